This design comes from an exercise in tuning for small area, a short achievable clock period and few clock cycles per item on the open sky130 flow, not from production work. At most, simulation tests tie the RTL to the original design; equivalence was not proved. Runs are listed by start time; runs that overlapped did not see each other's results, and the first one shown may already differ from the original design. Not every run is shown, and edits may drop behaviour that the tests do not exercise. For runs 2 to 5, 10, 13, 14, 17, 23 to 25, 29 to 31 and 43, only the layout was checked, not whether the RTL still works.

`flow/constraint.sdc`:
```
create_clock -name core_clock -period 9.0 [get_ports {clk}]
set_input_delay 1.8000 -clock core_clock [delete_from_list [all_inputs] [get_ports {clk}]]
set_output_delay 1.8000 -clock core_clock [all_outputs]
set_load 0.01 [all_outputs]
```
`flow/run.sh`:
```
#!/bin/bash
# synth_recipe.tcl (not shown) runs the flow's synth.tcl, then flattens the netlist and writes it again
# the make line also repeats each setting of config.mk as NAME=value (left out here)
make -C /OpenROAD-flow-scripts/flow DESIGN_CONFIG=/design/flow/config.mk WORK_HOME=/design/flow/orfs CLKGATE_MAP_FILE= SYNTH_SCRIPT=/design/flow/synth_recipe.tcl finish
```
`flow/config.mk`:
```
export PLATFORM = sky130hd
export DESIGN_NAME = aes_enc_core
export DESIGN_NICKNAME = aes_enc_core
export VERILOG_FILES = /design/flow/design.v
export SDC_FILE = /design/flow/constraint.sdc
export NUM_CORES = 8
export LEC_CHECK = 0
export CAP_MARGIN = 20
export CORE_MARGIN = 2
export CORE_UTILIZATION = 30
export PLACE_DENSITY = 0.45
export SLEW_MARGIN = 20
```
`flow/design.v`:
```
module aes_sbox (
    input  wire [7:0] in,
    output reg  [7:0] out
);
    always @(*) begin
        case (in)
            8'h00: out = 8'h63;
            8'h01: out = 8'h7c;
            8'h02: out = 8'h77;
            8'h03: out = 8'h7b;
            8'h04: out = 8'hf2;
            8'h05: out = 8'h6b;
            8'h06: out = 8'h6f;
            8'h07: out = 8'hc5;
            8'h08: out = 8'h30;
            8'h09: out = 8'h01;
            8'h0a: out = 8'h67;
            8'h0b: out = 8'h2b;
            8'h0c: out = 8'hfe;
            8'h0d: out = 8'hd7;
            8'h0e: out = 8'hab;
            8'h0f: out = 8'h76;
            8'h10: out = 8'hca;
            8'h11: out = 8'h82;
            8'h12: out = 8'hc9;
            8'h13: out = 8'h7d;
            8'h14: out = 8'hfa;
            8'h15: out = 8'h59;
            8'h16: out = 8'h47;
            8'h17: out = 8'hf0;
            8'h18: out = 8'had;
            8'h19: out = 8'hd4;
            8'h1a: out = 8'ha2;
            8'h1b: out = 8'haf;
            8'h1c: out = 8'h9c;
            8'h1d: out = 8'ha4;
            8'h1e: out = 8'h72;
            8'h1f: out = 8'hc0;
            8'h20: out = 8'hb7;
            8'h21: out = 8'hfd;
            8'h22: out = 8'h93;
            8'h23: out = 8'h26;
            8'h24: out = 8'h36;
            8'h25: out = 8'h3f;
            8'h26: out = 8'hf7;
            8'h27: out = 8'hcc;
            8'h28: out = 8'h34;
            8'h29: out = 8'ha5;
            8'h2a: out = 8'he5;
            8'h2b: out = 8'hf1;
            8'h2c: out = 8'h71;
            8'h2d: out = 8'hd8;
            8'h2e: out = 8'h31;
            8'h2f: out = 8'h15;
            8'h30: out = 8'h04;
            8'h31: out = 8'hc7;
            8'h32: out = 8'h23;
            8'h33: out = 8'hc3;
            8'h34: out = 8'h18;
            8'h35: out = 8'h96;
            8'h36: out = 8'h05;
            8'h37: out = 8'h9a;
            8'h38: out = 8'h07;
            8'h39: out = 8'h12;
            8'h3a: out = 8'h80;
            8'h3b: out = 8'he2;
            8'h3c: out = 8'heb;
            8'h3d: out = 8'h27;
            8'h3e: out = 8'hb2;
            8'h3f: out = 8'h75;
            8'h40: out = 8'h09;
            8'h41: out = 8'h83;
            8'h42: out = 8'h2c;
            8'h43: out = 8'h1a;
            8'h44: out = 8'h1b;
            8'h45: out = 8'h6e;
            8'h46: out = 8'h5a;
            8'h47: out = 8'ha0;
            8'h48: out = 8'h52;
            8'h49: out = 8'h3b;
            8'h4a: out = 8'hd6;
            8'h4b: out = 8'hb3;
            8'h4c: out = 8'h29;
            8'h4d: out = 8'he3;
            8'h4e: out = 8'h2f;
            8'h4f: out = 8'h84;
            8'h50: out = 8'h53;
            8'h51: out = 8'hd1;
            8'h52: out = 8'h00;
            8'h53: out = 8'hed;
            8'h54: out = 8'h20;
            8'h55: out = 8'hfc;
            8'h56: out = 8'hb1;
            8'h57: out = 8'h5b;
            8'h58: out = 8'h6a;
            8'h59: out = 8'hcb;
            8'h5a: out = 8'hbe;
            8'h5b: out = 8'h39;
            8'h5c: out = 8'h4a;
            8'h5d: out = 8'h4c;
            8'h5e: out = 8'h58;
            8'h5f: out = 8'hcf;
            8'h60: out = 8'hd0;
            8'h61: out = 8'hef;
            8'h62: out = 8'haa;
            8'h63: out = 8'hfb;
            8'h64: out = 8'h43;
            8'h65: out = 8'h4d;
            8'h66: out = 8'h33;
            8'h67: out = 8'h85;
            8'h68: out = 8'h45;
            8'h69: out = 8'hf9;
            8'h6a: out = 8'h02;
            8'h6b: out = 8'h7f;
            8'h6c: out = 8'h50;
            8'h6d: out = 8'h3c;
            8'h6e: out = 8'h9f;
            8'h6f: out = 8'ha8;
            8'h70: out = 8'h51;
            8'h71: out = 8'ha3;
            8'h72: out = 8'h40;
            8'h73: out = 8'h8f;
            8'h74: out = 8'h92;
            8'h75: out = 8'h9d;
            8'h76: out = 8'h38;
            8'h77: out = 8'hf5;
            8'h78: out = 8'hbc;
            8'h79: out = 8'hb6;
            8'h7a: out = 8'hda;
            8'h7b: out = 8'h21;
            8'h7c: out = 8'h10;
            8'h7d: out = 8'hff;
            8'h7e: out = 8'hf3;
            8'h7f: out = 8'hd2;
            8'h80: out = 8'hcd;
            8'h81: out = 8'h0c;
            8'h82: out = 8'h13;
            8'h83: out = 8'hec;
            8'h84: out = 8'h5f;
            8'h85: out = 8'h97;
            8'h86: out = 8'h44;
            8'h87: out = 8'h17;
            8'h88: out = 8'hc4;
            8'h89: out = 8'ha7;
            8'h8a: out = 8'h7e;
            8'h8b: out = 8'h3d;
            8'h8c: out = 8'h64;
            8'h8d: out = 8'h5d;
            8'h8e: out = 8'h19;
            8'h8f: out = 8'h73;
            8'h90: out = 8'h60;
            8'h91: out = 8'h81;
            8'h92: out = 8'h4f;
            8'h93: out = 8'hdc;
            8'h94: out = 8'h22;
            8'h95: out = 8'h2a;
            8'h96: out = 8'h90;
            8'h97: out = 8'h88;
            8'h98: out = 8'h46;
            8'h99: out = 8'hee;
            8'h9a: out = 8'hb8;
            8'h9b: out = 8'h14;
            8'h9c: out = 8'hde;
            8'h9d: out = 8'h5e;
            8'h9e: out = 8'h0b;
            8'h9f: out = 8'hdb;
            8'ha0: out = 8'he0;
            8'ha1: out = 8'h32;
            8'ha2: out = 8'h3a;
            8'ha3: out = 8'h0a;
            8'ha4: out = 8'h49;
            8'ha5: out = 8'h06;
            8'ha6: out = 8'h24;
            8'ha7: out = 8'h5c;
            8'ha8: out = 8'hc2;
            8'ha9: out = 8'hd3;
            8'haa: out = 8'hac;
            8'hab: out = 8'h62;
            8'hac: out = 8'h91;
            8'had: out = 8'h95;
            8'hae: out = 8'he4;
            8'haf: out = 8'h79;
            8'hb0: out = 8'he7;
            8'hb1: out = 8'hc8;
            8'hb2: out = 8'h37;
            8'hb3: out = 8'h6d;
            8'hb4: out = 8'h8d;
            8'hb5: out = 8'hd5;
            8'hb6: out = 8'h4e;
            8'hb7: out = 8'ha9;
            8'hb8: out = 8'h6c;
            8'hb9: out = 8'h56;
            8'hba: out = 8'hf4;
            8'hbb: out = 8'hea;
            8'hbc: out = 8'h65;
            8'hbd: out = 8'h7a;
            8'hbe: out = 8'hae;
            8'hbf: out = 8'h08;
            8'hc0: out = 8'hba;
            8'hc1: out = 8'h78;
            8'hc2: out = 8'h25;
            8'hc3: out = 8'h2e;
            8'hc4: out = 8'h1c;
            8'hc5: out = 8'ha6;
            8'hc6: out = 8'hb4;
            8'hc7: out = 8'hc6;
            8'hc8: out = 8'he8;
            8'hc9: out = 8'hdd;
            8'hca: out = 8'h74;
            8'hcb: out = 8'h1f;
            8'hcc: out = 8'h4b;
            8'hcd: out = 8'hbd;
            8'hce: out = 8'h8b;
            8'hcf: out = 8'h8a;
            8'hd0: out = 8'h70;
            8'hd1: out = 8'h3e;
            8'hd2: out = 8'hb5;
            8'hd3: out = 8'h66;
            8'hd4: out = 8'h48;
            8'hd5: out = 8'h03;
            8'hd6: out = 8'hf6;
            8'hd7: out = 8'h0e;
            8'hd8: out = 8'h61;
            8'hd9: out = 8'h35;
            8'hda: out = 8'h57;
            8'hdb: out = 8'hb9;
            8'hdc: out = 8'h86;
            8'hdd: out = 8'hc1;
            8'hde: out = 8'h1d;
            8'hdf: out = 8'h9e;
            8'he0: out = 8'he1;
            8'he1: out = 8'hf8;
            8'he2: out = 8'h98;
            8'he3: out = 8'h11;
            8'he4: out = 8'h69;
            8'he5: out = 8'hd9;
            8'he6: out = 8'h8e;
            8'he7: out = 8'h94;
            8'he8: out = 8'h9b;
            8'he9: out = 8'h1e;
            8'hea: out = 8'h87;
            8'heb: out = 8'he9;
            8'hec: out = 8'hce;
            8'hed: out = 8'h55;
            8'hee: out = 8'h28;
            8'hef: out = 8'hdf;
            8'hf0: out = 8'h8c;
            8'hf1: out = 8'ha1;
            8'hf2: out = 8'h89;
            8'hf3: out = 8'h0d;
            8'hf4: out = 8'hbf;
            8'hf5: out = 8'he6;
            8'hf6: out = 8'h42;
            8'hf7: out = 8'h68;
            8'hf8: out = 8'h41;
            8'hf9: out = 8'h99;
            8'hfa: out = 8'h2d;
            8'hfb: out = 8'h0f;
            8'hfc: out = 8'hb0;
            8'hfd: out = 8'h54;
            8'hfe: out = 8'hbb;
            8'hff: out = 8'h16;
            default: out = 8'h00;
        endcase
    end
endmodule
module aes_enc_core (
    input  wire         clk,
    input  wire         rst,         
    input  wire         in_valid,
    output wire         in_ready,
    input  wire         key_256,     
    input  wire [255:0] key,
    input  wire [127:0] block_in,
    output reg          out_valid,
    output wire [127:0] block_out
);
    reg         busy;
    reg         mode_256;
    reg  [3:0]  round;       
    reg  [7:0]  rcon;
    reg  [127:0] state;
    reg  [255:0] kreg;       
    wire [3:0] last_round = mode_256 ? 4'd14 : 4'd10;
    assign in_ready  = !busy;
    assign block_out = state;
    wire [31:0] kx_word  = mode_256 ? kreg[31:0] : kreg[159:128];
    wire        kx_rot   = !mode_256 || round[0];
    wire [31:0] kx_in    = kx_rot ? {kx_word[23:0], kx_word[31:24]} : kx_word;
    wire [31:0] kx_sub;
    aes_sbox u_ksb0 (.in(kx_in[31:24]), .out(kx_sub[31:24]));
    aes_sbox u_ksb1 (.in(kx_in[23:16]), .out(kx_sub[23:16]));
    aes_sbox u_ksb2 (.in(kx_in[15:8]),  .out(kx_sub[15:8]));
    aes_sbox u_ksb3 (.in(kx_in[7:0]),   .out(kx_sub[7:0]));
    wire [31:0] kx_f = kx_rot ? (kx_sub ^ {rcon, 24'h0}) : kx_sub;
    wire [31:0] nw0 = kreg[255:224] ^ kx_f;
    wire [31:0] nw1 = kreg[223:192] ^ nw0;
    wire [31:0] nw2 = kreg[191:160] ^ nw1;
    wire [31:0] nw3 = kreg[159:128] ^ nw2;
    wire [127:0] next_words = {nw0, nw1, nw2, nw3};
    wire [127:0] round_key = mode_256 ? kreg[127:0] : next_words;
    wire [127:0] sub;
    genvar i;
    generate
        for (i = 0; i < 16; i = i + 1) begin : g_sb
            aes_sbox u_sb (.in(state[127-8*i -: 8]), .out(sub[127-8*i -: 8]));
        end
    endgenerate
    wire [127:0] shifted;
    generate
        for (i = 0; i < 16; i = i + 1) begin : g_sr
            localparam integer R = i % 4;
            localparam integer C = i / 4;
            localparam integer SRC = ((C + R) % 4) * 4 + R;
            assign shifted[127-8*i -: 8] = sub[127-8*SRC -: 8];
        end
    endgenerate
    wire [127:0] mixed;
    generate
        for (i = 0; i < 4; i = i + 1) begin : g_mc
            wire [7:0] a0 = shifted[127-32*i -: 8];
            wire [7:0] a1 = shifted[119-32*i -: 8];
            wire [7:0] a2 = shifted[111-32*i -: 8];
            wire [7:0] a3 = shifted[103-32*i -: 8];
            wire [7:0] x0 = {a0[6:0], 1'b0} ^ (a0[7] ? 8'h1b : 8'h00);
            wire [7:0] x1 = {a1[6:0], 1'b0} ^ (a1[7] ? 8'h1b : 8'h00);
            wire [7:0] x2 = {a2[6:0], 1'b0} ^ (a2[7] ? 8'h1b : 8'h00);
            wire [7:0] x3 = {a3[6:0], 1'b0} ^ (a3[7] ? 8'h1b : 8'h00);
            assign mixed[127-32*i -: 8] = x0 ^ (x1 ^ a1) ^ a2 ^ a3;
            assign mixed[119-32*i -: 8] = a0 ^ x1 ^ (x2 ^ a2) ^ a3;
            assign mixed[111-32*i -: 8] = a0 ^ a1 ^ x2 ^ (x3 ^ a3);
            assign mixed[103-32*i -: 8] = (x0 ^ a0) ^ a1 ^ a2 ^ x3;
        end
    endgenerate
    wire         is_last   = (round == last_round);
    wire [127:0] round_out = (is_last ? shifted : mixed) ^ round_key;
    always @(posedge clk) begin
        if (rst) begin
            busy      <= 1'b0;
            out_valid <= 1'b0;
        end else if (!busy) begin
            out_valid <= 1'b0;
            if (in_valid) begin
                busy     <= 1'b1;
                mode_256 <= key_256;
                round    <= 4'd1;
                rcon     <= 8'h01;
                state    <= block_in ^ key[255:128];
                kreg     <= key;
            end
        end else begin
            state <= round_out;
            round <= round + 4'd1;
            if (mode_256)
                kreg <= {kreg[127:0], next_words};
            else
                kreg[255:128] <= next_words;
            if (kx_rot)
                rcon <= {rcon[6:0], 1'b0} ^ (rcon[7] ? 8'h1b : 8'h00);
            if (is_last) begin
                busy      <= 1'b0;
                out_valid <= 1'b1;
            end
        end
    end
endmodule
```
==> results of run 1 <==
[synthesized netlist by cell type, types with 156 or more instances]
cell type / n
sky130_fd_sc_hd__nand2_1: 1569
sky130_fd_sc_hd__o21ai_0: 1355
sky130_fd_sc_hd__a221oi_1: 176
sky130_fd_sc_hd__a21oi_1: 1335
sky130_fd_sc_hd__o221ai_1: 176
sky130_fd_sc_hd__o211ai_1: 366
sky130_fd_sc_hd__a31oi_1: 341
sky130_fd_sc_hd__xor2_1: 266
sky130_fd_sc_hd__edfxtp_1: 397
sky130_fd_sc_hd__o31ai_1: 164
sky130_fd_sc_hd__buf_2: 501
sky130_fd_sc_hd__xnor2_1: 626
sky130_fd_sc_hd__inv_1: 156
sky130_fd_sc_hd__nor3_1: 439
sky130_fd_sc_hd__o22ai_1: 179
sky130_fd_sc_hd__a211oi_1: 455
sky130_fd_sc_hd__nand3_1: 484
sky130_fd_sc_hd__ha_1: 249
sky130_fd_sc_hd__nor2_1: 1550
sky130_fd_sc_hd__mux2i_1: 204
sky130_fd_sc_hd__a311oi_1: 194
sky130_fd_sc_hd__clkbuf_1: 888
[sequential cells by signal, summed over array words and instances (netlist names)]
signal	cells
mode_256	1
rcon	8
busy	1
out_valid	1
kreg	256
g_mc.a0	32
round	4
g_mc.a3	32
state	128
g_mc.a1	32
g_mc.a2	32
[metrics by stage]
| stage | hold WS [ns] | instances |
|---|---|---|
| final | 0.495 | 20900 |
| after global routing | 0.512 | 20900 |
| after CTS | 0.492 | 20900 |
| after detailed placement | 0.474 | 20700 |
| after global placement | 0.456 | 20700 |
| after floorplan | 0.505 | 15100 |
[layout by cell type (no fill, tap or decap), drive strengths merged, types with 178 or more instances in the layout]
master and n:
a211oi 466, a21oi 1351, a221oi 180, a311oi 195, a31oi 344, buf 2197, clkdlybuf4s50 517, edfxtp 397
ha 249, inv 183, mux2i 212, nand2 1572, nand3 486, nor2 1571, nor3 445, o211ai 366
o21ai 1406, o221ai 178, o22ai 179, xnor2 629, xor2 266
[layer usage]
| layer | wire length [um] | global-route usage [%] |
|---|---|---|
| met1 | 301000 | 54.1 |
| met2 | 327000 | 63.8 |
| met5 | 192 | 0 |
| met4 | 63800 | 27.6 |
| met3 | 98600 | 12.9 |
[worst max-delay path, cell delays in order (launching register included)]
cell	delay, ns
sky130_fd_sc_hd__edfxtp_1	0.88
sky130_fd_sc_hd__mux2i_1	0.47
sky130_fd_sc_hd__a21o_1	0.58
sky130_fd_sc_hd__ha_1	0.36
sky130_fd_sc_hd__inv_1	0.32
sky130_fd_sc_hd__a211oi_1	0.09
sky130_fd_sc_hd__buf_4	0.19
sky130_fd_sc_hd__nor2_1	0.51
sky130_fd_sc_hd__a221oi_1	0.18
sky130_fd_sc_hd__a2111o_1	0.43
sky130_fd_sc_hd__a32oi_2	0.64
sky130_fd_sc_hd__xnor3_1	0.48
sky130_fd_sc_hd__xnor2_1	0.37
sky130_fd_sc_hd__a211o_1	0.22
sky130_fd_sc_hd__a21o_1	0.44
sky130_fd_sc_hd__nand2_1	0.30
sky130_fd_sc_hd__inv_1	0.25
sky130_fd_sc_hd__ha_1	0.47
sky130_fd_sc_hd__nand2_1	0.13
sky130_fd_sc_hd__buf_4	0.17
sky130_fd_sc_hd__a221oi_1	0.47
sky130_fd_sc_hd__a211oi_1	0.08
sky130_fd_sc_hd__a211o_1	0.33
sky130_fd_sc_hd__o31a_1	0.11
sky130_fd_sc_hd__o22ai_1	0.17
[area by class of cell]
type,count,area [um2]
Tap cell,4557,5700
Clock buffer,114,2480
Inverter,195,756
Antenna cell,22,55.1
Multi-Input combinational cell,12700,81500
Timing Repair Buffer,2715,23300
Fill cell,37000,214000
Sequential cell,527,14500
Clock inverter,42,445
[worst max path at each step]
stage             start            end  slack (ns)
3_3_place_gp   round[0]  g_mc[0].a3[0]        0.67
4_1_cts        round[0]  g_mc[0].a3[5]        0.73
5_1_grt        round[0]  g_mc[0].a3[5]        0.20
3_5_place_dp   round[0]  g_mc[0].a3[5]        0.77
6_report       round[0]  g_mc[0].a3[0]        0.22
2_1_floorplan  in_valid  g_mc[2].a1[7]        0.04
[cells by family (layout without fill, tap and decap cells)]
kind of cell / Yosys count / in the layout / synth area share, %
simple gates: 4855 / 4855 / 21.1
mux: 348 / 348 / 3.64
buf+inv: 1841 / 3066 / 7.82
other cells: 0 / 22 / 0
xor+xnor: 944 / 944 / 8.69
compound gates: 6330 / 6330 / 41.7
flops: 527 / 527 / 14.1
fa+ha+maj: 249 / 249 / 3.02
==> PnR_summary.wiki, run 1 <==
{| class="wikitable"
! Metric !! Value
|-
| Status || finished clean
|-
| Die outline area || 349,000 um2
|-
| Clock tree from TritonCTS || built
|-
| DRC || 0
|-
| Worst slew margin relative to its limit || 9.21%
|-
| Worst Hold Endpoint || out_valid
|-
| Row cnt || 215
|-
| Least-Margin Pin Slew || 1.36 ns
|-
| Number of antenna violations at the first check in global routing || 41
|-
| Number of unique standard cell types used by synthesis || 134
|-
| Quantity of gates resized following cts || 0
|-
| Worst reg2reg path startpoint || round[0]
|-
| Number of setup buffers added after CTS || 0
|-
| Global-route usage over all layers || 43.1%
|-
| Post-synthesis sequential area ratio || 14.1%
|-
| Data arrival, critical path || 9.53 ns
|-
| Final Slew Violations || 0
|-
| Worst setup slack after placement || 0.767 ns
|-
| Hold-fix buffers, CTS || 0
|-
| Synth top area share || 11.5%
|-
| Drt pass-1 iters || 9
|-
| Layout Utilization || 37.6%
|-
| Area post-placement || 126,000 um2
|-
| Max-capacitance violation count || 0
|-
| Sum of routed wire length over all layers || 791 mm
|-
| Fraction of final layout cells sized beyond drive strength 1 || 17.3%
|-
| Required time of the critical path || 9.76 ns
|-
| Top cells by area in the synthesized netlist || sky130_fd_sc_hd__edfxtp_1, sky130_fd_sc_hd__o21ai_0, sky130_fd_sc_hd__a21oi_1
|-
| Post-synthesis instance area || 103,000 um2
|-
| Total CTS buffers || 89
|-
| Number of synthesized flops with an enable pin || 397
|-
| Launch point of the worst hold path || out_valid
|-
| Register bit total from synthesis || 527
|-
| DRC violation total after the first TritonRoute iteration || 24,200
|-
| Via count of the routed design || 143,000
|-
| Reg-to-reg endpoint || g_mc[0].a3[0]
|-
| Clock Root Buffer || sky130_fd_sc_hd__clkbuf_16
|-
| Final count of hold timing violations || 0
|-
| Largest net degree at the start of global routing || 95
|-
| Setup WS post-layout || 0.224 ns
|-
| Die H || 591 um
|-
| Num ports || 518
|-
| Proportion of synthesized flip-flops having asynchronous set or reset || 0%
|-
| Std-Cell Core Area || 343,000 um2
|-
| Total grt overflow || 0
|-
| CTS HTree Levels || 3
|-
| Worst Path Max Fanout || 11
|-
| Setup violation total in the final timing report || 0
|-
| R2R setup slack || 0.22 ns
|-
| Setup skew after layout || 0.107 ns
|-
| Clock-pin transition on the worst setup and hold timing paths || 0.07 ns
|-
| Remaining number of nets flagged by the antenna check after routing || 0
|-
| Peak clock frequency supported by timing || 114 MHz
|-
| Via-per-instance ratio || 6.85
|-
| Total number of clock tree sinks || 527
|-
| Crit path time final || 8.78 ns
|-
| Summed negative setup slack over all endpoints || 0 ns
|-
| Vias in the first global route || 132,000
|-
| Post-synthesis cell count || 15,100
|-
| Number of buffers between clock root and the deepest sink || 4
|-
| Syn avg cell area || 6.84 um2
|-
| Detailed-placement wirelength estimate || 609 mm
|-
| Clock latency on the worst-skew pair || 0.92 ns
|-
| RePlAce Congestion || 1.10
|-
| Total of warnings raised by yosys || 2
|-
| Unrepaired setup endpoints after global routing || no
|-
| Critical path capture point type || flop
|-
| Final worst path period share || 97.5%
|-
| Effective utilization at floorplan || 30.1%
|-
| Critical path class || reg2reg
|-
| Depth of the most critical reg-to-reg path || 24
|-
| Most used flip-flop cell after synthesis || sky130_fd_sc_hd__edfxtp_1
|-
| Width of the chip || 591 um
|-
| Hold Crit Class || reg2reg
|-
| Area growth from synthesis to final layout || 24.7%
|-
| Area leader, netlist || sky130_fd_sc_hd__edfxtp_1
|-
| Area of all placed cells without fillers || 129,000 um2
|-
| Port Buf Inserts || 517
|-
| Number of cells on the worst hold path || 2
|-
| Wire length of the first global-routing pass || 1090 mm
|-
| Element type at the critical path start || flop
|-
| Final net count || 16,900
|-
| Detailed-route wire length per cell || 37.8 um
|-
| Net count after synthesis || 15,700
|}
Testbench counts, summed over its fixed seeds: cycles 25,040, items 1,920.
Power of run 1 is not shown: the default activity estimate is doubtful for this run.
==> run 2: changes to the inputs <==
==> flow/design.v (replaced) <==
module aes_sbox_top (
    input  wire [7:0] in,
    output wire [3:0] inv
);
    wire U0 = in[7], U1 = in[6], U2 = in[5], U3 = in[4];
    wire U4 = in[3], U5 = in[2], U6 = in[1], U7 = in[0];
    wire T1 = U0 ^ U3;
    wire T2 = U0 ^ U5;
    wire T3 = U0 ^ U6;
    wire T4 = U3 ^ U5;
    wire T5 = U4 ^ U6;
    wire T6 = T1 ^ T5;
    wire T7 = U1 ^ U2;
    wire T8 = U7 ^ T6;
    wire T9 = U7 ^ T7;
    wire T10 = T6 ^ T7;
    wire T11 = U1 ^ U5;
    wire T12 = U2 ^ U5;
    wire T13 = T3 ^ T4;
    wire T14 = T6 ^ T11;
    wire T15 = T5 ^ T11;
    wire T16 = T5 ^ T12;
    wire T17 = T9 ^ T16;
    wire T18 = U3 ^ U7;
    wire T19 = T7 ^ T18;
    wire T20 = T1 ^ T19;
    wire T21 = U6 ^ U7;
    wire T22 = T7 ^ T21;
    wire T23 = T2 ^ T22;
    wire T24 = T2 ^ T10;
    wire T25 = T20 ^ T17;
    wire T26 = T3 ^ T16;
    wire T27 = T1 ^ T12;
    wire M1 = T13 & T6;
    wire M2 = T23 & T8;
    wire M3 = T14 ^ M1;
    wire M4 = T19 & U7;
    wire M5 = M4 ^ M1;
    wire M6 = T3 & T16;
    wire M7 = T22 & T9;
    wire M8 = T26 ^ M6;
    wire M9 = T20 & T17;
    wire M10 = M9 ^ M6;
    wire M11 = T1 & T15;
    wire M12 = T4 & T27;
    wire M13 = M12 ^ M11;
    wire M14 = T2 & T10;
    wire M15 = M14 ^ M11;
    wire M16 = M3 ^ M2;
    wire M17 = M5 ^ T24;
    wire M18 = M8 ^ M7;
    wire M19 = M10 ^ M15;
    wire M20 = M16 ^ M13;
    wire M21 = M17 ^ M15;
    wire M22 = M18 ^ M13;
    wire M23 = M19 ^ T25;
    wire M24 = M22 ^ M23;
    wire M25 = M22 & M20;
    wire M26 = M21 ^ M25;
    wire M27 = M20 ^ M21;
    wire M28 = M23 ^ M25;
    wire M29 = M28 & M27;
    wire M30 = M26 & M24;
    wire M31 = M20 & M23;
    wire M32 = M27 & M31;
    wire M33 = M27 ^ M25;
    wire M34 = M21 & M22;
    wire M35 = M24 & M34;
    wire M36 = M24 ^ M25;
    wire M37 = M21 ^ M29;
    wire M38 = M32 ^ M33;
    wire M39 = M23 ^ M30;
    wire M40 = M35 ^ M36;
    assign inv = {M37, M38, M39, M40};
endmodule
module aes_sbox_bot (
    input  wire [7:0] in,
    input  wire [3:0] inv,
    output wire [7:0] out
);
    wire U0 = in[7], U1 = in[6], U2 = in[5], U3 = in[4];
    wire U4 = in[3], U5 = in[2], U6 = in[1], U7 = in[0];
    wire T1 = U0 ^ U3;
    wire T2 = U0 ^ U5;
    wire T3 = U0 ^ U6;
    wire T4 = U3 ^ U5;
    wire T5 = U4 ^ U6;
    wire T6 = T1 ^ T5;
    wire T7 = U1 ^ U2;
    wire T8 = U7 ^ T6;
    wire T9 = U7 ^ T7;
    wire T10 = T6 ^ T7;
    wire T11 = U1 ^ U5;
    wire T12 = U2 ^ U5;
    wire T13 = T3 ^ T4;
    wire T14 = T6 ^ T11;
    wire T15 = T5 ^ T11;
    wire T16 = T5 ^ T12;
    wire T17 = T9 ^ T16;
    wire T18 = U3 ^ U7;
    wire T19 = T7 ^ T18;
    wire T20 = T1 ^ T19;
    wire T21 = U6 ^ U7;
    wire T22 = T7 ^ T21;
    wire T23 = T2 ^ T22;
    wire T24 = T2 ^ T10;
    wire T25 = T20 ^ T17;
    wire T26 = T3 ^ T16;
    wire T27 = T1 ^ T12;
    wire M37 = inv[3], M38 = inv[2], M39 = inv[1], M40 = inv[0];
    wire M41 = M38 ^ M40;
    wire M42 = M37 ^ M39;
    wire M43 = M37 ^ M38;
    wire M44 = M39 ^ M40;
    wire M45 = M42 ^ M41;
    wire M46 = M44 & T6;
    wire M47 = M40 & T8;
    wire M48 = M39 & U7;
    wire M49 = M43 & T16;
    wire M50 = M38 & T9;
    wire M51 = M37 & T17;
    wire M52 = M42 & T15;
    wire M53 = M45 & T27;
    wire M54 = M41 & T10;
    wire M55 = M44 & T13;
    wire M56 = M40 & T23;
    wire M57 = M39 & T19;
    wire M58 = M43 & T3;
    wire M59 = M38 & T22;
    wire M60 = M37 & T20;
    wire M61 = M42 & T1;
    wire M62 = M45 & T4;
    wire M63 = M41 & T2;
    wire L0 = M61 ^ M62;
    wire L1 = M50 ^ M56;
    wire L2 = M46 ^ M48;
    wire L3 = M47 ^ M55;
    wire L4 = M54 ^ M58;
    wire L5 = M49 ^ M61;
    wire L6 = M62 ^ L5;
    wire L7 = M46 ^ L3;
    wire L8 = M51 ^ M59;
    wire L9 = M52 ^ M53;
    wire L10 = M53 ^ L4;
    wire L11 = M60 ^ L2;
    wire L12 = M48 ^ M51;
    wire L13 = M50 ^ L0;
    wire L14 = M52 ^ M61;
    wire L15 = M55 ^ L1;
    wire L16 = M56 ^ L0;
    wire L17 = M57 ^ L1;
    wire L18 = M58 ^ L8;
    wire L19 = M63 ^ L4;
    wire L20 = L0 ^ L1;
    wire L21 = L1 ^ L7;
    wire L22 = L3 ^ L12;
    wire L23 = L18 ^ L2;
    wire L24 = L15 ^ L9;
    wire L25 = L6 ^ L10;
    wire L26 = L7 ^ L9;
    wire L27 = L8 ^ L10;
    wire L28 = L11 ^ L14;
    wire L29 = L11 ^ L17;
    assign out[7] = L6 ^ L24;
    assign out[6] = ~(L16 ^ L26);
    assign out[5] = ~(L19 ^ L28);
    assign out[4] = L6 ^ L21;
    assign out[3] = L20 ^ L22;
    assign out[2] = L25 ^ L29;
    assign out[1] = ~(L13 ^ L27);
    assign out[0] = ~(L6 ^ L23);
endmodule
module aes_sbox (
    input  wire [7:0] in,
    output wire [7:0] out
);
    wire [3:0] inv;
    aes_sbox_top u_top (.in(in), .inv(inv));
    aes_sbox_bot u_bot (.in(in), .inv(inv), .out(out));
endmodule
module aes_enc_core (
    input  wire         clk,
    input  wire         rst,         
    input  wire         in_valid,
    output wire         in_ready,
    input  wire         key_256,     
    input  wire [255:0] key,
    input  wire [127:0] block_in,
    output reg          out_valid,
    output wire [127:0] block_out
);
    genvar i;
    reg  [127:0] st1;
    reg  [255:0] k1;
    reg          busy1, mode1, last1;
    reg  [3:0]   round1;
    reg  [7:0]   rcon1;
    reg  [191:0] m2;         
    reg  [47:0]  km2;        
    reg  [255:0] k2;
    reg          busy2, mode2, last2;
    reg  [3:0]   round2;
    reg  [7:0]   rcon2;
    reg  [127:0] out_q;
    assign block_out = out_q;
    wire order_ok = !busy1 || !mode1 || (round1 >= 4'd5);
    assign in_ready = (!busy2 || last2) && order_ok;
    wire load = in_ready;
    wire [127:0] ark = st1 ^ k1[255:128];
    wire [31:0]  kw     = mode1 ? k1[31:0] : k1[159:128];
    wire         kx_rot1 = !mode1 || round1[0];
    wire [31:0]  kx_in  = kx_rot1 ? {kw[23:0], kw[31:24]} : kw;
    wire [63:0]  inv1;
    wire [15:0]  kinv1;
    generate
        for (i = 0; i < 16; i = i + 1) begin : g_sbt
            aes_sbox_top u_t (.in(ark[127-8*i -: 8]), .inv(inv1[63-4*i -: 4]));
        end
        for (i = 0; i < 4; i = i + 1) begin : g_ksbt
            aes_sbox_top u_t (.in(kx_in[31-8*i -: 8]), .inv(kinv1[15-4*i -: 4]));
        end
    endgenerate
    wire [127:0] sub;
    generate
        for (i = 0; i < 16; i = i + 1) begin : g_sbb
            aes_sbox_bot u_b (.in(m2[191-12*i -: 8]), .inv(m2[183-12*i -: 4]),
                              .out(sub[127-8*i -: 8]));
        end
    endgenerate
    wire [127:0] shifted;
    generate
        for (i = 0; i < 16; i = i + 1) begin : g_sr
            localparam integer R = i % 4;
            localparam integer C = i / 4;
            localparam integer SRC = ((C + R) % 4) * 4 + R;
            assign shifted[127-8*i -: 8] = sub[127-8*SRC -: 8];
        end
    endgenerate
    wire [127:0] mixed;
    generate
        for (i = 0; i < 4; i = i + 1) begin : g_mc
            wire [7:0] a0 = shifted[127-32*i -: 8];
            wire [7:0] a1 = shifted[119-32*i -: 8];
            wire [7:0] a2 = shifted[111-32*i -: 8];
            wire [7:0] a3 = shifted[103-32*i -: 8];
            wire [7:0] t  = a0 ^ a1 ^ a2 ^ a3;
            wire [7:0] d0 = a0 ^ a1;
            wire [7:0] d1 = a1 ^ a2;
            wire [7:0] d2 = a2 ^ a3;
            wire [7:0] d3 = a3 ^ a0;
            wire [7:0] x0 = {d0[6:0], 1'b0} ^ (d0[7] ? 8'h1b : 8'h00);
            wire [7:0] x1 = {d1[6:0], 1'b0} ^ (d1[7] ? 8'h1b : 8'h00);
            wire [7:0] x2 = {d2[6:0], 1'b0} ^ (d2[7] ? 8'h1b : 8'h00);
            wire [7:0] x3 = {d3[6:0], 1'b0} ^ (d3[7] ? 8'h1b : 8'h00);
            assign mixed[127-32*i -: 8] = a0 ^ t ^ x0;
            assign mixed[119-32*i -: 8] = a1 ^ t ^ x1;
            assign mixed[111-32*i -: 8] = a2 ^ t ^ x2;
            assign mixed[103-32*i -: 8] = a3 ^ t ^ x3;
        end
    endgenerate
    wire [31:0] kx_sub;
    generate
        for (i = 0; i < 4; i = i + 1) begin : g_ksbb
            aes_sbox_bot u_b (.in(km2[47-12*i -: 8]), .inv(km2[39-12*i -: 4]),
                              .out(kx_sub[31-8*i -: 8]));
        end
    endgenerate
    wire        kx_rot = !mode2 || round2[0];
    wire [31:0] kx_f = kx_sub ^ {kx_rot ? rcon2 : 8'h00, 24'h0};
    wire [31:0] b0 = k2[255:224];
    wire [31:0] b1 = b0 ^ k2[223:192];
    wire [31:0] b2 = b1 ^ k2[191:160];
    wire [31:0] b3 = b2 ^ k2[159:128];
    wire [127:0] next_words = {b0 ^ kx_f, b1 ^ kx_f, b2 ^ kx_f, b3 ^ kx_f};
    wire [127:0] this_key = mode2 ? k2[127:0] : next_words;     
    always @(posedge clk) begin
        for (integer b = 0; b < 16; b = b + 1)
            m2[191-12*b -: 12] <= {ark[127-8*b -: 8], inv1[63-4*b -: 4]};
        for (integer b = 0; b < 4; b = b + 1)
            km2[47-12*b -: 12] <= {kx_in[31-8*b -: 8], kinv1[15-4*b -: 4]};
        k2     <= k1;
        mode2  <= mode1;
        round2 <= round1;
        last2  <= last1;
        rcon2  <= rcon1;
        out_q <= shifted ^ this_key;
        if (load) begin
            st1    <= block_in;
            k1     <= key;
            mode1  <= key_256;
            round1 <= 4'd1;
            last1  <= 1'b0;
            rcon1  <= 8'h01;
        end else begin
            st1    <= mixed;
            k1     <= {mode2 ? k2[127:0] : next_words, next_words};
            mode1  <= mode2;
            round1 <= round2 + 4'd1;
            last1  <= (round2 == (mode2 ? 4'd13 : 4'd9));
            rcon1  <= kx_rot ? ({rcon2[6:0], 1'b0} ^ (rcon2[7] ? 8'h1b : 8'h00)) : rcon2;
        end
    end
    always @(posedge clk) begin
        if (rst) begin
            busy1     <= 1'b0;
            busy2     <= 1'b0;
            out_valid <= 1'b0;
        end else begin
            busy2     <= busy1;
            busy1     <= load ? in_valid : (busy2 && !last2);
            out_valid <= busy2 && last2;
        end
    end
endmodule
--- a/flow/config.mk
+++ b/flow/config.mk
@@ -9,4 +9,5 @@
 export CORE_MARGIN = 2
-export CORE_UTILIZATION = 30
-export PLACE_DENSITY = 0.45
+export CORE_UTILIZATION = 45
+export PLACE_DENSITY = 0.6
+export SETUP_SLACK_MARGIN = 5
 export SLEW_MARGIN = 20
==> PnR_summary.wiki, run 2 <==
{| class="wikitable"
! Metric !! Value
|-
| Register bit total from synthesis || 1,039 (+97%)
|-
| Unrepaired setup endpoints after global routing || yes
|-
| Reg-to-reg endpoint || st1[116]
|-
| Least-Margin Pin Slew || 1.15 ns (-0.208 ns)
|-
| Max-capacitance violation count || 0 (unchanged)
|-
| Hold Crit Class || reg2reg
|-
| Vias in the first global route || 48,200 (-64%)
|-
| Required time of the critical path || 9.66 ns (-0.10 ns)
|-
| CP delay by family, top || XOR/XNOR gates
|-
| Total CTS buffers || 115 (+29%)
|-
| Worst-path cell chain || xnor3_2 > xnor3_1 > nand2_1 > xor3_1 > xor3_2 > xnor2_4 > xnor2_2 > xnor3_1 > mux2_2
|-
| Most common cell after layout, fill and taps aside || sky130_fd_sc_hd__xnor2_1
|-
| Dominant combinational cell family by area after synthesis || XOR/XNOR gates
|-
| Via-per-instance ratio || 5.35 (-22%)
|-
| Clock latency on the worst-skew pair || 0.78 ns (-0.14 ns)
|-
| Via count of the routed design || 50,300 (-65%)
|-
| Final Slew Violations || 0 (unchanged)
|-
| Top cells by area in the synthesized netlist || sky130_fd_sc_hd__dfxtp_1, sky130_fd_sc_hd__xnor2_1, sky130_fd_sc_hd__xor2_1
|-
| Simple-gate portion of the synthesized area || 9.46% (-12 points)
|-
| Largest stage delay, worst path || 0.58 ns (-0.30 ns)
|-
| Detailed-route wire length per cell || 24.4 um (-35%)
|-
| Highest-count cells in the layout ignoring fill and taps || sky130_fd_sc_hd__xnor2_1, sky130_fd_sc_hd__dfxtp_1, sky130_fd_sc_hd__nor2_1, sky130_fd_sc_hd__nand2_1, sky130_fd_sc_hd__xor2_1
|-
| DRC || 0 (unchanged)
|-
| DRC violation total after the first TritonRoute iteration || 4,525 (-81%)
|-
| Crit path time final || 3.98 ns (-4.79 ns)
|-
| Drt pass-1 iters || 8 (-1)
|-
| Fraction of final layout cells sized beyond drive strength 1 || 9.31% (-8.0 points)
|-
| Arithmetic-cell share of the synthesized area counting full adders, half adders and majority gates || 0.826% (-2.2 points)
|-
| Syn avg cell area || 9.44 um2 (+38%)
|-
| Data arrival, critical path || 4.64 ns (-4.89 ns)
|-
| Area leader, netlist || sky130_fd_sc_hd__dfxtp_1
|-
| Sum of routed wire length over all layers || 229 mm (-71%)
|-
| Setup violation total in the final timing report || 0 (unchanged)
|-
| Die outline area || 150,000 um2 (-57%)
|-
| Largest net degree at the start of global routing || 159 (+67%)
|-
| Launch point of the worst hold path || k1[106]
|-
| Critical path class || reg2reg
|-
| Row cnt || 140 (-35%)
|-
| Clock-pin transition on the worst setup and hold timing paths || 0.06 ns (about the same)
|-
| Num ports || 518 (unchanged)
|-
| Die H || 387 um (-34%)
|-
| Synthesized-area fraction occupied by xor and xnor cells || 40.0% (+31 points)
|-
| Post-synthesis cell count || 6,998 (-54%)
|-
| Clock tree from TritonCTS || built
|-
| Worst path buffer plus inverter count || 0 (-4)
|-
| Global-route usage over all layers || 29.5% (-14 points)
|-
| Commonest cells in the synthesized netlist || sky130_fd_sc_hd__xnor2_1, sky130_fd_sc_hd__dfxtp_1, sky130_fd_sc_hd__nor2_1
|-
| CTS HTree Levels || 3 (unchanged)
|-
| Summed negative setup slack over all endpoints || 0 ns (unchanged)
|-
| Most used flip-flop cell after synthesis || sky130_fd_sc_hd__dfxtp_1
|-
| Area growth from synthesis to final layout || 18.3%
|-
| Number of cells on the worst hold path || 0 (-2)
|-
| Total number of clock tree sinks || 1,039 (+97%)
|-
| Total grt overflow || 0 (unchanged)
|-
| Detailed-placement wirelength estimate || 182 mm (-70%)
|-
| Depth of the most critical reg-to-reg path || 9 (-63%)
|-
| Critical path capture point type || flop
|-
| Final net count || 7,806 (-54%)
|-
| R2R setup slack || 5.02 ns (+4.79 ns)
|-
| Biggest registers after layout || k1: 256 flops, k2: 256 flops, m2: 192 flops
|-
| Hold-fix buffers, CTS || 0 (unchanged)
|-
| RePlAce Congestion || 0.950 (-14%)
|-
| Remaining number of nets flagged by the antenna check after routing || 0 (unchanged)
|-
| Crit path launch || m2[124]
|-
| Std-Cell Core Area || 146,000 um2 (-57%)
|-
| Worst path most repeated cell || sky130_fd_sc_hd__xnor3_1
|-
| Number of synthesized flops with an enable pin || 0 (-100%)
|-
| Final count of hold timing violations || 0 (unchanged)
|-
| Peak clock frequency supported by timing || 251 MHz (+120%)
|-
| Clock Root Buffer || sky130_fd_sc_hd__clkbuf_16
|-
| Number of buffers between clock root and the deepest sink || 3 (-1)
|-
| Width of the chip || 387 um (-34%)
|-
| Worst reg2reg path startpoint || m2[124]
|-
| Final worst path period share || 44.2% (-53 points)
|-
| Leading cell type by number of instances after synthesis || sky130_fd_sc_hd__xnor2_1
|-
| Post-synthesis instance area || 66,100 um2 (-36%)
|-
| Share of cell area taken by muxes after synthesis || 4.04% (+0.39 points)
|-
| Worst Hold Endpoint || k2[106]
|-
| Element type at the critical path start || flop
|-
| Complex-gate fraction of the synthesized area || 11.1% (-31 points)
|-
| Wire length of the first global-routing pass || 327 mm (-70%)
|-
| Number of antenna violations at the first check in global routing || 12 (-71%)
|-
| Number of unique standard cell types used by synthesis || 97 (-28%)
|-
| Status || finished clean
|-
| Synth top area share || 31.5% (+20 points)
|-
| Effective utilization at floorplan || 45.3% (+15 points)
|-
| Setup skew after layout || 0.0524 ns (-0.0550 ns)
|-
| Post-synthesis sequential area ratio || 31.5% (+17 points)
|-
| Net count after synthesis || 7,428 (-53%)
|-
| Port Buf Inserts || 517 (unchanged)
|-
| Worst slew margin relative to its limit || 23.1% (+14 points)
|-
| Worst Path Max Fanout || 9 (-2)
|-
| Total of warnings raised by yosys || 1 (-1)
|-
| Critical-path cell with the highest stage delay || sky130_fd_sc_hd__xnor3_2
|-
| Proportion of synthesized flip-flops having asynchronous set or reset || 0% (unchanged)
|}
run 2: cell types whose count changed in the layout (fill, tap and decap cells not counted), moves of 809 or more:
cell,before,now
sky130_fd_sc_hd__a21oi_1,1318,345
sky130_fd_sc_hd__buf_4,2065,40
sky130_fd_sc_hd__dfxtp_1,129,992
sky130_fd_sc_hd__nand2_1,1560,601
sky130_fd_sc_hd__nor2_1,1536,625
sky130_fd_sc_hd__o21ai_0,1340,385
sky130_fd_sc_hd__xnor2_1,624,1433
run 2: cells by family after synthesis:
kind of cell,Yosys count
compound gates,1201
xor+xnor,2475
fa+ha+maj,44
buf+inv,484
flops,1039
mux,250
simple gates,1505
run 2: cell type report:
cell class,count,area [um2]
antenna,6,15.0
tap,1917,2400
timing repair buffer,562,5580
clock buffer,145,3150
inverter,178,687
fill,13300,67600
clock inverter,65,958
multi-input combinational,5477,44500
sequential,1039,20900
timing repair inverter,3,26.3
run 2: through the flow:
| step | setup slack (ns) | cell area [um2] | hold WS [ns] | utilization, % | std cells |
|---|---|---|---|---|---|
| after floorplan | 5.08 | 66100 | 0.310 | - | 6998 |
| after detailed placement | 4.49 | 72600 | 0.312 | 49.8 | 9162 |
| after global routing | 4.85 | 78200 | 0.295 | 53.6 | 9389 |
| after global placement | 4.55 | 72600 | 0.310 | 49.8 | 9162 |
| final | 5.02 | 78200 | 0.292 | 53.6 | 9392 |
| after CTS | 4.83 | 77200 | 0.283 | 52.9 | 9381 |
run 2: repair_timing:
item,in CTS,in global routing
setup buffers,3,5
cloned,6,0
resized for setup,72,168
endpoints found under the setup margin,131,209
pin swaps,3,5
run 2: layer usage:
metal / wire length [um] / track usage (%) / vias up
li1: - / - / 23900
met1: 101000 / 40.5 / 24300
met2: 103000 / 46.6 / 1762
met3: 14200 / 3.86 / 366
met4: 11000 / 12.7 / 8
met5: 47 / 0 / -
run 2: worst max path at each step:
stage          slack (ns)       end  cells after the start
2_1_floorplan        5.08  in_ready                     10
3_3_place_gp         4.55  in_ready                      6
3_5_place_dp         4.49  in_ready                      6
4_1_cts              4.83  in_ready                      6
5_1_grt              4.85  st1[116]                      9
6_report             5.02  st1[116]                      9
Power of run 2 is left out: the tool's default activity adds up to more than one toggle a clock period on the data nets, which glitch-free logic cannot reach.
==> run 3: changes to the inputs <==
--- a/flow/design.v
+++ b/flow/design.v
@@ -197,2 +197,3 @@
     reg  [7:0]   rcon1;
+    reg          ksel_w, ksel_rw, ksel_rh;
     reg  [191:0] m2;         
@@ -204,10 +205,10 @@
     reg  [127:0] out_q;
+    reg          in_ready_q;
     assign block_out = out_q;
-    wire order_ok = !busy1 || !mode1 || (round1 >= 4'd5);
-    assign in_ready = (!busy2 || last2) && order_ok;
+    assign in_ready = in_ready_q;
     wire load = in_ready;
     wire [127:0] ark = st1 ^ k1[255:128];
-    wire [31:0]  kw     = mode1 ? k1[31:0] : k1[159:128];
-    wire         kx_rot1 = !mode1 || round1[0];
-    wire [31:0]  kx_in  = kx_rot1 ? {kw[23:0], kw[31:24]} : kw;
+    wire [31:0]  kx_in = ({32{ksel_w}}  & k1[31:0])
+                       | ({32{ksel_rw}} & {k1[23:0], k1[31:24]})
+                       | ({32{ksel_rh}} & {k1[151:128], k1[159:152]});
     wire [63:0]  inv1;
@@ -293,2 +294,5 @@
             rcon1  <= 8'h01;
+            ksel_w  <= 1'b0;
+            ksel_rw <= key_256;
+            ksel_rh <= !key_256;
         end else begin
@@ -300,2 +304,5 @@
             rcon1  <= kx_rot ? ({rcon2[6:0], 1'b0} ^ (rcon2[7] ? 8'h1b : 8'h00)) : rcon2;
+            ksel_w  <= mode2 && round2[0];
+            ksel_rw <= mode2 && !round2[0];
+            ksel_rh <= !mode2;
         end
@@ -307,2 +314,3 @@
             out_valid <= 1'b0;
+            in_ready_q <= 1'b1;
         end else begin
@@ -311,2 +319,5 @@
             out_valid <= busy2 && last2;
+            in_ready_q <= (!busy1 || last1) &&
+                          (load ? (!in_valid || !key_256)
+                                : (!busy2 || last2 || !mode2 || round2 >= 4'd4));
         end
==> PnR_summary.wiki, run 3 <==
{| class="wikitable"
! Metric !! Value
|-
| Worst Path Max Fanout || 9 (unchanged)
|-
| Total area of multi-input combinational cells || 44,500 um2 (+0.11%)
|-
| Post-synthesis instance area || 66,400 um2 (+0.47%)
|-
| Most common cell after layout, fill and taps aside || sky130_fd_sc_hd__xnor2_1
|-
| Area of all placed cells without fillers || 78,800 um2 (+0.87%)
|-
| Crit path launch || km2[21]
|-
| Width of the chip || 388 um (+0.24%)
|-
| Via-per-instance ratio || 5.39 (+0.66%)
|-
| Length of routed met2 wiring || 103 mm (about the same)
|-
| CTS HTree Levels || 3 (unchanged)
|-
| Global-route usage over all layers || 29.3% (-0.21 points)
|-
| Worst path buffer plus inverter count || 0 (unchanged)
|-
| Area post-placement || 73,100 um2 (+0.72%)
|-
| Final net count || 7,810 (+0.051%)
|-
| Data arrival, critical path || 4.53 ns (-0.11 ns)
|-
| DRC || 0 (unchanged)
|-
| Number of cells on the worst hold path || 0 (unchanged)
|-
| Total grt overflow || 0 (unchanged)
|-
| Crit path time final || 3.98 ns (-0.00629 ns)
|-
| Setup violation total in the final timing report || 0 (unchanged)
|-
| Status || finished clean
|-
| Proportion of synthesized flip-flops having asynchronous set or reset || 0% (unchanged)
|-
| Required time of the critical path || 9.55 ns (-0.11 ns)
|-
| Routed wl met3 || 13.8 mm (-2.4%)
|-
| Highest metal used || met5
|-
| Fillers || 13,200 (-0.66%)
|-
| Critical path class || reg2reg
|-
| Synth top area share || 31.5% (about the same)
|-
| Largest net degree at the start of global routing || 149 (-6.3%)
|-
| Layout Utilization || 54.0% (+0.34 points)
|-
| Max-capacitance violation count || 0 (unchanged)
|-
| Hold Crit Class || reg2reg
|-
| Area leader, netlist || sky130_fd_sc_hd__dfxtp_1
|-
| Wire length of the first global-routing pass || 326 mm (-0.29%)
|-
| Vias in the first global route || 48,800 (+1.2%)
|-
| Critical Path Stages || 7 (-2)
|-
| Sum of routed wire length over all layers || 228 mm (-0.67%)
|-
| Clock Root Buffer || sky130_fd_sc_hd__clkbuf_16
|-
| Total of warnings raised by yosys || 1 (unchanged)
|-
| Clock tree from TritonCTS || built
|-
| Number of unique standard cell types used by synthesis || 91 (-6.2%)
|-
| Post-synthesis sequential area ratio || 31.5% (about the same)
|-
| Syn avg cell area || 9.55 um2 (+1.2%)
|-
| Post-layout instance count excluding filler cells || 9,399 (+0.075%)
|-
| Die H || 388 um (+0.24%)
|-
| Effective utilization at floorplan || 45.4% (+0.11 points)
|-
| Total number of clock tree sinks || 1,043 (+0.38%)
|-
| Post-synthesis cell count || 6,950 (-0.69%)
|-
| Clock latency on the worst-skew pair || 0.78 ns (about the same)
|-
| Std-Cell Core Area || 146,000 um2 (+0.24%)
|-
| Fraction of final layout cells sized beyond drive strength 1 || 10.9% (+1.6 points)
|-
| Number of buffers between clock root and the deepest sink || 3 (unchanged)
|-
| Remaining number of nets flagged by the antenna check after routing || 0 (unchanged)
|-
| CP delay by family, top || XOR/XNOR gates
|-
| RePlAce Congestion || 0.963 (+1.4%)
|-
| Least-Margin Pin Slew || 1.09 ns (-0.0629 ns)
|-
| Commonest cells in the synthesized netlist || sky130_fd_sc_hd__xnor2_1, sky130_fd_sc_hd__dfxtp_1, sky130_fd_sc_hd__nand2_1
|-
| Total CTS buffers || 115 (unchanged)
|-
| Setup skew after layout || 0.0427 ns (-0.00970 ns)
|-
| Launch point of the worst hold path || k1[43]
|-
| Critical-path cell with the highest stage delay || sky130_fd_sc_hd__o21ai_0
|-
| Summed negative setup slack over all endpoints || 0 ns (unchanged)
|-
| Port Buf Inserts || 517 (unchanged)
|-
| Detailed-route wire length on metal 1 || 99.1 mm (-2.3%)
|-
| Clock-pin transition on the worst setup and hold timing paths || 0.07 ns (about the same)
|-
| Element type at the critical path start || flop
|-
| Post-placement cell count || 9,132 (-0.33%)
|-
| Number of synthesized flops with an enable pin || 0 (unchanged)
|-
| Final worst path period share || 44.2% (-0.070 points)
|-
| Row cnt || 140 (unchanged)
|-
| DRC violation total after the first TritonRoute iteration || 4,435 (-2.0%)
|-
| Die outline area || 151,000 um2 (+0.47%)
|-
| Peak clock frequency supported by timing || 252 MHz (+0.16%)
|-
| Unrepaired setup endpoints after global routing || yes
|-
| Most used flip-flop cell after synthesis || sky130_fd_sc_hd__dfxtp_1
|-
| Number of antenna violations at the first check in global routing || 8 (-4)
|-
| Detailed-placement wirelength estimate || 181 mm (-0.10%)
|-
| Num ports || 518 (unchanged)
|-
| Register bit total from synthesis || 1,043 (+0.38%)
|-
| Final Slew Violations || 0 (unchanged)
|-
| Top cells by area in the synthesized netlist || sky130_fd_sc_hd__dfxtp_1, sky130_fd_sc_hd__xnor2_1, sky130_fd_sc_hd__xor2_1
|-
| Final count of hold timing violations || 0 (unchanged)
|-
| Worst slew margin relative to its limit || 27.3% (+4.2 points)
|-
| Via count of the routed design || 50,600 (+0.74%)
|-
| Largest stage delay, worst path || 0.82 ns (+0.24 ns)
|-
| Biggest registers after layout || k1: 256 flops, k2: 256 flops, m2: 192 flops
|-
| Depth of the most critical reg-to-reg path || 7 (-2)
|-
| Detailed-route wire length per cell || 24.2 um (-0.74%)
|-
| Leading cell type by number of instances after synthesis || sky130_fd_sc_hd__xnor2_1
|-
| FF+latch area || 20,900 um2 (+0.34%)
|-
| Highest-count cells in the layout ignoring fill and taps || sky130_fd_sc_hd__xnor2_1, sky130_fd_sc_hd__dfxtp_1, sky130_fd_sc_hd__nand2_1, sky130_fd_sc_hd__xor2_1, sky130_fd_sc_hd__clkdlybuf4s50_1
|-
| Area growth from synthesis to final layout || 18.8%
|-
| Worst-path cell chain || xnor3_1 > xor2_1 > mux2_2 > a22oi_1 > xnor3_1 > o21ai_0 > xor2_1
|-
| Worst reg2reg path startpoint || km2[21]
|-
| Net count after synthesis || 7,380 (-0.65%)
|-
| Drt pass-1 iters || 8 (unchanged)
|-
| Critical path capture point type || flop
|}
run 3: layout make-up:
cell class	count	area share (%)
Antenna cell	3	0.00952
Clock buffer	159	4.15
Clock inverter	57	1.07
Inverter	182	0.876
Multi-Input combinational cell	5399	56.5
Sequential cell	1043	26.6
Tap cell	1917	3.04
Timing Repair Buffer	639	7.82
run 3: per-layer routing:
layer | GRT usage [%] | vias up
li1 | - | 23900
met5 | 0 | -
met1 | 39.3 | 24600
met4 | 14.1 | 2
met3 | 4.02 | 387
met2 | 46.5 | 1767
run 3: worst paths after layout:
check | to | slack, ns
setup / recovery | out_q[105] | 5.02
hold / removal | k2[43] | 0.32
setup reg to reg | out_q[105] | 5.02
hold reg to reg | k2[43] | 0.32
run 3: logic make-up (layout without fill, tap and decap cells):
group / Yosys count / count (layout) / synth area share [%]
AO/OA/AOI/OAI: 1179 / 1179 / 11.0
adder cells (fa/ha/maj): 43 / 43 / 0.807
buffers and inverters: 508 / 1037 / 3.22
flip-flops: 1043 / 1043 / 31.5
other: 0 / 3 / 0
XOR/XNOR: 2533 / 2533 / 40.3
AND/OR/NAND/NOR: 1353 / 1353 / 8.56
multiplexers: 291 / 291 / 4.70
run 3: worst reg2reg max path, cell delays in order, from the launching register on:
cell and delay [ns]:
sky130_fd_sc_hd__dfxtp_1 0.46, sky130_fd_sc_hd__xnor3_1 0.62, sky130_fd_sc_hd__xor2_1 0.25, sky130_fd_sc_hd__mux2_2 0.36, sky130_fd_sc_hd__a22oi_1 0.40, sky130_fd_sc_hd__xnor3_1 0.58, sky130_fd_sc_hd__o21ai_0 0.82, sky130_fd_sc_hd__xor2_1 0.27
run 3: metrics by stage:
stage	hold WS [ns]	setup WS (ns)
after floorplan	0.310	5.47
after global placement	0.310	4.22
after detailed placement	0.312	4.20
after CTS	0.316	4.92
after global routing	0.328	4.96
final	0.316	5.02
run 3: repair_timing:
item / 4_1_cts / 5_1_grt
gates resized for setup: 72 / 145
endpoints found under the setup margin: 119 / 170
pin swaps: 5 / 22
setup buffers: 11 / 36
hold buffers: 0 / 0
Power of run 3 is left out for the same reason.
==> run 4: changes to the inputs <==
==> flow/flow/run.sh (new file) <==
#!/bin/bash
set -euo pipefail
bash standard.sh SETUP_SLACK_MARGIN=5.7 finish > standard.log 2>&1
==> flow/standard.sh (new file) <==
#!/bin/bash
# synth_recipe.tcl (not shown) runs the flow's synth.tcl, then flattens the netlist and writes it again
# the make line also repeats each setting of config.mk as NAME=value (left out here)
make -C /OpenROAD-flow-scripts/flow DESIGN_CONFIG=/design/flow/config.mk WORK_HOME=/design/flow/orfs CLKGATE_MAP_FILE= SYNTH_SCRIPT=/design/flow/synth_recipe.tcl "${@:-finish}"
removed: flow/run.sh
==> PnR_summary.wiki, run 4 <==
{| class="wikitable"
! Metric !! Value
|-
| Status || finished clean
|-
| Sum of routed wire length over all layers || 252 mm (+11%)
|-
| Row cnt || 140 (unchanged)
|-
| Area post-placement || 73,200 um2 (+0.11%)
|-
| Clock tree from TritonCTS || built
|-
| Highest-count cells in the layout ignoring fill and taps || sky130_fd_sc_hd__xnor2_1, sky130_fd_sc_hd__dfxtp_1, sky130_fd_sc_hd__buf_4, sky130_fd_sc_hd__nand2_1, sky130_fd_sc_hd__xor2_1
|-
| Worst reg2reg path startpoint || km2[42]
|-
| Fraction of final layout cells sized beyond drive strength 1 || 32.7% (+22 points)
|-
| DRC || 0 (unchanged)
|-
| Final worst path period share || 38.8% (-5.4 points)
|-
| Worst Path Max Fanout || 3 (-6)
|-
| DRC violation total after the first TritonRoute iteration || 4,652 (+4.9%)
|-
| Clock-pin transition on the worst setup and hold timing paths || 0.07 ns (about the same)
|-
| Crit path launch || km2[42]
|-
| Post-synthesis sequential area ratio || 31.5% (unchanged)
|-
| Final count of hold timing violations || 0 (unchanged)
|-
| Peak clock frequency supported by timing || 287 MHz (+14%)
|-
| Total number of clock tree sinks || 1,043 (unchanged)
|-
| Area of all placed cells without fillers || 94,700 um2 (+20%)
|-
| Largest net degree at the start of global routing || 168 (+13%)
|-
| Commonest cells in the synthesized netlist || sky130_fd_sc_hd__xnor2_1, sky130_fd_sc_hd__dfxtp_1, sky130_fd_sc_hd__nand2_1
|-
| Leading cell type by number of instances after synthesis || sky130_fd_sc_hd__xnor2_1
|-
| Detailed-placement wirelength estimate || 184 mm (+1.5%)
|-
| Data arrival, critical path || 4.14 ns (-0.39 ns)
|-
| Std-Cell Core Area || 146,000 um2 (unchanged)
|-
| Area leader, netlist || sky130_fd_sc_hd__dfxtp_1
|-
| Hold Crit Class || reg2reg
|-
| Setup skew after layout || 0.0402 ns (-0.00250 ns)
|-
| Worst setup slack after placement || 3.99 ns (-0.214 ns)
|-
| Final Slew Violations || 0 (unchanged)
|-
| RePlAce Congestion || 0.979 (+1.7%)
|-
| Worst Hold Endpoint || k2[68]
|-
| Critical path capture point type || flop
|-
| Reg-to-reg endpoint || k1[159]
|-
| Setup violation total in the final timing report || 0 (unchanged)
|-
| Synth top area share || 31.5% (unchanged)
|-
| Number of cells on the worst hold path || 0 (unchanged)
|-
| Max-capacitance violation count || 0 (unchanged)
|-
| Die H || 388 um (unchanged)
|-
| Fillers || 11,200 (-15%)
|-
| Drt pass-1 iters || 9 (+1)
|-
| Global-route usage over all layers || 31.0% (+1.7 points)
|-
| Net count after synthesis || 7,380 (unchanged)
|-
| Setup WS post-layout || 5.51 ns (+0.486 ns)
|-
| Clock latency on the worst-skew pair || 0.76 ns (-0.02 ns)
|-
| Post-synthesis instance area || 66,400 um2 (unchanged)
|-
| Num ports || 518 (unchanged)
|-
| Crit path time final || 3.49 ns (-0.486 ns)
|-
| Launch point of the worst hold path || k1[68]
|-
| Wire length of the first global-routing pass || 343 mm (+5.3%)
|-
| Most common cell after layout, fill and taps aside || sky130_fd_sc_hd__xnor2_1
|-
| Top cells by area in the synthesized netlist || sky130_fd_sc_hd__dfxtp_1, sky130_fd_sc_hd__xnor2_1, sky130_fd_sc_hd__xor2_1
|-
| Required time of the critical path || 9.65 ns (+0.10 ns)
|-
| Unrepaired setup endpoints after global routing || yes
|-
| Via-per-instance ratio || 5.41 (+0.41%)
|-
| Number of unique standard cell types used by synthesis || 91 (unchanged)
|-
| Syn avg cell area || 9.55 um2 (unchanged)
|-
| Worst slew margin relative to its limit || 25.9% (-1.4 points)
|-
| Proportion of synthesized flip-flops having asynchronous set or reset || 0% (unchanged)
|-
| Area growth from synthesis to final layout || 42.7%
|-
| Number of buffers between clock root and the deepest sink || 3 (unchanged)
|-
| Clock Root Buffer || sky130_fd_sc_hd__clkbuf_16
|-
| Remaining number of nets flagged by the antenna check after routing || 0 (unchanged)
|-
| Register bit total from synthesis || 1,043 (unchanged)
|-
| Element type at the critical path start || flop
|-
| Critical path class || reg2reg
|-
| Biggest registers after layout || k1: 256 flops, k2: 256 flops, m2: 192 flops
|-
| Summed negative setup slack over all endpoints || 0 ns (unchanged)
|-
| Die outline area || 151,000 um2 (unchanged)
|-
| Total grt overflow || 0 (unchanged)
|-
| Depth of the most critical reg-to-reg path || 12 (+5)
|-
| Width of the chip || 388 um (unchanged)
|-
| Via count of the routed design || 54,900 (+8.4%)
|-
| Detailed-route wire length per cell || 24.8 um (+2.5%)
|-
| Number of antenna violations at the first check in global routing || 21 (+13)
|-
| Most used flip-flop cell after synthesis || sky130_fd_sc_hd__dfxtp_1
|-
| Number of synthesized flops with an enable pin || 0 (unchanged)
|-
| Effective utilization at floorplan || 45.4% (unchanged)
|-
| Port Buf Inserts || 517 (unchanged)
|-
| Final net count || 8,561 (+9.6%)
|-
| Total CTS buffers || 112 (-2.6%)
|-
| Post-synthesis cell count || 6,950 (unchanged)
|-
| Vias in the first global route || 51,100 (+4.7%)
|-
| CTS HTree Levels || 3 (unchanged)
|-
| R2R setup slack || 5.51 ns (+0.49 ns)
|-
| Least-Margin Pin Slew || 1.11 ns (+0.0206 ns)
|-
| Total of warnings raised by yosys || 1 (unchanged)
|}
## run 4: cell counts after synthesis
Identical to the previous run, type by type.
## run 4: worst max-delay path, stage by stage, from the launching register on
cell,delay (ns)
sky130_fd_sc_hd__dfxtp_4,0.35
sky130_fd_sc_hd__xnor3_2,0.49
sky130_fd_sc_hd__buf_12,0.17
sky130_fd_sc_hd__xor2_4,0.21
sky130_fd_sc_hd__nor3_4,0.08
sky130_fd_sc_hd__o32ai_4,0.35
sky130_fd_sc_hd__xnor2_2,0.15
sky130_fd_sc_hd__xnor3_1,0.35
sky130_fd_sc_hd__buf_6,0.17
sky130_fd_sc_hd__xor3_2,0.38
sky130_fd_sc_hd__xnor2_2,0.23
sky130_fd_sc_hd__o21ai_2,0.12
sky130_fd_sc_hd__mux2_2,0.30
## run 4: area by class of cell
| class | count | area, um2 | area share [%] |
|---|---|---|---|
| repair buffers | 1391 | 12600 | 13.3 |
| inverters | 182 | 698 | 0.737 |
| clock inverters | 64 | 871 | 0.920 |
| diodes | 8 | 20.0 | 0.0211 |
| well taps | 1917 | 2400 | 2.53 |
| clock buffers | 140 | 3080 | 3.25 |
| flip-flops and latches | 1043 | 21600 | 22.8 |
| multi-input cells | 5401 | 53500 | 56.4 |
## run 4: worst max path at each step
stage                end  depth (start not counted)
6_report         k1[159]                         12
3_3_place_gp   out_q[52]                         10
2_1_floorplan     km2[0]                         13
5_1_grt         st1[115]                          9
4_1_cts          k1[155]                         12
3_5_place_dp   out_q[52]                         10
## run 4: metal layers
metal / global-route usage, % / routed length [um]
met1: 41.0 / 103000
met2: 49.3 / 116000
met3: 6.39 / 20500
met4: 12.7 / 12000
met5: 0 / 157
## run 4: stage by stage
stage / utilization, % / cells / hold WS (ns)
2_1_floorplan: - / 6950 / 0.310
3_3_place_gp: 50.1 / 9128 / 0.310
3_5_place_dp: 50.1 / 9128 / 0.312
4_1_cts: 58.7 / 9705 / 0.294
5_1_grt: 64.8 / 10100 / 0.317
6_report: 64.8 / 10100 / 0.303
## run 4: repair_timing
| action | 4_1_cts | 5_1_grt |
|---|---|---|
| pin swaps | 284 | 411 |
| hold buffers | 0 | 0 |
| setup buffers | 372 | 429 |
| gates cloned | 1 | 4 |
| endpoints found under the setup margin | 625 | 364 |
| gates resized for setup | 1229 | 893 |
| hold endpoints to repair | 0 | 0 |
## run 4: cells by family after synthesis
group | count (synthesis) | synth area share (%)
xor gates and xnor gates | 2533 | 40.3
and+or+nand+nor | 1353 | 8.56
AOI/OAI and AO/OA | 1179 | 11.0
DFF | 1043 | 31.5
buffers and inverters | 508 | 3.22
muxes | 291 | 4.70
adders and majority gates | 43 | 0.807
Power of run 4 is left out for the same reason.
==> run 5: changes to the inputs <==
==> flow/flow/run.sh (replaced) <==
#!/bin/bash
set -euo pipefail
bash standard.sh SETUP_SLACK_MARGIN=5.7 "BUFFER_PORTS_ARGS=-buffer_cell sky130_fd_sc_hd__buf_1" finish > standard.log 2>&1
==> PnR_summary.wiki, run 5 <==
{| class="wikitable"
! Metric !! Value
|-
| Peak clock frequency supported by timing || 281 MHz (-1.9%)
|-
| Hold Crit Class || reg2reg
|-
| Least-Margin Pin Slew || 1.10 ns (-0.00890 ns)
|-
| Total number of clock tree sinks || 1,043 (unchanged)
|-
| Worst-path cell chain || xnor3_2 > buf_6 > xor2_4 > nor3_4 > o32ai_4 > xnor2_2 > xnor3_1 > buf_8 > xor3_2 > buf_6 > buf_6 > mux2i_4 > o21ai_1
|-
| Data arrival, critical path || 4.17 ns (+0.03 ns)
|-
| Crit path launch || km2[43]
|-
| Final worst path period share || 39.5% (+0.73 points)
|-
| Most common cell after layout, fill and taps aside || sky130_fd_sc_hd__xnor2_1
|-
| Worst path buffer plus inverter count || 4 (+2)
|-
| Hold-fix buffers, CTS || 0 (unchanged)
|-
| Max-capacitance violation count || 0 (unchanged)
|-
| Detailed-placement wirelength estimate || 180 mm (-2.2%)
|-
| Final count of hold timing violations || 0 (unchanged)
|-
| Highest-count cells in the layout ignoring fill and taps || sky130_fd_sc_hd__xnor2_1, sky130_fd_sc_hd__dfxtp_1, sky130_fd_sc_hd__nand2_1, sky130_fd_sc_hd__buf_4, sky130_fd_sc_hd__buf_1
|-
| Element type at the critical path start || flop
|-
| Row cnt || 140 (unchanged)
|-
| Register bit total from synthesis || 1,043 (unchanged)
|-
| Number of antenna violations at the first check in global routing || 19 (-9.5%)
|-
| Remaining number of nets flagged by the antenna check after routing || 0 (unchanged)
|-
| Fraction of final layout cells sized beyond drive strength 1 || 31.9% (-0.80 points)
|-
| Worst Path Max Fanout || 3 (unchanged)
|-
| Reg-to-reg endpoint || k1[191]
|-
| Worst reg2reg path startpoint || km2[43]
|-
| Crit path time final || 3.56 ns (+0.0659 ns)
|-
| Syn avg cell area || 9.55 um2 (unchanged)
|-
| Drt pass-1 iters || 7 (-2)
|-
| Clock Root Buffer || sky130_fd_sc_hd__clkbuf_16
|-
| Post-synthesis sequential area ratio || 31.5% (unchanged)
|-
| Critical path class || reg2reg
|-
| Total CTS buffers || 114 (+1.8%)
|-
| Die outline area || 151,000 um2 (unchanged)
|-
| Depth of the most critical reg-to-reg path || 13 (+1)
|-
| Clock-pin transition on the worst setup and hold timing paths || 0.06 ns (about the same)
|-
| Largest net degree at the start of global routing || 175 (+4.2%)
|-
| Status || finished clean
|-
| CP delay by family, top || XOR/XNOR gates
|-
| Post-placement cell count || 9,123 (-0.055%)
|-
| Critical-path cell with the highest stage delay || sky130_fd_sc_hd__xor3_2
|-
| Critical Path Stages || 13 (+1)
|-
| Required time of the critical path || 9.61 ns (-0.04 ns)
|-
| Port Buf Inserts || 517 (unchanged)
|-
| Area post-placement || 69,900 um2 (-4.5%)
|-
| Vias in the first global route || 51,200 (+0.23%)
|-
| Post-synthesis instance area || 66,400 um2 (unchanged)
|-
| Total grt overflow || 0 (unchanged)
|-
| Leading cell type by number of instances after synthesis || sky130_fd_sc_hd__xnor2_1
|-
| Clock latency on the worst-skew pair || 0.77 ns (about the same)
|-
| Number of cells on the worst hold path || 0 (unchanged)
|-
| Area growth from synthesis to final layout || 37.3%
|-
| CTS HTree Levels || 3 (unchanged)
|-
| Synth top area share || 31.5% (unchanged)
|-
| Net count after synthesis || 7,380 (unchanged)
|-
| Number of buffers between clock root and the deepest sink || 3 (unchanged)
|-
| Setup violation total in the final timing report || 0 (unchanged)
|-
| Biggest registers after layout || k1: 256 flops, k2: 256 flops, m2: 192 flops
|-
| Fillers || 11,400 (+1.6%)
|-
| Post-synthesis cell count || 6,950 (unchanged)
|-
| Setup skew after layout || 0.0442 ns (+0.00396 ns)
|-
| Worst slew margin relative to its limit || 26.5% (+0.59 points)
|-
| Global-route usage over all layers || 30.4% (-0.55 points)
|-
| Effective utilization at floorplan || 45.4% (unchanged)
|-
| Number of unique standard cell types used by synthesis || 91 (unchanged)
|-
| Final Slew Violations || 0 (unchanged)
|-
| Summed negative setup slack over all endpoints || 0 ns (unchanged)
|-
| RePlAce Congestion || 0.964 (-1.5%)
|-
| Commonest cells in the synthesized netlist || sky130_fd_sc_hd__xnor2_1, sky130_fd_sc_hd__dfxtp_1, sky130_fd_sc_hd__nand2_1
|-
| Clock tree from TritonCTS || built
|-
| Critical Path End || k1[191]
|-
| R2R setup slack || 5.44 ns (-0.07 ns)
|-
| Detailed-route wire length per cell || 24.5 um (-1.4%)
|-
| Post-layout instance count excluding filler cells || 10,100 (-0.66%)
|-
| Largest stage delay, worst path || 0.51 ns (+0.02 ns)
|-
| Most used flip-flop cell after synthesis || sky130_fd_sc_hd__dfxtp_1
|-
| Final net count || 8,486 (-0.88%)
|-
| Via-per-instance ratio || 5.47 (+1.1%)
|-
| Area leader, netlist || sky130_fd_sc_hd__dfxtp_1
|-
| Unrepaired setup endpoints after global routing || yes
|-
| Width of the chip || 388 um (unchanged)
|-
| Std-Cell Core Area || 146,000 um2 (unchanged)
|-
| Via count of the routed design || 55,100 (+0.41%)
|-
| Critical path capture point type || flop
|-
| Sum of routed wire length over all layers || 247 mm (-2.1%)
|-
| Area of all placed cells without fillers || 91,100 um2 (-3.8%)
|-
| Number of synthesized flops with an enable pin || 0 (unchanged)
|-
| Num ports || 518 (unchanged)
|-
| Top cells by area in the synthesized netlist || sky130_fd_sc_hd__dfxtp_1, sky130_fd_sc_hd__xnor2_1, sky130_fd_sc_hd__xor2_1
|-
| Proportion of synthesized flip-flops having asynchronous set or reset || 0% (unchanged)
|-
| Total of warnings raised by yosys || 1 (unchanged)
|-
| Wire length of the first global-routing pass || 339 mm (-1.4%)
|-
| Die H || 388 um (unchanged)
|-
| Worst path most repeated cell || sky130_fd_sc_hd__buf_6
|-
| DRC || 0 (unchanged)
|-
| DRC violation total after the first TritonRoute iteration || 4,965 (+6.7%)
|}
## run 5: cell counts after synthesis
No cell type changed its count.
## run 5: cell type report
cell class / instances / area, um2 / area share, %
clock inverter: 64 / 937 / 1.03
tap: 1917 / 2400 / 2.63
sequential: 1043 / 21600 / 23.7
multi-input combinational: 5401 / 53400 / 58.6
timing repair buffer: 1314 / 8950 / 9.83
clock buffer: 148 / 3170 / 3.48
inverter: 182 / 698 / 0.766
antenna: 10 / 25.0 / 0.0275
## run 5: layer usage
layer / global-route usage, % / share of wire (%) / vias up
met4: 14.5 / 6.0 / 0
met2: 47.7 / 45 / 2414
met5: 0 / 0 / -
met1: 41.0 / 41 / 26900
li1: - / - / 25300
met3: 4.76 / 7.6 / 544
## run 5: worst register-to-register path, stage by stage, from the launching register on
cell and delay [ns]:
sky130_fd_sc_hd__dfxtp_4 0.36, sky130_fd_sc_hd__xnor3_2 0.48, sky130_fd_sc_hd__buf_6 0.16, sky130_fd_sc_hd__xor2_4 0.21
sky130_fd_sc_hd__nor3_4 0.07, sky130_fd_sc_hd__o32ai_4 0.35, sky130_fd_sc_hd__xnor2_2 0.16, sky130_fd_sc_hd__xnor3_1 0.35
sky130_fd_sc_hd__buf_8 0.17, sky130_fd_sc_hd__xor3_2 0.52, sky130_fd_sc_hd__buf_6 0.17, sky130_fd_sc_hd__buf_6 0.12
sky130_fd_sc_hd__mux2i_4 0.21, sky130_fd_sc_hd__o21ai_1 0.09
## run 5: what timing repair did
item,4_1_cts,5_1_grt
gates resized for setup,1088,861
cloned,2,1
setup buffers,353,378
pin swaps,273,392
setup endpoints to repair,498,374
## run 5: cells by family after synthesis
group	Yosys count	share of synthesized area [%]
AO/OA/AOI/OAI	1179	11.0
multiplexers	291	4.70
XOR/XNOR	2533	40.3
adder cells (fa/ha/maj)	43	0.807
AND/OR/NAND/NOR	1353	8.56
buffers and inverters	508	3.22
flip-flops	1043	31.5
## run 5: metrics by stage
stage	setup WS (ns)	util (%)	hold WS, ns
floorplan	5.67	-	0.310
finish	5.44	62.4	0.324
detailed placement	4.00	47.8	0.312
global placement	3.99	47.8	0.310
CTS	5.50	56.7	0.323
global route	5.42	62.3	0.329
## run 5: worst min path at each step
stage	end	slack (ns)	startpoint
after floorplan	k2[100]	0.31	k1[100]
after global placement	k2[56]	0.31	k1[56]
after detailed placement	k2[116]	0.31	k1[116]
after CTS	k2[126]	0.32	k1[126]
after global routing	k2[61]	0.33	k1[61]
final	k2[101]	0.32	k1[101]
Power of run 5 is left out for the same reason.
==> run 6: changes to the inputs <==
--- a/flow/design.v
+++ b/flow/design.v
@@ -2,3 +2,4 @@
     input  wire [7:0] in,
-    output wire [3:0] inv
+    output wire [3:0] inv,
+    output wire [3:0] tl       
 );
@@ -74,2 +75,3 @@
     assign inv = {M37, M38, M39, M40};
+    assign tl  = {T8, T10, T17, T23};
 endmodule
@@ -78,2 +80,3 @@
     input  wire [3:0] inv,
+    input  wire [3:0] tl,
     output wire [7:0] out
@@ -89,5 +92,5 @@
     wire T7 = U1 ^ U2;
-    wire T8 = U7 ^ T6;
+    wire T8 = tl[3];
     wire T9 = U7 ^ T7;
-    wire T10 = T6 ^ T7;
+    wire T10 = tl[2];
     wire T11 = U1 ^ U5;
@@ -98,3 +101,3 @@
     wire T16 = T5 ^ T12;
-    wire T17 = T9 ^ T16;
+    wire T17 = tl[1];
     wire T18 = U3 ^ U7;
@@ -104,3 +107,3 @@
     wire T22 = T7 ^ T21;
-    wire T23 = T2 ^ T22;
+    wire T23 = tl[0];
     wire T24 = T2 ^ T10;
@@ -176,5 +179,5 @@
 );
-    wire [3:0] inv;
-    aes_sbox_top u_top (.in(in), .inv(inv));
-    aes_sbox_bot u_bot (.in(in), .inv(inv), .out(out));
+    wire [3:0] inv, tl;
+    aes_sbox_top u_top (.in(in), .inv(inv), .tl(tl));
+    aes_sbox_bot u_bot (.in(in), .inv(inv), .tl(tl), .out(out));
 endmodule
@@ -198,4 +201,4 @@
     reg          ksel_w, ksel_rw, ksel_rh;
-    reg  [191:0] m2;         
-    reg  [47:0]  km2;        
+    reg  [255:0] m2;         
+    reg  [63:0]  km2;        
     reg  [255:0] k2;
@@ -213,10 +216,12 @@
                        | ({32{ksel_rh}} & {k1[151:128], k1[159:152]});
-    wire [63:0]  inv1;
-    wire [15:0]  kinv1;
+    wire [63:0]  inv1, tl1;
+    wire [15:0]  kinv1, ktl1;
     generate
         for (i = 0; i < 16; i = i + 1) begin : g_sbt
-            aes_sbox_top u_t (.in(ark[127-8*i -: 8]), .inv(inv1[63-4*i -: 4]));
+            aes_sbox_top u_t (.in(ark[127-8*i -: 8]), .inv(inv1[63-4*i -: 4]),
+                             .tl(tl1[63-4*i -: 4]));
         end
         for (i = 0; i < 4; i = i + 1) begin : g_ksbt
-            aes_sbox_top u_t (.in(kx_in[31-8*i -: 8]), .inv(kinv1[15-4*i -: 4]));
+            aes_sbox_top u_t (.in(kx_in[31-8*i -: 8]), .inv(kinv1[15-4*i -: 4]),
+                             .tl(ktl1[15-4*i -: 4]));
         end
@@ -226,4 +231,4 @@
         for (i = 0; i < 16; i = i + 1) begin : g_sbb
-            aes_sbox_bot u_b (.in(m2[191-12*i -: 8]), .inv(m2[183-12*i -: 4]),
-                              .out(sub[127-8*i -: 8]));
+            aes_sbox_bot u_b (.in(m2[255-16*i -: 8]), .inv(m2[247-16*i -: 4]),
+                              .tl(m2[243-16*i -: 4]), .out(sub[127-8*i -: 8]));
         end
@@ -264,4 +269,4 @@
         for (i = 0; i < 4; i = i + 1) begin : g_ksbb
-            aes_sbox_bot u_b (.in(km2[47-12*i -: 8]), .inv(km2[39-12*i -: 4]),
-                              .out(kx_sub[31-8*i -: 8]));
+            aes_sbox_bot u_b (.in(km2[63-16*i -: 8]), .inv(km2[55-16*i -: 4]),
+                              .tl(km2[51-16*i -: 4]), .out(kx_sub[31-8*i -: 8]));
         end
@@ -269,4 +274,3 @@
     wire        kx_rot = !mode2 || round2[0];
-    wire [31:0] kx_f = kx_sub ^ {kx_rot ? rcon2 : 8'h00, 24'h0};
-    wire [31:0] b0 = k2[255:224];
+    wire [31:0] b0 = k2[255:224] ^ {kx_rot ? rcon2 : 8'h00, 24'h0};
     wire [31:0] b1 = b0 ^ k2[223:192];
@@ -274,9 +278,10 @@
     wire [31:0] b3 = b2 ^ k2[159:128];
-    wire [127:0] next_words = {b0 ^ kx_f, b1 ^ kx_f, b2 ^ kx_f, b3 ^ kx_f};
-    wire [127:0] this_key = mode2 ? k2[127:0] : next_words;     
+    wire [127:0] next_words = {b0, b1, b2, b3} ^ {4{kx_sub}};
+    wire [127:0] tk_base = mode2 ? k2[127:0] : {b0, b1, b2, b3};
+    wire [31:0]  tk_sub  = mode2 ? 32'h0 : kx_sub;
     always @(posedge clk) begin
         for (integer b = 0; b < 16; b = b + 1)
-            m2[191-12*b -: 12] <= {ark[127-8*b -: 8], inv1[63-4*b -: 4]};
+            m2[255-16*b -: 16] <= {ark[127-8*b -: 8], inv1[63-4*b -: 4], tl1[63-4*b -: 4]};
         for (integer b = 0; b < 4; b = b + 1)
-            km2[47-12*b -: 12] <= {kx_in[31-8*b -: 8], kinv1[15-4*b -: 4]};
+            km2[63-16*b -: 16] <= {kx_in[31-8*b -: 8], kinv1[15-4*b -: 4], ktl1[15-4*b -: 4]};
         k2     <= k1;
@@ -286,3 +291,3 @@
         rcon2  <= rcon1;
-        out_q <= shifted ^ this_key;
+        out_q <= (shifted ^ tk_base) ^ {4{tk_sub}};
         if (load) begin
==> flow/flow/run.sh (replaced) <==
#!/bin/bash
# The standard layout (settings from config.mk), with the smallest buffer on every port.
set -euo pipefail
bash standard.sh "BUFFER_PORTS_ARGS=-buffer_cell sky130_fd_sc_hd__buf_1" finish > standard.log 2>&1
==> PnR_summary.wiki, run 6 <==
{| class="wikitable"
! Metric !! Value
|-
| Detailed-placement wirelength estimate || 176 mm (-2.1%)
|-
| Number of buffers between clock root and the deepest sink || 3 (unchanged)
|-
| Final Slew Violations || 0 (unchanged)
|-
| Final worst path period share || 44.0% (+4.5 points)
|-
| Die outline area || 145,000 um2 (-3.4%)
|-
| DRC || 0 (unchanged)
|-
| Hold Crit Class || reg2reg
|-
| Biggest registers after layout || k1: 256 flops, k2: 256 flops, m2: 256 flops
|-
| Total of warnings raised by yosys || 1 (unchanged)
|-
| Critical path class || reg2reg
|-
| Summed negative setup slack over all endpoints || 0 ns (unchanged)
|-
| Number of antenna violations at the first check in global routing || 25 (+6)
|-
| Drt pass-1 iters || 10 (+3)
|-
| Top cells by area in the synthesized netlist || sky130_fd_sc_hd__dfxtp_1, sky130_fd_sc_hd__xnor2_1, sky130_fd_sc_hd__xor2_1
|-
| Effective utilization at floorplan || 45.3% (-0.13 points)
|-
| Worst path buffer plus inverter count || 0 (-4)
|-
| Worst-path cell chain || xnor3_1 > nand2b_1 > xnor2_1 > xnor2_1 > xnor2_1 > xnor2_1 > xnor2_1 > xor3_1 > o21ai_0 > mux2_2
|-
| Peak clock frequency supported by timing || 253 MHz (-10%)
|-
| Post-synthesis cell count || 6,569 (-5.5%)
|-
| Max-capacitance violation count || 0 (unchanged)
|-
| Setup skew after layout || 0.0570 ns (+0.0129 ns)
|-
| Most common cell after layout, fill and taps aside || sky130_fd_sc_hd__xnor2_1
|-
| Most used flip-flop cell after synthesis || sky130_fd_sc_hd__dfxtp_1
|-
| Required time of the critical path || 9.65 ns (+0.04 ns)
|-
| Sum of routed wire length over all layers || 217 mm (-12%)
|-
| Setup violation total in the final timing report || 0 (unchanged)
|-
| Worst path most repeated cell || sky130_fd_sc_hd__xnor2_1
|-
| Crit path time final || 3.96 ns (+0.403 ns)
|-
| CP delay by family, top || XOR/XNOR gates
|-
| Clock tree from TritonCTS || built
|-
| Total grt overflow || 0 (unchanged)
|-
| Wire length of the first global-routing pass || 309 mm (-8.7%)
|-
| Remaining number of nets flagged by the antenna check after routing || 0 (unchanged)
|-
| Largest net degree at the start of global routing || 152 (-13%)
|-
| Port Buf Inserts || 517 (unchanged)
|-
| Hold-fix buffers, CTS || 0 (unchanged)
|-
| Worst slew margin relative to its limit || 22.7% (-3.8 points)
|-
| Data arrival, critical path || 4.61 ns (+0.44 ns)
|-
| Global-route usage over all layers || 28.9% (-1.5 points)
|-
| R2R setup slack || 5.04 ns (-0.40 ns)
|-
| Number of unique standard cell types used by synthesis || 78 (-14%)
|-
| Clock Root Buffer || sky130_fd_sc_hd__clkbuf_16
|-
| Total number of clock tree sinks || 1,123 (+7.7%)
|-
| Highest-count cells in the layout ignoring fill and taps || sky130_fd_sc_hd__xnor2_1, sky130_fd_sc_hd__dfxtp_1, sky130_fd_sc_hd__nand2_1, sky130_fd_sc_hd__xor2_1, sky130_fd_sc_hd__buf_1
|-
| Fraction of final layout cells sized beyond drive strength 1 || 9.29% (-23 points)
|-
| Leading cell type by number of instances after synthesis || sky130_fd_sc_hd__xnor2_1
|-
| Register bit total from synthesis || 1,123 (+7.7%)
|-
| RePlAce Congestion || 0.975 (+1.1%)
|-
| Die H || 381 um (-1.7%)
|-
| Post-synthesis sequential area ratio || 35.1% (+3.6 points)
|-
| Via count of the routed design || 47,600 (-14%)
|-
| Via-per-instance ratio || 5.26 (-3.7%)
|-
| Launch point of the worst hold path || k1[35]
|-
| Least-Margin Pin Slew || 1.16 ns (+0.0565 ns)
|-
| Final net count || 7,460 (-12%)
|-
| Worst reg2reg path startpoint || km2[29]
|-
| Number of synthesized flops with an enable pin || 0 (unchanged)
|-
| Worst Path Max Fanout || 7 (+4)
|-
| Num ports || 518 (unchanged)
|-
| Element type at the critical path start || flop
|-
| Unrepaired setup endpoints after global routing || yes
|-
| Area growth from synthesis to final layout || 14.3%
|-
| Clock-pin transition on the worst setup and hold timing paths || 0.06 ns (about the same)
|-
| CTS HTree Levels || 3 (unchanged)
|-
| DRC violation total after the first TritonRoute iteration || 4,669 (-6.0%)
|-
| Vias in the first global route || 45,900 (-10%)
|-
| Crit path launch || km2[29]
|-
| Proportion of synthesized flip-flops having asynchronous set or reset || 0% (unchanged)
|-
| Synth top area share || 35.1% (+3.6 points)
|-
| Critical-path cell with the highest stage delay || sky130_fd_sc_hd__xnor2_1
|-
| Row cnt || 138 (-1.4%)
|-
| Status || finished clean
|-
| Area leader, netlist || sky130_fd_sc_hd__dfxtp_1
|-
| Width of the chip || 381 um (-1.7%)
|-
| Commonest cells in the synthesized netlist || sky130_fd_sc_hd__xnor2_1, sky130_fd_sc_hd__dfxtp_1, sky130_fd_sc_hd__xor2_1
|-
| Final count of hold timing violations || 0 (unchanged)
|-
| Total CTS buffers || 120 (+5.3%)
|-
| Clock latency on the worst-skew pair || 0.79 ns (+0.02 ns)
|-
| Post-synthesis instance area || 64,100 um2 (-3.5%)
|-
| Largest stage delay, worst path || 0.82 ns (+0.31 ns)
|-
| Syn avg cell area || 9.75 um2 (+2.1%)
|-
| Critical path capture point type || flop
|-
| Detailed-route wire length per cell || 24.1 um (-1.7%)
|-
| Std-Cell Core Area || 141,000 um2 (-3.2%)
|-
| Net count after synthesis || 6,999 (-5.2%)
|}
## run 6: cell count changes in the layout (fill, tap and decap cells not counted), sizes merged, moves of 21 or more
cell	before	now
nand2	696	609
nor2	381	307
nand3	64	38
a22o	27	4
buf	1313	603
inv	187	212
a21oi	217	142
xor3	63	42
xnor3	210	153
o21ai	519	464
clkinv	24	47
xnor2	1610	1672
dfxtp	1043	1123
## run 6: cell families after synthesis
logic type	count (synthesis)	synth area share (%)
flip-flops	1123	35.1
XOR/XNOR	2505	39.1
AND/OR/NAND/NOR	1135	7.40
adder cells (fa/ha/maj)	47	0.898
multiplexers	308	5.14
AO/OA/AOI/OAI	969	9.26
buffers and inverters	482	3.08
## run 6: worst reg2reg max path, delay by kind of cell, from the launching register on
family          cells  cell delay [ns]
compound gates      1             0.19
xor+xnor            7             2.60
flops               1             0.51
mux                 1             0.32
simple gates        1             0.22
## run 6: worst paths after layout
| path | to | cells past startpoint |
|---|---|---|
| max | k1[140] | 10 |
| min | k2[35] | 0 |
| max reg2reg | k1[140] | 10 |
| min reg2reg | k2[35] | 0 |
## run 6: layout make-up
| cell class | instances | area [um2] |
|---|---|---|
| Multi-Input combinational cell | 4964 | 40500 |
| Sequential cell | 1123 | 22500 |
| Tap cell | 1890 | 2360 |
| Clock inverter | 78 | 1140 |
| Clock buffer | 151 | 3290 |
| Timing Repair Buffer | 603 | 2600 |
| Inverter | 218 | 821 |
| Antenna cell | 6 | 15.0 |
| Fill cell | 13000 | 68200 |
## run 6: per-layer routing
metal / global-route usage, % / vias to the layer above / share of wire (%)
met2: 45.5 / 1832 / 45
li1: - / 22500 / -
met1: 39.2 / 22800 / 44
met3: 3.81 / 389 / 6.5
met5: 0 / - / 0.045
met4: 13.8 / 16 / 5.1
## run 6: per-stage QoR
stage | util [%] | hold WS, ns | area, um2 | instances | setup WS, ns
2_1_floorplan | - | 0.310 | 64100 | 6569 | 5.52
3_3_place_gp | 47.8 | 0.310 | 67600 | 8762 | 4.61
3_5_place_dp | 47.8 | 0.312 | 67600 | 8762 | 4.53
4_1_cts | 51.2 | 0.321 | 72400 | 9012 | 4.97
5_1_grt | 51.8 | 0.312 | 73200 | 9028 | 4.94
6_report | 51.8 | 0.307 | 73200 | 9033 | 5.04
## run 6: what timing repair did
| action | 4_1_cts | 5_1_grt |
|---|---|---|
| endpoints found under the setup margin | 101 | 166 |
| gates resized for setup | 37 | 94 |
| pin swaps | 14 | 11 |
| setup buffers | 21 | 14 |
| endpoints found under the hold margin | 0 | 0 |
| gates cloned | 0 | 0 |
Testbench counts for the RTL of run 6, summed over its fixed seeds: cycles 23,252, items 1,920.
Power of run 6 is left out for the same reason.
==> run 7: changes to the inputs <==
--- a/flow/config.mk
+++ b/flow/config.mk
@@ -9,4 +9,4 @@
 export CORE_MARGIN = 2
-export CORE_UTILIZATION = 45
-export PLACE_DENSITY = 0.6
+export CORE_UTILIZATION = 60
+export PLACE_DENSITY = 0.7
 export SETUP_SLACK_MARGIN = 5
==> PnR_summary.wiki, run 7 <==
{| class="wikitable"
! Metric !! Value
|-
| Vias in the first global route || 45,200 (-1.5%)
|-
| Detailed-placement wirelength estimate || 159 mm (-9.8%)
|-
| DRC || 0 (unchanged)
|-
| Required time of the critical path || 9.60 ns (-0.05 ns)
|-
| Least-Margin Pin Slew || 1.18 ns (+0.0219 ns)
|-
| Clock tree from TritonCTS || built
|-
| Number of cells on the worst hold path || 0 (unchanged)
|-
| Element type at the critical path start || flop
|-
| Port Buf Inserts || 517 (unchanged)
|-
| Clock-pin transition on the worst setup and hold timing paths || 0.06 ns (about the same)
|-
| Hold Crit Class || reg2reg
|-
| Area leader, netlist || sky130_fd_sc_hd__dfxtp_1
|-
| Number of unique standard cell types used by synthesis || 78 (unchanged)
|-
| Detailed-route wire length per cell || 23.6 um (-2.1%)
|-
| Global-route usage over all layers || 35.4% (+6.5 points)
|-
| Most used flip-flop cell after synthesis || sky130_fd_sc_hd__dfxtp_1
|-
| Status || finished clean
|-
| DRC violation total after the first TritonRoute iteration || 5,179 (+11%)
|-
| Clock latency on the worst-skew pair || 0.73 ns (-0.06 ns)
|-
| Peak clock frequency supported by timing || 254 MHz (+0.46%)
|-
| Simple-gate portion of the synthesized area || 7.40% (unchanged)
|-
| Critical path class || reg2reg
|-
| Top cells by area in the synthesized netlist || sky130_fd_sc_hd__dfxtp_1, sky130_fd_sc_hd__xnor2_1, sky130_fd_sc_hd__xor2_1
|-
| RePlAce Congestion || 1.03 (+5.7%)
|-
| Complex-gate fraction of the synthesized area || 9.26% (unchanged)
|-
| Arithmetic-cell share of the synthesized area counting full adders, half adders and majority gates || 0.898% (unchanged)
|-
| Fillers || 8,442 (-35%)
|-
| Crit path time final || 3.94 ns (-0.0182 ns)
|-
| Number of antenna violations at the first check in global routing || 14 (-44%)
|-
| Effective utilization at floorplan || 60.7% (+15 points)
|-
| Clock Root Buffer || sky130_fd_sc_hd__clkbuf_16
|-
| Final net count || 7,447 (-0.17%)
|-
| Setup violation total in the final timing report || 0 (unchanged)
|-
| Most common cell after layout, fill and taps aside || sky130_fd_sc_hd__xnor2_1
|-
| Std-Cell Core Area || 106,000 um2 (-25%)
|-
| Total of warnings raised by yosys || 1 (unchanged)
|-
| Area growth from synthesis to final layout || 12.5%
|-
| Post-synthesis instance area || 64,100 um2 (unchanged)
|-
| Post-synthesis cell count || 6,569 (unchanged)
|-
| Worst Hold Endpoint || k2[94]
|-
| Layout Utilization || 68.3% (+17 points)
|-
| Data arrival, critical path || 4.54 ns (-0.07 ns)
|-
| Largest net degree at the start of global routing || 236 (+55%)
|-
| Num ports || 518 (unchanged)
|-
| Dominant combinational cell family by area after synthesis || XOR/XNOR gates
|-
| Share of cell area taken by muxes after synthesis || 5.14% (unchanged)
|-
| Width of the chip || 331 um (-13%)
|-
| Final Slew Violations || 0 (unchanged)
|-
| Via count of the routed design || 47,700 (+0.39%)
|-
| Worst Path Max Fanout || 9 (+2)
|-
| Proportion of synthesized flip-flops having asynchronous set or reset || 0% (unchanged)
|-
| Number of buffers between clock root and the deepest sink || 3 (unchanged)
|-
| Worst setup slack after placement || 4.70 ns (+0.161 ns)
|-
| Commonest cells in the synthesized netlist || sky130_fd_sc_hd__xnor2_1, sky130_fd_sc_hd__dfxtp_1, sky130_fd_sc_hd__xor2_1
|-
| Critical path capture point type || flop
|-
| Leading cell type by number of instances after synthesis || sky130_fd_sc_hd__xnor2_1
|-
| Summed negative setup slack over all endpoints || 0 ns (unchanged)
|-
| FF+latch area || 22,500 um2 (about the same)
|-
| Synthesized-area fraction occupied by xor and xnor cells || 39.1% (unchanged)
|-
| Total area of multi-input combinational cells || 40,400 um2 (-0.10%)
|-
| Setup WS post-layout || 5.06 ns (+0.0182 ns)
|-
| Final worst path period share || 43.8% (-0.20 points)
|-
| Worst reg2reg path startpoint || m2[159]
|-
| Total grt overflow || 0 (unchanged)
|-
| Final count of hold timing violations || 0 (unchanged)
|-
| Via-per-instance ratio || 5.61 (+6.6%)
|-
| Area post-placement || 66,900 um2 (-1.0%)
|-
| Depth of the most critical reg-to-reg path || 10 (unchanged)
|-
| R2R setup slack || 5.06 ns (+0.02 ns)
|-
| Register bit total from synthesis || 1,123 (unchanged)
|-
| Syn avg cell area || 9.75 um2 (unchanged)
|-
| Max-capacitance violation count || 0 (unchanged)
|-
| Row cnt || 119 (-14%)
|-
| Sum of routed wire length over all layers || 200 mm (-7.8%)
|-
| Setup skew after layout || 0.0343 ns (-0.0228 ns)
|-
| Unrepaired setup endpoints after global routing || yes
|-
| Wire length of the first global-routing pass || 286 mm (-7.5%)
|-
| Synth top area share || 35.1% (unchanged)
|-
| Biggest registers after layout || k1: 256 flops, k2: 256 flops, m2: 256 flops
|-
| Launch point of the worst hold path || k1[94]
|-
| Hold-fix buffers, CTS || 0 (unchanged)
|-
| Die outline area || 109,000 um2 (-25%)
|-
| Fraction of final layout cells sized beyond drive strength 1 || 8.87% (-0.42 points)
|-
| Post-synthesis sequential area ratio || 35.1% (unchanged)
|-
| Reg-to-reg endpoint || st1[5]
|-
| Number of synthesized flops with an enable pin || 0 (unchanged)
|-
| CTS HTree Levels || 3 (unchanged)
|-
| Die H || 331 um (-13%)
|-
| Worst slew margin relative to its limit || 21.2% (-1.5 points)
|-
| Total CTS buffers || 115 (-4.2%)
|-
| Drt pass-1 iters || 9 (-1)
|-
| Net count after synthesis || 6,999 (unchanged)
|-
| Remaining number of nets flagged by the antenna check after routing || 0 (unchanged)
|-
| Highest-count cells in the layout ignoring fill and taps || sky130_fd_sc_hd__xnor2_1, sky130_fd_sc_hd__dfxtp_1, sky130_fd_sc_hd__nand2_1, sky130_fd_sc_hd__xor2_1, sky130_fd_sc_hd__buf_1
|-
| Total number of clock tree sinks || 1,123 (unchanged)
|-
| Area of all placed cells without fillers || 72,100 um2 (-1.5%)
|}
## run 7: critical path, stage by stage, from the launching register on
cell and delay [ns]:
sky130_fd_sc_hd__dfxtp_1 0.55, sky130_fd_sc_hd__xor2_1 0.49, sky130_fd_sc_hd__xnor2_1 0.16, sky130_fd_sc_hd__nor2_2 0.25
sky130_fd_sc_hd__xor2_1 0.20, sky130_fd_sc_hd__xnor2_1 0.16, sky130_fd_sc_hd__xnor2_1 0.16, sky130_fd_sc_hd__xnor2_1 0.77
sky130_fd_sc_hd__xor2_1 0.48, sky130_fd_sc_hd__xnor2_1 0.27, sky130_fd_sc_hd__mux2_2 0.32
## run 7: worst max-delay path by stage
stage / start / to / slack (ns)
floorplan: ksel_w / km2[36] / 5.52
global placement: km2[63] / k1[187] / 4.69
detailed placement: km2[63] / k1[187] / 4.70
CTS: k1[173] / m2[84] / 5.00
global route: m2[135] / st1[56] / 4.95
finish: m2[159] / st1[5] / 5.06
## run 7: stage by stage
stage          hold WS (ns)  instances
2_1_floorplan         0.310       6569
4_1_cts               0.319       8483
3_5_place_dp          0.312       8251
6_report              0.322       8508
3_3_place_gp          0.310       8251
5_1_grt               0.316       8505
## run 7: per-layer routing
layer / track usage, % / wire, um
met1: 48.0 / 83700
met3: 5.20 / 16700
met2: 55.5 / 88700
met5: 0 / 27
met4: 17.0 / 11200
## run 7: final cells by class
cell class | count | share of cell area [%]
Clock inverter | 61 | 1.08
Timing Repair Buffer | 595 | 3.57
Sequential cell | 1123 | 31.2
Inverter | 218 | 1.14
Clock buffer | 151 | 4.49
Tap cell | 1391 | 2.41
Multi-Input combinational cell | 4964 | 56.1
Antenna cell | 5 | 0.0174
## run 7: kinds of logic (layout without fill, tap and decap cells)
group                    count (synthesis)  in the layout
AO/OA/AOI/OAI                          969            969
adder cells (fa/ha/maj)                 47             47
XOR/XNOR                              2505           2505
flip-flops                            1123           1123
other                                    0              5
buffers and inverters                  482           1025
AND/OR/NAND/NOR                       1135           1135
multiplexers                           308            308
## run 7: timing repair
action / CTS / global route
setup endpoints to repair: 78 / 160
pin swaps: 14 / 8
setup buffers: 20 / 19
resized for setup: 28 / 91
Power of run 7 is left out for the same reason.
==> run 8: changes to the inputs <==
--- a/flow/config.mk
+++ b/flow/config.mk
@@ -9,4 +9,5 @@
 export CORE_MARGIN = 2
-export CORE_UTILIZATION = 60
-export PLACE_DENSITY = 0.7
+export CORE_UTILIZATION = 65
+export CTS_BUF_LIST = sky130_fd_sc_hd__clkbuf_4 sky130_fd_sc_hd__clkbuf_8
+export PLACE_DENSITY = 0.75
 export SETUP_SLACK_MARGIN = 5
==> PnR_summary.wiki, run 8 <==
{| class="wikitable"
! Metric !! Value
|-
| Detailed-placement wirelength estimate || 157 mm (-1.4%)
|-
| Area leader, netlist || sky130_fd_sc_hd__dfxtp_1
|-
| Post-synthesis cell count || 6,569 (unchanged)
|-
| Register bit total from synthesis || 1,123 (unchanged)
|-
| Post-synthesis instance area || 64,100 um2 (unchanged)
|-
| Summed negative setup slack over all endpoints || 0 ns (unchanged)
|-
| Die H || 318 um (-3.9%)
|-
| Via-per-instance ratio || 5.66 (+0.96%)
|-
| Number of buffers between clock root and the deepest sink || 3 (unchanged)
|-
| Critical path capture point type || flop
|-
| Wire length of the first global-routing pass || 290 mm (+1.2%)
|-
| Remaining number of nets flagged by the antenna check after routing || 0 (unchanged)
|-
| Total of warnings raised by yosys || 1 (unchanged)
|-
| Number of antenna violations at the first check in global routing || 11 (-3)
|-
| Die outline area || 101,000 um2 (-7.6%)
|-
| Top cells by area in the synthesized netlist || sky130_fd_sc_hd__dfxtp_1, sky130_fd_sc_hd__xnor2_1, sky130_fd_sc_hd__xor2_1
|-
| Number of unique standard cell types used by synthesis || 78 (unchanged)
|-
| Area growth from synthesis to final layout || 12.5% (about the same)
|-
| Sum of routed wire length over all layers || 199 mm (-0.91%)
|-
| Proportion of synthesized flip-flops having asynchronous set or reset || 0% (unchanged)
|-
| Synth top area share || 35.1% (unchanged)
|-
| Crit path time final || 3.96 ns (+0.0232 ns)
|-
| Effective utilization at floorplan || 65.4% (+4.7 points)
|-
| Highest-count cells in the layout ignoring fill and taps || sky130_fd_sc_hd__xnor2_1, sky130_fd_sc_hd__dfxtp_1, sky130_fd_sc_hd__nand2_1, sky130_fd_sc_hd__xor2_1, sky130_fd_sc_hd__buf_1
|-
| Post-synthesis sequential area ratio || 35.1% (unchanged)
|-
| Detailed-route wire length per cell || 23.3 um (-1.1%)
|-
| Fraction of final layout cells sized beyond drive strength 1 || 10.7% (+1.9 points)
|-
| Width of the chip || 318 um (-3.9%)
|-
| DRC violation total after the first TritonRoute iteration || 4,790 (-7.5%)
|-
| Final count of hold timing violations || 0 (unchanged)
|-
| Most used flip-flop cell after synthesis || sky130_fd_sc_hd__dfxtp_1
|-
| Global-route usage over all layers || 38.3% (+2.8 points)
|-
| Net count after synthesis || 6,999 (unchanged)
|-
| Biggest registers after layout || k1: 256 flops, k2: 256 flops, m2: 256 flops
|-
| Data arrival, critical path || 4.76 ns (+0.22 ns)
|-
| Drt pass-1 iters || 10 (+1)
|-
| Vias in the first global route || 46,500 (+3.0%)
|-
| Total number of clock tree sinks || 1,123 (unchanged)
|-
| Leading cell type by number of instances after synthesis || sky130_fd_sc_hd__xnor2_1
|-
| Num ports || 518 (unchanged)
|-
| Clock latency on the worst-skew pair || 0.92 ns (+0.19 ns)
|-
| Row cnt || 115 (-3.4%)
|-
| Unrepaired setup endpoints after global routing || yes
|-
| Clock Root Buffer || sky130_fd_sc_hd__clkbuf_8
|-
| Setup violation total in the final timing report || 0 (unchanged)
|-
| Max-capacitance violation count || 0 (unchanged)
|-
| Total grt overflow || 0 (unchanged)
|-
| Worst Path Max Fanout || 7 (-2)
|-
| Element type at the critical path start || flop
|-
| Worst slew margin relative to its limit || 13.3% (-7.9 points)
|-
| CTS HTree Levels || 4 (+1)
|-
| Hold Crit Class || reg2reg
|-
| Final Slew Violations || 0 (unchanged)
|-
| Final net count || 7,520 (+0.98%)
|-
| Largest net degree at the start of global routing || 87 (-63%)
|-
| Via count of the routed design || 48,300 (+1.2%)
|-
| Critical path class || reg2reg
|-
| Commonest cells in the synthesized netlist || sky130_fd_sc_hd__xnor2_1, sky130_fd_sc_hd__dfxtp_1, sky130_fd_sc_hd__xor2_1
|-
| Peak clock frequency supported by timing || 252 MHz (-0.59%)
|-
| Final worst path period share || 44.0% (+0.26 points)
|-
| Clock tree from TritonCTS || built
|-
| Total CTS buffers || 184 (+60%)
|-
| Setup skew after layout || 0.0550 ns (+0.0207 ns)
|-
| Number of synthesized flops with an enable pin || 0 (unchanged)
|-
| Std-Cell Core Area || 98,000 um2 (-7.2%)
|-
| Clock-pin transition on the worst setup and hold timing paths || 0.06 ns (about the same)
|-
| Hold-fix buffers, CTS || 0 (unchanged)
|-
| RePlAce Congestion || 0.995 (-3.5%)
|-
| Most common cell after layout, fill and taps aside || sky130_fd_sc_hd__xnor2_1
|-
| Least-Margin Pin Slew || 1.29 ns (+0.105 ns)
|-
| DRC || 0 (unchanged)
|-
| Port Buf Inserts || 517 (unchanged)
|-
| Syn avg cell area || 9.75 um2 (unchanged)
|-
| Required time of the critical path || 9.79 ns (+0.19 ns)
|-
| Status || finished clean
|}
[run 8: routing by layer]
layer	track usage (%)	wire length (um)	vias to the layer above	share of wire, %
li1	-	-	22600	-
met1	51.0	82300	23000	41
met2	59.7	87700	2241	44
met3	5.55	15900	488	8.0
met4	21.5	12600	2	6.3
met5	0	12	-	0.0060
[run 8: critical path, stage by stage, from the launching register on]
cell and delay (ns):
sky130_fd_sc_hd__dfxtp_1 0.52, sky130_fd_sc_hd__xor3_1 0.57, sky130_fd_sc_hd__xnor2_1 0.16, sky130_fd_sc_hd__nor2_1 0.27
sky130_fd_sc_hd__xnor3_1 0.46, sky130_fd_sc_hd__xnor3_1 0.75, sky130_fd_sc_hd__xnor2_1 0.20, sky130_fd_sc_hd__nor2_1 0.06
sky130_fd_sc_hd__a21oi_1 0.52, sky130_fd_sc_hd__xor2_1 0.35
[run 8: timing repair]
action / 4_1_cts / 5_1_grt
endpoints found under the hold margin: 0 / 0
pin swaps: 16 / 7
setup endpoints to repair: 86 / 189
resized for setup: 29 / 98
setup buffers: 25 / 11
cloned: 0 / 0
[run 8: area by class of cell]
type	instances	area, um2
clock buffer	265	3420
multi-input combinational	4964	40500
tap	1287	1610
inverter	218	821
sequential	1123	22500
timing repair buffer	599	2550
clock inverter	66	692
antenna	4	10.0
fill	7381	25900
[run 8: through the flow]
stage	setup WS [ns]	area, um2	hold WS (ns)	std cells	utilization (%)
4_1_cts	5.00	71300	0.305	8509	72.7
3_5_place_dp	4.57	66800	0.312	8153	68.2
5_1_grt	4.94	72100	0.323	8525	73.5
6_report	5.04	72100	0.309	8526	73.5
2_1_floorplan	5.52	64100	0.310	6569	-
3_3_place_gp	4.66	66800	0.310	8152	68.2
[run 8: kinds of logic (layout without fill, tap and decap cells)]
| kind of cell | count (synthesis) | count (layout) | synth area share, % |
|---|---|---|---|
| fa+ha+maj | 47 | 47 | 0.898 |
| other cells | 0 | 4 | 0 |
| mux | 308 | 308 | 5.14 |
| xor+xnor | 2505 | 2505 | 39.1 |
| simple gates | 1135 | 1135 | 7.40 |
| flops | 1123 | 1123 | 35.1 |
| compound gates | 969 | 969 | 9.26 |
| buf+inv | 482 | 1148 | 3.08 |
[run 8: path summary, 6_finish.rpt]
path,start,end,slack (ns),depth (start not counted)
worst min register to register,k1[40],k2[40],0.31,0
worst min-delay path,k1[40],k2[40],0.31,0
worst max-delay path,km2[58],out_q[28],5.04,9
worst max register to register,km2[58],out_q[28],5.04,9
Power of run 8 is left out for the same reason.
==> run 9: changes to the inputs <==
==> flow/flow/run.sh (replaced) <==
#!/bin/bash
# The standard layout (settings from config.mk), with the smallest buffer on every port.
set -euo pipefail
bash standard.sh SETUP_SLACK_MARGIN=5.3 "BUFFER_PORTS_ARGS=-buffer_cell sky130_fd_sc_hd__buf_1" finish > standard.log 2>&1
--- a/flow/config.mk
+++ b/flow/config.mk
@@ -9,5 +9,4 @@
 export CORE_MARGIN = 2
-export CORE_UTILIZATION = 65
-export CTS_BUF_LIST = sky130_fd_sc_hd__clkbuf_4 sky130_fd_sc_hd__clkbuf_8
-export PLACE_DENSITY = 0.75
+export CORE_UTILIZATION = 60
+export PLACE_DENSITY = 0.7
 export SETUP_SLACK_MARGIN = 5
==> PnR_summary.wiki, run 9 <==
{| class="wikitable"
! Metric !! Value
|-
| Area growth from synthesis to final layout || 15.9%
|-
| Worst slew margin relative to its limit || 28.0% (+15 points)
|-
| Peak clock frequency supported by timing || 269 MHz (+6.6%)
|-
| Hold slack || 0.316 ns (+0.00669 ns)
|-
| Highest metal used || met5
|-
| Final net count || 7,474 (-0.61%)
|-
| Via count of the routed design || 48,000 (-0.71%)
|-
| Unrepaired setup endpoints after global routing || yes
|-
| RePlAce Congestion || 1.03 (+3.6%)
|-
| Critical path class || reg2reg
|-
| Register bit total from synthesis || 1,123 (unchanged)
|-
| Post-synthesis cell count || 6,569 (unchanged)
|-
| Total of warnings raised by yosys || 1 (unchanged)
|-
| Drt pass-1 iters || 10 (unchanged)
|-
| Wire length of the first global-routing pass || 288 mm (-0.55%)
|-
| Post-synthesis sequential area ratio || 35.1% (unchanged)
|-
| Leading cell type by number of instances after synthesis || sky130_fd_sc_hd__xnor2_1
|-
| Total grt overflow || 0 (unchanged)
|-
| Proportion of synthesized flip-flops having asynchronous set or reset || 0% (unchanged)
|-
| Clock-pin transition on the worst setup and hold timing paths || 0.07 ns (about the same)
|-
| Final Slew Violations || 0 (unchanged)
|-
| Top cells by area in the synthesized netlist || sky130_fd_sc_hd__dfxtp_1, sky130_fd_sc_hd__xnor2_1, sky130_fd_sc_hd__xor2_1
|-
| Setup WS post-layout || 5.28 ns (+0.244 ns)
|-
| Post-synthesis instance area || 64,100 um2 (unchanged)
|-
| Worst Path Max Fanout || 5 (-2)
|-
| Final worst path period share || 41.3% (-2.7 points)
|-
| Number of buffers between clock root and the deepest sink || 3 (unchanged)
|-
| Global-route usage over all layers || 35.7% (-2.6 points)
|-
| Detailed-placement wirelength estimate || 159 mm (+1.4%)
|-
| Num ports || 518 (unchanged)
|-
| Clock tree from TritonCTS || built
|-
| Total CTS buffers || 115 (-38%)
|-
| Total number of clock tree sinks || 1,123 (unchanged)
|-
| Crit path time final || 3.72 ns (-0.244 ns)
|-
| Die H || 331 um (+4.0%)
|-
| Area post-placement || 66,900 um2 (+0.18%)
|-
| Worst setup slack after placement || 4.70 ns (+0.127 ns)
|-
| Routed wl met3 || 16.3 mm (+2.4%)
|-
| Biggest registers after layout || k1: 256 flops, k2: 256 flops, m2: 256 flops
|-
| Syn avg cell area || 9.75 um2 (unchanged)
|-
| Detailed-route wire length per cell || 23.7 um (+1.7%)
|-
| Remaining number of nets flagged by the antenna check after routing || 0 (unchanged)
|-
| Least-Margin Pin Slew || 1.08 ns (-0.206 ns)
|-
| DRC || 0 (unchanged)
|-
| Element type at the critical path start || flop
|-
| Fillers || 8,176 (+11%)
|-
| Setup skew after layout || 0.0414 ns (-0.0136 ns)
|-
| Status || finished clean
|-
| Summed negative setup slack over all endpoints || 0 ns (unchanged)
|-
| Width of the chip || 331 um (+4.0%)
|-
| Fraction of final layout cells sized beyond drive strength 1 || 12.8% (+2.0 points)
|-
| Effective utilization at floorplan || 60.7% (-4.7 points)
|-
| Highest-count cells in the layout ignoring fill and taps || sky130_fd_sc_hd__xnor2_1, sky130_fd_sc_hd__dfxtp_1, sky130_fd_sc_hd__nand2_1, sky130_fd_sc_hd__xor2_1, sky130_fd_sc_hd__buf_1
|-
| Row cnt || 119 (+3.5%)
|-
| Number of unique standard cell types used by synthesis || 78 (unchanged)
|-
| Largest net degree at the start of global routing || 236 (+170%)
|-
| Most common cell after layout, fill and taps aside || sky130_fd_sc_hd__xnor2_1
|-
| Synth top area share || 35.1% (unchanged)
|-
| Number of antenna violations at the first check in global routing || 16 (+5)
|-
| Required time of the critical path || 9.57 ns (-0.22 ns)
|-
| Max-capacitance violation count || 0 (unchanged)
|-
| Sum of routed wire length over all layers || 202 mm (+1.8%)
|-
| Area leader, netlist || sky130_fd_sc_hd__dfxtp_1
|-
| Detailed-route wire length on metal 1 || 84.1 mm (+2.2%)
|-
| CTS HTree Levels || 3 (-1)
|-
| Clock latency on the worst-skew pair || 0.74 ns (-0.18 ns)
|-
| DRC violation total after the first TritonRoute iteration || 5,252 (+9.6%)
|-
| Final count of hold timing violations || 0 (unchanged)
|-
| Setup violation total in the final timing report || 0 (unchanged)
|-
| Die outline area || 109,000 um2 (+8.2%)
|-
| Clock Root Buffer || sky130_fd_sc_hd__clkbuf_16
|-
| Hold Crit Class || reg2reg
|-
| Most used flip-flop cell after synthesis || sky130_fd_sc_hd__dfxtp_1
|-
| Critical path capture point type || flop
|-
| Via-per-instance ratio || 5.62 (-0.81%)
|-
| Port Buf Inserts || 517 (unchanged)
|-
| Length of routed met2 wiring || 89.9 mm (+2.5%)
|-
| Commonest cells in the synthesized netlist || sky130_fd_sc_hd__xnor2_1, sky130_fd_sc_hd__dfxtp_1, sky130_fd_sc_hd__xor2_1
|-
| Area of all placed cells without fillers || 74,300 um2 (+3.0%)
|-
| Vias in the first global route || 45,500 (-2.2%)
|-
| Net count after synthesis || 6,999 (unchanged)
|-
| Data arrival, critical path || 4.29 ns (-0.47 ns)
|-
| Std-Cell Core Area || 106,000 um2 (+7.7%)
|-
| Number of synthesized flops with an enable pin || 0 (unchanged)
|}
## run 9: changes by cell type in the layout (fill, tap and decap cells not counted), sizes merged
| cell | change |
|---|---|
| inv | -3 |
| buf | +24 |
| clkinvlp | +4 |
| diode | +1 |
| clkbuf | -115 |
| bufinv | +4 |
| clkinv | -10 |
## run 9: final timing paths
check / from / end / slack [ns] / cells after the start
worst min register to register: k1[32] / k2[32] / 0.32 / 0
worst max-delay path: m2[237] / st1[7] / 5.28 / 10
worst min-delay path: k1[32] / k2[32] / 0.32 / 0
worst max register to register: m2[237] / st1[7] / 5.28 / 10
## run 9: per-layer routing
| layer | vias to the layer above | global-route usage, % |
|---|---|---|
| met4 | 6 | 18.0 |
| met3 | 445 | 5.59 |
| li1 | 22500 | - |
| met2 | 2061 | 55.8 |
| met1 | 23000 | 48.0 |
| met5 | - | 0 |
## run 9: cells by family (layout without fill, tap and decap cells)
| kind of cell | Yosys count | in the layout | share of synthesized area [%] |
|---|---|---|---|
| compound gates | 969 | 969 | 9.26 |
| mux | 308 | 308 | 5.14 |
| other cells | 0 | 5 | 0 |
| fa+ha+maj | 47 | 47 | 0.898 |
| simple gates | 1135 | 1135 | 7.40 |
| xor+xnor | 2505 | 2505 | 39.1 |
| flops | 1123 | 1123 | 35.1 |
| buf+inv | 482 | 1052 | 3.08 |
## run 9: what timing repair did
action	4_1_cts	5_1_grt
hold buffers	0	0
hold endpoints to repair	0	0
cloned	0	0
endpoints found under the setup margin	265	254
gates resized for setup	172	252
pin swaps	29	24
setup buffers	42	25
## run 9: area by class of cell
class	instances	area (um2)	area share (%)
timing repair buffer	622	2800	3.78
tap	1391	1740	2.34
inverter	218	821	1.11
antenna	5	12.5	0.0169
clock inverter	61	777	1.05
multi-input combinational	4964	42300	57.0
clock buffer	151	3230	4.36
sequential	1123	22600	30.4
## run 9: metrics by stage
| step | instances | util [%] |
|---|---|---|
| floorplan | 6569 | - |
| global placement | 8251 | 63.4 |
| detailed placement | 8251 | 63.4 |
| CTS | 8505 | 68.6 |
| global route | 8531 | 70.3 |
| finish | 8535 | 70.3 |
## run 9: critical path, cell delays in order (launching register included)
cell and delay, ns:
sky130_fd_sc_hd__dfxtp_1 0.46, sky130_fd_sc_hd__xor3_1 0.51, sky130_fd_sc_hd__nand2_1 0.13, sky130_fd_sc_hd__xor2_1 0.24, sky130_fd_sc_hd__xor2_1 0.34, sky130_fd_sc_hd__xor2_1 0.48
sky130_fd_sc_hd__xnor2_2 0.30, sky130_fd_sc_hd__xor2_2 0.46, sky130_fd_sc_hd__xnor2_1 0.15, sky130_fd_sc_hd__xnor2_1 0.13, sky130_fd_sc_hd__o21ai_0 0.39
Power of run 9 is left out for the same reason.
==> run 10: changes to the inputs <==
--- a/flow/design.v
+++ b/flow/design.v
@@ -195,2 +195,3 @@
     genvar i;
+    integer b;
     reg  [127:0] st1;
@@ -251,3 +252,2 @@
             wire [7:0] a3 = shifted[103-32*i -: 8];
-            wire [7:0] t  = a0 ^ a1 ^ a2 ^ a3;
             wire [7:0] d0 = a0 ^ a1;
@@ -260,6 +260,6 @@
             wire [7:0] x3 = {d3[6:0], 1'b0} ^ (d3[7] ? 8'h1b : 8'h00);
-            assign mixed[127-32*i -: 8] = a0 ^ t ^ x0;
-            assign mixed[119-32*i -: 8] = a1 ^ t ^ x1;
-            assign mixed[111-32*i -: 8] = a2 ^ t ^ x2;
-            assign mixed[103-32*i -: 8] = a3 ^ t ^ x3;
+            assign mixed[127-32*i -: 8] = x0 ^ (a1 ^ d2);
+            assign mixed[119-32*i -: 8] = x1 ^ (a2 ^ d3);
+            assign mixed[111-32*i -: 8] = x2 ^ (a3 ^ d0);
+            assign mixed[103-32*i -: 8] = x3 ^ (a0 ^ d1);
         end
@@ -279,8 +279,7 @@
     wire [127:0] next_words = {b0, b1, b2, b3} ^ {4{kx_sub}};
-    wire [127:0] tk_base = mode2 ? k2[127:0] : {b0, b1, b2, b3};
-    wire [31:0]  tk_sub  = mode2 ? 32'h0 : kx_sub;
+    wire [127:0] this_key = mode2 ? k2[127:0] : next_words;
     always @(posedge clk) begin
-        for (integer b = 0; b < 16; b = b + 1)
+        for (b = 0; b < 16; b = b + 1)
             m2[255-16*b -: 16] <= {ark[127-8*b -: 8], inv1[63-4*b -: 4], tl1[63-4*b -: 4]};
-        for (integer b = 0; b < 4; b = b + 1)
+        for (b = 0; b < 4; b = b + 1)
             km2[63-16*b -: 16] <= {kx_in[31-8*b -: 8], kinv1[15-4*b -: 4], ktl1[15-4*b -: 4]};
@@ -291,3 +290,3 @@
         rcon2  <= rcon1;
-        out_q <= (shifted ^ tk_base) ^ {4{tk_sub}};
+        out_q <= shifted ^ this_key;
         if (load) begin
@@ -304,3 +303,3 @@
             st1    <= mixed;
-            k1     <= {mode2 ? k2[127:0] : next_words, next_words};
+            k1     <= {this_key, next_words};
             mode1  <= mode2;
==> flow/flow/run.sh (replaced) <==
#!/bin/bash
# The standard layout (settings from config.mk), with the smallest buffer on every port.
set -euo pipefail
bash standard.sh "BUFFER_PORTS_ARGS=-buffer_cell sky130_fd_sc_hd__buf_1" finish > standard.log 2>&1
==> PnR_summary.wiki, run 10 <==
{| class="wikitable"
! Metric !! Value
|-
| Status || finished clean
|-
| Number of buffers between clock root and the deepest sink || 3 (unchanged)
|-
| Net count after synthesis || 6,652 (-5.0%)
|-
| Largest net degree at the start of global routing || 197 (-17%)
|-
| CP delay by family, top || XOR/XNOR gates
|-
| Syn avg cell area || 10.5 um2 (+7.4%)
|-
| Drt pass-1 iters || 12 (+2)
|-
| Effective utilization at floorplan || 60.7% (about the same)
|-
| R2R setup slack || 5.04 ns (-0.24 ns)
|-
| Wire length of the first global-routing pass || 286 mm (-0.71%)
|-
| Summed negative setup slack over all endpoints || 0 ns (unchanged)
|-
| Worst path most repeated cell || sky130_fd_sc_hd__xnor2_1
|-
| Worst path buffer plus inverter count || 0 (unchanged)
|-
| Critical path class || reg2reg
|-
| Launch point of the worst hold path || k1[70]
|-
| Max-capacitance violation count || 0 (unchanged)
|-
| Fraction of final layout cells sized beyond drive strength 1 || 8.93% (-3.8 points)
|-
| Required time of the critical path || 9.55 ns (-0.02 ns)
|-
| Die outline area || 111,000 um2 (+1.7%)
|-
| Final Slew Violations || 0 (unchanged)
|-
| Clock Root Buffer || sky130_fd_sc_hd__clkbuf_16
|-
| Std-Cell Core Area || 107,000 um2 (+1.7%)
|-
| Proportion of synthesized flip-flops having asynchronous set or reset || 0% (unchanged)
|-
| Clock-pin transition on the worst setup and hold timing paths || 0.06 ns (about the same)
|-
| FF+latch area || 22,500 um2 (-0.32%)
|-
| Number of synthesized flops with an enable pin || 0 (unchanged)
|-
| Total of warnings raised by yosys || 1 (unchanged)
|-
| Critical path capture point type || flop
|-
| Peak clock frequency supported by timing || 253 MHz (-6.1%)
|-
| Sum of routed wire length over all layers || 198 mm (-2.0%)
|-
| DRC violation total after the first TritonRoute iteration || 4,321 (-18%)
|-
| Crit path time final || 3.96 ns (+0.240 ns)
|-
| Post-placement cell count || 7,945 (-3.7%)
|-
| Worst reg2reg path startpoint || km2[23]
|-
| Total area of multi-input combinational cells || 41,300 um2 (-2.3%)
|-
| Port Buf Inserts || 517 (unchanged)
|-
| Num ports || 518 (unchanged)
|-
| Top cells by area in the synthesized netlist || sky130_fd_sc_hd__dfxtp_1, sky130_fd_sc_hd__xnor2_1, sky130_fd_sc_hd__xnor3_1
|-
| Setup violation total in the final timing report || 0 (unchanged)
|-
| Post-synthesis instance area || 65,200 um2 (+1.7%)
|-
| Post-synthesis cell count || 6,222 (-5.3%)
|-
| Total number of clock tree sinks || 1,123 (unchanged)
|-
| Clock latency on the worst-skew pair || 0.72 ns (-0.02 ns)
|-
| Most common cell after layout, fill and taps aside || sky130_fd_sc_hd__xnor2_1
|-
| Worst Hold Endpoint || k2[70]
|-
| Data arrival, critical path || 4.51 ns (+0.22 ns)
|-
| Number of cells on the worst hold path || 0 (unchanged)
|-
| Detailed-placement wirelength estimate || 158 mm (-0.55%)
|-
| Detailed-route wire length per cell || 24.1 um (+1.9%)
|-
| Fillers || 8,527 (+4.3%)
|-
| Total grt overflow || 0 (unchanged)
|-
| Die H || 334 um (+0.86%)
|-
| Setup skew after layout || 0.0182 ns (-0.0232 ns)
|-
| Least-Margin Pin Slew || 1.17 ns (+0.0916 ns)
|-
| Hold Crit Class || reg2reg
|-
| Worst slew margin relative to its limit || 21.3% (-6.7 points)
|-
| Leading cell type by number of instances after synthesis || sky130_fd_sc_hd__xnor2_1
|-
| Largest stage delay, worst path || 0.70 ns (+0.19 ns)
|-
| Worst-path cell chain || xnor2_1 > xnor2_1 > nor2_1 > xnor2_1 > xnor3_1 > xnor3_1 > xor3_1 > mux2i_1 > o21ai_0
|-
| Width of the chip || 334 um (+0.86%)
|-
| Remaining number of nets flagged by the antenna check after routing || 0 (unchanged)
|-
| Final net count || 7,135 (-4.5%)
|-
| Register bit total from synthesis || 1,123 (unchanged)
|-
| Unrepaired setup endpoints after global routing || yes
|-
| Vias in the first global route || 44,300 (-2.7%)
|-
| Final worst path period share || 44.0% (+2.7 points)
|-
| Number of unique standard cell types used by synthesis || 79 (+1.3%)
|-
| Area leader, netlist || sky130_fd_sc_hd__dfxtp_1
|-
| Highest-count cells in the layout ignoring fill and taps || sky130_fd_sc_hd__xnor2_1, sky130_fd_sc_hd__dfxtp_1, sky130_fd_sc_hd__nand2_1, sky130_fd_sc_hd__buf_1, sky130_fd_sc_hd__xor2_1
|-
| Area growth from synthesis to final layout || 12.2%
|-
| Depth of the most critical reg-to-reg path || 9 (-1)
|-
| RePlAce Congestion || 1.00 (-2.8%)
|-
| Synth top area share || 34.5% (-0.60 points)
|-
| Row cnt || 120 (+0.84%)
|-
| Clock tree from TritonCTS || built
|-
| Commonest cells in the synthesized netlist || sky130_fd_sc_hd__xnor2_1, sky130_fd_sc_hd__dfxtp_1, sky130_fd_sc_hd__nand2_1
|-
| Number of antenna violations at the first check in global routing || 13 (-3)
|-
| Post-synthesis sequential area ratio || 34.5% (-0.60 points)
|-
| Global-route usage over all layers || 34.8% (-0.86 points)
|-
| CTS HTree Levels || 3 (unchanged)
|-
| Hold slack || 0.322 ns (+0.00579 ns)
|-
| Final count of hold timing violations || 0 (unchanged)
|-
| Biggest registers after layout || k1: 256 flops, k2: 256 flops, m2: 256 flops
|-
| Reg-to-reg endpoint || k1[143]
|-
| Most used flip-flop cell after synthesis || sky130_fd_sc_hd__dfxtp_1
|-
| Element type at the critical path start || flop
|-
| Worst Path Max Fanout || 5 (unchanged)
|-
| Post-layout instance count excluding filler cells || 8,212 (-3.8%)
|-
| Via count of the routed design || 45,600 (-5.0%)
|-
| Critical-path cell with the highest stage delay || sky130_fd_sc_hd__xnor3_1
|-
| DRC || 0 (unchanged)
|-
| Total CTS buffers || 117 (+1.7%)
|-
| Via-per-instance ratio || 5.55 (-1.3%)
|}
run 10: changes by cell type after synthesis, moves of 16 or more:
cell	previous run	this run
sky130_fd_sc_hd__o21a_1	25	3
sky130_fd_sc_hd__a221oi_1	19	3
sky130_fd_sc_hd__a311oi_1	20	4
sky130_fd_sc_hd__o21ai_1	13	47
sky130_fd_sc_hd__a22oi_1	81	62
sky130_fd_sc_hd__buf_2	74	58
sky130_fd_sc_hd__o211ai_1	16	0
sky130_fd_sc_hd__o21ai_0	451	355
sky130_fd_sc_hd__xnor2_1	1645	1503
sky130_fd_sc_hd__xor2_1	623	503
sky130_fd_sc_hd__xnor3_1	151	350
sky130_fd_sc_hd__nand2_1	609	548
sky130_fd_sc_hd__a21oi_1	141	109
sky130_fd_sc_hd__nor2_1	304	262
run 10: logic make-up (layout without fill, tap and decap cells):
logic type	Yosys count	in the layout	share of synthesized area (%)
mux	308	308	5.03
compound gates	789	789	7.36
flops	1123	1123	34.5
buf+inv	448	1031	2.73
simple gates	1034	1034	6.75
fa+ha+maj	43	43	0.822
other cells	0	4	0
xor+xnor	2477	2477	42.8
run 10: final cells by class:
| class | instances | area share, % |
|---|---|---|
| diodes | 4 | 0.0137 |
| clock buffers | 164 | 4.64 |
| clock inverters | 55 | 1.05 |
| inverters | 213 | 1.10 |
| multi-input cells | 4651 | 56.5 |
| flip-flops and latches | 1123 | 30.8 |
| well taps | 1403 | 2.40 |
| repair buffers | 599 | 3.52 |
run 10: worst max path at each step:
stage / slack, ns / cells past startpoint / end / startpoint
finish: 5.04 / 9 / k1[143] / km2[23]
global route: 4.97 / 11 / km2[6] / ksel_rw
CTS: 5.00 / 12 / km2[36] / ksel_rw
detailed placement: 4.66 / 11 / km2[52] / ksel_w
global placement: 4.81 / 11 / km2[52] / ksel_w
floorplan: 5.45 / 12 / km2[52] / ksel_w
run 10: through the flow:
stage          setup WS, ns  util, %  instance area (um2)
5_1_grt                4.97     68.1                73100
4_1_cts                5.00     67.7                72700
3_5_place_dp           4.66     63.6                68200
3_3_place_gp           4.81     63.5                68200
2_1_floorplan          5.45        -                65200
6_report               5.04     68.1                73100
run 10: layer usage:
metal	vias to the layer above	share of wire, %	track usage, %	wire, um
li1	21400	-	-	-
met1	21900	42	46.7	83600
met2	1802	45	54.8	89000
met3	405	7.1	4.98	14200
met4	0	5.7	18.1	11400
met5	-	0	0	0
run 10: repair_timing:
| item | in CTS | in global routing |
|---|---|---|
| endpoints found under the setup margin | 21 | 89 |
| setup buffers | 35 | 9 |
| hold buffers | 0 | 0 |
| hold endpoints to repair | 0 | 0 |
| gates resized for setup | 6 | 51 |
| pin swaps | 17 | 5 |
Power of run 10 is left out for the same reason.
==> run 11: changes to the inputs <==
--- a/flow/design.v
+++ b/flow/design.v
@@ -195,3 +195,2 @@
     genvar i;
-    integer b;
     reg  [127:0] st1;
@@ -252,2 +251,3 @@
             wire [7:0] a3 = shifted[103-32*i -: 8];
+            wire [7:0] t  = a0 ^ a1 ^ a2 ^ a3;
             wire [7:0] d0 = a0 ^ a1;
@@ -260,6 +260,6 @@
             wire [7:0] x3 = {d3[6:0], 1'b0} ^ (d3[7] ? 8'h1b : 8'h00);
-            assign mixed[127-32*i -: 8] = x0 ^ (a1 ^ d2);
-            assign mixed[119-32*i -: 8] = x1 ^ (a2 ^ d3);
-            assign mixed[111-32*i -: 8] = x2 ^ (a3 ^ d0);
-            assign mixed[103-32*i -: 8] = x3 ^ (a0 ^ d1);
+            assign mixed[127-32*i -: 8] = a0 ^ t ^ x0;
+            assign mixed[119-32*i -: 8] = a1 ^ t ^ x1;
+            assign mixed[111-32*i -: 8] = a2 ^ t ^ x2;
+            assign mixed[103-32*i -: 8] = a3 ^ t ^ x3;
         end
@@ -279,7 +279,8 @@
     wire [127:0] next_words = {b0, b1, b2, b3} ^ {4{kx_sub}};
-    wire [127:0] this_key = mode2 ? k2[127:0] : next_words;
+    wire [127:0] tk_base = mode2 ? k2[127:0] : {b0, b1, b2, b3};
+    wire [31:0]  tk_sub  = mode2 ? 32'h0 : kx_sub;
     always @(posedge clk) begin
-        for (b = 0; b < 16; b = b + 1)
+        for (integer b = 0; b < 16; b = b + 1)
             m2[255-16*b -: 16] <= {ark[127-8*b -: 8], inv1[63-4*b -: 4], tl1[63-4*b -: 4]};
-        for (b = 0; b < 4; b = b + 1)
+        for (integer b = 0; b < 4; b = b + 1)
             km2[63-16*b -: 16] <= {kx_in[31-8*b -: 8], kinv1[15-4*b -: 4], ktl1[15-4*b -: 4]};
@@ -290,3 +291,3 @@
         rcon2  <= rcon1;
-        out_q <= shifted ^ this_key;
+        out_q <= (shifted ^ tk_base) ^ {4{tk_sub}};
         if (load) begin
@@ -303,3 +304,3 @@
             st1    <= mixed;
-            k1     <= {this_key, next_words};
+            k1     <= {mode2 ? k2[127:0] : next_words, next_words};
             mode1  <= mode2;
==> flow/flow/run.sh (replaced) <==
#!/bin/bash
# The standard layout (settings from config.mk), with the smallest buffer on every port.
set -euo pipefail
bash standard.sh SETUP_SLACK_MARGIN=5.45 "BUFFER_PORTS_ARGS=-buffer_cell sky130_fd_sc_hd__buf_1" finish > standard.log 2>&1
==> PnR_summary.wiki, run 11 <==
{| class="wikitable"
! Metric !! Value
|-
| Total of warnings raised by yosys || 1 (unchanged)
|-
| Worst slew margin relative to its limit || 28.9% (+7.6 points)
|-
| Worst-path cell chain || xnor3_1 > xnor2_1 > and2_1 > xnor2_1 > xnor3_1 > xnor3_1 > xor2_2 > xnor2_1 > o21ai_0
|-
| Number of synthesized flops with an enable pin || 0 (unchanged)
|-
| Area leader, netlist || sky130_fd_sc_hd__dfxtp_1
|-
| Num ports || 518 (unchanged)
|-
| Effective utilization at floorplan || 60.7% (about the same)
|-
| Vias in the first global route || 45,800 (+3.5%)
|-
| DRC || 0 (unchanged)
|-
| Simple-gate portion of the synthesized area || 7.40% (+0.65 points)
|-
| Least-Margin Pin Slew || 1.07 ns (-0.105 ns)
|-
| Required time of the critical path || 9.56 ns (about the same)
|-
| Total grt overflow || 0 (unchanged)
|-
| Highest-count cells in the layout ignoring fill and taps || sky130_fd_sc_hd__xnor2_1, sky130_fd_sc_hd__dfxtp_1, sky130_fd_sc_hd__nand2_1, sky130_fd_sc_hd__xor2_1, sky130_fd_sc_hd__buf_1
|-
| Element type at the critical path start || flop
|-
| Port Buf Inserts || 517 (unchanged)
|-
| Total CTS buffers || 115 (-1.7%)
|-
| Number of antenna violations at the first check in global routing || 17 (+4)
|-
| Global-route usage over all layers || 35.9% (+1.1 points)
|-
| Largest net degree at the start of global routing || 236 (+20%)
|-
| Final Slew Violations || 0 (unchanged)
|-
| Number of unique standard cell types used by synthesis || 78 (-1.3%)
|-
| Hold Crit Class || reg2reg
|-
| Total number of clock tree sinks || 1,123 (unchanged)
|-
| Arithmetic-cell share of the synthesized area counting full adders, half adders and majority gates || 0.898% (+0.077 points)
|-
| Top cells by area in the synthesized netlist || sky130_fd_sc_hd__dfxtp_1, sky130_fd_sc_hd__xnor2_1, sky130_fd_sc_hd__xor2_1
|-
| Synth top area share || 35.1% (+0.60 points)
|-
| Post-synthesis instance area || 64,100 um2 (-1.7%)
|-
| Hold-fix buffers, CTS || 0 (unchanged)
|-
| Largest stage delay, worst path || 0.60 ns (-0.10 ns)
|-
| Max-capacitance violation count || 0 (unchanged)
|-
| Total area of multi-input combinational cells || 43,700 um2 (+5.8%)
|-
| Leading cell type by number of instances after synthesis || sky130_fd_sc_hd__xnor2_1
|-
| DRC violation total after the first TritonRoute iteration || 5,558 (+29%)
|-
| CTS HTree Levels || 3 (unchanged)
|-
| Setup skew after layout || 0.0393 ns (+0.0212 ns)
|-
| Number of buffers between clock root and the deepest sink || 3 (unchanged)
|-
| Share of cell area taken by muxes after synthesis || 5.14% (+0.11 points)
|-
| Clock tree from TritonCTS || built
|-
| Remaining number of nets flagged by the antenna check after routing || 0 (unchanged)
|-
| Post-synthesis sequential area ratio || 35.1% (+0.60 points)
|-
| Clock Root Buffer || sky130_fd_sc_hd__clkbuf_16
|-
| Summed negative setup slack over all endpoints || 0 ns (unchanged)
|-
| Critical-path cell with the highest stage delay || sky130_fd_sc_hd__xnor3_1
|-
| Width of the chip || 331 um (-0.85%)
|-
| Syn avg cell area || 9.75 um2 (-6.9%)
|-
| Hold slack || 0.321 ns (-0.000559 ns)
|-
| Most common cell after layout, fill and taps aside || sky130_fd_sc_hd__xnor2_1
|-
| Synthesized-area fraction occupied by xor and xnor cells || 39.1% (-3.7 points)
|-
| Critical path class || reg2reg
|-
| Dominant combinational cell family by area after synthesis || XOR/XNOR gates
|-
| Fillers || 7,842 (-8.0%)
|-
| Net count after synthesis || 6,999 (+5.2%)
|-
| Clock latency on the worst-skew pair || 0.74 ns (+0.02 ns)
|-
| Data arrival, critical path || 4.09 ns (-0.42 ns)
|-
| Clock-pin transition on the worst setup and hold timing paths || 0.06 ns (about the same)
|-
| RePlAce Congestion || 1.03 (+2.9%)
|-
| Drt pass-1 iters || 8 (-4)
|-
| Biggest registers after layout || k1: 256 flops, k2: 256 flops, m2: 256 flops
|-
| Layout Utilization || 72.3% (+4.2 points)
|-
| Critical path capture point type || flop
|-
| CP delay by family, top || XOR/XNOR gates
|-
| Setup violation total in the final timing report || 0 (unchanged)
|-
| Die outline area || 109,000 um2 (-1.7%)
|-
| Launch point of the worst hold path || k1[55]
|-
| Peak clock frequency supported by timing || 283 MHz (+12%)
|-
| Detailed-placement wirelength estimate || 159 mm (+0.56%)
|-
| Final count of hold timing violations || 0 (unchanged)
|-
| Final net count || 7,537 (+5.6%)
|-
| Worst path buffer plus inverter count || 0 (unchanged)
|-
| Fraction of final layout cells sized beyond drive strength 1 || 16.4% (+7.5 points)
|-
| Area growth from synthesis to final layout || 19.1%
|-
| Row cnt || 119 (-0.83%)
|-
| Final worst path period share || 39.2% (-4.8 points)
|-
| Crit path time final || 3.53 ns (-0.432 ns)
|-
| Commonest cells in the synthesized netlist || sky130_fd_sc_hd__xnor2_1, sky130_fd_sc_hd__dfxtp_1, sky130_fd_sc_hd__xor2_1
|-
| Wire length of the first global-routing pass || 291 mm (+1.6%)
|-
| Post-synthesis cell count || 6,569 (+5.6%)
|-
| Worst reg2reg path startpoint || m2[125]
|-
| Complex-gate fraction of the synthesized area || 9.26% (+1.9 points)
|-
| Unrepaired setup endpoints after global routing || yes
|-
| Die H || 331 um (-0.85%)
|-
| Sum of routed wire length over all layers || 205 mm (+3.5%)
|-
| Register bit total from synthesis || 1,123 (unchanged)
|-
| FF+latch area || 22,600 um2 (+0.58%)
|-
| Via-per-instance ratio || 5.66 (+2.0%)
|-
| Proportion of synthesized flip-flops having asynchronous set or reset || 0% (unchanged)
|-
| Worst Path Max Fanout || 10 (+5)
|-
| Crit path launch || m2[125]
|-
| Std-Cell Core Area || 106,000 um2 (-1.7%)
|-
| Via count of the routed design || 48,700 (+6.8%)
|-
| Area post-placement || 66,900 um2 (-1.9%)
|-
| Status || finished clean
|-
| Detailed-route wire length per cell || 23.8 um (-1.2%)
|-
| Area of all placed cells without fillers || 76,300 um2 (+4.3%)
|-
| Most used flip-flop cell after synthesis || sky130_fd_sc_hd__dfxtp_1
|}
run 11: path summary, 6_finish.rpt:
kind / cells after the start / slack [ns] / end
hold reg to reg: 0 / 0.32 / k2[55]
hold / removal: 0 / 0.32 / k2[55]
setup / recovery: 9 / 5.47 / st1[42]
setup reg to reg: 9 / 5.47 / st1[42]
run 11: timing repair:
| action | in CTS | in global routing |
|---|---|---|
| pin swaps | 49 | 67 |
| setup buffers | 67 | 63 |
| gates resized for setup | 316 | 366 |
| hold endpoints to repair | 0 | 0 |
| endpoints found under the setup margin | 368 | 299 |
| cloned | 0 | 0 |
run 11: worst reg2reg max path, stage by stage (launching register included):
cell	delay, ns
sky130_fd_sc_hd__dfxtp_1	0.42
sky130_fd_sc_hd__xnor3_1	0.60
sky130_fd_sc_hd__xnor2_1	0.20
sky130_fd_sc_hd__and2_1	0.19
sky130_fd_sc_hd__xnor2_1	0.28
sky130_fd_sc_hd__xnor3_1	0.38
sky130_fd_sc_hd__xnor3_1	0.46
sky130_fd_sc_hd__xor2_2	0.31
sky130_fd_sc_hd__xnor2_1	0.11
sky130_fd_sc_hd__o21ai_0	0.41
run 11: routing by layer:
metal | routed length [um] | GRT usage (%) | up-vias | share of wire, %
met5 | 44 | 0 | - | 0.021
met4 | 11800 | 18.2 | 6 | 5.7
met3 | 16900 | 5.21 | 487 | 8.2
met2 | 91800 | 56.2 | 2278 | 45
met1 | 84700 | 48.6 | 23300 | 41
li1 | - | - | 22600 | -
run 11: cell families after synthesis:
group           after synthesis
xor+xnor                   2505
simple gates               1135
flops                      1123
compound gates              969
buf+inv                     482
mux                         308
fa+ha+maj                    47
run 11: layout make-up:
class | count | share of cell area, %
Timing Repair Buffer | 685 | 4.39
Clock inverter | 61 | 1.02
Clock buffer | 151 | 4.24
Tap cell | 1391 | 2.28
Sequential cell | 1123 | 29.7
Inverter | 218 | 1.08
Antenna cell | 8 | 0.0262
Multi-Input combinational cell | 4964 | 57.3
run 11: metrics by stage:
stage	instances	setup WS (ns)
floorplan	6569	5.52
global placement	8251	4.69
detailed placement	8251	4.70
CTS	8530	5.35
global route	8595	5.30
finish	8601	5.47
Testbench counts for the RTL of run 11, summed over its fixed seeds: cycles 23,252, items 1,920.
Power of run 11 is left out for the same reason.
==> run 12: changes to the inputs <==
==> flow/flow/run.sh (replaced) <==
#!/bin/bash
# The standard layout (settings from config.mk), with the smallest buffer on every port.
set -euo pipefail
bash standard.sh SETUP_SLACK_MARGIN=5.6 "BUFFER_PORTS_ARGS=-buffer_cell sky130_fd_sc_hd__buf_1" finish > standard.log 2>&1
==> PnR_summary.wiki, run 12 <==
{| class="wikitable"
! Metric !! Value
|-
| Number of unique standard cell types used by synthesis || 78 (unchanged)
|-
| Hold Crit Class || reg2reg
|-
| Status || finished clean
|-
| Area post-placement || 67,000 um2 (+0.10%)
|-
| Leading cell type by number of instances after synthesis || sky130_fd_sc_hd__xnor2_1
|-
| Crit path time final || 3.41 ns (-0.121 ns)
|-
| Worst-path cell chain || xnor2_4 > a221o_1 > a221oi_4 > xor3_2 > xor2_4 > buf_12 > xnor2_4 > buf_6 > xor2_1 > xnor2_1 > xnor2_1 > o21ai_0
|-
| CTS HTree Levels || 3 (unchanged)
|-
| Final worst path period share || 37.9% (-1.3 points)
|-
| Most common cell after layout, fill and taps aside || sky130_fd_sc_hd__xnor2_1
|-
| Area growth from synthesis to final layout || 23.6%
|-
| Routed wl met3 || 17.9 mm (+6.2%)
|-
| Effective utilization at floorplan || 60.7% (unchanged)
|-
| Detailed-placement wirelength estimate || 160 mm (+0.27%)
|-
| Synth top area share || 35.1% (unchanged)
|-
| Total grt overflow || 0 (unchanged)
|-
| Biggest registers after layout || k1: 256 flops, k2: 256 flops, m2: 256 flops
|-
| Post-synthesis instance area || 64,100 um2 (unchanged)
|-
| Setup violation total in the final timing report || 0 (unchanged)
|-
| Post-synthesis cell count || 6,569 (unchanged)
|-
| Reg-to-reg endpoint || st1[77]
|-
| Max-capacitance violation count || 0 (unchanged)
|-
| Critical path capture point type || flop
|-
| Summed negative setup slack over all endpoints || 0 ns (unchanged)
|-
| DRC violation total after the first TritonRoute iteration || 5,184 (-6.7%)
|-
| Detailed-route wire length per cell || 24.2 um (+1.4%)
|-
| Clock-pin transition on the worst setup and hold timing paths || 0.06 ns (about the same)
|-
| Sum of routed wire length over all layers || 211 mm (+2.9%)
|-
| Required time of the critical path || 9.57 ns (about the same)
|-
| Total CTS buffers || 115 (unchanged)
|-
| Final net count || 7,668 (+1.7%)
|-
| Hold-fix buffers, CTS || 0 (unchanged)
|-
| Register bit total from synthesis || 1,123 (unchanged)
|-
| DRC || 0 (unchanged)
|-
| Worst reg2reg path startpoint || m2[197]
|-
| Element type at the critical path start || flop
|-
| Length of routed met2 wiring || 94.9 mm (+3.4%)
|-
| Proportion of synthesized flip-flops having asynchronous set or reset || 0% (unchanged)
|-
| Row cnt || 119 (unchanged)
|-
| RePlAce Congestion || 0.987 (-4.3%)
|-
| Peak clock frequency supported by timing || 294 MHz (+3.6%)
|-
| Highest-count cells in the layout ignoring fill and taps || sky130_fd_sc_hd__xnor2_1, sky130_fd_sc_hd__dfxtp_1, sky130_fd_sc_hd__nand2_1, sky130_fd_sc_hd__buf_1, sky130_fd_sc_hd__xor2_1
|-
| Largest stage delay, worst path || 0.47 ns (-0.13 ns)
|-
| Total number of clock tree sinks || 1,123 (unchanged)
|-
| Total area of multi-input combinational cells || 45,400 um2 (+3.9%)
|-
| Detailed-route wire length on metal 1 || 84.6 mm (-0.12%)
|-
| Unrepaired setup endpoints after global routing || yes
|-
| Commonest cells in the synthesized netlist || sky130_fd_sc_hd__xnor2_1, sky130_fd_sc_hd__dfxtp_1, sky130_fd_sc_hd__xor2_1
|-
| Wire length of the first global-routing pass || 295 mm (+1.7%)
|-
| Port Buf Inserts || 517 (unchanged)
|-
| Layout Utilization || 75.0% (+2.7 points)
|-
| Area of all placed cells without fillers || 79,200 um2 (+3.8%)
|-
| Global-route usage over all layers || 36.7% (+0.75 points)
|-
| Post-synthesis sequential area ratio || 35.1% (unchanged)
|-
| Number of antenna violations at the first check in global routing || 19 (+2)
|-
| Least-Margin Pin Slew || 1.03 ns (-0.0369 ns)
|-
| Fraction of final layout cells sized beyond drive strength 1 || 20.5% (+4.1 points)
|-
| CP delay by family, top || XOR/XNOR gates
|-
| Clock tree from TritonCTS || built
|-
| Setup skew after layout || 0.0319 ns (-0.00743 ns)
|-
| Std-Cell Core Area || 106,000 um2 (unchanged)
|-
| Width of the chip || 331 um (unchanged)
|-
| Vias in the first global route || 46,500 (+1.4%)
|-
| Net count after synthesis || 6,999 (unchanged)
|-
| Die outline area || 109,000 um2 (unchanged)
|-
| Hold slack || 0.320 ns (-0.000642 ns)
|-
| Fillers || 7,366 (-6.1%)
|-
| Final count of hold timing violations || 0 (unchanged)
|-
| Data arrival, critical path || 3.98 ns (-0.11 ns)
|-
| Syn avg cell area || 9.75 um2 (unchanged)
|-
| Clock Root Buffer || sky130_fd_sc_hd__clkbuf_16
|-
| Number of buffers between clock root and the deepest sink || 3 (unchanged)
|-
| R2R setup slack || 5.59 ns (+0.12 ns)
|-
| Worst path buffer plus inverter count || 2 (+2)
|-
| Clock latency on the worst-skew pair || 0.73 ns (about the same)
|-
| Total of warnings raised by yosys || 1 (unchanged)
|-
| FF+latch area || 22,700 um2 (+0.36%)
|-
| Crit path launch || m2[197]
|-
| Number of synthesized flops with an enable pin || 0 (unchanged)
|-
| Remaining number of nets flagged by the antenna check after routing || 0 (unchanged)
|-
| Critical Path End || st1[77]
|-
| Top cells by area in the synthesized netlist || sky130_fd_sc_hd__dfxtp_1, sky130_fd_sc_hd__xnor2_1, sky130_fd_sc_hd__xor2_1
|-
| Largest net degree at the start of global routing || 195 (-17%)
|-
| Critical-path cell with the highest stage delay || sky130_fd_sc_hd__xor3_2
|-
| Via-per-instance ratio || 5.66 (about the same)
|-
| Num ports || 518 (unchanged)
|-
| Depth of the most critical reg-to-reg path || 12 (+3)
|-
| Critical path class || reg2reg
|-
| Critical Path Stages || 12 (+3)
|-
| Worst Path Max Fanout || 6 (-4)
|-
| Die H || 331 um (unchanged)
|-
| Area leader, netlist || sky130_fd_sc_hd__dfxtp_1
|-
| Most used flip-flop cell after synthesis || sky130_fd_sc_hd__dfxtp_1
|-
| Final Slew Violations || 0 (unchanged)
|-
| Highest metal used || met5
|-
| Via count of the routed design || 49,400 (+1.5%)
|-
| Worst slew margin relative to its limit || 31.3% (+2.5 points)
|-
| Drt pass-1 iters || 7 (-1)
|}
-- run 12: cell counts after synthesis --
No cell type changed its count.
-- run 12: worst min path at each step --
stage | startpoint | end | slack (ns) | cells past startpoint
after floorplan | k1[100] | k2[100] | 0.31 | 0
after global placement | k1[93] | k2[93] | 0.31 | 0
after detailed placement | k1[125] | k2[125] | 0.31 | 0
after CTS | rcon1[5] | rcon2[5] | 0.32 | 0
after global routing | rcon1[5] | rcon2[5] | 0.33 | 0
final | k1[109] | k2[109] | 0.32 | 0
-- run 12: logic make-up (layout without fill, tap and decap cells) --
| kind of cell | count (synthesis) | count (layout) | synth area share (%) |
|---|---|---|---|
| mux | 308 | 308 | 5.14 |
| simple gates | 1135 | 1135 | 7.40 |
| compound gates | 969 | 969 | 9.26 |
| xor+xnor | 2505 | 2506 | 39.1 |
| buf+inv | 482 | 1241 | 3.08 |
| other cells | 0 | 9 | 0 |
| fa+ha+maj | 47 | 47 | 0.898 |
| flops | 1123 | 1123 | 35.1 |
-- run 12: through the flow --
stage	instances	setup WS (ns)
after global routing	8724	5.47
after floorplan	6569	5.61
after global placement	8254	4.67
final	8729	5.59
after detailed placement	8255	4.59
after CTS	8570	5.50
-- run 12: what timing repair did --
action / in CTS / in global routing
setup buffers: 107 / 149
gates resized for setup: 551 / 429
endpoints found under the setup margin: 449 / 307
pin swaps: 88 / 108
gates cloned: 0 / 1
-- run 12: layer usage --
layer	vias to the layer above	GRT usage, %
li1	22800	-
met1	23700	48.8
met2	2300	57.2
met3	526	6.19
met4	8	19.7
met5	-	0
-- run 12: worst reg2reg max path: cells and delay by family, from the launching register on --
family / cells / cell delay [ns]
compound gates: 3 / 0.82
xor+xnor: 7 / 1.73
flops: 1 / 0.40
buf+inv: 2 / 0.34
-- run 12: cell type report --
type                       instances  area share (%)
timing repair buffer             815            5.63
clock inverter                    53           0.955
sequential                      1123            28.7
multi-input combinational       4965            57.4
tap                             1391            2.20
antenna                            9          0.0284
clock buffer                     155            4.07
inverter                         218            1.06
Power of run 12 is left out for the same reason.
==> run 13: changes to the inputs <==
--- a/flow/design.v
+++ b/flow/design.v
@@ -195,2 +195,3 @@
     genvar i;
+    integer b;
     reg  [127:0] st1;
@@ -251,3 +252,2 @@
             wire [7:0] a3 = shifted[103-32*i -: 8];
-            wire [7:0] t  = a0 ^ a1 ^ a2 ^ a3;
             wire [7:0] d0 = a0 ^ a1;
@@ -260,6 +260,6 @@
             wire [7:0] x3 = {d3[6:0], 1'b0} ^ (d3[7] ? 8'h1b : 8'h00);
-            assign mixed[127-32*i -: 8] = a0 ^ t ^ x0;
-            assign mixed[119-32*i -: 8] = a1 ^ t ^ x1;
-            assign mixed[111-32*i -: 8] = a2 ^ t ^ x2;
-            assign mixed[103-32*i -: 8] = a3 ^ t ^ x3;
+            assign mixed[127-32*i -: 8] = x0 ^ (a1 ^ d2);
+            assign mixed[119-32*i -: 8] = x1 ^ (a2 ^ d3);
+            assign mixed[111-32*i -: 8] = x2 ^ (a3 ^ d0);
+            assign mixed[103-32*i -: 8] = x3 ^ (a0 ^ d1);
         end
@@ -279,8 +279,7 @@
     wire [127:0] next_words = {b0, b1, b2, b3} ^ {4{kx_sub}};
-    wire [127:0] tk_base = mode2 ? k2[127:0] : {b0, b1, b2, b3};
-    wire [31:0]  tk_sub  = mode2 ? 32'h0 : kx_sub;
+    wire [127:0] this_key = mode2 ? k2[127:0] : next_words;
     always @(posedge clk) begin
-        for (integer b = 0; b < 16; b = b + 1)
+        for (b = 0; b < 16; b = b + 1)
             m2[255-16*b -: 16] <= {ark[127-8*b -: 8], inv1[63-4*b -: 4], tl1[63-4*b -: 4]};
-        for (integer b = 0; b < 4; b = b + 1)
+        for (b = 0; b < 4; b = b + 1)
             km2[63-16*b -: 16] <= {kx_in[31-8*b -: 8], kinv1[15-4*b -: 4], ktl1[15-4*b -: 4]};
@@ -291,3 +290,3 @@
         rcon2  <= rcon1;
-        out_q <= (shifted ^ tk_base) ^ {4{tk_sub}};
+        out_q <= shifted ^ this_key;
         if (load) begin
@@ -304,3 +303,3 @@
             st1    <= mixed;
-            k1     <= {mode2 ? k2[127:0] : next_words, next_words};
+            k1     <= {this_key, next_words};
             mode1  <= mode2;
==> flow/flow/run.sh (replaced) <==
#!/bin/bash
# The standard layout (settings from config.mk), with the smallest buffer on every port.
set -euo pipefail
bash standard.sh SETUP_SLACK_MARGIN=5.45 "BUFFER_PORTS_ARGS=-buffer_cell sky130_fd_sc_hd__buf_1" finish > standard.log 2>&1
==> PnR_summary.wiki, run 13 <==
{| class="wikitable"
! Metric !! Value
|-
| Total CTS buffers || 116 (+0.87%)
|-
| Number of antenna violations at the first check in global routing || 6 (-13)
|-
| Clock latency on the worst-skew pair || 0.73 ns (about the same)
|-
| Final Slew Violations || 0 (unchanged)
|-
| Commonest cells in the synthesized netlist || sky130_fd_sc_hd__xnor2_1, sky130_fd_sc_hd__dfxtp_1, sky130_fd_sc_hd__nand2_1
|-
| Fraction of final layout cells sized beyond drive strength 1 || 14.2% (-6.3 points)
|-
| Area of all placed cells without fillers || 75,900 um2 (-4.2%)
|-
| Area leader, netlist || sky130_fd_sc_hd__dfxtp_1
|-
| Final net count || 7,185 (-6.3%)
|-
| Least-Margin Pin Slew || 1.08 ns (+0.0484 ns)
|-
| Largest net degree at the start of global routing || 101 (-48%)
|-
| DRC || 0 (unchanged)
|-
| CTS HTree Levels || 3 (unchanged)
|-
| Worst Path Max Fanout || 5 (-1)
|-
| Synth top area share || 34.5% (-0.60 points)
|-
| Total of warnings raised by yosys || 1 (unchanged)
|-
| Clock Root Buffer || sky130_fd_sc_hd__clkbuf_16
|-
| Std-Cell Core Area || 107,000 um2 (+1.7%)
|-
| Remaining number of nets flagged by the antenna check after routing || 0 (unchanged)
|-
| Area growth from synthesis to final layout || 16.4%
|-
| Total grt overflow || 0 (unchanged)
|-
| Final worst path period share || 40.6% (+2.7 points)
|-
| Critical path capture point type || flop
|-
| Wire length of the first global-routing pass || 289 mm (-2.0%)
|-
| Register bit total from synthesis || 1,123 (unchanged)
|-
| Status || finished clean
|-
| DRC violation total after the first TritonRoute iteration || 4,783 (-7.7%)
|-
| Area post-placement || 68,200 um2 (+1.8%)
|-
| Clock tree from TritonCTS || built
|-
| Worst-path cell chain || xor2_2 > xnor2_1 > nand2_1 > xnor3_2 > xor3_2 > xnor3_1 > xnor3_1 > xor2_1 > o21ai_1
|-
| Die outline area || 111,000 um2 (+1.7%)
|-
| Setup skew after layout || 0.0256 ns (-0.00627 ns)
|-
| RePlAce Congestion || 0.992 (+0.56%)
|-
| Leading cell type by number of instances after synthesis || sky130_fd_sc_hd__xnor2_1
|-
| Setup violation total in the final timing report || 0 (unchanged)
|-
| Vias in the first global route || 44,500 (-4.3%)
|-
| Critical path class || reg2reg
|-
| Hold Crit Class || reg2reg
|-
| Critical-path cell with the highest stage delay || sky130_fd_sc_hd__xor3_2
|-
| Element type at the critical path start || flop
|-
| Effective utilization at floorplan || 60.7% (about the same)
|-
| Number of buffers between clock root and the deepest sink || 3 (unchanged)
|-
| Port Buf Inserts || 517 (unchanged)
|-
| Summed negative setup slack over all endpoints || 0 ns (unchanged)
|-
| Global-route usage over all layers || 35.3% (-1.4 points)
|-
| Detailed-placement wirelength estimate || 160 mm (+0.41%)
|-
| Data arrival, critical path || 4.23 ns (+0.25 ns)
|-
| Post-synthesis sequential area ratio || 34.5% (-0.60 points)
|-
| Row cnt || 120 (+0.84%)
|-
| Final count of hold timing violations || 0 (unchanged)
|-
| Required time of the critical path || 9.58 ns (about the same)
|-
| Total number of clock tree sinks || 1,123 (unchanged)
|-
| Most common cell after layout, fill and taps aside || sky130_fd_sc_hd__xnor2_1
|-
| Top cells by area in the synthesized netlist || sky130_fd_sc_hd__dfxtp_1, sky130_fd_sc_hd__xnor2_1, sky130_fd_sc_hd__xnor3_1
|-
| Worst path most repeated cell || sky130_fd_sc_hd__xnor3_1
|-
| Highest-count cells in the layout ignoring fill and taps || sky130_fd_sc_hd__xnor2_1, sky130_fd_sc_hd__dfxtp_1, sky130_fd_sc_hd__nand2_1, sky130_fd_sc_hd__buf_1, sky130_fd_sc_hd__xor2_1
|-
| Die H || 334 um (+0.86%)
|-
| Max-capacitance violation count || 0 (unchanged)
|-
| Biggest registers after layout || k1: 256 flops, k2: 256 flops, m2: 256 flops
|-
| Width of the chip || 334 um (+0.86%)
|-
| Crit path time final || 3.65 ns (+0.243 ns)
|-
| Via count of the routed design || 46,000 (-6.7%)
|-
| Number of unique standard cell types used by synthesis || 79 (+1.3%)
|-
| Unrepaired setup endpoints after global routing || yes
|-
| Worst slew margin relative to its limit || 27.6% (-3.7 points)
|-
| Net count after synthesis || 6,652 (-5.0%)
|-
| Clock-pin transition on the worst setup and hold timing paths || 0.07 ns (about the same)
|-
| Post-synthesis instance area || 65,200 um2 (+1.7%)
|-
| Num ports || 518 (unchanged)
|-
| Syn avg cell area || 10.5 um2 (+7.4%)
|-
| Post-synthesis cell count || 6,222 (-5.3%)
|-
| Via-per-instance ratio || 5.57 (-1.4%)
|-
| Number of synthesized flops with an enable pin || 0 (unchanged)
|-
| Detailed-route wire length per cell || 24.6 um (+1.9%)
|-
| Largest stage delay, worst path || 0.58 ns (+0.11 ns)
|-
| Peak clock frequency supported by timing || 274 MHz (-6.6%)
|-
| Proportion of synthesized flip-flops having asynchronous set or reset || 0% (unchanged)
|-
| Most used flip-flop cell after synthesis || sky130_fd_sc_hd__dfxtp_1
|-
| Sum of routed wire length over all layers || 204 mm (-3.6%)
|-
| Drt pass-1 iters || 12 (+5)
|}
-- run 13: through the flow --
step	setup WS (ns)	hold slack, ns	util [%]	std cells
floorplan	5.50	0.310	-	6222
global placement	4.73	0.310	63.5	7943
detailed placement	4.72	0.312	63.5	7945
CTS	5.26	0.324	68.9	8224
global route	5.37	0.330	70.7	8257
finish	5.35	0.323	70.7	8261
-- run 13: kinds of logic after synthesis --
kind of cell               Yosys count  share of synthesized area [%]
AOI/OAI and AO/OA                  789                           7.36
xor gates and xnor gates          2477                           42.8
adders and majority gates           43                          0.822
muxes                              308                           5.03
and+or+nand+nor                   1034                           6.75
buffers and inverters              448                           2.73
DFF                               1123                           34.5
-- run 13: timing repair --
action / 4_1_cts / 5_1_grt
setup endpoints to repair: 317 / 276
pin swaps: 36 / 35
resized for setup: 201 / 247
setup buffers: 63 / 32
hold buffers: 0 / 0
-- run 13: layer usage --
metal  vias up  GRT usage (%)  wire length (um)
met3       423           5.29             15000
met1     22200           46.9             84500
met4         0           16.8             10800
met5         -              0                 0
met2      1903           56.8             93200
li1      21500              -                 -
-- run 13: path summary, 6_finish.rpt --
check	from	depth (start not counted)	end	slack, ns
min reg2reg	k1[114]	0	k2[114]	0.32
min	k1[114]	0	k2[114]	0.32
max reg2reg	m2[233]	9	st1[6]	5.35
max	m2[233]	9	st1[6]	5.35
-- run 13: area by class of cell --
cell class / instances / area, um2
tap: 1403 / 1760
timing repair buffer: 650 / 3070
clock buffer: 161 / 3350
inverter: 213 / 812
antenna: 5 / 12.5
clock inverter: 55 / 658
sequential: 1123 / 22500
multi-input combinational: 4651 / 43700
fill: 8142 / 31500
-- run 13: critical path: cells and delay by family (launching register included) --
kind             cells  cell delay (ns)
XOR/XNOR             7             2.56
AO/OA/AOI/OAI        1             0.35
AND/OR/NAND/NOR      1             0.18
flip-flops           1             0.41
Power of run 13 is left out for the same reason.
==> run 14: changes to the inputs <==
--- a/flow/design.v
+++ b/flow/design.v
@@ -210,2 +210,3 @@
     reg          in_ready_q;
+    reg          free_q;     
     assign block_out = out_q;
@@ -291,5 +292,8 @@
         out_q <= shifted ^ this_key;
+        if (free_q)
+            k1 <= key;
+        else
+            k1 <= {this_key, next_words};
         if (load) begin
             st1    <= block_in;
-            k1     <= key;
             mode1  <= key_256;
@@ -303,3 +307,2 @@
             st1    <= mixed;
-            k1     <= {this_key, next_words};
             mode1  <= mode2;
@@ -319,2 +322,3 @@
             in_ready_q <= 1'b1;
+            free_q     <= 1'b1;
         end else begin
@@ -323,2 +327,3 @@
             out_valid <= busy2 && last2;
+            free_q     <= !busy1 || last1;
             in_ready_q <= (!busy1 || last1) &&
==> PnR_summary.wiki, run 14 <==
{| class="wikitable"
! Metric !! Value
|-
| Number of unique standard cell types used by synthesis || 88 (+11%)
|-
| Number of antenna violations at the first check in global routing || 11 (+5)
|-
| Num ports || 518 (unchanged)
|-
| Port Buf Inserts || 517 (unchanged)
|-
| Hold Crit Class || reg2reg
|-
| RePlAce Congestion || 0.994 (+0.21%)
|-
| Final worst path period share || 39.4% (-1.2 points)
|-
| Proportion of synthesized flip-flops having asynchronous set or reset || 0% (unchanged)
|-
| Via-per-instance ratio || 5.71 (+2.5%)
|-
| Final Slew Violations || 0 (unchanged)
|-
| Most used flip-flop cell after synthesis || sky130_fd_sc_hd__dfxtp_1
|-
| Final net count || 7,804 (+8.6%)
|-
| Critical path capture point type || flop
|-
| Total of warnings raised by yosys || 1 (unchanged)
|-
| Wire length of the first global-routing pass || 304 mm (+5.1%)
|-
| Setup skew after layout || 0.0282 ns (+0.00253 ns)
|-
| DRC || 0 (unchanged)
|-
| Width of the chip || 333 um (-0.27%)
|-
| Worst slew margin relative to its limit || 6.80% (-21 points)
|-
| Least-Margin Pin Slew || 1.40 ns (+0.319 ns)
|-
| Global-route usage over all layers || 36.7% (+1.4 points)
|-
| Fraction of final layout cells sized beyond drive strength 1 || 16.3% (+2.1 points)
|-
| Clock tree from TritonCTS || built
|-
| Area leader, netlist || sky130_fd_sc_hd__dfxtp_1
|-
| Largest net degree at the start of global routing || 187 (+85%)
|-
| Clock Root Buffer || sky130_fd_sc_hd__clkbuf_16
|-
| Highest-count cells in the layout ignoring fill and taps || sky130_fd_sc_hd__xnor2_1, sky130_fd_sc_hd__dfxtp_1, sky130_fd_sc_hd__nand2_1, sky130_fd_sc_hd__buf_1, sky130_fd_sc_hd__xor2_1
|-
| Detailed-route wire length per cell || 23.8 um (-3.3%)
|-
| Worst Path Max Fanout || 6 (+1)
|-
| Die H || 333 um (-0.27%)
|-
| Final count of hold timing violations || 0 (unchanged)
|-
| Post-synthesis cell count || 6,796 (+9.2%)
|-
| FF+latch area || 22,600 um2 (+0.39%)
|-
| Total CTS buffers || 116 (unchanged)
|-
| Status || finished clean
|-
| Syn avg cell area || 9.54 um2 (-8.9%)
|-
| Fillers || 8,033 (-1.3%)
|-
| Biggest registers after layout || k1: 256 flops, k2: 256 flops, m2: 256 flops
|-
| Critical path class || reg2reg
|-
| Summed negative setup slack over all endpoints || 0 ns (unchanged)
|-
| Data arrival, critical path || 4.21 ns (-0.02 ns)
|-
| Unrepaired setup endpoints after global routing || yes
|-
| Register bit total from synthesis || 1,124 (+0.089%)
|-
| Std-Cell Core Area || 107,000 um2 (-0.28%)
|-
| Top cells by area in the synthesized netlist || sky130_fd_sc_hd__dfxtp_1, sky130_fd_sc_hd__xnor2_1, sky130_fd_sc_hd__xor2_1
|-
| Net count after synthesis || 7,226 (+8.6%)
|-
| Total number of clock tree sinks || 1,124 (+0.089%)
|-
| Area growth from synthesis to final layout || 19.7%
|-
| Post-synthesis sequential area ratio || 34.7% (+0.22 points)
|-
| CTS HTree Levels || 3 (unchanged)
|-
| Clock-pin transition on the worst setup and hold timing paths || 0.06 ns (about the same)
|-
| Effective utilization at floorplan || 60.6% (-0.16 points)
|-
| Required time of the critical path || 9.66 ns (+0.08 ns)
|-
| Most common cell after layout, fill and taps aside || sky130_fd_sc_hd__xnor2_1
|-
| Drt pass-1 iters || 10 (-2)
|-
| Synth top area share || 34.7% (+0.22 points)
|-
| Post-synthesis instance area || 64,800 um2 (-0.55%)
|-
| Number of synthesized flops with an enable pin || 0 (unchanged)
|-
| Peak clock frequency supported by timing || 282 MHz (+2.9%)
|-
| Total grt overflow || 0 (unchanged)
|-
| Max-capacitance violation count || 0 (unchanged)
|-
| Crit path time final || 3.55 ns (-0.104 ns)
|-
| Remaining number of nets flagged by the antenna check after routing || 0 (unchanged)
|-
| Total area of multi-input combinational cells || 44,800 um2 (+2.6%)
|-
| DRC violation total after the first TritonRoute iteration || 4,899 (+2.4%)
|-
| Row cnt || 120 (unchanged)
|-
| Sum of routed wire length over all layers || 211 mm (+3.9%)
|-
| Leading cell type by number of instances after synthesis || sky130_fd_sc_hd__xnor2_1
|-
| Via count of the routed design || 50,700 (+10%)
|-
| Detailed-placement wirelength estimate || 164 mm (+2.1%)
|-
| Element type at the critical path start || flop
|-
| Die outline area || 111,000 um2 (-0.54%)
|-
| Setup violation total in the final timing report || 0 (unchanged)
|-
| Hold-fix buffers, CTS || 0 (unchanged)
|-
| Vias in the first global route || 48,000 (+7.9%)
|-
| Clock latency on the worst-skew pair || 0.74 ns (about the same)
|-
| Commonest cells in the synthesized netlist || sky130_fd_sc_hd__xnor2_1, sky130_fd_sc_hd__dfxtp_1, sky130_fd_sc_hd__nand2_1
|-
| Number of buffers between clock root and the deepest sink || 3 (unchanged)
|-
| Hold slack || 0.325 ns (+0.00214 ns)
|}
[run 14: cell types whose count changed after synthesis, sizes merged, moves of 30 or more]
cell and change:
a21oi +122, nand2 +110, nor2 +82, nor3 +35, o21ai +80, xnor2 +155
xnor3 -198, xor2 +76, xor3 -30
[run 14: kinds of logic after synthesis]
kind of cell,synth area share [%]
simple gates,8.48
fa+ha+maj,0.934
xor+xnor,37.9
buf+inv,2.88
flops,34.7
compound gates,10.2
mux,4.85
[run 14: worst max-delay path, cell delays in order (launching register included)]
cell	delay, ns
sky130_fd_sc_hd__dfxtp_2	0.37
sky130_fd_sc_hd__xor2_4	0.22
sky130_fd_sc_hd__a311oi_1	0.32
sky130_fd_sc_hd__o21ai_1	0.18
sky130_fd_sc_hd__xnor2_1	0.37
sky130_fd_sc_hd__xnor3_1	0.56
sky130_fd_sc_hd__xnor2_4	0.27
sky130_fd_sc_hd__o21ai_0	0.87
sky130_fd_sc_hd__mux2_2	0.30
[run 14: per-layer routing]
layer	wire, um	up-vias	track usage, %	part of all wire, %
met3	16600	478	6.01	7.8
met1	87200	24400	48.9	41
met5	13	-	0	0.0061
met2	94400	2187	57.7	45
li1	-	23600	-	-
met4	13300	2	18.7	6.3
[run 14: cell type report]
| cell class | instances | area share, % |
|---|---|---|
| Clock buffer | 152 | 4.20 |
| Inverter | 201 | 0.982 |
| Tap cell | 1403 | 2.26 |
| Multi-Input combinational cell | 5210 | 57.8 |
| Antenna cell | 2 | 0.00645 |
| Sequential cell | 1124 | 29.2 |
| Timing Repair Buffer | 721 | 4.75 |
| Clock inverter | 64 | 0.840 |
[run 14: repair_timing]
item                                    in CTS  in global routing
endpoints found under the setup margin     429                288
pin swaps                                   51                 59
setup buffers                               57                 83
gates resized for setup                    356                337
[run 14: worst paths after layout]
check | start | end | slack, ns | cells past startpoint
max | km2[9] | k1[193] | 5.45 | 8
min | round1[2] | round2[2] | 0.33 | 0
max reg2reg | km2[9] | k1[193] | 5.45 | 8
min reg2reg | round1[2] | round2[2] | 0.33 | 0
[run 14: through the flow]
step                      instance area, um2  utilization (%)  setup WS [ns]  cells
after CTS                              74700             69.7           5.38   8792
final                                  77600             72.5           5.45   8877
after global routing                   77600             72.5           5.36   8875
after detailed placement               68000             63.5           4.50   8519
after floorplan                        64800                -           5.48   6796
after global placement                 67900             63.5           4.43   8517
Power of run 14 is left out for the same reason.
==> run 15: changes to the inputs <==
--- a/flow/design.v
+++ b/flow/design.v
@@ -195,3 +195,2 @@
     genvar i;
-    integer b;
     reg  [127:0] st1;
@@ -210,3 +209,2 @@
     reg          in_ready_q;
-    reg          free_q;     
     assign block_out = out_q;
@@ -253,2 +251,3 @@
             wire [7:0] a3 = shifted[103-32*i -: 8];
+            wire [7:0] t  = a0 ^ a1 ^ a2 ^ a3;
             wire [7:0] d0 = a0 ^ a1;
@@ -261,6 +260,6 @@
             wire [7:0] x3 = {d3[6:0], 1'b0} ^ (d3[7] ? 8'h1b : 8'h00);
-            assign mixed[127-32*i -: 8] = x0 ^ (a1 ^ d2);
-            assign mixed[119-32*i -: 8] = x1 ^ (a2 ^ d3);
-            assign mixed[111-32*i -: 8] = x2 ^ (a3 ^ d0);
-            assign mixed[103-32*i -: 8] = x3 ^ (a0 ^ d1);
+            assign mixed[127-32*i -: 8] = a0 ^ t ^ x0;
+            assign mixed[119-32*i -: 8] = a1 ^ t ^ x1;
+            assign mixed[111-32*i -: 8] = a2 ^ t ^ x2;
+            assign mixed[103-32*i -: 8] = a3 ^ t ^ x3;
         end
@@ -280,7 +279,8 @@
     wire [127:0] next_words = {b0, b1, b2, b3} ^ {4{kx_sub}};
-    wire [127:0] this_key = mode2 ? k2[127:0] : next_words;
+    wire [127:0] tk_base = mode2 ? k2[127:0] : {b0, b1, b2, b3};
+    wire [31:0]  tk_sub  = mode2 ? 32'h0 : kx_sub;
     always @(posedge clk) begin
-        for (b = 0; b < 16; b = b + 1)
+        for (integer b = 0; b < 16; b = b + 1)
             m2[255-16*b -: 16] <= {ark[127-8*b -: 8], inv1[63-4*b -: 4], tl1[63-4*b -: 4]};
-        for (b = 0; b < 4; b = b + 1)
+        for (integer b = 0; b < 4; b = b + 1)
             km2[63-16*b -: 16] <= {kx_in[31-8*b -: 8], kinv1[15-4*b -: 4], ktl1[15-4*b -: 4]};
@@ -291,9 +291,6 @@
         rcon2  <= rcon1;
-        out_q <= shifted ^ this_key;
-        if (free_q)
-            k1 <= key;
-        else
-            k1 <= {this_key, next_words};
+        out_q <= (shifted ^ tk_base) ^ {4{tk_sub}};
         if (load) begin
             st1    <= block_in;
+            k1     <= key;
             mode1  <= key_256;
@@ -307,2 +304,3 @@
             st1    <= mixed;
+            k1     <= {mode2 ? k2[127:0] : next_words, next_words};
             mode1  <= mode2;
@@ -322,3 +320,2 @@
             in_ready_q <= 1'b1;
-            free_q     <= 1'b1;
         end else begin
@@ -327,3 +324,2 @@
             out_valid <= busy2 && last2;
-            free_q     <= !busy1 || last1;
             in_ready_q <= (!busy1 || last1) &&
--- a/flow/config.mk
+++ b/flow/config.mk
@@ -7,2 +7,3 @@
 export LEC_CHECK = 0
+export ABC_AREA = 1
 export CAP_MARGIN = 20
==> PnR_summary.wiki, run 15 <==
{| class="wikitable"
! Metric !! Value
|-
| Status || finished clean
|-
| Worst reg2reg path startpoint || m2[102]
|-
| Post-synthesis sequential area ratio || 28.7% (-6.0 points)
|-
| Clock latency on the worst-skew pair || 0.80 ns (+0.06 ns)
|-
| Least-Margin Pin Slew || 1.21 ns (-0.187 ns)
|-
| Summed negative setup slack over all endpoints || 0 ns (unchanged)
|-
| Simple-gate portion of the synthesized area || 45.1% (+37 points)
|-
| Worst slew margin relative to its limit || 18.4% (+12 points)
|-
| Final worst path period share || 39.1% (-0.29 points)
|-
| Worst Path Max Fanout || 64 (+58)
|-
| Top cells by area in the synthesized netlist || sky130_fd_sc_hd__nand2_1, sky130_fd_sc_hd__dfxtp_1, sky130_fd_sc_hd__nand3_1
|-
| Via count of the routed design || 84,800 (+67%)
|-
| Share of cell area taken by muxes after synthesis || 0% (-4.8 points)
|-
| DRC violation total after the first TritonRoute iteration || 10,200 (+110%)
|-
| Syn avg cell area || 6.12 um2 (-36%)
|-
| Wire length of the first global-routing pass || 450 mm (+48%)
|-
| Post-layout instance count excluding filler cells || 15,100 (+70%)
|-
| Hold Crit Class || reg2reg
|-
| RePlAce Congestion || 1.07 (+8.0%)
|-
| Fraction of final layout cells sized beyond drive strength 1 || 5.03% (-11 points)
|-
| Total area of multi-input combinational cells || 50,600 um2 (+13%)
|-
| Final Slew Violations || 0 (unchanged)
|-
| Critical Path End || in_ready
|-
| Die outline area || 133,000 um2 (+20%)
|-
| Critical path class || reg2out
|-
| Effective utilization at floorplan || 60.4% (-0.14 points)
|-
| Total grt overflow || 0 (unchanged)
|-
| Detailed-route wire length per cell || 20.8 um (-13%)
|-
| Width of the chip || 365 um (+9.7%)
|-
| FF+latch area || 22,500 um2 (-0.60%)
|-
| Die H || 365 um (+9.7%)
|-
| Post-placement cell count || 14,900 (+75%)
|-
| Remaining number of nets flagged by the antenna check after routing || 0 (unchanged)
|-
| DRC || 0 (unchanged)
|-
| R2R setup slack || 5.56 ns (+0.11 ns)
|-
| Port Buf Inserts || 517 (unchanged)
|-
| Largest net degree at the start of global routing || 164 (-12%)
|-
| Layout Utilization || 66.5% (-5.9 points)
|-
| Worst setup slack after placement || 5.25 ns (+0.748 ns)
|-
| Peak clock frequency supported by timing || 284 MHz (+0.74%)
|-
| Post-synthesis cell count || 12,800 (+88%)
|-
| Detailed-placement wirelength estimate || 256 mm (+57%)
|-
| Complex-gate fraction of the synthesized area || 2.05% (-8.2 points)
|-
| Dominant combinational cell family by area after synthesis || simple AND/OR/NAND/NOR gates
|-
| Max-capacitance violation count || 0 (unchanged)
|-
| Most common cell after layout, fill and taps aside || sky130_fd_sc_hd__nand2_1
|-
| Crit path time final || 3.52 ns (-0.0261 ns)
|-
| Number of buffers between clock root and the deepest sink || 3 (unchanged)
|-
| Arithmetic-cell share of the synthesized area counting full adders, half adders and majority gates || 0.672% (-0.26 points)
|-
| Area growth from synthesis to final layout || 10.2%
|-
| Total number of clock tree sinks || 1,123 (-0.089%)
|-
| Post-synthesis instance area || 78,200 um2 (+21%)
|-
| Global-route usage over all layers || 45.2% (+8.4 points)
|-
| Biggest registers after layout || k1: 256 flops, k2: 256 flops, m2: 256 flops
|-
| Element type at the critical path start || flop
|-
| Number of synthesized flops with an enable pin || 0 (unchanged)
|-
| Final count of hold timing violations || 0 (unchanged)
|-
| Vias in the first global route || 75,300 (+57%)
|-
| Num ports || 518 (unchanged)
|-
| Sum of routed wire length over all layers || 314 mm (+48%)
|-
| CTS HTree Levels || 3 (unchanged)
|-
| Depth of the most critical reg-to-reg path || 18 (+10)
|-
| Number of unique standard cell types used by synthesis || 49 (-44%)
|-
| Commonest cells in the synthesized netlist || sky130_fd_sc_hd__nand2_1, sky130_fd_sc_hd__nand3_1, sky130_fd_sc_hd__inv_1
|-
| Total of warnings raised by yosys || 1 (unchanged)
|-
| Net count after synthesis || 13,200 (+83%)
|-
| Area leader, netlist || sky130_fd_sc_hd__nand2_1
|-
| Data arrival, critical path || 1.72 ns (-2.49 ns)
|-
| Via-per-instance ratio || 5.61 (-1.8%)
|-
| Fillers || 11,900 (+49%)
|-
| Setup violation total in the final timing report || 0 (unchanged)
|-
| Clock Root Buffer || sky130_fd_sc_hd__clkbuf_16
|-
| Clock tree from TritonCTS || built
|-
| Row cnt || 132 (+10%)
|-
| Required time of the critical path || 7.20 ns (-2.46 ns)
|-
| Number of antenna violations at the first check in global routing || 30 (+19)
|-
| Most used flip-flop cell after synthesis || sky130_fd_sc_hd__dfxtp_1
|-
| Reg-to-reg endpoint || st1[83]
|-
| Std-Cell Core Area || 129,000 um2 (+21%)
|-
| Synthesized-area fraction occupied by xor and xnor cells || 16.6% (-21 points)
|-
| Drt pass-1 iters || 7 (-3)
|-
| Clock-pin transition on the worst setup and hold timing paths || 0.07 ns (about the same)
|-
| Total CTS buffers || 117 (+0.86%)
|-
| Synth top area share || 30.7% (-4.0 points)
|-
| Setup WS post-layout || 5.48 ns (+0.0261 ns)
|-
| Final net count || 13,700 (+75%)
|-
| Leading cell type by number of instances after synthesis || sky130_fd_sc_hd__nand2_1
|-
| Critical path capture point type || output pin
|-
| Highest-count cells in the layout ignoring fill and taps || sky130_fd_sc_hd__nand2_1, sky130_fd_sc_hd__nand3_1, sky130_fd_sc_hd__inv_1, sky130_fd_sc_hd__dfxtp_1, sky130_fd_sc_hd__xor2_1
|-
| Setup skew after layout || 0.0580 ns (+0.0298 ns)
|-
| Crit path launch || in_ready_q
|-
| Register bit total from synthesis || 1,123 (-0.089%)
|-
| Proportion of synthesized flip-flops having asynchronous set or reset || 0% (unchanged)
|-
| Unrepaired setup endpoints after global routing || no
|}
[run 15: kinds of logic after synthesis]
group                    after synthesis
AND/OR/NAND/NOR                     8536
buffers and inverters               1405
XOR/XNOR                            1369
flip-flops                          1123
AO/OA/AOI/OAI                        310
adder cells (fa/ha/maj)               42
[run 15: worst min path at each step]
stage / from / to / slack, ns / depth (start not counted)
after floorplan: k1[100] / k2[100] / 0.31 / 0
final: k1[65] / k2[65] / 0.31 / 0
after detailed placement: k1[119] / k2[119] / 0.31 / 0
after global placement: k1[127] / k2[127] / 0.31 / 0
after global routing: k1[55] / k2[55] / 0.32 / 0
after CTS: k1[65] / k2[65] / 0.31 / 0
[run 15: stage by stage]
step	hold WS [ns]	instance area [um2]
floorplan	0.310	78200
global placement	0.310	81700
detailed placement	0.312	81700
CTS	0.309	85800
global route	0.323	86100
finish	0.308	86200
[run 15: timing repair]
action	4_1_cts	5_1_grt
setup buffers	2	1
hold buffers	0	0
endpoints found under the setup margin	27	95
pin swaps	0	0
resized for setup	5	58
[run 15: final cells by class]
type | instances | area share [%]
multi-input cells | 10300 | 58.7
flip-flops and latches | 1123 | 26.1
inverters | 1215 | 5.31
clock buffers | 143 | 3.65
repair buffers | 541 | 2.57
well taps | 1742 | 2.53
clock inverters | 73 | 1.05
diodes | 22 | 0.0639
[run 15: worst max-delay path: stages, from the launching register on]
cell and delay (ns):
sky130_fd_sc_hd__dfxtp_4 0.39, sky130_fd_sc_hd__buf_16 0.29, sky130_fd_sc_hd__buf_1 0.24
[run 15: per-layer routing]
metal / part of all wire (%) / vias up / global-route usage (%) / routed length [um]
met4: 8.4 / 26 / 32.1 / 26300
met3: 13 / 882 / 13.1 / 41000
li1: - / 40300 / - / -
met1: 38 / 38800 / 57.5 / 120000
met2: 40 / 4762 / 65.3 / 126000
met5: 0.059 / - / 0 / 185
Testbench counts for the RTL of run 15, summed over its fixed seeds: cycles 23,252, items 1,920.
Power of run 15 is left out for the same reason.
==> run 16: changes to the inputs <==
==> flow/flow/run.sh (replaced) <==
#!/bin/bash
set -euo pipefail
rm -rf scripts
cp -r "$FLOW_HOME/scripts" scripts
cat > scripts/abc_speed.script <<'EOT'
&get -n
&st
&dch
&nf
&put
topo
stime -c
buffer -c
upsize -c
dnsize -c
EOT
bash standard.sh SCRIPTS_DIR="$PWD/scripts" SETUP_SLACK_MARGIN=5.45 \
  "BUFFER_PORTS_ARGS=-buffer_cell sky130_fd_sc_hd__buf_1" finish > standard.log 2>&1
--- a/flow/config.mk
+++ b/flow/config.mk
@@ -7,3 +7,2 @@
 export LEC_CHECK = 0
-export ABC_AREA = 1
 export CAP_MARGIN = 20
==> PnR_summary.wiki, run 16 <==
{| class="wikitable"
! Metric !! Value
|-
| Status || finished clean
|-
| Critical-path cell with the highest stage delay || sky130_fd_sc_hd__dfxtp_4
|-
| Worst-path cell chain || nand2b_1 > and2_1 > xnor2_1 > xor2_1 > xnor2_2 > xor2_1 > o21ai_1 > xnor2_2 > xnor2_1
|-
| Post-layout instance count excluding filler cells || 8,309 (-45%)
|-
| Via-per-instance ratio || 5.50 (-2.0%)
|-
| Register bit total from synthesis || 1,123 (unchanged)
|-
| Effective utilization at floorplan || 60.6% (+0.22 points)
|-
| Global-route usage over all layers || 38.0% (-7.2 points)
|-
| Die outline area || 104,000 um2 (-22%)
|-
| Clock Root Buffer || sky130_fd_sc_hd__clkbuf_16
|-
| Total number of clock tree sinks || 1,123 (unchanged)
|-
| Peak clock frequency supported by timing || 278 MHz (-2.0%)
|-
| Number of buffers between clock root and the deepest sink || 3 (unchanged)
|-
| Area growth from synthesis to final layout || 14.7%
|-
| Std-Cell Core Area || 100,000 um2 (-23%)
|-
| Area leader, netlist || sky130_fd_sc_hd__dfxtp_1
|-
| Net count after synthesis || 6,750 (-49%)
|-
| Drt pass-1 iters || 8 (+1)
|-
| CTS HTree Levels || 3 (unchanged)
|-
| Most common cell after layout, fill and taps aside || sky130_fd_sc_hd__xnor2_1
|-
| Post-synthesis instance area || 60,700 um2 (-22%)
|-
| Largest net degree at the start of global routing || 123 (-25%)
|-
| Crit path time final || 3.59 ns (+0.0710 ns)
|-
| Via count of the routed design || 45,700 (-46%)
|-
| Final net count || 7,343 (-46%)
|-
| Element type at the critical path start || flop
|-
| Post-synthesis sequential area ratio || 37.0% (+8.3 points)
|-
| Fraction of final layout cells sized beyond drive strength 1 || 6.88% (+1.8 points)
|-
| Sum of routed wire length over all layers || 203 mm (-35%)
|-
| Worst slew margin relative to its limit || 22.5% (+4.1 points)
|-
| Final worst path period share || 39.9% (+0.79 points)
|-
| Post-placement cell count || 8,042 (-46%)
|-
| Clock-pin transition on the worst setup and hold timing paths || 0.06 ns (about the same)
|-
| Proportion of synthesized flip-flops having asynchronous set or reset || 0% (unchanged)
|-
| Number of unique standard cell types used by synthesis || 51 (+4.1%)
|-
| Commonest cells in the synthesized netlist || sky130_fd_sc_hd__xnor2_1, sky130_fd_sc_hd__dfxtp_1, sky130_fd_sc_hd__xor2_1
|-
| Hold Crit Class || reg2reg
|-
| Post-synthesis cell count || 6,320 (-51%)
|-
| Area post-placement || 64,300 um2 (-21%)
|-
| Detailed-placement wirelength estimate || 163 mm (-36%)
|-
| Remaining number of nets flagged by the antenna check after routing || 0 (unchanged)
|-
| Final Slew Violations || 0 (unchanged)
|-
| FF+latch area || 22,500 um2 (unchanged)
|-
| Largest stage delay, worst path || 0.62 ns (+0.23 ns)
|-
| Clock tree from TritonCTS || built
|-
| Setup violation total in the final timing report || 0 (unchanged)
|-
| Summed negative setup slack over all endpoints || 0 ns (unchanged)
|-
| Port Buf Inserts || 517 (unchanged)
|-
| Least-Margin Pin Slew || 1.15 ns (-0.0571 ns)
|-
| DRC || 0 (unchanged)
|-
| Number of antenna violations at the first check in global routing || 5 (-83%)
|-
| Worst Path Max Fanout || 12 (-81%)
|-
| Top cells by area in the synthesized netlist || sky130_fd_sc_hd__dfxtp_1, sky130_fd_sc_hd__xnor2_1, sky130_fd_sc_hd__xor2_1
|-
| Required time of the critical path || 9.57 ns (+2.37 ns)
|-
| Setup skew after layout || 0.0225 ns (-0.0354 ns)
|-
| Total area of multi-input combinational cells || 38,200 um2 (-25%)
|-
| Wire length of the first global-routing pass || 286 mm (-36%)
|-
| Clock latency on the worst-skew pair || 0.73 ns (-0.07 ns)
|-
| Fillers || 8,072 (-32%)
|-
| Detailed-route wire length per cell || 24.4 um (+17%)
|-
| Biggest registers after layout || k1: 256 flops, k2: 256 flops, m2: 256 flops
|-
| Hold-fix buffers, CTS || 0 (unchanged)
|-
| Highest-count cells in the layout ignoring fill and taps || sky130_fd_sc_hd__xnor2_1, sky130_fd_sc_hd__dfxtp_1, sky130_fd_sc_hd__xor2_1, sky130_fd_sc_hd__nand2_1, sky130_fd_sc_hd__buf_1
|-
| Num ports || 518 (unchanged)
|-
| Synth top area share || 37.0% (+6.3 points)
|-
| Most used flip-flop cell after synthesis || sky130_fd_sc_hd__dfxtp_1
|-
| Total of warnings raised by yosys || 1 (unchanged)
|-
| Leading cell type by number of instances after synthesis || sky130_fd_sc_hd__xnor2_1
|-
| Max-capacitance violation count || 0 (unchanged)
|-
| Vias in the first global route || 43,800 (-42%)
|-
| DRC violation total after the first TritonRoute iteration || 4,513 (-56%)
|-
| Syn avg cell area || 9.61 um2 (+57%)
|-
| Unrepaired setup endpoints after global routing || yes
|-
| Row cnt || 116 (-12%)
|-
| Width of the chip || 322 um (-12%)
|-
| Critical path capture point type || flop
|-
| Number of synthesized flops with an enable pin || 0 (unchanged)
|-
| Critical path class || reg2reg
|-
| Total grt overflow || 0 (unchanged)
|-
| Die H || 322 um (-12%)
|-
| Area of all placed cells without fillers || 69,700 um2 (-19%)
|-
| RePlAce Congestion || 1.01 (-6.2%)
|-
| Data arrival, critical path || 4.16 ns (+2.44 ns)
|-
| Total CTS buffers || 115 (-1.7%)
|-
| Final count of hold timing violations || 0 (unchanged)
|}
run 16: cell count changes in the layout (fill, tap and decap cells not counted), moves of 81 or more:
cell / change
sky130_fd_sc_hd__nand4_1: -112
sky130_fd_sc_hd__nand2_1: -5709
sky130_fd_sc_hd__o21ai_1: +88
sky130_fd_sc_hd__xnor3_1: +81
sky130_fd_sc_hd__inv_1: -1068
sky130_fd_sc_hd__nor2_1: +221
sky130_fd_sc_hd__buf_4: +93
sky130_fd_sc_hd__nand3_1: -1422
sky130_fd_sc_hd__xnor2_1: +1276
sky130_fd_sc_hd__a21o_1: +111
sky130_fd_sc_hd__or2_2: -152
sky130_fd_sc_hd__a21oi_1: +88
run 16: kinds of logic (layout without fill, tap and decap cells):
group | count (synthesis) | count (layout) | synth area share (%)
compound gates | 741 | 741 | 7.20
xor+xnor | 2798 | 2798 | 43.7
fa+ha+maj | 42 | 42 | 0.865
buf+inv | 288 | 978 | 1.81
flops | 1123 | 1123 | 37.0
mux | 58 | 58 | 0.964
other cells | 0 | 1 | 0
simple gates | 1270 | 1270 | 8.43
run 16: timing repair:
| action | in CTS | in global routing |
|---|---|---|
| setup buffers | 36 | 16 |
| gates resized for setup | 32 | 114 |
| endpoints found under the hold margin | 0 | 0 |
| pin swaps | 20 | 13 |
| setup endpoints to repair | 52 | 171 |
run 16: final cells by class:
class	instances	share of cell area (%)
flip-flops and latches	1123	32.3
repair buffers	632	4.11
well taps	1298	2.33
multi-input cells	4909	54.8
clock buffers	152	4.55
clock inverters	62	1.21
inverters	132	0.719
diodes	1	0.00359
run 16: final timing paths:
path         slack [ns]         to  cells after the start    from
min                0.32     k2[76]                      0  k1[76]
max reg2reg        5.41  out_q[31]                      9   mode2
min reg2reg        0.32     k2[76]                      0  k1[76]
max                5.41  out_q[31]                      9   mode2
run 16: stage by stage:
| step | setup WS (ns) | utilization (%) | hold WS (ns) |
|---|---|---|---|
| floorplan | 5.58 | - | 0.310 |
| detailed placement | 4.90 | 64.2 | 0.312 |
| finish | 5.41 | 69.5 | 0.322 |
| global placement | 4.82 | 64.1 | 0.310 |
| global route | 5.35 | 69.5 | 0.326 |
| CTS | 5.33 | 68.6 | 0.315 |
run 16: metal layers:
metal | part of all wire, % | up-vias | track usage (%)
met3 | 8.9 | 429 | 6.08
met2 | 45 | 2127 | 60.0
li1 | - | 21300 | -
met5 | 0.019 | - | 0
met4 | 5.2 | 6 | 17.8
met1 | 41 | 21800 | 51.0
run 16: worst max-delay path, delay by kind of cell, from the launching register on:
kind            cells  cell delay [ns]
flops               1             0.62
simple gates        2             0.65
xor+xnor            6             1.69
compound gates      1             0.45
Power of run 16 is left out for the same reason.
==> run 17: changes to the inputs <==
--- a/flow/design.v
+++ b/flow/design.v
@@ -2,4 +2,3 @@
     input  wire [7:0] in,
-    output wire [3:0] inv,
-    output wire [3:0] tl       
+    output wire [3:0] inv
 );
@@ -75,3 +74,2 @@
     assign inv = {M37, M38, M39, M40};
-    assign tl  = {T8, T10, T17, T23};
 endmodule
@@ -80,3 +78,2 @@
     input  wire [3:0] inv,
-    input  wire [3:0] tl,
     output wire [7:0] out
@@ -92,5 +89,5 @@
     wire T7 = U1 ^ U2;
-    wire T8 = tl[3];
+    wire T8 = U7 ^ T6;
     wire T9 = U7 ^ T7;
-    wire T10 = tl[2];
+    wire T10 = T6 ^ T7;
     wire T11 = U1 ^ U5;
@@ -101,3 +98,3 @@
     wire T16 = T5 ^ T12;
-    wire T17 = tl[1];
+    wire T17 = T9 ^ T16;
     wire T18 = U3 ^ U7;
@@ -107,3 +104,3 @@
     wire T22 = T7 ^ T21;
-    wire T23 = tl[0];
+    wire T23 = T2 ^ T22;
     wire T24 = T2 ^ T10;
@@ -179,5 +176,5 @@
 );
-    wire [3:0] inv, tl;
-    aes_sbox_top u_top (.in(in), .inv(inv), .tl(tl));
-    aes_sbox_bot u_bot (.in(in), .inv(inv), .tl(tl), .out(out));
+    wire [3:0] inv;
+    aes_sbox_top u_top (.in(in), .inv(inv));
+    aes_sbox_bot u_bot (.in(in), .inv(inv), .out(out));
 endmodule
@@ -195,2 +192,3 @@
     genvar i;
+    integer b;
     reg  [127:0] st1;
@@ -201,4 +199,4 @@
     reg          ksel_w, ksel_rw, ksel_rh;
-    reg  [255:0] m2;         
-    reg  [63:0]  km2;        
+    reg  [191:0] m2;         
+    reg  [47:0]  km2;        
     reg  [255:0] k2;
@@ -216,12 +214,10 @@
                        | ({32{ksel_rh}} & {k1[151:128], k1[159:152]});
-    wire [63:0]  inv1, tl1;
-    wire [15:0]  kinv1, ktl1;
+    wire [63:0]  inv1;
+    wire [15:0]  kinv1;
     generate
         for (i = 0; i < 16; i = i + 1) begin : g_sbt
-            aes_sbox_top u_t (.in(ark[127-8*i -: 8]), .inv(inv1[63-4*i -: 4]),
-                             .tl(tl1[63-4*i -: 4]));
+            aes_sbox_top u_t (.in(ark[127-8*i -: 8]), .inv(inv1[63-4*i -: 4]));
         end
         for (i = 0; i < 4; i = i + 1) begin : g_ksbt
-            aes_sbox_top u_t (.in(kx_in[31-8*i -: 8]), .inv(kinv1[15-4*i -: 4]),
-                             .tl(ktl1[15-4*i -: 4]));
+            aes_sbox_top u_t (.in(kx_in[31-8*i -: 8]), .inv(kinv1[15-4*i -: 4]));
         end
@@ -231,4 +227,4 @@
         for (i = 0; i < 16; i = i + 1) begin : g_sbb
-            aes_sbox_bot u_b (.in(m2[255-16*i -: 8]), .inv(m2[247-16*i -: 4]),
-                              .tl(m2[243-16*i -: 4]), .out(sub[127-8*i -: 8]));
+            aes_sbox_bot u_b (.in(m2[191-12*i -: 8]), .inv(m2[183-12*i -: 4]),
+                              .out(sub[127-8*i -: 8]));
         end
@@ -269,4 +265,4 @@
         for (i = 0; i < 4; i = i + 1) begin : g_ksbb
-            aes_sbox_bot u_b (.in(km2[63-16*i -: 8]), .inv(km2[55-16*i -: 4]),
-                              .tl(km2[51-16*i -: 4]), .out(kx_sub[31-8*i -: 8]));
+            aes_sbox_bot u_b (.in(km2[47-12*i -: 8]), .inv(km2[39-12*i -: 4]),
+                              .out(kx_sub[31-8*i -: 8]));
         end
@@ -274,3 +270,4 @@
     wire        kx_rot = !mode2 || round2[0];
-    wire [31:0] b0 = k2[255:224] ^ {kx_rot ? rcon2 : 8'h00, 24'h0};
+    wire [31:0] kx_f = kx_sub ^ {kx_rot ? rcon2 : 8'h00, 24'h0};
+    wire [31:0] b0 = k2[255:224];
     wire [31:0] b1 = b0 ^ k2[223:192];
@@ -278,10 +275,9 @@
     wire [31:0] b3 = b2 ^ k2[159:128];
-    wire [127:0] next_words = {b0, b1, b2, b3} ^ {4{kx_sub}};
-    wire [127:0] tk_base = mode2 ? k2[127:0] : {b0, b1, b2, b3};
-    wire [31:0]  tk_sub  = mode2 ? 32'h0 : kx_sub;
+    wire [127:0] next_words = {b0 ^ kx_f, b1 ^ kx_f, b2 ^ kx_f, b3 ^ kx_f};
+    wire [127:0] this_key = mode2 ? k2[127:0] : next_words;     
     always @(posedge clk) begin
-        for (integer b = 0; b < 16; b = b + 1)
-            m2[255-16*b -: 16] <= {ark[127-8*b -: 8], inv1[63-4*b -: 4], tl1[63-4*b -: 4]};
-        for (integer b = 0; b < 4; b = b + 1)
-            km2[63-16*b -: 16] <= {kx_in[31-8*b -: 8], kinv1[15-4*b -: 4], ktl1[15-4*b -: 4]};
+        for (b = 0; b < 16; b = b + 1)
+            m2[191-12*b -: 12] <= {ark[127-8*b -: 8], inv1[63-4*b -: 4]};
+        for (b = 0; b < 4; b = b + 1)
+            km2[47-12*b -: 12] <= {kx_in[31-8*b -: 8], kinv1[15-4*b -: 4]};
         k2     <= k1;
@@ -291,3 +287,3 @@
         rcon2  <= rcon1;
-        out_q <= (shifted ^ tk_base) ^ {4{tk_sub}};
+        out_q <= shifted ^ this_key;
         if (load) begin
==> PnR_summary.wiki, run 17 <==
{| class="wikitable"
! Metric !! Value
|-
| Worst-path cell chain || xor2_1 > xnor2_1 > nor2_1 > xor3_2 > xnor3_1 > xnor3_2 > xor2_1 > nand2_1 > o21ai_0 > xnor2_1
|-
| Biggest registers after layout || k1: 256 flops, k2: 256 flops, m2: 192 flops
|-
| Setup skew after layout || 0.0262 ns (+0.00372 ns)
|-
| Port Buf Inserts || 517 (unchanged)
|-
| Total of warnings raised by yosys || 1 (unchanged)
|-
| Post-synthesis instance area || 60,100 um2 (-1.1%)
|-
| Crit path time final || 3.58 ns (-0.00905 ns)
|-
| Data arrival, critical path || 4.18 ns (+0.02 ns)
|-
| Vias in the first global route || 41,500 (-5.2%)
|-
| Number of unique standard cell types used by synthesis || 56 (+9.8%)
|-
| Status || finished clean
|-
| Total area of multi-input combinational cells || 40,300 um2 (+5.7%)
|-
| Top cells by area in the synthesized netlist || sky130_fd_sc_hd__dfxtp_1, sky130_fd_sc_hd__xnor2_1, sky130_fd_sc_hd__xor2_1
|-
| FF+latch area || 20,900 um2 (-7.1%)
|-
| Hold-fix buffers, CTS || 0 (unchanged)
|-
| Std-Cell Core Area || 99,700 um2 (-0.43%)
|-
| Post-synthesis sequential area ratio || 34.8% (-2.3 points)
|-
| Number of buffers between clock root and the deepest sink || 3 (unchanged)
|-
| Area of all placed cells without fillers || 70,000 um2 (+0.53%)
|-
| DRC || 0 (unchanged)
|-
| Setup violation total in the final timing report || 0 (unchanged)
|-
| Synth top area share || 34.8% (-2.3 points)
|-
| Fraction of final layout cells sized beyond drive strength 1 || 11.1% (+4.2 points)
|-
| Critical-path cell with the highest stage delay || sky130_fd_sc_hd__xor3_2
|-
| Critical path capture point type || flop
|-
| RePlAce Congestion || 0.995 (-1.2%)
|-
| Die outline area || 103,000 um2 (-1.1%)
|-
| Row cnt || 116 (unchanged)
|-
| Area leader, netlist || sky130_fd_sc_hd__dfxtp_1
|-
| Clock Root Buffer || sky130_fd_sc_hd__clkbuf_16
|-
| Hold Crit Class || reg2reg
|-
| Leading cell type by number of instances after synthesis || sky130_fd_sc_hd__xnor2_1
|-
| Total CTS buffers || 107 (-7.0%)
|-
| Via count of the routed design || 42,600 (-6.7%)
|-
| Area post-placement || 63,300 um2 (-1.4%)
|-
| Largest stage delay, worst path || 0.55 ns (-0.07 ns)
|-
| Global-route usage over all layers || 34.8% (-3.2 points)
|-
| Layout Utilization || 70.2% (+0.67 points)
|-
| Area growth from synthesis to final layout || 16.6%
|-
| Peak clock frequency supported by timing || 279 MHz (+0.25%)
|-
| Critical path class || reg2reg
|-
| Element type at the critical path start || flop
|-
| Required time of the critical path || 9.60 ns (+0.03 ns)
|-
| Highest-count cells in the layout ignoring fill and taps || sky130_fd_sc_hd__xnor2_1, sky130_fd_sc_hd__dfxtp_1, sky130_fd_sc_hd__nand2_1, sky130_fd_sc_hd__xor2_1, sky130_fd_sc_hd__buf_1
|-
| Max-capacitance violation count || 0 (unchanged)
|-
| Final net count || 6,965 (-5.1%)
|-
| Remaining number of nets flagged by the antenna check after routing || 0 (unchanged)
|-
| Die H || 320 um (-0.54%)
|-
| Total number of clock tree sinks || 1,043 (-7.1%)
|-
| Final worst path period share || 39.8% (-0.10 points)
|-
| Clock tree from TritonCTS || built
|-
| Wire length of the first global-routing pass || 262 mm (-8.3%)
|-
| Drt pass-1 iters || 9 (+1)
|-
| Post-placement cell count || 7,634 (-5.1%)
|-
| Clock-pin transition on the worst setup and hold timing paths || 0.07 ns (about the same)
|-
| Summed negative setup slack over all endpoints || 0 ns (unchanged)
|-
| Proportion of synthesized flip-flops having asynchronous set or reset || 0% (unchanged)
|-
| Commonest cells in the synthesized netlist || sky130_fd_sc_hd__xnor2_1, sky130_fd_sc_hd__dfxtp_1, sky130_fd_sc_hd__nand2_1
|-
| Detailed-placement wirelength estimate || 146 mm (-10%)
|-
| Unrepaired setup endpoints after global routing || yes
|-
| Total grt overflow || 0 (unchanged)
|-
| Clock latency on the worst-skew pair || 0.72 ns (about the same)
|-
| Syn avg cell area || 10.1 um2 (+5.4%)
|-
| R2R setup slack || 5.42 ns (about the same)
|-
| DRC violation total after the first TritonRoute iteration || 3,927 (-13%)
|-
| Most common cell after layout, fill and taps aside || sky130_fd_sc_hd__xnor2_1
|-
| Register bit total from synthesis || 1,043 (-7.1%)
|-
| Largest net degree at the start of global routing || 114 (-7.3%)
|-
| Final Slew Violations || 0 (unchanged)
|-
| Via-per-instance ratio || 5.38 (-2.2%)
|-
| Width of the chip || 320 um (-0.54%)
|-
| Worst slew margin relative to its limit || 21.2% (-1.3 points)
|-
| Worst Path Max Fanout || 5 (-7)
|-
| Least-Margin Pin Slew || 1.17 ns (+0.0189 ns)
|-
| Final count of hold timing violations || 0 (unchanged)
|-
| Effective utilization at floorplan || 60.2% (-0.40 points)
|-
| Fillers || 7,679 (-4.9%)
|-
| Number of synthesized flops with an enable pin || 0 (unchanged)
|-
| Num ports || 518 (unchanged)
|-
| Post-layout instance count excluding filler cells || 7,925 (-4.6%)
|-
| Detailed-route wire length per cell || 23.1 um (-5.4%)
|-
| Number of antenna violations at the first check in global routing || 4 (-1)
|-
| CTS HTree Levels || 3 (unchanged)
|-
| Most used flip-flop cell after synthesis || sky130_fd_sc_hd__dfxtp_1
|-
| Post-synthesis cell count || 5,928 (-6.2%)
|-
| Sum of routed wire length over all layers || 183 mm (-9.7%)
|-
| Net count after synthesis || 6,358 (-5.8%)
|}
-- run 17: changes by cell type after synthesis, moves of 81 or more --
cell and delta:
sky130_fd_sc_hd__xnor2_1 -213, sky130_fd_sc_hd__o21ai_0 +213, sky130_fd_sc_hd__xnor2_2 +81, sky130_fd_sc_hd__xnor3_1 +123, sky130_fd_sc_hd__xor2_1 -116, sky130_fd_sc_hd__nor2_1 -154, sky130_fd_sc_hd__a21o_1 -110
-- run 17: layout make-up --
cell class | count | share of cell area, %
diodes | 1 | 0.00357
clock buffers | 149 | 4.38
clock inverters | 51 | 0.952
inverters | 128 | 0.693
multi-input cells | 4619 | 57.6
flip-flops and latches | 1043 | 29.9
well taps | 1298 | 2.32
repair buffers | 636 | 4.23
-- run 17: logic make-up after synthesis --
kind of cell / Yosys count / share of synthesized area [%]
XOR/XNOR: 2729 / 48.1
AND/OR/NAND/NOR: 1135 / 7.69
flip-flops: 1043 / 34.8
AO/OA/AOI/OAI: 671 / 6.15
buffers and inverters: 266 / 1.68
multiplexers: 42 / 0.760
adder cells (fa/ha/maj): 42 / 0.875
-- run 17: stage by stage --
stage / worst slack [ns] / hold WS [ns]
finish: 5.42 / 0.318
global route: 5.33 / 0.328
CTS: 5.43 / 0.317
detailed placement: 4.95 / 0.312
global placement: 4.94 / 0.310
floorplan: 5.83 / 0.310
-- run 17: worst max-delay path, delay by kind of cell (launching register included) --
family,cells,cell delay (ns)
xor gates and xnor gates,7,2.56
DFF,1,0.45
AOI/OAI and AO/OA,1,0.24
and+or+nand+nor,2,0.20
-- run 17: final timing paths --
path | cells past startpoint | to | from
max | 10 | out_q[7] | km2[6]
min | 0 | k2[38] | k1[38]
max reg2reg | 10 | out_q[7] | km2[6]
min reg2reg | 0 | k2[38] | k1[38]
-- run 17: repair_timing --
action,4_1_cts,5_1_grt
gates resized for setup,97,202
pin swaps,26,44
setup buffers,38,52
endpoints found under the setup margin,187,246
-- run 17: metal layers --
| layer | global-route usage (%) | vias up | wire length (um) |
|---|---|---|---|
| met5 | 0 | - | 0 |
| met4 | 18.0 | 0 | 11100 |
| met3 | 5.17 | 410 | 12700 |
| met2 | 55.4 | 1735 | 82800 |
| met1 | 46.0 | 20400 | 76400 |
| li1 | - | 20100 | - |
Power of run 17 is left out for the same reason.
==> run 18: changes to the inputs <==
==> flow/design.v: back to that of run 6 <==
--- a/flow/flow/run.sh
+++ b/flow/flow/run.sh
@@ -17,2 +17,3 @@
 bash standard.sh SCRIPTS_DIR="$PWD/scripts" SETUP_SLACK_MARGIN=5.45 \
-  "BUFFER_PORTS_ARGS=-buffer_cell sky130_fd_sc_hd__buf_1" finish > standard.log 2>&1
+  "BUFFER_PORTS_ARGS=-buffer_cell sky130_fd_sc_hd__buf_1" \
+  "CTS_ARGS=-sink_clustering_enable -repair_clock_nets -dont_use_dummy_load" finish > standard.log 2>&1
==> PnR_summary.wiki, run 18 <==
{| class="wikitable"
! Metric !! Value
|-
| Status || finished clean
|-
| Worst reg2reg path startpoint || km2[45]
|-
| Setup skew after layout || 0.0536 ns (+0.0273 ns)
|-
| Worst Hold Endpoint || k2[112]
|-
| Register bit total from synthesis || 1,123 (+7.7%)
|-
| Post-synthesis sequential area ratio || 37.0% (+2.3 points)
|-
| Final net count || 7,346 (+5.5%)
|-
| Fillers || 8,228 (+7.1%)
|-
| Reg-to-reg endpoint || out_q[23]
|-
| Via count of the routed design || 45,300 (+6.3%)
|-
| Final worst path period share || 39.0% (-0.78 points)
|-
| Final Slew Violations || 0 (unchanged)
|-
| Detailed-route wire length per cell || 24.5 um (+6.2%)
|-
| Post-synthesis instance area || 60,700 um2 (+1.1%)
|-
| Vias in the first global route || 43,400 (+4.7%)
|-
| Hold Crit Class || reg2reg
|-
| DRC || 0 (unchanged)
|-
| Net count after synthesis || 6,750 (+6.2%)
|-
| Die H || 322 um (+0.55%)
|-
| Effective utilization at floorplan || 60.6% (+0.40 points)
|-
| Biggest registers after layout || k1: 256 flops, k2: 256 flops, m2: 256 flops
|-
| Leading cell type by number of instances after synthesis || sky130_fd_sc_hd__xnor2_1
|-
| Synth top area share || 37.0% (+2.3 points)
|-
| Worst setup slack after placement || 4.90 ns (-0.0547 ns)
|-
| Port Buf Inserts || 517 (unchanged)
|-
| Element type at the critical path start || flop
|-
| Num ports || 518 (unchanged)
|-
| DRC violation total after the first TritonRoute iteration || 4,608 (+17%)
|-
| Critical path capture point type || flop
|-
| Std-Cell Core Area || 100,000 um2 (+0.44%)
|-
| Die outline area || 104,000 um2 (+1.1%)
|-
| Crit path time final || 3.51 ns (-0.0702 ns)
|-
| Area leader, netlist || sky130_fd_sc_hd__dfxtp_1
|-
| Launch point of the worst hold path || k1[112]
|-
| Width of the chip || 322 um (+0.55%)
|-
| Clock latency on the worst-skew pair || 0.73 ns (about the same)
|-
| Clock Root Buffer || sky130_fd_sc_hd__clkbuf_16
|-
| Remaining number of nets flagged by the antenna check after routing || 0 (unchanged)
|-
| Final count of hold timing violations || 0 (unchanged)
|-
| Drt pass-1 iters || 8 (-1)
|-
| Row cnt || 116 (unchanged)
|-
| Setup violation total in the final timing report || 0 (unchanged)
|-
| Number of synthesized flops with an enable pin || 0 (unchanged)
|-
| Unrepaired setup endpoints after global routing || yes
|-
| Total grt overflow || 0 (unchanged)
|-
| R2R setup slack || 5.49 ns (+0.07 ns)
|-
| Summed negative setup slack over all endpoints || 0 ns (unchanged)
|-
| Post-synthesis cell count || 6,320 (+6.6%)
|-
| Global-route usage over all layers || 37.9% (+3.1 points)
|-
| Fraction of final layout cells sized beyond drive strength 1 || 5.77% (-5.4 points)
|-
| Max-capacitance violation count || 0 (unchanged)
|-
| Layout Utilization || 68.4% (-1.8 points)
|-
| Number of antenna violations at the first check in global routing || 4 (unchanged)
|-
| Wire length of the first global-routing pass || 285 mm (+8.6%)
|-
| CTS HTree Levels || 3 (unchanged)
|-
| Worst slew margin relative to its limit || 22.6% (+1.3 points)
|-
| Sum of routed wire length over all layers || 201 mm (+10%)
|-
| Largest net degree at the start of global routing || 123 (+7.9%)
|-
| Top cells by area in the synthesized netlist || sky130_fd_sc_hd__dfxtp_1, sky130_fd_sc_hd__xnor2_1, sky130_fd_sc_hd__xor2_1
|-
| Detailed-placement wirelength estimate || 163 mm (+12%)
|-
| Proportion of synthesized flip-flops having asynchronous set or reset || 0% (unchanged)
|-
| Clock-pin transition on the worst setup and hold timing paths || 0.06 ns (about the same)
|-
| Total of warnings raised by yosys || 1 (unchanged)
|-
| Least-Margin Pin Slew || 1.15 ns (-0.0199 ns)
|-
| Commonest cells in the synthesized netlist || sky130_fd_sc_hd__xnor2_1, sky130_fd_sc_hd__dfxtp_1, sky130_fd_sc_hd__xor2_1
|-
| Highest-count cells in the layout ignoring fill and taps || sky130_fd_sc_hd__xnor2_1, sky130_fd_sc_hd__dfxtp_1, sky130_fd_sc_hd__xor2_1, sky130_fd_sc_hd__nand2_1, sky130_fd_sc_hd__buf_1
|-
| Worst Path Max Fanout || 7 (+2)
|-
| RePlAce Congestion || 1.01 (+1.2%)
|-
| Number of buffers between clock root and the deepest sink || 3 (unchanged)
|-
| Total number of clock tree sinks || 1,123 (+7.7%)
|-
| Number of cells on the worst hold path || 0 (unchanged)
|-
| Data arrival, critical path || 4.08 ns (-0.10 ns)
|-
| Peak clock frequency supported by timing || 285 MHz (+2.0%)
|-
| Hold slack || 0.305 ns (-0.0137 ns)
|-
| Setup WS post-layout || 5.49 ns (+0.0702 ns)
|-
| Required time of the critical path || 9.57 ns (-0.03 ns)
|-
| Critical path class || reg2reg
|-
| Clock tree from TritonCTS || built
|-
| Most used flip-flop cell after synthesis || sky130_fd_sc_hd__dfxtp_1
|-
| Syn avg cell area || 9.61 um2 (-5.2%)
|-
| Depth of the most critical reg-to-reg path || 9 (-1)
|-
| Most common cell after layout, fill and taps aside || sky130_fd_sc_hd__xnor2_1
|-
| Total CTS buffers || 115 (+7.5%)
|-
| Area growth from synthesis to final layout || 12.8%
|-
| Number of unique standard cell types used by synthesis || 51 (-8.9%)
|-
| Via-per-instance ratio || 5.52 (+2.6%)
|}
run 18: cell types whose count changed after synthesis, moves of 41 or more:
cell                      delta
sky130_fd_sc_hd__o21ai_0   -213
sky130_fd_sc_hd__xnor2_2    -81
sky130_fd_sc_hd__a21oi_1    +56
sky130_fd_sc_hd__xnor2_1   +213
sky130_fd_sc_hd__xor2_1    +116
sky130_fd_sc_hd__o21ai_1    +74
sky130_fd_sc_hd__dfxtp_1    +80
sky130_fd_sc_hd__nor2_1    +154
sky130_fd_sc_hd__mux2i_1    +41
sky130_fd_sc_hd__a21o_1    +110
sky130_fd_sc_hd__xnor3_1   -123
run 18: metal layers:
metal  global-route usage (%)  vias to the layer above  routed length [um]
li1                         -                    21200                   -
met1                     51.1                    21700               84600
met2                     59.7                     2003               89800
met3                     5.61                      397               16000
met4                     18.2                        6               10800
met5                        0                        -                  38
run 18: how the worst max path moves through the flow:
stage	start	endpoint	slack (ns)	cells past startpoint
finish	km2[45]	out_q[23]	5.49	9
global route	m2[41]	st1[38]	5.42	9
CTS	km2[29]	out_q[108]	5.35	7
detailed placement	mode2	out_q[31]	4.90	9
global placement	mode2	out_q[31]	4.82	9
floorplan	ksel_w	km2[20]	5.58	12
run 18: cells by family after synthesis:
group                      Yosys count  synth area share, %
AOI/OAI and AO/OA                  741                 7.20
xor gates and xnor gates          2798                 43.7
adders and majority gates           42                0.865
buffers and inverters              288                 1.81
DFF                               1123                 37.0
muxes                               58                0.964
and+or+nand+nor                   1270                 8.43
run 18: layout make-up:
class | count | area (um2) | share of cell area, %
tap | 1298 | 1620 | 2.37
sequential | 1123 | 22500 | 32.9
clock buffer | 115 | 2880 | 4.20
inverter | 132 | 500 | 0.731
antenna | 2 | 5.00 | 0.00731
timing repair buffer | 635 | 2870 | 4.19
multi-input combinational | 4909 | 38100 | 55.6
run 18: per-stage QoR:
step / instance area [um2] / instances
floorplan: 60700 / 6320
global placement: 64200 / 8042
detailed placement: 64300 / 8042
CTS: 67600 / 8196
global route: 68500 / 8212
finish: 68500 / 8214
run 18: critical path, stage by stage, from the launching register on:
cell and delay, ns:
sky130_fd_sc_hd__dfxtp_1 0.35, sky130_fd_sc_hd__xor3_1 0.54, sky130_fd_sc_hd__nand2_1 0.18, sky130_fd_sc_hd__xor2_1 0.41
sky130_fd_sc_hd__xnor2_1 0.15, sky130_fd_sc_hd__xnor2_1 0.16, sky130_fd_sc_hd__xnor2_1 0.15, sky130_fd_sc_hd__buf_4 0.20
sky130_fd_sc_hd__nor2_1 0.75, sky130_fd_sc_hd__xnor3_1 0.50
run 18: repair_timing:
action | in CTS | in global routing
gates resized for setup | 30 | 107
pin swaps | 21 | 12
setup buffers | 39 | 16
hold buffers | 0 | 0
endpoints found under the setup margin | 52 | 170
Testbench counts for the RTL of run 18, summed over its fixed seeds: cycles 23,252, items 1,920.
Power of run 18 is left out for the same reason.
==> run 19: changes to the inputs <==
--- a/flow/flow/run.sh
+++ b/flow/flow/run.sh
@@ -16,3 +16,3 @@
 EOT
-bash standard.sh SCRIPTS_DIR="$PWD/scripts" SETUP_SLACK_MARGIN=5.45 \
+bash standard.sh SCRIPTS_DIR="$PWD/scripts" SETUP_SLACK_MARGIN=5.6 \
   "BUFFER_PORTS_ARGS=-buffer_cell sky130_fd_sc_hd__buf_1" \
==> PnR_summary.wiki, run 19 <==
{| class="wikitable"
! Metric !! Value
|-
| Status || finished clean
|-
| Highest-count cells in the layout ignoring fill and taps || sky130_fd_sc_hd__xnor2_1, sky130_fd_sc_hd__dfxtp_1, sky130_fd_sc_hd__xor2_1, sky130_fd_sc_hd__nand2_1, sky130_fd_sc_hd__buf_1
|-
| Post-synthesis instance area || 60,700 um2 (unchanged)
|-
| Fraction of final layout cells sized beyond drive strength 1 || 8.21% (+2.4 points)
|-
| Drt pass-1 iters || 10 (+2)
|-
| Total CTS buffers || 116 (+0.87%)
|-
| Biggest registers after layout || k1: 256 flops, k2: 256 flops, m2: 256 flops
|-
| Largest net degree at the start of global routing || 200 (+63%)
|-
| Wire length of the first global-routing pass || 284 mm (-0.29%)
|-
| Num ports || 518 (unchanged)
|-
| Number of unique standard cell types used by synthesis || 51 (unchanged)
|-
| Total of warnings raised by yosys || 1 (unchanged)
|-
| Worst path buffer plus inverter count || 1 (unchanged)
|-
| CTS HTree Levels || 3 (unchanged)
|-
| Clock latency on the worst-skew pair || 0.74 ns (about the same)
|-
| Hold-fix buffers, CTS || 0 (unchanged)
|-
| Clock Root Buffer || sky130_fd_sc_hd__clkbuf_16
|-
| Final worst path period share || 37.2% (-1.8 points)
|-
| Clock-pin transition on the worst setup and hold timing paths || 0.06 ns (about the same)
|-
| Row cnt || 116 (unchanged)
|-
| Element type at the critical path start || flop
|-
| Worst slew margin relative to its limit || 24.9% (+2.3 points)
|-
| Top cells by area in the synthesized netlist || sky130_fd_sc_hd__dfxtp_1, sky130_fd_sc_hd__xnor2_1, sky130_fd_sc_hd__xor2_1
|-
| Global-route usage over all layers || 37.8% (-0.11 points)
|-
| Hold Crit Class || reg2reg
|-
| Register bit total from synthesis || 1,123 (unchanged)
|-
| Syn avg cell area || 9.61 um2 (unchanged)
|-
| Post-synthesis cell count || 6,320 (unchanged)
|-
| Net count after synthesis || 6,750 (unchanged)
|-
| Std-Cell Core Area || 100,000 um2 (unchanged)
|-
| Setup violation total in the final timing report || 0 (unchanged)
|-
| Number of buffers between clock root and the deepest sink || 3 (unchanged)
|-
| Busiest grt layer || met2
|-
| Critical path class || reg2out
|-
| Die H || 322 um (unchanged)
|-
| Synth top area share || 37.0% (unchanged)
|-
| Critical-path cell with the highest stage delay || sky130_fd_sc_hd__dfxtp_4
|-
| DRC violation total after the first TritonRoute iteration || 4,353 (-5.5%)
|-
| Final count of hold timing violations || 0 (unchanged)
|-
| Number of synthesized flops with an enable pin || 0 (unchanged)
|-
| Area leader, netlist || sky130_fd_sc_hd__dfxtp_1
|-
| Least-Margin Pin Slew || 1.12 ns (-0.0347 ns)
|-
| Setup skew after layout || 0.0674 ns (+0.0139 ns)
|-
| FF+latch area || 22,500 um2 (about the same)
|-
| Worst-path cell chain || buf_1
|-
| Detailed-route wire length per cell || 24.5 um (-0.14%)
|-
| Most common cell after layout, fill and taps aside || sky130_fd_sc_hd__xnor2_1
|-
| Fillers || 8,036 (-2.3%)
|-
| Total number of clock tree sinks || 1,123 (unchanged)
|-
| Unrepaired setup endpoints after global routing || yes
|-
| Required time of the critical path || 7.20 ns (-2.37 ns)
|-
| Effective utilization at floorplan || 60.6% (unchanged)
|-
| Via count of the routed design || 45,300 (-0.046%)
|-
| Commonest cells in the synthesized netlist || sky130_fd_sc_hd__xnor2_1, sky130_fd_sc_hd__dfxtp_1, sky130_fd_sc_hd__xor2_1
|-
| Remaining number of nets flagged by the antenna check after routing || 0 (unchanged)
|-
| Met1 GRT Util || 50.5% (-0.61 points)
|-
| Fraction of met3 tracks used by global routing || 5.31% (-0.30 points)
|-
| Total area of multi-input combinational cells || 39,200 um2 (+3.0%)
|-
| Leading cell type by number of instances after synthesis || sky130_fd_sc_hd__xnor2_1
|-
| RePlAce Congestion || 1.01 (+0.64%)
|-
| Clock tree from TritonCTS || built
|-
| Most used flip-flop cell after synthesis || sky130_fd_sc_hd__dfxtp_1
|-
| Summed negative setup slack over all endpoints || 0 ns (unchanged)
|-
| Vias in the first global route || 43,900 (+1.2%)
|-
| Largest stage delay, worst path || 0.62 ns (-0.13 ns)
|-
| CP delay by family, top || flip-flops
|-
| Sum of routed wire length over all layers || 202 mm (+0.19%)
|-
| DRC || 0 (unchanged)
|-
| Peak clock frequency supported by timing || 299 MHz (+5.0%)
|-
| Total grt overflow || 0 (unchanged)
|-
| Port Buf Inserts || 517 (unchanged)
|-
| Width of the chip || 322 um (unchanged)
|-
| Proportion of synthesized flip-flops having asynchronous set or reset || 0% (unchanged)
|-
| Detailed-placement wirelength estimate || 161 mm (-0.82%)
|-
| Crit path time final || 3.35 ns (-0.166 ns)
|-
| Worst Path Max Fanout || 23 (+16)
|-
| Area growth from synthesis to final layout || 15.1%
|-
| Met2 Track Usage GR || 59.3% (-0.33 points)
|-
| Via-per-instance ratio || 5.50 (-0.37%)
|-
| Die outline area || 104,000 um2 (unchanged)
|-
| Max-capacitance violation count || 0 (unchanged)
|-
| Data arrival, critical path || 1.55 ns (-2.53 ns)
|-
| Number of antenna violations at the first check in global routing || 4 (unchanged)
|-
| Post-synthesis sequential area ratio || 37.0% (unchanged)
|-
| Final Slew Violations || 0 (unchanged)
|-
| Final net count || 7,373 (+0.37%)
|-
| Critical path capture point type || output pin
|}
==> run 19: cell count changes in the layout (fill, tap and decap cells not counted), moves of 7 or more <==
| cell | before | now |
|---|---|---|
| sky130_fd_sc_hd__xnor2_1 | 1760 | 1701 |
| sky130_fd_sc_hd__xnor2_2 | 81 | 129 |
| sky130_fd_sc_hd__xor2_1 | 772 | 733 |
| sky130_fd_sc_hd__xnor3_1 | 86 | 59 |
| sky130_fd_sc_hd__xnor3_2 | 11 | 37 |
| sky130_fd_sc_hd__xor2_2 | 44 | 68 |
| sky130_fd_sc_hd__buf_4 | 114 | 132 |
| sky130_fd_sc_hd__xor2_4 | 2 | 17 |
| sky130_fd_sc_hd__xnor2_4 | 6 | 17 |
| sky130_fd_sc_hd__nor2_1 | 451 | 441 |
| sky130_fd_sc_hd__buf_6 | 0 | 7 |
| sky130_fd_sc_hd__nor2_2 | 3 | 10 |
==> run 19: kinds of logic (layout without fill, tap and decap cells) <==
family,count (synthesis),count (layout),synth area share [%]
AO/OA/AOI/OAI,741,741,7.20
other,0,2,0
flip-flops,1123,1123,37.0
AND/OR/NAND/NOR,1270,1270,8.43
adder cells (fa/ha/maj),42,42,0.865
multiplexers,58,58,0.964
buffers and inverters,288,909,1.81
XOR/XNOR,2798,2798,43.7
==> run 19: routing by layer <==
metal / part of all wire, % / vias up
met1: 41 / 21600
met4: 6.1 / 0
met3: 8.0 / 437
li1: - / 21200
met2: 44 / 1983
met5: 0 / -
==> run 19: path summary, 6_finish.rpt <==
check	cells after the start	to	slack, ns	from
setup / recovery	1	in_ready	5.65	in_ready_q
hold / removal	0	k2[124]	0.30	k1[124]
setup reg to reg	9	out_q[27]	5.68	mode2
hold reg to reg	0	k2[124]	0.30	k1[124]
==> run 19: repair_timing <==
item | CTS | global route
resized for setup | 86 | 222
pin swaps | 24 | 23
endpoints found under the setup margin | 154 | 269
setup buffers | 47 | 29
==> run 19: layout make-up <==
class | instances | share of cell area [%]
Antenna cell | 2 | 0.00716
Timing Repair Buffer | 661 | 4.46
Tap cell | 1298 | 2.32
Multi-Input combinational cell | 4909 | 56.1
Clock buffer | 116 | 4.15
Sequential cell | 1123 | 32.2
Inverter | 132 | 0.716
==> run 19: per-stage QoR <==
stage               instance area [um2]  setup slack, ns  instances  hold WS (ns)  util, %
finish                            69900             5.65       8241         0.300     69.8
floorplan                         60700             5.61       6320         0.310        -
global placement                  64300             4.74       8046         0.310     64.2
global route                      69900             5.54       8239         0.299     69.8
CTS                               68100             5.40       8210         0.297     68.0
detailed placement                64300             4.94       8047         0.312     64.2
Power of run 19 is left out for the same reason.
==> run 20: changes to the inputs <==
==> flow/flow/run.sh (replaced) <==
#!/bin/bash
set -euo pipefail
rm -rf scripts
cp -r "$FLOW_HOME/scripts" scripts
cat > scripts/abc_speed.script <<'EOT'
&get -n
&st
&dch
&nf
&put
topo
stime -c
buffer -c
upsize -c
dnsize -c
EOT
bash standard.sh SCRIPTS_DIR="$PWD/scripts" SETUP_SLACK_MARGIN=5.45 \
  "BUFFER_PORTS_ARGS=-buffer_cell sky130_fd_sc_hd__buf_1" \
  "CTS_ARGS=-sink_clustering_enable -repair_clock_nets -dont_use_dummy_load -buf_list sky130_fd_sc_hd__clkbuf_8" finish > standard.log 2>&1
==> PnR_summary.wiki, run 20 <==
{| class="wikitable"
! Metric !! Value
|-
| Max-capacitance violation count || 0 (unchanged)
|-
| Largest net degree at the start of global routing || 123 (-39%)
|-
| Row cnt || 116 (unchanged)
|-
| Crit path time final || 3.49 ns (+0.148 ns)
|-
| Required time of the critical path || 9.72 ns (+2.52 ns)
|-
| Final count of hold timing violations || 0 (unchanged)
|-
| Final Slew Violations || 0 (unchanged)
|-
| DRC violation total after the first TritonRoute iteration || 4,402 (+1.1%)
|-
| Fillers || 8,365 (+4.1%)
|-
| Port Buf Inserts || 517 (unchanged)
|-
| Met1 GRT Util || 50.4% (-0.060 points)
|-
| Clock latency on the worst-skew pair || 0.89 ns (+0.15 ns)
|-
| Fraction of met3 tracks used by global routing || 6.98% (+1.7 points)
|-
| FF+latch area || 22,500 um2 (about the same)
|-
| Clock tree from TritonCTS || built
|-
| Met2 Track Usage GR || 60.3% (+1.0 points)
|-
| Critical path capture point type || flop
|-
| Total number of clock tree sinks || 1,123 (unchanged)
|-
| Detailed-placement wirelength estimate || 163 mm (+0.83%)
|-
| Worst slew margin relative to its limit || 29.0% (+4.1 points)
|-
| Largest stage delay, worst path || 0.65 ns (+0.03 ns)
|-
| Area post-placement || 64,300 um2 (-0.13%)
|-
| Worst Path Max Fanout || 12 (-48%)
|-
| Hold Crit Class || reg2reg
|-
| Busiest grt layer || met2
|-
| Area leader, netlist || sky130_fd_sc_hd__dfxtp_1
|-
| Highest-count cells in the layout ignoring fill and taps || sky130_fd_sc_hd__xnor2_1, sky130_fd_sc_hd__dfxtp_1, sky130_fd_sc_hd__xor2_1, sky130_fd_sc_hd__nand2_1, sky130_fd_sc_hd__buf_1
|-
| Commonest cells in the synthesized netlist || sky130_fd_sc_hd__xnor2_1, sky130_fd_sc_hd__dfxtp_1, sky130_fd_sc_hd__xor2_1
|-
| Net count after synthesis || 6,750 (unchanged)
|-
| Register bit total from synthesis || 1,123 (unchanged)
|-
| Unrepaired setup endpoints after global routing || yes
|-
| Data arrival, critical path || 4.22 ns (+2.67 ns)
|-
| Total of warnings raised by yosys || 1 (unchanged)
|-
| Effective utilization at floorplan || 60.6% (unchanged)
|-
| Std-Cell Core Area || 100,000 um2 (unchanged)
|-
| Synth top area share || 37.0% (unchanged)
|-
| Number of unique standard cell types used by synthesis || 51 (unchanged)
|-
| Leading cell type by number of instances after synthesis || sky130_fd_sc_hd__xnor2_1
|-
| Critical path class || reg2reg
|-
| DRC || 0 (unchanged)
|-
| Vias in the first global route || 44,100 (+0.33%)
|-
| Setup violation total in the final timing report || 0 (unchanged)
|-
| Worst path most repeated cell || sky130_fd_sc_hd__xor2_1
|-
| Clock Root Buffer || sky130_fd_sc_hd__clkbuf_8
|-
| Critical-path cell with the highest stage delay || sky130_fd_sc_hd__dfxtp_4
|-
| Area of all placed cells without fillers || 68,100 um2 (-2.5%)
|-
| Post-synthesis sequential area ratio || 37.0% (unchanged)
|-
| Detailed-route wire length per cell || 24.4 um (-0.13%)
|-
| Final worst path period share || 38.8% (+1.6 points)
|-
| Status || finished clean
|-
| Num ports || 518 (unchanged)
|-
| Via count of the routed design || 45,600 (+0.62%)
|-
| Number of buffers between clock root and the deepest sink || 3 (unchanged)
|-
| Most used flip-flop cell after synthesis || sky130_fd_sc_hd__dfxtp_1
|-
| Number of antenna violations at the first check in global routing || 5 (+1)
|-
| Sum of routed wire length over all layers || 202 mm (+0.39%)
|-
| CP delay by family, top || XOR/XNOR gates
|-
| Worst-path cell chain || nand2b_1 > nand2_1 > xor2_1 > xor2_1 > xnor2_1 > xor2_1 > o21ai_0 > xor2_1 > xnor2_1
|-
| Width of the chip || 322 um (unchanged)
|-
| Element type at the critical path start || flop
|-
| Proportion of synthesized flip-flops having asynchronous set or reset || 0% (unchanged)
|-
| Total area of multi-input combinational cells || 38,100 um2 (-3.0%)
|-
| Post-synthesis cell count || 6,320 (unchanged)
|-
| Drt pass-1 iters || 10 (unchanged)
|-
| Setup skew after layout || 0.109 ns (+0.0411 ns)
|-
| Clock-pin transition on the worst setup and hold timing paths || 0.06 ns (about the same)
|-
| Hold-fix buffers, CTS || 0 (unchanged)
|-
| RePlAce Congestion || 1.01 (-0.63%)
|-
| Post-synthesis instance area || 60,700 um2 (unchanged)
|-
| Most common cell after layout, fill and taps aside || sky130_fd_sc_hd__xnor2_1
|-
| Die H || 322 um (unchanged)
|-
| Worst path buffer plus inverter count || 0 (-1)
|-
| Area growth from synthesis to final layout || 12.2%
|-
| Via-per-instance ratio || 5.50 (+0.10%)
|-
| Number of synthesized flops with an enable pin || 0 (unchanged)
|-
| Fraction of final layout cells sized beyond drive strength 1 || 6.70% (-1.5 points)
|-
| Least-Margin Pin Slew || 1.06 ns (-0.0578 ns)
|-
| Summed negative setup slack over all endpoints || 0 ns (unchanged)
|-
| Biggest registers after layout || k1: 256 flops, k2: 256 flops, m2: 256 flops
|-
| Peak clock frequency supported by timing || 286 MHz (-4.2%)
|-
| Total grt overflow || 0 (unchanged)
|-
| Total CTS buffers || 182 (+57%)
|-
| CTS HTree Levels || 4 (+1)
|-
| Syn avg cell area || 9.61 um2 (unchanged)
|-
| Top cells by area in the synthesized netlist || sky130_fd_sc_hd__dfxtp_1, sky130_fd_sc_hd__xnor2_1, sky130_fd_sc_hd__xor2_1
|-
| Global-route usage over all layers || 38.1% (+0.32 points)
|-
| Remaining number of nets flagged by the antenna check after routing || 0 (unchanged)
|-
| Die outline area || 104,000 um2 (unchanged)
|-
| Hold slack || 0.304 ns (+0.00383 ns)
|-
| Wire length of the first global-routing pass || 286 mm (+0.75%)
|-
| Final net count || 7,416 (+0.58%)
|}
[run 20: final cells by class]
class,count,area share (%)
flip-flops and latches,1123,33.0
inverters,132,0.735
clock buffers,182,3.68
diodes,2,0.00735
repair buffers,638,4.28
well taps,1298,2.38
multi-input cells,4909,55.9
[run 20: kinds of logic (layout without fill, tap and decap cells)]
logic type                 Yosys count  count (layout)  share of synthesized area (%)
AOI/OAI and AO/OA                  741             741                           7.20
xor gates and xnor gates          2798            2798                           43.7
adders and majority gates           42              42                          0.865
buffers and inverters              288             952                           1.81
DFF                               1123            1123                           37.0
muxes                               58              58                          0.964
other                                0               2                              0
and+or+nand+nor                   1270            1270                           8.43
[run 20: stage by stage]
step,setup WS [ns],util (%),std cells
CTS,5.35,67.0,8254
finish,5.51,68.0,8284
global route,5.42,68.0,8283
detailed placement,4.90,64.2,8042
floorplan,5.58,-,6320
global placement,4.82,64.1,8042
[run 20: what timing repair did]
item | CTS | global route
setup buffers | 30 | 28
endpoints found under the setup margin | 48 | 170
pin swaps | 17 | 17
resized for setup | 26 | 110
[run 20: worst paths after layout]
check / slack, ns / endpoint / cells after the start / start
max: 5.51 / out_q[28] / 9 / mode2
min: 0.30 / k2[122] / 0 / k1[122]
min reg2reg: 0.30 / k2[122] / 0 / k1[122]
max reg2reg: 5.51 / out_q[28] / 9 / mode2
[run 20: routing by layer]
| metal | wire length (um) | part of all wire (%) |
|---|---|---|
| met1 | 84100 | 42 |
| met2 | 91000 | 45 |
| met3 | 17000 | 8.4 |
| met4 | 10200 | 5.0 |
| met5 | 41 | 0.020 |
Power of run 20 is left out for the same reason.
==> run 21: changes to the inputs <==
==> flow/flow/run.sh (replaced) <==
#!/bin/bash
set -euo pipefail
rm -rf scripts
cp -r "$FLOW_HOME/scripts" scripts
cat > scripts/abc_speed.script <<'EOT'
&get -n
&st
&dch
&nf
&put
topo
stime -c
buffer -c
upsize -c
dnsize -c
EOT
bash standard.sh SCRIPTS_DIR="$PWD/scripts" SETUP_SLACK_MARGIN=5.75 \
  "BUFFER_PORTS_ARGS=-buffer_cell sky130_fd_sc_hd__buf_1" \
  "CTS_ARGS=-sink_clustering_enable -repair_clock_nets -dont_use_dummy_load" finish > standard.log 2>&1
==> PnR_summary.wiki, run 21 <==
{| class="wikitable"
! Metric !! Value
|-
| Total area of multi-input combinational cells || 40,900 um2 (+7.4%)
|-
| Largest stage delay, worst path || 0.50 ns (-0.15 ns)
|-
| Setup violation total in the final timing report || 0 (unchanged)
|-
| Final net count || 7,469 (+0.71%)
|-
| Detailed-placement wirelength estimate || 161 mm (-1.4%)
|-
| Clock tree from TritonCTS || built
|-
| Width of the chip || 322 um (unchanged)
|-
| Drt pass-1 iters || 7 (-3)
|-
| Num ports || 518 (unchanged)
|-
| Largest net degree at the start of global routing || 197 (+60%)
|-
| Final worst path period share || 36.2% (-2.7 points)
|-
| Number of unique standard cell types used by synthesis || 51 (unchanged)
|-
| Clock-pin transition on the worst setup and hold timing paths || 0.06 ns (about the same)
|-
| Most used flip-flop cell after synthesis || sky130_fd_sc_hd__dfxtp_1
|-
| DRC violation total after the first TritonRoute iteration || 4,614 (+4.8%)
|-
| Clock latency on the worst-skew pair || 0.72 ns (-0.17 ns)
|-
| CP delay by family, top || XOR/XNOR gates
|-
| Post-synthesis cell count || 6,320 (unchanged)
|-
| Required time of the critical path || 9.57 ns (-0.15 ns)
|-
| Crit path time final || 3.25 ns (-0.240 ns)
|-
| Reg-to-reg endpoint || km2[5]
|-
| Worst-path cell chain || buf_12 > clkbuf_16 > a222oi_1 > buf_4 > buf_4 > xor2_1 > xnor3_2 > nand2_2 > xnor2_2 > xnor2_2 > nand2_2 > xor2_1 > mux2_1
|-
| DRC || 0 (unchanged)
|-
| Net count after synthesis || 6,750 (unchanged)
|-
| Global-route usage over all layers || 37.6% (-0.52 points)
|-
| Depth of the most critical reg-to-reg path || 13 (+4)
|-
| Element type at the critical path start || flop
|-
| Peak clock frequency supported by timing || 307 MHz (+7.4%)
|-
| Std-Cell Core Area || 100,000 um2 (unchanged)
|-
| Syn avg cell area || 9.61 um2 (unchanged)
|-
| Unrepaired setup endpoints after global routing || yes
|-
| Vias in the first global route || 43,600 (-1.1%)
|-
| FF+latch area || 22,500 um2 (about the same)
|-
| Wire length of the first global-routing pass || 283 mm (-1.1%)
|-
| Total CTS buffers || 115 (-37%)
|-
| Number of synthesized flops with an enable pin || 0 (unchanged)
|-
| Area of all placed cells without fillers || 72,400 um2 (+6.2%)
|-
| Post-synthesis sequential area ratio || 37.0% (unchanged)
|-
| Port Buf Inserts || 517 (unchanged)
|-
| Commonest cells in the synthesized netlist || sky130_fd_sc_hd__xnor2_1, sky130_fd_sc_hd__dfxtp_1, sky130_fd_sc_hd__xor2_1
|-
| Worst reg2reg path startpoint || ksel_rw
|-
| Highest-count cells in the layout ignoring fill and taps || sky130_fd_sc_hd__xnor2_1, sky130_fd_sc_hd__dfxtp_1, sky130_fd_sc_hd__xor2_1, sky130_fd_sc_hd__nand2_1, sky130_fd_sc_hd__buf_1
|-
| Max-capacitance violation count || 0 (unchanged)
|-
| Die outline area || 104,000 um2 (unchanged)
|-
| R2R setup slack || 5.75 ns (+0.24 ns)
|-
| CTS HTree Levels || 3 (-1)
|-
| Status || finished clean
|-
| Post-synthesis instance area || 60,700 um2 (unchanged)
|-
| Synth top area share || 37.0% (unchanged)
|-
| Area post-placement || 64,400 um2 (+0.15%)
|-
| Number of antenna violations at the first check in global routing || 9 (+4)
|-
| Hold slack || 0.298 ns (-0.00548 ns)
|-
| Area growth from synthesis to final layout || 19.2%
|-
| Critical path class || reg2reg
|-
| Total grt overflow || 0 (unchanged)
|-
| Setup skew after layout || 0.0577 ns (-0.0508 ns)
|-
| Launch point of the worst hold path || k1[52]
|-
| Number of cells on the worst hold path || 0 (unchanged)
|-
| Most common cell after layout, fill and taps aside || sky130_fd_sc_hd__xnor2_1
|-
| Top cells by area in the synthesized netlist || sky130_fd_sc_hd__dfxtp_1, sky130_fd_sc_hd__xnor2_1, sky130_fd_sc_hd__xor2_1
|-
| Least-Margin Pin Slew || 1.16 ns (+0.0962 ns)
|-
| Sum of routed wire length over all layers || 204 mm (+0.69%)
|-
| Number of buffers between clock root and the deepest sink || 3 (unchanged)
|-
| Via-per-instance ratio || 5.51 (+0.22%)
|-
| Total number of clock tree sinks || 1,123 (unchanged)
|-
| Detailed-route wire length per cell || 24.4 um (about the same)
|-
| Critical path capture point type || flop
|-
| Worst path buffer plus inverter count || 4 (+4)
|-
| Summed negative setup slack over all endpoints || 0 ns (unchanged)
|-
| Layout Utilization || 72.3% (+4.2 points)
|-
| Worst Path Max Fanout || 8 (-4)
|-
| Register bit total from synthesis || 1,123 (unchanged)
|-
| Clock Root Buffer || sky130_fd_sc_hd__clkbuf_16
|-
| Die H || 322 um (unchanged)
|-
| Fillers || 7,538 (-9.9%)
|-
| Final count of hold timing violations || 0 (unchanged)
|-
| Biggest registers after layout || k1: 256 flops, k2: 256 flops, m2: 256 flops
|-
| Effective utilization at floorplan || 60.6% (unchanged)
|-
| Worst Hold Endpoint || k2[52]
|-
| Remaining number of nets flagged by the antenna check after routing || 0 (unchanged)
|-
| Total of warnings raised by yosys || 1 (unchanged)
|-
| Area leader, netlist || sky130_fd_sc_hd__dfxtp_1
|-
| Critical-path cell with the highest stage delay || sky130_fd_sc_hd__xnor3_2
|-
| Leading cell type by number of instances after synthesis || sky130_fd_sc_hd__xnor2_1
|-
| Worst slew margin relative to its limit || 22.9% (-6.2 points)
|-
| Row cnt || 116 (unchanged)
|-
| RePlAce Congestion || 1.02 (+1.5%)
|-
| Final Slew Violations || 0 (unchanged)
|-
| Fraction of final layout cells sized beyond drive strength 1 || 12.4% (+5.7 points)
|-
| Hold Crit Class || reg2reg
|-
| Via count of the routed design || 46,000 (+0.85%)
|-
| Proportion of synthesized flip-flops having asynchronous set or reset || 0% (unchanged)
|-
| Data arrival, critical path || 3.82 ns (-0.40 ns)
|}
run 21: metrics by stage:
step	worst slack (ns)	std cells
finish	5.75	8336
global route	5.62	8335
CTS	5.71	8243
detailed placement	5.07	8051
global placement	4.79	8049
floorplan	5.69	6320
run 21: logic make-up (layout without fill, tap and decap cells):
family / after synthesis / after routing / share of synthesized area [%]
xor+xnor: 2798 / 2798 / 43.7
flops: 1123 / 1123 / 37.0
simple gates: 1270 / 1270 / 8.43
compound gates: 741 / 741 / 7.20
buf+inv: 288 / 1005 / 1.81
other cells: 0 / 1 / 0
fa+ha+maj: 42 / 42 / 0.865
mux: 58 / 58 / 0.964
run 21: worst max-delay path by stage:
stage          cells past startpoint  slack (ns)     from        to
6_report                          13        5.75  ksel_rw    km2[5]
5_1_grt                           13        5.62  ksel_rw    km2[7]
4_1_cts                           10        5.71  m2[233]   st1[28]
3_5_place_dp                       6        5.07    mode2  out_q[0]
3_3_place_gp                       9        4.79  m2[188]   st1[72]
2_1_floorplan                     12        5.69   ksel_w    km2[7]
run 21: per-layer routing:
metal / vias up / GRT usage (%) / wire length [um]
li1: 21400 / - / -
met1: 22000 / 50.9 / 83600
met5: - / 0 / 30
met3: 464 / 6.04 / 17500
met4: 6 / 19.7 / 12800
met2: 2133 / 57.9 / 89900
run 21: worst register-to-register path, stage by stage, from the launching register on:
cell and delay, ns:
sky130_fd_sc_hd__dfxtp_4 0.36, sky130_fd_sc_hd__buf_12 0.13, sky130_fd_sc_hd__clkbuf_16 0.17, sky130_fd_sc_hd__a222oi_1 0.30, sky130_fd_sc_hd__buf_4 0.18, sky130_fd_sc_hd__buf_4 0.16, sky130_fd_sc_hd__xor2_1 0.27, sky130_fd_sc_hd__xnor3_2 0.51
sky130_fd_sc_hd__nand2_2 0.09, sky130_fd_sc_hd__xnor2_2 0.09, sky130_fd_sc_hd__xnor2_2 0.25, sky130_fd_sc_hd__nand2_2 0.10, sky130_fd_sc_hd__xor2_1 0.18, sky130_fd_sc_hd__mux2_1 0.34
run 21: layout make-up:
type,instances,share of cell area [%]
diodes,1,0.00346
flip-flops and latches,1123,31.1
multi-input cells,4909,56.5
clock buffers,115,3.98
repair buffers,758,5.47
inverters,132,0.695
well taps,1298,2.24
run 21: repair_timing:
item | 4_1_cts | 5_1_grt
cloned | 0 | 3
setup buffers | 77 | 89
setup endpoints to repair | 280 | 279
gates resized for setup | 202 | 364
hold buffers | 0 | 0
pin swaps | 43 | 92
Power of run 21 is left out for the same reason.
==> run 22: changes to the inputs <==
==> flow/flow/run.sh (replaced) <==
#!/bin/bash
set -euo pipefail
rm -rf scripts
cp -r "$FLOW_HOME/scripts" scripts
cat > scripts/abc_speed.script <<'EOT'
&get -n
&st
&dch
&nf
&put
topo
stime -c
buffer -c
upsize -c
dnsize -c
EOT
bash standard.sh SCRIPTS_DIR="$PWD/scripts" SETUP_SLACK_MARGIN=5.6 \
  "BUFFER_PORTS_ARGS=-buffer_cell sky130_fd_sc_hd__buf_1" \
  "CTS_ARGS=-sink_clustering_enable -repair_clock_nets -dont_use_dummy_load -sink_clustering_size 24 -sink_clustering_max_diameter 120" finish > standard.log 2>&1
==> PnR_summary.wiki, run 22 <==
{| class="wikitable"
! Metric !! Value
|-
| Status || finished clean
|-
| Drt pass-1 iters || 12 (+5)
|-
| Most common cell after layout, fill and taps aside || sky130_fd_sc_hd__xnor2_1
|-
| Wire length of the first global-routing pass || 281 mm (-0.56%)
|-
| Vias in the first global route || 43,100 (-1.2%)
|-
| Row cnt || 116 (unchanged)
|-
| Total number of clock tree sinks || 1,123 (unchanged)
|-
| Unrepaired setup endpoints after global routing || yes
|-
| Total grt overflow || 0 (unchanged)
|-
| Highest-count cells in the layout ignoring fill and taps || sky130_fd_sc_hd__xnor2_1, sky130_fd_sc_hd__dfxtp_1, sky130_fd_sc_hd__xor2_1, sky130_fd_sc_hd__nand2_1, sky130_fd_sc_hd__buf_1
|-
| Hold Crit Class || reg2reg
|-
| Length of routed met2 wiring || 88.5 mm (-1.5%)
|-
| N_diodes || 0 (-1)
|-
| Post-synthesis cell count || 6,320 (unchanged)
|-
| Least-Margin Pin Slew || 1.12 ns (-0.0353 ns)
|-
| Number of synthesized flops with an enable pin || 0 (unchanged)
|-
| Required time of the critical path || 9.59 ns (+0.02 ns)
|-
| Register bit total from synthesis || 1,123 (unchanged)
|-
| Post-placement cell count || 8,047 (-0.050%)
|-
| Clock tree from TritonCTS || built
|-
| Number of unique standard cell types used by synthesis || 51 (unchanged)
|-
| Total CTS buffers || 52 (-55%)
|-
| Remaining number of nets flagged by the antenna check after routing || 0 (unchanged)
|-
| Setup skew after layout || 0.0450 ns (-0.0127 ns)
|-
| Total area of multi-input combinational cells || 39,300 um2 (-4.0%)
|-
| Die H || 322 um (unchanged)
|-
| Std-Cell Core Area || 100,000 um2 (unchanged)
|-
| Number of antenna violations at the first check in global routing || 3 (-6)
|-
| Post-synthesis sequential area ratio || 37.0% (unchanged)
|-
| Commonest cells in the synthesized netlist || sky130_fd_sc_hd__xnor2_1, sky130_fd_sc_hd__dfxtp_1, sky130_fd_sc_hd__xor2_1
|-
| Post-layout instance count excluding filler cells || 8,175 (-1.9%)
|-
| Port Buf Inserts || 517 (unchanged)
|-
| Syn avg cell area || 9.61 um2 (unchanged)
|-
| Sum of routed wire length over all layers || 199 mm (-2.2%)
|-
| Width of the chip || 322 um (unchanged)
|-
| Final count of hold timing violations || 0 (unchanged)
|-
| Largest net degree at the start of global routing || 200 (+1.5%)
|-
| Clock Root Buffer || sky130_fd_sc_hd__clkbuf_16
|-
| Global-route usage over all layers || 37.3% (-0.23 points)
|-
| Setup violation total in the final timing report || 0 (unchanged)
|-
| Biggest registers after layout || k1: 256 flops, k2: 256 flops, m2: 256 flops
|-
| Detailed-route wire length per cell || 24.4 um (-0.22%)
|-
| Max-capacitance violation count || 0 (unchanged)
|-
| Element type at the critical path start || flop
|-
| Peak clock frequency supported by timing || 294 MHz (-4.4%)
|-
| Highest metal used || met5
|-
| Area leader, netlist || sky130_fd_sc_hd__dfxtp_1
|-
| Crit path time final || 3.40 ns (+0.149 ns)
|-
| Total of warnings raised by yosys || 1 (unchanged)
|-
| Most used flip-flop cell after synthesis || sky130_fd_sc_hd__dfxtp_1
|-
| Net count after synthesis || 6,750 (unchanged)
|-
| Final Slew Violations || 0 (unchanged)
|-
| Detailed-placement wirelength estimate || 161 mm (+0.54%)
|-
| Worst slew margin relative to its limit || 24.7% (+1.8 points)
|-
| Number of buffers between clock root and the deepest sink || 3 (unchanged)
|-
| Worst path buffer plus inverter count || 2 (-2)
|-
| Final worst path period share || 37.8% (+1.7 points)
|-
| Num ports || 518 (unchanged)
|-
| Detailed-route wire length on metal 1 || 83.0 mm (-0.78%)
|-
| Worst Path Max Fanout || 59 (+51)
|-
| Post-synthesis instance area || 60,700 um2 (unchanged)
|-
| DRC violation total after the first TritonRoute iteration || 4,157 (-9.9%)
|-
| Summed negative setup slack over all endpoints || 0 ns (unchanged)
|-
| CP delay by family, top || buffers and inverters
|-
| Synth top area share || 37.0% (unchanged)
|-
| Via count of the routed design || 44,900 (-2.2%)
|-
| Fillers || 8,247 (+9.4%)
|-
| CTS HTree Levels || 2 (-1)
|-
| Clock latency on the worst-skew pair || 0.70 ns (-0.02 ns)
|-
| Clock-pin transition on the worst setup and hold timing paths || 0.10 ns (+0.04 ns)
|-
| Top cells by area in the synthesized netlist || sky130_fd_sc_hd__dfxtp_1, sky130_fd_sc_hd__xnor2_1, sky130_fd_sc_hd__xor2_1
|-
| Data arrival, critical path || 3.99 ns (+0.17 ns)
|-
| RePlAce Congestion || 1.01 (-0.85%)
|-
| Die outline area || 104,000 um2 (unchanged)
|-
| Worst-path cell chain || buf_4 > buf_4 > mux2i_1 > xnor2_1 > xnor2_1
|-
| FF+latch area || 22,500 um2 (about the same)
|-
| Hold-fix buffers, CTS || 0 (unchanged)
|-
| Effective utilization at floorplan || 60.6% (unchanged)
|-
| Leading cell type by number of instances after synthesis || sky130_fd_sc_hd__xnor2_1
|-
| Final net count || 7,309 (-2.1%)
|-
| Critical-path cell with the highest stage delay || sky130_fd_sc_hd__buf_4
|-
| Largest stage delay, worst path || 0.76 ns (+0.26 ns)
|-
| Routed wl met3 || 16.0 mm (-8.9%)
|-
| Proportion of synthesized flip-flops having asynchronous set or reset || 0% (unchanged)
|-
| Fraction of final layout cells sized beyond drive strength 1 || 7.45% (-4.9 points)
|-
| Critical path class || reg2reg
|-
| DRC || 0 (unchanged)
|-
| Via-per-instance ratio || 5.50 (-0.32%)
|-
| Critical path capture point type || flop
|-
| Area growth from synthesis to final layout || 12.5%
|}
[run 22: path summary, 6_finish.rpt]
check | start | slack (ns) | cells past startpoint | end
max reg2reg | mode2 | 5.60 | 5 | out_q[103]
max | mode2 | 5.60 | 5 | out_q[103]
min reg2reg | k1[62] | 0.31 | 0 | k2[62]
min | k1[62] | 0.31 | 0 | k2[62]
[run 22: worst register-to-register path, cell delays in order (launching register included)]
cell and delay (ns):
sky130_fd_sc_hd__dfxtp_4 0.57, sky130_fd_sc_hd__buf_4 0.76, sky130_fd_sc_hd__buf_4 0.76, sky130_fd_sc_hd__mux2i_1 0.61, sky130_fd_sc_hd__xnor2_1 0.32, sky130_fd_sc_hd__xnor2_1 0.28
[run 22: metrics by stage]
step           cell area (um2)  util [%]  worst slack, ns  hold slack (ns)
2_1_floorplan            60700         -             5.61            0.310
3_3_place_gp             64300      64.2             4.74            0.310
3_5_place_dp             64300      64.2             4.94            0.312
4_1_cts                  66600      66.5             5.49            0.311
5_1_grt                  68300      68.2             5.55            0.321
6_report                 68300      68.2             5.60            0.311
[run 22: metal layers]
layer | global-route usage, % | up-vias
met5 | 0 | -
met4 | 19.1 | 2
met3 | 4.77 | 413
met2 | 58.7 | 1919
met1 | 50.5 | 21500
li1 | - | 21100
[run 22: final cells by class]
class | count | area share (%)
inverters | 132 | 0.733
multi-input cells | 4909 | 57.5
repair buffers | 661 | 4.54
clock buffers | 52 | 1.91
flip-flops and latches | 1123 | 32.9
well taps | 1298 | 2.38
[run 22: cells by family (layout without fill, tap and decap cells)]
group           after synthesis  count (layout)  synth area share, %
flops                      1123            1123                 37.0
fa+ha+maj                    42              42                0.865
simple gates               1270            1270                 8.43
xor+xnor                   2798            2798                 43.7
buf+inv                     288             845                 1.81
mux                          58              58                0.964
compound gates              741             741                 7.20
[run 22: timing repair]
action                                  in CTS  in global routing
setup buffers                               50                 26
pin swaps                                   24                 27
gates resized for setup                     88                228
endpoints found under the setup margin     155                254
Power of run 22 is left out for the same reason.
==> run 23: changes to the inputs <==
--- a/flow/design.v
+++ b/flow/design.v
@@ -2,4 +2,3 @@
     input  wire [7:0] in,
-    output wire [3:0] inv,
-    output wire [3:0] tl       
+    output wire [3:0] inv
 );
@@ -75,3 +74,2 @@
     assign inv = {M37, M38, M39, M40};
-    assign tl  = {T8, T10, T17, T23};
 endmodule
@@ -80,3 +78,2 @@
     input  wire [3:0] inv,
-    input  wire [3:0] tl,
     output wire [7:0] out
@@ -92,5 +89,5 @@
     wire T7 = U1 ^ U2;
-    wire T8 = tl[3];
+    wire T8 = U7 ^ T6;
     wire T9 = U7 ^ T7;
-    wire T10 = tl[2];
+    wire T10 = T6 ^ T7;
     wire T11 = U1 ^ U5;
@@ -101,9 +98,9 @@
     wire T16 = T5 ^ T12;
-    wire T17 = tl[1];
+    wire T17 = T9 ^ T16;
     wire T18 = U3 ^ U7;
     wire T19 = T7 ^ T18;
-    wire T20 = T1 ^ T19;
+    wire T20 = (U0 ^ U7) ^ T7;
     wire T21 = U6 ^ U7;
     wire T22 = T7 ^ T21;
-    wire T23 = tl[0];
+    wire T23 = T2 ^ T22;
     wire T24 = T2 ^ T10;
@@ -179,5 +176,5 @@
 );
-    wire [3:0] inv, tl;
-    aes_sbox_top u_top (.in(in), .inv(inv), .tl(tl));
-    aes_sbox_bot u_bot (.in(in), .inv(inv), .tl(tl), .out(out));
+    wire [3:0] inv;
+    aes_sbox_top u_top (.in(in), .inv(inv));
+    aes_sbox_bot u_bot (.in(in), .inv(inv), .out(out));
 endmodule
@@ -195,2 +192,3 @@
     genvar i;
+    integer b;
     reg  [127:0] st1;
@@ -201,4 +199,4 @@
     reg          ksel_w, ksel_rw, ksel_rh;
-    reg  [255:0] m2;         
-    reg  [63:0]  km2;        
+    reg  [191:0] m2;         
+    reg  [47:0]  km2;        
     reg  [255:0] k2;
@@ -216,12 +214,10 @@
                        | ({32{ksel_rh}} & {k1[151:128], k1[159:152]});
-    wire [63:0]  inv1, tl1;
-    wire [15:0]  kinv1, ktl1;
+    wire [63:0]  inv1;
+    wire [15:0]  kinv1;
     generate
         for (i = 0; i < 16; i = i + 1) begin : g_sbt
-            aes_sbox_top u_t (.in(ark[127-8*i -: 8]), .inv(inv1[63-4*i -: 4]),
-                             .tl(tl1[63-4*i -: 4]));
+            aes_sbox_top u_t (.in(ark[127-8*i -: 8]), .inv(inv1[63-4*i -: 4]));
         end
         for (i = 0; i < 4; i = i + 1) begin : g_ksbt
-            aes_sbox_top u_t (.in(kx_in[31-8*i -: 8]), .inv(kinv1[15-4*i -: 4]),
-                             .tl(ktl1[15-4*i -: 4]));
+            aes_sbox_top u_t (.in(kx_in[31-8*i -: 8]), .inv(kinv1[15-4*i -: 4]));
         end
@@ -231,4 +227,4 @@
         for (i = 0; i < 16; i = i + 1) begin : g_sbb
-            aes_sbox_bot u_b (.in(m2[255-16*i -: 8]), .inv(m2[247-16*i -: 4]),
-                              .tl(m2[243-16*i -: 4]), .out(sub[127-8*i -: 8]));
+            aes_sbox_bot u_b (.in(m2[191-12*i -: 8]), .inv(m2[183-12*i -: 4]),
+                              .out(sub[127-8*i -: 8]));
         end
@@ -269,4 +265,4 @@
         for (i = 0; i < 4; i = i + 1) begin : g_ksbb
-            aes_sbox_bot u_b (.in(km2[63-16*i -: 8]), .inv(km2[55-16*i -: 4]),
-                              .tl(km2[51-16*i -: 4]), .out(kx_sub[31-8*i -: 8]));
+            aes_sbox_bot u_b (.in(km2[47-12*i -: 8]), .inv(km2[39-12*i -: 4]),
+                              .out(kx_sub[31-8*i -: 8]));
         end
@@ -282,6 +278,6 @@
     always @(posedge clk) begin
-        for (integer b = 0; b < 16; b = b + 1)
-            m2[255-16*b -: 16] <= {ark[127-8*b -: 8], inv1[63-4*b -: 4], tl1[63-4*b -: 4]};
-        for (integer b = 0; b < 4; b = b + 1)
-            km2[63-16*b -: 16] <= {kx_in[31-8*b -: 8], kinv1[15-4*b -: 4], ktl1[15-4*b -: 4]};
+        for (b = 0; b < 16; b = b + 1)
+            m2[191-12*b -: 12] <= {ark[127-8*b -: 8], inv1[63-4*b -: 4]};
+        for (b = 0; b < 4; b = b + 1)
+            km2[47-12*b -: 12] <= {kx_in[31-8*b -: 8], kinv1[15-4*b -: 4]};
         k2     <= k1;
--- a/flow/flow/run.sh
+++ b/flow/flow/run.sh
@@ -18,2 +18,2 @@
   "BUFFER_PORTS_ARGS=-buffer_cell sky130_fd_sc_hd__buf_1" \
-  "CTS_ARGS=-sink_clustering_enable -repair_clock_nets -dont_use_dummy_load -sink_clustering_size 24 -sink_clustering_max_diameter 120" finish > standard.log 2>&1
+  "CTS_ARGS=-sink_clustering_enable -repair_clock_nets -dont_use_dummy_load" finish > standard.log 2>&1
==> PnR_summary.wiki, run 23 <==
{| class="wikitable"
! Metric !! Value
|-
| Setup violation total in the final timing report || 0 (unchanged)
|-
| Detailed-route wire length per cell || 24.8 um (+1.8%)
|-
| Clock Root Buffer || sky130_fd_sc_hd__clkbuf_16
|-
| Area leader, netlist || sky130_fd_sc_hd__dfxtp_1
|-
| Clock latency on the worst-skew pair || 0.71 ns (about the same)
|-
| Hold Crit Class || reg2reg
|-
| Most used flip-flop cell after synthesis || sky130_fd_sc_hd__dfxtp_1
|-
| Die H || 327 um (+1.4%)
|-
| CTS HTree Levels || 3 (+1)
|-
| Width of the chip || 327 um (+1.4%)
|-
| Biggest registers after layout || k1: 256 flops, k2: 256 flops, m2: 192 flops
|-
| RePlAce Congestion || 1.00 (-1.2%)
|-
| Element type at the critical path start || flop
|-
| Port Buf Inserts || 517 (unchanged)
|-
| Setup skew after layout || 0.0390 ns (-0.00597 ns)
|-
| Drt pass-1 iters || 10 (-2)
|-
| Area growth from synthesis to final layout || 17.9%
|-
| Final net count || 7,445 (+1.9%)
|-
| Worst path buffer plus inverter count || 0 (-2)
|-
| Detailed-placement wirelength estimate || 165 mm (+2.4%)
|-
| Fraction of final layout cells sized beyond drive strength 1 || 12.6% (+5.2 points)
|-
| Post-synthesis sequential area ratio || 33.4% (-3.6 points)
|-
| DRC violation total after the first TritonRoute iteration || 4,574 (+10%)
|-
| Most common cell after layout, fill and taps aside || sky130_fd_sc_hd__xnor2_1
|-
| Net count after synthesis || 6,730 (-0.30%)
|-
| Remaining number of nets flagged by the antenna check after routing || 0 (unchanged)
|-
| Worst-path cell chain || xnor2_1 > xnor2_1 > nor2_1 > xnor3_2 > xnor2_4 > xnor2_4 > xnor2_4 > xor2_1 > xnor2_1 > o21ai_1
|-
| Largest net degree at the start of global routing || 163 (-19%)
|-
| Number of unique standard cell types used by synthesis || 58 (+14%)
|-
| Wire length of the first global-routing pass || 294 mm (+4.4%)
|-
| Synth top area share || 33.4% (-3.6 points)
|-
| Post-synthesis instance area || 62,400 um2 (+2.8%)
|-
| Final Slew Violations || 0 (unchanged)
|-
| Proportion of synthesized flip-flops having asynchronous set or reset || 0% (unchanged)
|-
| Worst Path Max Fanout || 7 (-88%)
|-
| Final count of hold timing violations || 0 (unchanged)
|-
| Std-Cell Core Area || 103,000 um2 (+3.2%)
|-
| Via-per-instance ratio || 5.47 (-0.44%)
|-
| Via count of the routed design || 45,900 (+2.2%)
|-
| Least-Margin Pin Slew || 1.16 ns (+0.0344 ns)
|-
| Clock tree from TritonCTS || built
|-
| Data arrival, critical path || 4.02 ns (+0.03 ns)
|-
| Worst slew margin relative to its limit || 22.1% (-2.6 points)
|-
| Top cells by area in the synthesized netlist || sky130_fd_sc_hd__dfxtp_1, sky130_fd_sc_hd__xnor2_1, sky130_fd_sc_hd__xor2_1
|-
| R2R setup slack || 5.54 ns (-0.06 ns)
|-
| Row cnt || 118 (+1.7%)
|-
| CP delay by family, top || XOR/XNOR gates
|-
| Required time of the critical path || 9.56 ns (-0.03 ns)
|-
| Syn avg cell area || 9.91 um2 (+3.1%)
|-
| Num ports || 518 (unchanged)
|-
| Final worst path period share || 38.4% (+0.62 points)
|-
| DRC || 0 (unchanged)
|-
| Commonest cells in the synthesized netlist || sky130_fd_sc_hd__xnor2_1, sky130_fd_sc_hd__dfxtp_1, sky130_fd_sc_hd__xor2_1
|-
| Largest stage delay, worst path || 0.52 ns (-0.24 ns)
|-
| Number of buffers between clock root and the deepest sink || 3 (unchanged)
|-
| Highest-count cells in the layout ignoring fill and taps || sky130_fd_sc_hd__xnor2_1, sky130_fd_sc_hd__dfxtp_1, sky130_fd_sc_hd__nand2_1, sky130_fd_sc_hd__xor2_1, sky130_fd_sc_hd__buf_1
|-
| Unrepaired setup endpoints after global routing || yes
|-
| Global-route usage over all layers || 37.8% (+0.50 points)
|-
| Critical path class || reg2reg
|-
| Crit path time final || 3.46 ns (+0.0556 ns)
|-
| Sum of routed wire length over all layers || 209 mm (+4.6%)
|-
| Critical path capture point type || flop
|-
| Total CTS buffers || 107 (+110%)
|-
| Number of synthesized flops with an enable pin || 0 (unchanged)
|-
| Max-capacitance violation count || 0 (unchanged)
|-
| Vias in the first global route || 44,400 (+3.0%)
|-
| Number of antenna violations at the first check in global routing || 7 (+4)
|-
| Total number of clock tree sinks || 1,043 (-7.1%)
|-
| Leading cell type by number of instances after synthesis || sky130_fd_sc_hd__xnor2_1
|-
| Summed negative setup slack over all endpoints || 0 ns (unchanged)
|-
| Die outline area || 107,000 um2 (+2.8%)
|-
| Critical-path cell with the highest stage delay || sky130_fd_sc_hd__xnor3_2
|-
| Clock-pin transition on the worst setup and hold timing paths || 0.06 ns (-0.04 ns)
|-
| Status || finished clean
|-
| Total of warnings raised by yosys || 1 (unchanged)
|-
| Total grt overflow || 0 (unchanged)
|-
| Register bit total from synthesis || 1,043 (-7.1%)
|-
| Peak clock frequency supported by timing || 289 MHz (-1.6%)
|-
| Effective utilization at floorplan || 60.4% (-0.22 points)
|-
| Post-synthesis cell count || 6,300 (-0.32%)
|}
[run 23: cell types whose count changed after synthesis, sizes merged, moves of 12 or more]
cell    change
dfxtp      -80
xnor2      -12
a21oi      -41
mux2       +12
o21ai      -68
xnor3     +120
nand2b     +12
xor2       +19
[run 23: cell families (layout without fill, tap and decap cells)]
kind of cell    Yosys count  in the layout  share of synthesized area, %
xor+xnor               2914           2914                          48.0
simple gates           1312           1312                          8.62
flops                  1043           1043                          33.4
compound gates          623            623                          6.02
buf+inv                 287           1000                          1.76
mux                      79             79                          1.30
fa+ha+maj                42             42                         0.842
other cells               0              2                             0
[run 23: what timing repair did]
item,in CTS,in global routing
endpoints found under the hold margin,0,0
pin swaps,56,83
setup endpoints to repair,250,276
hold buffers,0,0
setup buffers,84,95
resized for setup,193,306
cloned,0,0
[run 23: area by class of cell]
cell class              count  area (um2)
flip-flops and latches   1043       20900
multi-input cells        4970       43800
well taps                1380        1730
inverters                 132         500
clock buffers             107        2680
diodes                      2        5.00
fillers                  7979       29800
repair buffers            761        3930
[run 23: final timing paths]
kind,cells past startpoint,to,from
max,10,st1[103],m2[122]
min,0,k2[56],k1[56]
max reg2reg,10,st1[103],m2[122]
min reg2reg,0,k2[56],k1[56]
[run 23: per-layer routing]
| metal | vias to the layer above | routed length (um) | track usage, % |
|---|---|---|---|
| met4 | 4 | 12300 | 19.8 |
| met5 | - | 28 | 0 |
| met1 | 22100 | 88400 | 52.6 |
| li1 | 21300 | - | - |
| met2 | 2102 | 89800 | 56.6 |
| met3 | 401 | 18000 | 6.38 |
[run 23: per-stage QoR]
stage	utilization, %	instance area (um2)	setup WS, ns	hold WS [ns]	std cells
global route	71.2	73600	5.51	0.324	8394
finish	71.2	73600	5.54	0.320	8395
floorplan	-	62400	5.79	0.310	6300
detailed placement	63.9	66000	4.80	0.312	8107
global placement	63.9	66000	4.81	0.309	8104
CTS	68.5	70700	5.52	0.318	8298
Power of run 23 is left out for the same reason.
==> run 24: changes to the inputs <==
==> flow/design.v: back to that of run 10 <==
--- a/flow/flow/run.sh
+++ b/flow/flow/run.sh
@@ -18,2 +18,2 @@
   "BUFFER_PORTS_ARGS=-buffer_cell sky130_fd_sc_hd__buf_1" \
-  "CTS_ARGS=-sink_clustering_enable -repair_clock_nets -dont_use_dummy_load" finish > standard.log 2>&1
+  "CTS_ARGS=-sink_clustering_enable -repair_clock_nets -dont_use_dummy_load -sink_clustering_size 24 -sink_clustering_max_diameter 120" finish > standard.log 2>&1
==> PnR_summary.wiki, run 24 <==
{| class="wikitable"
! Metric !! Value
|-
| Setup violation total in the final timing report || 0 (unchanged)
|-
| Die H || 322 um (-1.5%)
|-
| Worst slew margin relative to its limit || 34.7% (+13 points)
|-
| DRC violation total after the first TritonRoute iteration || 3,766 (-18%)
|-
| DRC || 0 (unchanged)
|-
| Top cells by area in the synthesized netlist || sky130_fd_sc_hd__dfxtp_1, sky130_fd_sc_hd__xnor2_1, sky130_fd_sc_hd__xor2_1
|-
| Row cnt || 116 (-1.7%)
|-
| Sum of routed wire length over all layers || 189 mm (-9.6%)
|-
| Effective utilization at floorplan || 60.5% (+0.11 points)
|-
| Summed negative setup slack over all endpoints || 0 ns (unchanged)
|-
| Critical path capture point type || flop
|-
| Critical path class || reg2reg
|-
| Area leader, netlist || sky130_fd_sc_hd__dfxtp_1
|-
| Element type at the critical path start || flop
|-
| RePlAce Congestion || 0.991 (-1.0%)
|-
| Total of warnings raised by yosys || 1 (unchanged)
|-
| Post-synthesis instance area || 60,600 um2 (-2.9%)
|-
| Clock latency on the worst-skew pair || 0.71 ns (about the same)
|-
| Std-Cell Core Area || 100,000 um2 (-3.1%)
|-
| Hold Crit Class || reg2reg
|-
| Clock-pin transition on the worst setup and hold timing paths || 0.10 ns (+0.04 ns)
|-
| Highest-count cells in the layout ignoring fill and taps || sky130_fd_sc_hd__xnor2_1, sky130_fd_sc_hd__dfxtp_1, sky130_fd_sc_hd__nand2_1, sky130_fd_sc_hd__xor2_1, sky130_fd_sc_hd__buf_1
|-
| Area post-placement || 63,800 um2 (-3.4%)
|-
| Die outline area || 104,000 um2 (-2.9%)
|-
| Final count of hold timing violations || 0 (unchanged)
|-
| Setup skew after layout || 0.0504 ns (+0.0114 ns)
|-
| Hold-fix buffers, CTS || 0 (unchanged)
|-
| Unrepaired setup endpoints after global routing || yes
|-
| Total number of clock tree sinks || 1,123 (+7.7%)
|-
| Least-Margin Pin Slew || 0.969 ns (-0.187 ns)
|-
| Port Buf Inserts || 517 (unchanged)
|-
| Final Slew Violations || 0 (unchanged)
|-
| Most common cell after layout, fill and taps aside || sky130_fd_sc_hd__xnor2_1
|-
| Detailed-placement wirelength estimate || 154 mm (-6.9%)
|-
| Width of the chip || 322 um (-1.5%)
|-
| Number of antenna violations at the first check in global routing || 8 (+1)
|-
| Data arrival, critical path || 3.96 ns (-0.06 ns)
|-
| Hold slack || 0.313 ns (-0.00713 ns)
|-
| Biggest registers after layout || k1: 256 flops, k2: 256 flops, m2: 256 flops
|-
| Fraction of final layout cells sized beyond drive strength 1 || 9.50% (-3.1 points)
|-
| Layout Utilization || 68.2% (-3.0 points)
|-
| R2R setup slack || 5.60 ns (+0.05 ns)
|-
| Area growth from synthesis to final layout || 12.7%
|-
| Via count of the routed design || 41,500 (-9.7%)
|-
| Worst Path Max Fanout || 4 (-3)
|-
| Number of synthesized flops with an enable pin || 0 (unchanged)
|-
| Worst path most repeated cell || sky130_fd_sc_hd__xor2_1
|-
| Remaining number of nets flagged by the antenna check after routing || 0 (unchanged)
|-
| Most used flip-flop cell after synthesis || sky130_fd_sc_hd__dfxtp_1
|-
| Peak clock frequency supported by timing || 294 MHz (+1.6%)
|-
| Post-synthesis cell count || 5,770 (-8.4%)
|-
| Final net count || 6,749 (-9.3%)
|-
| Area of all placed cells without fillers || 68,300 um2 (-7.2%)
|-
| CTS HTree Levels || 2 (-1)
|-
| Wire length of the first global-routing pass || 265 mm (-9.7%)
|-
| Total CTS buffers || 52 (-51%)
|-
| Critical-path cell with the highest stage delay || sky130_fd_sc_hd__xor3_1
|-
| Clock tree from TritonCTS || built
|-
| Required time of the critical path || 9.56 ns (about the same)
|-
| Drt pass-1 iters || 8 (-2)
|-
| Proportion of synthesized flip-flops having asynchronous set or reset || 0% (unchanged)
|-
| Total grt overflow || 0 (unchanged)
|-
| Via-per-instance ratio || 5.44 (-0.50%)
|-
| Largest net degree at the start of global routing || 196 (+20%)
|-
| Syn avg cell area || 10.5 um2 (+6.0%)
|-
| Net count after synthesis || 6,200 (-7.9%)
|-
| Max-capacitance violation count || 0 (unchanged)
|-
| Worst-path cell chain || xnor2_1 > xnor2_1 > nand2_1 > xor2_1 > xor2_1 > xor3_1 > xor2_1 > xor2_1 > o21ai_0
|-
| Commonest cells in the synthesized netlist || sky130_fd_sc_hd__xnor2_1, sky130_fd_sc_hd__dfxtp_1, sky130_fd_sc_hd__xor2_1
|-
| Register bit total from synthesis || 1,123 (+7.7%)
|-
| Vias in the first global route || 40,100 (-9.6%)
|-
| Number of buffers between clock root and the deepest sink || 3 (unchanged)
|-
| Num ports || 518 (unchanged)
|-
| Detailed-route wire length per cell || 24.8 um (-0.36%)
|-
| Leading cell type by number of instances after synthesis || sky130_fd_sc_hd__xnor2_1
|-
| Status || finished clean
|-
| Global-route usage over all layers || 35.5% (-2.3 points)
|-
| Number of unique standard cell types used by synthesis || 60 (+3.4%)
|-
| Synth top area share || 37.1% (+3.6 points)
|-
| Largest stage delay, worst path || 0.60 ns (+0.08 ns)
|-
| Post-synthesis sequential area ratio || 37.1% (+3.6 points)
|-
| Clock Root Buffer || sky130_fd_sc_hd__clkbuf_16
|-
| Final worst path period share || 37.8% (-0.60 points)
|-
| Crit path time final || 3.40 ns (-0.0537 ns)
|}
[run 24: final timing paths]
path                            startpoint       to  cells after the start
worst min-delay path                k1[95]   k2[95]                      0
worst max-delay path               m2[106]  st1[85]                      9
worst min register to register      k1[95]   k2[95]                      0
worst max register to register     m2[106]  st1[85]                      9
[run 24: area by class of cell]
cell class / instances / area (um2)
multi-input cells: 4403 / 39600
fillers: 7863 / 31800
flip-flops and latches: 1123 / 22500
repair buffers: 630 / 2840
well taps: 1298 / 1620
clock buffers: 52 / 1300
inverters: 109 / 414
diodes: 2 / 5.00
[run 24: critical path: cells and delay by family (launching register included)]
kind / cells / cell delay, ns
DFF: 1 / 0.39
AOI/OAI and AO/OA: 1 / 0.46
and+or+nand+nor: 1 / 0.15
xor gates and xnor gates: 7 / 2.24
[run 24: through the flow]
stage / setup WS [ns] / cells
final: 5.60 / 7617
after global routing: 5.48 / 7615
after CTS: 5.52 / 7575
after detailed placement: 4.92 / 7473
after global placement: 4.97 / 7470
after floorplan: 5.72 / 5770
[run 24: repair_timing]
| action | CTS | global route |
|---|---|---|
| setup endpoints to repair | 215 | 295 |
| pin swaps | 29 | 37 |
| setup buffers | 50 | 40 |
| resized for setup | 131 | 261 |
[run 24: logic make-up (layout without fill, tap and decap cells)]
group,count (synthesis),count (layout),synth area share [%]
flops,1123,1123,37.1
fa+ha+maj,42,42,0.867
compound gates,623,623,5.79
mux,100,100,1.74
simple gates,1066,1066,7.05
buf+inv,244,791,1.64
xor+xnor,2572,2572,45.8
other cells,0,2,0
[run 24: per-layer routing]
metal	share of wire, %	vias to the layer above	routed length, um	track usage (%)
li1	-	19500	-	-
met1	42	20000	78900	47.8
met2	45	1622	84700	56.5
met3	7.9	336	14900	5.60
met4	5.3	6	9980	15.8
met5	0.022	-	41	0
Power of run 24 is left out for the same reason.
==> run 25: changes to the inputs <==
--- a/flow/design.v
+++ b/flow/design.v
@@ -98,3 +98,2 @@
     wire T13 = T3 ^ T4;
-    wire T14 = T6 ^ T11;
     wire T15 = T5 ^ T11;
@@ -104,3 +103,3 @@
     wire T19 = T7 ^ T18;
-    wire T20 = T1 ^ T19;
+    wire T20 = (U0 ^ U7) ^ T7;
     wire T21 = U6 ^ U7;
@@ -108,5 +107,2 @@
     wire T23 = tl[0];
-    wire T24 = T2 ^ T10;
-    wire T25 = T20 ^ T17;
-    wire T26 = T3 ^ T16;
     wire T27 = T1 ^ T12;
@@ -136,40 +132,55 @@
     wire M63 = M41 & T2;
-    wire L0 = M61 ^ M62;
-    wire L1 = M50 ^ M56;
-    wire L2 = M46 ^ M48;
-    wire L3 = M47 ^ M55;
-    wire L4 = M54 ^ M58;
-    wire L5 = M49 ^ M61;
-    wire L6 = M62 ^ L5;
-    wire L7 = M46 ^ L3;
-    wire L8 = M51 ^ M59;
-    wire L9 = M52 ^ M53;
-    wire L10 = M53 ^ L4;
-    wire L11 = M60 ^ L2;
-    wire L12 = M48 ^ M51;
-    wire L13 = M50 ^ L0;
-    wire L14 = M52 ^ M61;
-    wire L15 = M55 ^ L1;
-    wire L16 = M56 ^ L0;
-    wire L17 = M57 ^ L1;
-    wire L18 = M58 ^ L8;
-    wire L19 = M63 ^ L4;
-    wire L20 = L0 ^ L1;
-    wire L21 = L1 ^ L7;
-    wire L22 = L3 ^ L12;
-    wire L23 = L18 ^ L2;
-    wire L24 = L15 ^ L9;
-    wire L25 = L6 ^ L10;
-    wire L26 = L7 ^ L9;
-    wire L27 = L8 ^ L10;
-    wire L28 = L11 ^ L14;
-    wire L29 = L11 ^ L17;
-    assign out[7] = L6 ^ L24;
-    assign out[6] = ~(L16 ^ L26);
-    assign out[5] = ~(L19 ^ L28);
-    assign out[4] = L6 ^ L21;
-    assign out[3] = L20 ^ L22;
-    assign out[2] = L25 ^ L29;
-    assign out[1] = ~(L13 ^ L27);
-    assign out[0] = ~(L6 ^ L23);
+    wire Q1 = M55 ^ M56;
+    wire Q2 = M51 ^ M61;
+    wire Q3 = M52 ^ M61;
+    wire Q4 = M62 ^ Q2;
+    wire Q5 = M58 ^ M59;
+    wire Q6 = M47 ^ M50;
+    wire Q7 = Q4 ^ Q5;
+    wire Q8 = Q1 ^ Q6;
+    wire Q9 = Q1 ^ Q3;
+    wire Q10 = M54 ^ M63;
+    wire Q11 = M48 ^ Q10;
+    wire Q12 = M46 ^ M47;
+    wire Q13 = Q11 ^ Q3;
+    wire Q14 = M48 ^ Q4;
+    wire Q15 = Q14 ^ Q8;
+    wire Q16 = M48 ^ M46;
+    wire Q17 = M49 ^ Q16;
+    wire Q18 = Q17 ^ Q7;
+    wire Q19 = M54 ^ M53;
+    wire Q20 = M50 ^ Q19;
+    wire Q21 = Q20 ^ Q7;
+    wire Q22 = M56 ^ M48;
+    wire Q23 = Q22 ^ M54;
+    wire Q24 = M58 ^ M61;
+    wire Q25 = M49 ^ M61;
+    wire Q26 = M46 ^ M58;
+    wire Q27 = M60 ^ Q26;
+    wire Q28 = Q13 ^ Q27;
+    wire Q29 = M46 ^ Q23;
+    wire Q30 = M46 ^ M62;
+    wire Q31 = Q25 ^ Q30;
+    wire Q32 = Q31 ^ Q8;
+    wire Q33 = M53 ^ M57;
+    wire Q34 = M53 ^ M62;
+    wire Q35 = Q12 ^ Q34;
+    wire Q36 = Q35 ^ Q9;
+    wire Q37 = M50 ^ M60;
+    wire Q38 = M49 ^ M50;
+    wire Q39 = Q34 ^ Q38;
+    wire Q40 = Q39 ^ Q9;
+    wire Q41 = M62 ^ Q24;
+    wire Q42 = M49 ^ Q41;
+    wire Q43 = Q37 ^ Q29;
+    wire Q44 = Q33 ^ Q42;
+    wire Q45 = Q43 ^ Q44;
+    assign out[7] = Q40;
+    assign out[6] = ~Q36;
+    assign out[5] = ~Q28;
+    assign out[4] = Q32;
+    assign out[3] = Q15;
+    assign out[2] = Q45;
+    assign out[1] = ~Q21;
+    assign out[0] = ~Q18;
 endmodule
@@ -195,3 +206,2 @@
     genvar i;
-    integer b;
     reg  [127:0] st1;
@@ -252,2 +262,3 @@
             wire [7:0] a3 = shifted[103-32*i -: 8];
+            wire [7:0] t  = a0 ^ a1 ^ a2 ^ a3;
             wire [7:0] d0 = a0 ^ a1;
@@ -260,6 +271,6 @@
             wire [7:0] x3 = {d3[6:0], 1'b0} ^ (d3[7] ? 8'h1b : 8'h00);
-            assign mixed[127-32*i -: 8] = x0 ^ (a1 ^ d2);
-            assign mixed[119-32*i -: 8] = x1 ^ (a2 ^ d3);
-            assign mixed[111-32*i -: 8] = x2 ^ (a3 ^ d0);
-            assign mixed[103-32*i -: 8] = x3 ^ (a0 ^ d1);
+            assign mixed[127-32*i -: 8] = a0 ^ t ^ x0;
+            assign mixed[119-32*i -: 8] = a1 ^ t ^ x1;
+            assign mixed[111-32*i -: 8] = a2 ^ t ^ x2;
+            assign mixed[103-32*i -: 8] = a3 ^ t ^ x3;
         end
@@ -279,7 +290,8 @@
     wire [127:0] next_words = {b0, b1, b2, b3} ^ {4{kx_sub}};
-    wire [127:0] this_key = mode2 ? k2[127:0] : next_words;
+    wire [127:0] tk_base = mode2 ? k2[127:0] : {b0, b1, b2, b3};
+    wire [31:0]  tk_sub  = mode2 ? 32'h0 : kx_sub;
     always @(posedge clk) begin
-        for (b = 0; b < 16; b = b + 1)
+        for (integer b = 0; b < 16; b = b + 1)
             m2[255-16*b -: 16] <= {ark[127-8*b -: 8], inv1[63-4*b -: 4], tl1[63-4*b -: 4]};
-        for (b = 0; b < 4; b = b + 1)
+        for (integer b = 0; b < 4; b = b + 1)
             km2[63-16*b -: 16] <= {kx_in[31-8*b -: 8], kinv1[15-4*b -: 4], ktl1[15-4*b -: 4]};
@@ -290,3 +302,3 @@
         rcon2  <= rcon1;
-        out_q <= shifted ^ this_key;
+        out_q <= (shifted ^ tk_base) ^ {4{tk_sub}};
         if (load) begin
@@ -303,3 +315,3 @@
             st1    <= mixed;
-            k1     <= {this_key, next_words};
+            k1     <= {mode2 ? k2[127:0] : next_words, next_words};
             mode1  <= mode2;
==> PnR_summary.wiki, run 25 <==
{| class="wikitable"
! Metric !! Value
|-
| Proportion of synthesized flip-flops having asynchronous set or reset || 0% (unchanged)
|-
| Total of warnings raised by yosys || 1 (unchanged)
|-
| Via count of the routed design || 45,800 (+10%)
|-
| Number of buffers between clock root and the deepest sink || 3 (unchanged)
|-
| Total CTS buffers || 52 (unchanged)
|-
| Fraction of final layout cells sized beyond drive strength 1 || 6.73% (-2.8 points)
|-
| Critical Path Stages || 6 (-3)
|-
| Hold slack || 0.317 ns (+0.00456 ns)
|-
| Sum of routed wire length over all layers || 204 mm (+8.2%)
|-
| Net count after synthesis || 6,893 (+11%)
|-
| Final count of hold timing violations || 0 (unchanged)
|-
| Crit path time final || 3.42 ns (+0.0159 ns)
|-
| RePlAce Congestion || 1.02 (+2.9%)
|-
| Least-Margin Pin Slew || 1.17 ns (+0.201 ns)
|-
| Largest net degree at the start of global routing || 205 (+4.6%)
|-
| Peak clock frequency supported by timing || 292 MHz (-0.46%)
|-
| Via-per-instance ratio || 5.45 (about the same)
|-
| DRC || 0 (unchanged)
|-
| Drt pass-1 iters || 11 (+3)
|-
| Number of cells on the worst hold path || 0 (unchanged)
|-
| Status || finished clean
|-
| Most used flip-flop cell after synthesis || sky130_fd_sc_hd__dfxtp_1
|-
| Number of synthesized flops with an enable pin || 0 (unchanged)
|-
| Setup WS post-layout || 5.58 ns (-0.0159 ns)
|-
| Area leader, netlist || sky130_fd_sc_hd__dfxtp_1
|-
| Summed negative setup slack over all endpoints || 0 ns (unchanged)
|-
| Post-synthesis cell count || 6,463 (+12%)
|-
| Total number of clock tree sinks || 1,123 (unchanged)
|-
| Register bit total from synthesis || 1,123 (unchanged)
|-
| Number of unique standard cell types used by synthesis || 53 (-12%)
|-
| Element type at the critical path start || flop
|-
| Biggest registers after layout || k1: 256 flops, k2: 256 flops, m2: 256 flops
|-
| Worst slew margin relative to its limit || 21.7% (-13 points)
|-
| Worst path buffer plus inverter count || 3 (+3)
|-
| Clock tree from TritonCTS || built
|-
| Die outline area || 105,000 um2 (+1.0%)
|-
| Final worst path period share || 38.0% (+0.18 points)
|-
| Final Slew Violations || 0 (unchanged)
|-
| Detailed-placement wirelength estimate || 164 mm (+6.8%)
|-
| Critical path class || reg2reg
|-
| Max-capacitance violation count || 0 (unchanged)
|-
| Leading cell type by number of instances after synthesis || sky130_fd_sc_hd__xnor2_1
|-
| Largest stage delay, worst path || 0.73 ns (+0.13 ns)
|-
| Critical-path cell with the highest stage delay || sky130_fd_sc_hd__buf_4
|-
| Critical path capture point type || flop
|-
| Top cells by area in the synthesized netlist || sky130_fd_sc_hd__dfxtp_1, sky130_fd_sc_hd__xnor2_1, sky130_fd_sc_hd__xor2_1
|-
| Number of antenna violations at the first check in global routing || 6 (-2)
|-
| Clock latency on the worst-skew pair || 0.70 ns (about the same)
|-
| Remaining number of nets flagged by the antenna check after routing || 0 (unchanged)
|-
| Total grt overflow || 0 (unchanged)
|-
| Required time of the critical path || 9.56 ns (about the same)
|-
| Post-synthesis instance area || 61,200 um2 (+1.0%)
|-
| Die H || 323 um (+0.51%)
|-
| Clock-pin transition on the worst setup and hold timing paths || 0.10 ns (about the same)
|-
| Vias in the first global route || 43,600 (+8.7%)
|-
| Commonest cells in the synthesized netlist || sky130_fd_sc_hd__xnor2_1, sky130_fd_sc_hd__dfxtp_1, sky130_fd_sc_hd__xor2_1
|-
| Width of the chip || 323 um (+0.51%)
|-
| Highest-count cells in the layout ignoring fill and taps || sky130_fd_sc_hd__xnor2_1, sky130_fd_sc_hd__dfxtp_1, sky130_fd_sc_hd__xor2_1, sky130_fd_sc_hd__nand2_1, sky130_fd_sc_hd__buf_1
|-
| Clock Root Buffer || sky130_fd_sc_hd__clkbuf_16
|-
| Worst Path Max Fanout || 40 (+36)
|-
| Worst path most repeated cell || sky130_fd_sc_hd__buf_4
|-
| Depth of the most critical reg-to-reg path || 6 (-3)
|-
| Synth top area share || 36.7% (-0.38 points)
|-
| DRC violation total after the first TritonRoute iteration || 4,543 (+21%)
|-
| Setup skew after layout || 0.0339 ns (-0.0165 ns)
|-
| Hold Crit Class || reg2reg
|-
| Worst setup slack after placement || 5.06 ns (+0.143 ns)
|-
| Global-route usage over all layers || 37.8% (+2.3 points)
|-
| Unrepaired setup endpoints after global routing || yes
|-
| Worst-path cell chain || buf_4 > buf_4 > buf_4 > o21ai_0 > xnor2_1 > xnor2_1
|-
| Final net count || 7,474 (+11%)
|-
| Effective utilization at floorplan || 60.4% (-0.16 points)
|-
| Detailed-route wire length per cell || 24.3 um (-2.0%)
|-
| Most common cell after layout, fill and taps aside || sky130_fd_sc_hd__xnor2_1
|-
| Data arrival, critical path || 3.99 ns (+0.03 ns)
|-
| CTS HTree Levels || 2 (unchanged)
|-
| Syn avg cell area || 9.48 um2 (-9.8%)
|-
| CP delay by family, top || buffers and inverters
|-
| Row cnt || 117 (+0.86%)
|-
| Port Buf Inserts || 517 (unchanged)
|-
| Setup violation total in the final timing report || 0 (unchanged)
|-
| Post-synthesis sequential area ratio || 36.7% (-0.38 points)
|-
| Area growth from synthesis to final layout || 12.4%
|-
| Num ports || 518 (unchanged)
|-
| Std-Cell Core Area || 101,000 um2 (+1.3%)
|-
| Wire length of the first global-routing pass || 287 mm (+8.2%)
|-
| Layout Utilization || 67.9% (-0.34 points)
|}
==> run 25: final cells by class <==
| class | instances | area, um2 |
|---|---|---|
| Antenna cell | 2 | 5.00 |
| Clock buffer | 52 | 1300 |
| Fill cell | 8453 | 32600 |
| Inverter | 133 | 507 |
| Multi-Input combinational cell | 5053 | 39600 |
| Sequential cell | 1123 | 22500 |
| Tap cell | 1368 | 1710 |
| Timing Repair Buffer | 681 | 3250 |
==> run 25: timing repair <==
action,CTS,global route
endpoints found under the hold margin,0,0
hold buffers,0,0
setup buffers,38,31
gates resized for setup,85,177
pin swaps,21,19
gates cloned,0,0
endpoints found under the setup margin,155,202
==> run 25: metrics by stage <==
step | cells | instance area, um2
6_report | 8412 | 68900
4_1_cts | 8379 | 67400
3_5_place_dp | 8289 | 65200
2_1_floorplan | 6463 | 61200
3_3_place_gp | 8288 | 65100
5_1_grt | 8412 | 68900
==> run 25: logic make-up (layout without fill, tap and decap cells) <==
group,count (synthesis),in the layout,share of synthesized area (%)
AO/OA/AOI/OAI,738,738,7.11
adder cells (fa/ha/maj),42,42,0.858
AND/OR/NAND/NOR,1260,1260,8.33
flip-flops,1123,1123,36.7
other,0,2,0
multiplexers,70,70,1.15
XOR/XNOR,2943,2943,44.1
buffers and inverters,287,866,1.79
==> run 25: worst reg2reg max path, cell delays in order, from the launching register on <==
cell                      delay [ns]
sky130_fd_sc_hd__dfxtp_4        0.55
sky130_fd_sc_hd__buf_4          0.53
sky130_fd_sc_hd__buf_4          0.55
sky130_fd_sc_hd__buf_4          0.74
sky130_fd_sc_hd__o21ai_0        0.53
sky130_fd_sc_hd__xnor2_1        0.25
sky130_fd_sc_hd__xnor2_1        0.15
==> run 25: metal layers <==
metal  share of wire [%]  wire length [um]  global-route usage [%]
met5               0.017                34                       0
met4                 6.3             12800                    20.5
met2                  44             89200                    58.2
met3                 7.5             15400                    5.15
met1                  42             86600                    51.3
==> run 25: path summary, 6_finish.rpt <==
path                             start   endpoint  slack (ns)
worst max-delay path             mode2  out_q[65]        5.58
worst min-delay path            k1[64]     k2[64]        0.32
worst max register to register   mode2  out_q[65]        5.58
worst min register to register  k1[64]     k2[64]        0.32
Power of run 25 is left out for the same reason.
==> run 26: changes to the inputs <==
==> flow/design.v: back to that of run 6 <==
--- a/flow/flow/run.sh
+++ b/flow/flow/run.sh
@@ -11,6 +11,2 @@
 topo
-stime -c
-buffer -c
-upsize -c
-dnsize -c
 EOT
==> PnR_summary.wiki, run 26 <==
{| class="wikitable"
! Metric !! Value
|-
| Via count of the routed design || 44,800 (-2.2%)
|-
| Most used flip-flop cell after synthesis || sky130_fd_sc_hd__dfxtp_1
|-
| Setup violation total in the final timing report || 0 (unchanged)
|-
| Register bit total from synthesis || 1,123 (unchanged)
|-
| Most common cell after layout, fill and taps aside || sky130_fd_sc_hd__xnor2_1
|-
| Largest net degree at the start of global routing || 209 (+2.0%)
|-
| Number of synthesized flops with an enable pin || 0 (unchanged)
|-
| Area growth from synthesis to final layout || 15.1%
|-
| Total number of clock tree sinks || 1,123 (unchanged)
|-
| Commonest cells in the synthesized netlist || sky130_fd_sc_hd__xnor2_1, sky130_fd_sc_hd__dfxtp_1, sky130_fd_sc_hd__xor2_1
|-
| Final count of hold timing violations || 0 (unchanged)
|-
| Detailed-route wire length per cell || 23.8 um (-1.7%)
|-
| Critical path class || reg2reg
|-
| Clock latency on the worst-skew pair || 0.69 ns (about the same)
|-
| Vias in the first global route || 42,900 (-1.7%)
|-
| Proportion of synthesized flip-flops having asynchronous set or reset || 0% (unchanged)
|-
| Simple-gate portion of the synthesized area || 8.51% (+0.18 points)
|-
| Global-route usage over all layers || 36.5% (-1.3 points)
|-
| Clock Root Buffer || sky130_fd_sc_hd__clkbuf_16
|-
| Die outline area || 102,000 um2 (-2.1%)
|-
| Worst Path Max Fanout || 6 (-85%)
|-
| Post-synthesis cell count || 6,164 (-4.6%)
|-
| Max-capacitance violation count || 0 (unchanged)
|-
| Number of unique standard cell types used by synthesis || 35 (-34%)
|-
| Total CTS buffers || 52 (unchanged)
|-
| Net count after synthesis || 6,594 (-4.3%)
|-
| Required time of the critical path || 9.57 ns (about the same)
|-
| Synthesized-area fraction occupied by xor and xnor cells || 44.0% (-0.045 points)
|-
| Drt pass-1 iters || 8 (-3)
|-
| Post-synthesis instance area || 59,900 um2 (-2.1%)
|-
| Least-Margin Pin Slew || 1.21 ns (+0.0365 ns)
|-
| Hold Crit Class || reg2reg
|-
| Total of warnings raised by yosys || 1 (unchanged)
|-
| Element type at the critical path start || flop
|-
| Leading cell type by number of instances after synthesis || sky130_fd_sc_hd__xnor2_1
|-
| Clock tree from TritonCTS || built
|-
| Clock-pin transition on the worst setup and hold timing paths || 0.10 ns (about the same)
|-
| Via-per-instance ratio || 5.46 (+0.24%)
|-
| Data arrival, critical path || 4.04 ns (+0.05 ns)
|-
| Effective utilization at floorplan || 60.7% (+0.35 points)
|-
| Worst slew margin relative to its limit || 19.5% (-2.2 points)
|-
| Number of buffers between clock root and the deepest sink || 3 (unchanged)
|-
| Total grt overflow || 0 (unchanged)
|-
| Post-placement cell count || 8,031 (-3.1%)
|-
| Critical path capture point type || flop
|-
| Sum of routed wire length over all layers || 196 mm (-4.1%)
|-
| DRC violation total after the first TritonRoute iteration || 4,419 (-2.7%)
|-
| Num ports || 518 (unchanged)
|-
| Setup skew after layout || 0.0339 ns (+0.0000390 ns)
|-
| Width of the chip || 320 um (-1.1%)
|-
| Dominant combinational cell family by area after synthesis || XOR/XNOR gates
|-
| Crit path time final || 3.47 ns (+0.0477 ns)
|-
| Top cells by area in the synthesized netlist || sky130_fd_sc_hd__dfxtp_1, sky130_fd_sc_hd__xnor2_1, sky130_fd_sc_hd__xor2_1
|-
| Remaining number of nets flagged by the antenna check after routing || 0 (unchanged)
|-
| Syn avg cell area || 9.72 um2 (+2.6%)
|-
| Port Buf Inserts || 517 (unchanged)
|-
| DRC || 0 (unchanged)
|-
| Complex-gate fraction of the synthesized area || 7.29% (+0.19 points)
|-
| Final net count || 7,350 (-1.7%)
|-
| Post-synthesis sequential area ratio || 37.5% (+0.80 points)
|-
| RePlAce Congestion || 0.991 (-2.8%)
|-
| Post-layout instance count excluding filler cells || 8,206 (-2.4%)
|-
| Row cnt || 115 (-1.7%)
|-
| Status || finished clean
|-
| Area leader, netlist || sky130_fd_sc_hd__dfxtp_1
|-
| Biggest registers after layout || k1: 256 flops, k2: 256 flops, m2: 256 flops
|-
| Wire length of the first global-routing pass || 275 mm (-4.3%)
|-
| Arithmetic-cell share of the synthesized area counting full adders, half adders and majority gates || 0.877% (+0.019 points)
|-
| Summed negative setup slack over all endpoints || 0 ns (unchanged)
|-
| Share of cell area taken by muxes after synthesis || 0.977% (-0.17 points)
|-
| Unrepaired setup endpoints after global routing || yes
|-
| Die H || 320 um (-1.1%)
|-
| Detailed-placement wirelength estimate || 155 mm (-5.6%)
|-
| Std-Cell Core Area || 98,700 um2 (-2.7%)
|-
| CTS HTree Levels || 2 (unchanged)
|-
| Fraction of final layout cells sized beyond drive strength 1 || 8.37% (+1.6 points)
|-
| Final worst path period share || 38.5% (+0.53 points)
|-
| Peak clock frequency supported by timing || 288 MHz (-1.4%)
|-
| Final Slew Violations || 0 (unchanged)
|-
| Highest-count cells in the layout ignoring fill and taps || sky130_fd_sc_hd__xnor2_1, sky130_fd_sc_hd__dfxtp_1, sky130_fd_sc_hd__xor2_1, sky130_fd_sc_hd__nand2_1, sky130_fd_sc_hd__buf_1
|-
| Synth top area share || 37.5% (+0.80 points)
|-
| Number of antenna violations at the first check in global routing || 6 (unchanged)
|}
[run 26: layout make-up]
class / count / area, um2
Inverter: 132 / 500
Sequential cell: 1123 / 22500
Timing Repair Buffer: 702 / 3490
Multi-Input combinational cell: 4909 / 39600
Tap cell: 1287 / 1610
Antenna cell: 1 / 2.50
Fill cell: 7844 / 29700
Clock buffer: 52 / 1300
[run 26: kinds of logic after synthesis]
group / Yosys count
adders and majority gates: 42
and+or+nand+nor: 1270
AOI/OAI and AO/OA: 741
xor gates and xnor gates: 2798
muxes: 58
buffers and inverters: 132
DFF: 1123
[run 26: what timing repair did]
| action | 4_1_cts | 5_1_grt |
|---|---|---|
| gates resized for setup | 121 | 257 |
| pin swaps | 31 | 49 |
| endpoints found under the setup margin | 162 | 252 |
| setup buffers | 64 | 58 |
| hold buffers | 0 | 0 |
[run 26: per-stage QoR]
stage	instance area [um2]	hold slack (ns)	worst slack [ns]	util, %
after floorplan	60000	0.309	1.83	-
after global placement	64100	0.309	4.89	64.9
after detailed placement	64100	0.312	4.99	64.9
after CTS	66700	0.330	5.51	67.6
after global routing	69000	0.330	5.43	69.9
final	69000	0.327	5.53	69.9
[run 26: routing by layer]
layer | global-route usage, % | share of wire (%) | vias to the layer above
li1 | - | - | 21200
met4 | 19.0 | 6.2 | 2
met2 | 58.5 | 45 | 1795
met3 | 3.76 | 6.8 | 393
met5 | 0 | 0.0066 | -
met1 | 48.8 | 42 | 21500
[run 26: path summary, 6_finish.rpt]
path | from | to | slack (ns) | depth (start not counted)
setup / recovery | ksel_rw | km2[55] | 5.53 | 12
hold reg to reg | k1[40] | k2[40] | 0.33 | 0
setup reg to reg | ksel_rw | km2[55] | 5.53 | 12
hold / removal | k1[40] | k2[40] | 0.33 | 0
[run 26: critical path, cell delays in order, from the launching register on]
cell and delay (ns):
sky130_fd_sc_hd__dfxtp_4 0.40, sky130_fd_sc_hd__buf_6 0.15, sky130_fd_sc_hd__a222oi_1 0.39, sky130_fd_sc_hd__buf_4 0.24
sky130_fd_sc_hd__xor2_4 0.23, sky130_fd_sc_hd__xnor2_2 0.17, sky130_fd_sc_hd__xnor2_1 0.29, sky130_fd_sc_hd__ha_1 0.32
sky130_fd_sc_hd__xnor2_2 0.24, sky130_fd_sc_hd__xnor2_2 0.12, sky130_fd_sc_hd__xnor2_2 0.32, sky130_fd_sc_hd__xnor2_2 0.17
sky130_fd_sc_hd__mux2_4 0.31
Testbench counts for the RTL of run 26, summed over its fixed seeds: cycles 23,252, items 1,920.
Power of run 26 is left out for the same reason.
==> run 27: changes to the inputs <==
--- a/flow/flow/run.sh
+++ b/flow/flow/run.sh
@@ -8,5 +8,9 @@
 &dch
-&nf
+&nf -R 1000
 &put
+buffer -c
 topo
+stime -c
+upsize -c
+dnsize -c
 EOT
==> PnR_summary.wiki, run 27 <==
{| class="wikitable"
! Metric !! Value
|-
| Fraction of final layout cells sized beyond drive strength 1 || 8.76% (+0.39 points)
|-
| Data arrival, critical path || 1.54 ns (-2.50 ns)
|-
| Die H || 321 um (+0.39%)
|-
| Die outline area || 103,000 um2 (+0.79%)
|-
| Critical path capture point type || output pin
|-
| Status || finished clean
|-
| Proportion of synthesized flip-flops having asynchronous set or reset || 0% (unchanged)
|-
| Worst path buffer plus inverter count || 1 (-1)
|-
| Area leader, netlist || sky130_fd_sc_hd__dfxtp_1
|-
| Total area of multi-input combinational cells || 39,100 um2 (-1.2%)
|-
| Peak clock frequency supported by timing || 299 MHz (+3.8%)
|-
| Clock-pin transition on the worst setup and hold timing paths || 0.10 ns (about the same)
|-
| Synth top area share || 37.2% (-0.30 points)
|-
| Least-Margin Pin Slew || 1.19 ns (-0.0162 ns)
|-
| DRC || 0 (unchanged)
|-
| Via-per-instance ratio || 5.40 (-1.1%)
|-
| Clock latency on the worst-skew pair || 0.70 ns (about the same)
|-
| Unrepaired setup endpoints after global routing || yes
|-
| FF+latch area || 22,500 um2 (about the same)
|-
| Biggest registers after layout || k1: 256 flops, k2: 256 flops, m2: 256 flops
|-
| Worst Path Max Fanout || 27 (+21)
|-
| Post-synthesis cell count || 6,461 (+4.8%)
|-
| Area growth from synthesis to final layout || 13.8%
|-
| Final worst path period share || 37.1% (-1.4 points)
|-
| Register bit total from synthesis || 1,123 (unchanged)
|-
| Detailed-placement wirelength estimate || 160 mm (+2.9%)
|-
| Worst slew margin relative to its limit || 20.3% (+0.81 points)
|-
| RePlAce Congestion || 1.00 (+1.0%)
|-
| Largest net degree at the start of global routing || 201 (-3.8%)
|-
| CP delay by family, top || flip-flops
|-
| Net count after synthesis || 6,891 (+4.5%)
|-
| Max-capacitance violation count || 0 (unchanged)
|-
| DRC violation total after the first TritonRoute iteration || 4,324 (-2.1%)
|-
| Port Buf Inserts || 517 (unchanged)
|-
| Effective utilization at floorplan || 60.4% (-0.31 points)
|-
| Sum of routed wire length over all layers || 199 mm (+1.5%)
|-
| Setup violation total in the final timing report || 0 (unchanged)
|-
| Setup skew after layout || 0.0294 ns (-0.00451 ns)
|-
| Critical path class || reg2out
|-
| Worst-path cell chain || buf_1
|-
| Via count of the routed design || 45,300 (+1.2%)
|-
| Number of antenna violations at the first check in global routing || 10 (+4)
|-
| Final net count || 7,523 (+2.4%)
|-
| Total CTS buffers || 52 (unchanged)
|-
| Wire length of the first global-routing pass || 281 mm (+2.3%)
|-
| Total of warnings raised by yosys || 1 (unchanged)
|-
| Fillers || 8,196 (+4.5%)
|-
| Row cnt || 116 (+0.87%)
|-
| Num ports || 518 (unchanged)
|-
| Post-synthesis sequential area ratio || 37.2% (-0.30 points)
|-
| Final Slew Violations || 0 (unchanged)
|-
| Syn avg cell area || 9.35 um2 (-3.8%)
|-
| Drt pass-1 iters || 9 (+1)
|-
| Crit path time final || 3.34 ns (-0.128 ns)
|-
| Most used flip-flop cell after synthesis || sky130_fd_sc_hd__dfxtp_1
|-
| Clock Root Buffer || sky130_fd_sc_hd__clkbuf_16
|-
| Clock tree from TritonCTS || built
|-
| Detailed-route wire length per cell || 23.7 um (-0.75%)
|-
| Total number of clock tree sinks || 1,123 (unchanged)
|-
| Element type at the critical path start || flop
|-
| Largest stage delay, worst path || 0.65 ns (+0.25 ns)
|-
| Hold slack || 0.324 ns (-0.00254 ns)
|-
| Hold-fix buffers, CTS || 0 (unchanged)
|-
| Critical-path cell with the highest stage delay || sky130_fd_sc_hd__dfxtp_4
|-
| Highest-count cells in the layout ignoring fill and taps || sky130_fd_sc_hd__xnor2_1, sky130_fd_sc_hd__dfxtp_1, sky130_fd_sc_hd__xor2_1, sky130_fd_sc_hd__nand2_1, sky130_fd_sc_hd__buf_1
|-
| Required time of the critical path || 7.20 ns (-2.37 ns)
|-
| Width of the chip || 321 um (+0.39%)
|-
| Commonest cells in the synthesized netlist || sky130_fd_sc_hd__xnor2_1, sky130_fd_sc_hd__dfxtp_1, sky130_fd_sc_hd__xor2_1
|-
| Top cells by area in the synthesized netlist || sky130_fd_sc_hd__dfxtp_1, sky130_fd_sc_hd__xnor2_1, sky130_fd_sc_hd__xor2_1
|-
| Hold Crit Class || reg2reg
|-
| Leading cell type by number of instances after synthesis || sky130_fd_sc_hd__xnor2_1
|-
| Final count of hold timing violations || 0 (unchanged)
|-
| Summed negative setup slack over all endpoints || 0 ns (unchanged)
|-
| Std-Cell Core Area || 100,000 um2 (+1.3%)
|-
| Vias in the first global route || 43,400 (+1.4%)
|-
| CTS HTree Levels || 2 (unchanged)
|-
| Number of unique standard cell types used by synthesis || 47 (+34%)
|-
| Remaining number of nets flagged by the antenna check after routing || 0 (unchanged)
|-
| Number of synthesized flops with an enable pin || 0 (unchanged)
|-
| Post-synthesis instance area || 60,400 um2 (+0.80%)
|-
| Global-route usage over all layers || 37.2% (+0.72 points)
|-
| Number of buffers between clock root and the deepest sink || 3 (unchanged)
|-
| Total grt overflow || 0 (unchanged)
|-
| Most common cell after layout, fill and taps aside || sky130_fd_sc_hd__xnor2_1
|}
==> run 27: layer usage <==
layer	wire length [um]	GRT usage [%]	up-vias	part of all wire, %
met2	87000	57.2	1953	44
met3	15100	4.15	364	7.6
met5	29	0	-	0.015
met4	11000	18.4	4	5.5
li1	-	-	21400	-
met1	85500	52.0	21600	43
==> run 27: repair_timing <==
| item | 4_1_cts | 5_1_grt |
|---|---|---|
| setup buffers | 69 | 56 |
| cloned | 0 | 0 |
| resized for setup | 84 | 214 |
| pin swaps | 34 | 32 |
| setup endpoints to repair | 242 | 295 |
==> run 27: per-stage QoR <==
stage	cells	utilization [%]	instance area, um2	setup WS, ns
after floorplan	6461	-	60400	5.76
after global placement	8210	64.1	64100	4.81
after detailed placement	8212	64.2	64200	4.79
after CTS	8333	66.7	66700	5.49
after global routing	8391	68.7	68700	5.50
final	8393	68.7	68700	5.66
==> run 27: layout make-up <==
type,instances,area share (%)
inverter,121,0.662
clock buffer,52,1.89
timing repair buffer,737,5.43
antenna,4,0.0146
tap,1298,2.36
multi-input combinational,5058,56.9
sequential,1123,32.7
==> run 27: final timing paths <==
path,start,end,slack [ns],cells past startpoint
setup / recovery,in_ready_q,in_ready,5.66,1
hold / removal,k1[103],k2[103],0.32,0
setup reg to reg,m2[189],st1[91],5.68,12
hold reg to reg,k1[103],k2[103],0.32,0
==> run 27: logic make-up (layout without fill, tap and decap cells) <==
kind of cell	after synthesis	in the layout	share of synthesized area, %
compound gates	733	733	6.94
xor+xnor	2904	2904	43.4
fa+ha+maj	42	42	0.870
buf+inv	280	910	1.77
flops	1123	1123	37.2
mux	35	35	0.588
other cells	0	4	0
simple gates	1344	1344	9.21
==> run 27: worst register-to-register path: cells and delay by family (launching register included) <==
| kind | cells | cell delay [ns] |
|---|---|---|
| AO/OA/AOI/OAI | 1 | 0.31 |
| buffers and inverters | 1 | 0.19 |
| AND/OR/NAND/NOR | 1 | 0.16 |
| XOR/XNOR | 9 | 2.22 |
| flip-flops | 1 | 0.34 |
Power of run 27 is left out for the same reason.
==> run 28: changes to the inputs <==
--- a/flow/flow/run.sh
+++ b/flow/flow/run.sh
@@ -16,3 +16,3 @@
 EOT
-bash standard.sh SCRIPTS_DIR="$PWD/scripts" SETUP_SLACK_MARGIN=5.6 \
+bash standard.sh SCRIPTS_DIR="$PWD/scripts" SETUP_SLACK_MARGIN=5.75 \
   "BUFFER_PORTS_ARGS=-buffer_cell sky130_fd_sc_hd__buf_1" \
==> PnR_summary.wiki, run 28 <==
{| class="wikitable"
! Metric !! Value
|-
| Total number of clock tree sinks || 1,123 (unchanged)
|-
| Vias in the first global route || 43,900 (+0.99%)
|-
| Largest net degree at the start of global routing || 201 (unchanged)
|-
| Clock latency on the worst-skew pair || 0.70 ns (about the same)
|-
| Detailed-route wire length on metal 1 || 85.3 mm (-0.19%)
|-
| Unrepaired setup endpoints after global routing || yes
|-
| Critical path class || reg2out
|-
| Drt pass-1 iters || 10 (+1)
|-
| Critical path capture point type || output pin
|-
| Width of the chip || 321 um (unchanged)
|-
| Number of antenna violations at the first check in global routing || 8 (-2)
|-
| Summed negative setup slack over all endpoints || 0 ns (unchanged)
|-
| Row cnt || 116 (unchanged)
|-
| Crit path time final || 3.26 ns (-0.0774 ns)
|-
| Clock-pin transition on the worst setup and hold timing paths || 0.09 ns (about the same)
|-
| Top cells by area in the synthesized netlist || sky130_fd_sc_hd__dfxtp_1, sky130_fd_sc_hd__xnor2_1, sky130_fd_sc_hd__xor2_1
|-
| Register bit total from synthesis || 1,123 (unchanged)
|-
| Routed wl met3 || 16.3 mm (+8.0%)
|-
| Via-per-instance ratio || 5.41 (+0.18%)
|-
| Final Slew Violations || 0 (unchanged)
|-
| CP delay by family, top || flip-flops
|-
| Length of routed met2 wiring || 88.4 mm (+1.7%)
|-
| Worst path buffer plus inverter count || 1 (unchanged)
|-
| Final worst path period share || 36.3% (-0.86 points)
|-
| Number of buffers between clock root and the deepest sink || 3 (unchanged)
|-
| Remaining number of nets flagged by the antenna check after routing || 0 (unchanged)
|-
| Biggest registers after layout || k1: 256 flops, k2: 256 flops, m2: 256 flops
|-
| Syn avg cell area || 9.35 um2 (unchanged)
|-
| Setup violation total in the final timing report || 0 (unchanged)
|-
| Highest metal used || met5
|-
| Post-synthesis instance area || 60,400 um2 (unchanged)
|-
| Final net count || 7,608 (+1.1%)
|-
| Num ports || 518 (unchanged)
|-
| Most common cell after layout, fill and taps aside || sky130_fd_sc_hd__xnor2_1
|-
| Number of unique standard cell types used by synthesis || 47 (unchanged)
|-
| Synth top area share || 37.2% (unchanged)
|-
| Peak clock frequency supported by timing || 306 MHz (+2.4%)
|-
| Post-synthesis sequential area ratio || 37.2% (unchanged)
|-
| Die outline area || 103,000 um2 (unchanged)
|-
| Fillers || 7,836 (-4.4%)
|-
| Number of synthesized flops with an enable pin || 0 (unchanged)
|-
| Least-Margin Pin Slew || 1.19 ns (-0.00205 ns)
|-
| Post-synthesis cell count || 6,461 (unchanged)
|-
| Area growth from synthesis to final layout || 18.2%
|-
| Total CTS buffers || 52 (unchanged)
|-
| Area leader, netlist || sky130_fd_sc_hd__dfxtp_1
|-
| CTS HTree Levels || 2 (unchanged)
|-
| Net count after synthesis || 6,891 (unchanged)
|-
| Std-Cell Core Area || 100,000 um2 (unchanged)
|-
| Data arrival, critical path || 1.46 ns (-0.08 ns)
|-
| Die H || 321 um (unchanged)
|-
| Leading cell type by number of instances after synthesis || sky130_fd_sc_hd__xnor2_1
|-
| Largest stage delay, worst path || 0.58 ns (-0.07 ns)
|-
| Worst-path cell chain || buf_1
|-
| Effective utilization at floorplan || 60.4% (unchanged)
|-
| DRC violation total after the first TritonRoute iteration || 4,599 (+6.4%)
|-
| Area post-placement || 64,200 um2 (unchanged)
|-
| Wire length of the first global-routing pass || 284 mm (+1.2%)
|-
| Clock Root Buffer || sky130_fd_sc_hd__clkbuf_16
|-
| Detailed-placement wirelength estimate || 160 mm (unchanged)
|-
| Status || finished clean
|-
| Most used flip-flop cell after synthesis || sky130_fd_sc_hd__dfxtp_1
|-
| Proportion of synthesized flip-flops having asynchronous set or reset || 0% (unchanged)
|-
| Worst setup slack after placement || 4.79 ns (unchanged)
|-
| Worst slew margin relative to its limit || 20.5% (+0.14 points)
|-
| Worst Path Max Fanout || 1 (-96%)
|-
| Area of all placed cells without fillers || 71,400 um2 (+3.9%)
|-
| Sum of routed wire length over all layers || 202 mm (+1.7%)
|-
| Commonest cells in the synthesized netlist || sky130_fd_sc_hd__xnor2_1, sky130_fd_sc_hd__dfxtp_1, sky130_fd_sc_hd__xor2_1
|-
| Required time of the critical path || 7.20 ns (about the same)
|-
| Clock tree from TritonCTS || built
|-
| DRC || 0 (unchanged)
|-
| Final count of hold timing violations || 0 (unchanged)
|-
| Fraction of final layout cells sized beyond drive strength 1 || 12.7% (+4.0 points)
|-
| Hold Crit Class || reg2reg
|-
| Critical-path cell with the highest stage delay || sky130_fd_sc_hd__dfxtp_1
|-
| RePlAce Congestion || 1.00 (unchanged)
|-
| Total of warnings raised by yosys || 1 (unchanged)
|-
| Setup WS post-layout || 5.74 ns (+0.0774 ns)
|-
| Via count of the routed design || 45,900 (+1.2%)
|-
| Element type at the critical path start || flop
|-
| Port Buf Inserts || 517 (unchanged)
|-
| Global-route usage over all layers || 37.7% (+0.46 points)
|-
| Max-capacitance violation count || 0 (unchanged)
|-
| Highest-count cells in the layout ignoring fill and taps || sky130_fd_sc_hd__xnor2_1, sky130_fd_sc_hd__dfxtp_1, sky130_fd_sc_hd__nand2_1, sky130_fd_sc_hd__xor2_1, sky130_fd_sc_hd__buf_1
|-
| Setup skew after layout || 0.0279 ns (-0.00152 ns)
|-
| Total grt overflow || 0 (unchanged)
|-
| Detailed-route wire length per cell || 23.8 um (+0.74%)
|}
## run 28: cell count changes in the layout (fill, tap and decap cells not counted), sizes merged
cell,change
buf,+84
diode,-2
clkbuf,+1
## run 28: final timing paths
kind / start / to / slack [ns] / cells after the start
worst max register to register: m2[189] / st1[91] / 5.75 / 12
worst min register to register: k1[119] / k2[119] / 0.33 / 0
worst min-delay path: k1[119] / k2[119] / 0.33 / 0
worst max-delay path: out_q[98] / block_out[98] / 5.74 / 1
## run 28: layout make-up
cell class	count	area (um2)	area share, %
multi-input combinational	5058	41000	57.4
sequential	1123	22500	31.5
timing repair buffer	822	4540	6.36
tap	1298	1620	2.27
clock buffer	52	1300	1.82
inverter	121	455	0.638
antenna	2	5.00	0.00701
## run 28: metal layers
metal | track usage, % | vias up
met5 | 0 | -
met4 | 19.8 | 4
met3 | 4.48 | 395
met2 | 57.5 | 1982
met1 | 52.4 | 21900
li1 | - | 21500
## run 28: cell families after synthesis
logic type | Yosys count | synth area share [%]
simple gates | 1344 | 9.21
mux | 35 | 0.588
buf+inv | 280 | 1.77
xor+xnor | 2904 | 43.4
fa+ha+maj | 42 | 0.870
flops | 1123 | 37.2
compound gates | 733 | 6.94
## run 28: what timing repair did
action / 4_1_cts / 5_1_grt
setup buffers: 107 / 103
pin swaps: 59 / 67
gates resized for setup: 192 / 359
setup endpoints to repair: 348 / 331
hold buffers: 0 / 0
## run 28: through the flow
step                hold slack, ns  utilization, %  std cells
floorplan                    0.310               -       6461
global placement             0.310            64.1       8210
detailed placement           0.312            64.2       8212
CTS                          0.325            67.8       8371
global route                 0.333            71.4       8475
finish                       0.326            71.4       8476
Power of run 28 is left out for the same reason.
==> run 29: changes to the inputs <==
--- a/flow/design.v
+++ b/flow/design.v
@@ -1,5 +1,6 @@
 module aes_sbox_top (
-    input  wire [7:0] in,
-    output wire [3:0] inv,
-    output wire [3:0] tl       
+    input  wire [7:0]  in,
+    output wire [3:0]  inv,
+    output wire [3:0]  tl,     
+    output wire [17:0] tv      
 );
@@ -76,2 +77,4 @@
     assign tl  = {T8, T10, T17, T23};
+    assign tv  = {T1, T2, T3, T4, T6, T8, T9, T10, T13, T15, T16, T17, T19, T20,
+                  T22, T23, T27, U7};
 endmodule
@@ -175,2 +178,74 @@
 endmodule
+module aes_sbox_bot_t (
+    input  wire [17:0] tv,
+    input  wire [3:0]  inv,
+    output wire [7:0]  out
+);
+    wire T1 = tv[17], T2 = tv[16], T3 = tv[15], T4 = tv[14], T6 = tv[13];
+    wire T8 = tv[12], T9 = tv[11], T10 = tv[10], T13 = tv[9], T15 = tv[8];
+    wire T16 = tv[7], T17 = tv[6], T19 = tv[5], T20 = tv[4], T22 = tv[3];
+    wire T23 = tv[2], T27 = tv[1], U7 = tv[0];
+    wire M37 = inv[3], M38 = inv[2], M39 = inv[1], M40 = inv[0];
+    wire M41 = M38 ^ M40;
+    wire M42 = M37 ^ M39;
+    wire M43 = M37 ^ M38;
+    wire M44 = M39 ^ M40;
+    wire M45 = M42 ^ M41;
+    wire M46 = M44 & T6;
+    wire M47 = M40 & T8;
+    wire M48 = M39 & U7;
+    wire M49 = M43 & T16;
+    wire M50 = M38 & T9;
+    wire M51 = M37 & T17;
+    wire M52 = M42 & T15;
+    wire M53 = M45 & T27;
+    wire M54 = M41 & T10;
+    wire M55 = M44 & T13;
+    wire M56 = M40 & T23;
+    wire M57 = M39 & T19;
+    wire M58 = M43 & T3;
+    wire M59 = M38 & T22;
+    wire M60 = M37 & T20;
+    wire M61 = M42 & T1;
+    wire M62 = M45 & T4;
+    wire M63 = M41 & T2;
+    wire L0 = M61 ^ M62;
+    wire L1 = M50 ^ M56;
+    wire L2 = M46 ^ M48;
+    wire L3 = M47 ^ M55;
+    wire L4 = M54 ^ M58;
+    wire L5 = M49 ^ M61;
+    wire L6 = M62 ^ L5;
+    wire L7 = M46 ^ L3;
+    wire L8 = M51 ^ M59;
+    wire L9 = M52 ^ M53;
+    wire L10 = M53 ^ L4;
+    wire L11 = M60 ^ L2;
+    wire L12 = M48 ^ M51;
+    wire L13 = M50 ^ L0;
+    wire L14 = M52 ^ M61;
+    wire L15 = M55 ^ L1;
+    wire L16 = M56 ^ L0;
+    wire L17 = M57 ^ L1;
+    wire L18 = M58 ^ L8;
+    wire L19 = M63 ^ L4;
+    wire L20 = L0 ^ L1;
+    wire L21 = L1 ^ L7;
+    wire L22 = L3 ^ L12;
+    wire L23 = L18 ^ L2;
+    wire L24 = L15 ^ L9;
+    wire L25 = L6 ^ L10;
+    wire L26 = L7 ^ L9;
+    wire L27 = L8 ^ L10;
+    wire L28 = L11 ^ L14;
+    wire L29 = L11 ^ L17;
+    assign out[7] = L6 ^ L24;
+    assign out[6] = ~(L16 ^ L26);
+    assign out[5] = ~(L19 ^ L28);
+    assign out[4] = L6 ^ L21;
+    assign out[3] = L20 ^ L22;
+    assign out[2] = L25 ^ L29;
+    assign out[1] = ~(L13 ^ L27);
+    assign out[0] = ~(L6 ^ L23);
+endmodule
 module aes_sbox (
@@ -180,3 +255,4 @@
     wire [3:0] inv, tl;
-    aes_sbox_top u_top (.in(in), .inv(inv), .tl(tl));
+    wire [17:0] tv;
+    aes_sbox_top u_top (.in(in), .inv(inv), .tl(tl), .tv(tv));
     aes_sbox_bot u_bot (.in(in), .inv(inv), .tl(tl), .out(out));
@@ -195,2 +271,3 @@
     genvar i;
+    integer b;
     reg  [127:0] st1;
@@ -201,3 +278,3 @@
     reg          ksel_w, ksel_rw, ksel_rh;
-    reg  [255:0] m2;         
+    reg  [351:0] m2;         
     reg  [63:0]  km2;        
@@ -217,2 +294,3 @@
     wire [63:0]  inv1, tl1;
+    wire [287:0] tv1;
     wire [15:0]  kinv1, ktl1;
@@ -221,3 +299,3 @@
             aes_sbox_top u_t (.in(ark[127-8*i -: 8]), .inv(inv1[63-4*i -: 4]),
-                             .tl(tl1[63-4*i -: 4]));
+                             .tl(tl1[63-4*i -: 4]), .tv(tv1[287-18*i -: 18]));
         end
@@ -225,3 +303,3 @@
             aes_sbox_top u_t (.in(kx_in[31-8*i -: 8]), .inv(kinv1[15-4*i -: 4]),
-                             .tl(ktl1[15-4*i -: 4]));
+                             .tl(ktl1[15-4*i -: 4]), .tv());
         end
@@ -231,4 +309,4 @@
         for (i = 0; i < 16; i = i + 1) begin : g_sbb
-            aes_sbox_bot u_b (.in(m2[255-16*i -: 8]), .inv(m2[247-16*i -: 4]),
-                              .tl(m2[243-16*i -: 4]), .out(sub[127-8*i -: 8]));
+            aes_sbox_bot_t u_b (.tv(m2[351-22*i -: 18]), .inv(m2[333-22*i -: 4]),
+                                .out(sub[127-8*i -: 8]));
         end
@@ -282,5 +360,5 @@
     always @(posedge clk) begin
-        for (integer b = 0; b < 16; b = b + 1)
-            m2[255-16*b -: 16] <= {ark[127-8*b -: 8], inv1[63-4*b -: 4], tl1[63-4*b -: 4]};
-        for (integer b = 0; b < 4; b = b + 1)
+        for (b = 0; b < 16; b = b + 1)
+            m2[351-22*b -: 22] <= {tv1[287-18*b -: 18], inv1[63-4*b -: 4]};
+        for (b = 0; b < 4; b = b + 1)
             km2[63-16*b -: 16] <= {kx_in[31-8*b -: 8], kinv1[15-4*b -: 4], ktl1[15-4*b -: 4]};
--- a/flow/flow/run.sh
+++ b/flow/flow/run.sh
@@ -16,3 +16,3 @@
 EOT
-bash standard.sh SCRIPTS_DIR="$PWD/scripts" SETUP_SLACK_MARGIN=5.75 \
+bash standard.sh SCRIPTS_DIR="$PWD/scripts" SETUP_SLACK_MARGIN=5.6 \
   "BUFFER_PORTS_ARGS=-buffer_cell sky130_fd_sc_hd__buf_1" \
==> PnR_summary.wiki, run 29 <==
{| class="wikitable"
! Metric !! Value
|-
| Leading cell type by number of instances after synthesis || sky130_fd_sc_hd__xnor2_1
|-
| Fraction of final layout cells sized beyond drive strength 1 || 7.78% (-4.9 points)
|-
| Crit path time final || 3.40 ns (+0.138 ns)
|-
| Total CTS buffers || 56 (+7.7%)
|-
| Register with the highest flop count || m2
|-
| Required time of the critical path || 9.60 ns (+2.40 ns)
|-
| Detailed-placement wirelength estimate || 159 mm (-0.68%)
|-
| Hold-fix buffers, CTS || 0 (unchanged)
|-
| Status || finished clean
|-
| Final worst path period share || 37.8% (+1.5 points)
|-
| Number of buffers between clock root and the deepest sink || 3 (unchanged)
|-
| Net count after synthesis || 6,671 (-3.2%)
|-
| Least-Margin Pin Slew || 1.35 ns (+0.166 ns)
|-
| Num ports || 518 (unchanged)
|-
| Most used flip-flop cell after synthesis || sky130_fd_sc_hd__dfxtp_1
|-
| DRC violation total after the first TritonRoute iteration || 4,617 (+0.39%)
|-
| Synth top area share || 41.0% (+3.8 points)
|-
| Top cells by area in the synthesized netlist || sky130_fd_sc_hd__dfxtp_1, sky130_fd_sc_hd__xnor2_1, sky130_fd_sc_hd__xor2_1
|-
| Total of warnings raised by yosys || 1 (unchanged)
|-
| Drt pass-1 iters || 8 (-2)
|-
| Fillers || 8,110 (+3.5%)
|-
| Highest-count cells in the layout ignoring fill and taps || sky130_fd_sc_hd__xnor2_1, sky130_fd_sc_hd__dfxtp_1, sky130_fd_sc_hd__nand2_1, sky130_fd_sc_hd__xor2_1, sky130_fd_sc_hd__buf_1
|-
| Area growth from synthesis to final layout || 12.8%
|-
| Setup skew after layout || 0.0670 ns (+0.0392 ns)
|-
| Max-capacitance violation count || 0 (unchanged)
|-
| Final net count || 7,279 (-4.3%)
|-
| Final Slew Violations || 0 (unchanged)
|-
| Summed negative setup slack over all endpoints || 0 ns (unchanged)
|-
| Port Buf Inserts || 517 (unchanged)
|-
| Total number of clock tree sinks || 1,219 (+8.5%)
|-
| Clock tree from TritonCTS || built
|-
| Number of antenna violations at the first check in global routing || 4 (-4)
|-
| RePlAce Congestion || 1.03 (+2.5%)
|-
| Clock Root Buffer || sky130_fd_sc_hd__clkbuf_16
|-
| Post-synthesis instance area || 59,500 um2 (-1.5%)
|-
| Critical path class || reg2reg
|-
| Row cnt || 115 (-0.86%)
|-
| Effective utilization at floorplan || 60.5% (+0.078 points)
|-
| Post-synthesis cell count || 6,241 (-3.4%)
|-
| Post-synthesis sequential area ratio || 41.0% (+3.8 points)
|-
| Width of the chip || 319 um (-0.72%)
|-
| Wire length of the first global-routing pass || 277 mm (-2.7%)
|-
| Clock latency on the worst-skew pair || 0.72 ns (+0.02 ns)
|-
| Via count of the routed design || 43,900 (-4.3%)
|-
| CTS HTree Levels || 2 (unchanged)
|-
| Most common cell after layout, fill and taps aside || sky130_fd_sc_hd__xnor2_1
|-
| Number of synthesized flops with an enable pin || 0 (unchanged)
|-
| Biggest registers after layout || m2: 352 flops, k1: 256 flops, k2: 256 flops
|-
| Hold Crit Class || reg2reg
|-
| Via-per-instance ratio || 5.40 (-0.26%)
|-
| Sum of routed wire length over all layers || 196 mm (-3.1%)
|-
| Peak clock frequency supported by timing || 294 MHz (-4.1%)
|-
| Register bit total from synthesis || 1,219 (+8.5%)
|-
| Syn avg cell area || 9.54 um2 (+2.0%)
|-
| Detailed-route wire length per cell || 24.1 um (+0.98%)
|-
| Largest net degree at the start of global routing || 120 (-40%)
|-
| Die outline area || 102,000 um2 (-1.4%)
|-
| Setup violation total in the final timing report || 0 (unchanged)
|-
| Global-route usage over all layers || 37.2% (-0.50 points)
|-
| Die H || 319 um (-0.72%)
|-
| Number of unique standard cell types used by synthesis || 48 (+2.1%)
|-
| Final count of hold timing violations || 0 (unchanged)
|-
| Critical path capture point type || flop
|-
| Vias in the first global route || 42,200 (-3.9%)
|-
| Std-Cell Core Area || 98,400 um2 (-1.6%)
|-
| Remaining number of nets flagged by the antenna check after routing || 0 (unchanged)
|-
| Total grt overflow || 0 (unchanged)
|-
| Clock-pin transition on the worst setup and hold timing paths || 0.10 ns (about the same)
|-
| Commonest cells in the synthesized netlist || sky130_fd_sc_hd__xnor2_1, sky130_fd_sc_hd__dfxtp_1, sky130_fd_sc_hd__nand2_1
|-
| DRC || 0 (unchanged)
|-
| Proportion of synthesized flip-flops having asynchronous set or reset || 0% (unchanged)
|-
| Data arrival, critical path || 4.00 ns (+2.54 ns)
|-
| Area leader, netlist || sky130_fd_sc_hd__dfxtp_1
|-
| Worst slew margin relative to its limit || 9.41% (-11 points)
|-
| Worst Path Max Fanout || 4 (+3)
|-
| Unrepaired setup endpoints after global routing || yes
|-
| Number of flip-flops in the largest register || 352
|-
| Element type at the critical path start || flop
|}
[run 29: cell types whose count changed in the layout (fill, tap and decap cells not counted), sizes merged, moves of 10 or more]
cell	previous run	this run
and2	21	31
a21oi	115	93
o21ai	443	394
nand2b	138	118
dfxtp	1123	1219
nand2	737	925
xnor2	2075	1738
buf	821	704
xor2	827	921
inv	120	104
nor2	405	264
[run 29: final cells by class]
| cell class | count | area, um2 | area share, % |
|---|---|---|---|
| inverters | 104 | 390 | 0.581 |
| diodes | 1 | 2.50 | 0.00373 |
| multi-input cells | 4764 | 36000 | 53.6 |
| repair buffers | 704 | 3360 | 5.00 |
| flip-flops and latches | 1219 | 24400 | 36.4 |
| well taps | 1287 | 1610 | 2.40 |
| clock buffers | 56 | 1400 | 2.09 |
[run 29: what timing repair did]
| action | CTS | global route |
|---|---|---|
| gates cloned | 0 | 0 |
| gates resized for setup | 59 | 179 |
| endpoints found under the setup margin | 97 | 218 |
| pin swaps | 18 | 31 |
| hold endpoints to repair | 0 | 0 |
| setup buffers | 32 | 56 |
[run 29: cell families after synthesis]
group	count (synthesis)	share of synthesized area (%)
DFF	1219	41.0
muxes	28	0.471
adders and majority gates	42	0.883
xor gates and xnor gates	2659	40.1
AOI/OAI and AO/OA	668	6.52
and+or+nand+nor	1367	9.37
buffers and inverters	258	1.67
[run 29: per-stage QoR]
step	hold WS, ns	cell area [um2]	worst slack, ns	utilization, %	std cells
2_1_floorplan	0.310	59500	5.73	-	6241
3_3_place_gp	0.310	63300	5.20	64.4	7990
3_5_place_dp	0.312	63300	5.07	64.4	7990
4_1_cts	0.292	65400	5.57	66.4	8078
5_1_grt	0.299	67200	5.46	68.2	8134
6_report	0.287	67200	5.60	68.2	8135
[run 29: final timing paths]
kind | start | end | slack, ns | cells past startpoint
worst max-delay path | m2[244] | st1[75] | 5.60 | 11
worst min-delay path | k1[95] | k2[95] | 0.29 | 0
worst max register to register | m2[244] | st1[75] | 5.60 | 11
worst min register to register | k1[95] | k2[95] | 0.29 | 0
[run 29: critical path: stages (launching register included)]
cell and delay [ns]:
sky130_fd_sc_hd__dfxtp_1 0.44, sky130_fd_sc_hd__xor2_1 0.30, sky130_fd_sc_hd__xor2_1 0.21, sky130_fd_sc_hd__nand2_1 0.11, sky130_fd_sc_hd__xor2_2 0.34, sky130_fd_sc_hd__xor2_1 0.21
sky130_fd_sc_hd__xnor2_2 0.50, sky130_fd_sc_hd__xor2_1 0.32, sky130_fd_sc_hd__xor2_1 0.32, sky130_fd_sc_hd__xnor2_1 0.14, sky130_fd_sc_hd__xnor2_1 0.14, sky130_fd_sc_hd__o21ai_1 0.24
[run 29: per-layer routing]
| layer | GRT usage (%) | wire, um |
|---|---|---|
| met5 | 0 | 15 |
| met4 | 18.9 | 11600 |
| met3 | 3.80 | 15700 |
| met2 | 58.1 | 86700 |
| met1 | 51.2 | 81800 |
Power of run 29 is left out for the same reason.
==> run 30: changes to the inputs <==
--- a/flow/design.v
+++ b/flow/design.v
@@ -211,40 +211,65 @@
     wire M63 = M41 & T2;
-    wire L0 = M61 ^ M62;
-    wire L1 = M50 ^ M56;
-    wire L2 = M46 ^ M48;
-    wire L3 = M47 ^ M55;
-    wire L4 = M54 ^ M58;
-    wire L5 = M49 ^ M61;
-    wire L6 = M62 ^ L5;
-    wire L7 = M46 ^ L3;
-    wire L8 = M51 ^ M59;
-    wire L9 = M52 ^ M53;
-    wire L10 = M53 ^ L4;
-    wire L11 = M60 ^ L2;
-    wire L12 = M48 ^ M51;
-    wire L13 = M50 ^ L0;
-    wire L14 = M52 ^ M61;
-    wire L15 = M55 ^ L1;
-    wire L16 = M56 ^ L0;
-    wire L17 = M57 ^ L1;
-    wire L18 = M58 ^ L8;
-    wire L19 = M63 ^ L4;
-    wire L20 = L0 ^ L1;
-    wire L21 = L1 ^ L7;
-    wire L22 = L3 ^ L12;
-    wire L23 = L18 ^ L2;
-    wire L24 = L15 ^ L9;
-    wire L25 = L6 ^ L10;
-    wire L26 = L7 ^ L9;
-    wire L27 = L8 ^ L10;
-    wire L28 = L11 ^ L14;
-    wire L29 = L11 ^ L17;
-    assign out[7] = L6 ^ L24;
-    assign out[6] = ~(L16 ^ L26);
-    assign out[5] = ~(L19 ^ L28);
-    assign out[4] = L6 ^ L21;
-    assign out[3] = L20 ^ L22;
-    assign out[2] = L25 ^ L29;
-    assign out[1] = ~(L13 ^ L27);
-    assign out[0] = ~(L6 ^ L23);
+    wire Q1 = M48 ^ M51;
+    wire Q2 = M47 ^ M50;
+    wire Q3 = M56 ^ Q2;
+    wire Q4 = M61 ^ Q1;
+    wire Q5 = M62 ^ Q4;
+    wire Q6 = M58 ^ M63;
+    wire Q7 = M49 ^ M59;
+    wire Q8 = M52 ^ M60;
+    wire Q9 = Q6 ^ Q8;
+    wire Q10 = M62 ^ Q3;
+    wire Q11 = M55 ^ Q3;
+    wire Q12 = Q11 ^ Q5;
+    wire Q13 = M46 ^ M58;
+    wire Q14 = Q13 ^ Q7;
+    wire Q15 = Q14 ^ Q5;
+    wire Q16 = M59 ^ M50;
+    wire Q17 = M51 ^ M61;
+    wire Q18 = M58 ^ Q16;
+    wire Q19 = M54 ^ M53;
+    wire Q20 = Q18 ^ Q17;
+    wire Q21 = M62 ^ Q20;
+    wire Q22 = Q19 ^ Q21;
+    wire Q23 = M50 ^ M48;
+    wire Q24 = M46 ^ M48;
+    wire Q25 = M57 ^ M56;
+    wire Q26 = M60 ^ M61;
+    wire Q27 = M54 ^ M61;
+    wire Q28 = Q24 ^ Q27;
+    wire Q29 = Q28 ^ Q9;
+    wire Q30 = M46 ^ M49;
+    wire Q31 = M46 ^ M49;
+    wire Q32 = Q23 ^ M58;
+    wire Q33 = Q25 ^ M54;
+    wire Q34 = M53 ^ Q32;
+    wire Q35 = M62 ^ Q26;
+    wire Q36 = Q33 ^ Q30;
+    wire Q37 = Q36 ^ Q35;
+    wire Q38 = Q34 ^ Q37;
+    wire Q39 = M61 ^ M55;
+    wire Q40 = Q31 ^ Q39;
+    wire Q41 = Q10 ^ Q40;
+    wire Q42 = M56 ^ M47;
+    wire Q43 = Q42 ^ M61;
+    wire Q44 = M46 ^ M52;
+    wire Q45 = M55 ^ M53;
+    wire Q46 = M62 ^ Q44;
+    wire Q47 = Q43 ^ Q46;
+    wire Q48 = Q45 ^ Q47;
+    wire Q49 = M50 ^ M56;
+    wire Q50 = M61 ^ M52;
+    wire Q51 = M49 ^ Q49;
+    wire Q52 = M55 ^ M53;
+    wire Q53 = Q51 ^ M62;
+    wire Q54 = Q50 ^ Q52;
+    wire Q55 = Q53 ^ Q54;
+    assign out[7] = Q55;
+    assign out[6] = ~Q48;
+    assign out[5] = ~Q29;
+    assign out[4] = Q41;
+    assign out[3] = Q12;
+    assign out[2] = Q38;
+    assign out[1] = ~Q22;
+    assign out[0] = ~Q15;
 endmodule
==> PnR_summary.wiki, run 30 <==
{| class="wikitable"
! Metric !! Value
|-
| Summed negative setup slack over all endpoints || 0 ns (unchanged)
|-
| Die H || 321 um (+0.76%)
|-
| Post-synthesis cell count || 6,389 (+2.4%)
|-
| Detailed-placement wirelength estimate || 168 mm (+5.8%)
|-
| Via count of the routed design || 45,300 (+3.3%)
|-
| Number of buffers between clock root and the deepest sink || 3 (unchanged)
|-
| Effective utilization at floorplan || 60.5% (about the same)
|-
| Area of all placed cells without fillers || 69,100 um2 (+2.8%)
|-
| Post-placement cell count || 8,144 (+1.9%)
|-
| Area leader, netlist || sky130_fd_sc_hd__dfxtp_1
|-
| Largest stage delay, worst path || 0.45 ns (-0.05 ns)
|-
| DRC || 0 (unchanged)
|-
| Total CTS buffers || 56 (unchanged)
|-
| Clock Root Buffer || sky130_fd_sc_hd__clkbuf_16
|-
| Data arrival, critical path || 1.58 ns (-2.42 ns)
|-
| Top cells by area in the synthesized netlist || sky130_fd_sc_hd__dfxtp_1, sky130_fd_sc_hd__xnor2_1, sky130_fd_sc_hd__xor2_1
|-
| Drt pass-1 iters || 7 (-1)
|-
| Required time of the critical path || 7.20 ns (-2.40 ns)
|-
| Std-Cell Core Area || 100,000 um2 (+1.6%)
|-
| Register with the highest flop count || m2
|-
| Syn avg cell area || 9.46 um2 (-0.80%)
|-
| Final worst path period share || 37.5% (-0.26 points)
|-
| Number of antenna violations at the first check in global routing || 12 (+8)
|-
| Max-capacitance violation count || 0 (unchanged)
|-
| Total number of clock tree sinks || 1,219 (unchanged)
|-
| Critical path class || reg2out
|-
| Final Slew Violations || 0 (unchanged)
|-
| Worst slew margin relative to its limit || 12.6% (+3.2 points)
|-
| Sum of routed wire length over all layers || 211 mm (+7.9%)
|-
| Synth top area share || 40.4% (-0.63 points)
|-
| Area growth from synthesis to final layout || 14.2%
|-
| Dominant combinational cell family by area after synthesis || XOR/XNOR gates
|-
| DRC violation total after the first TritonRoute iteration || 4,863 (+5.3%)
|-
| Clock latency on the worst-skew pair || 0.74 ns (+0.02 ns)
|-
| Simple-gate portion of the synthesized area || 9.26% (-0.11 points)
|-
| Leading cell type by number of instances after synthesis || sky130_fd_sc_hd__xnor2_1
|-
| Total of warnings raised by yosys || 1 (unchanged)
|-
| Hold Crit Class || reg2reg
|-
| Area post-placement || 64,300 um2 (+1.5%)
|-
| Worst Path Max Fanout || 25 (+21)
|-
| Arithmetic-cell share of the synthesized area counting full adders, half adders and majority gates || 0.869% (-0.014 points)
|-
| Met2 Track Usage GR || 61.3% (+3.2 points)
|-
| Setup skew after layout || 0.0676 ns (+0.000570 ns)
|-
| Biggest registers after layout || m2: 352 flops, k1: 256 flops, k2: 256 flops
|-
| Remaining number of nets flagged by the antenna check after routing || 0 (unchanged)
|-
| Port Buf Inserts || 517 (unchanged)
|-
| Number of cells on the worst hold path || 0 (unchanged)
|-
| Complex-gate fraction of the synthesized area || 6.31% (-0.21 points)
|-
| Worst-path cell chain || buf_16 > buf_1
|-
| Row cnt || 116 (+0.87%)
|-
| Final count of hold timing violations || 0 (unchanged)
|-
| Met1 GRT Util || 52.0% (+0.83 points)
|-
| Num ports || 518 (unchanged)
|-
| Proportion of synthesized flip-flops having asynchronous set or reset || 0% (unchanged)
|-
| Wire length of the first global-routing pass || 292 mm (+5.5%)
|-
| Global-route usage over all layers || 39.3% (+2.1 points)
|-
| Number of unique standard cell types used by synthesis || 42 (-13%)
|-
| Busiest grt layer || met2
|-
| Share of cell area taken by muxes after synthesis || 0.437% (-0.034 points)
|-
| Commonest cells in the synthesized netlist || sky130_fd_sc_hd__xnor2_1, sky130_fd_sc_hd__dfxtp_1, sky130_fd_sc_hd__xor2_1
|-
| Post-synthesis sequential area ratio || 40.4% (-0.63 points)
|-
| Register bit total from synthesis || 1,219 (unchanged)
|-
| Largest net degree at the start of global routing || 220 (+83%)
|-
| Hold slack || 0.293 ns (+0.00644 ns)
|-
| Fraction of met3 tracks used by global routing || 6.15% (+2.4 points)
|-
| Setup violation total in the final timing report || 0 (unchanged)
|-
| Width of the chip || 321 um (+0.76%)
|-
| Net count after synthesis || 6,819 (+2.2%)
|-
| Final net count || 7,449 (+2.3%)
|-
| Highest-count cells in the layout ignoring fill and taps || sky130_fd_sc_hd__xnor2_1, sky130_fd_sc_hd__dfxtp_1, sky130_fd_sc_hd__nand2_1, sky130_fd_sc_hd__xor2_1, sky130_fd_sc_hd__buf_1
|-
| Status || finished clean
|-
| Post-synthesis instance area || 60,500 um2 (+1.6%)
|-
| Unrepaired setup endpoints after global routing || yes
|-
| Fillers || 8,123 (+0.16%)
|-
| Fraction of final layout cells sized beyond drive strength 1 || 8.24% (+0.45 points)
|-
| Depth of the most critical reg-to-reg path || 9 (-2)
|-
| Vias in the first global route || 43,200 (+2.3%)
|-
| RePlAce Congestion || 1.02 (-0.18%)
|-
| Number of synthesized flops with an enable pin || 0 (unchanged)
|-
| Number of flip-flops in the largest register || 352 (unchanged)
|-
| Crit path time final || 3.38 ns (-0.0232 ns)
|-
| Most common cell after layout, fill and taps aside || sky130_fd_sc_hd__xnor2_1
|-
| Detailed-route wire length per cell || 25.4 um (+5.4%)
|-
| Die outline area || 103,000 um2 (+1.5%)
|-
| Least-Margin Pin Slew || 1.31 ns (-0.0480 ns)
|-
| Total grt overflow || 0 (unchanged)
|-
| Via-per-instance ratio || 5.45 (+0.96%)
|-
| Element type at the critical path start || flop
|-
| Synthesized-area fraction occupied by xor and xnor cells || 41.2% (+1.1 points)
|-
| Clock-pin transition on the worst setup and hold timing paths || 0.10 ns (about the same)
|-
| Most used flip-flop cell after synthesis || sky130_fd_sc_hd__dfxtp_1
|-
| Clock tree from TritonCTS || built
|-
| Critical path capture point type || output pin
|-
| Post-layout instance count excluding filler cells || 8,322 (+2.3%)
|-
| CTS HTree Levels || 2 (unchanged)
|-
| Critical-path cell with the highest stage delay || sky130_fd_sc_hd__dfxtp_4
|-
| Peak clock frequency supported by timing || 296 MHz (+0.69%)
|}
-- run 30: cell types whose count changed in the layout (fill, tap and decap cells not counted), moves of 6 or more --
cell                      delta
sky130_fd_sc_hd__nand2_1    +13
sky130_fd_sc_hd__xnor2_1   +123
sky130_fd_sc_hd__dfxtp_1     +7
sky130_fd_sc_hd__a21oi_1     -8
sky130_fd_sc_hd__buf_2       +7
sky130_fd_sc_hd__nor2_1      +9
sky130_fd_sc_hd__a31oi_1     +6
sky130_fd_sc_hd__diode_2     +6
sky130_fd_sc_hd__xor2_2     +30
sky130_fd_sc_hd__o21ai_1    -14
sky130_fd_sc_hd__buf_12      +6
sky130_fd_sc_hd__o21ai_0    +13
-- run 30: per-layer routing --
| layer | share of wire (%) | vias to the layer above | routed length, um |
|---|---|---|---|
| met5 | 0.018 | - | 39 |
| met4 | 6.6 | 6 | 13900 |
| met3 | 8.5 | 469 | 17900 |
| met2 | 44 | 2072 | 93500 |
| met1 | 41 | 21600 | 85900 |
| li1 | - | 21200 | - |
-- run 30: stage by stage --
stage,worst slack (ns),util (%)
final,5.62,69.1
after global routing,5.49,69.1
after CTS,5.35,66.8
after detailed placement,5.00,64.3
after global placement,4.95,64.2
after floorplan,5.71,-
-- run 30: cells by family (layout without fill, tap and decap cells) --
kind of cell | after synthesis | in the layout
xor gates and xnor gates | 2810 | 2810
adders and majority gates | 42 | 42
other | 0 | 7
DFF | 1219 | 1219
AOI/OAI and AO/OA | 659 | 659
and+or+nand+nor | 1378 | 1378
muxes | 26 | 26
buffers and inverters | 255 | 883
-- run 30: layout make-up --
| cell class | instances | area, um2 | area share (%) |
|---|---|---|---|
| Antenna cell | 7 | 17.5 | 0.0254 |
| Clock buffer | 56 | 1400 | 2.03 |
| Multi-Input combinational cell | 4915 | 37600 | 54.4 |
| Inverter | 104 | 392 | 0.567 |
| Sequential cell | 1219 | 24400 | 35.3 |
| Timing Repair Buffer | 723 | 3670 | 5.32 |
| Tap cell | 1298 | 1620 | 2.35 |
-- run 30: final timing paths --
kind              start         to  slack (ns)
min            rcon1[4]   rcon2[4]        0.29
min reg2reg    rcon1[4]   rcon2[4]        0.29
max          in_ready_q   in_ready        5.62
max reg2reg      km2[9]  out_q[66]        5.63
-- run 30: worst max-delay path, delay by kind of cell (launching register included) --
| kind | cells | cell delay, ns |
|---|---|---|
| DFF | 1 | 0.45 |
| buffers and inverters | 2 | 0.41 |
-- run 30: repair_timing --
item | 4_1_cts | 5_1_grt
cloned | 2 | 1
endpoints found under the setup margin | 162 | 242
endpoints found under the hold margin | 0 | 0
setup buffers | 52 | 60
hold buffers | 0 | 0
pin swaps | 29 | 33
resized for setup | 84 | 225
Power of run 30 is left out for the same reason.
==> run 31: changes to the inputs <==
--- a/flow/design.v
+++ b/flow/design.v
@@ -3,3 +3,2 @@
     output wire [3:0]  inv,
-    output wire [3:0]  tl,     
     output wire [17:0] tv      
@@ -76,3 +75,2 @@
     assign inv = {M37, M38, M39, M40};
-    assign tl  = {T8, T10, T17, T23};
     assign tv  = {T1, T2, T3, T4, T6, T8, T9, T10, T13, T15, T16, T17, T19, T20,
@@ -81,100 +79,2 @@
 module aes_sbox_bot (
-    input  wire [7:0] in,
-    input  wire [3:0] inv,
-    input  wire [3:0] tl,
-    output wire [7:0] out
-);
-    wire U0 = in[7], U1 = in[6], U2 = in[5], U3 = in[4];
-    wire U4 = in[3], U5 = in[2], U6 = in[1], U7 = in[0];
-    wire T1 = U0 ^ U3;
-    wire T2 = U0 ^ U5;
-    wire T3 = U0 ^ U6;
-    wire T4 = U3 ^ U5;
-    wire T5 = U4 ^ U6;
-    wire T6 = T1 ^ T5;
-    wire T7 = U1 ^ U2;
-    wire T8 = tl[3];
-    wire T9 = U7 ^ T7;
-    wire T10 = tl[2];
-    wire T11 = U1 ^ U5;
-    wire T12 = U2 ^ U5;
-    wire T13 = T3 ^ T4;
-    wire T14 = T6 ^ T11;
-    wire T15 = T5 ^ T11;
-    wire T16 = T5 ^ T12;
-    wire T17 = tl[1];
-    wire T18 = U3 ^ U7;
-    wire T19 = T7 ^ T18;
-    wire T20 = T1 ^ T19;
-    wire T21 = U6 ^ U7;
-    wire T22 = T7 ^ T21;
-    wire T23 = tl[0];
-    wire T24 = T2 ^ T10;
-    wire T25 = T20 ^ T17;
-    wire T26 = T3 ^ T16;
-    wire T27 = T1 ^ T12;
-    wire M37 = inv[3], M38 = inv[2], M39 = inv[1], M40 = inv[0];
-    wire M41 = M38 ^ M40;
-    wire M42 = M37 ^ M39;
-    wire M43 = M37 ^ M38;
-    wire M44 = M39 ^ M40;
-    wire M45 = M42 ^ M41;
-    wire M46 = M44 & T6;
-    wire M47 = M40 & T8;
-    wire M48 = M39 & U7;
-    wire M49 = M43 & T16;
-    wire M50 = M38 & T9;
-    wire M51 = M37 & T17;
-    wire M52 = M42 & T15;
-    wire M53 = M45 & T27;
-    wire M54 = M41 & T10;
-    wire M55 = M44 & T13;
-    wire M56 = M40 & T23;
-    wire M57 = M39 & T19;
-    wire M58 = M43 & T3;
-    wire M59 = M38 & T22;
-    wire M60 = M37 & T20;
-    wire M61 = M42 & T1;
-    wire M62 = M45 & T4;
-    wire M63 = M41 & T2;
-    wire L0 = M61 ^ M62;
-    wire L1 = M50 ^ M56;
-    wire L2 = M46 ^ M48;
-    wire L3 = M47 ^ M55;
-    wire L4 = M54 ^ M58;
-    wire L5 = M49 ^ M61;
-    wire L6 = M62 ^ L5;
-    wire L7 = M46 ^ L3;
-    wire L8 = M51 ^ M59;
-    wire L9 = M52 ^ M53;
-    wire L10 = M53 ^ L4;
-    wire L11 = M60 ^ L2;
-    wire L12 = M48 ^ M51;
-    wire L13 = M50 ^ L0;
-    wire L14 = M52 ^ M61;
-    wire L15 = M55 ^ L1;
-    wire L16 = M56 ^ L0;
-    wire L17 = M57 ^ L1;
-    wire L18 = M58 ^ L8;
-    wire L19 = M63 ^ L4;
-    wire L20 = L0 ^ L1;
-    wire L21 = L1 ^ L7;
-    wire L22 = L3 ^ L12;
-    wire L23 = L18 ^ L2;
-    wire L24 = L15 ^ L9;
-    wire L25 = L6 ^ L10;
-    wire L26 = L7 ^ L9;
-    wire L27 = L8 ^ L10;
-    wire L28 = L11 ^ L14;
-    wire L29 = L11 ^ L17;
-    assign out[7] = L6 ^ L24;
-    assign out[6] = ~(L16 ^ L26);
-    assign out[5] = ~(L19 ^ L28);
-    assign out[4] = L6 ^ L21;
-    assign out[3] = L20 ^ L22;
-    assign out[2] = L25 ^ L29;
-    assign out[1] = ~(L13 ^ L27);
-    assign out[0] = ~(L6 ^ L23);
-endmodule
-module aes_sbox_bot_t (
     input  wire [17:0] tv,
@@ -275,11 +175,2 @@
 endmodule
-module aes_sbox (
-    input  wire [7:0] in,
-    output wire [7:0] out
-);
-    wire [3:0] inv, tl;
-    wire [17:0] tv;
-    aes_sbox_top u_top (.in(in), .inv(inv), .tl(tl), .tv(tv));
-    aes_sbox_bot u_bot (.in(in), .inv(inv), .tl(tl), .out(out));
-endmodule
 module aes_enc_core (
@@ -299,2 +190,3 @@
     reg  [255:0] k1;
+    reg  [31:0]  kw1;
     reg          busy1, mode1, last1;
@@ -302,5 +194,4 @@
     reg  [7:0]   rcon1;
-    reg          ksel_w, ksel_rw, ksel_rh;
     reg  [351:0] m2;         
-    reg  [63:0]  km2;        
+    reg  [87:0]  km2;        
     reg  [255:0] k2;
@@ -311,2 +202,3 @@
     reg          in_ready_q;
+    reg          free_q;     
     assign block_out = out_q;
@@ -314,19 +206,35 @@
     wire load = in_ready;
-    wire [127:0] ark = st1 ^ k1[255:128];
-    wire [31:0]  kx_in = ({32{ksel_w}}  & k1[31:0])
-                       | ({32{ksel_rw}} & {k1[23:0], k1[31:24]})
-                       | ({32{ksel_rh}} & {k1[151:128], k1[159:152]});
-    wire [63:0]  inv1, tl1;
+    wire [63:0]  inv1;
     wire [287:0] tv1;
-    wire [15:0]  kinv1, ktl1;
+    wire [15:0]  kinv1;
+    wire [71:0]  ktv1;
     generate
         for (i = 0; i < 16; i = i + 1) begin : g_sbt
-            aes_sbox_top u_t (.in(ark[127-8*i -: 8]), .inv(inv1[63-4*i -: 4]),
-                             .tl(tl1[63-4*i -: 4]), .tv(tv1[287-18*i -: 18]));
+            aes_sbox_top u_t (.in(st1[127-8*i -: 8]), .inv(inv1[63-4*i -: 4]),
+                              .tv(tv1[287-18*i -: 18]));
         end
         for (i = 0; i < 4; i = i + 1) begin : g_ksbt
-            aes_sbox_top u_t (.in(kx_in[31-8*i -: 8]), .inv(kinv1[15-4*i -: 4]),
-                             .tl(ktl1[15-4*i -: 4]), .tv());
+            aes_sbox_top u_t (.in(kw1[31-8*i -: 8]), .inv(kinv1[15-4*i -: 4]),
+                              .tv(ktv1[71-18*i -: 18]));
+        end
+    endgenerate
+    wire [31:0] kx_sub;
+    generate
+        for (i = 0; i < 4; i = i + 1) begin : g_ksbb
+            aes_sbox_bot u_b (.tv(km2[87-22*i -: 18]), .inv(km2[69-22*i -: 4]),
+                              .out(kx_sub[31-8*i -: 8]));
         end
     endgenerate
+    wire        kx_rot = !mode2 || round2[0];
+    wire [31:0] b0 = k2[255:224] ^ {kx_rot ? rcon2 : 8'h00, 24'h0};
+    wire [31:0] b1 = b0 ^ k2[223:192];
+    wire [31:0] b2 = b1 ^ k2[191:160];
+    wire [31:0] b3 = b2 ^ k2[159:128];
+    wire [127:0] next_words = {b0, b1, b2, b3} ^ {4{kx_sub}};
+    wire [127:0] this_key = mode2 ? k2[127:0] : next_words;
+    wire         rot_next = !mode2 || !round2[0];
+    wire [31:0]  kw_next  = rot_next ? {next_words[23:0], next_words[31:24]}
+                                     : next_words[31:0];
+    wire [31:0]  kw_load  = key_256 ? {key[23:0], key[31:24]}
+                                    : {key[151:128], key[159:152]};
     wire [127:0] sub;
@@ -334,4 +242,4 @@
         for (i = 0; i < 16; i = i + 1) begin : g_sbb
-            aes_sbox_bot_t u_b (.tv(m2[351-22*i -: 18]), .inv(m2[333-22*i -: 4]),
-                                .out(sub[127-8*i -: 8]));
+            aes_sbox_bot u_b (.tv(m2[351-22*i -: 18]), .inv(m2[333-22*i -: 4]),
+                              .out(sub[127-8*i -: 8]));
         end
@@ -369,17 +277,2 @@
     endgenerate
-    wire [31:0] kx_sub;
-    generate
-        for (i = 0; i < 4; i = i + 1) begin : g_ksbb
-            aes_sbox_bot u_b (.in(km2[63-16*i -: 8]), .inv(km2[55-16*i -: 4]),
-                              .tl(km2[51-16*i -: 4]), .out(kx_sub[31-8*i -: 8]));
-        end
-    endgenerate
-    wire        kx_rot = !mode2 || round2[0];
-    wire [31:0] b0 = k2[255:224] ^ {kx_rot ? rcon2 : 8'h00, 24'h0};
-    wire [31:0] b1 = b0 ^ k2[223:192];
-    wire [31:0] b2 = b1 ^ k2[191:160];
-    wire [31:0] b3 = b2 ^ k2[159:128];
-    wire [127:0] next_words = {b0, b1, b2, b3} ^ {4{kx_sub}};
-    wire [127:0] tk_base = mode2 ? k2[127:0] : {b0, b1, b2, b3};
-    wire [31:0]  tk_sub  = mode2 ? 32'h0 : kx_sub;
     always @(posedge clk) begin
@@ -388,3 +281,3 @@
         for (b = 0; b < 4; b = b + 1)
-            km2[63-16*b -: 16] <= {kx_in[31-8*b -: 8], kinv1[15-4*b -: 4], ktl1[15-4*b -: 4]};
+            km2[87-22*b -: 22] <= {ktv1[71-18*b -: 18], kinv1[15-4*b -: 4]};
         k2     <= k1;
@@ -394,6 +287,12 @@
         rcon2  <= rcon1;
-        out_q <= (shifted ^ tk_base) ^ {4{tk_sub}};
+        out_q <= shifted ^ this_key;
+        if (free_q) begin
+            k1  <= key;
+            kw1 <= kw_load;
+        end else begin
+            k1  <= {this_key, next_words};
+            kw1 <= kw_next;
+        end
         if (load) begin
-            st1    <= block_in;
-            k1     <= key;
+            st1    <= block_in ^ key[255:128];
             mode1  <= key_256;
@@ -402,8 +301,4 @@
             rcon1  <= 8'h01;
-            ksel_w  <= 1'b0;
-            ksel_rw <= key_256;
-            ksel_rh <= !key_256;
         end else begin
-            st1    <= mixed;
-            k1     <= {mode2 ? k2[127:0] : next_words, next_words};
+            st1    <= mixed ^ this_key;
             mode1  <= mode2;
@@ -412,5 +307,2 @@
             rcon1  <= kx_rot ? ({rcon2[6:0], 1'b0} ^ (rcon2[7] ? 8'h1b : 8'h00)) : rcon2;
-            ksel_w  <= mode2 && round2[0];
-            ksel_rw <= mode2 && !round2[0];
-            ksel_rh <= !mode2;
         end
@@ -419,6 +311,7 @@
         if (rst) begin
-            busy1     <= 1'b0;
-            busy2     <= 1'b0;
-            out_valid <= 1'b0;
+            busy1      <= 1'b0;
+            busy2      <= 1'b0;
+            out_valid  <= 1'b0;
             in_ready_q <= 1'b1;
+            free_q     <= 1'b1;
         end else begin
@@ -427,2 +320,3 @@
             out_valid <= busy2 && last2;
+            free_q     <= !busy1 || last1;
             in_ready_q <= (!busy1 || last1) &&
==> PnR_summary.wiki, run 31 <==
{| class="wikitable"
! Metric !! Value
|-
| Clock Root Buffer || sky130_fd_sc_hd__clkbuf_16
|-
| Number of cells on the worst hold path || 0 (unchanged)
|-
| Total number of clock tree sinks || 1,273 (+4.4%)
|-
| Via count of the routed design || 44,900 (-1.0%)
|-
| Hold Crit Class || reg2reg
|-
| Number of synthesized flops with an enable pin || 0 (unchanged)
|-
| Status || finished clean
|-
| Depth of the most critical reg-to-reg path || 17 (+8)
|-
| Proportion of synthesized flip-flops having asynchronous set or reset || 0% (unchanged)
|-
| Complex-gate fraction of the synthesized area || 6.24% (-0.073 points)
|-
| Setup skew after layout || 0.0560 ns (-0.0116 ns)
|-
| Row cnt || 116 (unchanged)
|-
| Clock-pin transition on the worst setup and hold timing paths || 0.10 ns (about the same)
|-
| Area growth from synthesis to final layout || 21.0%
|-
| Net count after synthesis || 6,741 (-1.1%)
|-
| Busiest grt layer || met2
|-
| Number of unique standard cell types used by synthesis || 40 (-4.8%)
|-
| Most used flip-flop cell after synthesis || sky130_fd_sc_hd__dfxtp_1
|-
| Setup violation total in the final timing report || 0 (unchanged)
|-
| Final net count || 7,498 (+0.66%)
|-
| Drt pass-1 iters || 6 (-1)
|-
| Num ports || 518 (unchanged)
|-
| Met2 Track Usage GR || 58.5% (-2.8 points)
|-
| Port Buf Inserts || 517 (unchanged)
|-
| Total grt overflow || 0 (unchanged)
|-
| Share of cell area taken by muxes after synthesis || 0.143% (-0.29 points)
|-
| Post-synthesis instance area || 60,300 um2 (-0.26%)
|-
| Total CTS buffers || 59 (+5.4%)
|-
| Data arrival, critical path || 4.09 ns (+2.51 ns)
|-
| Area leader, netlist || sky130_fd_sc_hd__dfxtp_1
|-
| Hold-fix buffers, CTS || 0 (unchanged)
|-
| Register bit total from synthesis || 1,273 (+4.4%)
|-
| Synth top area share || 42.3% (+1.9 points)
|-
| Sum of routed wire length over all layers || 193 mm (-8.7%)
|-
| Required time of the critical path || 9.63 ns (+2.43 ns)
|-
| Detailed-route wire length per cell || 23.0 um (-9.2%)
|-
| Worst slew margin relative to its limit || 36.0% (+23 points)
|-
| Effective utilization at floorplan || 60.4% (-0.070 points)
|-
| Remaining number of nets flagged by the antenna check after routing || 0 (unchanged)
|-
| Peak clock frequency supported by timing || 289 MHz (-2.5%)
|-
| Syn avg cell area || 9.56 um2 (+0.97%)
|-
| CTS HTree Levels || 2 (unchanged)
|-
| Vias in the first global route || 43,100 (-0.14%)
|-
| Post-synthesis cell count || 6,311 (-1.2%)
|-
| Fraction of met3 tracks used by global routing || 3.61% (-2.5 points)
|-
| RePlAce Congestion || 1.00 (-2.4%)
|-
| Die outline area || 103,000 um2 (-0.26%)
|-
| Fraction of final layout cells sized beyond drive strength 1 || 14.6% (+6.4 points)
|-
| Number of antenna violations at the first check in global routing || 15 (+3)
|-
| Width of the chip || 321 um (-0.13%)
|-
| Global-route usage over all layers || 35.5% (-3.9 points)
|-
| Least-Margin Pin Slew || 0.960 ns (-0.347 ns)
|-
| Biggest registers after layout || m2: 352 flops, k1: 256 flops, k2: 256 flops
|-
| Final count of hold timing violations || 0 (unchanged)
|-
| Total of warnings raised by yosys || 1 (unchanged)
|-
| Number of flip-flops in the largest register || 352 (unchanged)
|-
| Post-synthesis sequential area ratio || 42.3% (+1.9 points)
|-
| Register with the highest flop count || m2
|-
| Commonest cells in the synthesized netlist || sky130_fd_sc_hd__xnor2_1, sky130_fd_sc_hd__dfxtp_1, sky130_fd_sc_hd__xor2_1
|-
| Detailed-placement wirelength estimate || 147 mm (-12%)
|-
| Clock tree from TritonCTS || built
|-
| Simple-gate portion of the synthesized area || 7.94% (-1.3 points)
|-
| Leading cell type by number of instances after synthesis || sky130_fd_sc_hd__xnor2_1
|-
| Critical path class || reg2reg
|-
| Dominant combinational cell family by area after synthesis || XOR/XNOR gates
|-
| Summed negative setup slack over all endpoints || 0 ns (unchanged)
|-
| DRC violation total after the first TritonRoute iteration || 4,125 (-15%)
|-
| DRC || 0 (unchanged)
|-
| Critical path capture point type || flop
|-
| Std-Cell Core Area || 99,900 um2 (-0.15%)
|-
| Element type at the critical path start || flop
|-
| Crit path time final || 3.46 ns (+0.0857 ns)
|-
| Via-per-instance ratio || 5.36 (-1.6%)
|-
| Unrepaired setup endpoints after global routing || yes
|-
| Worst Path Max Fanout || 4 (-84%)
|-
| Final Slew Violations || 0 (unchanged)
|-
| Met1 GRT Util || 46.6% (-5.5 points)
|-
| Number of buffers between clock root and the deepest sink || 3 (unchanged)
|-
| Largest net degree at the start of global routing || 198 (-10%)
|-
| Clock latency on the worst-skew pair || 0.72 ns (-0.02 ns)
|-
| Arithmetic-cell share of the synthesized area counting full adders, half adders and majority gates || 0.871% (+0.0023 points)
|-
| Max-capacitance violation count || 0 (unchanged)
|-
| Most common cell after layout, fill and taps aside || sky130_fd_sc_hd__xnor2_1
|-
| Top cells by area in the synthesized netlist || sky130_fd_sc_hd__dfxtp_1, sky130_fd_sc_hd__xnor2_1, sky130_fd_sc_hd__xor2_1
|-
| Wire length of the first global-routing pass || 271 mm (-7.1%)
|-
| Final worst path period share || 38.5% (+0.95 points)
|-
| Die H || 321 um (-0.13%)
|-
| Highest-count cells in the layout ignoring fill and taps || sky130_fd_sc_hd__xnor2_1, sky130_fd_sc_hd__dfxtp_1, sky130_fd_sc_hd__nand2_1, sky130_fd_sc_hd__xor2_1, sky130_fd_sc_hd__buf_1
|-
| Synthesized-area fraction occupied by xor and xnor cells || 41.1% (-0.052 points)
|}
[run 31: cell types whose count changed in the layout (fill, tap and decap cells not counted), sizes merged, moves of 32 or more]
cell / before / now
buf: 719 / 844
xnor2: 1861 / 1721
nand2b: 114 / 7
o21ai: 392 / 452
xor2: 948 / 1064
a222oi: 32 / 0
a21o: 95 / 0
dfxtp: 1219 / 1273
a21oi: 89 / 242
[run 31: final cells by class]
class	count	area [um2]
multi-input cells	4808	39000
fillers	7323	26900
flip-flops and latches	1273	25600
repair buffers	845	4910
well taps	1298	1620
clock buffers	59	1480
inverters	81	304
diodes	5	12.5
[run 31: through the flow]
stage          cell area [um2]  cells  hold slack [ns]  setup slack, ns  utilization, %
6_report                 72900   8369            0.325             5.54            73.0
5_1_grt                  72900   8367            0.333             5.35            73.0
4_1_cts                  68900   8202            0.322             5.36            69.0
3_5_place_dp             63600   8015            0.312             4.51            63.7
3_3_place_gp             63600   8015            0.310             4.59            63.7
2_1_floorplan            60300   6311            0.310             5.74               -
[run 31: logic make-up after synthesis]
logic type / after synthesis
XOR/XNOR: 2788
flip-flops: 1273
AND/OR/NAND/NOR: 1243
AO/OA/AOI/OAI: 727
buffers and inverters: 230
adder cells (fa/ha/maj): 42
multiplexers: 8
[run 31: metal layers]
metal  vias to the layer above  part of all wire [%]
met5                         -                 0.031
met2                      1832                    47
met1                     21600                    41
met4                        10                   6.1
li1                      21000                     -
met3                       433                   6.8
[run 31: worst paths after layout]
kind | start | end | slack (ns)
min | k1[147] | k2[147] | 0.32
max | km2[25] | out_q[13] | 5.54
min reg2reg | k1[147] | k2[147] | 0.32
max reg2reg | km2[25] | out_q[13] | 5.54
[run 31: timing repair]
action / in CTS / in global routing
setup endpoints to repair: 346 / 194
pin swaps: 97 / 155
cloned: 0 / 0
gates resized for setup: 344 / 420
setup buffers: 128 / 162
[run 31: critical path, stage by stage, from the launching register on]
cell,delay (ns)
sky130_fd_sc_hd__dfxtp_4,0.41
sky130_fd_sc_hd__xor2_4,0.19
sky130_fd_sc_hd__buf_4,0.14
sky130_fd_sc_hd__buf_4,0.10
sky130_fd_sc_hd__nand2_1,0.14
sky130_fd_sc_hd__xnor2_1,0.18
sky130_fd_sc_hd__xnor2_1,0.23
sky130_fd_sc_hd__xnor2_2,0.14
sky130_fd_sc_hd__xnor2_2,0.22
sky130_fd_sc_hd__buf_6,0.17
sky130_fd_sc_hd__xor2_4,0.22
sky130_fd_sc_hd__xor2_1,0.18
sky130_fd_sc_hd__buf_4,0.22
sky130_fd_sc_hd__xor2_2,0.17
sky130_fd_sc_hd__nor2_1,0.07
sky130_fd_sc_hd__a21oi_2,0.23
sky130_fd_sc_hd__buf_4,0.18
sky130_fd_sc_hd__xor2_4,0.19
Power of run 31 is left out for the same reason.
==> run 32: changes to the inputs <==
==> flow/design.v: back to that of run 6 <==
--- a/flow/config.mk
+++ b/flow/config.mk
@@ -10,3 +10,3 @@
 export CORE_UTILIZATION = 60
-export PLACE_DENSITY = 0.7
+export PLACE_DENSITY = 0.8
 export SETUP_SLACK_MARGIN = 5
==> PnR_summary.wiki, run 32 <==
{| class="wikitable"
! Metric !! Value
|-
| Status || finished clean
|-
| Area leader, netlist || sky130_fd_sc_hd__dfxtp_1
|-
| Max-capacitance violation count || 0 (unchanged)
|-
| Unrepaired setup endpoints after global routing || yes
|-
| Crit path time final || 3.41 ns (-0.0487 ns)
|-
| RePlAce Congestion || 1.04 (+3.6%)
|-
| Detailed-route wire length per cell || 24.0 um (+4.0%)
|-
| Clock-pin transition on the worst setup and hold timing paths || 0.10 ns (about the same)
|-
| Hold Crit Class || reg2reg
|-
| Worst reg2reg path startpoint || m2[166]
|-
| Total CTS buffers || 53 (-10%)
|-
| Std-Cell Core Area || 100,000 um2 (+0.15%)
|-
| Total number of clock tree sinks || 1,123 (-12%)
|-
| Summed negative setup slack over all endpoints || 0 ns (unchanged)
|-
| Total grt overflow || 0 (unchanged)
|-
| CTS HTree Levels || 2 (unchanged)
|-
| Crit path launch || m2[166]
|-
| Most used flip-flop cell after synthesis || sky130_fd_sc_hd__dfxtp_1
|-
| Drt pass-1 iters || 6 (unchanged)
|-
| Peak clock frequency supported by timing || 293 MHz (+1.4%)
|-
| Clock latency on the worst-skew pair || 0.73 ns (about the same)
|-
| Number of synthesized flops with an enable pin || 0 (unchanged)
|-
| Setup violation total in the final timing report || 0 (unchanged)
|-
| Launch point of the worst hold path || k1[51]
|-
| Largest net degree at the start of global routing || 103 (-48%)
|-
| Most common cell after layout, fill and taps aside || sky130_fd_sc_hd__xnor2_1
|-
| Net count after synthesis || 6,891 (+2.2%)
|-
| Die outline area || 103,000 um2 (+0.18%)
|-
| Critical path capture point type || flop
|-
| Num ports || 518 (unchanged)
|-
| Leading cell type by number of instances after synthesis || sky130_fd_sc_hd__xnor2_1
|-
| Synth top area share || 37.2% (-5.0 points)
|-
| Number of unique standard cell types used by synthesis || 47 (+18%)
|-
| Number of antenna violations at the first check in global routing || 8 (-7)
|-
| Final worst path period share || 37.9% (-0.54 points)
|-
| Clock Root Buffer || sky130_fd_sc_hd__clkbuf_16
|-
| Proportion of synthesized flip-flops having asynchronous set or reset || 0% (unchanged)
|-
| Element type at the critical path start || flop
|-
| Top cells by area in the synthesized netlist || sky130_fd_sc_hd__dfxtp_1, sky130_fd_sc_hd__xnor2_1, sky130_fd_sc_hd__xor2_1
|-
| Global-route usage over all layers || 37.3% (+1.9 points)
|-
| Fraction of final layout cells sized beyond drive strength 1 || 8.77% (-5.9 points)
|-
| Layout Utilization || 68.7% (-4.4 points)
|-
| Commonest cells in the synthesized netlist || sky130_fd_sc_hd__xnor2_1, sky130_fd_sc_hd__dfxtp_1, sky130_fd_sc_hd__xor2_1
|-
| Wire length of the first global-routing pass || 283 mm (+4.5%)
|-
| R2R setup slack || 5.59 ns (+0.05 ns)
|-
| Number of cells on the worst hold path || 0 (unchanged)
|-
| Least-Margin Pin Slew || 1.19 ns (+0.227 ns)
|-
| Sum of routed wire length over all layers || 201 mm (+4.5%)
|-
| Biggest registers after layout || k1: 256 flops, k2: 256 flops, m2: 256 flops
|-
| Worst setup slack after placement || 5.10 ns (+0.587 ns)
|-
| Area growth from synthesis to final layout || 13.7%
|-
| Die H || 321 um (about the same)
|-
| DRC violation total after the first TritonRoute iteration || 5,143 (+25%)
|-
| Via count of the routed design || 46,300 (+3.1%)
|-
| Via-per-instance ratio || 5.51 (+2.7%)
|-
| Worst Hold Endpoint || k2[51]
|-
| Register bit total from synthesis || 1,123 (-12%)
|-
| Number of buffers between clock root and the deepest sink || 3 (unchanged)
|-
| Worst Path Max Fanout || 6 (+2)
|-
| Data arrival, critical path || 3.96 ns (-0.13 ns)
|-
| Detailed-placement wirelength estimate || 160 mm (+8.8%)
|-
| Port Buf Inserts || 517 (unchanged)
|-
| Effective utilization at floorplan || 60.4% (about the same)
|-
| Required time of the critical path || 9.55 ns (-0.08 ns)
|-
| Final Slew Violations || 0 (unchanged)
|-
| Setup WS post-layout || 5.59 ns (+0.0487 ns)
|-
| Syn avg cell area || 9.35 um2 (-2.1%)
|-
| Clock tree from TritonCTS || built
|-
| Width of the chip || 321 um (about the same)
|-
| Reg-to-reg endpoint || st1[111]
|-
| Row cnt || 116 (unchanged)
|-
| Vias in the first global route || 44,400 (+3.1%)
|-
| Depth of the most critical reg-to-reg path || 11 (-6)
|-
| DRC || 0 (unchanged)
|-
| Total of warnings raised by yosys || 1 (unchanged)
|-
| Setup skew after layout || 0.0888 ns (+0.0328 ns)
|-
| Hold-fix buffers, CTS || 0 (unchanged)
|-
| Highest-count cells in the layout ignoring fill and taps || sky130_fd_sc_hd__xnor2_1, sky130_fd_sc_hd__dfxtp_1, sky130_fd_sc_hd__xor2_1, sky130_fd_sc_hd__nand2_1, sky130_fd_sc_hd__buf_1
|-
| Post-synthesis sequential area ratio || 37.2% (-5.0 points)
|-
| Final count of hold timing violations || 0 (unchanged)
|-
| Post-synthesis instance area || 60,400 um2 (+0.18%)
|-
| Post-synthesis cell count || 6,461 (+2.4%)
|-
| Remaining number of nets flagged by the antenna check after routing || 0 (unchanged)
|-
| Worst slew margin relative to its limit || 20.6% (-15 points)
|-
| Final net count || 7,538 (+0.53%)
|-
| Critical path class || reg2reg
|}
## run 32: cell count changes after synthesis, moves of 130 or more
cell / change
sky130_fd_sc_hd__xnor2_1: +315
sky130_fd_sc_hd__nand2b_1: +131
sky130_fd_sc_hd__xor2_1: -240
sky130_fd_sc_hd__nand2_1: -184
sky130_fd_sc_hd__nor2_1: +130
sky130_fd_sc_hd__dfxtp_1: -150
## run 32: metrics by stage
stage | instances | cell area [um2] | hold slack [ns]
floorplan | 6461 | 60400 | 0.310
global placement | 8202 | 64100 | 0.309
detailed placement | 8203 | 64100 | 0.312
CTS | 8314 | 66500 | 0.285
global route | 8405 | 68700 | 0.293
finish | 8405 | 68700 | 0.275
## run 32: per-layer routing
layer	vias up	part of all wire, %	track usage (%)
met5	-	0.0065	0
met4	2	6.5	19.6
met3	446	9.9	6.16
met2	2306	43	57.7
met1	22100	40	50.2
li1	21400	-	-
## run 32: worst max path at each step
| stage | endpoint | slack [ns] |
|---|---|---|
| final | st1[111] | 5.59 |
| after global placement | out_q[58] | 4.71 |
| after CTS | st1[11] | 5.53 |
| after global routing | st1[123] | 5.44 |
| after detailed placement | out_q[58] | 5.10 |
| after floorplan | km2[36] | 5.76 |
## run 32: area by class of cell
type,instances,area (um2)
tap,1298,1620
clock buffer,53,1330
timing repair buffer,750,3850
sequential,1123,22500
multi-input combinational,5059,38900
inverter,121,455
antenna,1,2.50
fill,7893,31300
## run 32: kinds of logic after synthesis
group / Yosys count / synth area share, %
multiplexers: 35 / 0.588
AO/OA/AOI/OAI: 733 / 6.94
flip-flops: 1123 / 37.2
XOR/XNOR: 2904 / 43.4
adder cells (fa/ha/maj): 42 / 0.870
buffers and inverters: 280 / 1.77
AND/OR/NAND/NOR: 1344 / 9.21
## run 32: what timing repair did
item | CTS | global route
setup buffers | 55 | 90
setup endpoints to repair | 192 | 277
gates resized for setup | 68 | 195
gates cloned | 3 | 0
pin swaps | 27 | 47
## run 32: critical path, cell delays in order, from the launching register on
cell and delay (ns):
sky130_fd_sc_hd__dfxtp_1 0.47, sky130_fd_sc_hd__xor2_2 0.26, sky130_fd_sc_hd__xor2_1 0.12, sky130_fd_sc_hd__nor2_1 0.28, sky130_fd_sc_hd__xor2_1 0.34, sky130_fd_sc_hd__xnor2_1 0.17
sky130_fd_sc_hd__xnor2_2 0.20, sky130_fd_sc_hd__xnor2_4 0.41, sky130_fd_sc_hd__xor2_4 0.33, sky130_fd_sc_hd__xnor2_1 0.13, sky130_fd_sc_hd__xnor2_1 0.14, sky130_fd_sc_hd__o21ai_1 0.36
Testbench counts for the RTL of run 32, summed over its fixed seeds: cycles 23,252, items 1,920.
Power of run 32 is left out for the same reason.
==> run 33: changes to the inputs <==
--- a/flow/config.mk
+++ b/flow/config.mk
@@ -9,3 +9,3 @@
 export CORE_MARGIN = 2
-export CORE_UTILIZATION = 60
+export CORE_UTILIZATION = 70
 export PLACE_DENSITY = 0.8
==> PnR_summary.wiki, run 33 <==
{| class="wikitable"
! Metric !! Value
|-
| Wire length of the first global-routing pass || 276 mm (-2.7%)
|-
| Post-synthesis cell count || 6,461 (unchanged)
|-
| Setup violation total in the final timing report || 0 (unchanged)
|-
| Area post-placement || 63,700 um2 (-0.55%)
|-
| DRC violation total after the first TritonRoute iteration || 5,225 (+1.6%)
|-
| Post-synthesis sequential area ratio || 37.2% (unchanged)
|-
| Syn avg cell area || 9.35 um2 (unchanged)
|-
| Area of all placed cells without fillers || 68,700 um2 (about the same)
|-
| Critical path class || reg2reg
|-
| Worst-path cell chain || xor2_1 > xnor2_1 > and2_1 > xnor2_1 > xnor2_1 > xnor2_1 > xnor2_4 > buf_12 > xor2_2 > xnor2_1 > xnor2_1 > o21ai_1
|-
| Via count of the routed design || 46,400 (+0.30%)
|-
| Setup skew after layout || 0.0333 ns (-0.0555 ns)
|-
| Leading cell type by number of instances after synthesis || sky130_fd_sc_hd__xnor2_1
|-
| Hold Crit Class || reg2reg
|-
| Final count of hold timing violations || 0 (unchanged)
|-
| Post-synthesis instance area || 60,400 um2 (unchanged)
|-
| DRC || 0 (unchanged)
|-
| Layout Utilization || 80.4% (+12 points)
|-
| Remaining number of nets flagged by the antenna check after routing || 0 (unchanged)
|-
| RePlAce Congestion || 1.02 (-1.1%)
|-
| Least-Margin Pin Slew || 1.21 ns (+0.0235 ns)
|-
| Number of synthesized flops with an enable pin || 0 (unchanged)
|-
| Number of buffers between clock root and the deepest sink || 3 (unchanged)
|-
| Most used flip-flop cell after synthesis || sky130_fd_sc_hd__dfxtp_1
|-
| Max-capacitance violation count || 0 (unchanged)
|-
| Synth top area share || 37.2% (unchanged)
|-
| Data arrival, critical path || 4.00 ns (+0.04 ns)
|-
| Number of unique standard cell types used by synthesis || 47 (unchanged)
|-
| Num ports || 518 (unchanged)
|-
| Largest stage delay, worst path || 0.48 ns (about the same)
|-
| Largest net degree at the start of global routing || 223 (+120%)
|-
| Worst slew margin relative to its limit || 19.3% (-1.3 points)
|-
| Detailed-placement wirelength estimate || 152 mm (-4.8%)
|-
| Commonest cells in the synthesized netlist || sky130_fd_sc_hd__xnor2_1, sky130_fd_sc_hd__dfxtp_1, sky130_fd_sc_hd__xor2_1
|-
| Row cnt || 107 (-7.8%)
|-
| Final worst path period share || 38.6% (+0.66 points)
|-
| Top cells by area in the synthesized netlist || sky130_fd_sc_hd__dfxtp_1, sky130_fd_sc_hd__xnor2_1, sky130_fd_sc_hd__xor2_1
|-
| Effective utilization at floorplan || 70.7% (+10 points)
|-
| Total grt overflow || 0 (unchanged)
|-
| Vias in the first global route || 44,800 (+0.77%)
|-
| Crit path time final || 3.47 ns (+0.0596 ns)
|-
| Drt pass-1 iters || 6 (unchanged)
|-
| Summed negative setup slack over all endpoints || 0 ns (unchanged)
|-
| Std-Cell Core Area || 85,400 um2 (-15%)
|-
| Critical-path cell with the highest stage delay || sky130_fd_sc_hd__xnor2_1
|-
| Final Slew Violations || 0 (unchanged)
|-
| Total number of clock tree sinks || 1,123 (unchanged)
|-
| Net count after synthesis || 6,891 (unchanged)
|-
| Area growth from synthesis to final layout || 13.7% (about the same)
|-
| Area leader, netlist || sky130_fd_sc_hd__dfxtp_1
|-
| Critical path capture point type || flop
|-
| Most common cell after layout, fill and taps aside || sky130_fd_sc_hd__xnor2_1
|-
| Port Buf Inserts || 517 (unchanged)
|-
| Clock latency on the worst-skew pair || 0.66 ns (-0.07 ns)
|-
| Clock Root Buffer || sky130_fd_sc_hd__clkbuf_16
|-
| Worst path most repeated cell || sky130_fd_sc_hd__xnor2_1
|-
| Required time of the critical path || 9.53 ns (-0.02 ns)
|-
| Clock tree from TritonCTS || built
|-
| Biggest registers after layout || k1: 256 flops, k2: 256 flops, m2: 256 flops
|-
| Highest-count cells in the layout ignoring fill and taps || sky130_fd_sc_hd__xnor2_1, sky130_fd_sc_hd__dfxtp_1, sky130_fd_sc_hd__xor2_1, sky130_fd_sc_hd__nand2_1, sky130_fd_sc_hd__buf_1
|-
| Fraction of final layout cells sized beyond drive strength 1 || 8.77% (about the same)
|-
| Register bit total from synthesis || 1,123 (unchanged)
|-
| Unrepaired setup endpoints after global routing || yes
|-
| Element type at the critical path start || flop
|-
| Worst Path Max Fanout || 3 (-3)
|-
| Total of warnings raised by yosys || 1 (unchanged)
|-
| Hold-fix buffers, CTS || 0 (unchanged)
|-
| Total CTS buffers || 52 (-1.9%)
|-
| CTS HTree Levels || 2 (unchanged)
|-
| Final net count || 7,509 (-0.38%)
|-
| Sum of routed wire length over all layers || 196 mm (-2.9%)
|-
| Number of antenna violations at the first check in global routing || 6 (-2)
|-
| Die outline area || 88,700 um2 (-14%)
|-
| Detailed-route wire length per cell || 23.8 um (-0.80%)
|-
| Width of the chip || 298 um (-7.3%)
|-
| Die H || 298 um (-7.3%)
|-
| Peak clock frequency supported by timing || 288 MHz (-1.7%)
|-
| Clock-pin transition on the worst setup and hold timing paths || 0.10 ns (about the same)
|-
| Fillers || 5,714 (-28%)
|-
| Via-per-instance ratio || 5.64 (+2.5%)
|-
| Status || finished clean
|-
| Proportion of synthesized flip-flops having asynchronous set or reset || 0% (unchanged)
|-
| Global-route usage over all layers || 41.6% (+4.3 points)
|}
==> run 33: cell families after synthesis <==
group | synth area share [%]
DFF | 37.2
xor gates and xnor gates | 43.4
buffers and inverters | 1.77
and+or+nand+nor | 9.21
AOI/OAI and AO/OA | 6.94
adders and majority gates | 0.870
muxes | 0.588
==> run 33: layout make-up <==
cell class              count  area (um2)  share of cell area [%]
multi-input cells        5058       39300                    57.2
flip-flops and latches   1123       22500                    32.8
repair buffers            723        3680                    5.35
well taps                1144        1430                    2.08
clock buffers              52        1300                    1.90
inverters                 121         455                   0.663
diodes                      6        15.0                  0.0219
==> run 33: path summary, 6_finish.rpt <==
path / startpoint / end / slack, ns / cells past startpoint
worst max-delay path: m2[233] / st1[27] / 5.53 / 12
worst min-delay path: rcon1[6] / rcon2[6] / 0.33 / 0
worst max register to register: m2[233] / st1[27] / 5.53 / 12
worst min register to register: rcon1[6] / rcon2[6] / 0.33 / 0
==> run 33: critical path, delay by kind of cell, from the launching register on <==
family | cells | cell delay, ns
AO/OA/AOI/OAI | 1 | 0.08
XOR/XNOR | 9 | 2.46
buffers and inverters | 1 | 0.16
flip-flops | 1 | 0.42
AND/OR/NAND/NOR | 1 | 0.23
==> run 33: what timing repair did <==
| action | CTS | global route |
|---|---|---|
| hold endpoints to repair | 0 | 0 |
| gates resized for setup | 92 | 229 |
| cloned | 0 | 1 |
| setup endpoints to repair | 170 | 339 |
| pin swaps | 26 | 45 |
| setup buffers | 51 | 86 |
==> run 33: through the flow <==
step	hold WS, ns	instances	setup slack (ns)
finish	0.329	8227	5.53
global placement	0.310	8031	4.99
detailed placement	0.312	8031	4.88
CTS	0.327	8134	5.27
global route	0.335	8224	5.41
floorplan	0.310	6461	5.76
==> run 33: metal layers <==
metal,wire (um),up-vias,global-route usage [%]
met5,13,-,0
met4,14200,2,25.7
met3,20800,560,8.04
met2,85200,2422,63.8
met1,75300,22100,54.2
li1,-,21400,-
Power of run 33 is left out for the same reason.
==> run 34: changes to the inputs <==
--- a/flow/flow/run.sh
+++ b/flow/flow/run.sh
@@ -7,2 +7,3 @@
 &st
+&dc2
 &dch
--- a/flow/config.mk
+++ b/flow/config.mk
@@ -9,4 +9,4 @@
 export CORE_MARGIN = 2
-export CORE_UTILIZATION = 70
-export PLACE_DENSITY = 0.8
+export CORE_UTILIZATION = 60
+export PLACE_DENSITY = 0.7
 export SETUP_SLACK_MARGIN = 5
==> PnR_summary.wiki, run 34 <==
{| class="wikitable"
! Metric !! Value
|-
| Fillers || 8,002 (+40%)
|-
| Synth top area share || 37.4% (+0.17 points)
|-
| Clock tree from TritonCTS || built
|-
| Least-Margin Pin Slew || 1.13 ns (-0.0773 ns)
|-
| Row cnt || 116 (+8.4%)
|-
| Launch point of the worst hold path || k1[70]
|-
| Worst Path Max Fanout || 48 (+45)
|-
| Final count of hold timing violations || 0 (unchanged)
|-
| Crit path time final || 3.45 ns (-0.0221 ns)
|-
| Final Slew Violations || 0 (unchanged)
|-
| Fraction of final layout cells sized beyond drive strength 1 || 11.1% (+2.3 points)
|-
| Worst Hold Endpoint || k2[70]
|-
| Max-capacitance violation count || 0 (unchanged)
|-
| Setup violation total in the final timing report || 0 (unchanged)
|-
| Width of the chip || 321 um (+7.7%)
|-
| DRC violation total after the first TritonRoute iteration || 4,682 (-10%)
|-
| CTS HTree Levels || 2 (unchanged)
|-
| Detailed-placement wirelength estimate || 167 mm (+9.6%)
|-
| Reg-to-reg endpoint || out_q[19]
|-
| Post-synthesis cell count || 6,352 (-1.7%)
|-
| Largest net degree at the start of global routing || 179 (-20%)
|-
| Critical path capture point type || flop
|-
| Post-synthesis instance area || 60,100 um2 (-0.46%)
|-
| Data arrival, critical path || 3.94 ns (-0.06 ns)
|-
| Number of synthesized flops with an enable pin || 0 (unchanged)
|-
| Remaining number of nets flagged by the antenna check after routing || 0 (unchanged)
|-
| Clock latency on the worst-skew pair || 0.70 ns (+0.04 ns)
|-
| Required time of the critical path || 9.49 ns (-0.04 ns)
|-
| DRC || 0 (unchanged)
|-
| Biggest registers after layout || k1: 256 flops, k2: 256 flops, m2: 256 flops
|-
| Summed negative setup slack over all endpoints || 0 ns (unchanged)
|-
| Wire length of the first global-routing pass || 292 mm (+6.1%)
|-
| Total number of clock tree sinks || 1,123 (unchanged)
|-
| Clock-pin transition on the worst setup and hold timing paths || 0.10 ns (about the same)
|-
| Total CTS buffers || 52 (unchanged)
|-
| Depth of the most critical reg-to-reg path || 4 (-8)
|-
| Via count of the routed design || 46,300 (-0.34%)
|-
| Register bit total from synthesis || 1,123 (unchanged)
|-
| Final net count || 7,437 (-0.96%)
|-
| Worst slew margin relative to its limit || 24.2% (+4.9 points)
|-
| Peak clock frequency supported by timing || 290 MHz (+0.64%)
|-
| Proportion of synthesized flip-flops having asynchronous set or reset || 0% (unchanged)
|-
| Worst reg2reg path startpoint || mode2
|-
| Commonest cells in the synthesized netlist || sky130_fd_sc_hd__xnor2_1, sky130_fd_sc_hd__dfxtp_1, sky130_fd_sc_hd__xor2_1
|-
| Critical path class || reg2reg
|-
| Most common cell after layout, fill and taps aside || sky130_fd_sc_hd__xnor2_1
|-
| Setup skew after layout || 0.0222 ns (-0.0111 ns)
|-
| Status || finished clean
|-
| Number of unique standard cell types used by synthesis || 49 (+4.3%)
|-
| Area leader, netlist || sky130_fd_sc_hd__dfxtp_1
|-
| Number of antenna violations at the first check in global routing || 16 (+10)
|-
| Highest-count cells in the layout ignoring fill and taps || sky130_fd_sc_hd__xnor2_1, sky130_fd_sc_hd__dfxtp_1, sky130_fd_sc_hd__xor2_1, sky130_fd_sc_hd__nand2_1, sky130_fd_sc_hd__buf_1
|-
| Syn avg cell area || 9.47 um2 (+1.2%)
|-
| Area growth from synthesis to final layout || 15.7%
|-
| Element type at the critical path start || flop
|-
| Total grt overflow || 0 (unchanged)
|-
| Port Buf Inserts || 517 (unchanged)
|-
| Post-synthesis sequential area ratio || 37.4% (+0.17 points)
|-
| Most used flip-flop cell after synthesis || sky130_fd_sc_hd__dfxtp_1
|-
| Die outline area || 103,000 um2 (+16%)
|-
| Number of buffers between clock root and the deepest sink || 3 (unchanged)
|-
| Sum of routed wire length over all layers || 210 mm (+7.2%)
|-
| R2R setup slack || 5.55 ns (+0.02 ns)
|-
| Global-route usage over all layers || 39.1% (-2.5 points)
|-
| Number of cells on the worst hold path || 0 (unchanged)
|-
| Clock Root Buffer || sky130_fd_sc_hd__clkbuf_16
|-
| Unrepaired setup endpoints after global routing || yes
|-
| RePlAce Congestion || 0.987 (-3.6%)
|-
| Drt pass-1 iters || 7 (+1)
|-
| Leading cell type by number of instances after synthesis || sky130_fd_sc_hd__xnor2_1
|-
| Net count after synthesis || 6,782 (-1.6%)
|-
| Hold Crit Class || reg2reg
|-
| Final worst path period share || 38.4% (-0.25 points)
|-
| Total of warnings raised by yosys || 1 (unchanged)
|-
| Top cells by area in the synthesized netlist || sky130_fd_sc_hd__dfxtp_1, sky130_fd_sc_hd__xnor2_1, sky130_fd_sc_hd__xor2_1
|-
| Std-Cell Core Area || 99,700 um2 (+17%)
|-
| Die H || 321 um (+7.7%)
|-
| FF+latch area || 22,500 um2 (about the same)
|-
| Effective utilization at floorplan || 60.3% (-10 points)
|-
| Via-per-instance ratio || 5.57 (-1.3%)
|-
| Detailed-route wire length per cell || 25.2 um (+6.1%)
|-
| Num ports || 518 (unchanged)
|-
| Total area of multi-input combinational cells || 39,900 um2 (+1.5%)
|-
| Vias in the first global route || 44,200 (-1.3%)
|}
run 34: layout make-up:
type                    instances  area share [%]
multi-input cells            4976            57.3
flip-flops and latches       1123            32.4
repair buffers                752            5.56
well taps                    1298            2.33
clock buffers                  52            1.87
inverters                     102           0.554
diodes                          4          0.0144
run 34: layer usage:
layer,GRT usage (%),up-vias,part of all wire [%]
met4,21.3,14,6.4
met5,0,-,0.044
met1,51.6,22100,41
met2,61.3,2109,45
met3,6.28,476,8.4
li1,-,21600,-
run 34: what timing repair did:
item	in CTS	in global routing
pin swaps	39	50
setup buffers	69	88
endpoints found under the setup margin	230	296
gates resized for setup	126	282
hold buffers	0	0
cloned	0	0
run 34: logic make-up after synthesis:
group,synth area share (%)
AO/OA/AOI/OAI,9.73
XOR/XNOR,41.0
adder cells (fa/ha/maj),0.874
buffers and inverters,1.58
flip-flops,37.4
multiplexers,1.51
AND/OR/NAND/NOR,7.90
run 34: worst max path at each step:
stage / to / slack, ns / from
floorplan: km2[4] / 5.88 / ksel_rw
global placement: km2[54] / 4.96 / ksel_w
detailed placement: st1[79] / 5.13 / m2[180]
CTS: out_q[90] / 5.55 / km2[55]
global route: st1[81] / 5.52 / m2[191]
finish: out_q[19] / 5.55 / mode2
run 34: critical path, cell delays in order, from the launching register on:
cell and delay (ns):
sky130_fd_sc_hd__dfxtp_4 0.48, sky130_fd_sc_hd__inv_4 0.61, sky130_fd_sc_hd__buf_4 0.81, sky130_fd_sc_hd__and2_0 0.92
sky130_fd_sc_hd__xnor2_1 0.38
run 34: stage by stage:
stage	hold WS, ns	util (%)	cell area, um2	setup WS, ns	std cells
floorplan	0.310	-	60100	5.88	6352
global placement	0.310	63.9	63800	4.96	8090
detailed placement	0.312	64.0	63800	5.13	8093
CTS	0.330	66.8	66600	5.55	8214
global route	0.334	69.8	69600	5.52	8305
finish	0.324	69.8	69600	5.55	8307
Power of run 34 is left out for the same reason.
==> run 35: changes to the inputs <==
--- a/flow/flow/run.sh
+++ b/flow/flow/run.sh
@@ -8,3 +8,3 @@
 &dc2
-&dch
+&dch -f
 &nf -R 1000
==> PnR_summary.wiki, run 35 <==
{| class="wikitable"
! Metric !! Value
|-
| Status || finished clean
|-
| Worst slew margin relative to its limit || 24.2% (about the same)
|-
| Fraction of final layout cells sized beyond drive strength 1 || 10.6% (-0.51 points)
|-
| RePlAce Congestion || 1.01 (+1.9%)
|-
| Setup skew after layout || 0.0433 ns (+0.0211 ns)
|-
| Reg-to-reg endpoint || st1[111]
|-
| Number of unique standard cell types used by synthesis || 52 (+6.1%)
|-
| Summed negative setup slack over all endpoints || 0 ns (unchanged)
|-
| Worst path buffer plus inverter count || 0 (-2)
|-
| Area growth from synthesis to final layout || 14.8%
|-
| DRC || 0 (unchanged)
|-
| Depth of the most critical reg-to-reg path || 11 (+7)
|-
| Row cnt || 116 (unchanged)
|-
| Port Buf Inserts || 517 (unchanged)
|-
| Number of synthesized flops with an enable pin || 0 (unchanged)
|-
| Arithmetic-cell share of the synthesized area counting full adders, half adders and majority gates || 0.865% (-0.0089 points)
|-
| Via count of the routed design || 46,100 (-0.33%)
|-
| Width of the chip || 322 um (+0.51%)
|-
| Complex-gate fraction of the synthesized area || 8.26% (-1.5 points)
|-
| Peak clock frequency supported by timing || 295 MHz (+2.0%)
|-
| Remaining number of nets flagged by the antenna check after routing || 0 (unchanged)
|-
| Area leader, netlist || sky130_fd_sc_hd__dfxtp_1
|-
| Post-placement cell count || 8,180 (+1.1%)
|-
| Total of warnings raised by yosys || 1 (unchanged)
|-
| Wire length of the first global-routing pass || 298 mm (+2.1%)
|-
| Std-Cell Core Area || 100,000 um2 (+0.58%)
|-
| Data arrival, critical path || 4.00 ns (+0.06 ns)
|-
| Final Slew Violations || 0 (unchanged)
|-
| Synth top area share || 37.0% (-0.38 points)
|-
| Critical path capture point type || flop
|-
| Post-synthesis sequential area ratio || 37.0% (-0.38 points)
|-
| Least-Margin Pin Slew || 1.13 ns (+0.0000578 ns)
|-
| Num ports || 518 (unchanged)
|-
| Clock-pin transition on the worst setup and hold timing paths || 0.11 ns (about the same)
|-
| Final worst path period share || 37.6% (-0.73 points)
|-
| Die outline area || 104,000 um2 (+1.0%)
|-
| Total grt overflow || 0 (unchanged)
|-
| Hold Crit Class || reg2reg
|-
| Post-synthesis cell count || 6,392 (+0.63%)
|-
| Crit path time final || 3.39 ns (-0.0661 ns)
|-
| Worst reg2reg path startpoint || m2[12]
|-
| Crit path launch || m2[12]
|-
| Largest stage delay, worst path || 0.48 ns (-0.44 ns)
|-
| Worst Hold Endpoint || k2[117]
|-
| Most common cell after layout, fill and taps aside || sky130_fd_sc_hd__xnor2_1
|-
| Commonest cells in the synthesized netlist || sky130_fd_sc_hd__xnor2_1, sky130_fd_sc_hd__dfxtp_1, sky130_fd_sc_hd__xor2_1
|-
| Element type at the critical path start || flop
|-
| Clock tree from TritonCTS || built
|-
| Hold-fix buffers, CTS || 0 (unchanged)
|-
| Number of antenna violations at the first check in global routing || 15 (-1)
|-
| Launch point of the worst hold path || k1[117]
|-
| Setup violation total in the final timing report || 0 (unchanged)
|-
| CP delay by family, top || XOR/XNOR gates
|-
| DRC violation total after the first TritonRoute iteration || 4,713 (+0.66%)
|-
| Critical path class || reg2reg
|-
| Total number of clock tree sinks || 1,123 (unchanged)
|-
| Critical-path cell with the highest stage delay || sky130_fd_sc_hd__xnor2_1
|-
| Max-capacitance violation count || 0 (unchanged)
|-
| Global-route usage over all layers || 40.0% (+0.90 points)
|-
| Biggest registers after layout || k1: 256 flops, k2: 256 flops, m2: 256 flops
|-
| Detailed-route wire length per cell || 25.6 um (+1.3%)
|-
| Vias in the first global route || 43,800 (-0.99%)
|-
| Clock Root Buffer || sky130_fd_sc_hd__clkbuf_16
|-
| Detailed-placement wirelength estimate || 171 mm (+2.5%)
|-
| Unrepaired setup endpoints after global routing || yes
|-
| Register bit total from synthesis || 1,123 (unchanged)
|-
| Die H || 322 um (+0.51%)
|-
| Simple-gate portion of the synthesized area || 8.64% (+0.74 points)
|-
| Highest-count cells in the layout ignoring fill and taps || sky130_fd_sc_hd__xnor2_1, sky130_fd_sc_hd__dfxtp_1, sky130_fd_sc_hd__xor2_1, sky130_fd_sc_hd__nand2_1, sky130_fd_sc_hd__buf_1
|-
| Total CTS buffers || 52 (unchanged)
|-
| Leading cell type by number of instances after synthesis || sky130_fd_sc_hd__xnor2_1
|-
| R2R setup slack || 5.61 ns (+0.07 ns)
|-
| Sum of routed wire length over all layers || 214 mm (+2.3%)
|-
| Dominant combinational cell family by area after synthesis || XOR/XNOR gates
|-
| Post-synthesis instance area || 60,800 um2 (+1.0%)
|-
| Drt pass-1 iters || 6 (-1)
|-
| Worst-path cell chain || xor2_1 > xnor2_1 > nand2_1 > xnor2_1 > xnor2_1 > xnor2_1 > xnor2_4 > xnor2_1 > xnor2_1 > xnor2_1 > mux2_2
|-
| Worst path most repeated cell || sky130_fd_sc_hd__xnor2_1
|-
| Clock latency on the worst-skew pair || 0.71 ns (about the same)
|-
| Number of buffers between clock root and the deepest sink || 3 (unchanged)
|-
| Top cells by area in the synthesized netlist || sky130_fd_sc_hd__dfxtp_1, sky130_fd_sc_hd__xnor2_1, sky130_fd_sc_hd__xor2_1
|-
| Largest net degree at the start of global routing || 151 (-16%)
|-
| Post-layout instance count excluding filler cells || 8,392 (+1.0%)
|-
| Proportion of synthesized flip-flops having asynchronous set or reset || 0% (unchanged)
|-
| Via-per-instance ratio || 5.50 (-1.3%)
|-
| Synthesized-area fraction occupied by xor and xnor cells || 42.8% (+1.8 points)
|-
| Worst Path Max Fanout || 4 (-92%)
|-
| Most used flip-flop cell after synthesis || sky130_fd_sc_hd__dfxtp_1
|-
| Final count of hold timing violations || 0 (unchanged)
|-
| Final net count || 7,466 (+0.39%)
|-
| Syn avg cell area || 9.51 um2 (+0.40%)
|-
| CTS HTree Levels || 2 (unchanged)
|-
| Net count after synthesis || 6,822 (+0.59%)
|-
| Share of cell area taken by muxes after synthesis || 0.818% (-0.70 points)
|-
| Number of cells on the worst hold path || 0 (unchanged)
|-
| Required time of the critical path || 9.61 ns (+0.12 ns)
|-
| Effective utilization at floorplan || 60.6% (+0.27 points)
|}
-- run 35: changes by cell type in the layout (fill, tap and decap cells not counted), sizes merged, moves of 21 or more --
| cell | before | now |
|---|---|---|
| o21ai | 339 | 373 |
| a21oi | 351 | 228 |
| o21a | 29 | 0 |
| nor2 | 270 | 334 |
| xnor2 | 1827 | 1878 |
| nand2 | 656 | 718 |
| o21bai | 49 | 15 |
| mux2i | 29 | 8 |
| nor2b | 54 | 14 |
| xor2 | 888 | 938 |
| a21boi | 1 | 26 |
-- run 35: area by class of cell --
cell class / count / area (um2)
timing repair buffer: 750 / 3960
clock buffer: 52 / 1300
inverter: 102 / 388
multi-input combinational: 5007 / 39900
tap: 1357 / 1700
fill: 8019 / 30500
antenna: 1 / 2.50
sequential: 1123 / 22500
-- run 35: worst max-delay path by stage --
stage	slack, ns	cells past startpoint	endpoint
2_1_floorplan	5.89	11	km2[22]
3_3_place_gp	4.52	9	out_q[62]
3_5_place_dp	4.55	9	out_q[62]
4_1_cts	5.52	12	k1[208]
5_1_grt	5.47	11	st1[118]
6_report	5.61	11	st1[111]
-- run 35: per-layer routing --
layer  vias to the layer above  GRT usage, %  part of all wire, %
met4                        10          23.3                  7.4
met5                         -             0                0.033
li1                      21400             -                    -
met3                       461          6.30                  8.8
met1                     22100          53.5                   41
met2                      2148          61.4                   43
-- run 35: cell families after synthesis --
logic type      Yosys count
compound gates          856
xor+xnor               2816
fa+ha+maj                42
buf+inv                 262
flops                  1123
mux                      45
simple gates           1248
-- run 35: repair_timing --
item,in CTS,in global routing
pin swaps,30,49
setup endpoints to repair,216,278
gates cloned,1,0
gates resized for setup,104,229
setup buffers,55,103
-- run 35: stage by stage --
stage               hold slack (ns)  setup slack (ns)  instance area, um2  utilization [%]
floorplan                     0.310              5.89               60800                -
global placement              0.310              4.52               64400             64.3
detailed placement            0.312              4.55               64500             64.3
CTS                           0.322              5.52               67100             67.0
global route                  0.331              5.47               69800             69.6
finish                        0.324              5.61               69800             69.6
Power of run 35 is left out for the same reason.
==> run 36: changes to the inputs <==
--- a/flow/design.v
+++ b/flow/design.v
@@ -1,5 +1,5 @@
 module aes_sbox_top (
-    input  wire [7:0] in,
-    output wire [3:0] inv,
-    output wire [3:0] tl       
+    input  wire [7:0]  in,
+    output wire [3:0]  inv,
+    output wire [17:0] tv      
 );
@@ -75,39 +75,14 @@
     assign inv = {M37, M38, M39, M40};
-    assign tl  = {T8, T10, T17, T23};
+    assign tv  = {T1, T2, T3, T4, T6, T8, T9, T10, T13, T15, T16, T17, T19, T20,
+                  T22, T23, T27, U7};
 endmodule
 module aes_sbox_bot (
-    input  wire [7:0] in,
-    input  wire [3:0] inv,
-    input  wire [3:0] tl,
-    output wire [7:0] out
+    input  wire [17:0] tv,
+    input  wire [3:0]  inv,
+    output wire [7:0]  out
 );
-    wire U0 = in[7], U1 = in[6], U2 = in[5], U3 = in[4];
-    wire U4 = in[3], U5 = in[2], U6 = in[1], U7 = in[0];
-    wire T1 = U0 ^ U3;
-    wire T2 = U0 ^ U5;
-    wire T3 = U0 ^ U6;
-    wire T4 = U3 ^ U5;
-    wire T5 = U4 ^ U6;
-    wire T6 = T1 ^ T5;
-    wire T7 = U1 ^ U2;
-    wire T8 = tl[3];
-    wire T9 = U7 ^ T7;
-    wire T10 = tl[2];
-    wire T11 = U1 ^ U5;
-    wire T12 = U2 ^ U5;
-    wire T13 = T3 ^ T4;
-    wire T14 = T6 ^ T11;
-    wire T15 = T5 ^ T11;
-    wire T16 = T5 ^ T12;
-    wire T17 = tl[1];
-    wire T18 = U3 ^ U7;
-    wire T19 = T7 ^ T18;
-    wire T20 = T1 ^ T19;
-    wire T21 = U6 ^ U7;
-    wire T22 = T7 ^ T21;
-    wire T23 = tl[0];
-    wire T24 = T2 ^ T10;
-    wire T25 = T20 ^ T17;
-    wire T26 = T3 ^ T16;
-    wire T27 = T1 ^ T12;
+    wire T1 = tv[17], T2 = tv[16], T3 = tv[15], T4 = tv[14], T6 = tv[13];
+    wire T8 = tv[12], T9 = tv[11], T10 = tv[10], T13 = tv[9], T15 = tv[8];
+    wire T16 = tv[7], T17 = tv[6], T19 = tv[5], T20 = tv[4], T22 = tv[3];
+    wire T23 = tv[2], T27 = tv[1], U7 = tv[0];
     wire M37 = inv[3], M38 = inv[2], M39 = inv[1], M40 = inv[0];
@@ -175,10 +150,2 @@
 endmodule
-module aes_sbox (
-    input  wire [7:0] in,
-    output wire [7:0] out
-);
-    wire [3:0] inv, tl;
-    aes_sbox_top u_top (.in(in), .inv(inv), .tl(tl));
-    aes_sbox_bot u_bot (.in(in), .inv(inv), .tl(tl), .out(out));
-endmodule
 module aes_enc_core (
@@ -195,2 +162,3 @@
     genvar i;
+    integer b;
     reg  [127:0] st1;
@@ -201,4 +169,4 @@
     reg          ksel_w, ksel_rw, ksel_rh;
-    reg  [255:0] m2;         
-    reg  [63:0]  km2;        
+    reg  [351:0] m2;         
+    reg  [87:0]  km2;        
     reg  [255:0] k2;
@@ -216,4 +184,6 @@
                        | ({32{ksel_rh}} & {k1[151:128], k1[159:152]});
-    wire [63:0]  inv1, tl1;
-    wire [15:0]  kinv1, ktl1;
+    wire [63:0]  inv1;
+    wire [287:0] tv1;
+    wire [15:0]  kinv1;
+    wire [71:0]  ktv1;
     generate
@@ -221,3 +191,3 @@
             aes_sbox_top u_t (.in(ark[127-8*i -: 8]), .inv(inv1[63-4*i -: 4]),
-                             .tl(tl1[63-4*i -: 4]));
+                             .tv(tv1[287-18*i -: 18]));
         end
@@ -225,3 +195,3 @@
             aes_sbox_top u_t (.in(kx_in[31-8*i -: 8]), .inv(kinv1[15-4*i -: 4]),
-                             .tl(ktl1[15-4*i -: 4]));
+                             .tv(ktv1[71-18*i -: 18]));
         end
@@ -231,4 +201,4 @@
         for (i = 0; i < 16; i = i + 1) begin : g_sbb
-            aes_sbox_bot u_b (.in(m2[255-16*i -: 8]), .inv(m2[247-16*i -: 4]),
-                              .tl(m2[243-16*i -: 4]), .out(sub[127-8*i -: 8]));
+            aes_sbox_bot u_b (.tv(m2[351-22*i -: 18]), .inv(m2[333-22*i -: 4]),
+                              .out(sub[127-8*i -: 8]));
         end
@@ -269,4 +239,4 @@
         for (i = 0; i < 4; i = i + 1) begin : g_ksbb
-            aes_sbox_bot u_b (.in(km2[63-16*i -: 8]), .inv(km2[55-16*i -: 4]),
-                              .tl(km2[51-16*i -: 4]), .out(kx_sub[31-8*i -: 8]));
+            aes_sbox_bot u_b (.tv(km2[87-22*i -: 18]), .inv(km2[69-22*i -: 4]),
+                              .out(kx_sub[31-8*i -: 8]));
         end
@@ -282,6 +252,6 @@
     always @(posedge clk) begin
-        for (integer b = 0; b < 16; b = b + 1)
-            m2[255-16*b -: 16] <= {ark[127-8*b -: 8], inv1[63-4*b -: 4], tl1[63-4*b -: 4]};
-        for (integer b = 0; b < 4; b = b + 1)
-            km2[63-16*b -: 16] <= {kx_in[31-8*b -: 8], kinv1[15-4*b -: 4], ktl1[15-4*b -: 4]};
+        for (b = 0; b < 16; b = b + 1)
+            m2[351-22*b -: 22] <= {tv1[287-18*b -: 18], inv1[63-4*b -: 4]};
+        for (b = 0; b < 4; b = b + 1)
+            km2[87-22*b -: 22] <= {ktv1[71-18*b -: 18], kinv1[15-4*b -: 4]};
         k2     <= k1;
--- a/flow/flow/run.sh
+++ b/flow/flow/run.sh
@@ -7,4 +7,3 @@
 &st
-&dc2
-&dch -f
+&dch
 &nf -R 1000
==> PnR_summary.wiki, run 36 <==
{| class="wikitable"
! Metric !! Value
|-
| Number of synthesized flops with an enable pin || 0 (unchanged)
|-
| Arithmetic-cell share of the synthesized area counting full adders, half adders and majority gates || 0.895% (+0.030 points)
|-
| Synthesized-area fraction occupied by xor and xnor cells || 39.1% (-3.7 points)
|-
| Complex-gate fraction of the synthesized area || 6.14% (-2.1 points)
|-
| Reg-to-reg endpoint || st1[12]
|-
| RePlAce Congestion || 1.02 (+0.94%)
|-
| Critical-path cell with the highest stage delay || sky130_fd_sc_hd__xor2_1
|-
| Register bit total from synthesis || 1,243 (+11%)
|-
| Layout Utilization || 69.0% (-0.58 points)
|-
| Leading cell type by number of instances after synthesis || sky130_fd_sc_hd__xnor2_1
|-
| Synth top area share || 42.4% (+5.4 points)
|-
| Sum of routed wire length over all layers || 190 mm (-11%)
|-
| Hold-fix buffers, CTS || 0 (unchanged)
|-
| Port Buf Inserts || 517 (unchanged)
|-
| Post-synthesis sequential area ratio || 42.4% (+5.4 points)
|-
| Dominant combinational cell family by area after synthesis || XOR/XNOR gates
|-
| FF+latch area || 24,900 um2 (+11%)
|-
| Element type at the critical path start || flop
|-
| Least-Margin Pin Slew || 1.37 ns (+0.233 ns)
|-
| Total number of clock tree sinks || 1,243 (+11%)
|-
| Clock-pin transition on the worst setup and hold timing paths || 0.11 ns (about the same)
|-
| Die outline area || 100,000 um2 (-3.3%)
|-
| Drt pass-1 iters || 8 (+2)
|-
| Clock tree from TritonCTS || built
|-
| Commonest cells in the synthesized netlist || sky130_fd_sc_hd__xnor2_1, sky130_fd_sc_hd__dfxtp_1, sky130_fd_sc_hd__nand2_1
|-
| Number of unique standard cell types used by synthesis || 40 (-23%)
|-
| Net count after synthesis || 6,580 (-3.5%)
|-
| Die H || 317 um (-1.7%)
|-
| Crit path time final || 3.36 ns (-0.0218 ns)
|-
| Vias in the first global route || 41,400 (-5.4%)
|-
| Post-synthesis cell count || 6,150 (-3.8%)
|-
| Area leader, netlist || sky130_fd_sc_hd__dfxtp_1
|-
| Fraction of final layout cells sized beyond drive strength 1 || 7.43% (-3.1 points)
|-
| Via count of the routed design || 43,000 (-6.8%)
|-
| Data arrival, critical path || 3.89 ns (-0.11 ns)
|-
| N_diodes || 0 (-1)
|-
| Total of warnings raised by yosys || 1 (unchanged)
|-
| Unrepaired setup endpoints after global routing || yes
|-
| Final count of hold timing violations || 0 (unchanged)
|-
| Final worst path period share || 37.4% (-0.24 points)
|-
| Simple-gate portion of the synthesized area || 9.54% (+0.90 points)
|-
| Setup skew after layout || 0.0425 ns (-0.000848 ns)
|-
| Clock latency on the worst-skew pair || 0.72 ns (about the same)
|-
| Highest-count cells in the layout ignoring fill and taps || sky130_fd_sc_hd__xnor2_1, sky130_fd_sc_hd__dfxtp_1, sky130_fd_sc_hd__nand2_1, sky130_fd_sc_hd__xor2_1, sky130_fd_sc_hd__buf_1
|-
| CTS HTree Levels || 2 (unchanged)
|-
| Total CTS buffers || 57 (+9.6%)
|-
| Number of buffers between clock root and the deepest sink || 3 (unchanged)
|-
| Detailed-route wire length per cell || 23.7 um (-7.2%)
|-
| Top cells by area in the synthesized netlist || sky130_fd_sc_hd__dfxtp_1, sky130_fd_sc_hd__xnor2_1, sky130_fd_sc_hd__xor2_1
|-
| Worst-path cell chain || xor2_1 > xor2_1 > nand2_1 > xor2_2 > xnor2_1 > xnor2_2 > xor2_1 > xnor2_1 > xnor2_1 > o21ai_0
|-
| Worst reg2reg path startpoint || m2[310]
|-
| Largest net degree at the start of global routing || 200 (+32%)
|-
| Clock Root Buffer || sky130_fd_sc_hd__clkbuf_16
|-
| Summed negative setup slack over all endpoints || 0 ns (unchanged)
|-
| Final net count || 7,186 (-3.8%)
|-
| Largest stage delay, worst path || 0.53 ns (+0.05 ns)
|-
| Fillers || 7,882 (-1.7%)
|-
| Post-synthesis instance area || 58,700 um2 (-3.3%)
|-
| Width of the chip || 317 um (-1.7%)
|-
| Worst Hold Endpoint || k2[89]
|-
| Global-route usage over all layers || 36.5% (-3.5 points)
|-
| Share of cell area taken by muxes after synthesis || 0.430% (-0.39 points)
|-
| Depth of the most critical reg-to-reg path || 10 (-1)
|-
| Register with the highest flop count || m2
|-
| Proportion of synthesized flip-flops having asynchronous set or reset || 0% (unchanged)
|-
| Launch point of the worst hold path || k1[89]
|-
| Number of cells on the worst hold path || 0 (unchanged)
|-
| Most common cell after layout, fill and taps aside || sky130_fd_sc_hd__xnor2_1
|-
| Remaining number of nets flagged by the antenna check after routing || 0 (unchanged)
|-
| Required time of the critical path || 9.53 ns (-0.08 ns)
|-
| Final Slew Violations || 0 (unchanged)
|-
| Area growth from synthesis to final layout || 13.8%
|-
| Syn avg cell area || 9.55 um2 (+0.47%)
|-
| Hold Crit Class || reg2reg
|-
| Worst Path Max Fanout || 4 (unchanged)
|-
| DRC violation total after the first TritonRoute iteration || 4,034 (-14%)
|-
| Biggest registers after layout || m2: 352 flops, k1: 256 flops, k2: 256 flops
|-
| Critical path capture point type || flop
|-
| Number of flip-flops in the largest register || 352
|-
| Max-capacitance violation count || 0 (unchanged)
|-
| Effective utilization at floorplan || 60.6% (+0.062 points)
|-
| Detailed-placement wirelength estimate || 153 mm (-11%)
|-
| Setup violation total in the final timing report || 0 (unchanged)
|-
| Row cnt || 114 (-1.7%)
|-
| Num ports || 518 (unchanged)
|-
| Total area of multi-input combinational cells || 35,200 um2 (-12%)
|-
| Via-per-instance ratio || 5.35 (-2.6%)
|-
| Number of antenna violations at the first check in global routing || 5 (-10)
|-
| Wire length of the first global-routing pass || 266 mm (-11%)
|-
| Most used flip-flop cell after synthesis || sky130_fd_sc_hd__dfxtp_1
|-
| Std-Cell Core Area || 96,900 um2 (-3.4%)
|-
| Critical path class || reg2reg
|-
| Status || finished clean
|-
| DRC || 0 (unchanged)
|-
| R2R setup slack || 5.64 ns (+0.02 ns)
|-
| Total grt overflow || 0 (unchanged)
|-
| Peak clock frequency supported by timing || 297 MHz (+0.65%)
|-
| Worst slew margin relative to its limit || 8.61% (-16 points)
|}
==> run 36: cell types whose count changed after synthesis, sizes merged, moves of 22 or more <==
cell and delta:
xnor2 -225, nor2 -105, inv -23, mux2 -35
a21oi -145, dfxtp +120, clkbuf -22, nand2 +257
==> run 36: worst max path at each step <==
| stage | from | depth (start not counted) | end |
|---|---|---|---|
| 2_1_floorplan | ksel_w | 12 | km2[68] |
| 3_3_place_gp | m2[245] | 11 | st1[87] |
| 3_5_place_dp | m2[245] | 11 | st1[74] |
| 4_1_cts | m2[135] | 11 | st1[74] |
| 5_1_grt | m2[135] | 11 | st1[74] |
| 6_report | m2[310] | 10 | st1[12] |
==> run 36: metrics by stage <==
step / instance area (um2) / cells / hold slack [ns] / setup WS [ns]
floorplan: 58700 / 6150 / 0.310 / 5.81
global placement: 62500 / 7885 / 0.310 / 4.95
detailed placement: 62500 / 7885 / 0.312 / 5.05
CTS: 64800 / 7978 / 0.323 / 5.40
global route: 66800 / 8030 / 0.328 / 5.53
finish: 66800 / 8030 / 0.319 / 5.64
==> run 36: layout make-up <==
cell class	instances	share of cell area, %
multi-input cells	4682	52.7
flip-flops and latches	1243	37.3
repair buffers	693	5.02
well taps	1276	2.39
clock buffers	57	2.13
inverters	79	0.444
==> run 36: what timing repair did <==
| action | 4_1_cts | 5_1_grt |
|---|---|---|
| setup endpoints to repair | 154 | 279 |
| setup buffers | 36 | 52 |
| resized for setup | 83 | 203 |
| cloned | 0 | 0 |
| pin swaps | 20 | 32 |
==> run 36: logic make-up (layout without fill, tap and decap cells) <==
group | count (synthesis) | in the layout
mux | 25 | 25
simple gates | 1379 | 1379
buf+inv | 225 | 829
fa+ha+maj | 42 | 42
xor+xnor | 2611 | 2611
flops | 1243 | 1243
compound gates | 625 | 625
==> run 36: critical path: cells and delay by family (launching register included) <==
family	cells	cell delay [ns]
xor+xnor	8	2.52
flops	1	0.41
compound gates	1	0.13
simple gates	1	0.12
==> run 36: metal layers <==
metal  up-vias  GRT usage, %  part of all wire (%)
li1      20400             -                     -
met1     20500          49.8                    43
met2      1779          58.2                    45
met3       360          4.12                   7.1
met4         0          17.0                   5.6
met5         -             0                     0
Testbench counts for the RTL of run 36, summed over its fixed seeds: cycles 23,252, items 1,920.
Power of run 36 is left out for the same reason.
==> run 37: changes to the inputs <==
--- a/flow/flow/run.sh
+++ b/flow/flow/run.sh
@@ -16,3 +16,3 @@
 EOT
-bash standard.sh SCRIPTS_DIR="$PWD/scripts" SETUP_SLACK_MARGIN=5.6 \
+bash standard.sh SCRIPTS_DIR="$PWD/scripts" SETUP_SLACK_MARGIN=5.75 \
   "BUFFER_PORTS_ARGS=-buffer_cell sky130_fd_sc_hd__buf_1" \
==> PnR_summary.wiki, run 37 <==
{| class="wikitable"
! Metric !! Value
|-
| Largest net degree at the start of global routing || 200 (unchanged)
|-
| CTS HTree Levels || 2 (unchanged)
|-
| Vias in the first global route || 41,800 (+0.83%)
|-
| Complex-gate fraction of the synthesized area || 6.14% (unchanged)
|-
| Least-Margin Pin Slew || 1.27 ns (-0.0917 ns)
|-
| Detailed-route wire length per cell || 23.9 um (+0.96%)
|-
| Crit path time final || 3.27 ns (-0.0904 ns)
|-
| Drt pass-1 iters || 9 (+1)
|-
| Port Buf Inserts || 517 (unchanged)
|-
| Remaining number of nets flagged by the antenna check after routing || 0 (unchanged)
|-
| Synth top area share || 42.4% (unchanged)
|-
| Detailed-placement wirelength estimate || 153 mm (unchanged)
|-
| Total number of clock tree sinks || 1,243 (unchanged)
|-
| Global-route usage over all layers || 36.9% (+0.35 points)
|-
| N_diodes || 0 (unchanged)
|-
| Register with the highest flop count || m2
|-
| Clock-pin transition on the worst setup and hold timing paths || 0.10 ns (about the same)
|-
| Arithmetic-cell share of the synthesized area counting full adders, half adders and majority gates || 0.895% (unchanged)
|-
| Element type at the critical path start || flop
|-
| Data arrival, critical path || 3.86 ns (-0.03 ns)
|-
| Number of buffers between clock root and the deepest sink || 3 (unchanged)
|-
| Setup skew after layout || 0.0529 ns (+0.0104 ns)
|-
| Net count after synthesis || 6,580 (unchanged)
|-
| Setup violation total in the final timing report || 0 (unchanged)
|-
| Std-Cell Core Area || 96,900 um2 (unchanged)
|-
| Hold Crit Class || reg2reg
|-
| Post-synthesis sequential area ratio || 42.4% (unchanged)
|-
| Peak clock frequency supported by timing || 305 MHz (+2.8%)
|-
| Num ports || 518 (unchanged)
|-
| Hold-fix buffers, CTS || 0 (unchanged)
|-
| Synthesized-area fraction occupied by xor and xnor cells || 39.1% (unchanged)
|-
| Row cnt || 114 (unchanged)
|-
| Post-synthesis instance area || 58,700 um2 (unchanged)
|-
| Fraction of final layout cells sized beyond drive strength 1 || 10.4% (+3.0 points)
|-
| DRC || 0 (unchanged)
|-
| Total grt overflow || 0 (unchanged)
|-
| Post-synthesis cell count || 6,150 (unchanged)
|-
| Width of the chip || 317 um (unchanged)
|-
| Clock latency on the worst-skew pair || 0.73 ns (about the same)
|-
| Clock Root Buffer || sky130_fd_sc_hd__clkbuf_16
|-
| Highest-count cells in the layout ignoring fill and taps || sky130_fd_sc_hd__xnor2_1, sky130_fd_sc_hd__dfxtp_1, sky130_fd_sc_hd__nand2_1, sky130_fd_sc_hd__xor2_1, sky130_fd_sc_hd__buf_1
|-
| Number of unique standard cell types used by synthesis || 40 (unchanged)
|-
| Critical path capture point type || flop
|-
| Final net count || 7,255 (+0.96%)
|-
| Most used flip-flop cell after synthesis || sky130_fd_sc_hd__dfxtp_1
|-
| Wire length of the first global-routing pass || 269 mm (+0.85%)
|-
| Commonest cells in the synthesized netlist || sky130_fd_sc_hd__xnor2_1, sky130_fd_sc_hd__dfxtp_1, sky130_fd_sc_hd__nand2_1
|-
| Final worst path period share || 36.4% (-1.0 points)
|-
| Biggest registers after layout || m2: 352 flops, k1: 256 flops, k2: 256 flops
|-
| Die H || 317 um (unchanged)
|-
| Total CTS buffers || 57 (unchanged)
|-
| Register bit total from synthesis || 1,243 (unchanged)
|-
| Number of flip-flops in the largest register || 352 (unchanged)
|-
| DRC violation total after the first TritonRoute iteration || 4,151 (+2.9%)
|-
| Via-per-instance ratio || 5.40 (+0.87%)
|-
| Area growth from synthesis to final layout || 17.1%
|-
| Syn avg cell area || 9.55 um2 (unchanged)
|-
| Max-capacitance violation count || 0 (unchanged)
|-
| Final Slew Violations || 0 (unchanged)
|-
| Top cells by area in the synthesized netlist || sky130_fd_sc_hd__dfxtp_1, sky130_fd_sc_hd__xnor2_1, sky130_fd_sc_hd__xor2_1
|-
| Via count of the routed design || 43,700 (+1.7%)
|-
| RePlAce Congestion || 1.02 (unchanged)
|-
| Worst slew margin relative to its limit || 14.7% (+6.1 points)
|-
| Worst Path Max Fanout || 4 (unchanged)
|-
| Number of synthesized flops with an enable pin || 0 (unchanged)
|-
| Proportion of synthesized flip-flops having asynchronous set or reset || 0% (unchanged)
|-
| Dominant combinational cell family by area after synthesis || XOR/XNOR gates
|-
| Unrepaired setup endpoints after global routing || yes
|-
| Total of warnings raised by yosys || 1 (unchanged)
|-
| Most common cell after layout, fill and taps aside || sky130_fd_sc_hd__xnor2_1
|-
| Hold slack || 0.321 ns (+0.00183 ns)
|-
| Summed negative setup slack over all endpoints || 0 ns (unchanged)
|-
| Critical path class || reg2reg
|-
| Simple-gate portion of the synthesized area || 9.54% (unchanged)
|-
| Final count of hold timing violations || 0 (unchanged)
|-
| Number of antenna violations at the first check in global routing || 3 (-2)
|-
| Effective utilization at floorplan || 60.6% (unchanged)
|-
| Clock tree from TritonCTS || built
|-
| Area leader, netlist || sky130_fd_sc_hd__dfxtp_1
|-
| Leading cell type by number of instances after synthesis || sky130_fd_sc_hd__xnor2_1
|-
| Sum of routed wire length over all layers || 194 mm (+1.8%)
|-
| Share of cell area taken by muxes after synthesis || 0.430% (unchanged)
|-
| Required time of the critical path || 9.59 ns (+0.06 ns)
|-
| Fillers || 7,569 (-4.0%)
|-
| Status || finished clean
|-
| Die outline area || 100,000 um2 (unchanged)
|}
## run 37: cell counts after synthesis
No cell type changed its count.
## run 37: stage by stage
stage	setup WS, ns	util (%)	cells	area [um2]
global placement	4.95	64.5	7885	62500
detailed placement	5.05	64.5	7885	62500
floorplan	5.81	-	6150	58700
finish	5.73	71.0	8099	68800
CTS	5.65	67.8	8005	65700
global route	5.54	71.0	8099	68800
## run 37: path summary, 6_finish.rpt
path	startpoint	to	slack (ns)	cells after the start
max	m2[221]	st1[111]	5.73	11
min	rcon1[5]	rcon2[5]	0.32	0
max reg2reg	m2[221]	st1[111]	5.73	11
min reg2reg	rcon1[5]	rcon2[5]	0.32	0
## run 37: kinds of logic (layout without fill, tap and decap cells)
kind of cell | after synthesis | count (layout)
fa+ha+maj | 42 | 42
flops | 1243 | 1243
compound gates | 625 | 625
xor+xnor | 2611 | 2611
mux | 25 | 25
buf+inv | 225 | 898
simple gates | 1379 | 1379
## run 37: what timing repair did
action / 4_1_cts / 5_1_grt
gates resized for setup: 172 / 301
setup buffers: 63 / 94
endpoints found under the hold margin: 0 / 0
pin swaps: 41 / 61
endpoints found under the setup margin: 274 / 303
## run 37: area by class of cell
type | count | area [um2] | area share [%]
clock buffers | 57 | 1430 | 2.07
inverters | 79 | 297 | 0.431
multi-input cells | 4682 | 36600 | 53.3
flip-flops and latches | 1243 | 24900 | 36.2
well taps | 1276 | 1600 | 2.32
repair buffers | 762 | 3920 | 5.70
## run 37: layer usage
metal  up-vias  track usage [%]  routed length, um
met3       429             4.42              14800
li1      20500                -                  -
met1     21000             50.1              80900
met2      1832             58.7              87000
met4         0             17.5              11100
met5         -                0                  0
## run 37: critical path: stages (launching register included)
cell                      delay, ns
sky130_fd_sc_hd__dfxtp_1       0.48
sky130_fd_sc_hd__xor2_2        0.28
sky130_fd_sc_hd__xor2_1        0.26
sky130_fd_sc_hd__nand2_1       0.17
sky130_fd_sc_hd__xor2_4        0.34
sky130_fd_sc_hd__xor2_4        0.31
sky130_fd_sc_hd__xnor2_4       0.17
sky130_fd_sc_hd__xnor2_4       0.36
sky130_fd_sc_hd__buf_4         0.24
sky130_fd_sc_hd__xnor2_1       0.14
sky130_fd_sc_hd__xnor2_1       0.09
sky130_fd_sc_hd__o21ai_0       0.30
Power of run 37 is left out for the same reason.
==> run 38: changes to the inputs <==
--- a/flow/flow/run.sh
+++ b/flow/flow/run.sh
@@ -16,3 +16,3 @@
 EOT
-bash standard.sh SCRIPTS_DIR="$PWD/scripts" SETUP_SLACK_MARGIN=5.75 \
+bash standard.sh SCRIPTS_DIR="$PWD/scripts" SETUP_SLACK_MARGIN=5.6 \
   "BUFFER_PORTS_ARGS=-buffer_cell sky130_fd_sc_hd__buf_1" \
==> PnR_summary.wiki, run 38 <==
{| class="wikitable"
! Metric !! Value
|-
| Status || finished clean
|-
| Synth top area share || 42.4% (unchanged)
|-
| FF+latch area || 24,900 um2 (about the same)
|-
| Hold-fix buffers, CTS || 0 (unchanged)
|-
| Highest-count cells in the layout ignoring fill and taps || sky130_fd_sc_hd__xnor2_1, sky130_fd_sc_hd__dfxtp_1, sky130_fd_sc_hd__nand2_1, sky130_fd_sc_hd__xor2_1, sky130_fd_sc_hd__buf_1
|-
| Most common cell after layout, fill and taps aside || sky130_fd_sc_hd__xnor2_1
|-
| Clock latency on the worst-skew pair || 0.72 ns (about the same)
|-
| Register with the highest flop count || m2
|-
| Met2 Track Usage GR || 58.2% (-0.49 points)
|-
| Depth of the most critical reg-to-reg path || 10 (-1)
|-
| Detailed-placement wirelength estimate || 153 mm (unchanged)
|-
| Number of flip-flops in the largest register || 352 (unchanged)
|-
| RePlAce Congestion || 1.02 (unchanged)
|-
| Top cells by area in the synthesized netlist || sky130_fd_sc_hd__dfxtp_1, sky130_fd_sc_hd__xnor2_1, sky130_fd_sc_hd__xor2_1
|-
| Via count of the routed design || 43,000 (-1.7%)
|-
| Setup violation total in the final timing report || 0 (unchanged)
|-
| Setup skew after layout || 0.0425 ns (-0.0104 ns)
|-
| Row cnt || 114 (unchanged)
|-
| Area leader, netlist || sky130_fd_sc_hd__dfxtp_1
|-
| Peak clock frequency supported by timing || 297 MHz (-2.7%)
|-
| N_diodes || 0 (unchanged)
|-
| Fillers || 7,882 (+4.1%)
|-
| Least-Margin Pin Slew || 1.37 ns (+0.0917 ns)
|-
| Worst Path Max Fanout || 4 (unchanged)
|-
| Final net count || 7,186 (-0.95%)
|-
| Net count after synthesis || 6,580 (unchanged)
|-
| Final Slew Violations || 0 (unchanged)
|-
| DRC || 0 (unchanged)
|-
| Hold Crit Class || reg2reg
|-
| Number of synthesized flops with an enable pin || 0 (unchanged)
|-
| Number of unique standard cell types used by synthesis || 40 (unchanged)
|-
| Number of antenna violations at the first check in global routing || 5 (+2)
|-
| Remaining number of nets flagged by the antenna check after routing || 0 (unchanged)
|-
| Total area of multi-input combinational cells || 35,200 um2 (-3.8%)
|-
| Vias in the first global route || 41,400 (-0.82%)
|-
| Fraction of final layout cells sized beyond drive strength 1 || 7.43% (-3.0 points)
|-
| Element type at the critical path start || flop
|-
| Number of buffers between clock root and the deepest sink || 3 (unchanged)
|-
| Port Buf Inserts || 517 (unchanged)
|-
| Total CTS buffers || 57 (unchanged)
|-
| Largest net degree at the start of global routing || 200 (unchanged)
|-
| Syn avg cell area || 9.55 um2 (unchanged)
|-
| Die H || 317 um (unchanged)
|-
| Unrepaired setup endpoints after global routing || yes
|-
| Leading cell type by number of instances after synthesis || sky130_fd_sc_hd__xnor2_1
|-
| Width of the chip || 317 um (unchanged)
|-
| Clock-pin transition on the worst setup and hold timing paths || 0.11 ns (about the same)
|-
| Num ports || 518 (unchanged)
|-
| Worst slew margin relative to its limit || 8.61% (-6.1 points)
|-
| Final count of hold timing violations || 0 (unchanged)
|-
| Critical path class || reg2reg
|-
| Post-synthesis instance area || 58,700 um2 (unchanged)
|-
| Summed negative setup slack over all endpoints || 0 ns (unchanged)
|-
| Clock Root Buffer || sky130_fd_sc_hd__clkbuf_16
|-
| Crit path time final || 3.36 ns (+0.0904 ns)
|-
| Wire length of the first global-routing pass || 266 mm (-0.85%)
|-
| DRC violation total after the first TritonRoute iteration || 4,034 (-2.8%)
|-
| Effective utilization at floorplan || 60.6% (unchanged)
|-
| Drt pass-1 iters || 8 (-1)
|-
| Number of cells on the worst hold path || 0 (unchanged)
|-
| Clock tree from TritonCTS || built
|-
| Die outline area || 100,000 um2 (unchanged)
|-
| Global-route usage over all layers || 36.5% (-0.35 points)
|-
| Area growth from synthesis to final layout || 13.8%
|-
| Post-synthesis cell count || 6,150 (unchanged)
|-
| Register bit total from synthesis || 1,243 (unchanged)
|-
| Via-per-instance ratio || 5.35 (-0.87%)
|-
| Data arrival, critical path || 3.89 ns (+0.03 ns)
|-
| Met1 GRT Util || 49.8% (-0.26 points)
|-
| Detailed-route wire length per cell || 23.7 um (-0.95%)
|-
| Most used flip-flop cell after synthesis || sky130_fd_sc_hd__dfxtp_1
|-
| Final worst path period share || 37.4% (+1.0 points)
|-
| Fraction of met3 tracks used by global routing || 4.12% (-0.30 points)
|-
| Total of warnings raised by yosys || 1 (unchanged)
|-
| Std-Cell Core Area || 96,900 um2 (unchanged)
|-
| Post-synthesis sequential area ratio || 42.4% (unchanged)
|-
| Total grt overflow || 0 (unchanged)
|-
| CTS HTree Levels || 2 (unchanged)
|-
| Hold slack || 0.319 ns (-0.00183 ns)
|-
| Sum of routed wire length over all layers || 190 mm (-1.8%)
|-
| Total number of clock tree sinks || 1,243 (unchanged)
|-
| Proportion of synthesized flip-flops having asynchronous set or reset || 0% (unchanged)
|-
| Required time of the critical path || 9.53 ns (-0.06 ns)
|-
| Busiest grt layer || met2
|-
| Critical path capture point type || flop
|-
| Biggest registers after layout || m2: 352 flops, k1: 256 flops, k2: 256 flops
|-
| Max-capacitance violation count || 0 (unchanged)
|-
| Commonest cells in the synthesized netlist || sky130_fd_sc_hd__xnor2_1, sky130_fd_sc_hd__dfxtp_1, sky130_fd_sc_hd__nand2_1
|}
run 38: critical path: stages (launching register included):
cell	delay, ns
sky130_fd_sc_hd__dfxtp_1	0.41
sky130_fd_sc_hd__xor2_1	0.28
sky130_fd_sc_hd__xor2_1	0.23
sky130_fd_sc_hd__nand2_1	0.12
sky130_fd_sc_hd__xor2_2	0.35
sky130_fd_sc_hd__xnor2_1	0.23
sky130_fd_sc_hd__xnor2_2	0.40
sky130_fd_sc_hd__xor2_1	0.53
sky130_fd_sc_hd__xnor2_1	0.18
sky130_fd_sc_hd__xnor2_1	0.32
sky130_fd_sc_hd__o21ai_0	0.13
run 38: metrics by stage:
step	area, um2	setup slack, ns	util [%]	cells
2_1_floorplan	58700	5.81	-	6150
3_3_place_gp	62500	4.95	64.5	7885
3_5_place_dp	62500	5.05	64.5	7885
4_1_cts	64800	5.40	66.9	7978
5_1_grt	66800	5.53	69.0	8030
6_report	66800	5.64	69.0	8030
run 38: worst paths after layout:
path | from | slack, ns | to
setup / recovery | m2[310] | 5.64 | st1[12]
hold / removal | k1[89] | 0.32 | k2[89]
setup reg to reg | m2[310] | 5.64 | st1[12]
hold reg to reg | k1[89] | 0.32 | k2[89]
run 38: cell families (layout without fill, tap and decap cells):
kind of cell | Yosys count | after routing | synth area share (%)
xor gates and xnor gates | 2611 | 2611 | 39.1
muxes | 25 | 25 | 0.430
AOI/OAI and AO/OA | 625 | 625 | 6.14
DFF | 1243 | 1243 | 42.4
adders and majority gates | 42 | 42 | 0.895
buffers and inverters | 225 | 829 | 1.50
and+or+nand+nor | 1379 | 1379 | 9.54
run 38: per-layer routing:
layer,part of all wire [%],vias up
li1,-,20400
met1,43,20500
met2,45,1779
met3,7.1,360
met4,5.6,0
met5,0,-
run 38: what timing repair did:
action	4_1_cts	5_1_grt
gates resized for setup	83	203
pin swaps	20	32
setup buffers	36	52
setup endpoints to repair	154	279
run 38: cell type report:
| class | instances | share of cell area (%) |
|---|---|---|
| Clock buffer | 57 | 2.13 |
| Multi-Input combinational cell | 4682 | 52.7 |
| Tap cell | 1276 | 2.39 |
| Timing Repair Buffer | 693 | 5.02 |
| Inverter | 79 | 0.444 |
| Sequential cell | 1243 | 37.3 |
Power of run 38 is left out for the same reason.
==> run 39: changes to the inputs <==
--- a/flow/design.v
+++ b/flow/design.v
@@ -1,5 +1,5 @@
 module aes_sbox_top (
-    input  wire [7:0]  in,
-    output wire [3:0]  inv,
-    output wire [17:0] tv      
+    input  wire [7:0] in,
+    output wire [3:0] inv,
+    output wire [9:0] tv      
 );
@@ -75,14 +75,27 @@
     assign inv = {M37, M38, M39, M40};
-    assign tv  = {T1, T2, T3, T4, T6, T8, T9, T10, T13, T15, T16, T17, T19, T20,
-                  T22, T23, T27, U7};
+    assign tv  = {T1, T2, T3, T6, T8, T9, T15, T16, T19, T23};
 endmodule
 module aes_sbox_bot (
-    input  wire [17:0] tv,
-    input  wire [3:0]  inv,
-    output wire [7:0]  out
+    input  wire [9:0] tv,
+    input  wire [3:0] inv,
+    output wire [7:0] out
 );
-    wire T1 = tv[17], T2 = tv[16], T3 = tv[15], T4 = tv[14], T6 = tv[13];
-    wire T8 = tv[12], T9 = tv[11], T10 = tv[10], T13 = tv[9], T15 = tv[8];
-    wire T16 = tv[7], T17 = tv[6], T19 = tv[5], T20 = tv[4], T22 = tv[3];
-    wire T23 = tv[2], T27 = tv[1], U7 = tv[0];
+    wire T1 = tv[9];
+    wire T2 = tv[8];
+    wire T3 = tv[7];
+    wire T6 = tv[6];
+    wire T8 = tv[5];
+    wire T9 = tv[4];
+    wire T15 = tv[3];
+    wire T16 = tv[2];
+    wire T19 = tv[1];
+    wire T23 = tv[0];
+    wire T4 = T1 ^ T2;
+    wire T10 = T8 ^ T9;
+    wire T13 = T19 ^ T23;
+    wire T17 = T9 ^ T16;
+    wire T20 = T1 ^ T19;
+    wire T22 = T2 ^ T23;
+    wire T27 = T6 ^ T16;
+    wire U7 = T6 ^ T8;
     wire M37 = inv[3], M38 = inv[2], M39 = inv[1], M40 = inv[0];
@@ -169,4 +182,4 @@
     reg          ksel_w, ksel_rw, ksel_rh;
-    reg  [351:0] m2;         
-    reg  [87:0]  km2;        
+    reg  [223:0] m2;         
+    reg  [55:0]  km2;        
     reg  [255:0] k2;
@@ -185,5 +198,5 @@
     wire [63:0]  inv1;
-    wire [287:0] tv1;
+    wire [159:0] tv1;
     wire [15:0]  kinv1;
-    wire [71:0]  ktv1;
+    wire [39:0]  ktv1;
     generate
@@ -191,3 +204,3 @@
             aes_sbox_top u_t (.in(ark[127-8*i -: 8]), .inv(inv1[63-4*i -: 4]),
-                             .tv(tv1[287-18*i -: 18]));
+                             .tv(tv1[159-10*i -: 10]));
         end
@@ -195,3 +208,3 @@
             aes_sbox_top u_t (.in(kx_in[31-8*i -: 8]), .inv(kinv1[15-4*i -: 4]),
-                             .tv(ktv1[71-18*i -: 18]));
+                             .tv(ktv1[39-10*i -: 10]));
         end
@@ -201,3 +214,3 @@
         for (i = 0; i < 16; i = i + 1) begin : g_sbb
-            aes_sbox_bot u_b (.tv(m2[351-22*i -: 18]), .inv(m2[333-22*i -: 4]),
+            aes_sbox_bot u_b (.tv(m2[223-14*i -: 10]), .inv(m2[213-14*i -: 4]),
                               .out(sub[127-8*i -: 8]));
@@ -239,3 +252,3 @@
         for (i = 0; i < 4; i = i + 1) begin : g_ksbb
-            aes_sbox_bot u_b (.tv(km2[87-22*i -: 18]), .inv(km2[69-22*i -: 4]),
+            aes_sbox_bot u_b (.tv(km2[55-14*i -: 10]), .inv(km2[45-14*i -: 4]),
                               .out(kx_sub[31-8*i -: 8]));
@@ -253,5 +266,5 @@
         for (b = 0; b < 16; b = b + 1)
-            m2[351-22*b -: 22] <= {tv1[287-18*b -: 18], inv1[63-4*b -: 4]};
+            m2[223-14*b -: 14] <= {tv1[159-10*b -: 10], inv1[63-4*b -: 4]};
         for (b = 0; b < 4; b = b + 1)
-            km2[87-22*b -: 22] <= {ktv1[71-18*b -: 18], kinv1[15-4*b -: 4]};
+            km2[55-14*b -: 14] <= {ktv1[39-10*b -: 10], kinv1[15-4*b -: 4]};
         k2     <= k1;
==> PnR_summary.wiki, run 39 <==
{| class="wikitable"
! Metric !! Value
|-
| DRC || 0 (unchanged)
|-
| Largest net degree at the start of global routing || 232 (+16%)
|-
| Width of the chip || 313 um (-1.2%)
|-
| Number of unique standard cell types used by synthesis || 42 (+5.0%)
|-
| Effective utilization at floorplan || 60.4% (-0.25 points)
|-
| Met1 GRT Util || 51.6% (+1.8 points)
|-
| Fraction of final layout cells sized beyond drive strength 1 || 7.67% (+0.23 points)
|-
| Highest-count cells in the layout ignoring fill and taps || sky130_fd_sc_hd__xnor2_1, sky130_fd_sc_hd__dfxtp_1, sky130_fd_sc_hd__nand2_1, sky130_fd_sc_hd__xor2_1, sky130_fd_sc_hd__buf_1
|-
| Least-Margin Pin Slew || 1.14 ns (-0.224 ns)
|-
| Total of warnings raised by yosys || 1 (unchanged)
|-
| Syn avg cell area || 9.33 um2 (-2.3%)
|-
| Clock tree from TritonCTS || built
|-
| Num ports || 518 (unchanged)
|-
| Critical path capture point type || flop
|-
| Total CTS buffers || 51 (-11%)
|-
| Via-per-instance ratio || 5.37 (+0.27%)
|-
| Launch point of the worst hold path || k1[63]
|-
| Final net count || 7,202 (+0.22%)
|-
| Post-synthesis sequential area ratio || 37.8% (-4.5 points)
|-
| Number of antenna violations at the first check in global routing || 1 (-4)
|-
| Area post-placement || 61,100 um2 (-2.3%)
|-
| Busiest grt layer || met2
|-
| Commonest cells in the synthesized netlist || sky130_fd_sc_hd__xnor2_1, sky130_fd_sc_hd__dfxtp_1, sky130_fd_sc_hd__xor2_1
|-
| Hold Crit Class || reg2reg
|-
| Post-placement cell count || 7,869 (-0.20%)
|-
| RePlAce Congestion || 1.01 (-0.22%)
|-
| Number of buffers between clock root and the deepest sink || 3 (unchanged)
|-
| Synth top area share || 37.8% (-4.5 points)
|-
| Vias in the first global route || 41,600 (+0.54%)
|-
| Worst reg2reg path startpoint || m2[155]
|-
| Most common cell after layout, fill and taps aside || sky130_fd_sc_hd__xnor2_1
|-
| Port Buf Inserts || 517 (unchanged)
|-
| Critical-path cell with the highest stage delay || sky130_fd_sc_hd__dfxtp_1
|-
| Leading cell type by number of instances after synthesis || sky130_fd_sc_hd__xnor2_1
|-
| Worst Path Max Fanout || 4 (unchanged)
|-
| Max-capacitance violation count || 0 (unchanged)
|-
| DRC violation total after the first TritonRoute iteration || 4,288 (+6.3%)
|-
| Final count of hold timing violations || 0 (unchanged)
|-
| Largest stage delay, worst path || 0.43 ns (-0.10 ns)
|-
| Via count of the routed design || 43,100 (+0.35%)
|-
| Area growth from synthesis to final layout || 14.0%
|-
| Setup violation total in the final timing report || 0 (unchanged)
|-
| Die H || 313 um (-1.2%)
|-
| Area leader, netlist || sky130_fd_sc_hd__dfxtp_1
|-
| Post-layout instance count excluding filler cells || 8,037 (+0.087%)
|-
| Setup skew after layout || 0.0616 ns (+0.0191 ns)
|-
| Worst-path cell chain || xor2_1 > xor2_1 > nor2_1 > xnor2_2 > buf_4 > xor2_4 > xnor2_1 > xnor2_4 > xor2_2 > xor2_1 > xnor2_1 > o21ai_0
|-
| Die outline area || 98,000 um2 (-2.4%)
|-
| Critical path class || reg2reg
|-
| Hold-fix buffers, CTS || 0 (unchanged)
|-
| Total number of clock tree sinks || 1,083 (-13%)
|-
| Biggest registers after layout || k1: 256 flops, k2: 256 flops, m2: 224 flops
|-
| Summed negative setup slack over all endpoints || 0 ns (unchanged)
|-
| Crit path time final || 3.38 ns (+0.0200 ns)
|-
| Peak clock frequency supported by timing || 296 MHz (-0.59%)
|-
| Clock-pin transition on the worst setup and hold timing paths || 0.10 ns (about the same)
|-
| Crit path launch || m2[155]
|-
| Final Slew Violations || 0 (unchanged)
|-
| Final worst path period share || 37.6% (+0.22 points)
|-
| Remaining number of nets flagged by the antenna check after routing || 0 (unchanged)
|-
| Drt pass-1 iters || 8 (unchanged)
|-
| CTS HTree Levels || 2 (unchanged)
|-
| Element type at the critical path start || flop
|-
| Status || finished clean
|-
| Number of synthesized flops with an enable pin || 0 (unchanged)
|-
| Post-synthesis cell count || 6,143 (-0.11%)
|-
| Met2 Track Usage GR || 58.1% (-0.099 points)
|-
| Post-synthesis instance area || 57,300 um2 (-2.4%)
|-
| Proportion of synthesized flip-flops having asynchronous set or reset || 0% (unchanged)
|-
| Std-Cell Core Area || 94,900 um2 (-2.0%)
|-
| Global-route usage over all layers || 37.4% (+0.81 points)
|-
| Area of all placed cells without fillers || 65,300 um2 (-2.3%)
|-
| Top cells by area in the synthesized netlist || sky130_fd_sc_hd__dfxtp_1, sky130_fd_sc_hd__xnor2_1, sky130_fd_sc_hd__xor2_1
|-
| Clock latency on the worst-skew pair || 0.71 ns (about the same)
|-
| Data arrival, critical path || 3.95 ns (+0.06 ns)
|-
| Register bit total from synthesis || 1,083 (-13%)
|-
| Detailed-route wire length per cell || 23.7 um (-0.23%)
|-
| Clock Root Buffer || sky130_fd_sc_hd__clkbuf_16
|-
| Worst path most repeated cell || sky130_fd_sc_hd__xor2_1
|-
| Unrepaired setup endpoints after global routing || yes
|-
| Sum of routed wire length over all layers || 190 mm (-0.14%)
|-
| Wire length of the first global-routing pass || 269 mm (+0.91%)
|-
| Worst slew margin relative to its limit || 23.6% (+15 points)
|-
| Most used flip-flop cell after synthesis || sky130_fd_sc_hd__dfxtp_1
|-
| Row cnt || 113 (-0.88%)
|-
| Detailed-placement wirelength estimate || 151 mm (-1.0%)
|-
| Net count after synthesis || 6,573 (-0.11%)
|-
| Total grt overflow || 0 (unchanged)
|-
| Fraction of met3 tracks used by global routing || 5.07% (+0.96 points)
|-
| Required time of the critical path || 9.57 ns (+0.04 ns)
|}
run 39: area by class of cell:
class	instances	area [um2]
clock buffers	51	1280
diodes	2	5.00
flip-flops and latches	1083	21700
well taps	1265	1580
fillers	7770	29600
multi-input cells	4864	36900
repair buffers	721	3610
inverters	51	191
run 39: cells by family after synthesis:
logic type | Yosys count | share of synthesized area (%)
buf+inv | 196 | 1.32
fa+ha+maj | 42 | 0.917
simple gates | 1407 | 10.2
xor+xnor | 2776 | 43.0
compound gates | 612 | 6.28
mux | 27 | 0.480
flops | 1083 | 37.8
run 39: through the flow:
stage / hold WS, ns / worst slack [ns] / util (%)
after floorplan: 0.310 / 5.66 / -
final: 0.307 / 5.62 / 68.8
after CTS: 0.319 / 5.54 / 66.8
after detailed placement: 0.312 / 4.90 / 64.4
after global routing: 0.324 / 5.45 / 68.8
after global placement: 0.310 / 4.94 / 64.4
run 39: worst paths after layout:
kind,endpoint,slack (ns),depth (start not counted)
min reg2reg,k2[63],0.31,0
max reg2reg,st1[91],5.62,12
max,st1[91],5.62,12
min,k2[63],0.31,0
run 39: repair_timing:
| action | 4_1_cts | 5_1_grt |
|---|---|---|
| setup buffers | 34 | 81 |
| resized for setup | 102 | 158 |
| pin swaps | 20 | 44 |
| setup endpoints to repair | 225 | 250 |
run 39: routing by layer:
layer	up-vias	wire length (um)
li1	20400	-
met1	20500	81300
met2	1824	83500
met3	345	15100
met4	0	10300
met5	-	0
run 39: critical path: cells and delay by family, from the launching register on:
family | cells | cell delay (ns)
xor gates and xnor gates | 9 | 2.24
DFF | 1 | 0.43
AOI/OAI and AO/OA | 1 | 0.28
buffers and inverters | 1 | 0.19
and+or+nand+nor | 1 | 0.10
Testbench counts for the RTL of run 39, summed over its fixed seeds: cycles 23,252, items 1,920.
Power of run 39 is left out for the same reason.
==> run 40: changes to the inputs <==
--- a/flow/design.v
+++ b/flow/design.v
@@ -234,3 +234,2 @@
             wire [7:0] a3 = shifted[103-32*i -: 8];
-            wire [7:0] t  = a0 ^ a1 ^ a2 ^ a3;
             wire [7:0] d0 = a0 ^ a1;
@@ -243,6 +242,6 @@
             wire [7:0] x3 = {d3[6:0], 1'b0} ^ (d3[7] ? 8'h1b : 8'h00);
-            assign mixed[127-32*i -: 8] = a0 ^ t ^ x0;
-            assign mixed[119-32*i -: 8] = a1 ^ t ^ x1;
-            assign mixed[111-32*i -: 8] = a2 ^ t ^ x2;
-            assign mixed[103-32*i -: 8] = a3 ^ t ^ x3;
+            assign mixed[127-32*i -: 8] = x0 ^ (a1 ^ d2);
+            assign mixed[119-32*i -: 8] = x1 ^ (a2 ^ d3);
+            assign mixed[111-32*i -: 8] = x2 ^ (a3 ^ d0);
+            assign mixed[103-32*i -: 8] = x3 ^ (a0 ^ d1);
         end
--- a/flow/flow/run.sh
+++ b/flow/flow/run.sh
@@ -16,3 +16,3 @@
 EOT
-bash standard.sh SCRIPTS_DIR="$PWD/scripts" SETUP_SLACK_MARGIN=5.6 \
+bash standard.sh SCRIPTS_DIR="$PWD/scripts" SETUP_SLACK_MARGIN=5.5 \
   "BUFFER_PORTS_ARGS=-buffer_cell sky130_fd_sc_hd__buf_1" \
==> PnR_summary.wiki, run 40 <==
{| class="wikitable"
! Metric !! Value
|-
| Status || finished clean
|-
| Register bit total from synthesis || 1,083 (unchanged)
|-
| Setup skew after layout || 0.0486 ns (-0.0130 ns)
|-
| Net count after synthesis || 6,594 (+0.32%)
|-
| Post-synthesis cell count || 6,164 (+0.34%)
|-
| Remaining number of nets flagged by the antenna check after routing || 0 (unchanged)
|-
| Number of unique standard cell types used by synthesis || 39 (-7.1%)
|-
| Fraction of final layout cells sized beyond drive strength 1 || 5.21% (-2.5 points)
|-
| Wire length of the first global-routing pass || 263 mm (-2.1%)
|-
| Summed negative setup slack over all endpoints || 0 ns (unchanged)
|-
| Via count of the routed design || 42,700 (-1.1%)
|-
| Number of buffers between clock root and the deepest sink || 3 (unchanged)
|-
| Top cells by area in the synthesized netlist || sky130_fd_sc_hd__dfxtp_1, sky130_fd_sc_hd__xnor2_1, sky130_fd_sc_hd__xor2_1
|-
| RePlAce Congestion || 1.02 (+0.83%)
|-
| Clock tree from TritonCTS || built
|-
| Launch point of the worst hold path || k1[60]
|-
| Detailed-route wire length per cell || 23.2 um (-2.0%)
|-
| Clock-pin transition on the worst setup and hold timing paths || 0.11 ns (about the same)
|-
| Worst Path Max Fanout || 4 (unchanged)
|-
| Syn avg cell area || 9.31 um2 (-0.21%)
|-
| Clock Root Buffer || sky130_fd_sc_hd__clkbuf_16
|-
| Hold-fix buffers, CTS || 0 (unchanged)
|-
| Most common cell after layout, fill and taps aside || sky130_fd_sc_hd__xnor2_1
|-
| Std-Cell Core Area || 94,900 um2 (unchanged)
|-
| Num ports || 518 (unchanged)
|-
| Vias in the first global route || 40,900 (-1.8%)
|-
| Commonest cells in the synthesized netlist || sky130_fd_sc_hd__xnor2_1, sky130_fd_sc_hd__dfxtp_1, sky130_fd_sc_hd__xor2_1
|-
| Clock latency on the worst-skew pair || 0.70 ns (about the same)
|-
| Number of synthesized flops with an enable pin || 0 (unchanged)
|-
| Final count of hold timing violations || 0 (unchanged)
|-
| DRC || 0 (unchanged)
|-
| Proportion of synthesized flip-flops having asynchronous set or reset || 0% (unchanged)
|-
| Sum of routed wire length over all layers || 185 mm (-2.8%)
|-
| Least-Margin Pin Slew || 1.26 ns (+0.117 ns)
|-
| Total grt overflow || 0 (unchanged)
|-
| Synth top area share || 37.8% (-0.048 points)
|-
| Crit path launch || m2[185]
|-
| Largest net degree at the start of global routing || 188 (-19%)
|-
| Peak clock frequency supported by timing || 287 MHz (-2.9%)
|-
| Die outline area || 98,100 um2 (+0.12%)
|-
| Crit path time final || 3.49 ns (+0.103 ns)
|-
| Worst reg2reg path startpoint || m2[185]
|-
| Post-synthesis sequential area ratio || 37.8% (-0.048 points)
|-
| Setup violation total in the final timing report || 0 (unchanged)
|-
| Detailed-placement wirelength estimate || 150 mm (-1.1%)
|-
| Unrepaired setup endpoints after global routing || yes
|-
| Hold Crit Class || reg2reg
|-
| Data arrival, critical path || 4.01 ns (+0.06 ns)
|-
| Final worst path period share || 38.7% (+1.1 points)
|-
| Total CTS buffers || 51 (unchanged)
|-
| Critical path class || reg2reg
|-
| Die H || 313 um (about the same)
|-
| Leading cell type by number of instances after synthesis || sky130_fd_sc_hd__xnor2_1
|-
| Element type at the critical path start || flop
|-
| Max-capacitance violation count || 0 (unchanged)
|-
| Global-route usage over all layers || 36.4% (-0.91 points)
|-
| Final Slew Violations || 0 (unchanged)
|-
| Drt pass-1 iters || 8 (unchanged)
|-
| Total of warnings raised by yosys || 1 (unchanged)
|-
| Critical path capture point type || flop
|-
| Port Buf Inserts || 517 (unchanged)
|-
| Post-synthesis instance area || 57,400 um2 (+0.13%)
|-
| Area growth from synthesis to final layout || 10.8%
|-
| Area leader, netlist || sky130_fd_sc_hd__dfxtp_1
|-
| DRC violation total after the first TritonRoute iteration || 4,527 (+5.6%)
|-
| Via-per-instance ratio || 5.36 (-0.23%)
|-
| Total number of clock tree sinks || 1,083 (unchanged)
|-
| Most used flip-flop cell after synthesis || sky130_fd_sc_hd__dfxtp_1
|-
| Row cnt || 113 (unchanged)
|-
| Effective utilization at floorplan || 60.5% (+0.076 points)
|-
| Biggest registers after layout || k1: 256 flops, k2: 256 flops, m2: 224 flops
|-
| Highest-count cells in the layout ignoring fill and taps || sky130_fd_sc_hd__xnor2_1, sky130_fd_sc_hd__dfxtp_1, sky130_fd_sc_hd__nand2_1, sky130_fd_sc_hd__xor2_1, sky130_fd_sc_hd__buf_1
|-
| Worst slew margin relative to its limit || 15.5% (-8.1 points)
|-
| CTS HTree Levels || 2 (unchanged)
|-
| Width of the chip || 313 um (about the same)
|-
| Number of antenna violations at the first check in global routing || 7 (+6)
|-
| Final net count || 7,134 (-0.94%)
|-
| Required time of the critical path || 9.53 ns (-0.04 ns)
|}
[run 40: cell count changes after synthesis, sizes merged, moves of 17 or more]
cell and change:
a21oi +22, nand2 -17, o21ai +26, xnor2 +52, xor2 -65
[run 40: logic make-up (layout without fill, tap and decap cells)]
family	Yosys count	after routing	share of synthesized area [%]
AND/OR/NAND/NOR	1382	1382	10.0
adder cells (fa/ha/maj)	42	42	0.916
AO/OA/AOI/OAI	666	666	6.77
flip-flops	1083	1083	37.8
multiplexers	26	26	0.456
XOR/XNOR	2763	2763	42.7
other	0	3	0
buffers and inverters	202	740	1.35
[run 40: timing repair]
action                                  CTS  global route
pin swaps                                11            20
resized for setup                        34           107
setup buffers                            16            25
endpoints found under the setup margin   73           183
endpoints found under the hold margin     0             0
[run 40: final cells by class]
cell class / count / area, um2
Multi-Input combinational cell: 4879 / 35900
Fill cell: 8041 / 31300
Sequential cell: 1083 / 21700
Timing Repair Buffer: 636 / 2850
Tap cell: 1265 / 1580
Clock buffer: 51 / 1280
Inverter: 53 / 199
Antenna cell: 3 / 7.51
[run 40: final timing paths]
kind	to	slack (ns)	depth (start not counted)
worst max-delay path	st1[43]	5.51	11
worst min-delay path	k2[60]	0.31	0
worst max register to register	st1[43]	5.51	11
worst min register to register	k2[60]	0.31	0
[run 40: worst max-delay path, cell delays in order (launching register included)]
cell and delay, ns:
sky130_fd_sc_hd__dfxtp_1 0.45, sky130_fd_sc_hd__xor2_1 0.32, sky130_fd_sc_hd__xor2_1 0.23, sky130_fd_sc_hd__nor2_1 0.11, sky130_fd_sc_hd__xnor2_2 0.34, sky130_fd_sc_hd__xor2_2 0.44, sky130_fd_sc_hd__xnor2_1 0.19, sky130_fd_sc_hd__xnor2_2 0.47
sky130_fd_sc_hd__xnor2_1 0.26, sky130_fd_sc_hd__xnor2_1 0.30, sky130_fd_sc_hd__xnor2_1 0.15, sky130_fd_sc_hd__o21ai_0 0.08
[run 40: metrics by stage]
stage | utilization (%) | std cells | setup WS (ns) | cell area (um2) | hold WS [ns]
floorplan | - | 6164 | 5.88 | 57400 | 0.310
global placement | 64.3 | 7875 | 5.21 | 61000 | 0.309
finish | 67.0 | 7970 | 5.51 | 63600 | 0.308
CTS | 66.0 | 7942 | 5.43 | 62600 | 0.308
detailed placement | 64.3 | 7875 | 5.12 | 61000 | 0.312
global route | 67.0 | 7968 | 5.43 | 63600 | 0.330
[run 40: routing by layer]
metal	track usage (%)	routed length (um)	vias up
met5	0	0	-
met1	50.6	79400	20300
li1	-	-	20400
met3	4.75	14500	341
met2	55.7	80400	1719
met4	18.3	10500	0
Testbench counts for the RTL of run 40, summed over its fixed seeds: cycles 23,252, items 1,920.
Power of run 40 is left out for the same reason.
==> run 41: changes to the inputs <==
--- a/flow/flow/run.sh
+++ b/flow/flow/run.sh
@@ -16,3 +16,3 @@
 EOT
-bash standard.sh SCRIPTS_DIR="$PWD/scripts" SETUP_SLACK_MARGIN=5.5 \
+bash standard.sh SCRIPTS_DIR="$PWD/scripts" SETUP_SLACK_MARGIN=5.7 \
   "BUFFER_PORTS_ARGS=-buffer_cell sky130_fd_sc_hd__buf_1" \
==> PnR_summary.wiki, run 41 <==
{| class="wikitable"
! Metric !! Value
|-
| Status || finished clean
|-
| Reg-to-reg endpoint || out_q[14]
|-
| Unrepaired setup endpoints after global routing || yes
|-
| Remaining number of nets flagged by the antenna check after routing || 0 (unchanged)
|-
| Element type at the critical path start || flop
|-
| Port Buf Inserts || 517 (unchanged)
|-
| Total number of clock tree sinks || 1,083 (unchanged)
|-
| Sum of routed wire length over all layers || 189 mm (+2.5%)
|-
| R2R setup slack || 5.70 ns (+0.19 ns)
|-
| DRC violation total after the first TritonRoute iteration || 4,746 (+4.8%)
|-
| Dominant combinational cell family by area after synthesis || XOR/XNOR gates
|-
| Vias in the first global route || 41,200 (+0.90%)
|-
| Required time of the critical path || 9.52 ns (about the same)
|-
| Register bit total from synthesis || 1,083 (unchanged)
|-
| Post-synthesis instance area || 57,400 um2 (unchanged)
|-
| Final count of hold timing violations || 0 (unchanged)
|-
| Max-capacitance violation count || 0 (unchanged)
|-
| Commonest cells in the synthesized netlist || sky130_fd_sc_hd__xnor2_1, sky130_fd_sc_hd__dfxtp_1, sky130_fd_sc_hd__xor2_1
|-
| Clock-pin transition on the worst setup and hold timing paths || 0.10 ns (about the same)
|-
| Biggest registers after layout || k1: 256 flops, k2: 256 flops, m2: 224 flops
|-
| Critical path capture point type || flop
|-
| Number of antenna violations at the first check in global routing || 8 (+1)
|-
| Worst path most repeated cell || sky130_fd_sc_hd__xor2_1
|-
| Worst path buffer plus inverter count || 0 (unchanged)
|-
| Hold-fix buffers, CTS || 0 (unchanged)
|-
| Net count after synthesis || 6,594 (unchanged)
|-
| Simple-gate portion of the synthesized area || 10.0% (unchanged)
|-
| Effective utilization at floorplan || 60.5% (unchanged)
|-
| Summed negative setup slack over all endpoints || 0 ns (unchanged)
|-
| Row cnt || 113 (unchanged)
|-
| Std-Cell Core Area || 94,900 um2 (unchanged)
|-
| Most used flip-flop cell after synthesis || sky130_fd_sc_hd__dfxtp_1
|-
| Area leader, netlist || sky130_fd_sc_hd__dfxtp_1
|-
| Global-route usage over all layers || 36.8% (+0.36 points)
|-
| Worst Path Max Fanout || 5 (+1)
|-
| Most common cell after layout, fill and taps aside || sky130_fd_sc_hd__xnor2_1
|-
| Number of buffers between clock root and the deepest sink || 3 (unchanged)
|-
| Number of synthesized flops with an enable pin || 0 (unchanged)
|-
| Largest net degree at the start of global routing || 188 (unchanged)
|-
| Area growth from synthesis to final layout || 14.8%
|-
| Worst Hold Endpoint || k2[60]
|-
| Leading cell type by number of instances after synthesis || sky130_fd_sc_hd__xnor2_1
|-
| Proportion of synthesized flip-flops having asynchronous set or reset || 0% (unchanged)
|-
| CP delay by family, top || XOR/XNOR gates
|-
| Clock tree from TritonCTS || built
|-
| Total grt overflow || 0 (unchanged)
|-
| Launch point of the worst hold path || k1[60]
|-
| Depth of the most critical reg-to-reg path || 8 (-3)
|-
| Post-synthesis sequential area ratio || 37.8% (unchanged)
|-
| CTS HTree Levels || 2 (unchanged)
|-
| Total CTS buffers || 51 (unchanged)
|-
| Final worst path period share || 36.7% (-2.1 points)
|-
| Worst-path cell chain || xor2_1 > xor2_1 > nor2_1 > xor2_1 > xor2_1 > xnor2_1 > nor2_1 > xnor2_1
|-
| RePlAce Congestion || 1.02 (unchanged)
|-
| Detailed-route wire length per cell || 23.5 um (+1.1%)
|-
| Synth top area share || 37.8% (unchanged)
|-
| Crit path time final || 3.30 ns (-0.186 ns)
|-
| Via-per-instance ratio || 5.43 (+1.3%)
|-
| Clock Root Buffer || sky130_fd_sc_hd__clkbuf_16
|-
| Fraction of final layout cells sized beyond drive strength 1 || 8.74% (+3.5 points)
|-
| Drt pass-1 iters || 8 (unchanged)
|-
| Final net count || 7,243 (+1.5%)
|-
| Arithmetic-cell share of the synthesized area counting full adders, half adders and majority gates || 0.916% (unchanged)
|-
| Worst reg2reg path startpoint || km2[17]
|-
| DRC || 0 (unchanged)
|-
| Fillers || 7,736 (-3.8%)
|-
| Setup violation total in the final timing report || 0 (unchanged)
|-
| Hold Crit Class || reg2reg
|-
| Critical-path cell with the highest stage delay || sky130_fd_sc_hd__xnor2_1
|-
| Total of warnings raised by yosys || 1 (unchanged)
|-
| Setup skew after layout || 0.0472 ns (-0.00138 ns)
|-
| Via count of the routed design || 43,800 (+2.7%)
|-
| Width of the chip || 313 um (unchanged)
|-
| Share of cell area taken by muxes after synthesis || 0.456% (unchanged)
|-
| Syn avg cell area || 9.31 um2 (unchanged)
|-
| Data arrival, critical path || 3.82 ns (-0.19 ns)
|-
| Die H || 313 um (unchanged)
|-
| Synthesized-area fraction occupied by xor and xnor cells || 42.7% (unchanged)
|-
| Clock latency on the worst-skew pair || 0.70 ns (about the same)
|-
| Complex-gate fraction of the synthesized area || 6.77% (unchanged)
|-
| Hold slack || 0.310 ns (+0.00228 ns)
|-
| Largest stage delay, worst path || 0.91 ns (+0.44 ns)
|-
| Top cells by area in the synthesized netlist || sky130_fd_sc_hd__dfxtp_1, sky130_fd_sc_hd__xnor2_1, sky130_fd_sc_hd__xor2_1
|-
| Peak clock frequency supported by timing || 303 MHz (+5.6%)
|-
| Highest-count cells in the layout ignoring fill and taps || sky130_fd_sc_hd__xnor2_1, sky130_fd_sc_hd__dfxtp_1, sky130_fd_sc_hd__nand2_1, sky130_fd_sc_hd__xor2_1, sky130_fd_sc_hd__buf_1
|-
| Num ports || 518 (unchanged)
|-
| Number of cells on the worst hold path || 0 (unchanged)
|-
| Wire length of the first global-routing pass || 266 mm (+0.90%)
|-
| Least-Margin Pin Slew || 1.23 ns (-0.0323 ns)
|-
| Critical path class || reg2reg
|-
| Die outline area || 98,100 um2 (unchanged)
|-
| Post-synthesis cell count || 6,164 (unchanged)
|-
| Final Slew Violations || 0 (unchanged)
|-
| Detailed-placement wirelength estimate || 150 mm (unchanged)
|-
| Worst slew margin relative to its limit || 17.6% (+2.2 points)
|-
| Number of unique standard cell types used by synthesis || 39 (unchanged)
|}
run 41: cell count changes in the layout (fill, tap and decap cells not counted), sizes merged:
cell    before  now
clkbuf      51   52
buf        636  744
run 41: logic make-up (layout without fill, tap and decap cells):
group                    count (synthesis)  after routing
buffers and inverters                  202            849
other                                    0              3
flip-flops                            1083           1083
adder cells (fa/ha/maj)                 42             42
AND/OR/NAND/NOR                       1382           1382
multiplexers                            26             26
AO/OA/AOI/OAI                          666            666
XOR/XNOR                              2763           2763
run 41: worst register-to-register path, delay by kind of cell (launching register included):
| family | cells | cell delay [ns] |
|---|---|---|
| and+or+nand+nor | 2 | 0.71 |
| xor gates and xnor gates | 6 | 2.04 |
| DFF | 1 | 0.41 |
run 41: cell type report:
cell class	instances	area, um2	share of cell area [%]
multi-input cells	4879	37400	56.8
repair buffers	745	3710	5.64
diodes	3	7.51	0.0114
well taps	1265	1580	2.40
inverters	53	199	0.302
clock buffers	51	1280	1.94
flip-flops and latches	1083	21700	32.9
run 41: metal layers:
layer,track usage (%),part of all wire [%]
met5,0,0
met4,18.8,6.3
met3,4.27,7.9
met2,56.6,43
met1,51.1,42
run 41: through the flow:
| stage | instances | area [um2] | setup slack [ns] | utilization (%) |
|---|---|---|---|---|
| 3_3_place_gp | 7875 | 61000 | 5.21 | 64.3 |
| 3_5_place_dp | 7875 | 61000 | 5.12 | 64.3 |
| 4_1_cts | 7978 | 63600 | 5.58 | 67.0 |
| 5_1_grt | 8077 | 65900 | 5.56 | 69.4 |
| 6_report | 8079 | 65900 | 5.70 | 69.4 |
| 2_1_floorplan | 6164 | 57400 | 5.88 | - |
run 41: how the worst max path moves through the flow:
stage	start	endpoint	slack [ns]	cells after the start
6_report	km2[17]	out_q[14]	5.70	8
3_3_place_gp	ksel_rw	km2[1]	5.21	11
4_1_cts	km2[1]	out_q[102]	5.58	8
3_5_place_dp	ksel_w	km2[44]	5.12	10
5_1_grt	ksel_w	km2[15]	5.56	14
2_1_floorplan	ksel_rh	km2[2]	5.88	12
run 41: what timing repair did:
action                     CTS  global route
pin swaps                   29            64
setup buffers               52            98
setup endpoints to repair  211           282
resized for setup          125           196
Power of run 41 is left out for the same reason.
==> run 42: changes to the inputs <==
--- a/flow/flow/run.sh
+++ b/flow/flow/run.sh
@@ -16,3 +16,3 @@
 EOT
-bash standard.sh SCRIPTS_DIR="$PWD/scripts" SETUP_SLACK_MARGIN=5.7 \
+bash standard.sh SCRIPTS_DIR="$PWD/scripts" SETUP_SLACK_MARGIN=5.6 \
   "BUFFER_PORTS_ARGS=-buffer_cell sky130_fd_sc_hd__buf_1" \
==> PnR_summary.wiki, run 42 <==
{| class="wikitable"
! Metric !! Value
|-
| Hold Crit Class || reg2reg
|-
| Number of synthesized flops with an enable pin || 0 (unchanged)
|-
| DRC violation total after the first TritonRoute iteration || 4,495 (-5.3%)
|-
| Register bit total from synthesis || 1,083 (unchanged)
|-
| CTS HTree Levels || 2 (unchanged)
|-
| Most common cell after layout, fill and taps aside || sky130_fd_sc_hd__xnor2_1
|-
| Area leader, netlist || sky130_fd_sc_hd__dfxtp_1
|-
| Largest net degree at the start of global routing || 188 (unchanged)
|-
| Effective utilization at floorplan || 60.5% (unchanged)
|-
| Critical path class || reg2reg
|-
| Worst Path Max Fanout || 5 (unchanged)
|-
| Clock-pin transition on the worst setup and hold timing paths || 0.10 ns (about the same)
|-
| Remaining number of nets flagged by the antenna check after routing || 0 (unchanged)
|-
| Total CTS buffers || 51 (unchanged)
|-
| Top cells by area in the synthesized netlist || sky130_fd_sc_hd__dfxtp_1, sky130_fd_sc_hd__xnor2_1, sky130_fd_sc_hd__xor2_1
|-
| Row cnt || 113 (unchanged)
|-
| Proportion of synthesized flip-flops having asynchronous set or reset || 0% (unchanged)
|-
| Port Buf Inserts || 517 (unchanged)
|-
| Leading cell type by number of instances after synthesis || sky130_fd_sc_hd__xnor2_1
|-
| Crit path launch || km2[43]
|-
| Net count after synthesis || 6,594 (unchanged)
|-
| Commonest cells in the synthesized netlist || sky130_fd_sc_hd__xnor2_1, sky130_fd_sc_hd__dfxtp_1, sky130_fd_sc_hd__xor2_1
|-
| Summed negative setup slack over all endpoints || 0 ns (unchanged)
|-
| Post-synthesis sequential area ratio || 37.8% (unchanged)
|-
| Worst-path cell chain || xor2_1 > xor2_1 > nor2_1 > xnor2_1 > xor2_1 > xnor2_1 > and2_0 > xnor2_1
|-
| Via count of the routed design || 43,100 (-1.6%)
|-
| Max-capacitance violation count || 0 (unchanged)
|-
| Detailed-placement wirelength estimate || 150 mm (unchanged)
|-
| CP delay by family, top || XOR/XNOR gates
|-
| Most used flip-flop cell after synthesis || sky130_fd_sc_hd__dfxtp_1
|-
| Hold-fix buffers, CTS || 0 (unchanged)
|-
| Fraction of final layout cells sized beyond drive strength 1 || 6.59% (-2.1 points)
|-
| Setup violation total in the final timing report || 0 (unchanged)
|-
| Status || finished clean
|-
| Total number of clock tree sinks || 1,083 (unchanged)
|-
| Final net count || 7,168 (-1.0%)
|-
| Crit path time final || 3.40 ns (+0.0950 ns)
|-
| Depth of the most critical reg-to-reg path || 8 (unchanged)
|-
| Critical Path End || out_q[63]
|-
| Synth top area share || 37.8% (unchanged)
|-
| Reg-to-reg endpoint || out_q[63]
|-
| Total grt overflow || 0 (unchanged)
|-
| Vias in the first global route || 41,000 (-0.54%)
|-
| Width of the chip || 313 um (unchanged)
|-
| Required time of the critical path || 9.56 ns (+0.04 ns)
|-
| Final count of hold timing violations || 0 (unchanged)
|-
| DRC || 0 (unchanged)
|-
| Clock latency on the worst-skew pair || 0.70 ns (about the same)
|-
| Element type at the critical path start || flop
|-
| Area growth from synthesis to final layout || 12.3%
|-
| Sum of routed wire length over all layers || 186 mm (-1.6%)
|-
| Highest-count cells in the layout ignoring fill and taps || sky130_fd_sc_hd__xnor2_1, sky130_fd_sc_hd__dfxtp_1, sky130_fd_sc_hd__nand2_1, sky130_fd_sc_hd__xor2_1, sky130_fd_sc_hd__buf_1
|-
| Post-synthesis instance area || 57,400 um2 (unchanged)
|-
| Post-synthesis cell count || 6,164 (unchanged)
|-
| Setup WS post-layout || 5.60 ns (-0.0950 ns)
|-
| Number of unique standard cell types used by synthesis || 39 (unchanged)
|-
| Clock Root Buffer || sky130_fd_sc_hd__clkbuf_16
|-
| Num ports || 518 (unchanged)
|-
| Global-route usage over all layers || 36.6% (-0.21 points)
|-
| Detailed-route wire length per cell || 23.3 um (-0.68%)
|-
| Syn avg cell area || 9.31 um2 (unchanged)
|-
| R2R setup slack || 5.60 ns (-0.10 ns)
|-
| Layout Utilization || 67.9% (-1.5 points)
|-
| Via-per-instance ratio || 5.39 (-0.65%)
|-
| Unrepaired setup endpoints after global routing || yes
|-
| Largest stage delay, worst path || 0.79 ns (-0.12 ns)
|-
| Std-Cell Core Area || 94,900 um2 (unchanged)
|-
| Wire length of the first global-routing pass || 264 mm (-0.52%)
|-
| Critical Path Stages || 8 (unchanged)
|-
| Clock tree from TritonCTS || built
|-
| Setup skew after layout || 0.0534 ns (+0.00625 ns)
|-
| Drt pass-1 iters || 7 (-1)
|-
| Peak clock frequency supported by timing || 294 MHz (-2.8%)
|-
| Biggest registers after layout || k1: 256 flops, k2: 256 flops, m2: 224 flops
|-
| Worst path buffer plus inverter count || 0 (unchanged)
|-
| Final Slew Violations || 0 (unchanged)
|-
| Critical path capture point type || flop
|-
| Critical-path cell with the highest stage delay || sky130_fd_sc_hd__xnor2_1
|-
| Worst reg2reg path startpoint || km2[43]
|-
| Total of warnings raised by yosys || 1 (unchanged)
|-
| Number of antenna violations at the first check in global routing || 6 (-2)
|-
| RePlAce Congestion || 1.02 (unchanged)
|-
| Number of buffers between clock root and the deepest sink || 3 (unchanged)
|-
| Die H || 313 um (unchanged)
|-
| Worst slew margin relative to its limit || 17.0% (-0.65 points)
|-
| Data arrival, critical path || 3.95 ns (+0.13 ns)
|-
| Worst setup slack after placement || 5.12 ns (unchanged)
|-
| Die outline area || 98,100 um2 (unchanged)
|-
| Number of cells on the worst hold path || 0 (unchanged)
|-
| Least-Margin Pin Slew || 1.24 ns (+0.00970 ns)
|-
| Final worst path period share || 37.7% (+1.1 points)
|}
-- run 42: cell counts after synthesis --
No cell type changed its count.
-- run 42: cell families after synthesis --
kind of cell | after synthesis | share of synthesized area, %
XOR/XNOR | 2763 | 42.7
AND/OR/NAND/NOR | 1382 | 10.0
flip-flops | 1083 | 37.8
AO/OA/AOI/OAI | 666 | 6.77
buffers and inverters | 202 | 1.35
adder cells (fa/ha/maj) | 42 | 0.916
multiplexers | 26 | 0.456
-- run 42: how the worst min path moves through the flow --
stage	startpoint	to
2_1_floorplan	k1[100]	k2[100]
3_3_place_gp	mode1	mode2
3_5_place_dp	k1[105]	k2[105]
4_1_cts	k1[60]	k2[60]
5_1_grt	k1[60]	k2[60]
6_report	k1[60]	k2[60]
-- run 42: worst register-to-register path, delay by kind of cell, from the launching register on --
family / cells / cell delay [ns]
xor+xnor: 6 / 2.18
simple gates: 2 / 0.66
flops: 1 / 0.45
-- run 42: layout make-up --
cell class                      count  area (um2)
Multi-Input combinational cell   4879       36500
Antenna cell                        2        5.00
Tap cell                         1265        1580
Timing Repair Buffer              670        3130
Sequential cell                  1083       21700
Clock buffer                       51        1280
Fill cell                        7927       30400
Inverter                           53         199
-- run 42: through the flow --
| stage | cells | instance area (um2) | hold slack (ns) |
|---|---|---|---|
| after floorplan | 6164 | 57400 | 0.310 |
| after global placement | 7875 | 61000 | 0.309 |
| after detailed placement | 7875 | 61000 | 0.312 |
| after CTS | 7963 | 63000 | 0.308 |
| after global routing | 8002 | 64400 | 0.330 |
| final | 8003 | 64400 | 0.306 |
-- run 42: repair_timing --
item                                   CTS  global route
endpoints found under the hold margin    0             0
pin swaps                               21            26
setup buffers                           37            38
gates resized for setup                 69           145
setup endpoints to repair              136           245
-- run 42: per-layer routing --
layer	wire (um)	global-route usage [%]
met5	0	0
met1	80100	50.9
met4	11000	18.5
met2	81200	56.1
met3	14200	4.46
Power of run 42 is left out for the same reason.
==> run 43: changes to the inputs <==
--- a/flow/design.v
+++ b/flow/design.v
@@ -180,3 +180,2 @@
     reg  [3:0]   round1;
-    reg  [7:0]   rcon1;
     reg          ksel_w, ksel_rw, ksel_rh;
@@ -187,3 +186,2 @@
     reg  [3:0]   round2;
-    reg  [7:0]   rcon2;
     reg  [127:0] out_q;
@@ -256,2 +254,18 @@
     wire        kx_rot = !mode2 || round2[0];
+    reg  [7:0]  rcon2;
+    always @(*) begin
+        case (mode2 ? {1'b0, round2[3:1]} : round2 - 4'd1)
+            4'd0:    rcon2 = 8'h01;
+            4'd1:    rcon2 = 8'h02;
+            4'd2:    rcon2 = 8'h04;
+            4'd3:    rcon2 = 8'h08;
+            4'd4:    rcon2 = 8'h10;
+            4'd5:    rcon2 = 8'h20;
+            4'd6:    rcon2 = 8'h40;
+            4'd7:    rcon2 = 8'h80;
+            4'd8:    rcon2 = 8'h1b;
+            4'd9:    rcon2 = 8'h36;
+            default: rcon2 = 8'h00;
+        endcase
+    end
     wire [31:0] b0 = k2[255:224] ^ {kx_rot ? rcon2 : 8'h00, 24'h0};
@@ -272,3 +286,2 @@
         last2  <= last1;
-        rcon2  <= rcon1;
         out_q <= (shifted ^ tk_base) ^ {4{tk_sub}};
@@ -280,3 +293,2 @@
             last1  <= 1'b0;
-            rcon1  <= 8'h01;
             ksel_w  <= 1'b0;
@@ -290,3 +302,2 @@
             last1  <= (round2 == (mode2 ? 4'd13 : 4'd9));
-            rcon1  <= kx_rot ? ({rcon2[6:0], 1'b0} ^ (rcon2[7] ? 8'h1b : 8'h00)) : rcon2;
             ksel_w  <= mode2 && round2[0];
==> PnR_summary.wiki, run 43 <==
{| class="wikitable"
! Metric !! Value
|-
| Status || finished clean
|-
| Final Slew Violations || 0 (unchanged)
|-
| Dominant combinational cell family by area after synthesis || XOR/XNOR gates
|-
| Clock tree from TritonCTS || built
|-
| Row cnt || 113 (unchanged)
|-
| Data arrival, critical path || 3.94 ns (about the same)
|-
| Critical path class || reg2reg
|-
| Via-per-instance ratio || 5.32 (-1.2%)
|-
| Sum of routed wire length over all layers || 185 mm (-0.95%)
|-
| Hold-fix buffers, CTS || 0 (unchanged)
|-
| Effective utilization at floorplan || 60.4% (-0.074 points)
|-
| Setup violation total in the final timing report || 0 (unchanged)
|-
| CTS HTree Levels || 2 (unchanged)
|-
| Unrepaired setup endpoints after global routing || yes
|-
| Number of antenna violations at the first check in global routing || 5 (-1)
|-
| Met1 GRT Util || 51.1% (+0.17 points)
|-
| Hold Crit Class || reg2reg
|-
| Share of cell area taken by muxes after synthesis || 0.440% (-0.016 points)
|-
| Via count of the routed design || 42,800 (-0.76%)
|-
| Clock-pin transition on the worst setup and hold timing paths || 0.10 ns (about the same)
|-
| Area leader, netlist || sky130_fd_sc_hd__dfxtp_1
|-
| Most common cell after layout, fill and taps aside || sky130_fd_sc_hd__xnor2_1
|-
| Least-Margin Pin Slew || 1.23 ns (-0.00221 ns)
|-
| Num ports || 518 (unchanged)
|-
| Highest-count cells in the layout ignoring fill and taps || sky130_fd_sc_hd__xnor2_1, sky130_fd_sc_hd__dfxtp_1, sky130_fd_sc_hd__nand2_1, sky130_fd_sc_hd__xor2_1, sky130_fd_sc_hd__buf_1
|-
| Element type at the critical path start || flop
|-
| Met2 Track Usage GR || 56.6% (+0.48 points)
|-
| Max-capacitance violation count || 0 (unchanged)
|-
| Die outline area || 97,800 um2 (-0.27%)
|-
| Worst Path Max Fanout || 5 (unchanged)
|-
| Final count of hold timing violations || 0 (unchanged)
|-
| Width of the chip || 313 um (-0.13%)
|-
| Number of buffers between clock root and the deepest sink || 3 (unchanged)
|-
| Simple-gate portion of the synthesized area || 10.4% (+0.35 points)
|-
| Most used flip-flop cell after synthesis || sky130_fd_sc_hd__dfxtp_1
|-
| Summed negative setup slack over all endpoints || 0 ns (unchanged)
|-
| Final net count || 7,206 (+0.53%)
|-
| Number of synthesized flops with an enable pin || 0 (unchanged)
|-
| Commonest cells in the synthesized netlist || sky130_fd_sc_hd__xnor2_1, sky130_fd_sc_hd__dfxtp_1, sky130_fd_sc_hd__xor2_1
|-
| Remaining number of nets flagged by the antenna check after routing || 0 (unchanged)
|-
| DRC violation total after the first TritonRoute iteration || 4,451 (-0.98%)
|-
| Arithmetic-cell share of the synthesized area counting full adders, half adders and majority gates || 0.940% (+0.024 points)
|-
| RePlAce Congestion || 1.00 (-1.9%)
|-
| Clock Root Buffer || sky130_fd_sc_hd__clkbuf_16
|-
| Post-synthesis cell count || 6,160 (-0.065%)
|-
| Leading cell type by number of instances after synthesis || sky130_fd_sc_hd__xnor2_1
|-
| Global-route usage over all layers || 36.2% (-0.41 points)
|-
| Die H || 313 um (-0.13%)
|-
| Complex-gate fraction of the synthesized area || 6.18% (-0.59 points)
|-
| Busiest grt layer || met2
|-
| Detailed-placement wirelength estimate || 148 mm (-1.3%)
|-
| Biggest registers after layout || k1: 256 flops, k2: 256 flops, m2: 224 flops
|-
| Critical path capture point type || flop
|-
| Final worst path period share || 38.1% (+0.32 points)
|-
| Drt pass-1 iters || 8 (+1)
|-
| Std-Cell Core Area || 94,700 um2 (-0.15%)
|-
| Port Buf Inserts || 517 (unchanged)
|-
| Register bit total from synthesis || 1,067 (-1.5%)
|-
| Total of warnings raised by yosys || 1 (unchanged)
|-
| Fraction of met3 tracks used by global routing || 4.34% (-0.12 points)
|-
| Area growth from synthesis to final layout || 13.5%
|-
| Syn avg cell area || 9.29 um2 (-0.21%)
|-
| Clock latency on the worst-skew pair || 0.67 ns (-0.03 ns)
|-
| Setup skew after layout || 0.0452 ns (-0.00818 ns)
|-
| Total grt overflow || 0 (unchanged)
|-
| Number of unique standard cell types used by synthesis || 38 (-2.6%)
|-
| Vias in the first global route || 40,700 (-0.72%)
|-
| Net count after synthesis || 6,591 (-0.045%)
|-
| Total number of clock tree sinks || 1,067 (-1.5%)
|-
| Synthesized-area fraction occupied by xor and xnor cells || 43.4% (+0.71 points)
|-
| Wire length of the first global-routing pass || 262 mm (-0.67%)
|-
| Largest net degree at the start of global routing || 157 (-16%)
|-
| Post-synthesis sequential area ratio || 37.3% (-0.46 points)
|-
| DRC || 0 (unchanged)
|-
| Worst slew margin relative to its limit || 17.4% (+0.44 points)
|-
| Total CTS buffers || 50 (-2.0%)
|-
| Top cells by area in the synthesized netlist || sky130_fd_sc_hd__dfxtp_1, sky130_fd_sc_hd__xnor2_1, sky130_fd_sc_hd__xor2_1
|-
| Post-synthesis instance area || 57,200 um2 (-0.27%)
|-
| Worst setup slack after placement || 4.64 ns (-0.483 ns)
|-
| Peak clock frequency supported by timing || 292 MHz (-0.85%)
|-
| Fraction of final layout cells sized beyond drive strength 1 || 7.50% (+0.91 points)
|-
| Hold slack || 0.307 ns (+0.000928 ns)
|-
| Detailed-route wire length per cell || 23.0 um (-1.4%)
|-
| Crit path time final || 3.43 ns (+0.0291 ns)
|-
| Synth top area share || 37.3% (-0.46 points)
|-
| Proportion of synthesized flip-flops having asynchronous set or reset || 0% (unchanged)
|-
| Setup WS post-layout || 5.57 ns (-0.0291 ns)
|-
| Layout Utilization || 68.5% (+0.62 points)
|-
| Required time of the critical path || 9.51 ns (-0.05 ns)
|}
run 43: cell types whose count changed after synthesis, sizes merged, moves of 5 or more:
cell / before / now
a32oi: 6 / 1
and2: 34 / 41
clkbuf: 133 / 127
dfxtp: 1083 / 1067
nand2: 851 / 887
nor2: 309 / 317
nor2b: 45 / 30
nor3: 4 / 19
o21ai: 405 / 373
o22a: 13 / 1
xnor2: 1905 / 1853
xor2: 858 / 929
run 43: cell families after synthesis:
| group | after synthesis |
|---|---|
| mux | 25 |
| xor+xnor | 2784 |
| fa+ha+maj | 43 |
| simple gates | 1433 |
| compound gates | 612 |
| flops | 1067 |
| buf+inv | 196 |
run 43: stage by stage:
step,area (um2),std cells
after floorplan,57200,6160
after detailed placement,60900,7882
final,64900,8042
after CTS,63100,7968
after global routing,64900,8041
after global placement,60900,7881
run 43: final cells by class:
cell class / count / area [um2]
diodes: 4 / 10.0
repair buffers: 707 / 3480
flip-flops and latches: 1067 / 21400
fillers: 7947 / 29800
clock buffers: 50 / 1250
well taps: 1265 / 1580
multi-input cells: 4897 / 37000
inverters: 52 / 208
run 43: repair_timing:
| item | in CTS | in global routing |
|---|---|---|
| gates cloned | 0 | 2 |
| resized for setup | 98 | 166 |
| setup buffers | 36 | 68 |
| pin swaps | 25 | 48 |
| endpoints found under the setup margin | 252 | 234 |
run 43: final timing paths:
kind / from / end / slack [ns] / depth (start not counted)
min reg2reg: k1[46] / k2[46] / 0.31 / 0
max: m2[169] / st1[93] / 5.57 / 9
min: k1[46] / k2[46] / 0.31 / 0
max reg2reg: m2[169] / st1[93] / 5.57 / 9
run 43: layer usage:
layer	routed length (um)	part of all wire, %	up-vias
li1	-	-	20500
met1	80500	44	20400
met2	81800	44	1682
met3	13500	7.3	304
met4	8860	4.8	0
met5	0	0	-
run 43: critical path, cell delays in order (launching register included):
cell	delay, ns
sky130_fd_sc_hd__dfxtp_1	0.49
sky130_fd_sc_hd__xor2_1	0.32
sky130_fd_sc_hd__nand2_1	0.23
sky130_fd_sc_hd__xnor2_1	0.26
sky130_fd_sc_hd__xnor2_1	0.16
sky130_fd_sc_hd__xnor2_1	0.11
sky130_fd_sc_hd__xnor2_1	0.83
sky130_fd_sc_hd__xnor2_1	0.20
sky130_fd_sc_hd__xnor2_1	0.53
sky130_fd_sc_hd__o21ai_0	0.14
Power of run 43 is left out for the same reason.
==> run 44: changes to the inputs <==
--- a/flow/design.v
+++ b/flow/design.v
@@ -180,2 +180,3 @@
     reg  [3:0]   round1;
+    reg  [7:0]   rcon1;
     reg          ksel_w, ksel_rw, ksel_rh;
@@ -186,2 +187,3 @@
     reg  [3:0]   round2;
+    reg  [7:0]   rcon2;
     reg  [127:0] out_q;
@@ -254,18 +256,2 @@
     wire        kx_rot = !mode2 || round2[0];
-    reg  [7:0]  rcon2;
-    always @(*) begin
-        case (mode2 ? {1'b0, round2[3:1]} : round2 - 4'd1)
-            4'd0:    rcon2 = 8'h01;
-            4'd1:    rcon2 = 8'h02;
-            4'd2:    rcon2 = 8'h04;
-            4'd3:    rcon2 = 8'h08;
-            4'd4:    rcon2 = 8'h10;
-            4'd5:    rcon2 = 8'h20;
-            4'd6:    rcon2 = 8'h40;
-            4'd7:    rcon2 = 8'h80;
-            4'd8:    rcon2 = 8'h1b;
-            4'd9:    rcon2 = 8'h36;
-            default: rcon2 = 8'h00;
-        endcase
-    end
     wire [31:0] b0 = k2[255:224] ^ {kx_rot ? rcon2 : 8'h00, 24'h0};
@@ -286,2 +272,3 @@
         last2  <= last1;
+        rcon2  <= rcon1;
         out_q <= (shifted ^ tk_base) ^ {4{tk_sub}};
@@ -293,2 +280,3 @@
             last1  <= 1'b0;
+            rcon1  <= 8'h01;
             ksel_w  <= 1'b0;
@@ -302,2 +290,3 @@
             last1  <= (round2 == (mode2 ? 4'd13 : 4'd9));
+            rcon1  <= kx_rot ? ({rcon2[6:0], 1'b0} ^ (rcon2[7] ? 8'h1b : 8'h00)) : rcon2;
             ksel_w  <= mode2 && round2[0];
--- a/flow/config.mk
+++ b/flow/config.mk
@@ -13 +13,2 @@
 export SLEW_MARGIN = 20
+export TNS_END_PERCENT = 20
==> PnR_summary.wiki, run 44 <==
{| class="wikitable"
! Metric !! Value
|-
| Least-Margin Pin Slew || 1.26 ns (+0.0246 ns)
|-
| Wire length of the first global-routing pass || 263 mm (+0.41%)
|-
| DRC violation total after the first TritonRoute iteration || 4,631 (+4.0%)
|-
| Worst setup slack after placement || 5.12 ns (+0.483 ns)
|-
| Total of warnings raised by yosys || 1 (unchanged)
|-
| Register bit total from synthesis || 1,083 (+1.5%)
|-
| Worst slew margin relative to its limit || 15.5% (-1.9 points)
|-
| Detailed-route wire length per cell || 23.1 um (+0.78%)
|-
| Area leader, netlist || sky130_fd_sc_hd__dfxtp_1
|-
| Largest net degree at the start of global routing || 188 (+20%)
|-
| Post-synthesis instance area || 57,400 um2 (+0.27%)
|-
| Vias in the first global route || 40,900 (+0.54%)
|-
| Fillers || 8,071 (+1.6%)
|-
| Worst Path Max Fanout || 4 (-1)
|-
| Setup violation total in the final timing report || 0 (unchanged)
|-
| Reg-to-reg endpoint || st1[90]
|-
| Setup WS post-layout || 5.34 ns (-0.239 ns)
|-
| Clock latency on the worst-skew pair || 0.70 ns (+0.03 ns)
|-
| Worst reg2reg path startpoint || m2[171]
|-
| FF+latch area || 21,700 um2 (+1.5%)
|-
| Number of buffers between clock root and the deepest sink || 3 (unchanged)
|-
| Std-Cell Core Area || 94,900 um2 (+0.15%)
|-
| Clock tree from TritonCTS || built
|-
| Critical path capture point type || flop
|-
| Sum of routed wire length over all layers || 185 mm (+0.14%)
|-
| Area growth from synthesis to final layout || 10.6%
|-
| Remaining number of nets flagged by the antenna check after routing || 0 (unchanged)
|-
| Leading cell type by number of instances after synthesis || sky130_fd_sc_hd__xnor2_1
|-
| Hold-fix buffers, CTS || 0 (unchanged)
|-
| Width of the chip || 313 um (+0.13%)
|-
| Syn avg cell area || 9.31 um2 (+0.21%)
|-
| Critical path class || reg2reg
|-
| Proportion of synthesized flip-flops having asynchronous set or reset || 0% (unchanged)
|-
| Row cnt || 113 (unchanged)
|-
| Num ports || 518 (unchanged)
|-
| Die H || 313 um (+0.13%)
|-
| Net count after synthesis || 6,594 (+0.046%)
|-
| Depth of the most critical reg-to-reg path || 10 (+1)
|-
| Detailed-placement wirelength estimate || 150 mm (+1.3%)
|-
| Effective utilization at floorplan || 60.5% (+0.074 points)
|-
| Commonest cells in the synthesized netlist || sky130_fd_sc_hd__xnor2_1, sky130_fd_sc_hd__dfxtp_1, sky130_fd_sc_hd__xor2_1
|-
| Required time of the critical path || 9.55 ns (+0.04 ns)
|-
| Number of antenna violations at the first check in global routing || 7 (+2)
|-
| Setup skew after layout || 0.0487 ns (+0.00347 ns)
|-
| Total grt overflow || 0 (unchanged)
|-
| DRC || 0 (unchanged)
|-
| Via-per-instance ratio || 5.37 (+0.79%)
|-
| Final worst path period share || 40.7% (+2.7 points)
|-
| Element type at the critical path start || flop
|-
| Port Buf Inserts || 517 (unchanged)
|-
| RePlAce Congestion || 1.02 (+1.9%)
|-
| Most common cell after layout, fill and taps aside || sky130_fd_sc_hd__xnor2_1
|-
| Max-capacitance violation count || 0 (unchanged)
|-
| Number of unique standard cell types used by synthesis || 39 (+2.6%)
|-
| Total number of clock tree sinks || 1,083 (+1.5%)
|-
| Critical Path End || st1[90]
|-
| Via count of the routed design || 42,900 (+0.15%)
|-
| Final Slew Violations || 0 (unchanged)
|-
| Fraction of final layout cells sized beyond drive strength 1 || 5.00% (-2.5 points)
|-
| Synth top area share || 37.8% (+0.46 points)
|-
| Crit path time final || 3.66 ns (+0.239 ns)
|-
| Global-route usage over all layers || 36.5% (+0.28 points)
|-
| Post-synthesis sequential area ratio || 37.8% (+0.46 points)
|-
| Biggest registers after layout || k1: 256 flops, k2: 256 flops, m2: 224 flops
|-
| Hold Crit Class || reg2reg
|-
| Crit path launch || m2[171]
|-
| Data arrival, critical path || 4.22 ns (+0.28 ns)
|-
| Unrepaired setup endpoints after global routing || yes
|-
| Clock-pin transition on the worst setup and hold timing paths || 0.10 ns (about the same)
|-
| Summed negative setup slack over all endpoints || 0 ns (unchanged)
|-
| Final count of hold timing violations || 0 (unchanged)
|-
| Highest-count cells in the layout ignoring fill and taps || sky130_fd_sc_hd__xnor2_1, sky130_fd_sc_hd__dfxtp_1, sky130_fd_sc_hd__nand2_1, sky130_fd_sc_hd__xor2_1, sky130_fd_sc_hd__buf_1
|-
| CTS HTree Levels || 2 (unchanged)
|-
| Top cells by area in the synthesized netlist || sky130_fd_sc_hd__dfxtp_1, sky130_fd_sc_hd__xnor2_1, sky130_fd_sc_hd__xor2_1
|-
| Die outline area || 98,100 um2 (+0.27%)
|-
| Total area of multi-input combinational cells || 35,700 um2 (-3.6%)
|-
| Most used flip-flop cell after synthesis || sky130_fd_sc_hd__dfxtp_1
|-
| Post-synthesis cell count || 6,164 (+0.065%)
|-
| Drt pass-1 iters || 9 (+1)
|-
| Total CTS buffers || 51 (+2.0%)
|-
| Number of synthesized flops with an enable pin || 0 (unchanged)
|-
| Peak clock frequency supported by timing || 273 MHz (-6.5%)
|-
| Final net count || 7,156 (-0.69%)
|-
| R2R setup slack || 5.34 ns (-0.24 ns)
|-
| Status || finished clean
|-
| Clock Root Buffer || sky130_fd_sc_hd__clkbuf_16
|}
-- run 44: cell count changes after synthesis, sizes merged, moves of 8 or more --
cell   delta
nor3     -15
o21ai    +32
xor2     -71
nand2    -36
nor2      -8
nor2b    +15
xnor2    +52
dfxtp    +16
o22a     +12
-- run 44: worst min-delay path by stage --
| stage | from | endpoint | slack [ns] | cells after the start |
|---|---|---|---|---|
| after CTS | k1[60] | k2[60] | 0.31 | 0 |
| after global placement | mode1 | mode2 | 0.31 | 0 |
| after detailed placement | k1[105] | k2[105] | 0.31 | 0 |
| final | k1[60] | k2[60] | 0.31 | 0 |
| after global routing | k1[60] | k2[60] | 0.33 | 0 |
| after floorplan | k1[100] | k2[100] | 0.31 | 0 |
-- run 44: logic make-up after synthesis --
logic type	after synthesis	share of synthesized area [%]
compound gates	666	6.77
mux	26	0.456
fa+ha+maj	42	0.916
xor+xnor	2763	42.7
simple gates	1382	10.0
buf+inv	202	1.35
flops	1083	37.8
-- run 44: metal layers --
metal	wire length, um	track usage (%)
met4	10800	17.8
met5	14	0
met1	79700	50.7
met2	80300	56.1
met3	14100	4.57
-- run 44: metrics by stage --
stage | std cells | hold slack [ns] | util [%] | instance area [um2]
after floorplan | 6164 | 0.310 | - | 57400
after global placement | 7875 | 0.309 | 64.3 | 61000
after detailed placement | 7875 | 0.312 | 64.3 | 61000
after CTS | 7960 | 0.308 | 66.1 | 62700
after global routing | 7990 | 0.330 | 66.9 | 63400
final | 7991 | 0.315 | 66.9 | 63400
-- run 44: critical path, cell delays in order (launching register included) --
cell and delay, ns:
sky130_fd_sc_hd__dfxtp_1 0.41, sky130_fd_sc_hd__xor2_1 0.29, sky130_fd_sc_hd__xor2_1 0.22, sky130_fd_sc_hd__nor2_1 0.08, sky130_fd_sc_hd__xnor2_1 0.42, sky130_fd_sc_hd__xnor2_1 0.32, sky130_fd_sc_hd__xnor2_1 0.15, sky130_fd_sc_hd__xnor2_1 0.71
sky130_fd_sc_hd__xnor2_1 0.29, sky130_fd_sc_hd__xnor2_1 0.48, sky130_fd_sc_hd__o21ai_0 0.15
-- run 44: final cells by class --
cell class | count | share of cell area [%]
multi-input combinational | 4879 | 56.2
inverter | 53 | 0.314
clock buffer | 51 | 2.01
sequential | 1083 | 34.2
tap | 1265 | 2.49
timing repair buffer | 658 | 4.75
antenna | 2 | 0.00789
-- run 44: what timing repair did --
action	4_1_cts	5_1_grt
endpoints found under the setup margin	136	284
gates cloned	0	0
setup buffers	34	29
pin swaps	21	15
resized for setup	27	74
Testbench counts for the RTL of run 44, summed over its fixed seeds: cycles 23,252, items 1,920.
Power of run 44 is left out for the same reason.

[what the ideal ports hide]
The results above use ideal ports. As a check the final layouts listed here were re-extracted and re-timed, cells and wires unchanged.
Step 1: set_driving_cell puts a clkbuf_16 on clk and a buf_2 on each other input, an assumption about the parent block.
Step 2 also shifts input and output timing later by t, the mid clock arrival at the registers, as if the neighbouring blocks saw the same clock.
Three values: ideal, step 1, step 2; two values: the first two.
run | shift t [ns] | setup WS [ns] | pins driven straight from the clock port
run 1 | 0.981 | 0.224 / 0.224 / 0.224 | 1
run 2 | 0.835 | 5.018 / 5.001 / 5.018 | 1
run 3 | 0.841 | 5.024 / 5.024 / 5.024 | 1
run 4 | 0.828 | 5.510 / 5.510 / 5.510 | 1
run 5 | 0.830 | 5.444 / 5.444 / 5.444 | 1
run 6 | 0.844 | 5.041 / 5.041 / 5.041 | 1
run 7 | 0.792 | 5.059 / 5.059 / 5.059 | 1
run 8 | 0.968 | 5.036 / 5.036 / 5.036 | 1
run 9 | 0.793 | 5.280 / 5.280 / 5.280 | 1
run 10 | 0.784 | 5.040 / 5.040 / 5.040 | 1
run 11 | 0.797 | 5.472 / 5.472 / 5.472 | 1
run 12 | 0.792 | 5.593 / 5.580 / 5.593 | 1
run 13 | 0.796 | 5.350 / 5.350 / 5.350 | 1
run 14 | 0.805 | 5.454 / 5.454 / 5.454 | 1
run 15 | 0.861 | 5.480 / 5.388 / 5.556 | 1
run 16 | 0.786 | 5.409 / 5.409 / 5.409 | 1
run 17 | 0.786 | 5.418 / 5.418 / 5.418 | 1
run 18 | 0.767 | 5.488 / 5.488 / 5.488 | 1
run 19 | 0.788 | 5.654 / 5.573 / 5.679 | 1
run 20 | 0.903 | 5.506 / 5.464 / 5.506 | 1
run 21 | 0.764 | 5.746 / 5.704 / 5.746 | 1
run 22 | 0.748 | 5.597 / 5.597 / 5.597 | 1
run 23 | 0.767 | 5.541 / 5.541 / 5.541 | 1
run 24 | 0.761 | 5.595 / 5.595 / 5.595 | 1
run 25 | 0.753 | 5.579 / 5.579 / 5.579 | 1
run 26 | 0.746 | 5.532 / 5.532 / 5.532 | 1
run 27 | 0.756 | 5.660 / 5.587 / 5.681 | 1
run 28 | 0.757 | 5.737 / 5.663 / 5.749 | 1
run 29 | 0.756 | 5.599 / 5.581 / 5.599 | 1
run 30 | 0.784 | 5.622 / 5.544 / 5.631 | 1
run 31 | 0.768 | 5.537 / 5.537 / 5.537 | 1
run 32 | 0.754 | 5.585 / 5.585 / 5.585 | 1
run 33 | 0.712 | 5.526 / 5.526 / 5.526 | 1
run 34 | 0.770 | 5.548 / 5.548 / 5.548 | 1
run 35 | 0.771 | 5.614 / 5.614 / 5.614 | 1
run 36 | 0.773 | 5.636 / 5.571 / 5.636 | 1
run 37 | 0.774 | 5.726 / 5.704 / 5.726 | 1
run 38 | 0.773 | 5.636 / 5.571 / 5.636 | 1
run 39 | 0.754 | 5.616 / 5.616 / 5.616 | 1
run 40 | 0.740 | 5.513 / 5.513 / 5.513 | 1
run 41 | 0.744 | 5.699 / 5.699 / 5.699 | 1
run 42 | 0.744 | 5.604 / 5.604 / 5.604 | 1
run 43 | 0.724 | 5.575 / 5.575 / 5.575 | 1
run 44 | 0.739 | 5.336 / 5.336 / 5.336 | 1
After both steps every run listed still meets setup and hold.
